Background: an optimization exercise with open tools, aiming at small area and a short achievable clock period. Do not read the settings as production practice. RTL that was checked went through simulation tests only; none was proved equivalent to the original. Runs are listed by start time; runs that overlapped did not see each other's results, and the first one shown may already differ from the original design. Some runs may be left out. An edit can pass the tests and still lose a function that they never use. Only the layout flow was run in runs 3, 4, 13, 14, 17, 18, 20, 21, 23, 28, 29 and 33; the RTL was not checked for function there. Power figures rest on the tool's default switching activity, not on a simulated workload.

===== flow/config.mk =====
export PLATFORM = sky130hd
export DESIGN_NAME = pod_cvt
export DESIGN_NICKNAME = pod_cvt
export VERILOG_FILES = /design/flow/design.v
export SDC_FILE = /design/flow/constraint.sdc
export NUM_CORES = 4
export LEC_CHECK = 0
export CAP_MARGIN = 20
export CORE_MARGIN = 2
export CORE_UTILIZATION = 40
export SLEW_MARGIN = 20

===== flow/constraint.sdc =====
create_clock -name core_clock -period 18.0 [get_ports {clk}]
set_input_delay 3.6000 -clock core_clock [delete_from_list [all_inputs] [get_ports {clk}]]
set_output_delay 3.6000 -clock core_clock [all_outputs]
set_load 0.01 [all_outputs]

===== flow/design.v =====
module pod_cvt (
    input  wire        clk,
    input  wire        rst,
    input  wire        in_valid,
    input  wire [31:0] in_x,        
    input  wire [3:0]  in_dtype,    
    input  wire        in_sr,       
    input  wire [31:0] in_w,        
    output reg         out_valid,
    output reg  [31:0] out_y,       
    output reg         out_nan      
);
    localparam DT_INT4 = 4'd0, DT_INT8 = 4'd1, DT_UINT8 = 4'd2, DT_UINT16 = 4'd3,
               DT_FP4 = 4'd4, DT_E4M3 = 4'd5, DT_E5M2 = 4'd6, DT_FP16 = 4'd7,
               DT_BF16 = 4'd8, DT_INT32 = 4'd10;
    reg        r_valid;
    reg [31:0] r_x, r_w;
    reg [3:0]  r_dt;
    reg        r_sr;
    always @(posedge clk) begin
        if (rst)
            r_valid <= 1'b0;
        else
            r_valid <= in_valid;
        r_x  <= in_x;
        r_w  <= in_w;
        r_dt <= in_dtype;
        r_sr <= in_sr;
    end
    reg              is_float;
    reg        [3:0] mbits;         
    reg signed [9:0] emin;          
    reg       [18:0] max_code;      
    reg       [18:0] ovf_code;      
    reg       [18:0] nan_code;      
    reg              has_nan;
    reg        [4:0] sign_pos;      
    reg signed [33:0] int_lo, int_hi;
    always @(*) begin
        is_float = 1'b1;
        mbits    = 4'd0;
        emin     = 10'sd0;
        max_code = 19'd0;
        ovf_code = 19'd0;
        nan_code = 19'd0;
        has_nan  = 1'b0;
        sign_pos = 5'd0;
        int_lo   = 34'sd0;
        int_hi   = 34'sd0;
        case (r_dt)
            DT_FP4: begin
                mbits = 4'd1;  emin = 10'sd0;    max_code = 19'h7;
                ovf_code = 19'h7;    sign_pos = 5'd3;
            end
            DT_E4M3: begin
                mbits = 4'd3;  emin = -10'sd6;   max_code = 19'h7E;
                ovf_code = 19'h7E;   nan_code = 19'h7F;   has_nan = 1'b1; sign_pos = 5'd7;
            end
            DT_E5M2: begin
                mbits = 4'd2;  emin = -10'sd14;  max_code = 19'h7B;
                ovf_code = 19'h7C;   nan_code = 19'h7F;   has_nan = 1'b1; sign_pos = 5'd7;
            end
            DT_FP16: begin
                mbits = 4'd10; emin = -10'sd14;  max_code = 19'h7BFF;
                ovf_code = 19'h7C00; nan_code = 19'h7E00; has_nan = 1'b1; sign_pos = 5'd15;
            end
            DT_BF16: begin
                mbits = 4'd7;  emin = -10'sd126; max_code = 19'h7F7F;
                ovf_code = 19'h7F80; nan_code = 19'h7FC0; has_nan = 1'b1; sign_pos = 5'd15;
            end
            DT_INT4:   begin is_float = 1'b0; int_lo = -34'sd8;   int_hi = 34'sd7;   end
            DT_INT8:   begin is_float = 1'b0; int_lo = -34'sd128; int_hi = 34'sd127; end
            DT_UINT8:  begin is_float = 1'b0; int_lo = 34'sd0;    int_hi = 34'sd255; end
            DT_UINT16: begin is_float = 1'b0; int_lo = 34'sd0;    int_hi = 34'sd65535; end
            DT_INT32:  begin is_float = 1'b0; int_lo = -34'sd2147483648;
                             int_hi = 34'sd2147483647; end
            default:   begin is_float = 1'b0; end
        endcase
    end
    wire        sgn   = r_x[31];
    wire [7:0]  efld  = r_x[30:23];
    wire [22:0] mfld  = r_x[22:0];
    wire        x_nan = (efld == 8'hFF) && (mfld != 23'd0);
    wire        x_inf = (efld == 8'hFF) && (mfld == 23'd0);
    wire [23:0] sig   = {efld != 8'd0, mfld};
    wire signed [9:0] eu = (efld == 8'd0) ? -10'sd126 : $signed({2'b00, efld}) - 10'sd127;
    wire signed [9:0] eg = (eu > emin) ? eu : emin;
    wire signed [9:0] u  = is_float ? eg - $signed({6'd0, mbits}) : 10'sd0;
    wire signed [10:0] d = u - eu + 11'sd23;
    wire [5:0]  dsh = d[10] ? 6'd0 : (d > 11'sd56) ? 6'd56 : d[5:0];
    wire [55:0] shifted = {sig, 32'd0} >> dsh;
    wire [23:0] n   = shifted[55:32];      
    wire [31:0] f32 = shifted[31:0];       
    wire        up_rne = f32[31] & ((f32[30:0] != 31'd0) | n[0]);
    wire [32:0] srsum  = {1'b0, f32} + {1'b0, r_w};
    wire        up_sr  = srsum[32];
    wire        up     = d[10] ? 1'b0 : (r_sr ? up_sr : up_rne);
    wire [24:0] nr     = {1'b0, n} + {24'd0, up};
    wire [9:0]  kexp  = eg - emin;
    wire [18:0] code  = ({9'd0, kexp} << mbits) + nr[18:0];
    wire        f_ovf = (code > max_code) || (nr[24:19] != 6'd0);
    reg  [18:0] fmag;
    reg  [31:0] fres;
    wire        i_big = !d[10] ? 1'b0 : (eu > 10'sd31);
    wire [33:0] imag  = d[10] ? ({10'd0, sig} << (-d)) : {9'd0, nr};
    wire signed [34:0] ival = sgn ? -$signed({1'b0, imag}) : $signed({1'b0, imag});
    reg  signed [34:0] isat;
    reg  [31:0] y;
    reg         nanflag;
    always @(*) begin
        y       = 32'd0;
        nanflag = 1'b0;
        fmag    = 19'd0;
        fres    = 32'd0;
        isat    = 35'sd0;
        if (is_float) begin
            if (x_nan) begin
                fres    = {13'd0, nan_code};
                nanflag = ~has_nan;
            end else begin
                if (x_inf || f_ovf)
                    fmag = ovf_code;
                else
                    fmag = code;
                fres = {13'd0, fmag} | ({31'd0, sgn} << sign_pos);
            end
            y = fres;
        end else begin
            if (x_nan) begin
                nanflag = (r_dt == DT_INT4) || (r_dt == DT_INT8) || (r_dt == DT_UINT8) ||
                          (r_dt == DT_UINT16) || (r_dt == DT_INT32);
                isat    = 35'sd0;
            end else if (x_inf || i_big)
                isat = sgn ? int_lo : int_hi;
            else if (ival < int_lo)
                isat = int_lo;
            else if (ival > int_hi)
                isat = int_hi;
            else
                isat = ival;
            case (r_dt)
                DT_INT4:   y = {28'd0, isat[3:0]};
                DT_INT8, DT_UINT8: y = {24'd0, isat[7:0]};
                DT_UINT16: y = {16'd0, isat[15:0]};
                DT_INT32:  y = isat[31:0];
                default:   y = 32'd0;
            endcase
        end
    end
    always @(posedge clk) begin
        if (rst)
            out_valid <= 1'b0;
        else
            out_valid <= r_valid;
        out_y   <= y;
        out_nan <= nanflag;
    end
endmodule

===== flow/run.sh =====
#!/bin/bash
# synth_recipe.tcl (not shown) runs the flow's synth.tcl, then flattens the netlist and writes it again
# the make line also repeats each setting of config.mk as NAME=value (left out here)
make -C /OpenROAD-flow-scripts/flow DESIGN_CONFIG=/design/flow/config.mk WORK_HOME=/design/flow/orfs CLKGATE_MAP_FILE= SYNTH_SCRIPT=/design/flow/synth_recipe.tcl finish

==> results of run 1 <==
## area by class of cell
class	count	area share, %
multi-input cells	1899	69.87
flip-flops and latches	127	13.01
repair buffers	188	8.588
well taps	539	3.452
clock buffers	17	2.178
inverters	105	2.017
clock inverters	15	0.8838
## worst reg2reg max path, delay by kind of cell, from the launching register on
family                   cells  cell delay, ns
XOR/XNOR                     2            0.42
AND/OR/NAND/NOR             23            6.20
buffers and inverters        2            0.49
AO/OA/AOI/OAI               26            6.20
adder cells (fa/ha/maj)      9            3.10
flip-flops                   1            0.46
## per-stage QoR
stage | total power [mW] | util [%]
6_report | 2.684 | 46.57
5_1_grt | 2.869 | 46.57
4_1_cts | 2.615 | 45.96
3_5_place_dp | 2.241 | 44.53
3_3_place_gp | 2.219 | 44.53
2_1_floorplan | 1.672 | -
## per-layer routing
metal / vias up / routed length (um) / GRT usage (%)
li1: 8701 / - / -
met1: 8788 / 28650 / 39.00
met2: 983 / 32200 / 51.30
met3: 231 / 5993 / 7.151
met4: 0 / 4271 / 19.52
met5: - / 0 / 0
## logic make-up (layout without fill, tap and decap cells)
group / Yosys count / after routing / share of synthesized area, %
AOI/OAI and AO/OA: 718 / 718 / 29.59
xor gates and xnor gates: 87 / 87 / 4.651
adders and majority gates: 178 / 178 / 13.19
buffers and inverters: 244 / 325 / 6.255
DFF: 127 / 127 / 14.95
muxes: 85 / 85 / 6.123
and+or+nand+nor: 831 / 831 / 25.24
## synthesized netlist by cell type, drive strengths merged, types with 10 or more instances
master / n / share of area, %
a211oi: 37 / 1.8
a21boi: 10 / 0.44
a21o: 37 / 1.6
a21oi: 158 / 5.0
a22oi: 16 / 0.71
a31o: 12 / 0.67
a31oi: 29 / 1.3
and2: 27 / 1.0
and3: 17 / 0.63
buf: 62 / 2.2
clkbuf: 77 / 1.7
dfxtp: 127 / 15
ha: 172 / 13
inv: 103 / 2.3
mux2: 12 / 0.79
mux2i: 59 / 3.5
mux4: 14 / 1.9
nand2: 204 / 4.5
nand2b: 32 / 1.2
nand3: 82 / 2.4
nand4: 51 / 1.9
nor2: 184 / 4.2
nor2b: 33 / 1.2
nor3: 69 / 2.1
nor3b: 11 / 0.55
nor4: 40 / 1.7
o211ai: 27 / 1.3
o21a: 14 / 0.62
o21ai: 169 / 5.0
o221ai: 13 / 0.67
o22ai: 34 / 1.3
o31ai: 22 / 1.2
or2: 15 / 0.55
or3: 18 / 0.75
or4: 19 / 0.88
xnor2: 59 / 3.1
xor2: 27 / 1.4
## where the power goes
group	leakage, nW	switching [mW]	internal (mW)
combinational	6.49	1.28	0.722
clock	0.295	0.153	0.207
sequential	1.06	0.0235	0.303
total	7.84	1.45	1.23
## flip-flops by register name, summed over array words and instances (netlist names)
| register | cells |
|---|---|
| r_dt | 4 |
| out_nan | 1 |
| out_valid | 1 |
| out_y | 32 |
| int_hi | 5 |
| r_sr | 1 |
| emin | 2 |
| sign_pos | 2 |
| max_code | 3 |
| mbits | 1 |
| r_valid | 1 |
| r_w | 32 |
| ovf_code | 6 |
| int_lo | 3 |
| nan_code | 1 |
| r_x | 32 |
## worst min path at each step
stage	end	slack, ns	cells after the start
floorplan	out_valid$_SDFF_PP0_	0.41	1
global placement	out_valid$_SDFF_PP0_	0.43	1
detailed placement	out_valid$_SDFF_PP0_	0.43	1
CTS	out_valid$_SDFF_PP0_	0.45	1
global route	out_valid$_SDFF_PP0_	0.47	1
finish	out_valid$_SDFF_PP0_	0.45	1
## what timing repair did
item / CTS / global route
endpoints found under the setup margin: 0 / 32
setup buffers: 0 / 5
gates resized for setup: 0 / 44
==> flow_summary.toml, run 1 <==
[routing]
vias = 18700
firstDrtPassIters = 6
vias_per_cell = 6.472
drc = 0
routedWlPerCell_um = 24.61
ant_nets = 0
wirelength_um = 71110
initialDrtViolationCount = 2095

[cells_and_area]
multi_input_area_mm2 = 0.01365
drive_gt1_share_pct = 11.74
stdcell_count = 2890
ff_latch_area_mm2 = 0.002542
fill_cells = 4216
synthToLayoutAreaGrowth_pct = 14.91
layout.nets = 2585
design_area_mm2 = 0.01954
antennaDiodeCount = 0
mostFrequentLayoutCell = "nand2_1"
final_cell_mix = "nand2_1, nor2_1, ha_1, o21ai_0, a21oi_1"

[logic_synthesis]
synth_edf_count = 0
ys_ff_latch = 127
ys_types = 120
syn_nets = 2517
yosysWarnings = 1
ys_seq_area_share_pct = 14.95
syn_inst = 2270
synth_ff_type = "dfxtp_1"
ys_async_sr_fraction_pct = 0
syn_area_mm2 = 0.01700
syn_area_per_cell_um2 = 7.490

[setup_path]
r2r_cells = 62
slowest_delay_ns = 0.72
r2r_start = "r_x[25]$_DFF_P_"
worstPathRequired_ns = 18.36
cp_max_fo = 23
r2r_slack_ns = 1.0
cp_num_cells = 62
worstSetupEndpoint = "out_y[23]$_SDFF_PP0_"
crit_buf_inv = 2
critical_path_class = "reg -> reg"
cp-startpoint = "r_x[25]$_DFF_P_"
endpoint_kind = "register"
crit_path_frequent_cell = "ha_1"
worstReg2RegEnd = "out_y[23]$_SDFF_PP0_"
crit_path_top_delay_cell = "o32ai_1"
cp.arrival_ns = 17.37
startpoint_type = "register"
critical_path.top_delay_family = "compound AO/OA/AOI/OAI gates"

[pwr]
p_leak_nw = 7.837
p_per_area_mw_per_mm2 = 137.4
peakVddDrop_mv = 0.07521

[sta]
maxSlewHeadroom_pct = 31.77
fin_skew_ns = 0.01391
max_freq_mhz = 58.81
fin_setup_tns_ns = 0
holdWs_ns = 0.4472
worst_slack_ns = 0.9953
tightest_slew_ns = 1.013
min_period_ns = 17.00
setup_viol = 0
hold_viol = 0
slew_viol_final = 0
fin_crit_sh_pct = 94.47

[global_route]
grt_max_degree = 53
first_global_vias = 17780
antenna_found_initial = 0
overflow = 0
grt_first_pass_wirelength_um = 107400
grt_use_total_pct = 31.96

[clocking]
cts.hold.buffers_added = 0
ctsRootBufferMaster = "clkbuf_16"
tritoncts = "built"
clock-sinks = 127
clkSlewWorstSetupHoldPaths_ns = 0.07
htree_levels = 4
cts_buffers = 17
cts_buffer_depth = 2
clk_latency_ns = 0.49

[placed_design]
port_buffers = 105
gp_congestion = 1.133
dpl_cell_area_mm2 = 0.01868
pre_cts_slack_ns = 0.2271
dpl.hpwl_um = 56500
place_inst = 2853

[floorplanning]
placement_rows = 75
core_area_mm2 = 0.04195
die_y_um = 210.2
dieWidth_um = 210.2
initial_core_util_pct = 40.53
ios = 106
dieArea_mm2 = 0.04417

[job]
maxCapViolations = 0

[worst_hold_path]
holdCritStartpoint = "r_valid$_SDFF_PP0_"
hp-class = "reg -> reg"

[status]
status = "complete, no violations"
==> run 2: changes to the inputs <==
==> flow/design.v (replaced) <==
module pod_cvt (
    input  wire        clk,
    input  wire        rst,
    input  wire        in_valid,
    input  wire [31:0] in_x,        
    input  wire [3:0]  in_dtype,    
    input  wire        in_sr,       
    input  wire [31:0] in_w,        
    output reg         out_valid,
    output reg  [31:0] out_y,       
    output reg         out_nan      
);
    reg        r_valid;
    reg [31:0] r_x, r_w;
    reg [3:0]  r_dt;
    reg        r_sr;
    always @(posedge clk) begin
        if (rst)
            r_valid <= 1'b0;
        else
            r_valid <= in_valid;
        r_x  <= in_x;
        r_w  <= in_w;
        r_dt <= in_dtype;
        r_sr <= in_sr;
    end
    wire t_i4  = (r_dt == 4'd0);
    wire t_i8  = (r_dt == 4'd1);
    wire t_u8  = (r_dt == 4'd2);
    wire t_u16 = (r_dt == 4'd3);
    wire t_f4  = (r_dt == 4'd4);
    wire t_e4  = (r_dt == 4'd5);
    wire t_e5  = (r_dt == 4'd6);
    wire t_h   = (r_dt == 4'd7);
    wire t_bf  = (r_dt == 4'd8);
    wire t_i32 = (r_dt == 4'd10);
    wire isint = t_i4 | t_i8 | t_u8 | t_u16 | t_i32;
    wire        sgn  = r_x[31];
    wire [7:0]  ex   = r_x[30:23];
    wire [22:0] mf   = r_x[22:0];
    wire        enz  = |ex;
    wire        eff  = &ex;
    wire        mnz  = |mf;
    wire        x_nan = eff & mnz;
    wire        x_inf = eff & ~mnz;
    wire [23:0] sig  = {enz, mf};
    wire [7:0]  ex1  = {ex[7:1], ex[0] | ~enz};    
    reg  [7:0] c2;       
    reg  [5:0] c1;       
    reg        nrm;      
    always @(*) begin
        c2 = 8'd158; c1 = 6'd0; nrm = 1'b0;
        if (t_h)  begin c2 = 8'd134; c1 = 6'd21; nrm = (ex >= 8'd113); end
        if (t_bf) begin c2 = 8'd25;  c1 = 6'd24; nrm = 1'b1;           end
        if (t_e4) begin c2 = 8'd149; c1 = 6'd28; nrm = (ex >= 8'd121); end
        if (t_e5) begin c2 = 8'd142; c1 = 6'd29; nrm = (ex >= 8'd113); end
        if (t_f4) begin c2 = 8'd157; c1 = 6'd30; nrm = (ex >= 8'd127); end
    end
    wire [8:0] sd   = {1'b0, c2} - {1'b0, ex1};
    wire       big  = isint & sd[8];                  
    wire       zero = ~sd[8] & (sd[7] | sd[6]);        
    wire [5:0] s    = nrm ? c1 : sd[5:0];
    wire [63:0] v   = (zero | big) ? 64'd0 : ({sig, 40'd0} >> s);
    wire [31:0] n   = v[63:32];
    wire [31:0] f32 = v[31:0];
    wire [32:0] srs   = {1'b0, f32} + {1'b0, r_w};
    wire        up_sr = srs[32];
    wire        up_ne = f32[31] & ((|f32[30:0]) | n[0]);
    wire        up    = r_sr ? up_sr : up_ne;
    reg  [31:0] t;
    always @(*) begin
        t = 32'd0;
        if (isint) t = n ^ {32{sgn}};
        if (t_f4)  t[2:0]  = {(nrm ? {~ex[1], ex[0]} : 2'd0), n[0]};
        if (t_e4)  t[6:0]  = {(nrm ? {~ex[3], ex[2:0]} : 4'd0), n[2:0]};
        if (t_e5)  t[6:0]  = {(nrm ? {~ex[4], ex[3:0]} : 5'd0), n[1:0]};
        if (t_h)   t[14:0] = {(nrm ? {~ex[4], ex[3:0]} : 5'd0), n[9:0]};
        if (t_bf)  t[14:0] = {ex, n[6:0]};
    end
    wire        cin = up ^ (isint & sgn);
    wire [31:0] r   = t + {31'd0, cin};
    wire m_ge8   = (|n[31:3])  | (up & (&n[2:0]));
    wire m_ge128 = (|n[31:7])  | (up & (&n[6:0]));
    wire m_ge256 = (|n[31:8])  | (up & (&n[7:0]));
    wire m_ge64k = (|n[31:16]) | (up & (&n[15:0]));
    wire m_ge2g  = n[31];
    wire ibig    = big | x_inf;
    wire o_f4 = (ex >= 8'd130) | r[3];
    wire o_e4 = (ex >= 8'd136) | r[7] | (&r[6:0]);
    wire o_e5 = (ex >= 8'd143) | (&r[6:2]);
    wire o_h  = (ex >= 8'd143) | (&r[14:10]);
    wire o_bf = (&r[14:7]);
    reg [31:0] y;
    reg        nanflag;
    always @(*) begin
        y = 32'd0;
        nanflag = 1'b0;
        if (isint | t_f4) nanflag = x_nan;
        if (!x_nan) begin
            if (t_i4)  y[3:0]  = (ibig | m_ge8)   ? {sgn, {3{~sgn}}}  : r[3:0];
            if (t_i8)  y[7:0]  = (ibig | m_ge128) ? {sgn, {7{~sgn}}}  : r[7:0];
            if (t_u8)  y[7:0]  = sgn ? 8'd0  : (ibig | m_ge256) ? 8'hFF   : r[7:0];
            if (t_u16) y[15:0] = sgn ? 16'd0 : (ibig | m_ge64k) ? 16'hFFFF : r[15:0];
            if (t_i32) y       = (ibig | m_ge2g)  ? {sgn, {31{~sgn}}} : r;
            if (t_f4)  y[3:0]  = {sgn, (x_inf | o_f4) ? 3'h7    : r[2:0]};
            if (t_e4)  y[7:0]  = {sgn, (x_inf | o_e4) ? 7'h7E   : r[6:0]};
            if (t_e5)  y[7:0]  = {sgn, (x_inf | o_e5) ? 7'h7C   : r[6:0]};
            if (t_h)   y[15:0] = {sgn, (x_inf | o_h)  ? 15'h7C00 : r[14:0]};
            if (t_bf)  y[15:0] = {sgn, (x_inf | o_bf) ? 15'h7F80 : r[14:0]};
        end else begin
            if (t_e4 | t_e5) y[7:0]  = 8'h7F;
            if (t_h)         y[15:0] = 16'h7E00;
            if (t_bf)        y[15:0] = 16'h7FC0;
        end
    end
    always @(posedge clk) begin
        if (rst)
            out_valid <= 1'b0;
        else
            out_valid <= r_valid;
        out_y   <= y;
        out_nan <= nanflag;
    end
endmodule
--- a/flow/config.mk
+++ b/flow/config.mk
@@ -6,4 +6,5 @@
 export NUM_CORES = 4
 export LEC_CHECK = 0
+export ABC_AREA = 1
 export CAP_MARGIN = 20
 export CORE_MARGIN = 2
==> run 2 against run 1 <==
Effect of this change:
- still clean
- power shrank 64%
- synthesized cell count decreased by 27%
- non-clock buffer count down 76
- cell count shrank 29%
- clock power fell by about 40%
- hold slack got worse by 0.041 ns
- worst setup slack improved by 8.4 ns
- critical endpoint is now out_y[1]$_DFF_P_
==> flow_summary.toml, run 2 <==
[status]
status = "complete, no violations"

[setup_path]
cp_max_fo = 32
crit_path_frequent_cell = "nand2_1"
worstReg2RegEnd = "out_y[1]$_DFF_P_"
endpoint_kind = "register"
cp_num_cells = 43
startpoint_type = "register"
crit_buf_inv = 4
crit_path_top_delay_cell = "inv_1"
critical_path.top_delay_family = "simple AND/OR/NAND/NOR gates"
r2r_start = "r_dt[1]$_DFF_P_"
worstPathRequired_ns = 18.26
cp.arrival_ns = 8.87
r2r_slack_ns = 9.39
slowest_delay_ns = 0.81
r2r_cells = 43
critical_path_class = "reg -> reg"

[placed_design]
port_buffers = 105
dpl.hpwl_um = 29180
gp_congestion = 0.9963
dpl_cell_area_mm2 = 0.01092

[logic_synthesis]
ys_types = 53
synth_top_area_cell = "dfxtp_1"
synth_common_cells = "nand2_1, nand3_1, inv_1, nor2_1, dfxtp_1"
synth_edf_count = 0
syn_area_per_cell_um2 = 5.917
synth_compound_area_share_pct = 10.78
synthSimpleGateAreaFrac_pct = 48.49
synth_area_leaders = "dfxtp_1, nand2_1, nand3_1"
ys_async_sr_fraction_pct = 0
syn_area_mm2 = 0.009757
netlist.area_leader.share_pct = 21.34
yosysWarnings = 1
yosysMostFrequentCell = "nand2_1"
synthMuxAreaShare_pct = 0
ys_seq_area_share_pct = 21.34
ys_ff_latch = 104
synth_xor_area_share_pct = 3.475
syn_nets = 1761
syn_inst = 1649
synth_comb_area_leader = "simple AND/OR/NAND/NOR gates"
synth_ff_type = "dfxtp_1"
synth_adder_area_share_pct = 5.206

[clocking]
clock-sinks = 104
ctsRootBufferMaster = "clkbuf_16"
cts_setup_buffers = 0
clkSlewWorstSetupHoldPaths_ns = 0.08
cts_buffer_depth = 2
ctsResizeCount = 0
tritoncts = "built"
cts.hold.buffers_added = 0
clk_latency_ns = 0.37
cts_buffers = 9
htree_levels = 3

[sta]
slew_viol_final = 0
fin_setup_tns_ns = 0
setup_viol = 0
rsz0062_at_grt = "no"
maxSlewHeadroom_pct = 26.27
max_freq_mhz = 116.2
hold_viol = 0
holdWs_ns = 0.4061
fin_skew_ns = 0.01136
tightest_slew_ns = 1.097
fin_crit_sh_pct = 47.82
min_period_ns = 8.608

[global_route]
overflow = 0
grt_first_pass_wirelength_um = 56450
antenna_found_initial = 0
grt_use_total_pct = 27.91
grt_max_degree = 43
first_global_vias = 10150

[pwr]
peakVddDrop_mv = 0.03836
p_leak_nw = 5.466
finalPower_mw = 0.9732
p_per_area_mw_per_mm2 = 86.55

[floorplanning]
core_area_mm2 = 0.02411
placement_rows = 57
initial_core_util_pct = 40.48
dieArea_mm2 = 0.02566
dieWidth_um = 160.2
ios = 106
die_y_um = 160.2

[worst_hold_path]
holdCritStartpoint = "r_valid$_SDFF_PP0_"
hp-class = "reg -> reg"
holdPathStages = 2
min_to = "out_valid$_SDFF_PP0_"

[routing]
initialDrtViolationCount = 1273
vias_per_cell = 5.481
routedWlPerCell_um = 17.69
vias = 11180
wl_met3_um = 2623
wl_met1_um = 16860
met2_length_um = 15700
wirelength_um = 36100
ant_nets = 0
drc = 0
top_layer = "met4"
firstDrtPassIters = 6

[cells_and_area]
synthToLayoutAreaGrowth_pct = 15.25
drive_gt1_share_pct = 6.294
largest_registers = "out_y (32), r_w (32), r_x (32)"
final_cell_mix = "nand2_1, nand3_1, inv_1, nor2_1, clkdlybuf4s50_1"
antennaDiodeCount = 0
mostFrequentLayoutCell = "nand2_1"
fill_cells = 2657
layout.nets = 1823
design_area_mm2 = 0.01124

[job]
maxCapViolations = 0
==> run 2: cell families after synthesis <==
group,Yosys count
compound gates,184
xor+xnor,37
fa+ha+maj,40
buf+inv,246
flops,104
simple gates,1038
==> run 2: layout make-up <==
cell class              count  area (um2)  area share (%)
well taps                 324       405.4           3.605
flip-flops and latches    104        2082           18.52
clock inverters             7       103.9          0.9236
inverters                 185       694.4           6.176
clock buffers               9       225.2           2.003
multi-input cells        1299        6630           58.96
repair buffers            112        1104           9.814
==> run 2: worst register-to-register path, delay by kind of cell (launching register included) <==
family,cells,cell delay [ns]
compound gates,4,1.25
xor+xnor,3,0.47
fa+ha+maj,4,1.14
buf+inv,4,1.28
flops,1,0.38
simple gates,28,3.98
==> run 2: power by group <==
group          switching (mW)  internal, mW  leakage [nW]
clock network           0.103         0.113         0.155
logic                   0.355         0.152          4.44
registers             0.00672         0.244         0.868
total                   0.464         0.509          5.47
==> run 2: through the flow <==
step / util [%] / setup slack [ns] / std cells
2_1_floorplan: - / 11.75 / 1649
3_3_place_gp: 45.28 / 9.605 / 2024
3_5_place_dp: 45.28 / 9.523 / 2024
4_1_cts: 46.65 / 9.503 / 2040
5_1_grt: 46.65 / 8.724 / 2040
6_report: 46.65 / 9.392 / 2040
==> run 2: how the worst max path moves through the flow <==
stage               slack, ns                to       startpoint
finish                   9.39  out_y[1]$_DFF_P_  r_dt[1]$_DFF_P_
global route             8.72  out_y[1]$_DFF_P_  r_dt[2]$_DFF_P_
CTS                      9.50  out_y[1]$_DFF_P_  r_dt[1]$_DFF_P_
detailed placement       9.52  out_y[1]$_DFF_P_  r_dt[1]$_DFF_P_
global placement         9.60  out_y[1]$_DFF_P_  r_dt[1]$_DFF_P_
floorplan               11.75  out_y[3]$_DFF_P_  r_dt[1]$_DFF_P_
==> run 2: per-layer routing <==
layer / vias up / track usage (%)
li1: 5567 / -
met5: - / 0
met4: 0 / 7.862
met1: 5076 / 39.88
met3: 64 / 3.688
met2: 475 / 43.98
==> run 3: changes to the inputs <==
==> flow/design.v (replaced) <==
module pod_cvt (
    input  wire        clk,
    input  wire        rst,
    input  wire        in_valid,
    input  wire [31:0] in_x,        
    input  wire [3:0]  in_dtype,    
    input  wire        in_sr,       
    input  wire [31:0] in_w,        
    output reg         out_valid,
    output reg  [31:0] out_y,       
    output reg         out_nan      
);
    genvar gi;
    reg        r_valid;
    reg [31:0] r_x, r_w;
    reg [3:0]  r_dt;
    reg        r_sr;
    always @(posedge clk) begin
        if (rst)
            r_valid <= 1'b0;
        else
            r_valid <= in_valid;
        r_x  <= in_x;
        r_w  <= in_w;
        r_dt <= in_dtype;
        r_sr <= in_sr;
    end
    wire t_i4  = (r_dt == 4'd0);
    wire t_i8  = (r_dt == 4'd1);
    wire t_u8  = (r_dt == 4'd2);
    wire t_u16 = (r_dt == 4'd3);
    wire t_f4  = (r_dt == 4'd4);
    wire t_e4  = (r_dt == 4'd5);
    wire t_e5  = (r_dt == 4'd6);
    wire t_h   = (r_dt == 4'd7);
    wire t_bf  = (r_dt == 4'd8);
    wire t_i32 = (r_dt == 4'd10);
    wire isint = t_i4 | t_i8 | t_u8 | t_u16 | t_i32;
    wire isflt = t_f4 | t_e4 | t_e5 | t_h | t_bf;
    wire        sgn   = r_x[31];
    wire [7:0]  ex    = r_x[30:23];
    wire [22:0] mf    = r_x[22:0];
    wire        enz   = |ex;
    wire        eff   = &ex;
    wire        mnz   = |mf;
    wire        x_nan = eff & mnz;
    wire        x_inf = eff & ~mnz;
    wire [23:0] sig   = {enz, mf};
    wire [7:0]  ex1   = {ex[7:1], ex[0] | ~enz};    
    reg  [7:0] c2;       
    reg  [5:0] c1;       
    reg        nrm;      
    always @(*) begin
        c2 = 8'd158; c1 = 6'd0; nrm = 1'b0;
        if (t_h)  begin c2 = 8'd134; c1 = 6'd21; nrm = (ex >= 8'd113); end
        if (t_bf) begin c2 = 8'd25;  c1 = 6'd24; nrm = 1'b1;           end
        if (t_e4) begin c2 = 8'd149; c1 = 6'd28; nrm = (ex >= 8'd121); end
        if (t_e5) begin c2 = 8'd142; c1 = 6'd29; nrm = (ex >= 8'd113); end
        if (t_f4) begin c2 = 8'd157; c1 = 6'd30; nrm = (ex >= 8'd127); end
    end
    wire [8:0] sd;
    wire [8:0] sc;
    wire [7:0] nex = ~ex1;
    assign sc[0] = 1'b1;
    generate for (gi = 0; gi < 8; gi = gi + 1) begin : g_sd
        assign sd[gi]   = c2[gi] ^ nex[gi] ^ sc[gi];
        assign sc[gi+1] = (c2[gi] & nex[gi]) | ((c2[gi] ^ nex[gi]) & sc[gi]);
    end endgenerate
    assign sd[8] = ~sc[8];                             
    wire       big  = sd[8];                           
    wire       zero = ~nrm & ~sd[8] & (sd[7] | sd[6]);  
    wire [5:0] s    = nrm ? c1 : sd[5:0];
    wire [63:0] v0  = {sig, 40'd0};
    wire [63:0] v1  = s[0] ? {1'd0,  v0[63:1]}  : v0;
    wire [63:0] v2  = s[1] ? {2'd0,  v1[63:2]}  : v1;
    wire [63:0] v3  = s[2] ? {4'd0,  v2[63:4]}  : v2;
    wire [63:0] v4  = s[3] ? {8'd0,  v3[63:8]}  : v3;
    wire [63:0] v5  = s[4] ? {16'd0, v4[63:16]} : v4;
    wire [63:0] v   = s[5] ? {32'd0, v5[63:32]} : v5;
    wire [31:0] n   = v[63:32];
    wire [31:0] f32 = v[31:0];
    wire [31:0] g0 = f32 & r_w;
    wire [31:0] p0 = f32 | r_w;
    wire [15:0] g1, p1;
    wire [7:0]  g2, p2;
    wire [3:0]  g3, p3;
    wire [1:0]  g4, p4;
    generate
        for (gi = 0; gi < 16; gi = gi + 1) begin : g_l1
            assign g1[gi] = g0[2*gi+1] | (p0[2*gi+1] & g0[2*gi]);
            assign p1[gi] = p0[2*gi+1] & p0[2*gi];
        end
        for (gi = 0; gi < 8; gi = gi + 1) begin : g_l2
            assign g2[gi] = g1[2*gi+1] | (p1[2*gi+1] & g1[2*gi]);
            assign p2[gi] = p1[2*gi+1] & p1[2*gi];
        end
        for (gi = 0; gi < 4; gi = gi + 1) begin : g_l3
            assign g3[gi] = g2[2*gi+1] | (p2[2*gi+1] & g2[2*gi]);
            assign p3[gi] = p2[2*gi+1] & p2[2*gi];
        end
        for (gi = 0; gi < 2; gi = gi + 1) begin : g_l4
            assign g4[gi] = g3[2*gi+1] | (p3[2*gi+1] & g3[2*gi]);
            assign p4[gi] = p3[2*gi+1] & p3[2*gi];
        end
    endgenerate
    wire up_sr = g4[1] | (p4[1] & g4[0]);
    wire up_ne = f32[31] & ((|f32[30:0]) | n[0]);
    wire up    = r_sr ? up_sr : up_ne;
    reg  [31:0] t;
    always @(*) begin
        t = 32'd0;
        if (isint) t = n ^ {32{sgn}};
        if (t_f4)  t[2:0]  = {(nrm ? {~ex[1], ex[0]} : 2'd0), n[0]};
        if (t_e4)  t[6:0]  = {(nrm ? {~ex[3], ex[2:0]} : 4'd0), n[2:0]};
        if (t_e5)  t[6:0]  = {(nrm ? {~ex[4], ex[3:0]} : 5'd0), n[1:0]};
        if (t_h)   t[14:0] = {(nrm ? {~ex[4], ex[3:0]} : 5'd0), n[9:0]};
        if (t_bf)  t[14:0] = {ex, n[6:0]};
    end
    wire        cin = up ^ (isint & sgn);
    wire [32:0] ci;
    assign ci[0] = cin;
    generate for (gi = 0; gi < 32; gi = gi + 1) begin : g_ci
        assign ci[gi+1] = ci[gi] & t[gi];
    end endgenerate
    wire [31:0] r = t ^ ci[31:0];
    wire o16 = |n[31:16];
    wire o8  = o16 | (|n[15:8]);
    wire o7  = o8 | n[7];
    wire o3  = o7 | (|n[6:3]);
    wire a3  = &n[2:0];
    wire a7  = a3 & (&n[6:3]);
    wire a8  = a7 & n[7];
    wire a16 = a8 & (&n[15:8]);
    wire ibig = big | x_inf;
    wire sat_i = isint & (ibig | (~zero & ((t_i4  & (o3  | (up & a3)))  |
                                  (t_i8  & (o7  | (up & a7)))  |
                                  (t_u8  & (o8  | (up & a8)))  |
                                  (t_u16 & (o16 | (up & a16))) |
                                  (t_i32 & n[31]))));
    wire ovf_f = isflt & (x_inf | (~zero & ((t_f4 & ((ex >= 8'd130) | r[3])) |
                                   (t_e4 & ((ex >= 8'd136) | r[7] | (&r[6:0]))) |
                                   (t_e5 & ((ex >= 8'd143) | (&r[6:2]))) |
                                   (t_h  & ((ex >= 8'd143) | (&r[14:10]))) |
                                   (t_bf & (&r[14:7])))));
    wire uneg  = (t_u8 | t_u16) & sgn;
    wire f3  = t_i4 | t_f4;                                
    wire f7  = f3 | t_i8 | t_u8 | t_e4 | t_e5;             
    wire w15 = t_u16 | t_h | t_bf | t_i32;                 
    wire keep_any = ~x_nan & ~zero & ((isint & ~sat_i & ~uneg) | (isflt & ~ovf_f));
    wire k_2_0   = keep_any & (f7 | w15);
    wire k_3     = keep_any & (t_i4 | t_i8 | t_u8 | t_e4 | t_e5 | w15);
    wire k_6_4   = keep_any & (t_i8 | t_u8 | t_e4 | t_e5 | w15);
    wire k_7     = keep_any & (t_i8 | t_u8 | w15);
    wire k_14_8  = keep_any & w15;
    wire k_15    = keep_any & (t_u16 | t_i32);
    wire k_31_16 = keep_any & t_i32;
    wire ps  = sat_i & ~sgn & ~x_nan;                      
    wire ns  = sat_i &  sgn & ~x_nan;                      
    wire fo  = ovf_f & ~x_nan;                             
    wire fs  = isflt & sgn & ~x_nan;                       
    wire fn  = isflt & x_nan;                              
    wire [31:0] frc;
    wire pi  = ps & (t_i8 | t_u8 | t_u16 | t_i32);
    wire pw  = ps & (t_u16 | t_i32);
    wire e45 = t_e4 | t_e5;
    assign frc[0]     = (ps & isint) | (fo & t_f4) | (fn & e45);
    assign frc[1]     = (ps & isint) | (fo & (t_f4 | t_e4)) | (fn & e45);
    assign frc[2]     = (ps & isint) | (fo & (t_f4 | e45)) | (fn & e45);
    assign frc[3]     = pi | (ns & t_i4) | (fs & t_f4) | ((fo | fn) & e45);
    assign frc[5:4]   = {2{pi | ((fo | fn) & e45)}};
    assign frc[6]     = pi | ((fo | fn) & e45) | (fn & t_bf);
    assign frc[7]     = (ps & (t_u8 | t_u16 | t_i32)) | (ns & t_i8) | (fs & e45) | ((fo | fn) & t_bf);
    assign frc[8]     = pw | ((fo | fn) & t_bf);
    assign frc[9]     = pw | ((fo | fn) & t_bf) | (fn & t_h);
    assign frc[14:10] = {5{pw | ((fo | fn) & (t_bf | t_h))}};
    assign frc[15]    = pw | (fs & (t_h | t_bf));
    assign frc[30:16] = {15{ps & t_i32}};
    assign frc[31]  = ns & t_i32;
    wire [31:0] keep = {k_31_16, {15{k_31_16}}, k_15, {7{k_14_8}}, k_7, {3{k_6_4}}, k_3, {3{k_2_0}}};
    wire [31:0] y = (r & keep) | frc;
    wire nanflag  = x_nan & (isint | t_f4);
    always @(posedge clk) begin
        if (rst)
            out_valid <= 1'b0;
        else
            out_valid <= r_valid;
        out_y   <= y;
        out_nan <= nanflag;
    end
endmodule
==> run 3 against run 2 <==
Effect of this change:
- first-iteration DRC count is 35% lower
- die area is 16% lower
- area after synthesis is 16% lower
- via count is 18% lower
- wire length is 17% lower
- cell count is 18% lower
- critical path type unchanged
==> flow_summary.toml, run 3 <==
[status]
status = "complete, no violations"

[routing]
wl_met1_um = 13040
routedWlPerCell_um = 17.75
met2_length_um = 13630
vias = 9168
drc = 0
firstDrtPassIters = 5
wirelength_um = 29830
initialDrtViolationCount = 832
ant_nets = 0
top_layer = "met4"
wl_met3_um = 1734
vias_per_cell = 5.457

[clocking]
cts_buffer_depth = 2
ctsResizeCount = 0
clock-sinks = 104
ctsRootBufferMaster = "clkbuf_16"
cts_setup_buffers = 0
tritoncts = "built"
cts.hold.buffers_added = 0
htree_levels = 3
cts_buffers = 9
clk_latency_ns = 0.37
clkSlewWorstSetupHoldPaths_ns = 0.07

[sta]
maxSlewHeadroom_pct = 49.62
fin_setup_tns_ns = 0
tightest_slew_ns = 0.7538
rsz0062_at_grt = "no"
slew_viol_final = 0
fin_crit_sh_pct = 68.61
fin_skew_ns = 0.01165
hold_viol = 0
min_period_ns = 12.35
setup_viol = 0
max_freq_mhz = 80.98

[global_route]
first_global_vias = 8741
grt_first_pass_wirelength_um = 46720
antenna_found_initial = 0
grt_max_degree = 47
grt_use_total_pct = 27.66
overflow = 0

[logic_synthesis]
synth_top_area_cell = "dfxtp_1"
syn_area_mm2 = 0.008158
ys_seq_area_share_pct = 25.52
synth_common_cells = "nand2_1, nand3_1, nor2_1, dfxtp_1, inv_1"
netlist.area_leader.share_pct = 25.52
syn_inst = 1345
synth_edf_count = 0
synth_ff_type = "dfxtp_1"
ys_async_sr_fraction_pct = 0
ys_types = 48
ys_ff_latch = 104
syn_nets = 1456
synth_area_leaders = "dfxtp_1, nand2_1, nand3_1"
yosysMostFrequentCell = "nand2_1"
yosysWarnings = 1
syn_area_per_cell_um2 = 6.065

[floorplanning]
placement_rows = 52
initial_core_util_pct = 40.58
die_y_um = 146.8
dieWidth_um = 146.8
dieArea_mm2 = 0.02155
core_area_mm2 = 0.02010
ios = 106

[setup_path]
worstPathRequired_ns = 18.30
cp_max_fo = 33
worstSetupEndpoint = "out_y[31]$_DFF_P_"
cp.arrival_ns = 12.65
crit_path_top_delay_cell = "inv_1"
slowest_delay_ns = 0.49
endpoint_kind = "register"
worstReg2RegEnd = "out_y[31]$_DFF_P_"
r2r_slack_ns = 5.65
startpoint_type = "register"
r2r_start = "r_dt[0]$_DFF_P_"
crit_path_frequent_cell = "ha_1"
critical_path_class = "reg -> reg"
r2r_cells = 61
cp-startpoint = "r_dt[0]$_DFF_P_"

[cells_and_area]
drive_gt1_share_pct = 3.972
mostFrequentLayoutCell = "nand2_1"
design_area_mm2 = 0.009509
antennaDiodeCount = 0
final_cell_mix = "nand2_1, nand3_1, nor2_1, clkdlybuf4s50_1, dfxtp_1"
synthToLayoutAreaGrowth_pct = 16.56
layout.nets = 1516
largest_registers = "out_y (32), r_w (32), r_x (32)"

[placed_design]
dpl_cell_area_mm2 = 0.009224
dpl.hpwl_um = 23700
port_buffers = 105
gp_congestion = 1.014

[pwr]
p_leak_nw = 4.698
peakVddDrop_mv = 0.04091
p_per_area_mw_per_mm2 = 89.34

[job]
maxCapViolations = 0

[worst_hold_path]
hp-class = "reg -> reg"
holdCritStartpoint = "r_valid$_SDFF_PP0_"
-- run 3: metrics by stage --
stage	setup slack [ns]	utilization (%)	cells	power (mW)	hold WS, ns
after global placement	5.897	45.88	1664	0.6560	0.3937
after floorplan	7.438	-	1345	0.5398	0.3883
after global routing	4.807	47.30	1680	0.9132	0.4462
after detailed placement	5.722	45.88	1664	0.6533	0.4072
final	5.651	47.30	1680	0.8496	0.4117
after CTS	5.669	47.27	1680	0.8517	0.4200
-- run 3: where the power goes --
group	leakage (nW)	switching, mW	total, mW	internal, mW
Sequential	0.866	0.00747	0.249	0.241
Clock	0.134	0.0937	0.193	0.0993
Combinational	3.70	0.285	0.408	0.122
Total	4.70	0.386	0.850	0.463
-- run 3: routing by layer --
layer	vias to the layer above	global-route usage, %
li1	4611	-
met1	4155	34.71
met2	324	45.59
met3	78	5.186
met4	0	13.79
met5	-	0
-- run 3: final cells by class --
type,count,area (um2)
clock buffers,12,246.5
clock inverters,4,33.78
fillers,2163,10600
inverters,110,415.4
multi-input cells,1070,5305
flip-flops and latches,104,2082
well taps,270,337.8
repair buffers,110,1089
-- run 3: worst max-delay path, delay by kind of cell, from the launching register on --
kind / cells / cell delay (ns)
fa+ha+maj: 36 / 7.79
simple gates: 16 / 2.53
buf+inv: 5 / 1.08
flops: 1 / 0.35
xor+xnor: 2 / 0.29
compound gates: 2 / 0.21
-- run 3: cell families (layout without fill, tap and decap cells) --
family | count (synthesis) | count (layout) | synth area share [%]
buf+inv | 171 | 236 | 9.540
simple gates | 906 | 906 | 50.08
flops | 104 | 104 | 25.52
fa+ha+maj | 39 | 39 | 6.442
xor+xnor | 4 | 4 | 0.4295
compound gates | 121 | 121 | 7.991
-- run 3: how the worst min path moves through the flow --
stage | end | depth (start not counted)
6_report | out_valid$_SDFF_PP0_ | 2
2_1_floorplan | out_valid$_SDFF_PP0_ | 2
3_5_place_dp | out_valid$_SDFF_PP0_ | 2
3_3_place_gp | out_valid$_SDFF_PP0_ | 2
4_1_cts | out_valid$_SDFF_PP0_ | 2
5_1_grt | out_valid$_SDFF_PP0_ | 2
==> run 4: changes to the inputs <==
==> flow/flow/run.sh (new file) <==
#!/bin/bash
# Own layout flow: ORFS, as standard.sh runs it, with two changes:
#  - synthesis maps the logic with the ABC script in flow/abc.script (same Yosys
#    steps as synth_recipe.tcl otherwise, so the registers keep their names and cells);
#  - ports are buffered with the cell named in flow/port_buffer (same buffer_ports step).
# Each tool's output goes to a log of its own in this folder.
set -euo pipefail
W=$(pwd)
F=$W/flow
ABC_D=$(cat $F/abc_delay 2>/dev/null || echo "")
{
  head -n 1 $W/synth_recipe.tcl
  echo "proc abc {args} {"
  echo "  set i [lsearch \$args -script]; if {\$i >= 0} { lset args [expr {\$i+1}] $F/abc.script }"
  if [[ -n "$ABC_D" ]]; then
    echo "  set i [lsearch \$args -D]; if {\$i >= 0} { lset args [expr {\$i+1}] $ABC_D } else { lappend args -D $ABC_D }"
  fi
  echo "  yosys abc {*}\$args"
  echo "}"
  tail -n +2 $W/synth_recipe.tcl
} > $W/own_synth.tcl
SYN=SYNTH_SCRIPT=$W/own_synth.tcl
# the knobs standard.sh passes on make's command line
KNOBS=$(sed -n 's/^make .*CLKGATE_MAP_FILE= [^ ]* \(.*\) "\${@:-finish}"$/\1/p' $W/standard.sh)
BUF=$(cat $F/port_buffer 2>/dev/null || echo sky130_fd_sc_hd__buf_1)
MK="make -C $FLOW_HOME DESIGN_CONFIG=$W/config.mk WORK_HOME=$W/orfs CLKGATE_MAP_FILE="
eval "$MK $SYN $KNOBS synth" > $W/log_synth.txt 2>&1
eval "$MK $SYN $KNOBS BUFFER_PORTS_ARGS=\"-buffer_cell $BUF\" finish" > $W/log_layout.txt 2>&1
R=$W/orfs/results/$FLOW_PLATFORM/pod_cvt/base
: # left out here: write the final layout as DEF
==> flow/flow/abc.script (new file) <==
strash
dc2
strash
dch
amap
buffer -c
upsize -c
dnsize -c
==> flow/standard.sh (new file) <==
#!/bin/bash
# synth_recipe.tcl (not shown) runs the flow's synth.tcl, then flattens the netlist and writes it again
# the make line also repeats each setting of config.mk as NAME=value (left out here)
make -C /OpenROAD-flow-scripts/flow DESIGN_CONFIG=/design/flow/config.mk WORK_HOME=/design/flow/orfs CLKGATE_MAP_FILE= SYNTH_SCRIPT=/design/flow/synth_recipe.tcl "${@:-finish}"
removed: flow/run.sh
==> run 4 against run 3 <==
Effect of this change:
- sequential share of layout area is 5.8 points higher
- utilization fell by 1.9 points
- fmax is 9.6% lower
- power fell by 9.6%
- non-clock buffer count up 5
- wire length down 29%
- combinational power is 21% lower
- critical endpoint unchanged
- highest routed layer unchanged
==> flow_summary.toml, run 4 <==
[placed_design]
place_inst = 1156
dpl_cell_area_mm2 = 0.007231
pre_cts_slack_ns = 4.459
gp_congestion = 0.9685
dpl.hpwl_um = 16680
port_buffers = 105

[pwr]
p_sw_share_pct = 39.05
peakVddDrop_mv = 0.07079
internal-power_mw = 0.4682
clockPowerShare_pct = 25.7
comb_power_share_pct = 41.9
p_per_area_mw_per_mm2 = 102.1
p_leak_nw = 2.980
switchingPower_mw = 0.3000
pwr-share-seq_pct = 32.4

[logic_synthesis]
yosysMostFrequentCell = "nor2_1"
synth_area_leaders = "dfxtp_1, o22a_1, nor2_1"
ys_seq_area_share_pct = 30.59
syn_area_per_cell_um2 = 7.849
ys_types = 66
syn_inst = 867
netlist.area_leader.share_pct = 30.59
ys_ff_latch = 104
ys_async_sr_fraction_pct = 0
syn_area_mm2 = 0.006805
synth_common_cells = "nor2_1, dfxtp_1, inv_1, o22a_1, o22ai_1"
synth_ff_type = "dfxtp_1"
yosysWarnings = 1
syn_nets = 978
synth_edf_count = 0
synth_top_area_cell = "dfxtp_1"

[worst_hold_path]
hp-class = "reg -> reg"
holdPathStages = 1
min_to = "out_valid$_SDFF_PP0_"
holdCritStartpoint = "r_valid$_SDFF_PP0_"

[floorplanning]
dieArea_mm2 = 0.01807
die_y_um = 134.4
initial_core_util_pct = 41.04
ios = 106
core_area_mm2 = 0.01658
dieWidth_um = 134.4
placement_rows = 47

[routing]
wirelength_um = 21310
firstDrtPassIters = 5
ant_nets = 0
drc = 0
routedWlPerCell_um = 18.18
initialDrtViolationCount = 688
vias = 6873
vias_per_cell = 5.864

[setup_path]
cp_num_cells = 67
critical_path_class = "reg -> reg"
cp.arrival_ns = 13.89
crit_path_top_delay_cell = "clkinv_1"
crit_path_frequent_cell = "ha_1"
r2r_start = "r_x[24]$_DFF_P_"
r2r_cells = 67
cp_max_fo = 32
worstPathRequired_ns = 18.23
startpoint_type = "register"
endpoint_kind = "register"
slowest_delay_ns = 0.59
r2r_slack_ns = 4.34
crit_buf_inv = 5
critical_path.top_delay_family = "adder cells"
worstReg2RegEnd = "out_y[31]$_DFF_P_"

[cells_and_area]
drive_gt1_share_pct = 7.248
layout.nets = 1058
final_cell_mix = "nor2_1, buf_1, dfxtp_1, inv_1, o22a_1"
largest_registers = "out_y (32), r_w (32), r_x (32)"
mostFrequentLayoutCell = "nor2_1"
antennaDiodeCount = 0
design_area_mm2 = 0.007527
stdcell_count = 1172
synthToLayoutAreaGrowth_pct = 10.61

[sta]
fin_skew_ns = 0.008766
rsz0062_at_grt = "no"
maxSlewHeadroom_pct = 31.29
min_period_ns = 13.66
fin_setup_tns_ns = 0
hold_viol = 0
max_freq_mhz = 73.22
holdWs_ns = 0.4388
tightest_slew_ns = 1.030
slew_viol_final = 0
worst_slack_ns = 4.343
fin_crit_sh_pct = 75.87
setup_viol = 0

[global_route]
overflow = 0
grt_use_total_pct = 23.65
first_global_vias = 6139
grt_first_pass_wirelength_um = 33600
antenna_found_initial = 0
grt_max_degree = 42

[clocking]
cts_buffers = 9
cts_buffer_depth = 2
cts_setup_buffers = 0
htree_levels = 3
clk_latency_ns = 0.36
clkSlewWorstSetupHoldPaths_ns = 0.07
ctsResizeCount = 0
clock-sinks = 104
cts.hold.buffers_added = 0
tritoncts = "built"
ctsRootBufferMaster = "clkbuf_16"

[status]
status = "complete, no violations"

[job]
maxCapViolations = 0
==> run 4: cell types whose count changed in the layout (fill, tap and decap cells not counted), moves of 26 or more <==
| cell | previous run | this run |
|---|---|---|
| nand2_1 | 401 | 35 |
| nand3_1 | 278 | 19 |
| buf_1 | 0 | 105 |
| clkdlybuf4s50_1 | 105 | 0 |
| o22a_1 | 0 | 65 |
| o22ai_1 | 3 | 58 |
| nand4_1 | 51 | 8 |
| o21ai_0 | 60 | 32 |
| nor2_1 | 118 | 144 |
==> run 4: final cells by class <==
cell class | instances | area (um2)
well taps | 220 | 275.3
repair buffers | 115 | 469.2
inverters | 92 | 345.3
clock inverters | 5 | 63.81
fillers | 1740 | 9056
flip-flops and latches | 104 | 2082
multi-input cells | 625 | 4059
clock buffers | 11 | 232.7
==> run 4: cell families after synthesis <==
logic type	Yosys count	share of synthesized area, %
AOI/OAI and AO/OA	298	31.94
and+or+nand+nor	288	19.93
buffers and inverters	138	9.818
DFF	104	30.59
adders and majority gates	39	7.722
==> run 4: per-stage QoR <==
step | util (%) | total power [mW]
after floorplan | - | 0.4965
after global placement | 43.60 | 0.5692
after detailed placement | 43.60 | 0.5660
after CTS | 45.39 | 0.7658
after global routing | 45.39 | 0.8144
final | 45.39 | 0.7682
==> run 4: metal layers <==
| metal | vias up | wire length (um) | GRT usage [%] |
|---|---|---|---|
| li1 | 3365 | - | - |
| met1 | 3163 | 10350 | 35.48 |
| met2 | 310 | 8789 | 33.76 |
| met3 | 35 | 1639 | 4.497 |
| met4 | 0 | 533 | 7.719 |
| met5 | - | 0 | 0 |
==> run 4: worst max path at each step <==
stage / end / start / slack [ns]
final: out_y[31]$_DFF_P_ / r_x[24]$_DFF_P_ / 4.34
after global routing: out_y[31]$_DFF_P_ / r_x[24]$_DFF_P_ / 3.34
after CTS: out_y[31]$_DFF_P_ / r_x[24]$_DFF_P_ / 4.43
after detailed placement: out_y[31]$_DFF_P_ / r_x[24]$_DFF_P_ / 4.46
after global placement: out_y[31]$_DFF_P_ / r_dt[0]$_DFF_P_ / 4.70
after floorplan: out_y[31]$_DFF_P_ / r_x[24]$_DFF_P_ / 6.23
==> run 4: power by group through the flow <==
stage	Sequential [mW]	Clock [mW]	Combinational (mW)
floorplan	0.253	0	0.243
global placement	0.254	0	0.315
detailed placement	0.254	0	0.312
CTS	0.249	0.204	0.313
global route	0.250	0.214	0.350
finish	0.249	0.197	0.322
==> run 5: changes to the inputs <==
==> flow/design.v (replaced) <==
module pod_cvt (
    input  wire        clk,
    input  wire        rst,
    input  wire        in_valid,
    input  wire [31:0] in_x,        
    input  wire [3:0]  in_dtype,    
    input  wire        in_sr,       
    input  wire [31:0] in_w,        
    output reg         out_valid,
    output reg  [31:0] out_y,       
    output reg         out_nan      
);
    genvar gi;
    wire a_i4  = (in_dtype == 4'd0);
    wire a_i8  = (in_dtype == 4'd1);
    wire a_u8  = (in_dtype == 4'd2);
    wire a_u16 = (in_dtype == 4'd3);
    wire a_f4  = (in_dtype == 4'd4);
    wire a_e4  = (in_dtype == 4'd5);
    wire a_e5  = (in_dtype == 4'd6);
    wire a_h   = (in_dtype == 4'd7);
    wire a_bf  = (in_dtype == 4'd8);
    wire a_i32 = (in_dtype == 4'd10);
    wire a_int = a_i4 | a_i8 | a_u8 | a_u16 | a_i32;
    wire a_flt = a_f4 | a_e4 | a_e5 | a_h | a_bf;
    wire [7:0] ex  = in_x[30:23];
    wire       enz = |ex;
    wire       eff = &ex;
    wire       mnz = |in_x[22:0];
    wire [7:0] ex1 = {ex[7:1], ex[0] | ~enz};      
    wire [5:0] el = ex1[5:0];
    wire [5:0] s_int = 6'd30 - el;      
    wire [5:0] s_h   = 6'd6  - el;      
    wire [5:0] s_e5  = 6'd14 - el;      
    wire [5:0] s_e4  = 6'd21 - el;      
    wire [5:0] s_f4  = 6'd29 - el;      
    wire nrm_h  = (ex >= 8'd113);
    wire nrm_e4 = (ex >= 8'd121);
    wire nrm_f4 = (ex >= 8'd127);
    reg  [5:0] s;
    reg        zero;     
    reg        nrm;      
    reg  [7:0] ef;       
    reg        eovf;     
    always @(*) begin
        s = s_int; zero = (ex1 <= 8'd94); nrm = 1'b0; ef = 8'd0; eovf = 1'b0;
        if (a_h)  begin s = nrm_h ? 6'd21 : s_h;   zero = (ex1 <= 8'd70); nrm = nrm_h;
                        ef = {3'd0, ~ex[4], ex[3:0]}; eovf = (ex >= 8'd143); end
        if (a_bf) begin s = 6'd24;                 zero = 1'b0;           nrm = 1'b1;
                        ef = ex;                      eovf = 1'b0;           end
        if (a_e4) begin s = nrm_e4 ? 6'd28 : s_e4; zero = (ex1 <= 8'd85); nrm = nrm_e4;
                        ef = {4'd0, ~ex[3], ex[2:0]}; eovf = (ex >= 8'd136); end
        if (a_e5) begin s = nrm_h ? 6'd29 : s_e5;  zero = (ex1 <= 8'd78); nrm = nrm_h;
                        ef = {3'd0, ~ex[4], ex[3:0]}; eovf = (ex >= 8'd143); end
        if (a_f4) begin s = nrm_f4 ? 6'd30 : s_f4; zero = (ex1 <= 8'd93); nrm = nrm_f4;
                        ef = {6'd0, ~ex[1], ex[0]};   eovf = (ex >= 8'd130); end
    end
    wire       big  = (ex1 >= 8'd159);
    wire       huge = (eff & ~mnz) | (a_int & big) | (a_flt & eovf);
    reg        r_valid;
    reg [23:0] r_sig;
    reg        r_sgn;
    reg [5:0]  r_s;
    reg        r_zero, r_huge, r_nan;
    reg [7:0]  r_ef;
    reg [31:0] r_w;
    reg [3:0]  r_dt;
    reg        r_sr;
    always @(posedge clk) begin
        if (rst)
            r_valid <= 1'b0;
        else
            r_valid <= in_valid;
        r_sig  <= {enz, in_x[22:0]};
        r_sgn  <= in_x[31];
        r_s    <= s;
        r_zero <= zero;
        r_huge <= huge;
        r_nan  <= eff & mnz;
        r_ef   <= nrm ? ef : 8'd0;
        r_w    <= in_w;
        r_dt   <= in_dtype;
        r_sr   <= in_sr;
    end
    wire t_i4  = (r_dt == 4'd0);
    wire t_i8  = (r_dt == 4'd1);
    wire t_u8  = (r_dt == 4'd2);
    wire t_u16 = (r_dt == 4'd3);
    wire t_f4  = (r_dt == 4'd4);
    wire t_e4  = (r_dt == 4'd5);
    wire t_e5  = (r_dt == 4'd6);
    wire t_h   = (r_dt == 4'd7);
    wire t_bf  = (r_dt == 4'd8);
    wire t_i32 = (r_dt == 4'd10);
    wire isint = t_i4 | t_i8 | t_u8 | t_u16 | t_i32;
    wire isflt = t_f4 | t_e4 | t_e5 | t_h | t_bf;
    wire sgn   = r_sgn;
    wire [63:0] v0  = {r_sig, 40'd0};
    wire [63:0] v1  = r_s[0] ? {1'd0,  v0[63:1]}  : v0;
    wire [63:0] v2  = r_s[1] ? {2'd0,  v1[63:2]}  : v1;
    wire [63:0] v3  = r_s[2] ? {4'd0,  v2[63:4]}  : v2;
    wire [63:0] v4  = r_s[3] ? {8'd0,  v3[63:8]}  : v3;
    wire [63:0] v5  = r_s[4] ? {16'd0, v4[63:16]} : v4;
    wire [63:0] v   = r_s[5] ? {32'd0, v5[63:32]} : v5;
    wire [31:0] n   = v[63:32];
    wire [31:0] f32 = v[31:0];
    wire [31:0] g0 = f32 & r_w;
    wire [31:0] p0 = f32 | r_w;
    wire [15:0] g1, p1;
    wire [7:0]  g2, p2;
    wire [3:0]  g3, p3;
    wire [1:0]  g4, p4;
    generate
        for (gi = 0; gi < 16; gi = gi + 1) begin : g_l1
            assign g1[gi] = g0[2*gi+1] | (p0[2*gi+1] & g0[2*gi]);
            assign p1[gi] = p0[2*gi+1] & p0[2*gi];
        end
        for (gi = 0; gi < 8; gi = gi + 1) begin : g_l2
            assign g2[gi] = g1[2*gi+1] | (p1[2*gi+1] & g1[2*gi]);
            assign p2[gi] = p1[2*gi+1] & p1[2*gi];
        end
        for (gi = 0; gi < 4; gi = gi + 1) begin : g_l3
            assign g3[gi] = g2[2*gi+1] | (p2[2*gi+1] & g2[2*gi]);
            assign p3[gi] = p2[2*gi+1] & p2[2*gi];
        end
        for (gi = 0; gi < 2; gi = gi + 1) begin : g_l4
            assign g4[gi] = g3[2*gi+1] | (p3[2*gi+1] & g3[2*gi]);
            assign p4[gi] = p3[2*gi+1] & p3[2*gi];
        end
    endgenerate
    wire up_sr = g4[1] | (p4[1] & g4[0]);
    wire up_ne = f32[31] & ((|f32[30:0]) | n[0]);
    wire up    = r_sr ? up_sr : up_ne;
    reg  [31:0] t;
    always @(*) begin
        t = 32'd0;
        if (isint) t = n ^ {32{sgn}};
        if (t_f4)  t[2:0]  = {r_ef[1:0], n[0]};
        if (t_e4)  t[6:0]  = {r_ef[3:0], n[2:0]};
        if (t_e5)  t[6:0]  = {r_ef[4:0], n[1:0]};
        if (t_h)   t[14:0] = {r_ef[4:0], n[9:0]};
        if (t_bf)  t[14:0] = {r_ef[7:0], n[6:0]};
    end
    wire [31:0] pa0 = t;
    wire [31:0] pa1, pa2, pa3, pa4, pa5;
    generate for (gi = 0; gi < 32; gi = gi + 1) begin : g_pa
        assign pa1[gi] = ((gi >> 0) % 2 == 1) ? pa0[gi] & pa0[(gi >> 0 << 0) - 1] : pa0[gi];
        assign pa2[gi] = ((gi >> 1) % 2 == 1) ? pa1[gi] & pa1[(gi >> 1 << 1) - 1] : pa1[gi];
        assign pa3[gi] = ((gi >> 2) % 2 == 1) ? pa2[gi] & pa2[(gi >> 2 << 2) - 1] : pa2[gi];
        assign pa4[gi] = ((gi >> 3) % 2 == 1) ? pa3[gi] & pa3[(gi >> 3 << 3) - 1] : pa3[gi];
        assign pa5[gi] = ((gi >> 4) % 2 == 1) ? pa4[gi] & pa4[(gi >> 4 << 4) - 1] : pa4[gi];
    end endgenerate
    wire        cin = up ^ (isint & sgn);
    wire [31:0] r   = t ^ ({32{cin}} & {pa5[30:0], 1'b1});
    wire o16 = |n[31:16];
    wire o8  = |n[31:8];
    wire o7  = |n[31:7];
    wire o3  = |n[31:3];
    wire a3  = &n[2:0];
    wire a7  = &n[6:0];
    wire a8  = &n[7:0];
    wire a16 = &n[15:0];
    wire sat_i = isint & (r_huge | (~r_zero & ((t_i4  & (o3  | (up & a3)))  |
                                               (t_i8  & (o7  | (up & a7)))  |
                                               (t_u8  & (o8  | (up & a8)))  |
                                               (t_u16 & (o16 | (up & a16))) |
                                               (t_i32 & n[31]))));
    wire of_a = (t_e4 & (&t[6:0]));
    wire of_c = (t_f4 & (&t[2:0])) |
                (t_e4 & (&t[6:1])) |
                (t_e5 & (t[6:2] == 5'b11110) & (&t[1:0])) |
                (t_h  & (t[14:10] == 5'b11110) & (&t[9:0])) |
                (t_bf & (t[14:7] == 8'hFE) & (&t[6:0]));
    wire ovf_f = isflt & (r_huge | (~r_zero & (of_a | (cin & of_c))));
    wire uneg  = (t_u8 | t_u16) & sgn;
    wire f7  = t_i4 | t_f4 | t_i8 | t_u8 | t_e4 | t_e5;
    wire w15 = t_u16 | t_h | t_bf | t_i32;
    wire keep_any = ~r_nan & ~r_zero & ((isint & ~sat_i & ~uneg) | (isflt & ~ovf_f));
    wire k_2_0   = keep_any & (f7 | w15);
    wire k_3     = keep_any & (t_i4 | t_i8 | t_u8 | t_e4 | t_e5 | w15);
    wire k_6_4   = keep_any & (t_i8 | t_u8 | t_e4 | t_e5 | w15);
    wire k_7     = keep_any & (t_i8 | t_u8 | w15);
    wire k_14_8  = keep_any & w15;
    wire k_15    = keep_any & (t_u16 | t_i32);
    wire k_31_16 = keep_any & t_i32;
    wire ps  = sat_i & ~sgn & ~r_nan;                      
    wire ns  = sat_i &  sgn & ~r_nan;                      
    wire fo  = ovf_f & ~r_nan;                             
    wire fs  = isflt & sgn & ~r_nan;                       
    wire fn  = isflt & r_nan;                              
    wire pi  = ps & (t_i8 | t_u8 | t_u16 | t_i32);
    wire pw  = ps & (t_u16 | t_i32);
    wire e45 = t_e4 | t_e5;
    wire [31:0] frc;
    assign frc[0]     = (ps & isint) | (fo & t_f4) | (fn & e45);
    assign frc[1]     = (ps & isint) | (fo & (t_f4 | t_e4)) | (fn & e45);
    assign frc[2]     = (ps & isint) | (fo & (t_f4 | e45)) | (fn & e45);
    assign frc[3]     = pi | (ns & t_i4) | (fs & t_f4) | ((fo | fn) & e45);
    assign frc[5:4]   = {2{pi | ((fo | fn) & e45)}};
    assign frc[6]     = pi | ((fo | fn) & e45) | (fn & t_bf);
    assign frc[7]     = (ps & (t_u8 | t_u16 | t_i32)) | (ns & t_i8) | (fs & e45) | ((fo | fn) & t_bf);
    assign frc[8]     = pw | ((fo | fn) & t_bf);
    assign frc[9]     = pw | ((fo | fn) & t_bf) | (fn & t_h);
    assign frc[14:10] = {5{pw | ((fo | fn) & (t_bf | t_h))}};
    assign frc[15]    = pw | (fs & (t_h | t_bf));
    assign frc[30:16] = {15{ps & t_i32}};
    assign frc[31]    = ns & t_i32;
    wire [31:0] keep = {k_31_16, {15{k_31_16}}, k_15, {7{k_14_8}}, k_7, {3{k_6_4}}, k_3, {3{k_2_0}}};
    wire [31:0] y = (r & keep) | frc;
    wire nanflag  = r_nan & (isint | t_f4);
    always @(posedge clk) begin
        if (rst)
            out_valid <= 1'b0;
        else
            out_valid <= r_valid;
        out_y   <= y;
        out_nan <= nanflag;
    end
endmodule
==> flow/flow/run.sh (replaced) <==
#!/bin/bash
# Own layout flow: ORFS, as standard.sh runs it, with these changes:
#  - synthesis (the same Yosys steps as synth_recipe.tcl, so the registers keep
#    their names and cells) maps the logic with ABC scripts of its own
#    (flow/abc_proc.tcl): the logic feeding the input registers with
#    flow/abc1.script at delay target flow/abc1_delay, the rest with
#    flow/abc.script at flow/abc_delay; Yosys's full-adder extraction is off
#    (ADDER_MAP_FILE empty) so that ABC sees all of the logic;
#  - ports are buffered (the same buffer_ports step) with the cell named in
#    flow/port_buffer.
# Each tool's output goes to a log of its own in this folder.
set -euo pipefail
W=$(pwd)
F=$W/flow
export OWN_ABC_D=$(cat $F/abc_delay)
export OWN_ABC_SCRIPT=$W/own_abc.script
sed "s/{D}/-D $OWN_ABC_D/g" $F/abc.script > $OWN_ABC_SCRIPT
if [[ -f $F/abc1.script ]]; then
  export OWN_ABC1_D=$(cat $F/abc1_delay)
  export OWN_ABC1_SCRIPT=$W/own_abc1.script
  sed "s/{D}/-D $OWN_ABC1_D/g" $F/abc1.script > $OWN_ABC1_SCRIPT
fi
{ head -n 1 $W/synth_recipe.tcl; cat $F/abc_proc.tcl; tail -n +2 $W/synth_recipe.tcl; } > $W/own_synth.tcl
SYN=SYNTH_SCRIPT=$W/own_synth.tcl
# the knobs standard.sh passes on make's command line
KNOBS=$(sed -n 's/^make .*CLKGATE_MAP_FILE= [^ ]* \(.*\) "\${@:-finish}"$/\1/p' $W/standard.sh)
BUF=$(cat $F/port_buffer 2>/dev/null || echo sky130_fd_sc_hd__buf_1)
MK="make -C $FLOW_HOME DESIGN_CONFIG=$W/config.mk WORK_HOME=$W/orfs CLKGATE_MAP_FILE="
eval "$MK $SYN $KNOBS ADDER_MAP_FILE= synth" > $W/log_synth.txt 2>&1
eval "$MK $SYN $KNOBS BUFFER_PORTS_ARGS=\"-buffer_cell $BUF\" finish" > $W/log_layout.txt 2>&1
R=$W/orfs/results/$FLOW_PLATFORM/pod_cvt/base
: # left out here: write the final layout as DEF
==> flow/flow/abc.script (replaced) <==
strash
dc2
strash
dch
map {D}
buffer -p
upsize {D}
dnsize {D}
==> flow/flow/abc1.script (new file) <==
strash
dc2
strash
dch
map {D}
==> flow/flow/abc1_delay (new file) <==
800
==> flow/flow/abc_delay (new file) <==
3500
==> flow/flow/abc_proc.tcl (new file) <==
# Technology mapping with own ABC scripts: the logic that feeds the input
# registers (cells named r_*) first, with its own delay target, then the rest.
proc abc {args} {
  set a $args
  set i [lsearch $a -script]; lset a [expr {$i+1}] $::env(OWN_ABC_SCRIPT)
  set i [lsearch $a -D]; lset a [expr {$i+1}] $::env(OWN_ABC_D)
  if {[info exists ::env(OWN_ABC1_SCRIPT)] && $::env(OWN_ABC1_SCRIPT) ne ""} {
    set a1 $args
    set i [lsearch $a1 -script]; lset a1 [expr {$i+1}] $::env(OWN_ABC1_SCRIPT)
    set i [lsearch $a1 -D]; lset a1 [expr {$i+1}] $::env(OWN_ABC1_D)
    yosys select -set s1 {c:r_*} %ci*
    yosys abc {*}$a1 {@s1}
  }
  yosys abc {*}$a
}
==> flow/flow/port_buffer (new file) <==
sky130_fd_sc_hd__buf_1
==> run 5 against run 4 <==
Effect of this change:
- die area rose by 14%
- first-iteration DRC count rose by 43%
- critical path depth fell by 37
- register-to-register slack improved by 7.5 ns
- worst setup slack improved by 7.5 ns
- sequential share of layout area fell by 2.2 points
- power rose by 15%
- sequential power rose by 11%
- still clean on timing, DRC and antenna
- combinational power fell by about 20%
- non-clock buffer count fell by 3
- sequential cell count rose by 10
==> flow_summary.toml, run 5 <==
[floorplanning]
die_y_um = 143.7
placement_rows = 51
core_area_mm2 = 0.01927
ios = 106
dieWidth_um = 143.7
dieArea_mm2 = 0.02064
initial_core_util_pct = 40.49

[setup_path]
startpoint_type = "register"
worstSetupEndpoint = "out_y[9]$_DFF_P_"
crit_path_frequent_cell = "nand2_1"
r2r_start = "r_s[1]$_DFF_P_"
slowest_delay_ns = 0.95
crit_path_top_delay_cell = "dfxtp_1"
r2r_cells = 30
worstPathRequired_ns = 18.28
cp.arrival_ns = 6.45
cp_max_fo = 29
r2r_slack_ns = 11.83
worstReg2RegEnd = "out_y[9]$_DFF_P_"
critical_path_class = "reg -> reg"
cp-startpoint = "r_s[1]$_DFF_P_"
endpoint_kind = "register"

[clocking]
cts_buffers = 17
clock-sinks = 114
cts.hold.buffers_added = 0
clk_latency_ns = 0.43
cts_setup_buffers = 0
tritoncts = "built"
ctsRootBufferMaster = "clkbuf_16"
cts_buffer_depth = 2
ctsResizeCount = 0
clkSlewWorstSetupHoldPaths_ns = 0.06
htree_levels = 4

[global_route]
grt_max_degree = 46
antenna_found_initial = 0
first_global_vias = 8038
overflow = 0
grt_first_pass_wirelength_um = 41340
grt_use_total_pct = 25.62

[logic_synthesis]
syn_inst = 1245
syn_nets = 1317
synth_top_area_cell = "dfxtp_1"
netlist.area_leader.share_pct = 29.25
synth_common_cells = "nand2_1, nor2_1, inv_1, dfxtp_1, o21ai_0"
synth_area_leaders = "dfxtp_1, nand2_1, nor2_1"
synth_edf_count = 0
syn_area_per_cell_um2 = 6.267
ys_async_sr_fraction_pct = 0
synth_ff_type = "dfxtp_1"
yosysMostFrequentCell = "nand2_1"
syn_area_mm2 = 0.007802
ys_types = 61
yosysWarnings = 1
ys_seq_area_share_pct = 29.25
ys_ff_latch = 114

[pwr]
clockPowerShare_pct = 39.6
pwr-share-seq_pct = 31.3
internal-power_mw = 0.5532
p_leak_nw = 3.763
p_sw_share_pct = 37.50
switchingPower_mw = 0.3319
comb_power_share_pct = 29.2
peakVddDrop_mv = 0.07043
p_per_area_mw_per_mm2 = 98.53

[job]
maxCapViolations = 0

[sta]
fin_skew_ns = 0.01334
min_period_ns = 6.166
fin_setup_tns_ns = 0
max_freq_mhz = 162.2
tightest_slew_ns = 1.006
setup_viol = 0
hold_viol = 0
worst_slack_ns = 11.83
maxSlewHeadroom_pct = 32.85
slew_viol_final = 0
fin_crit_sh_pct = 34.26
rsz0062_at_grt = "no"

[cells_and_area]
final_cell_mix = "nand2_1, nor2_1, inv_1, dfxtp_1, o21ai_0"
layout.nets = 1403
synthToLayoutAreaGrowth_pct = 15.12
mostFrequentLayoutCell = "nand2_1"
fill_cells = 2116
drive_gt1_share_pct = 5.208
design_area_mm2 = 0.008982
largest_registers = "out_y (32), r_w (32), r_sig (24)"
antennaDiodeCount = 0

[placed_design]
gp_congestion = 1.008
pre_cts_slack_ns = 11.91
dpl_cell_area_mm2 = 0.008374
port_buffers = 105
dpl.hpwl_um = 20110

[routing]
ant_nets = 0
met2_length_um = 11200
wl_met1_um = 11970
wl_met3_um = 1945
firstDrtPassIters = 5
wirelength_um = 25580
drc = 0
initialDrtViolationCount = 983
vias = 8800
routedWlPerCell_um = 15.89
top_layer = "met4"
vias_per_cell = 5.469

[status]
status = "complete, no violations"

[worst_hold_path]
hp-class = "reg -> reg"
## run 5: cell count changes after synthesis, sizes merged, moves of 16 or more
| cell | previous run | this run |
|---|---|---|
| a21oi | 29 | 58 |
| clkinv | 1 | 23 |
| ha | 34 | 0 |
| inv | 91 | 118 |
| nand2 | 36 | 302 |
| nand3 | 19 | 54 |
| nor2 | 149 | 167 |
| o21ai | 52 | 136 |
| o22a | 67 | 0 |
| o22ai | 60 | 21 |
| or2 | 22 | 4 |
| xor2 | 0 | 16 |
## run 5: critical path: cells and delay by family (launching register included)
kind	cells	cell delay (ns)
buf+inv	2	0.66
flops	1	0.95
simple gates	13	1.76
compound gates	15	2.65
## run 5: layer usage
metal  track usage, %  vias up
met3            5.365       40
met5                0        -
li1                 -     4409
met2            40.53      388
met4            7.018        0
met1            35.35     3963
## run 5: worst min path at each step
stage / to / startpoint / depth (start not counted)
global placement: out_valid$_SDFF_PP0_ / r_valid$_SDFF_PP0_ / 2
finish: out_valid$_SDFF_PP0_ / r_valid$_SDFF_PP0_ / 2
floorplan: out_valid$_SDFF_PP0_ / r_valid$_SDFF_PP0_ / 2
CTS: out_valid$_SDFF_PP0_ / r_valid$_SDFF_PP0_ / 2
global route: out_valid$_SDFF_PP0_ / r_valid$_SDFF_PP0_ / 2
detailed placement: out_valid$_SDFF_PP0_ / r_valid$_SDFF_PP0_ / 2
## run 5: kinds of logic after synthesis
logic type	after synthesis	synth area share, %
compound gates	317	25.05
flops	114	29.25
buf+inv	186	9.429
mux	8	1.026
xor+xnor	19	2.133
simple gates	601	33.11
## run 5: power by group through the flow
stage | Clock [mW] | Combinational (mW) | Sequential (mW)
2_1_floorplan | 0 | 0.186 | 0.277
3_3_place_gp | 0 | 0.251 | 0.282
3_5_place_dp | 0 | 0.251 | 0.282
4_1_cts | 0.355 | 0.252 | 0.277
5_1_grt | 0.368 | 0.287 | 0.279
6_report | 0.350 | 0.258 | 0.277
## run 5: final cells by class
cell class / instances / area (um2) / area share (%)
Clock buffer: 18 / 439.2 / 4.889
Clock inverter: 14 / 167.7 / 1.867
Inverter: 141 / 529.3 / 5.892
Multi-Input combinational cell: 945 / 4785 / 53.27
Sequential cell: 114 / 2283 / 25.42
Tap cell: 265 / 331.6 / 3.691
Timing Repair Buffer: 112 / 446.7 / 4.973
## run 5: stage by stage
step / hold slack [ns] / std cells / util [%] / power, mW
floorplan: 0.3883 / 1245 / - / 0.4632
global placement: 0.3912 / 1577 / 43.46 / 0.5336
detailed placement: 0.4000 / 1577 / 43.46 / 0.5331
CTS: 0.4087 / 1609 / 46.60 / 0.8838
global route: 0.4261 / 1609 / 46.61 / 0.9343
finish: 0.4067 / 1609 / 46.61 / 0.8850
==> run 6: changes to the inputs <==
--- a/flow/flow/run.sh
+++ b/flow/flow/run.sh
@@ -8,5 +8,7 @@
 #    (ADDER_MAP_FILE empty) so that ABC sees all of the logic;
 #  - ports are buffered (the same buffer_ports step) with the cell named in
-#    flow/port_buffer.
+#    flow/port_buffer;
+#  - the layout steps get the make variables in flow/make_vars, if any
+#    (optimisation settings such as repair_timing's setup margin).
 # Each tool's output goes to a log of its own in this folder.
 set -euo pipefail
@@ -26,7 +28,9 @@
 KNOBS=$(sed -n 's/^make .*CLKGATE_MAP_FILE= [^ ]* \(.*\) "\${@:-finish}"$/\1/p' $W/standard.sh)
 BUF=$(cat $F/port_buffer 2>/dev/null || echo sky130_fd_sc_hd__buf_1)
+# extra make variables for the layout steps (optimisation effort only)
+EXTRA=$(cat $F/make_vars 2>/dev/null | tr '\n' ' ' || true)
 MK="make -C $FLOW_HOME DESIGN_CONFIG=$W/config.mk WORK_HOME=$W/orfs CLKGATE_MAP_FILE="
 eval "$MK $SYN $KNOBS ADDER_MAP_FILE= synth" > $W/log_synth.txt 2>&1
-eval "$MK $SYN $KNOBS BUFFER_PORTS_ARGS=\"-buffer_cell $BUF\" finish" > $W/log_layout.txt 2>&1
+eval "$MK $SYN $KNOBS $EXTRA BUFFER_PORTS_ARGS=\"-buffer_cell $BUF\" finish" > $W/log_layout.txt 2>&1
 R=$W/orfs/results/$FLOW_PLATFORM/pod_cvt/base
 : # left out here: write the final layout as DEF
--- a/flow/config.mk
+++ b/flow/config.mk
@@ -10,3 +10,4 @@
 export CORE_MARGIN = 2
 export CORE_UTILIZATION = 40
+export GPL_TIMING_DRIVEN = 0
 export SLEW_MARGIN = 20
==> run 6 against run 5 <==
Effect of this change:
- sequential cell count stayed put
- fmax is 12% higher
- via count is 2.5% higher
- die area stayed put
- synthesized cell count stayed put
- cell count is 2.4% higher
==> flow_summary.toml, run 6 <==
[status]
status = "complete, no violations"

[setup_path]
r2r_slack_ns = 12.50
critical_path_class = "reg -> reg"
cp.arrival_ns = 5.80
worstSetupEndpoint = "out_y[12]$_DFF_P_"
r2r_start = "r_s[3]$_DFF_P_"
endpoint_kind = "register"
worstPathRequired_ns = 18.31
startpoint_type = "register"
cp-startpoint = "r_s[3]$_DFF_P_"
worstReg2RegEnd = "out_y[12]$_DFF_P_"
r2r_cells = 25
cp_max_fo = 10

[routing]
routedWlPerCell_um = 16.67
vias_per_cell = 5.474
drc = 0
vias = 9016
firstDrtPassIters = 6
initialDrtViolationCount = 762
wirelength_um = 27460
ant_nets = 0

[sta]
min_period_ns = 5.497
worst_slack_ns = 12.50
rsz0062_at_grt = "no"
setup_viol = 0
fin_crit_sh_pct = 30.54
tightest_slew_ns = 0.9394
slew_viol_final = 0
fin_skew_ns = 0.009374
holdWs_ns = 0.4092
maxSlewHeadroom_pct = 36.89
hold_viol = 0
fin_setup_tns_ns = 0
max_freq_mhz = 181.9

[pwr]
p_per_area_mw_per_mm2 = 98.00
p_leak_nw = 3.813
peakVddDrop_mv = 0.06628

[floorplanning]
core_area_mm2 = 0.01927
placement_rows = 51
die_y_um = 143.7
ios = 106
dieWidth_um = 143.7
dieArea_mm2 = 0.02064
initial_core_util_pct = 40.49

[clocking]
cts.hold.buffers_added = 0
ctsResizeCount = 0
clkSlewWorstSetupHoldPaths_ns = 0.06
cts_buffers = 17
ctsRootBufferMaster = "clkbuf_16"
tritoncts = "built"
clk_latency_ns = 0.43
cts_setup_buffers = 0
cts_buffer_depth = 2
clock-sinks = 114
htree_levels = 4

[logic_synthesis]
ys_async_sr_fraction_pct = 0
netlist.area_leader.share_pct = 29.25
syn_inst = 1245
syn_nets = 1317
yosysMostFrequentCell = "nand2_1"
ys_ff_latch = 114
yosysWarnings = 1
synth_common_cells = "nand2_1, nor2_1, inv_1, dfxtp_1, o21ai_0"
synth_top_area_cell = "dfxtp_1"
syn_area_per_cell_um2 = 6.267
syn_area_mm2 = 0.007802
ys_types = 61
synth_edf_count = 0
synth_ff_type = "dfxtp_1"
ys_seq_area_share_pct = 29.25
synth_area_leaders = "dfxtp_1, nand2_1, nor2_1"

[placed_design]
port_buffers = 105
pre_cts_slack_ns = 12.34
gp_congestion = 0.9796
dpl.hpwl_um = 22390

[worst_hold_path]
hp-class = "reg -> reg"
holdCritStartpoint = "r_valid$_SDFF_PP0_"

[job]
maxCapViolations = 0

[global_route]
grt_first_pass_wirelength_um = 43040
antenna_found_initial = 0
overflow = 0
grt_max_degree = 17
grt_use_total_pct = 27.21
first_global_vias = 8049

[cells_and_area]
synthToLayoutAreaGrowth_pct = 16.85
layout.nets = 1441
largest_registers = "out_y (32), r_w (32), r_sig (24)"
mostFrequentLayoutCell = "nand2_1"
final_cell_mix = "nand2_1, nor2_1, inv_1, dfxtp_1, buf_1"
fill_cells = 2102
antennaDiodeCount = 0
drive_gt1_share_pct = 5.427
run 6: cell count changes in the layout (fill, tap and decap cells not counted), moves of 2 or more:
cell,previous run,this run
buf_2,0,9
inv_8,2,6
clkinv_4,3,1
buf_1,105,110
clkbuf_1,0,27
buf_6,0,3
buf_4,7,1
run 6: final cells by class:
type	count	area, um2	area share, %
multi-input combinational	945	4785	52.48
sequential	114	2282	25.03
inverter	141	529.3	5.805
clock buffer	17	425.4	4.666
timing repair buffer	105	394.1	4.323
tap	265	331.6	3.637
buffer	45	206.4	2.264
clock inverter	15	163.9	1.798
run 6: worst min path at each step:
| stage | to | cells past startpoint |
|---|---|---|
| after global routing | out_valid$_SDFF_PP0_ | 2 |
| after global placement | out_valid$_SDFF_PP0_ | 2 |
| final | out_valid$_SDFF_PP0_ | 2 |
| after CTS | out_valid$_SDFF_PP0_ | 2 |
| after detailed placement | out_valid$_SDFF_PP0_ | 2 |
| after floorplan | out_valid$_SDFF_PP0_ | 2 |
run 6: stage by stage:
| step | instance area [um2] | power [mW] | util (%) | cells |
|---|---|---|---|---|
| 2_1_floorplan | 7802 | 0.4632 | - | 1245 |
| 3_3_place_gp | 8528 | 0.5509 | 44.25 | 1615 |
| 5_1_grt | 9117 | 0.9395 | 47.31 | 1647 |
| 6_report | 9117 | 0.8935 | 47.31 | 1647 |
| 4_1_cts | 9117 | 0.8904 | 47.31 | 1647 |
| 3_5_place_dp | 8528 | 0.5484 | 44.25 | 1615 |
run 6: critical path, cell delays in order (launching register included):
cell and delay [ns]:
dfxtp_1 0.31, clkbuf_1 0.47, clkbuf_1 0.39, clkbuf_1 0.46, nor2_1 0.12, o21ai_0 0.62
nor2_1 0.08, a31oi_1 0.33, nand2_1 0.08, o21ai_0 0.08, nor2_1 0.06, o2bb2ai_1 0.13
a21oi_1 0.13, nor2_1 0.06, o211ai_2 0.15, o211ai_2 0.10, nand2_2 0.17, inv_2 0.06
a31oi_1 0.16, o211ai_1 0.11, o21ai_1 0.19, nand4_1 0.20, nand2_1 0.19, nand2_1 0.14
buf_2 0.23, o41ai_1 0.31
run 6: cell families (layout without fill, tap and decap cells):
| kind of cell | count (synthesis) | count (layout) | synth area share [%] |
|---|---|---|---|
| muxes | 8 | 8 | 1.026 |
| xor gates and xnor gates | 19 | 19 | 2.133 |
| AOI/OAI and AO/OA | 317 | 317 | 25.05 |
| DFF | 114 | 114 | 29.25 |
| and+or+nand+nor | 601 | 601 | 33.11 |
| buffers and inverters | 186 | 323 | 9.429 |
run 6: power by group:
part	internal (mW)	leakage, nW	switching, mW
logic	0.0800	2.58	0.200
clock network	0.197	0.283	0.144
registers	0.265	0.947	0.00749
run 6: layer usage:
metal / track usage (%) / part of all wire, % / up-vias
met5: 0 / 0 / -
met4: 8.772 / 2.0 / 0
met3: 5.998 / 8.1 / 45
met2: 41.23 / 43 / 390
met1: 38.31 / 47 / 4087
li1: - / - / 4494
==> run 7: changes to the inputs <==
==> flow/flow/make_vars (new file) <==
SETUP_SLACK_MARGIN=13
--- a/flow/config.mk
+++ b/flow/config.mk
@@ -10,4 +10,3 @@
 export CORE_MARGIN = 2
 export CORE_UTILIZATION = 40
-export GPL_TIMING_DRIVEN = 0
 export SLEW_MARGIN = 20
==> run 7 against run 6 <==
Effect of this change:
- synthesized cell count stayed put
- count of clock-buffer cells in the layout is 1 higher
- worst setup slack gained 0.59 ns
- wire length is 2.6% lower
- area after synthesis unchanged
- register-to-register slack better by 0.76 ns
- non-clock buffer count decreased by 15
- sequential cell count did not move
- clock power grew 3%
- combinational power increased by 5%
==> flow_summary.toml, run 7 <==
[logic_synthesis]
synth_adder_area_share_pct = 0
synth_xor_area_share_pct = 2.133
yosysMostFrequentCell = "nand2_1"
ys_ff_latch = 114
synth_area_leaders = "dfxtp_1, nand2_1, nor2_1"
ys_seq_area_share_pct = 29.25
synth_ff_type = "dfxtp_1"
netlist.area_leader.share_pct = 29.25
synth_compound_area_share_pct = 25.05
synthMuxAreaShare_pct = 1.026
synth_common_cells = "nand2_1, nor2_1, inv_1, dfxtp_1, o21ai_0"
syn_area_mm2 = 0.007802
yosysWarnings = 1
syn_nets = 1317
ys_async_sr_fraction_pct = 0
syn_inst = 1245
syn_area_per_cell_um2 = 6.267
ys_types = 61
synth_comb_area_leader = "simple AND/OR/NAND/NOR gates"
synth_edf_count = 0
synthSimpleGateAreaFrac_pct = 33.11
synth_top_area_cell = "dfxtp_1"

[cells_and_area]
antennaDiodeCount = 0
mostFrequentLayoutCell = "nand2_1"
largest_registers = "out_y (32), r_w (32), r_sig (24)"
final_cell_mix = "nand2_1, nor2_1, dfxtp_1, inv_1, buf_1"
drive_gt1_share_pct = 11.88
synthToLayoutAreaGrowth_pct = 21.99
design_area_mm2 = 0.009518
stdcell_count = 1637
layout.nets = 1431

[pwr]
peakVddDrop_mv = 0.07187
switchingPower_mw = 0.3512
p_leak_nw = 3.959
p_per_area_mw_per_mm2 = 96.75
comb_power_share_pct = 31.9
p_sw_share_pct = 38.14
internal-power_mw = 0.5697
pwr-share-seq_pct = 30.0
clockPowerShare_pct = 38.1
finalPower_mw = 0.9209

[setup_path]
endpoint_kind = "register"
r2r_cells = 32
cp_num_cells = 7
slowest_delay_ns = 0.35
startpoint_type = "input port"
crit_buf_inv = 1
worstPathRequired_ns = 18.34
crit_path_top_delay_cell = "nor2_1"
critical_path.top_delay_family = "simple AND/OR/NAND/NOR gates"
cp.arrival_ns = 5.25
path_cells = "buf_1 > nand3_1 > nor2_1 > o21ai_1 > a31oi_1 > nand2_1 > a211oi_1"
critical_path_class = "in -> reg"
cp_max_fo = 6

[placed_design]
pre_cts_slack_ns = 11.91
place_inst = 1577
dpl.hpwl_um = 20110
dpl_cell_area_mm2 = 0.008374
gp_congestion = 1.008
port_buffers = 105

[clocking]
clk_latency_ns = 0.43
htree_levels = 4
clock-sinks = 114
clkSlewWorstSetupHoldPaths_ns = 0.06
tritoncts = "built"
cts_buffer_depth = 2
cts_buffers = 17
ctsRootBufferMaster = "clkbuf_16"

[floorplanning]
initial_core_util_pct = 40.49
dieWidth_um = 143.7
dieArea_mm2 = 0.02064
die_y_um = 143.7
core_area_mm2 = 0.01927
placement_rows = 51
ios = 106

[sta]
worst_slack_ns = 13.09
fin_skew_ns = 0.01280
maxSlewHeadroom_pct = 50.13
hold_viol = 0
fin_crit_sh_pct = 27.29
tightest_slew_ns = 0.7423
rsz0062_at_grt = "yes"
setup_viol = 0
min_period_ns = 4.912
max_freq_mhz = 203.6
fin_setup_tns_ns = 0
slew_viol_final = 0

[routing]
vias_per_cell = 5.506
wl_met1_um = 12180
drc = 0
met2_length_um = 11490
initialDrtViolationCount = 976
wl_met3_um = 2260
ant_nets = 0
routedWlPerCell_um = 16.33
vias = 9013
wirelength_um = 26740
top_layer = "met4"
firstDrtPassIters = 6

[worst_hold_path]
holdPathStages = 2
hp-class = "reg -> reg"

[global_route]
overflow = 0
first_global_vias = 8164
grt_use_total_pct = 26.13
grt_max_degree = 46
antenna_found_initial = 0
grt_first_pass_wirelength_um = 42070

[job]
maxCapViolations = 0

[status]
status = "complete, no violations"
## run 7: cell counts after synthesis
Identical to the previous run, type by type.
## run 7: final timing paths
| check | to | start | slack [ns] |
|---|---|---|---|
| worst min-delay path | out_valid$_SDFF_PP0_ | r_valid$_SDFF_PP0_ | 0.41 |
| worst max register to register | out_y[6]$_DFF_P_ | r_s[0]$_DFF_P_ | 13.26 |
| worst max-delay path | r_ef[0]$_SDFF_PP0_ | in_dtype[0] | 13.09 |
| worst min register to register | out_valid$_SDFF_PP0_ | r_valid$_SDFF_PP0_ | 0.41 |
## run 7: layout make-up
class,instances,area (um2)
clock buffer,18,439.2
tap,265,331.6
timing repair inverter,4,27.53
multi-input combinational,946,5054
timing repair buffer,135,659.4
fill,2067,9753
sequential,114,2290
clock inverter,14,167.7
inverter,141,549.3
## run 7: cell families (layout without fill, tap and decap cells)
logic type	count (synthesis)	after routing
AOI/OAI and AO/OA	317	317
DFF	114	114
xor gates and xnor gates	19	19
and+or+nand+nor	601	602
muxes	8	8
buffers and inverters	186	312
## run 7: through the flow
stage	util [%]	hold slack [ns]
final	49.39	0.4066
after global routing	49.39	0.4261
after CTS	47.18	0.4087
after detailed placement	43.46	0.4000
after global placement	43.46	0.3912
after floorplan	-	0.3883
## run 7: routing by layer
layer  up-vias  GRT usage [%]
li1       4473              -
met1      4073          35.80
met2       407          41.13
met3        60          5.598
met4         0          8.050
met5         -              0
## run 7: power groups by stage
stage	sequential [mW]	combinational, mW	clock (mW)
after floorplan	0.277	0.186	0
after global placement	0.282	0.251	0
after detailed placement	0.282	0.251	0
after CTS	0.276	0.258	0.355
after global routing	0.278	0.323	0.368
final	0.276	0.294	0.351
## run 7: worst register-to-register path, delay by kind of cell (launching register included)
family                 cells  cell delay, ns
AO/OA/AOI/OAI             16            2.32
buffers and inverters      2            0.27
flip-flops                 1            0.48
AND/OR/NAND/NOR           14            1.57
## run 7: repair_timing
action,in CTS,in global routing
gates cloned,3,2
hold buffers,0,0
pin swaps,2,11
resized for setup,18,97
setup endpoints to repair,35,44
setup buffers,6,17
==> run 8: changes to the inputs <==
==> flow/flow/make_vars (replaced) <==
SETUP_SLACK_MARGIN=13.5
==> run 8 against run 7 <==
Effect of this change:
- global-route usage up 1.2 points
- fmax up 2.4%
- wire length up 7.3%
- clock skew down 0.0042 ns
- critical path type is now reg -> reg
==> flow_summary.toml, run 8 <==
[status]
status = "complete, no violations"

[floorplanning]
die_y_um = 143.7
initial_core_util_pct = 40.49
dieWidth_um = 143.7
ios = 106
dieArea_mm2 = 0.02064
placement_rows = 51
core_area_mm2 = 0.01927

[setup_path]
cp_max_fo = 7
slowest_delay_ns = 0.38
crit_path_frequent_cell = "o21ai_1"
endpoint_kind = "register"
cp.arrival_ns = 5.10
crit_path_top_delay_cell = "dfxtp_4"
critical_path_class = "reg -> reg"
worstPathRequired_ns = 18.30
startpoint_type = "register"
r2r_slack_ns = 13.21

[sta]
setup_viol = 0
rsz0062_at_grt = "yes"
fin_crit_sh_pct = 26.64
fin_skew_ns = 0.008619
tightest_slew_ns = 1.177
slew_viol_final = 0
fin_setup_tns_ns = 0
hold_viol = 0
worst_slack_ns = 13.21
min_period_ns = 4.794
max_freq_mhz = 208.6
maxSlewHeadroom_pct = 21.27
holdWs_ns = 0.4082

[logic_synthesis]
synth_ff_type = "dfxtp_1"
ys_seq_area_share_pct = 29.25
synth_area_leaders = "dfxtp_1, nand2_1, nor2_1"
netlist.area_leader.share_pct = 29.25
syn_area_mm2 = 0.007802
syn_area_per_cell_um2 = 6.267
yosysMostFrequentCell = "nand2_1"
syn_inst = 1245
synth_common_cells = "nand2_1, nor2_1, inv_1, dfxtp_1, o21ai_0"
yosysWarnings = 1
synth_edf_count = 0
ys_async_sr_fraction_pct = 0
ys_ff_latch = 114
ys_types = 61
synth_top_area_cell = "dfxtp_1"
syn_nets = 1317

[worst_hold_path]
hp-class = "reg -> reg"

[pwr]
peakVddDrop_mv = 0.06252
p_leak_nw = 4.391
p_per_area_mw_per_mm2 = 90.00
finalPower_mw = 0.9521

[cells_and_area]
synthToLayoutAreaGrowth_pct = 35.58
largest_registers = "out_y (32), r_w (32), r_sig (24)"
design_area_mm2 = 0.01058
layout.nets = 1467
mostFrequentLayoutCell = "nand2_1"
fill_cells = 1979
antennaDiodeCount = 0
drive_gt1_share_pct = 21.91
final_cell_mix = "nand2_1, nor2_1, dfxtp_1, inv_1, o21ai_0"
post-route-util_pct = 54.90
stdcell_count = 1671

[routing]
ant_nets = 0
drc = 0
wirelength_um = 28700
firstDrtPassIters = 6
vias = 9246
initialDrtViolationCount = 799
vias_per_cell = 5.533
routedWlPerCell_um = 17.18

[global_route]
antenna_found_initial = 0
grt_max_degree = 47
first_global_vias = 8361
grt_first_pass_wirelength_um = 44220
overflow = 0
grt_use_total_pct = 27.30

[placed_design]
dpl.hpwl_um = 20620
dpl_cell_area_mm2 = 0.008588
pre_cts_slack_ns = 11.96
place_inst = 1577
port_buffers = 105
gp_congestion = 0.9630

[clocking]
cts_buffer_depth = 2
clk_latency_ns = 0.42
cts_buffers = 17
clock-sinks = 114
clkSlewWorstSetupHoldPaths_ns = 0.06
tritoncts = "built"
cts.hold.buffers_added = 0
ctsRootBufferMaster = "clkbuf_16"
htree_levels = 4

[job]
maxCapViolations = 0
run 8: path summary, 6_finish.rpt:
path | from | to | depth (start not counted)
worst max-delay path | r_s[0]$_DFF_P_ | out_y[10]$_DFF_P_ | 29
worst max register to register | r_s[0]$_DFF_P_ | out_y[10]$_DFF_P_ | 29
worst min-delay path | r_valid$_SDFF_PP0_ | out_valid$_SDFF_PP0_ | 2
worst min register to register | r_valid$_SDFF_PP0_ | out_valid$_SDFF_PP0_ | 2
run 8: kinds of logic (layout without fill, tap and decap cells):
group                     Yosys count  count (layout)  synth area share (%)
muxes                               8               8                 1.026
DFF                               114             114                 29.25
and+or+nand+nor                   601             602                 33.11
AOI/OAI and AO/OA                 317             317                 25.05
buffers and inverters             186             346                 9.429
xor gates and xnor gates           19              19                 2.133
run 8: timing repair:
action,CTS,global route
pin swaps,25,50
setup endpoints to repair,46,63
cloned,5,4
setup buffers,37,18
hold endpoints to repair,0,0
gates resized for setup,114,149
run 8: cell type report:
type                    instances  area, um2  share of cell area [%]
clock buffers                  21      470.5                   4.447
multi-input cells             946       5628                   53.20
repair buffers                168       1054                   9.959
repair inverters                7      50.05                  0.4731
flip-flops and latches        114       2290                   21.64
clock inverters                 9      131.4                   1.242
inverters                     141      624.3                   5.902
well taps                     265      331.6                   3.134
run 8: power by group:
group / switching [mW] / internal (mW)
Combinational: 0.222 / 0.111
Clock: 0.117 / 0.226
Sequential: 0.00900 / 0.266
Total: 0.348 / 0.604
run 8: worst max-delay path: cells and delay by family (launching register included):
kind	cells	cell delay, ns
flip-flops	1	0.38
multiplexers	1	0.24
AND/OR/NAND/NOR	11	1.45
buffers and inverters	2	0.28
AO/OA/AOI/OAI	15	2.32
run 8: metal layers:
metal	track usage, %	wire, um
met1	37.04	12540
met2	43.28	13000
met3	3.965	2039
met4	11.56	1126
met5	0	0
==> run 9: changes to the inputs <==
--- a/flow/design.v
+++ b/flow/design.v
@@ -39,29 +39,18 @@
     wire nrm_f4 = (ex >= 8'd127);
     reg  [5:0] s;
-    reg        zero;     
-    reg        nrm;      
-    reg  [7:0] ef;       
-    reg        eovf;     
     always @(*) begin
-        s = s_int; zero = (ex1 <= 8'd94); nrm = 1'b0; ef = 8'd0; eovf = 1'b0;
-        if (a_h)  begin s = nrm_h ? 6'd21 : s_h;   zero = (ex1 <= 8'd70); nrm = nrm_h;
-                        ef = {3'd0, ~ex[4], ex[3:0]}; eovf = (ex >= 8'd143); end
-        if (a_bf) begin s = 6'd24;                 zero = 1'b0;           nrm = 1'b1;
-                        ef = ex;                      eovf = 1'b0;           end
-        if (a_e4) begin s = nrm_e4 ? 6'd28 : s_e4; zero = (ex1 <= 8'd85); nrm = nrm_e4;
-                        ef = {4'd0, ~ex[3], ex[2:0]}; eovf = (ex >= 8'd136); end
-        if (a_e5) begin s = nrm_h ? 6'd29 : s_e5;  zero = (ex1 <= 8'd78); nrm = nrm_h;
-                        ef = {3'd0, ~ex[4], ex[3:0]}; eovf = (ex >= 8'd143); end
-        if (a_f4) begin s = nrm_f4 ? 6'd30 : s_f4; zero = (ex1 <= 8'd93); nrm = nrm_f4;
-                        ef = {6'd0, ~ex[1], ex[0]};   eovf = (ex >= 8'd130); end
-    end
-    wire       big  = (ex1 >= 8'd159);
-    wire       huge = (eff & ~mnz) | (a_int & big) | (a_flt & eovf);
+        s = s_int;
+        if (a_h)  s = nrm_h  ? 6'd21 : s_h;
+        if (a_bf) s = 6'd24;
+        if (a_e4) s = nrm_e4 ? 6'd28 : s_e4;
+        if (a_e5) s = nrm_h  ? 6'd29 : s_e5;
+        if (a_f4) s = nrm_f4 ? 6'd30 : s_f4;
+    end
     reg        r_valid;
     reg [23:0] r_sig;
     reg        r_sgn;
     reg [5:0]  r_s;
-    reg        r_zero, r_huge, r_nan;
-    reg [7:0]  r_ef;
+    reg        r_mnz;
+    reg [7:0]  r_ex;
     reg [31:0] r_w;
     reg [3:0]  r_dt;
@@ -75,8 +64,6 @@
         r_sgn  <= in_x[31];
         r_s    <= s;
-        r_zero <= zero;
-        r_huge <= huge;
-        r_nan  <= eff & mnz;
-        r_ef   <= nrm ? ef : 8'd0;
+        r_mnz  <= mnz;
+        r_ex   <= ex;
         r_w    <= in_w;
         r_dt   <= in_dtype;
@@ -96,4 +83,20 @@
     wire isflt = t_f4 | t_e4 | t_e5 | t_h | t_bf;
     wire sgn   = r_sgn;
+    wire [7:0] rx1   = {r_ex[7:1], r_ex[0] | ~(|r_ex)};
+    wire       r_eff = &r_ex;
+    wire       r_nan = r_eff & r_mnz;
+    wire       r_inf = r_eff & ~r_mnz;
+    reg        r_zero;   
+    reg        r_nrm;    
+    reg        eovf;     
+    always @(*) begin
+        r_zero = (rx1 <= 8'd94); r_nrm = 1'b0; eovf = 1'b0;
+        if (t_h)  begin r_zero = (rx1 <= 8'd70); r_nrm = (r_ex >= 8'd113); eovf = (r_ex >= 8'd143); end
+        if (t_bf) begin r_zero = 1'b0;           r_nrm = 1'b1;             eovf = 1'b0;             end
+        if (t_e4) begin r_zero = (rx1 <= 8'd85); r_nrm = (r_ex >= 8'd121); eovf = (r_ex >= 8'd136); end
+        if (t_e5) begin r_zero = (rx1 <= 8'd78); r_nrm = (r_ex >= 8'd113); eovf = (r_ex >= 8'd143); end
+        if (t_f4) begin r_zero = (rx1 <= 8'd93); r_nrm = (r_ex >= 8'd127); eovf = (r_ex >= 8'd130); end
+    end
+    wire r_huge = r_inf | (isint & (rx1 >= 8'd159)) | (isflt & eovf);
     wire [63:0] v0  = {r_sig, 40'd0};
     wire [63:0] v1  = r_s[0] ? {1'd0,  v0[63:1]}  : v0;
@@ -132,4 +135,6 @@
     wire up_ne = f32[31] & ((|f32[30:0]) | n[0]);
     wire up    = r_sr ? up_sr : up_ne;
+    wire [7:0] r_ef = {r_ex[7:5], r_ex[4] ^ (t_h | t_e5), r_ex[3] ^ t_e4, r_ex[2], r_ex[1] ^ t_f4, r_ex[0]}
+                      & {8{r_nrm}};
     reg  [31:0] t;
     always @(*) begin
==> flow/flow/make_vars (replaced) <==
SETUP_SLACK_MARGIN=13
==> run 9 against run 8 <==
Effect of this change:
- still clean
- wire length down 11%
- utilization down 5.7 points
- via count decreased by 3.2%
- synthesized cell count rose by 1.8%
- combinational power hardly changed
- clock power down 44%
- non-clock buffer count decreased by 25
==> flow_summary.toml, run 9 <==
[logic_synthesis]
ys_ff_latch = 112
synth_area_leaders = "dfxtp_1, nand2_1, nor2_1"
yosysWarnings = 1
synth_top_area_cell = "dfxtp_1"
ys_types = 71
synth_edf_count = 0
syn_inst = 1267
syn_area_mm2 = 0.007868
yosysMostFrequentCell = "nand2_1"
synth_ff_type = "dfxtp_1"
ys_seq_area_share_pct = 28.50
syn_nets = 1339
netlist.area_leader.share_pct = 28.50
ys_async_sr_fraction_pct = 0
syn_area_per_cell_um2 = 6.210
synth_common_cells = "nand2_1, nor2_1, inv_1, dfxtp_1, o21ai_0"

[cells_and_area]
antennaDiodeCount = 0
final_cell_mix = "nand2_1, nor2_1, inv_1, dfxtp_1, buf_1"
layout.nets = 1452
drive_gt1_share_pct = 13.43
mostFrequentLayoutCell = "nand2_1"
stdcell_count = 1650
fill_cells = 2048
synthToLayoutAreaGrowth_pct = 21.41
largest_registers = "out_y (32), r_w (32), r_sig (24)"

[pwr]
internal-power_mw = 0.4699
p_sw_share_pct = 40.93
peakVddDrop_mv = 0.05437
finalPower_mw = 0.7955
clockPowerShare_pct = 24.1
switchingPower_mw = 0.3256
comb_power_share_pct = 41.9
pwr-share-seq_pct = 34.0
p_leak_nw = 4.011
p_per_area_mw_per_mm2 = 83.29

[placed_design]
pre_cts_slack_ns = 12.34
place_inst = 1601
dpl.hpwl_um = 19600
port_buffers = 105
gp_congestion = 1.001

[global_route]
antenna_found_initial = 0
grt_max_degree = 47
overflow = 0
grt_first_pass_wirelength_um = 39360
first_global_vias = 7745
grt_use_total_pct = 23.86

[setup_path]
cp.arrival_ns = 5.17
r2r_slack_ns = 13.12
critical_path.top_delay_family = "compound AO/OA/AOI/OAI gates"
r2r_start = "r_s[0]$_DFF_P_"
worstReg2RegEnd = "out_y[4]$_DFF_P_"
crit_path_frequent_cell = "nand2_1"
r2r_cells = 28
critical_path_class = "reg -> reg"
crit_path_top_delay_cell = "dfxtp_4"
endpoint_kind = "register"
worstPathRequired_ns = 18.29
crit_buf_inv = 4
startpoint_type = "register"
slowest_delay_ns = 0.45
cp_max_fo = 8

[clocking]
ctsRootBufferMaster = "clkbuf_16"
htree_levels = 3
clk_latency_ns = 0.36
cts_buffers = 9
clkSlewWorstSetupHoldPaths_ns = 0.08
clock-sinks = 112
tritoncts = "built"
cts_buffer_depth = 2

[routing]
vias_per_cell = 5.427
vias = 8954
drc = 0
routedWlPerCell_um = 15.56
wirelength_um = 25680
initialDrtViolationCount = 871
firstDrtPassIters = 6
ant_nets = 0

[sta]
min_period_ns = 4.875
fin_setup_tns_ns = 0
max_freq_mhz = 205.1
hold_viol = 0
rsz0062_at_grt = "yes"
tightest_slew_ns = 0.7422
slew_viol_final = 0
fin_crit_sh_pct = 27.08
fin_skew_ns = 0.009592
setup_viol = 0
maxSlewHeadroom_pct = 50.34
holdWs_ns = 0.4150
worst_slack_ns = 13.12

[floorplanning]
initial_core_util_pct = 40.56
dieArea_mm2 = 0.02081
ios = 106
dieWidth_um = 144.2
die_y_um = 144.2
core_area_mm2 = 0.01940
placement_rows = 51

[worst_hold_path]
holdPathStages = 2
min_to = "out_valid$_SDFF_PP0_"
holdCritStartpoint = "r_valid$_SDFF_PP0_"
hp-class = "reg -> reg"

[status]
status = "complete, no violations"

[job]
maxCapViolations = 0
## run 9: worst max-delay path by stage
stage / cells past startpoint / slack, ns / endpoint / start
after floorplan: 7 / 13.36 / r_s[4]$_DFF_P_ / in_x[25]
after global placement: 29 / 12.52 / out_y[12]$_DFF_P_ / r_s[0]$_DFF_P_
after detailed placement: 29 / 12.34 / out_y[14]$_DFF_P_ / r_s[0]$_DFF_P_
after CTS: 7 / 13.00 / r_s[0]$_DFF_P_ / in_dtype[1]
after global routing: 30 / 12.82 / out_y[12]$_DFF_P_ / r_s[0]$_DFF_P_
final: 28 / 13.12 / out_y[4]$_DFF_P_ / r_s[0]$_DFF_P_
## run 9: kinds of logic (layout without fill, tap and decap cells)
family | after synthesis | count (layout) | share of synthesized area, %
multiplexers | 12 | 12 | 1.686
AO/OA/AOI/OAI | 313 | 313 | 24.38
flip-flops | 112 | 112 | 28.50
AND/OR/NAND/NOR | 620 | 620 | 33.75
XOR/XNOR | 16 | 16 | 1.781
buffers and inverters | 194 | 312 | 9.908
## run 9: worst reg2reg max path, delay by kind of cell, from the launching register on
family	cells	cell delay, ns
AOI/OAI and AO/OA	14	2.66
buffers and inverters	4	0.58
muxes	2	0.29
and+or+nand+nor	8	0.84
DFF	1	0.45
## run 9: area by class of cell
class,instances,area (um2),share of cell area (%)
tap,265,331.6,3.471
clock inverter,5,47.55,0.4978
multi-input combinational,961,5298,55.46
timing repair inverter,3,20.02,0.2096
inverter,150,594.3,6.222
clock buffer,11,232.7,2.436
sequential,112,2250,23.55
timing repair buffer,143,778.2,8.148
## run 9: per-layer routing
metal,share of wire (%),GRT usage [%],vias up
met1,47,34.55,4047
met2,44,36.17,356
met3,7.4,3.907,42
met4,2.3,7.409,0
li1,-,-,4509
met5,0,0,-
## run 9: per-stage QoR
step | util (%) | instance area, um2
finish | 49.24 | 9552
global route | 49.24 | 9552
CTS | 45.10 | 8748
detailed placement | 43.50 | 8439
global placement | 43.50 | 8439
floorplan | - | 7868
## run 9: repair_timing
item | CTS | global route
pin swaps | 0 | 24
resized for setup | 8 | 124
gates cloned | 1 | 3
hold buffers | 0 | 0
setup endpoints to repair | 32 | 35
setup buffers | 0 | 29
## run 9: power groups by stage
stage | sequential [mW] | combinational (mW) | clock (mW)
after floorplan | 0.273 | 0.205 | 0
after global placement | 0.276 | 0.274 | 0
after detailed placement | 0.276 | 0.274 | 0
after CTS | 0.270 | 0.277 | 0.197
after global routing | 0.272 | 0.366 | 0.208
final | 0.271 | 0.333 | 0.191
==> run 10: changes to the inputs <==
==> flow/flow/make_vars (replaced) <==
SETUP_SLACK_MARGIN=12.5
==> run 10 against run 9 <==
Effect of this change:
- largest power group unchanged
- fmax down 2.5%
- utilization down 3.9 points
- highest routed layer unchanged
- combinational power down 14%
- global-route usage down 0.077 points
- still clean on timing, DRC and antenna
- sequential share of layout area up 2.0 points
- cell count down 1.7%
- synthesized cell count unchanged
- largest cell class unchanged
==> flow_summary.toml, run 10 <==
[sta]
tightest_slew_ns = 0.7514
setup_viol = 0
rsz0062_at_grt = "no"
fin_skew_ns = 0.009541
maxSlewHeadroom_pct = 49.72
hold_viol = 0
min_period_ns = 5.002
fin_setup_tns_ns = 0
fin_crit_sh_pct = 27.79
max_freq_mhz = 199.9
worst_slack_ns = 13.00
holdWs_ns = 0.4150
slew_viol_final = 0

[setup_path]
cp-startpoint = "r_s[4]$_DFF_P_"
path_cells = "buf_4 > clkinvlp_4 > nor2_2 > inv_1 > o21ai_0 > o22ai_1 > nor2_1 > o21ai_0 > a21oi_1 > o21ai_0 > o221a_1 > o211ai_2 > nand2_2 > nand2_1 > nand4_2 > nor3_4 > nand4_2 > nor2_2 > nand2_1 > nor2_4 > nand4_1 > nand2_1 > o21ai_1"
critical_path_class = "reg -> reg"
worstReg2RegEnd = "out_y[30]$_DFF_P_"
cp.arrival_ns = 5.24
crit_path_top_delay_cell = "o21ai_0"
cp_max_fo = 43
worstPathRequired_ns = 18.23
startpoint_type = "register"
r2r_cells = 23
r2r_slack_ns = 13.00
slowest_delay_ns = 0.48
worstSetupEndpoint = "out_y[30]$_DFF_P_"
endpoint_kind = "register"
r2r_start = "r_s[4]$_DFF_P_"

[status]
status = "complete, no violations"

[pwr]
clockPowerShare_pct = 25.6
pwr-share-seq_pct = 36.2
p_leak_nw = 3.717
p_sw_share_pct = 40.58
comb_power_share_pct = 38.2
switchingPower_mw = 0.3031
p_per_area_mw_per_mm2 = 84.93
peakVddDrop_mv = 0.05375
finalPower_mw = 0.7468
internal-power_mw = 0.4437

[placed_design]
gp_congestion = 1.001
port_buffers = 105
place_inst = 1601
pre_cts_slack_ns = 12.34
dpl.hpwl_um = 19600

[job]
maxCapViolations = 0

[logic_synthesis]
yosysMostFrequentCell = "nand2_1"
synth_ff_type = "dfxtp_1"
syn_nets = 1339
ys_async_sr_fraction_pct = 0
syn_inst = 1267
ys_ff_latch = 112
synth_common_cells = "nand2_1, nor2_1, inv_1, dfxtp_1, o21ai_0"
syn_area_mm2 = 0.007868
synth_area_leaders = "dfxtp_1, nand2_1, nor2_1"
yosysWarnings = 1
ys_types = 71
syn_area_per_cell_um2 = 6.210
synth_edf_count = 0
synth_top_area_cell = "dfxtp_1"
netlist.area_leader.share_pct = 28.50
ys_seq_area_share_pct = 28.50

[clocking]
cts_buffer_depth = 2
clock-sinks = 112
cts_buffers = 9
ctsRootBufferMaster = "clkbuf_16"
htree_levels = 3
clkSlewWorstSetupHoldPaths_ns = 0.08
clk_latency_ns = 0.36
tritoncts = "built"
cts.hold.buffers_added = 0

[cells_and_area]
layout.nets = 1424
mostFrequentLayoutCell = "nand2_1"
stdcell_count = 1622
drive_gt1_share_pct = 6.043
antennaDiodeCount = 0
synthToLayoutAreaGrowth_pct = 11.77
fill_cells = 2129
final_cell_mix = "nand2_1, nor2_1, inv_1, dfxtp_1, buf_1"
largest_registers = "out_y (32), r_w (32), r_sig (24)"

[global_route]
grt_max_degree = 47
first_global_vias = 7709
overflow = 0
grt_first_pass_wirelength_um = 39200
antenna_found_initial = 0
grt_use_total_pct = 23.78

[routing]
wirelength_um = 24680
wl_met1_um = 11740
drc = 0
firstDrtPassIters = 6
initialDrtViolationCount = 763
top_layer = "met4"
met2_length_um = 10530
routedWlPerCell_um = 15.22
vias = 8730
wl_met3_um = 1858
ant_nets = 0
vias_per_cell = 5.382

[floorplanning]
initial_core_util_pct = 40.56
core_area_mm2 = 0.01940
ios = 106
dieArea_mm2 = 0.02081
die_y_um = 144.2
dieWidth_um = 144.2
placement_rows = 51

[worst_hold_path]
hp-class = "reg -> reg"
==> run 10: cell counts after synthesis <==
No cell type changed its count.
==> run 10: logic make-up after synthesis <==
| family | synth area share (%) |
|---|---|
| and+or+nand+nor | 33.75 |
| DFF | 28.50 |
| muxes | 1.686 |
| buffers and inverters | 9.908 |
| xor gates and xnor gates | 1.781 |
| AOI/OAI and AO/OA | 24.38 |
==> run 10: timing repair <==
item | 4_1_cts | 5_1_grt
resized for setup | 1 | 10
endpoints found under the setup margin | 16 | 32
cloned | 0 | 3
pin swaps | 0 | 2
setup buffers | 0 | 2
endpoints found under the hold margin | 0 | 0
==> run 10: worst max-delay path: cells and delay by family (launching register included) <==
family / cells / cell delay (ns)
AO/OA/AOI/OAI: 8 / 1.56
buffers and inverters: 3 / 1.01
flip-flops: 1 / 0.31
AND/OR/NAND/NOR: 12 / 1.97
==> run 10: how the worst min path moves through the flow <==
stage,from,endpoint,slack (ns),depth (start not counted)
6_report,r_valid$_SDFF_PP0_,out_valid$_SDFF_PP0_,0.42,2
5_1_grt,r_valid$_SDFF_PP0_,out_valid$_SDFF_PP0_,0.44,2
4_1_cts,r_valid$_SDFF_PP0_,out_valid$_SDFF_PP0_,0.42,2
3_5_place_dp,r_valid$_SDFF_PP0_,out_valid$_SDFF_PP0_,0.41,2
3_3_place_gp,r_valid$_SDFF_PP0_,out_valid$_SDFF_PP0_,0.40,2
2_1_floorplan,r_valid$_SDFF_PP0_,out_valid$_SDFF_PP0_,0.39,2
==> run 10: cell type report <==
cell class / instances / area, um2 / area share, %
Clock buffer: 11 / 232.7 / 2.647
Clock inverter: 5 / 47.55 / 0.5407
Inverter: 150 / 576.8 / 6.559
Multi-Input combinational cell: 961 / 4858 / 55.25
Sequential cell: 112 / 2246 / 25.54
Tap cell: 265 / 331.6 / 3.771
Timing Repair Buffer: 115 / 485.5 / 5.521
Timing Repair inverter: 3 / 15.01 / 0.1707
==> run 10: per-layer routing <==
| metal | vias to the layer above | track usage (%) |
|---|---|---|
| met5 | - | 0 |
| met4 | 0 | 7.409 |
| met3 | 38 | 3.974 |
| met2 | 359 | 36.09 |
| met1 | 3887 | 34.35 |
| li1 | 4446 | - |
==> run 10: metrics by stage <==
step / area (um2) / utilization, %
6_report: 8793 / 45.33
5_1_grt: 8793 / 45.33
4_1_cts: 8721 / 44.96
3_5_place_dp: 8439 / 43.50
3_3_place_gp: 8439 / 43.50
2_1_floorplan: 7868 / -
==> run 10: power groups by stage <==
stage	combinational [mW]	sequential, mW	clock [mW]
2_1_floorplan	0.205	0.273	0
3_3_place_gp	0.274	0.276	0
3_5_place_dp	0.274	0.276	0
4_1_cts	0.276	0.270	0.197
5_1_grt	0.318	0.272	0.208
6_report	0.285	0.270	0.191
==> run 11: changes to the inputs <==
==> flow/flow/make_vars (replaced) <==
SETUP_SLACK_MARGIN=12
==> run 11 against run 10 <==
Effect of this change:
- worst setup slack lost 0.39 ns
- sequential power is essentially flat
- critical endpoint is now out_y[14]$_DFF_P_
- via count shrank 1.2%
- critical path depth shrank 3
- synthesized cell count is the same
- sequential cell count is the same
- design area shrank 0.83%
- combinational power shrank 1%
- first-iteration DRC count grew 0.26%
- fmax shrank 7.3%
- area after synthesis is the same
- critical path type unchanged
==> flow_summary.toml, run 11 <==
[status]
status = "complete, no violations"

[clocking]
cts.hold.buffers_added = 0
tritoncts = "built"
clock-sinks = 112
clk_latency_ns = 0.36
htree_levels = 3
cts_buffers = 9
cts_setup_buffers = 0
cts_buffer_depth = 2
ctsRootBufferMaster = "clkbuf_16"
clkSlewWorstSetupHoldPaths_ns = 0.07
ctsResizeCount = 0

[floorplanning]
core_area_mm2 = 0.01940
ios = 106
dieWidth_um = 144.2
initial_core_util_pct = 40.56
die_y_um = 144.2
placement_rows = 51
dieArea_mm2 = 0.02081

[sta]
min_period_ns = 5.395
maxSlewHeadroom_pct = 33.80
setup_viol = 0
hold_viol = 0
tightest_slew_ns = 0.9893
holdWs_ns = 0.4153
fin_skew_ns = 0.008976
fin_crit_sh_pct = 29.97
slew_viol_final = 0
rsz0062_at_grt = "no"
fin_setup_tns_ns = 0
max_freq_mhz = 185.3

[routing]
top_layer = "met4"
ant_nets = 0
routedWlPerCell_um = 15.15
drc = 0
initialDrtViolationCount = 765
met2_length_um = 10520
vias = 8621
firstDrtPassIters = 6
wl_met1_um = 11630
wl_met3_um = 1813
vias_per_cell = 5.331
wirelength_um = 24500

[setup_path]
r2r_start = "r_s[4]$_DFF_P_"
cp-startpoint = "r_s[4]$_DFF_P_"
crit_path_top_delay_cell = "a21oi_2"
endpoint_kind = "register"
r2r_slack_ns = 12.60
path_cells = "buf_4 > inv_1 > nor2_1 > inv_1 > o21ai_1 > o221ai_1 > nor2_1 > o21ai_0 > a21oi_1 > o21ai_0 > o221a_1 > o211ai_2 > nand3_1 > nand2_1 > inv_2 > a22oi_1 > nand3_1 > a21oi_2 > o21ai_2 > o31ai_1"
slowest_delay_ns = 0.53
cp_max_fo = 42
worstReg2RegEnd = "out_y[14]$_DFF_P_"
cp_num_cells = 20
critical_path.top_delay_family = "compound AO/OA/AOI/OAI gates"
startpoint_type = "register"
crit_buf_inv = 4
worstSetupEndpoint = "out_y[14]$_DFF_P_"
cp.arrival_ns = 5.66
r2r_cells = 20
worstPathRequired_ns = 18.27
critical_path_class = "reg -> reg"

[pwr]
p_per_area_mw_per_mm2 = 85.06
finalPower_mw = 0.7418
p_leak_nw = 3.717
peakVddDrop_mv = 0.05404

[logic_synthesis]
synth_common_cells = "nand2_1, nor2_1, inv_1, dfxtp_1, o21ai_0"
netlist.area_leader.share_pct = 28.50
synth_area_leaders = "dfxtp_1, nand2_1, nor2_1"
syn_area_per_cell_um2 = 6.210
ys_types = 71
ys_async_sr_fraction_pct = 0
ys_seq_area_share_pct = 28.50
synth_top_area_cell = "dfxtp_1"
synth_edf_count = 0
ys_ff_latch = 112
yosysMostFrequentCell = "nand2_1"
syn_area_mm2 = 0.007868
syn_nets = 1339
yosysWarnings = 1
syn_inst = 1267
synth_ff_type = "dfxtp_1"

[cells_and_area]
antennaDiodeCount = 0
largest_registers = "out_y (32), r_w (32), r_sig (24)"
design_area_mm2 = 0.008721
final_cell_mix = "nand2_1, nor2_1, inv_1, dfxtp_1, buf_1"
fill_cells = 2133
stdcell_count = 1617
mostFrequentLayoutCell = "nand2_1"
layout.nets = 1419
synthToLayoutAreaGrowth_pct = 10.85
drive_gt1_share_pct = 5.325

[global_route]
first_global_vias = 7709
overflow = 0
grt_max_degree = 47
antenna_found_initial = 0
grt_use_total_pct = 23.78
grt_first_pass_wirelength_um = 39200

[placed_design]
dpl.hpwl_um = 19600
dpl_cell_area_mm2 = 0.008439
place_inst = 1601
port_buffers = 105
gp_congestion = 1.001

[worst_hold_path]
hp-class = "reg -> reg"

[job]
maxCapViolations = 0
## run 11: cell count changes in the layout (fill, tap and decap cells not counted), moves of 2 or more
cell / change
clkinvlp_4: -3
nor2_1: +2
clkinvlp_2: -3
inv_1: +3
nor2_2: -2
## run 11: cells by family (layout without fill, tap and decap cells)
kind of cell	count (synthesis)	after routing	synth area share, %
buffers and inverters	194	279	9.908
AO/OA/AOI/OAI	313	313	24.38
multiplexers	12	12	1.686
flip-flops	112	112	28.50
AND/OR/NAND/NOR	620	620	33.75
XOR/XNOR	16	16	1.781
## run 11: cell type report
type                            count  area [um2]  area share (%)
Clock buffer                       11       232.7           2.669
Multi-Input combinational cell    961        4846           55.57
Inverter                          150       565.5           6.485
Timing Repair Buffer              113       454.2           5.208
Clock inverter                      5       47.55          0.5452
Tap cell                          265       331.6           3.802
Sequential cell                   112        2243           25.72
## run 11: metal layers
metal  track usage (%)  vias to the layer above
met5                 0                        -
met4             7.409                        0
met3             3.974                       36
met2             36.09                      328
met1             34.35                     3826
li1                  -                     4431
## run 11: worst min-delay path by stage
| stage | cells after the start | endpoint | from |
|---|---|---|---|
| 2_1_floorplan | 2 | out_valid$_SDFF_PP0_ | r_valid$_SDFF_PP0_ |
| 3_3_place_gp | 2 | out_valid$_SDFF_PP0_ | r_valid$_SDFF_PP0_ |
| 3_5_place_dp | 2 | out_valid$_SDFF_PP0_ | r_valid$_SDFF_PP0_ |
| 4_1_cts | 2 | out_valid$_SDFF_PP0_ | r_valid$_SDFF_PP0_ |
| 5_1_grt | 2 | out_valid$_SDFF_PP0_ | r_valid$_SDFF_PP0_ |
| 6_report | 2 | out_valid$_SDFF_PP0_ | r_valid$_SDFF_PP0_ |
## run 11: power breakdown
group	internal (mW)	switching, mW
clock network	0.0970	0.0937
logic	0.0846	0.196
registers	0.261	0.00940
## run 11: through the flow
step,setup slack [ns],util (%)
after floorplan,13.36,-
after CTS,12.32,44.95
after detailed placement,12.34,43.50
after global placement,12.52,43.50
final,12.60,44.96
after global routing,12.04,44.96
## run 11: tightest hold or removal path, stage by stage (launching register included)
cell and delay, ns:
dfxtp_1 0.30, inv_1 0.05, nor2_1 0.03
==> run 12: changes to the inputs <==
==> flow/flow/abc.script (replaced) <==
strash
dc2
strash
dch
amap
==> flow/flow/abc_delay (replaced) <==
6000
==> flow/flow/make_vars (replaced) <==
SETUP_SLACK_MARGIN=12.5
==> run 12 against run 11 <==
Effect of this change:
- global-route usage is 2.4 points higher
- critical path type unchanged
- combinational power is 13% higher
- register-to-register slack worse by 2.3 ns
- highest routed layer unchanged
- area after synthesis is 12% lower
- cell count is 11% lower
- design area is 3.9% higher
- non-clock buffer count is 63 higher
- still clean
==> flow_summary.toml, run 12 <==
[status]
status = "complete, no violations"

[sta]
hold_viol = 0
tightest_slew_ns = 0.8593
max_freq_mhz = 130.1
rsz0062_at_grt = "yes"
setup_viol = 0
min_period_ns = 7.688
fin_skew_ns = 0.01114
maxSlewHeadroom_pct = 42.72
holdWs_ns = 0.4392
slew_viol_final = 0
fin_crit_sh_pct = 42.71
fin_setup_tns_ns = 0

[logic_synthesis]
ys_async_sr_fraction_pct = 0
syn_area_mm2 = 0.006937
synth_ff_type = "dfxtp_1"
syn_nets = 1086
synth_common_cells = "nor2_1, nand2_1, dfxtp_1, clkinv_1, o21ai_0"
netlist.area_leader.share_pct = 32.32
yosysMostFrequentCell = "nor2_1"
synth_area_leaders = "dfxtp_1, nor2_1, o22a_1"
yosysWarnings = 1
synth_top_area_cell = "dfxtp_1"
ys_types = 45
ys_ff_latch = 112
syn_inst = 1014
syn_area_per_cell_um2 = 6.841
ys_seq_area_share_pct = 32.32
synth_edf_count = 0

[clocking]
clock-sinks = 112
cts.hold.buffers_added = 0
cts_buffer_depth = 2
tritoncts = "built"
clkSlewWorstSetupHoldPaths_ns = 0.08
ctsRootBufferMaster = "clkbuf_16"
clk_latency_ns = 0.37
cts_buffers = 9
htree_levels = 3

[floorplanning]
ios = 106
dieArea_mm2 = 0.01841
core_area_mm2 = 0.01712
placement_rows = 48
initial_core_util_pct = 40.53
die_y_um = 135.7
dieWidth_um = 135.7

[pwr]
p_per_area_mw_per_mm2 = 90.37
p_leak_nw = 3.255
peakVddDrop_mv = 0.05598

[cells_and_area]
multi_input_area_mm2 = 0.004711
mostFrequentLayoutCell = "nor2_1"
synthToLayoutAreaGrowth_pct = 30.57
ff_latch_area_mm2 = 0.002260
antennaDiodeCount = 0
fill_cells = 1724
layout.nets = 1274
final_cell_mix = "nor2_1, nand2_1, dfxtp_1, buf_1, clkinv_1"
largest_registers = "out_y (32), r_w (32), r_sig (24)"
drive_gt1_share_pct = 14.17

[global_route]
grt_first_pass_wirelength_um = 38140
grt_use_total_pct = 26.20
grt_max_degree = 49
antenna_found_initial = 0
first_global_vias = 7498
overflow = 0

[setup_path]
slowest_delay_ns = 0.50
critical_path.top_delay_family = "simple AND/OR/NAND/NOR gates"
crit_buf_inv = 8
cp_max_fo = 12
crit_path_top_delay_cell = "dfxtp_4"
worstPathRequired_ns = 18.29
critical_path_class = "reg -> reg"
cp.arrival_ns = 7.98
endpoint_kind = "register"
startpoint_type = "register"

[routing]
vias = 8442
wirelength_um = 24050
drc = 0
ant_nets = 0
firstDrtPassIters = 6
initialDrtViolationCount = 836
vias_per_cell = 5.895
routedWlPerCell_um = 16.79

[placed_design]
port_buffers = 105
dpl.hpwl_um = 17900
gp_congestion = 0.9867

[job]
maxCapViolations = 0

[worst_hold_path]
hp-class = "reg -> reg"
-- run 12: worst paths after layout --
path                                          from                   end  slack, ns  cells after the start
worst min-delay path            r_valid$_SDFF_PP0_  out_valid$_SDFF_PP0_       0.44                      1
worst max-delay path                r_s[0]$_DFF_P_     out_y[31]$_DFF_P_      10.31                     54
worst min register to register  r_valid$_SDFF_PP0_  out_valid$_SDFF_PP0_       0.44                      1
worst max register to register      r_s[0]$_DFF_P_     out_y[31]$_DFF_P_      10.31                     54
-- run 12: per-layer routing --
layer	GRT usage [%]	part of all wire [%]	wire length [um]	vias up
li1	-	-	-	4166
met1	36.45	45	10920	3867
met2	40.49	44	10610	367
met3	4.789	8.0	1928	42
met4	9.491	2.4	587	0
met5	0	0	0	-
-- run 12: area by class of cell --
type / instances / share of cell area (%)
timing repair inverter: 1 / 0.1243
inverter: 98 / 4.669
clock buffer: 9 / 2.487
sequential: 112 / 24.95
tap: 225 / 3.108
timing repair buffer: 176 / 11.40
multi-input combinational: 804 / 52.01
clock inverter: 7 / 1.257
-- run 12: worst reg2reg max path, delay by kind of cell (launching register included) --
kind	cells	cell delay (ns)
DFF	1	0.50
AOI/OAI and AO/OA	18	2.78
and+or+nand+nor	28	3.72
buffers and inverters	8	0.64
-- run 12: power breakdown --
group / switching [mW] / internal, mW / leakage [nW]
registers: 0.0232 / 0.261 / 0.934
clock network: 0.102 / 0.114 / 0.159
logic: 0.193 / 0.126 / 2.16
total: 0.318 / 0.501 / 3.26
-- run 12: kinds of logic (layout without fill, tap and decap cells) --
kind of cell    Yosys count  count (layout)  synth area share [%]
compound gates          368             368                 34.96
flops                   112             112                 32.32
simple gates            433             433                 27.04
buf+inv                  98             291                 5.303
xor+xnor                  3               3                0.3789
-- run 12: what timing repair did --
item                       CTS  global route
pin swaps                   34             5
gates cloned                 2             0
setup endpoints to repair   32            32
resized for setup           79            22
setup buffers               58             8
-- run 12: stage by stage --
| stage | power [mW] | worst slack, ns | cell area, um2 | utilization [%] | cells |
|---|---|---|---|---|---|
| 2_1_floorplan | 0.4684 | 10.60 | 7101 | - | 1014 |
| 3_3_place_gp | 0.5407 | 9.703 | 7806 | 45.61 | 1348 |
| 3_5_place_dp | 0.5413 | 9.528 | 7806 | 45.61 | 1348 |
| 6_report | 0.8186 | 10.31 | 9057 | 52.92 | 1432 |
| 5_1_grt | 0.8619 | 9.855 | 9057 | 52.92 | 1432 |
| 4_1_cts | 0.8042 | 10.41 | 8910 | 52.05 | 1424 |
==> run 13: changes to the inputs <==
--- a/flow/design.v
+++ b/flow/design.v
@@ -147,15 +147,5 @@
         if (t_bf)  t[14:0] = {r_ef[7:0], n[6:0]};
     end
-    wire [31:0] pa0 = t;
-    wire [31:0] pa1, pa2, pa3, pa4, pa5;
-    generate for (gi = 0; gi < 32; gi = gi + 1) begin : g_pa
-        assign pa1[gi] = ((gi >> 0) % 2 == 1) ? pa0[gi] & pa0[(gi >> 0 << 0) - 1] : pa0[gi];
-        assign pa2[gi] = ((gi >> 1) % 2 == 1) ? pa1[gi] & pa1[(gi >> 1 << 1) - 1] : pa1[gi];
-        assign pa3[gi] = ((gi >> 2) % 2 == 1) ? pa2[gi] & pa2[(gi >> 2 << 2) - 1] : pa2[gi];
-        assign pa4[gi] = ((gi >> 3) % 2 == 1) ? pa3[gi] & pa3[(gi >> 3 << 3) - 1] : pa3[gi];
-        assign pa5[gi] = ((gi >> 4) % 2 == 1) ? pa4[gi] & pa4[(gi >> 4 << 4) - 1] : pa4[gi];
-    end endgenerate
-    wire        cin = up ^ (isint & sgn);
-    wire [31:0] r   = t ^ ({32{cin}} & {pa5[30:0], 1'b1});
+    wire cin = up ^ (isint & sgn);
     wire o16 = |n[31:16];
     wire o8  = |n[31:8];
@@ -178,45 +168,85 @@
                 (t_bf & (t[14:7] == 8'hFE) & (&t[6:0]));
     wire ovf_f = isflt & (r_huge | (~r_zero & (of_a | (cin & of_c))));
-    wire uneg  = (t_u8 | t_u16) & sgn;
-    wire f7  = t_i4 | t_f4 | t_i8 | t_u8 | t_e4 | t_e5;
-    wire w15 = t_u16 | t_h | t_bf | t_i32;
-    wire keep_any = ~r_nan & ~r_zero & ((isint & ~sat_i & ~uneg) | (isflt & ~ovf_f));
+    reg        m_valid;
+    reg [31:0] m_t;
+    reg        m_cin, m_sat, m_ovf, m_nan, m_zero, m_sgn;
+    reg [3:0]  m_dt;
+    always @(posedge clk) begin
+        if (rst)
+            m_valid <= 1'b0;
+        else
+            m_valid <= r_valid;
+        m_t    <= t;
+        m_cin  <= cin;
+        m_sat  <= sat_i;
+        m_ovf  <= ovf_f;
+        m_nan  <= r_nan;
+        m_zero <= r_zero;
+        m_sgn  <= sgn;
+        m_dt   <= r_dt;
+    end
+    wire u_i4  = (m_dt == 4'd0);
+    wire u_i8  = (m_dt == 4'd1);
+    wire u_u8  = (m_dt == 4'd2);
+    wire u_u16 = (m_dt == 4'd3);
+    wire u_f4  = (m_dt == 4'd4);
+    wire u_e4  = (m_dt == 4'd5);
+    wire u_e5  = (m_dt == 4'd6);
+    wire u_h   = (m_dt == 4'd7);
+    wire u_bf  = (m_dt == 4'd8);
+    wire u_i32 = (m_dt == 4'd10);
+    wire uint_ = u_i4 | u_i8 | u_u8 | u_u16 | u_i32;
+    wire uflt  = u_f4 | u_e4 | u_e5 | u_h | u_bf;
+    wire [31:0] pa0 = m_t;
+    wire [31:0] pa1, pa2, pa3, pa4, pa5;
+    generate for (gi = 0; gi < 32; gi = gi + 1) begin : g_pa
+        assign pa1[gi] = ((gi >> 0) % 2 == 1) ? pa0[gi] & pa0[(gi >> 0 << 0) - 1] : pa0[gi];
+        assign pa2[gi] = ((gi >> 1) % 2 == 1) ? pa1[gi] & pa1[(gi >> 1 << 1) - 1] : pa1[gi];
+        assign pa3[gi] = ((gi >> 2) % 2 == 1) ? pa2[gi] & pa2[(gi >> 2 << 2) - 1] : pa2[gi];
+        assign pa4[gi] = ((gi >> 3) % 2 == 1) ? pa3[gi] & pa3[(gi >> 3 << 3) - 1] : pa3[gi];
+        assign pa5[gi] = ((gi >> 4) % 2 == 1) ? pa4[gi] & pa4[(gi >> 4 << 4) - 1] : pa4[gi];
+    end endgenerate
+    wire [31:0] r = m_t ^ ({32{m_cin}} & {pa5[30:0], 1'b1});
+    wire uneg  = (u_u8 | u_u16) & m_sgn;
+    wire f7  = u_i4 | u_f4 | u_i8 | u_u8 | u_e4 | u_e5;
+    wire w15 = u_u16 | u_h | u_bf | u_i32;
+    wire keep_any = ~m_nan & ~m_zero & ((uint_ & ~m_sat & ~uneg) | (uflt & ~m_ovf));
     wire k_2_0   = keep_any & (f7 | w15);
-    wire k_3     = keep_any & (t_i4 | t_i8 | t_u8 | t_e4 | t_e5 | w15);
-    wire k_6_4   = keep_any & (t_i8 | t_u8 | t_e4 | t_e5 | w15);
-    wire k_7     = keep_any & (t_i8 | t_u8 | w15);
+    wire k_3     = keep_any & (u_i4 | u_i8 | u_u8 | u_e4 | u_e5 | w15);
+    wire k_6_4   = keep_any & (u_i8 | u_u8 | u_e4 | u_e5 | w15);
+    wire k_7     = keep_any & (u_i8 | u_u8 | w15);
     wire k_14_8  = keep_any & w15;
-    wire k_15    = keep_any & (t_u16 | t_i32);
-    wire k_31_16 = keep_any & t_i32;
-    wire ps  = sat_i & ~sgn & ~r_nan;                      
-    wire ns  = sat_i &  sgn & ~r_nan;                      
-    wire fo  = ovf_f & ~r_nan;                             
-    wire fs  = isflt & sgn & ~r_nan;                       
-    wire fn  = isflt & r_nan;                              
-    wire pi  = ps & (t_i8 | t_u8 | t_u16 | t_i32);
-    wire pw  = ps & (t_u16 | t_i32);
-    wire e45 = t_e4 | t_e5;
+    wire k_15    = keep_any & (u_u16 | u_i32);
+    wire k_31_16 = keep_any & u_i32;
+    wire ps  = m_sat & ~m_sgn & ~m_nan;                      
+    wire ns  = m_sat &  m_sgn & ~m_nan;                      
+    wire fo  = m_ovf & ~m_nan;                             
+    wire fs  = uflt & m_sgn & ~m_nan;                       
+    wire fn  = uflt & m_nan;                              
+    wire pi  = ps & (u_i8 | u_u8 | u_u16 | u_i32);
+    wire pw  = ps & (u_u16 | u_i32);
+    wire e45 = u_e4 | u_e5;
     wire [31:0] frc;
-    assign frc[0]     = (ps & isint) | (fo & t_f4) | (fn & e45);
-    assign frc[1]     = (ps & isint) | (fo & (t_f4 | t_e4)) | (fn & e45);
-    assign frc[2]     = (ps & isint) | (fo & (t_f4 | e45)) | (fn & e45);
-    assign frc[3]     = pi | (ns & t_i4) | (fs & t_f4) | ((fo | fn) & e45);
+    assign frc[0]     = (ps & uint_) | (fo & u_f4) | (fn & e45);
+    assign frc[1]     = (ps & uint_) | (fo & (u_f4 | u_e4)) | (fn & e45);
+    assign frc[2]     = (ps & uint_) | (fo & (u_f4 | e45)) | (fn & e45);
+    assign frc[3]     = pi | (ns & u_i4) | (fs & u_f4) | ((fo | fn) & e45);
     assign frc[5:4]   = {2{pi | ((fo | fn) & e45)}};
-    assign frc[6]     = pi | ((fo | fn) & e45) | (fn & t_bf);
-    assign frc[7]     = (ps & (t_u8 | t_u16 | t_i32)) | (ns & t_i8) | (fs & e45) | ((fo | fn) & t_bf);
-    assign frc[8]     = pw | ((fo | fn) & t_bf);
-    assign frc[9]     = pw | ((fo | fn) & t_bf) | (fn & t_h);
-    assign frc[14:10] = {5{pw | ((fo | fn) & (t_bf | t_h))}};
-    assign frc[15]    = pw | (fs & (t_h | t_bf));
-    assign frc[30:16] = {15{ps & t_i32}};
-    assign frc[31]    = ns & t_i32;
+    assign frc[6]     = pi | ((fo | fn) & e45) | (fn & u_bf);
+    assign frc[7]     = (ps & (u_u8 | u_u16 | u_i32)) | (ns & u_i8) | (fs & e45) | ((fo | fn) & u_bf);
+    assign frc[8]     = pw | ((fo | fn) & u_bf);
+    assign frc[9]     = pw | ((fo | fn) & u_bf) | (fn & u_h);
+    assign frc[14:10] = {5{pw | ((fo | fn) & (u_bf | u_h))}};
+    assign frc[15]    = pw | (fs & (u_h | u_bf));
+    assign frc[30:16] = {15{ps & u_i32}};
+    assign frc[31]    = ns & u_i32;
     wire [31:0] keep = {k_31_16, {15{k_31_16}}, k_15, {7{k_14_8}}, k_7, {3{k_6_4}}, k_3, {3{k_2_0}}};
     wire [31:0] y = (r & keep) | frc;
-    wire nanflag  = r_nan & (isint | t_f4);
+    wire nanflag  = m_nan & (uint_ | u_f4);
     always @(posedge clk) begin
         if (rst)
             out_valid <= 1'b0;
         else
-            out_valid <= r_valid;
+            out_valid <= m_valid;
         out_y   <= y;
         out_nan <= nanflag;
==> flow/flow/abc.script (replaced) <==
strash
dc2
strash
dch
map {D}
buffer -p
upsize {D}
dnsize {D}
==> flow/flow/abc_delay (replaced) <==
4000
==> flow/flow/make_vars (replaced) <==
SETUP_SLACK_MARGIN=13.4
==> run 13 against run 12 <==
Effect of this change:
- still clean on timing, DRC and antenna
- critical endpoint is now r_s[1]$_DFF_P_
- via count is 14% higher
- hold slack lost 0.039 ns
- utilization decreased by 3.6 points
- sequential share of layout area up 4.9 points
- sequential cell count rose by 43
- synthesized cell count increased by 34%
- highest routed layer unchanged
- critical path type is now in -> reg
- design area up 15%
- power is 23% higher
- clock skew decreased by 0.0028 ns
==> flow_summary.toml, run 13 <==
[logic_synthesis]
syn_inst = 1363
synth_ff_type = "dfxtp_1"
syn_nets = 1435
ys_async_sr_fraction_pct = 0
syn_area_mm2 = 0.008686
syn_area_per_cell_um2 = 6.373
synth_common_cells = "nand2_1, nor2_1, dfxtp_1, o21ai_0, inv_1"
synth_top_area_cell = "dfxtp_1"
ys_ff_latch = 155
synth_area_leaders = "dfxtp_1, nand2_1, nor2_1"
synth_edf_count = 0
ys_types = 49
yosysWarnings = 1
netlist.area_leader.share_pct = 35.72
yosysMostFrequentCell = "nand2_1"
ys_seq_area_share_pct = 35.72

[setup_path]
worstPathRequired_ns = 18.31
r2r_slack_ns = 13.60
slowest_delay_ns = 0.30
crit_buf_inv = 3
r2r_start = "r_s[0]$_DFF_P_"
endpoint_kind = "register"
cp_max_fo = 8
crit_path_top_delay_cell = "a41oi_2"
cp.arrival_ns = 4.91
critical_path_class = "in -> reg"
startpoint_type = "input port"
r2r_cells = 24
path_cells = "buf_2 > clkinv_1 > a41oi_2 > clkinv_1 > nor2_1 > o21ai_1 > a22oi_2"
worstReg2RegEnd = "m_sat$_DFF_P_"
crit_path_frequent_cell = "clkinv_1"
critical_path.top_delay_family = "compound AO/OA/AOI/OAI gates"

[placed_design]
dpl.hpwl_um = 20900
port_buffers = 105
place_inst = 1706
gp_congestion = 0.9792

[global_route]
antenna_found_initial = 0
grt_max_degree = 51
first_global_vias = 8496
overflow = 0
grt_use_total_pct = 24.45
grt_first_pass_wirelength_um = 44080

[sta]
fin_setup_tns_ns = 0
fin_skew_ns = 0.008323
max_freq_mhz = 217.5
rsz0062_at_grt = "yes"
tightest_slew_ns = 0.9312
min_period_ns = 4.599
setup_viol = 0
hold_viol = 0
slew_viol_final = 0
fin_crit_sh_pct = 25.55
maxSlewHeadroom_pct = 37.85

[cells_and_area]
final_cell_mix = "nand2_1, nor2_1, dfxtp_1, inv_1, o21ai_0"
drive_gt1_share_pct = 9.182
synthToLayoutAreaGrowth_pct = 20.12
mostFrequentLayoutCell = "nand2_1"
stdcell_count = 1767
post-route-util_pct = 49.32
antennaDiodeCount = 0
largest_registers = "m_t (32), out_y (32), r_w (32)"
layout.nets = 1553

[clocking]
htree_levels = 4
clkSlewWorstSetupHoldPaths_ns = 0.07
cts_buffers = 17
clock-sinks = 155
clk_latency_ns = 0.42
cts_buffer_depth = 2
tritoncts = "built"
ctsRootBufferMaster = "clkbuf_16"

[routing]
vias = 9645
drc = 0
vias_per_cell = 5.458
ant_nets = 0
firstDrtPassIters = 5
initialDrtViolationCount = 1001
wirelength_um = 27870
routedWlPerCell_um = 15.77

[floorplanning]
dieWidth_um = 151.4
initial_core_util_pct = 41.06
die_y_um = 151.4
dieArea_mm2 = 0.02291
placement_rows = 53
ios = 106
core_area_mm2 = 0.02115

[pwr]
p_leak_nw = 4.368
peakVddDrop_mv = 0.06049
p_per_area_mw_per_mm2 = 96.26

[worst_hold_path]
min_to = "m_valid$_SDFF_PP0_"
holdCritStartpoint = "r_valid$_SDFF_PP0_"
holdPathStages = 2
hp-class = "reg -> reg"

[status]
status = "complete, no violations"

[job]
maxCapViolations = 0
==> run 13: where the power goes <==
| group | internal (mW) | leakage (nW) | switching (mW) | total, mW |
|---|---|---|---|---|
| clock | 0.192 | 0.261 | 0.142 | 0.334 |
| sequential | 0.368 | 1.29 | 0.0167 | 0.384 |
| combinational | 0.0904 | 2.82 | 0.196 | 0.286 |
==> run 13: through the flow <==
step / worst slack [ns] / hold WS (ns) / total power, mW / cell area (um2)
final: 13.40 / 0.4007 / 1.004 / 10430
after global routing: 13.23 / 0.4184 / 1.061 / 10430
after CTS: 13.42 / 0.4022 / 0.9852 / 10110
after detailed placement: 12.56 / 0.3960 / 0.6430 / 9369
after global placement: 12.56 / 0.3880 / 0.6424 / 9369
after floorplan: 13.37 / 0.3678 / 0.5657 / 8740
==> run 13: cell type report <==
class                           instances  area [um2]
Clock inverter                         11       98.84
Clock buffer                           19       442.9
Inverter                              169       650.6
Timing Repair inverter                  8       55.05
Multi-Input combinational cell        994        5027
Fill cell                            2211       10720
Sequential cell                       155        3110
Timing Repair Buffer                  136       704.4
Tap cell                              275       344.1
==> run 13: worst reg2reg max path, delay by kind of cell, from the launching register on <==
family,cells,cell delay [ns]
and+or+nand+nor,8,0.69
DFF,1,0.39
AOI/OAI and AO/OA,14,2.84
buffers and inverters,2,0.32
==> run 13: per-layer routing <==
layer	share of wire, %	up-vias	global-route usage, %
li1	-	4863	-
met1	46	4297	34.87
met2	44	436	37.78
met3	7.7	49	3.855
met4	2.4	0	7.617
met5	0	-	0
==> run 13: logic make-up (layout without fill, tap and decap cells) <==
family / count (synthesis) / in the layout / synth area share (%)
AO/OA/AOI/OAI: 355 / 355 / 24.29
XOR/XNOR: 6 / 6 / 0.6050
buffers and inverters: 214 / 343 / 9.248
flip-flops: 155 / 155 / 35.72
multiplexers: 1 / 1 / 0.1152
AND/OR/NAND/NOR: 632 / 632 / 30.02
==> run 13: worst max-delay path by stage <==
stage | from | end | slack (ns) | cells past startpoint
after floorplan | in_dtype[3] | r_s[5]$_DFF_P_ | 13.37 | 7
after global placement | in_dtype[3] | r_s[1]$_DFF_P_ | 12.56 | 8
after detailed placement | in_dtype[3] | r_s[1]$_DFF_P_ | 12.56 | 8
after CTS | in_dtype[3] | r_s[5]$_DFF_P_ | 13.42 | 9
after global routing | r_s[0]$_DFF_P_ | m_sat$_DFF_P_ | 13.23 | 33
final | in_x[26] | r_s[1]$_DFF_P_ | 13.40 | 7
==> run 13: repair_timing <==
| item | in CTS | in global routing |
|---|---|---|
| setup buffers | 8 | 14 |
| gates resized for setup | 35 | 60 |
| endpoints found under the hold margin | 0 | 0 |
| cloned | 6 | 3 |
| hold buffers | 0 | 0 |
| pin swaps | 6 | 18 |
| endpoints found under the setup margin | 9 | 9 |
==> run 14: changes to the inputs <==
==> flow/flow/make_vars (replaced) <==
SETUP_SLACK_MARGIN=13
==> run 14 against run 13 <==
Effect of this change:
- global-route usage down 1.5 points
- critical path type unchanged
- sequential cell count did not move
- clock power shrank 1%
- sequential share of layout area is 1.1 points higher
- first-iteration DRC count down 10%
- cell count shrank 0.91%
- still clean
- fmax decreased by 5.3%
- largest cell class unchanged
==> flow_summary.toml, run 14 <==
[sta]
hold_viol = 0
maxSlewHeadroom_pct = 37.44
fin_crit_sh_pct = 26.97
min_period_ns = 4.854
fin_setup_tns_ns = 0
rsz0062_at_grt = "yes"
setup_viol = 0
max_freq_mhz = 206.0
tightest_slew_ns = 0.9374
fin_skew_ns = 0.01335
slew_viol_final = 0

[floorplanning]
die_y_um = 151.4
dieWidth_um = 151.4
dieArea_mm2 = 0.02291
ios = 106
core_area_mm2 = 0.02115
initial_core_util_pct = 41.06
placement_rows = 53

[global_route]
grt_first_pass_wirelength_um = 41470
grt_use_total_pct = 22.95
grt_max_degree = 51
antenna_found_initial = 0
overflow = 0
first_global_vias = 8200

[setup_path]
crit_path_top_delay_cell = "o21ai_0"
critical_path.top_delay_family = "compound AO/OA/AOI/OAI gates"
critical_path_class = "in -> reg"
path_cells = "buf_1 > nor3_1 > a21oi_1 > o21ai_0 > nand2_1 > a221oi_1 > o22ai_1"
worstPathRequired_ns = 18.31
crit_buf_inv = 1
r2r_slack_ns = 13.31
slowest_delay_ns = 0.43
cp.arrival_ns = 5.16
cp_max_fo = 12
endpoint_kind = "register"
startpoint_type = "input port"

[cells_and_area]
antennaDiodeCount = 0
largest_registers = "m_t (32), out_y (32), r_w (32)"
drive_gt1_share_pct = 5.149
final_cell_mix = "nand2_1, nor2_1, dfxtp_1, o21ai_0, inv_1"
mostFrequentLayoutCell = "nand2_1"
layout.nets = 1535
stdcell_count = 1751
synthToLayoutAreaGrowth_pct = 15.64
design_area_mm2 = 0.01004

[logic_synthesis]
syn_nets = 1435
ys_seq_area_share_pct = 35.72
yosysWarnings = 1
syn_inst = 1363
syn_area_per_cell_um2 = 6.373
ys_ff_latch = 155
ys_async_sr_fraction_pct = 0
synth_ff_type = "dfxtp_1"
synth_top_area_cell = "dfxtp_1"
netlist.area_leader.share_pct = 35.72
synth_edf_count = 0
synth_area_leaders = "dfxtp_1, nand2_1, nor2_1"
ys_types = 49
synth_common_cells = "nand2_1, nor2_1, dfxtp_1, o21ai_0, inv_1"
syn_area_mm2 = 0.008686
yosysMostFrequentCell = "nand2_1"

[clocking]
ctsRootBufferMaster = "clkbuf_16"
cts_buffer_depth = 2
tritoncts = "built"
clk_latency_ns = 0.43
clkSlewWorstSetupHoldPaths_ns = 0.07
htree_levels = 4
cts_buffers = 17
cts.hold.buffers_added = 0
clock-sinks = 155

[placed_design]
dpl_cell_area_mm2 = 0.009315
port_buffers = 105
place_inst = 1706
dpl.hpwl_um = 20260
gp_congestion = 0.9538

[pwr]
p_per_area_mw_per_mm2 = 97.68
peakVddDrop_mv = 0.05992
p_leak_nw = 4.202
finalPower_mw = 0.9812

[routing]
routedWlPerCell_um = 15.16
drc = 0
wirelength_um = 26550
firstDrtPassIters = 6
vias = 9396
ant_nets = 0
vias_per_cell = 5.366
initialDrtViolationCount = 899

[worst_hold_path]
hp-class = "reg -> reg"

[status]
status = "complete, no violations"

[job]
maxCapViolations = 0
## run 14: cell count changes in the layout (fill, tap and decap cells not counted), sizes merged
cell,delta
inv,+4
buf,-15
clkbuf,-3
clkinv,+2
bufbuf,-1
bufinv,-1
clkinvlp,-2
## run 14: metal layers
layer  part of all wire (%)  GRT usage (%)
met1                     48          32.57
met2                     44          36.06
met3                    6.7          3.283
met4                    1.4          6.822
met5                      0              0
## run 14: tightest hold or removal path: cells and delay by family, from the launching register on
| kind | cells | cell delay (ns) |
|---|---|---|
| AND/OR/NAND/NOR | 1 | 0.03 |
| flip-flops | 1 | 0.30 |
| buffers and inverters | 1 | 0.04 |
## run 14: report_power, final
part           internal, mW  total, mW  switching (mW)  leakage (nW)
Combinational        0.0814      0.268           0.187          2.65
Clock                 0.178      0.330           0.152         0.265
Sequential            0.367      0.383          0.0154          1.29
## run 14: cell type report
| type | count | area (um2) |
|---|---|---|
| Timing Repair inverter | 7 | 47.55 |
| Tap cell | 275 | 344.1 |
| Sequential cell | 155 | 3107 |
| Clock inverter | 15 | 113.9 |
| Inverter | 169 | 649.4 |
| Timing Repair Buffer | 119 | 536.8 |
| Clock buffer | 17 | 425.4 |
| Multi-Input combinational cell | 994 | 4821 |
| Fill cell | 2268 | 11110 |
## run 14: final timing paths
path	from	end	depth (start not counted)
setup / recovery	in_x[24]	r_s[0]$_DFF_P_	7
hold / removal	r_valid$_SDFF_PP0_	m_valid$_SDFF_PP0_	2
setup reg to reg	r_s[2]$_DFF_P_	m_sat$_DFF_P_	25
hold reg to reg	r_valid$_SDFF_PP0_	m_valid$_SDFF_PP0_	2
## run 14: what timing repair did
item | CTS | global route
setup buffers | 0 | 5
endpoints found under the hold margin | 0 | 0
gates resized for setup | 2 | 32
endpoints found under the setup margin | 6 | 3
gates cloned | 0 | 8
pin swaps | 0 | 2
## run 14: logic make-up (layout without fill, tap and decap cells)
logic type                count (synthesis)  in the layout  share of synthesized area, %
and+or+nand+nor                         632            632                         30.02
AOI/OAI and AO/OA                       355            355                         24.29
muxes                                     1              1                        0.1152
DFF                                     155            155                         35.72
xor gates and xnor gates                  6              6                        0.6050
buffers and inverters                   214            327                         9.248
## run 14: through the flow
step	hold WS (ns)	utilization (%)	worst slack (ns)
4_1_cts	0.4053	46.61	13.00
6_report	0.4028	47.48	13.15
2_1_floorplan	0.3678	-	13.10
3_5_place_dp	0.3959	44.04	12.50
5_1_grt	0.4224	47.48	12.98
3_3_place_gp	0.3884	44.04	12.44
==> run 15: changes to the inputs <==
==> flow/design.v: back to that of run 9 <==
==> flow/flow/abc_delay (replaced) <==
3500
==> flow/flow/make_vars (replaced) <==
SETUP_SLACK_MARGIN=12.75
==> run 15 against run 14 <==
Effect of this change:
- synthesized cell count shrank 7.0%
- largest cell class unchanged
- worst setup slack lost 0.11 ns
- critical endpoint unchanged
- die area shrank 9.2%
- still clean
==> flow_summary.toml, run 15 <==
[logic_synthesis]
ys_async_sr_fraction_pct = 0
netlist.area_leader.share_pct = 28.50
synth_ff_type = "dfxtp_1"
ys_types = 71
yosysWarnings = 1
syn_area_per_cell_um2 = 6.210
synth_common_cells = "nand2_1, nor2_1, inv_1, dfxtp_1, o21ai_0"
synth_area_leaders = "dfxtp_1, nand2_1, nor2_1"
syn_nets = 1339
synth_top_area_cell = "dfxtp_1"
syn_area_mm2 = 0.007868
ys_ff_latch = 112
synth_edf_count = 0
ys_seq_area_share_pct = 28.50
syn_inst = 1267
yosysMostFrequentCell = "nand2_1"

[floorplanning]
initial_core_util_pct = 40.56
die_y_um = 144.2
dieArea_mm2 = 0.02081
core_area_mm2 = 0.01940
dieWidth_um = 144.2
placement_rows = 51
ios = 106

[sta]
min_period_ns = 4.961
setup_viol = 0
tightest_slew_ns = 0.7785
slew_viol_final = 0
max_freq_mhz = 201.6
rsz0062_at_grt = "no"
fin_skew_ns = 0.008534
fin_setup_tns_ns = 0
fin_crit_sh_pct = 27.56
hold_viol = 0
maxSlewHeadroom_pct = 47.91

[global_route]
antenna_found_initial = 0
first_global_vias = 7711
grt_first_pass_wirelength_um = 39230
grt_max_degree = 47
grt_use_total_pct = 23.79
overflow = 0

[setup_path]
r2r_slack_ns = 13.14
crit_path_top_delay_cell = "a41oi_1"
path_cells = "buf_1 > clkinv_1 > a41oi_1 > nand2_1 > a31oi_1 > o22ai_1"
slowest_delay_ns = 0.49
cp.arrival_ns = 5.18
critical_path_class = "in -> reg"
cp_max_fo = 8
startpoint_type = "input port"
endpoint_kind = "register"
worstPathRequired_ns = 18.22

[cells_and_area]
antennaDiodeCount = 0
layout.nets = 1432
mostFrequentLayoutCell = "nand2_1"
final_cell_mix = "nand2_1, nor2_1, inv_1, dfxtp_1, buf_1"
drive_gt1_share_pct = 6.886
stdcell_count = 1630
largest_registers = "out_y (32), r_w (32), r_sig (24)"
synthToLayoutAreaGrowth_pct = 13.41

[pwr]
peakVddDrop_mv = 0.05380
finalPower_mw = 0.7538
p_leak_nw = 3.770
p_per_area_mw_per_mm2 = 84.49

[placed_design]
gp_congestion = 1.001
place_inst = 1601
dpl.hpwl_um = 19600
port_buffers = 105

[clocking]
htree_levels = 3
cts_buffers = 9
clock-sinks = 112
tritoncts = "built"
cts_buffer_depth = 2
ctsRootBufferMaster = "clkbuf_16"
clkSlewWorstSetupHoldPaths_ns = 0.07
clk_latency_ns = 0.36

[routing]
drc = 0
firstDrtPassIters = 5
routedWlPerCell_um = 15.26
ant_nets = 0
wirelength_um = 24880
vias_per_cell = 5.393
vias = 8791
initialDrtViolationCount = 831

[worst_hold_path]
hp-class = "reg -> reg"

[status]
status = "complete, no violations"

[job]
maxCapViolations = 0
[run 15: cell count changes in the layout (fill, tap and decap cells not counted), sizes merged, moves of 7 or more]
cell	change
clkbuf	-7
dfxtp	-43
o31ai	-7
a31oi	-14
mux2i	+11
xor2	+9
nand3	+17
nor2	-22
clkinv	-31
a21oi	-18
[run 15: final timing paths]
kind / start / endpoint / cells past startpoint
worst min-delay path: r_valid$_SDFF_PP0_ / out_valid$_SDFF_PP0_ / 2
worst max-delay path: in_x[27] / r_s[0]$_DFF_P_ / 6
worst max register to register: r_dt[0]$_DFF_P_ / out_y[30]$_DFF_P_ / 23
worst min register to register: r_valid$_SDFF_PP0_ / out_valid$_SDFF_PP0_ / 2
[run 15: per-layer routing]
layer / GRT usage [%] / part of all wire [%]
met5: 0 / 0
met4: 7.409 / 2.1
met3: 3.974 / 7.5
met2: 36.09 / 43
met1: 34.39 / 48
[run 15: worst max-delay path: cells and delay by family]
family | cells | cell delay (ns)
AOI/OAI and AO/OA | 3 | 0.85
buffers and inverters | 2 | 0.62
and+or+nand+nor | 1 | 0.11
[run 15: what timing repair did]
action                                  CTS  global route
gates resized for setup                   3            25
hold buffers                              0             0
setup buffers                             0            10
endpoints found under the setup margin   32            32
pin swaps                                 0             3
cloned                                    0             3
[run 15: cell type report]
cell class | instances | area [um2]
inverter | 150 | 581.8
fill | 2122 | 10480
sequential | 112 | 2246
timing repair inverter | 3 | 20.02
tap | 265 | 331.6
clock buffer | 11 | 232.7
clock inverter | 5 | 47.55
timing repair buffer | 123 | 569.3
multi-input combinational | 961 | 4893
[run 15: logic make-up after synthesis]
family	Yosys count	synth area share [%]
compound gates	313	24.38
buf+inv	194	9.908
mux	12	1.686
simple gates	620	33.75
xor+xnor	16	1.781
flops	112	28.50
[run 15: report_power, final]
| group | internal (mW) | switching, mW |
|---|---|---|
| Sequential | 0.261 | 0.00835 |
| Combinational | 0.0907 | 0.203 |
| Clock | 0.0970 | 0.0938 |
| Total | 0.448 | 0.305 |
[run 15: metrics by stage]
step	hold WS [ns]	util [%]	worst slack (ns)	cell area [um2]
floorplan	0.3883	-	13.36	7868
global placement	0.4024	43.50	12.52	8439
detailed placement	0.4116	43.50	12.34	8439
CTS	0.4237	44.99	12.88	8728
global route	0.4429	45.99	12.75	8922
finish	0.4153	45.99	13.04	8922
==> run 16: changes to the inputs <==
--- a/flow/config.mk
+++ b/flow/config.mk
@@ -9,4 +9,4 @@
 export CAP_MARGIN = 20
 export CORE_MARGIN = 2
-export CORE_UTILIZATION = 40
+export CORE_UTILIZATION = 60
 export SLEW_MARGIN = 20
==> run 16 against run 15 <==
Effect of this change:
- sequential power grew 2%
- power grew 2.5%
- via count grew 3.6%
- largest power group unchanged
- register-to-register slack lost 0.03 ns
- largest cell class unchanged
- critical path type unchanged
- combinational power is essentially flat
- non-clock buffer count grew 6
- die area shrank 32%
==> flow_summary.toml, run 16 <==
[logic_synthesis]
synth_area_leaders = "dfxtp_1, nand2_1, nor2_1"
netlist.area_leader.share_pct = 28.50
ys_async_sr_fraction_pct = 0
syn_nets = 1339
synth_edf_count = 0
synth_ff_type = "dfxtp_1"
yosysMostFrequentCell = "nand2_1"
ys_seq_area_share_pct = 28.50
syn_area_mm2 = 0.007868
syn_inst = 1267
ys_types = 71
synth_top_area_cell = "dfxtp_1"
yosysWarnings = 1
syn_area_per_cell_um2 = 6.210
synth_common_cells = "nand2_1, nor2_1, inv_1, dfxtp_1, o21ai_0"
ys_ff_latch = 112

[clocking]
clock-sinks = 112
clk_latency_ns = 0.36
tritoncts = "built"
ctsRootBufferMaster = "clkbuf_16"
cts_buffer_depth = 2
cts_buffers = 9
htree_levels = 3
clkSlewWorstSetupHoldPaths_ns = 0.08

[floorplanning]
dieWidth_um = 118.5
placement_rows = 41
ios = 106
die_y_um = 118.5
core_area_mm2 = 0.01272
dieArea_mm2 = 0.01404
initial_core_util_pct = 61.84

[global_route]
grt_max_degree = 47
antenna_found_initial = 0
first_global_vias = 7707
grt_first_pass_wirelength_um = 37780
overflow = 0
grt_use_total_pct = 33.09

[pwr]
p_per_area_mw_per_mm2 = 86.72
p_leak_nw = 3.819
peakVddDrop_mv = 0.08556

[routing]
initialDrtViolationCount = 1147
wirelength_um = 24130
vias = 9108
drc = 0
firstDrtPassIters = 7
vias_per_cell = 5.903
routedWlPerCell_um = 15.64
ant_nets = 0

[sta]
fin_skew_ns = 0.01095
holdWs_ns = 0.4249
fin_setup_tns_ns = 0
slew_viol_final = 0
fin_crit_sh_pct = 28.05
maxSlewHeadroom_pct = 48.28
setup_viol = 0
hold_viol = 0
min_period_ns = 5.049
worst_slack_ns = 12.95
rsz0062_at_grt = "no"
max_freq_mhz = 198.1
tightest_slew_ns = 0.7677

[setup_path]
cp_max_fo = 8
cp-startpoint = "in_x[27]"
worstReg2RegEnd = "out_y[11]$_DFF_P_"
worstSetupEndpoint = "r_s[2]$_DFF_P_"
endpoint_kind = "register"
path_cells = "buf_1 > clkinv_1 > a41oi_1 > o21bai_1 > nand3_1 > a31oi_1 > o21ai_0"
cp.arrival_ns = 5.28
critical_path_class = "in -> reg"
critical_path.top_delay_family = "compound AO/OA/AOI/OAI gates"
r2r_start = "r_s[0]$_DFF_P_"
cp_num_cells = 7
startpoint_type = "input port"
slowest_delay_ns = 0.45
crit_buf_inv = 2
crit_path_top_delay_cell = "a41oi_1"
r2r_cells = 29
r2r_slack_ns = 13.11
worstPathRequired_ns = 18.23

[placed_design]
dpl_cell_area_mm2 = 0.008300
gp_congestion = 0.9966
pre_cts_slack_ns = 12.35
dpl.hpwl_um = 18300
port_buffers = 105
place_inst = 1505

[cells_and_area]
largest_registers = "out_y (32), r_w (32), r_sig (24)"
stdcell_count = 1543
layout.nets = 1438
drive_gt1_share_pct = 7.950
synthToLayoutAreaGrowth_pct = 13.20
design_area_mm2 = 0.008906
antennaDiodeCount = 0
mostFrequentLayoutCell = "nand2_1"
final_cell_mix = "nand2_1, nor2_1, inv_1, dfxtp_1, buf_1"

[job]
maxCapViolations = 0

[status]
status = "complete, no violations"

[worst_hold_path]
holdCritStartpoint = "r_valid$_SDFF_PP0_"
hp-class = "reg -> reg"
run 16: cell counts after synthesis:
Identical to the previous run, type by type.
run 16: worst min-delay path by stage:
stage	endpoint	slack, ns	cells after the start
floorplan	out_valid$_SDFF_PP0_	0.39	2
global placement	out_valid$_SDFF_PP0_	0.40	2
detailed placement	out_valid$_SDFF_PP0_	0.41	2
CTS	out_valid$_SDFF_PP0_	0.42	2
global route	out_valid$_SDFF_PP0_	0.47	2
finish	out_valid$_SDFF_PP0_	0.42	2
run 16: power by group:
| group | leakage [nW] | internal, mW | switching, mW | total (mW) |
|---|---|---|---|---|
| Clock | 0.151 | 0.111 | 0.0936 | 0.204 |
| Combinational | 2.73 | 0.0928 | 0.201 | 0.294 |
| Sequential | 0.933 | 0.261 | 0.0130 | 0.274 |
run 16: repair_timing:
item	CTS	global route
endpoints found under the setup margin	32	32
pin swaps	0	4
setup buffers	0	19
cloned	1	2
resized for setup	6	26
hold buffers	0	0
run 16: tightest hold or removal path: stages, from the launching register on:
cell     delay [ns]
dfxtp_1        0.30
inv_1          0.05
nor2_1         0.04
run 16: routing by layer:
layer | part of all wire [%] | global-route usage (%) | up-vias
met4 | 3.1 | 12.87 | 0
met3 | 9.6 | 4.778 | 76
met1 | 43 | 46.48 | 4020
met2 | 44 | 51.19 | 543
li1 | - | - | 4469
met5 | 0 | 0 | -
run 16: layout make-up:
class | instances | area, um2
multi-input cells | 961 | 4922
repair inverters | 3 | 20.02
fillers | 1211 | 3816
repair buffers | 129 | 605.6
well taps | 172 | 215.2
clock buffers | 9 | 225.2
clock inverters | 7 | 87.58
flip-flops and latches | 112 | 2251
inverters | 150 | 579.3
run 16: cells by family (layout without fill, tap and decap cells):
kind of cell / after synthesis / after routing / share of synthesized area [%]
flops: 112 / 112 / 28.50
buf+inv: 194 / 298 / 9.908
xor+xnor: 16 / 16 / 1.781
mux: 12 / 12 / 1.686
compound gates: 313 / 313 / 24.38
simple gates: 620 / 620 / 33.75
run 16: per-stage QoR:
stage / utilization [%] / total power, mW
after floorplan: - / 0.4787
after global placement: 65.24 / 0.5428
after detailed placement: 65.24 / 0.5443
after CTS: 67.88 / 0.7483
after global routing: 70.00 / 0.8146
final: 70.00 / 0.7724
==> run 17: changes to the inputs <==
--- a/flow/design.v
+++ b/flow/design.v
@@ -158,8 +158,9 @@
     wire        cin = up ^ (isint & sgn);
     wire [31:0] r   = t ^ ({32{cin}} & {pa5[30:0], 1'b1});
-    wire o16 = |n[31:16];
-    wire o8  = |n[31:8];
-    wire o7  = |n[31:7];
-    wire o3  = |n[31:3];
+    wire o16 = (r_ex >= 8'd143);
+    wire o8  = (r_ex >= 8'd135);
+    wire o7  = (r_ex >= 8'd134);
+    wire o3  = (r_ex >= 8'd130);
+    wire o31 = (r_ex >= 8'd158);
     wire a3  = &n[2:0];
     wire a7  = &n[6:0];
@@ -170,5 +171,5 @@
                                                (t_u8  & (o8  | (up & a8)))  |
                                                (t_u16 & (o16 | (up & a16))) |
-                                               (t_i32 & n[31]))));
+                                               (t_i32 & o31))));
     wire of_a = (t_e4 & (&t[6:0]));
     wire of_c = (t_f4 & (&t[2:0])) |
--- a/flow/config.mk
+++ b/flow/config.mk
@@ -9,4 +9,5 @@
 export CAP_MARGIN = 20
 export CORE_MARGIN = 2
-export CORE_UTILIZATION = 60
+export CORE_UTILIZATION = 40
+export CTS_BUF_LIST = sky130_fd_sc_hd__clkbuf_8
 export SLEW_MARGIN = 20
==> run 17 against run 16 <==
Effect of this change:
- largest cell class unchanged
- still clean on timing, DRC and antenna
- wire length up 7.3%
- sequential power about the same
- register-to-register slack worse by 0.13 ns
- utilization down 21 points
- first-iteration DRC count down 26%
- count of clock-buffer cells in the layout unchanged
==> flow_summary.toml, run 17 <==
[status]
status = "complete, no violations"

[sta]
fin_setup_tns_ns = 0
maxSlewHeadroom_pct = 50.22
setup_viol = 0
min_period_ns = 5.086
tightest_slew_ns = 0.7389
fin_crit_sh_pct = 28.25
worst_slack_ns = 12.91
max_freq_mhz = 196.6
holdWs_ns = 0.4201
rsz0062_at_grt = "yes"
hold_viol = 0
slew_viol_final = 0
fin_skew_ns = 0.01517

[global_route]
grt_first_pass_wirelength_um = 38960
antenna_found_initial = 0
grt_max_degree = 51
first_global_vias = 7575
overflow = 0
grt_use_total_pct = 24.09

[logic_synthesis]
ys_seq_area_share_pct = 29.05
synth_top_area_cell = "dfxtp_1"
syn_inst = 1248
syn_area_per_cell_um2 = 6.184
netlist.area_leader.share_pct = 29.05
synth_area_leaders = "dfxtp_1, nand2_1, nor2_1"
ys_ff_latch = 112
synth_common_cells = "nand2_1, nor2_1, inv_1, o21ai_0, dfxtp_1"
syn_area_mm2 = 0.007717
yosysWarnings = 1
synth_ff_type = "dfxtp_1"
yosysMostFrequentCell = "nand2_1"
syn_nets = 1320
synth_edf_count = 0
ys_types = 58
ys_async_sr_fraction_pct = 0

[setup_path]
critical_path_class = "in -> reg"
cp_max_fo = 6
endpoint_kind = "register"
r2r_start = "r_s[4]$_DFF_P_"
r2r_cells = 23
r2r_slack_ns = 12.98
worstPathRequired_ns = 18.27
cp.arrival_ns = 5.36
worstReg2RegEnd = "out_y[26]$_DFF_P_"
startpoint_type = "input port"

[cells_and_area]
final_cell_mix = "nand2_1, nor2_1, inv_1, dfxtp_1, buf_1"
layout.nets = 1436
fill_cells = 2030
antennaDiodeCount = 0
mostFrequentLayoutCell = "nand2_1"
post-route-util_pct = 48.76
largest_registers = "out_y (32), r_w (32), r_sig (24)"
synthToLayoutAreaGrowth_pct = 18.99
multi_input_area_mm2 = 0.004979
ff_latch_area_mm2 = 0.002257
drive_gt1_share_pct = 10.45

[pwr]
p_leak_nw = 3.767
p_per_area_mw_per_mm2 = 79.81
peakVddDrop_mv = 0.03868
finalPower_mw = 0.7329

[clocking]
clock-sinks = 112
tritoncts = "built"
clk_latency_ns = 0.40
cts_buffers = 9
htree_levels = 3
ctsRootBufferMaster = "clkbuf_8"
cts_buffer_depth = 2
cts.hold.buffers_added = 0
clkSlewWorstSetupHoldPaths_ns = 0.11

[floorplanning]
dieArea_mm2 = 0.02042
core_area_mm2 = 0.01883
dieWidth_um = 142.9
ios = 106
placement_rows = 50
initial_core_util_pct = 40.98
die_y_um = 142.9

[placed_design]
gp_congestion = 0.9655
pre_cts_slack_ns = 11.57
port_buffers = 105
dpl.hpwl_um = 19010

[worst_hold_path]
hp-class = "reg -> reg"
min_to = "out_valid$_SDFF_PP0_"
holdCritStartpoint = "r_valid$_SDFF_PP0_"
holdPathStages = 2

[routing]
drc = 0
firstDrtPassIters = 5
wirelength_um = 25890
routedWlPerCell_um = 15.90
initialDrtViolationCount = 854
ant_nets = 0
vias_per_cell = 5.506
vias = 8970

[job]
maxCapViolations = 0
[run 17: cell types whose count changed in the layout (fill, tap and decap cells not counted), sizes merged, moves of 6 or more]
cell    change
nand2      -36
inv         -8
nor2       -13
mux2i       -8
o211ai      +6
nand3      -21
buf        +17
o21ai      +30
xor2        +9
nand4      +11
o31ai       -6
[run 17: per-layer routing]
layer | up-vias | wire (um) | track usage (%)
met4 | 0 | 836 | 10.42
met3 | 52 | 2044 | 3.722
met1 | 4033 | 12040 | 35.27
met5 | - | 0 | 0
li1 | 4468 | - | -
met2 | 417 | 10970 | 34.75
[run 17: kinds of logic after synthesis]
| group | after synthesis | synth area share (%) |
|---|---|---|
| and+or+nand+nor | 565 | 31.47 |
| AOI/OAI and AO/OA | 341 | 25.78 |
| buffers and inverters | 197 | 9.857 |
| DFF | 112 | 29.05 |
| xor gates and xnor gates | 28 | 3.178 |
| muxes | 5 | 0.6647 |
[run 17: layout make-up]
| class | instances | area share (%) |
|---|---|---|
| Tap cell | 260 | 3.543 |
| Clock buffer | 9 | 1.349 |
| Timing Repair inverter | 5 | 0.3543 |
| Timing Repair Buffer | 148 | 8.584 |
| Sequential cell | 112 | 24.58 |
| Multi-Input combinational cell | 940 | 54.22 |
| Clock inverter | 7 | 1.117 |
| Inverter | 148 | 6.254 |
[run 17: how the worst max path moves through the flow]
stage | slack (ns) | endpoint | startpoint | depth (start not counted)
6_report | 12.91 | r_s[1]$_DFF_P_ | in_x[30] | 9
5_1_grt | 12.67 | out_y[26]$_DFF_P_ | r_s[0]$_DFF_P_ | 31
4_1_cts | 12.78 | out_y[21]$_DFF_P_ | r_s[2]$_DFF_P_ | 26
3_5_place_dp | 11.57 | out_y[21]$_DFF_P_ | r_s[1]$_DFF_P_ | 27
3_3_place_gp | 11.84 | out_y[31]$_DFF_P_ | r_s[1]$_DFF_P_ | 27
2_1_floorplan | 13.05 | r_s[0]$_DFF_P_ | in_dtype[2] | 5
[run 17: stage by stage]
step	std cells	area, um2
after floorplan	1248	7717
after global placement	1573	8304
after detailed placement	1573	8304
after CTS	1591	8596
after global routing	1629	9183
final	1629	9183
[run 17: critical path, cell delays in order]
cell,delay [ns]
buf_1,0.22
clkinv_1,0.20
nand4_1,0.15
a21oi_1,0.05
o21ai_0,0.50
nand2_1,0.09
o21ai_0,0.16
nand2_1,0.07
a22oi_1,0.31
[run 17: what timing repair did]
item                                    4_1_cts  5_1_grt
resized for setup                            16       86
setup buffers                                 0       31
endpoints found under the setup margin       32       32
pin swaps                                     0       10
gates cloned                                  2        7
[run 17: report_power, final]
part	switching [mW]	internal [mW]	total, mW
clock network	0.0906	0.0804	0.171
registers	0.0127	0.261	0.274
logic	0.193	0.0949	0.288
total	0.297	0.436	0.733
==> run 18: changes to the inputs <==
==> flow/flow/abc.script (replaced) <==
strash
dc2
strash
dch
map {D}
==> run 18 against run 17 <==
Effect of this change:
- via count shrank 3.2%
- worst setup slack gained 0.11 ns
- sequential power is essentially flat
- die area shrank 3.3%
- area after synthesis shrank 3.4%
- fmax grew 2.3%
- clock power shrank 9.9%
- power shrank 4.1%
- design area shrank 3.2%
- critical path depth is the same
- first-iteration DRC count shrank 18%
- critical path type unchanged
- critical endpoint unchanged
- largest cell class unchanged
- largest power group unchanged
- highest routed layer unchanged
==> flow_summary.toml, run 18 <==
[status]
status = "complete, no violations"

[worst_hold_path]
holdCritStartpoint = "r_valid$_SDFF_PP0_"
holdPathStages = 2
hp-class = "reg -> reg"
min_to = "out_valid$_SDFF_PP0_"

[clocking]
clock-sinks = 112
htree_levels = 3
clkSlewWorstSetupHoldPaths_ns = 0.12
cts_buffers = 9
cts_buffer_depth = 2
ctsRootBufferMaster = "clkbuf_8"
tritoncts = "built"
clk_latency_ns = 0.41

[sta]
maxSlewHeadroom_pct = 46.94
rsz0062_at_grt = "no"
slew_viol_final = 0
hold_viol = 0
fin_crit_sh_pct = 27.62
min_period_ns = 4.972
setup_viol = 0
fin_skew_ns = 0.01654
tightest_slew_ns = 0.7930
worst_slack_ns = 13.03
fin_setup_tns_ns = 0
max_freq_mhz = 201.1

[setup_path]
crit_buf_inv = 2
cp_max_fo = 6
critical_path_class = "in -> reg"
crit_path_top_delay_cell = "o21ai_0"
cp.arrival_ns = 5.27
path_cells = "buf_1 > clkinv_1 > nand4_1 > a21oi_1 > o21ai_0 > nand2_1 > o21ai_0 > nand2_1 > a22oi_1"
r2r_slack_ns = 13.04
startpoint_type = "input port"
critical_path.top_delay_family = "compound AO/OA/AOI/OAI gates"
r2r_start = "r_dt[2]$_DFF_P_"
worstReg2RegEnd = "out_y[26]$_DFF_P_"
worstPathRequired_ns = 18.29
endpoint_kind = "register"
slowest_delay_ns = 0.48
r2r_cells = 28

[global_route]
antenna_found_initial = 0
grt_max_degree = 51
grt_first_pass_wirelength_um = 39470
overflow = 0
first_global_vias = 7591
grt_use_total_pct = 24.75

[cells_and_area]
synthToLayoutAreaGrowth_pct = 19.21
layout.nets = 1419
largest_registers = "out_y (32), r_w (32), r_sig (24)"
mostFrequentLayoutCell = "nand2_1"
antennaDiodeCount = 0
final_cell_mix = "nand2_1, nor2_1, clkinv_1, o21ai_0, dfxtp_1"
drive_gt1_share_pct = 9.246
design_area_mm2 = 0.008889
post-route-util_pct = 48.98

[logic_synthesis]
synth_top_area_cell = "dfxtp_1"
yosysWarnings = 1
syn_inst = 1199
synth_ff_type = "dfxtp_1"
syn_nets = 1271
synth_edf_count = 0
ys_async_sr_fraction_pct = 0
yosysMostFrequentCell = "nand2_1"
synth_common_cells = "nand2_1, o21ai_0, nor2_1, clkinv_1, dfxtp_1"
netlist.area_leader.share_pct = 30.07
ys_seq_area_share_pct = 30.07
synth_area_leaders = "dfxtp_1, nand2_1, o21ai_0"
ys_ff_latch = 112
syn_area_per_cell_um2 = 6.218
ys_types = 42
syn_area_mm2 = 0.007456

[floorplanning]
dieArea_mm2 = 0.01975
dieWidth_um = 140.5
die_y_um = 140.5
core_area_mm2 = 0.01815
initial_core_util_pct = 41.09
ios = 106
placement_rows = 49

[routing]
vias = 8683
wirelength_um = 24790
initialDrtViolationCount = 699
vias_per_cell = 5.492
ant_nets = 0
firstDrtPassIters = 5
routedWlPerCell_um = 15.68
drc = 0

[pwr]
finalPower_mw = 0.7028
p_per_area_mw_per_mm2 = 79.07
p_leak_nw = 3.275
peakVddDrop_mv = 0.05621

[placed_design]
gp_congestion = 0.9845
dpl_cell_area_mm2 = 0.008230
pre_cts_slack_ns = 11.52
port_buffers = 105
dpl.hpwl_um = 19120

[job]
maxCapViolations = 0
[run 18: cell types whose count changed after synthesis, sizes merged]
cell / previous run / this run
clkbuf: 34 / 0
buf: 15 / 0
clkinv: 20 / 148
inv: 128 / 0
[run 18: where the power goes]
part | internal [mW] | switching, mW | leakage, nW | total, mW
clock network | 0.0563 | 0.0979 | 0.107 | 0.154
logic | 0.0883 | 0.188 | 2.23 | 0.276
registers | 0.261 | 0.0116 | 0.934 | 0.272
total | 0.405 | 0.297 | 3.27 | 0.703
[run 18: how the worst max path moves through the flow]
stage	startpoint	to	depth (start not counted)
2_1_floorplan	r_s[2]$_DFF_P_	out_y[28]$_DFF_P_	25
3_3_place_gp	r_s[0]$_DFF_P_	out_y[28]$_DFF_P_	28
3_5_place_dp	r_s[0]$_DFF_P_	out_y[28]$_DFF_P_	28
4_1_cts	r_s[0]$_DFF_P_	out_y[26]$_DFF_P_	30
5_1_grt	r_s[0]$_DFF_P_	out_y[25]$_DFF_P_	30
6_report	in_x[30]	r_s[1]$_DFF_P_	9
[run 18: metrics by stage]
stage | hold WS [ns] | instances
global route | 0.4175 | 1581
CTS | 0.4124 | 1565
floorplan | 0.3833 | 1199
finish | 0.4072 | 1581
detailed placement | 0.3950 | 1543
global placement | 0.3902 | 1543
[run 18: layout make-up]
type,instances,area [um2]
well taps,229,286.5
fillers,1935,9259
multi-input cells,939,4902
repair buffers,137,670.6
clock buffers,9,123.9
flip-flops and latches,112,2255
clock inverters,7,82.58
inverters,148,568.0
[run 18: cell families after synthesis]
logic type,count (synthesis),synth area share [%]
xor+xnor,28,3.289
mux,5,0.6880
compound gates,341,26.65
simple gates,565,31.85
buf+inv,148,7.451
flops,112,30.07
[run 18: worst min-delay path: stages, from the launching register on]
cell and delay, ns:
dfxtp_1 0.32, clkinv_1 0.03, nor2_1 0.03
[run 18: per-layer routing]
layer	GRT usage, %	routed length (um)	vias up
met2	36.27	10360	345
li1	-	-	4445
met1	36.35	12010	3846
met3	4.103	1721	47
met5	0	0	-
met4	9.158	697	0
[run 18: timing repair]
item / CTS / global route
hold buffers: 0 / 0
setup endpoints to repair: 32 / 32
resized for setup: 20 / 94
pin swaps: 4 / 13
setup buffers: 6 / 16
==> run 19: changes to the inputs <==
--- a/flow/design.v
+++ b/flow/design.v
@@ -158,9 +158,8 @@
     wire        cin = up ^ (isint & sgn);
     wire [31:0] r   = t ^ ({32{cin}} & {pa5[30:0], 1'b1});
-    wire o16 = (r_ex >= 8'd143);
-    wire o8  = (r_ex >= 8'd135);
-    wire o7  = (r_ex >= 8'd134);
-    wire o3  = (r_ex >= 8'd130);
-    wire o31 = (r_ex >= 8'd158);
+    wire o16 = |n[31:16];
+    wire o8  = |n[31:8];
+    wire o7  = |n[31:7];
+    wire o3  = |n[31:3];
     wire a3  = &n[2:0];
     wire a7  = &n[6:0];
@@ -171,5 +170,5 @@
                                                (t_u8  & (o8  | (up & a8)))  |
                                                (t_u16 & (o16 | (up & a16))) |
-                                               (t_i32 & o31))));
+                                               (t_i32 & n[31]))));
     wire of_a = (t_e4 & (&t[6:0]));
     wire of_c = (t_f4 & (&t[2:0])) |
==> flow/flow/abc.script (replaced) <==
strash
dc2
strash
dch
map {D}
buffer -p
upsize {D}
dnsize {D}
==> run 19 against run 18 <==
Effect of this change:
- hold slack improved by 0.013 ns
- utilization fell by 3.5 points
- clock power fell by 8%
- synthesized cell count rose by 5.7%
- global-route usage fell by 1.0 points
- worst setup slack improved by 0.050 ns
- sequential share of layout area rose by 0.11 points
- critical path depth fell by 3
- combinational power rose by 7%
- highest routed layer unchanged
==> flow_summary.toml, run 19 <==
[status]
status = "complete, no violations"

[global_route]
grt_first_pass_wirelength_um = 39100
first_global_vias = 7694
grt_max_degree = 47
grt_use_total_pct = 23.72
overflow = 0
antenna_found_initial = 0

[pwr]
p_leak_nw = 3.728
switchingPower_mw = 0.3014
clockPowerShare_pct = 20.0
internal-power_mw = 0.4033
peakVddDrop_mv = 0.05262
pwr-share-seq_pct = 38.2
p_per_area_mw_per_mm2 = 79.94
comb_power_share_pct = 41.8
p_sw_share_pct = 42.78

[routing]
wirelength_um = 24810
vias_per_cell = 5.379
firstDrtPassIters = 5
vias = 8763
drc = 0
ant_nets = 0
routedWlPerCell_um = 15.23
initialDrtViolationCount = 789

[logic_synthesis]
syn_area_mm2 = 0.007868
synth_top_area_cell = "dfxtp_1"
ys_seq_area_share_pct = 28.50
syn_nets = 1339
ys_types = 71
yosysWarnings = 1
ys_ff_latch = 112
synth_ff_type = "dfxtp_1"
synth_area_leaders = "dfxtp_1, nand2_1, nor2_1"
synth_common_cells = "nand2_1, nor2_1, inv_1, dfxtp_1, o21ai_0"
synth_edf_count = 0
syn_inst = 1267
yosysMostFrequentCell = "nand2_1"
syn_area_per_cell_um2 = 6.210
netlist.area_leader.share_pct = 28.50
ys_async_sr_fraction_pct = 0

[setup_path]
slowest_delay_ns = 0.49
cp.arrival_ns = 5.18
critical_path_class = "in -> reg"
crit_path_top_delay_cell = "a41oi_1"
path_cells = "buf_1 > clkinv_1 > a41oi_1 > nand2_1 > a31oi_1 > o22ai_1"
startpoint_type = "input port"
endpoint_kind = "register"
cp_max_fo = 8
worstPathRequired_ns = 18.26

[sta]
slew_viol_final = 0
maxSlewHeadroom_pct = 49.34
min_period_ns = 4.922
fin_skew_ns = 0.01461
hold_viol = 0
tightest_slew_ns = 0.7571
fin_setup_tns_ns = 0
max_freq_mhz = 203.2
fin_crit_sh_pct = 27.35
setup_viol = 0
rsz0062_at_grt = "yes"

[floorplanning]
ios = 106
core_area_mm2 = 0.01940
dieWidth_um = 144.2
initial_core_util_pct = 40.56
dieArea_mm2 = 0.02081
die_y_um = 144.2
placement_rows = 51

[cells_and_area]
largest_registers = "out_y (32), r_w (32), r_sig (24)"
design_area_mm2 = 0.008816
synthToLayoutAreaGrowth_pct = 12.05
layout.nets = 1431
final_cell_mix = "nand2_1, nor2_1, inv_1, dfxtp_1, buf_1"
drive_gt1_share_pct = 6.891
fill_cells = 2140
mostFrequentLayoutCell = "nand2_1"
antennaDiodeCount = 0

[placed_design]
port_buffers = 105
gp_congestion = 1.001
dpl.hpwl_um = 19600
dpl_cell_area_mm2 = 0.008439

[clocking]
cts_buffers = 9
cts.hold.buffers_added = 0
tritoncts = "built"
clkSlewWorstSetupHoldPaths_ns = 0.11
ctsRootBufferMaster = "clkbuf_8"
htree_levels = 3
cts_buffer_depth = 2
clk_latency_ns = 0.40
clock-sinks = 112

[job]
maxCapViolations = 0

[worst_hold_path]
hp-class = "reg -> reg"
==> run 19: changes by cell type in the layout (fill, tap and decap cells not counted), moves of 7 or more <==
cell | before | now
inv_1 | 0 | 126
clkinv_1 | 141 | 16
o21ai_0 | 122 | 86
nand2_1 | 267 | 301
nand3_1 | 42 | 64
buf_4 | 27 | 13
nand4_1 | 25 | 12
nor2_1 | 157 | 169
mux2i_1 | 2 | 11
xor2_1 | 22 | 13
o21ai_1 | 37 | 45
o211ai_1 | 13 | 6
==> run 19: kinds of logic after synthesis <==
| logic type | count (synthesis) | synth area share, % |
|---|---|---|
| compound gates | 313 | 24.38 |
| xor+xnor | 16 | 1.781 |
| buf+inv | 194 | 9.908 |
| flops | 112 | 28.50 |
| mux | 12 | 1.686 |
| simple gates | 620 | 33.75 |
==> run 19: worst paths after layout <==
kind	cells after the start	slack, ns	end	startpoint
worst max-delay path	6	13.08	r_s[0]$_DFF_P_	in_x[27]
worst min-delay path	2	0.42	out_valid$_SDFF_PP0_	r_valid$_SDFF_PP0_
worst max register to register	29	13.18	out_y[30]$_DFF_P_	r_s[0]$_DFF_P_
worst min register to register	2	0.42	out_valid$_SDFF_PP0_	r_valid$_SDFF_PP0_
==> run 19: stage by stage <==
| step | utilization [%] | power (mW) | worst slack (ns) | hold slack (ns) | std cells |
|---|---|---|---|---|---|
| 4_1_cts | 44.47 | 0.6929 | 12.87 | 0.4288 | 1617 |
| 2_1_floorplan | - | 0.4787 | 13.36 | 0.3883 | 1267 |
| 5_1_grt | 45.45 | 0.7552 | 12.73 | 0.4485 | 1629 |
| 3_5_place_dp | 43.50 | 0.5501 | 12.34 | 0.4116 | 1601 |
| 3_3_place_gp | 43.50 | 0.5499 | 12.52 | 0.4024 | 1601 |
| 6_report | 45.45 | 0.7047 | 13.08 | 0.4199 | 1629 |
==> run 19: worst max-delay path: cells and delay by family <==
| family | cells | cell delay [ns] |
|---|---|---|
| simple gates | 1 | 0.11 |
| compound gates | 3 | 0.85 |
| buf+inv | 2 | 0.62 |
==> run 19: power by group through the flow <==
stage	sequential, mW	combinational [mW]	clock, mW
3_5_place_dp	0.276	0.274	0
6_report	0.269	0.294	0.141
2_1_floorplan	0.273	0.205	0
4_1_cts	0.270	0.276	0.147
3_3_place_gp	0.276	0.274	0
5_1_grt	0.271	0.327	0.157
==> run 19: repair_timing <==
item | 4_1_cts | 5_1_grt
pin swaps | 0 | 2
gates cloned | 0 | 3
endpoints found under the hold margin | 0 | 0
resized for setup | 3 | 26
endpoints found under the setup margin | 32 | 32
setup buffers | 0 | 9
==> run 19: layout make-up <==
type                    instances  area (um2)  share of cell area [%]
well taps                     265       331.6                   3.761
clock buffers                   9       123.9                   1.405
repair inverters                3       20.02                  0.2271
clock inverters                 7       55.05                  0.6245
repair buffers                122       545.5                   6.188
flip-flops and latches        112        2246                   25.48
multi-input cells             961        4915                   55.75
inverters                     150       579.3                   6.571
==> run 19: metal layers <==
layer	GRT usage (%)	up-vias	share of wire [%]	wire length, um
met5	0	-	0	0
met4	7.103	0	2.2	540
met3	3.940	35	7.7	1916
met2	36.04	347	42	10520
met1	34.35	3916	48	11830
li1	-	4465	-	-
==> run 20: changes to the inputs <==
--- a/flow/design.v
+++ b/flow/design.v
@@ -158,8 +158,9 @@
     wire        cin = up ^ (isint & sgn);
     wire [31:0] r   = t ^ ({32{cin}} & {pa5[30:0], 1'b1});
-    wire o16 = |n[31:16];
-    wire o8  = |n[31:8];
-    wire o7  = |n[31:7];
-    wire o3  = |n[31:3];
+    wire o16 = (r_ex >= 8'd143);
+    wire o8  = (r_ex >= 8'd135);
+    wire o7  = (r_ex >= 8'd134);
+    wire o3  = (r_ex >= 8'd130);
+    wire o31 = (r_ex >= 8'd158);
     wire a3  = &n[2:0];
     wire a7  = &n[6:0];
@@ -170,11 +171,11 @@
                                                (t_u8  & (o8  | (up & a8)))  |
                                                (t_u16 & (o16 | (up & a16))) |
-                                               (t_i32 & n[31]))));
-    wire of_a = (t_e4 & (&t[6:0]));
-    wire of_c = (t_f4 & (&t[2:0])) |
-                (t_e4 & (&t[6:1])) |
-                (t_e5 & (t[6:2] == 5'b11110) & (&t[1:0])) |
-                (t_h  & (t[14:10] == 5'b11110) & (&t[9:0])) |
-                (t_bf & (t[14:7] == 8'hFE) & (&t[6:0]));
+                                               (t_i32 & o31))));
+    wire of_a = t_e4 & (r_ex == 8'd135) & (&n[2:0]);
+    wire of_c = (t_f4 & (r_ex == 8'd129) & n[0]) |
+                (t_e4 & (r_ex == 8'd135) & (&n[2:1])) |
+                (t_e5 & (r_ex == 8'd142) & (&n[1:0])) |
+                (t_h  & (r_ex == 8'd142) & (&n[9:0])) |
+                (t_bf & (r_ex == 8'd254) & (&n[6:0]));
     wire ovf_f = isflt & (r_huge | (~r_zero & (of_a | (cin & of_c))));
     wire uneg  = (t_u8 | t_u16) & sgn;
==> run 20 against run 19 <==
Effect of this change:
- critical path type is now reg -> reg
- hold slack got worse by 0.0079 ns
- die area decreased by 1.3%
- utilization rose by 6.4 points
- synthesized cell count fell by 2.3%
- largest power group unchanged
- wire length grew 10%
- non-clock buffer count is 37 higher
- cell count grew 0.37%
- global-route usage rose by 1.8 points
- fmax decreased by 8.6%
- register-to-register slack got worse by 0.56 ns
==> flow_summary.toml, run 20 <==
[global_route]
overflow = 0
first_global_vias = 8019
grt_first_pass_wirelength_um = 41300
grt_use_total_pct = 25.54
antenna_found_initial = 0
grt_max_degree = 45

[logic_synthesis]
ys_async_sr_fraction_pct = 0
ys_seq_area_share_pct = 28.89
syn_nets = 1310
synth_area_leaders = "dfxtp_1, nand2_1, nor2_1"
netlist.area_leader.share_pct = 28.89
synth_top_area_cell = "dfxtp_1"
syn_inst = 1238
synth_ff_type = "dfxtp_1"
synth_edf_count = 0
ys_ff_latch = 112
syn_area_per_cell_um2 = 6.268
yosysWarnings = 1
yosysMostFrequentCell = "nand2_1"
ys_types = 67
synth_common_cells = "nand2_1, nor2_1, inv_1, dfxtp_1, o21ai_0"
syn_area_mm2 = 0.007760

[cells_and_area]
synthToLayoutAreaGrowth_pct = 26.31
layout.nets = 1442
design_area_mm2 = 0.009802
drive_gt1_share_pct = 17.31
multi_input_area_mm2 = 0.005484
ff_latch_area_mm2 = 0.002250
antennaDiodeCount = 0
mostFrequentLayoutCell = "nand2_1"
fill_cells = 1983
largest_registers = "out_y (32), r_w (32), r_sig (24)"
final_cell_mix = "nand2_1, nor2_1, dfxtp_1, inv_1, buf_1"

[pwr]
p_leak_nw = 3.985
peakVddDrop_mv = 0.04785
finalPower_mw = 0.7630
p_per_area_mw_per_mm2 = 77.84

[setup_path]
worstPathRequired_ns = 18.30
critical_path.top_delay_family = "simple AND/OR/NAND/NOR gates"
crit_path_frequent_cell = "nand2_1"
cp.arrival_ns = 5.69
crit_path_top_delay_cell = "dfxtp_4"
crit_buf_inv = 5
critical_path_class = "reg -> reg"
slowest_delay_ns = 0.43
startpoint_type = "register"
endpoint_kind = "register"
cp_max_fo = 6

[routing]
routedWlPerCell_um = 16.72
wl_met1_um = 12310
drc = 0
initialDrtViolationCount = 775
wl_met3_um = 2096
top_layer = "met4"
ant_nets = 0
met2_length_um = 11990
wirelength_um = 27340
vias = 9153
vias_per_cell = 5.598
firstDrtPassIters = 6

[sta]
tightest_slew_ns = 0.7681
maxSlewHeadroom_pct = 48.74
rsz0062_at_grt = "yes"
slew_viol_final = 0
setup_viol = 0
hold_viol = 0
max_freq_mhz = 185.7
min_period_ns = 5.384
fin_skew_ns = 0.01350
fin_setup_tns_ns = 0
fin_crit_sh_pct = 29.91

[floorplanning]
placement_rows = 50
core_area_mm2 = 0.01889
die_y_um = 143.3
initial_core_util_pct = 41.07
ios = 106
dieArea_mm2 = 0.02053
dieWidth_um = 143.3

[placed_design]
dpl_cell_area_mm2 = 0.008356
port_buffers = 105
gp_congestion = 0.9623
dpl.hpwl_um = 20260

[clocking]
cts_buffers = 9
tritoncts = "built"
ctsRootBufferMaster = "clkbuf_8"
clock-sinks = 112
htree_levels = 3
clkSlewWorstSetupHoldPaths_ns = 0.11
cts_buffer_depth = 2
clk_latency_ns = 0.41

[status]
status = "complete, no violations"

[worst_hold_path]
hp-class = "reg -> reg"

[job]
maxCapViolations = 0
[run 20: changes by cell type after synthesis, sizes merged, moves of 4 or more]
cell    before  now
nand2      307  276
nand3       68   38
inv        134  116
a21oi       60   75
nand4       14   22
nor3        25   31
o211ai       7   12
clkinv      16   20
[run 20: kinds of logic (layout without fill, tap and decap cells)]
logic type | after synthesis | after routing | synth area share [%]
multiplexers | 9 | 9 | 1.161
flip-flops | 112 | 112 | 28.89
buffers and inverters | 179 | 316 | 9.045
AND/OR/NAND/NOR | 583 | 583 | 32.91
AO/OA/AOI/OAI | 339 | 339 | 26.19
XOR/XNOR | 16 | 16 | 1.806
[run 20: cell type report]
| type | instances | area share (%) |
|---|---|---|
| timing repair buffer | 159 | 9.420 |
| timing repair inverter | 5 | 0.4595 |
| sequential | 112 | 22.95 |
| clock inverter | 7 | 0.9063 |
| inverter | 136 | 5.731 |
| tap | 260 | 3.319 |
| multi-input combinational | 947 | 55.95 |
| clock buffer | 9 | 1.264 |
[run 20: worst paths after layout]
kind / startpoint / endpoint / slack, ns / depth (start not counted)
hold reg to reg: r_valid$_SDFF_PP0_ / out_valid$_SDFF_PP0_ / 0.41 / 2
setup / recovery: r_s[0]$_DFF_P_ / out_y[31]$_DFF_P_ / 12.62 / 35
setup reg to reg: r_s[0]$_DFF_P_ / out_y[31]$_DFF_P_ / 12.62 / 35
hold / removal: r_valid$_SDFF_PP0_ / out_valid$_SDFF_PP0_ / 0.41 / 2
[run 20: per-stage QoR]
stage / utilization [%] / hold slack (ns) / setup slack [ns] / std cells
2_1_floorplan: - / 0.3883 / 13.03 / 1238
3_3_place_gp: 44.23 / 0.3981 / 11.87 / 1569
3_5_place_dp: 44.23 / 0.3959 / 11.79 / 1569
4_1_cts: 47.86 / 0.4133 / 12.62 / 1609
5_1_grt: 51.88 / 0.4322 / 12.21 / 1635
6_report: 51.88 / 0.4119 / 12.62 / 1635
[run 20: worst min-delay path, cell delays in order (launching register included)]
cell,delay (ns)
dfxtp_1,0.31
inv_1,0.04
nor2_1,0.03
[run 20: repair_timing]
action                                  CTS  global route
hold buffers                              0             0
gates resized for setup                  80           133
endpoints found under the setup margin   35            32
cloned                                    4             5
setup buffers                            20            21
pin swaps                                33            37
[run 20: layer usage]
metal  up-vias  global-route usage (%)
met5         -                       0
met4         0                   10.27
met3        69                   4.728
met2       460                   39.03
met1      4128                   35.44
li1       4496                       -
[run 20: power breakdown]
group / switching (mW) / internal [mW]
combinational: 0.223 / 0.115
clock: 0.0979 / 0.0574
sequential: 0.00953 / 0.261
total: 0.330 / 0.433
==> run 21: changes to the inputs <==
--- a/flow/config.mk
+++ b/flow/config.mk
@@ -11,3 +11,4 @@
 export CORE_UTILIZATION = 40
 export CTS_BUF_LIST = sky130_fd_sc_hd__clkbuf_8
+export GPL_TIMING_DRIVEN = 0
 export SLEW_MARGIN = 20
==> run 21 against run 20 <==
Effect of this change:
- still clean
- fmax is 1.9% higher
- area after synthesis stayed put
- clock skew is 0.0023 ns lower
- sequential cell count stayed put
- die area stayed put
- cell count is 2.7% higher
- power is 3.2% higher
- critical path type unchanged
- critical endpoint is now out_y[29]$_DFF_P_
- largest cell class unchanged
- highest routed layer unchanged
==> flow_summary.toml, run 21 <==
[logic_synthesis]
netlist.area_leader.share_pct = 28.89
syn_area_mm2 = 0.007760
synth_common_cells = "nand2_1, nor2_1, inv_1, dfxtp_1, o21ai_0"
ys_types = 67
ys_async_sr_fraction_pct = 0
synth_area_leaders = "dfxtp_1, nand2_1, nor2_1"
yosysWarnings = 1
ys_ff_latch = 112
synth_ff_type = "dfxtp_1"
syn_inst = 1238
ys_seq_area_share_pct = 28.89
synth_top_area_cell = "dfxtp_1"
synth_edf_count = 0
syn_nets = 1310
syn_area_per_cell_um2 = 6.268
yosysMostFrequentCell = "nand2_1"

[setup_path]
worstReg2RegEnd = "out_y[29]$_DFF_P_"
crit_path_top_delay_cell = "dfxtp_4"
cp.arrival_ns = 5.63
endpoint_kind = "register"
critical_path_class = "reg -> reg"
slowest_delay_ns = 0.46
worstPathRequired_ns = 18.34
cp_max_fo = 10
startpoint_type = "register"
cp_num_cells = 29
critical_path.top_delay_family = "simple AND/OR/NAND/NOR gates"
worstSetupEndpoint = "out_y[29]$_DFF_P_"
crit_path_frequent_cell = "nand2_1"
crit_buf_inv = 3
r2r_start = "r_s[0]$_DFF_P_"
r2r_cells = 29
r2r_slack_ns = 12.72
cp-startpoint = "r_s[0]$_DFF_P_"

[pwr]
comb_power_share_pct = 46.4
p_leak_nw = 4.095
clockPowerShare_pct = 19.4
p_sw_share_pct = 43.30
switchingPower_mw = 0.3410
peakVddDrop_mv = 0.06311
pwr-share-seq_pct = 34.2
p_per_area_mw_per_mm2 = 78.92
internal-power_mw = 0.4466

[clocking]
cts_buffer_depth = 2
tritoncts = "built"
clock-sinks = 112
ctsRootBufferMaster = "clkbuf_8"
clkSlewWorstSetupHoldPaths_ns = 0.11
cts_buffers = 9
clk_latency_ns = 0.40
htree_levels = 3
cts.hold.buffers_added = 0

[placed_design]
dpl_cell_area_mm2 = 0.008479
port_buffers = 105
dpl.hpwl_um = 21740
gp_congestion = 0.9909

[routing]
ant_nets = 0
routedWlPerCell_um = 16.69
vias = 9241
vias_per_cell = 5.504
initialDrtViolationCount = 669
firstDrtPassIters = 7
wirelength_um = 28020
drc = 0

[cells_and_area]
design_area_mm2 = 0.009980
layout.nets = 1486
final_cell_mix = "nand2_1, nor2_1, inv_1, dfxtp_1, buf_1"
mostFrequentLayoutCell = "nand2_1"
ff_latch_area_mm2 = 0.002247
synthToLayoutAreaGrowth_pct = 28.60
largest_registers = "out_y (32), r_w (32), r_sig (24)"
drive_gt1_share_pct = 18.46
antennaDiodeCount = 0
fill_cells = 2012
multi_input_area_mm2 = 0.005550

[sta]
setup_viol = 0
fin_skew_ns = 0.01121
maxSlewHeadroom_pct = 48.24
rsz0062_at_grt = "yes"
slew_viol_final = 0
fin_crit_sh_pct = 29.36
min_period_ns = 5.284
tightest_slew_ns = 0.7736
max_freq_mhz = 189.2
fin_setup_tns_ns = 0
hold_viol = 0

[global_route]
grt_first_pass_wirelength_um = 43310
antenna_found_initial = 0
grt_max_degree = 23
overflow = 0
grt_use_total_pct = 26.81
first_global_vias = 8275

[floorplanning]
dieArea_mm2 = 0.02053
initial_core_util_pct = 41.07
ios = 106
core_area_mm2 = 0.01889
die_y_um = 143.3
placement_rows = 50
dieWidth_um = 143.3

[job]
maxCapViolations = 0

[worst_hold_path]
hp-class = "reg -> reg"

[status]
status = "complete, no violations"
==> run 21: cell counts after synthesis <==
Identical to the previous run, type by type.
==> run 21: through the flow <==
stage	worst slack [ns]	std cells	hold WS [ns]	util [%]	power, mW
2_1_floorplan	13.03	1238	0.3883	-	0.4613
3_3_place_gp	11.93	1603	0.3948	44.88	0.5425
3_5_place_dp	12.03	1603	0.4064	44.88	0.5424
4_1_cts	12.64	1664	0.4249	50.38	0.7530
5_1_grt	12.34	1679	0.4534	52.82	0.8330
6_report	12.72	1679	0.4219	52.82	0.7876
==> run 21: cell families after synthesis <==
group | synth area share, %
compound gates | 26.19
mux | 1.161
flops | 28.89
simple gates | 32.91
buf+inv | 9.045
xor+xnor | 1.806
==> run 21: worst min-delay path by stage <==
stage,from,endpoint,slack (ns),cells past startpoint
2_1_floorplan,r_valid$_SDFF_PP0_,out_valid$_SDFF_PP0_,0.39,2
3_3_place_gp,r_valid$_SDFF_PP0_,out_valid$_SDFF_PP0_,0.39,2
3_5_place_dp,r_valid$_SDFF_PP0_,out_valid$_SDFF_PP0_,0.41,2
4_1_cts,r_valid$_SDFF_PP0_,out_valid$_SDFF_PP0_,0.42,2
5_1_grt,r_valid$_SDFF_PP0_,out_valid$_SDFF_PP0_,0.45,2
6_report,r_valid$_SDFF_PP0_,out_valid$_SDFF_PP0_,0.42,2
==> run 21: area by class of cell <==
class | count | area share, %
inverters | 136 | 5.316
clock buffers | 9 | 1.241
plain buffers | 43 | 2.558
clock inverters | 7 | 0.8526
multi-input cells | 947 | 55.62
well taps | 260 | 3.260
flip-flops and latches | 112 | 22.52
repair inverters | 1 | 0.06269
repair buffers | 164 | 8.576
==> run 21: routing by layer <==
| metal | GRT usage, % | part of all wire (%) | up-vias |
|---|---|---|---|
| li1 | - | - | 4596 |
| met1 | 36.59 | 45 | 4144 |
| met2 | 42.08 | 44 | 436 |
| met3 | 4.930 | 7.4 | 65 |
| met4 | 10.11 | 3.1 | 0 |
| met5 | 0 | 0 | - |
==> run 21: worst min-delay path, cell delays in order, from the launching register on <==
cell and delay, ns:
dfxtp_1 0.32, inv_1 0.04, nor2_1 0.03
==> run 21: power by group through the flow <==
stage,Combinational (mW),Sequential [mW],Clock (mW)
2_1_floorplan,0.189,0.273,0
4_1_cts,0.325,0.269,0.159
5_1_grt,0.394,0.271,0.168
3_3_place_gp,0.269,0.274,0
3_5_place_dp,0.269,0.274,0
6_report,0.365,0.270,0.153
==> run 21: what timing repair did <==
item	in CTS	in global routing
setup buffers	44	12
pin swaps	37	23
endpoints found under the setup margin	24	36
resized for setup	141	85
cloned	1	3
==> run 22: changes to the inputs <==
--- a/flow/design.v
+++ b/flow/design.v
@@ -158,9 +158,8 @@
     wire        cin = up ^ (isint & sgn);
     wire [31:0] r   = t ^ ({32{cin}} & {pa5[30:0], 1'b1});
-    wire o16 = (r_ex >= 8'd143);
-    wire o8  = (r_ex >= 8'd135);
-    wire o7  = (r_ex >= 8'd134);
-    wire o3  = (r_ex >= 8'd130);
-    wire o31 = (r_ex >= 8'd158);
+    wire o16 = |n[31:16];
+    wire o8  = |n[31:8];
+    wire o7  = |n[31:7];
+    wire o3  = |n[31:3];
     wire a3  = &n[2:0];
     wire a7  = &n[6:0];
@@ -171,11 +170,11 @@
                                                (t_u8  & (o8  | (up & a8)))  |
                                                (t_u16 & (o16 | (up & a16))) |
-                                               (t_i32 & o31))));
-    wire of_a = t_e4 & (r_ex == 8'd135) & (&n[2:0]);
-    wire of_c = (t_f4 & (r_ex == 8'd129) & n[0]) |
-                (t_e4 & (r_ex == 8'd135) & (&n[2:1])) |
-                (t_e5 & (r_ex == 8'd142) & (&n[1:0])) |
-                (t_h  & (r_ex == 8'd142) & (&n[9:0])) |
-                (t_bf & (r_ex == 8'd254) & (&n[6:0]));
+                                               (t_i32 & n[31]))));
+    wire of_a = (t_e4 & (&t[6:0]));
+    wire of_c = (t_f4 & (&t[2:0])) |
+                (t_e4 & (&t[6:1])) |
+                (t_e5 & (t[6:2] == 5'b11110) & (&t[1:0])) |
+                (t_h  & (t[14:10] == 5'b11110) & (&t[9:0])) |
+                (t_bf & (t[14:7] == 8'hFE) & (&t[6:0]));
     wire ovf_f = isflt & (r_huge | (~r_zero & (of_a | (cin & of_c))));
     wire uneg  = (t_u8 | t_u16) & sgn;
==> run 22 against run 21 <==
Effect of this change:
- still clean
- power fell by 2.5%
- wire length fell by 2.4%
- clock skew rose by 0.0094 ns
- sequential cell count did not move
- via count fell by 1.3%
- register-to-register slack improved by 0.26 ns
- sequential share of layout area rose by 1.1 points
- first-iteration DRC count rose by 6.0%
- clock power barely moved
- fmax rose by 5.3%
- combinational power fell by 5%
- critical path type unchanged
- largest cell class unchanged
- highest routed layer unchanged
==> flow_summary.toml, run 22 <==
[cells_and_area]
design_area_mm2 = 0.009530
stdcell_count = 1682
drive_gt1_share_pct = 13.20
antennaDiodeCount = 0
synthToLayoutAreaGrowth_pct = 21.14
final_cell_mix = "nand2_1, nor2_1, inv_1, dfxtp_1, buf_1"
largest_registers = "out_y (32), r_w (32), r_sig (24)"
fill_cells = 2087
multi_input_area_mm2 = 0.005228
layout.nets = 1484
mostFrequentLayoutCell = "nand2_1"
ff_latch_area_mm2 = 0.002248

[setup_path]
crit_path_top_delay_cell = "dfxtp_4"
slowest_delay_ns = 0.41
crit_path_frequent_cell = "nand2_1"
startpoint_type = "register"
cp_max_fo = 9
worstPathRequired_ns = 18.33
critical_path_class = "reg -> reg"
endpoint_kind = "register"
cp.arrival_ns = 5.35

[global_route]
first_global_vias = 7862
overflow = 0
grt_use_total_pct = 25.85
grt_max_degree = 22
grt_first_pass_wirelength_um = 41750
antenna_found_initial = 0

[status]
status = "complete, no violations"

[floorplanning]
initial_core_util_pct = 40.56
die_y_um = 144.2
dieWidth_um = 144.2
ios = 106
dieArea_mm2 = 0.02081
core_area_mm2 = 0.01940
placement_rows = 51

[placed_design]
dpl.hpwl_um = 21820
port_buffers = 105
dpl_cell_area_mm2 = 0.008593
gp_congestion = 0.9910
place_inst = 1637

[sta]
fin_skew_ns = 0.02057
slew_viol_final = 0
fin_crit_sh_pct = 27.88
maxSlewHeadroom_pct = 50.40
hold_viol = 0
max_freq_mhz = 199.2
min_period_ns = 5.019
setup_viol = 0
fin_setup_tns_ns = 0
tightest_slew_ns = 0.7372
rsz0062_at_grt = "yes"

[logic_synthesis]
yosysMostFrequentCell = "nand2_1"
syn_inst = 1267
synth_area_leaders = "dfxtp_1, nand2_1, nor2_1"
syn_area_per_cell_um2 = 6.210
syn_nets = 1339
synth_edf_count = 0
synth_common_cells = "nand2_1, nor2_1, inv_1, dfxtp_1, o21ai_0"
synth_ff_type = "dfxtp_1"
yosysWarnings = 1
ys_seq_area_share_pct = 28.50
ys_ff_latch = 112
syn_area_mm2 = 0.007868
netlist.area_leader.share_pct = 28.50
ys_types = 71
ys_async_sr_fraction_pct = 0
synth_top_area_cell = "dfxtp_1"

[routing]
drc = 0
vias = 9123
firstDrtPassIters = 5
wirelength_um = 27360
routedWlPerCell_um = 16.26
ant_nets = 0
initialDrtViolationCount = 709
vias_per_cell = 5.424

[clocking]
clock-sinks = 112
cts_buffers = 9
clkSlewWorstSetupHoldPaths_ns = 0.12
cts.hold.buffers_added = 0
cts_buffer_depth = 2
htree_levels = 3
tritoncts = "built"
clk_latency_ns = 0.41
ctsRootBufferMaster = "clkbuf_8"

[worst_hold_path]
hp-class = "reg -> reg"

[pwr]
p_per_area_mw_per_mm2 = 80.55
p_leak_nw = 4.020
finalPower_mw = 0.7677
peakVddDrop_mv = 0.04088

[job]
maxCapViolations = 0
==> run 22: kinds of logic after synthesis <==
| kind of cell | Yosys count | share of synthesized area (%) |
|---|---|---|
| AND/OR/NAND/NOR | 620 | 33.75 |
| AO/OA/AOI/OAI | 313 | 24.38 |
| buffers and inverters | 194 | 9.908 |
| flip-flops | 112 | 28.50 |
| XOR/XNOR | 16 | 1.781 |
| multiplexers | 12 | 1.686 |
==> run 22: timing repair <==
action / in CTS / in global routing
endpoints found under the setup margin: 0 / 32
setup buffers: 0 / 26
gates resized for setup: 0 / 126
==> run 22: through the flow <==
step	hold WS (ns)	setup slack, ns	util [%]
6_report	0.4120	12.98	49.13
5_1_grt	0.4252	12.64	49.13
4_1_cts	0.4147	12.86	45.30
3_5_place_dp	0.3944	12.75	44.30
3_3_place_gp	0.3955	12.72	44.30
2_1_floorplan	0.3883	13.36	-
==> run 22: where the power goes <==
| part | total (mW) | switching (mW) | internal (mW) |
|---|---|---|---|
| sequential | 0.271 | 0.0101 | 0.261 |
| clock | 0.150 | 0.0958 | 0.0545 |
| combinational | 0.346 | 0.229 | 0.117 |
==> run 22: cell type report <==
cell class	instances	area share, %
timing repair buffer	134	7.273
clock inverter	7	0.7483
inverter	150	6.026
sequential	112	23.59
buffer	44	2.731
clock buffer	9	1.300
multi-input combinational	961	54.85
tap	265	3.479
==> run 22: worst paths after layout <==
kind	slack (ns)	cells after the start	end	startpoint
setup / recovery	12.98	26	out_y[16]$_DFF_P_	r_s[0]$_DFF_P_
hold / removal	0.41	2	out_valid$_SDFF_PP0_	r_valid$_SDFF_PP0_
setup reg to reg	12.98	26	out_y[16]$_DFF_P_	r_s[0]$_DFF_P_
hold reg to reg	0.41	2	out_valid$_SDFF_PP0_	r_valid$_SDFF_PP0_
==> run 22: layer usage <==
metal	track usage [%]	routed length (um)	vias up
met5	0	0	-
met3	3.642	2298	48
met4	9.044	748	0
met1	37.08	12500	4128
li1	-	-	4572
met2	39.57	11810	375
==> run 22: worst max-delay path, delay by kind of cell (launching register included) <==
family	cells	cell delay (ns)
buf+inv	3	0.43
simple gates	10	1.44
mux	1	0.26
compound gates	12	2.39
flops	1	0.41
==> run 23: changes to the inputs <==
--- a/flow/design.v
+++ b/flow/design.v
@@ -158,8 +158,9 @@
     wire        cin = up ^ (isint & sgn);
     wire [31:0] r   = t ^ ({32{cin}} & {pa5[30:0], 1'b1});
-    wire o16 = |n[31:16];
-    wire o8  = |n[31:8];
-    wire o7  = |n[31:7];
-    wire o3  = |n[31:3];
+    wire o16 = (r_ex >= 8'd143);
+    wire o8  = (r_ex >= 8'd135);
+    wire o7  = (r_ex >= 8'd134);
+    wire o3  = (r_ex >= 8'd130);
+    wire o31 = (r_ex >= 8'd158);
     wire a3  = &n[2:0];
     wire a7  = &n[6:0];
@@ -170,5 +171,5 @@
                                                (t_u8  & (o8  | (up & a8)))  |
                                                (t_u16 & (o16 | (up & a16))) |
-                                               (t_i32 & n[31]))));
+                                               (t_i32 & o31))));
     wire of_a = (t_e4 & (&t[6:0]));
     wire of_c = (t_f4 & (&t[2:0])) |
==> flow/flow/abc_delay (replaced) <==
3000
--- a/flow/config.mk
+++ b/flow/config.mk
@@ -11,4 +11,3 @@
 export CORE_UTILIZATION = 40
 export CTS_BUF_LIST = sky130_fd_sc_hd__clkbuf_8
-export GPL_TIMING_DRIVEN = 0
 export SLEW_MARGIN = 20
==> run 23 against run 22 <==
Effect of this change:
- highest routed layer unchanged
- wire length fell by 8.6%
- cell count is 5.5% lower
- critical path depth is 4 lower
- power shrank 8.3%
- largest power group is now sequential cells
- hold slack is essentially flat
- non-clock buffer count down 54
==> flow_summary.toml, run 23 <==
[routing]
initialDrtViolationCount = 766
met2_length_um = 10530
ant_nets = 0
routedWlPerCell_um = 15.73
firstDrtPassIters = 7
wirelength_um = 24990
drc = 0
top_layer = "met4"
wl_met3_um = 1812
vias = 8726
vias_per_cell = 5.492
wl_met1_um = 12050

[cells_and_area]
post-route-util_pct = 46.50
synthToLayoutAreaGrowth_pct = 12.98
layout.nets = 1396
antennaDiodeCount = 0
design_area_mm2 = 0.008756
mostFrequentLayoutCell = "nand2_1"
stdcell_count = 1589
final_cell_mix = "nand2_1, nor2_1, o21ai_0, inv_1, dfxtp_1"
fill_cells = 2081
largest_registers = "out_y (32), r_w (32), r_sig (24)"
drive_gt1_share_pct = 5.719

[logic_synthesis]
yosysMostFrequentCell = "nand2_1"
ys_async_sr_fraction_pct = 0
ys_seq_area_share_pct = 28.93
syn_inst = 1233
yosysWarnings = 1
ys_ff_latch = 112
netlist.area_leader.share_pct = 28.93
syn_area_mm2 = 0.007750
ys_types = 61
synth_ff_type = "dfxtp_1"
synth_common_cells = "nand2_1, nor2_1, o21ai_0, inv_1, dfxtp_1"
synth_edf_count = 0
synth_area_leaders = "dfxtp_1, nand2_1, o21ai_0"
syn_nets = 1305
syn_area_per_cell_um2 = 6.285
synth_top_area_cell = "dfxtp_1"

[setup_path]
worstReg2RegEnd = "out_y[27]$_DFF_P_"
cp.arrival_ns = 5.20
crit_buf_inv = 3
crit_path_top_delay_cell = "clkinvlp_4"
endpoint_kind = "register"
startpoint_type = "register"
worstPathRequired_ns = 18.27
slowest_delay_ns = 0.42
r2r_cells = 22
r2r_start = "r_s[4]$_DFF_P_"
path_cells = "buf_4 > clkinvlp_4 > nor2_2 > inv_1 > o22ai_1 > nor2_1 > a21oi_1 > o21ai_0 > a21oi_1 > o22ai_1 > a21oi_1 > o221ai_1 > a21oi_2 > o21ai_1 > nand2_2 > nand4_4 > nor4_4 > nand4_2 > nor2_4 > nand3_1 > nand4_1 > o22ai_1"
cp_max_fo = 38
critical_path_class = "reg -> reg"
critical_path.top_delay_family = "simple AND/OR/NAND/NOR gates"
r2r_slack_ns = 13.07

[floorplanning]
dieWidth_um = 143.2
dieArea_mm2 = 0.02050
initial_core_util_pct = 41.16
core_area_mm2 = 0.01883
ios = 106
placement_rows = 50
die_y_um = 143.2

[pwr]
p_per_area_mw_per_mm2 = 80.37
internal-power_mw = 0.4268
comb_power_share_pct = 37.9
switchingPower_mw = 0.2769
p_leak_nw = 3.520
p_sw_share_pct = 39.35
clockPowerShare_pct = 24.2
peakVddDrop_mv = 0.04171
pwr-share-seq_pct = 38.0
finalPower_mw = 0.7037

[global_route]
grt_max_degree = 52
first_global_vias = 7577
overflow = 0
grt_use_total_pct = 24.43
antenna_found_initial = 0
grt_first_pass_wirelength_um = 39540

[clocking]
ctsRootBufferMaster = "clkbuf_8"
cts_buffer_depth = 2
htree_levels = 3
cts.hold.buffers_added = 0
clock-sinks = 112
tritoncts = "built"
clk_latency_ns = 0.40
cts_buffers = 9
clkSlewWorstSetupHoldPaths_ns = 0.10

[sta]
fin_skew_ns = 0.01512
fin_setup_tns_ns = 0
setup_viol = 0
hold_viol = 0
maxSlewHeadroom_pct = 43.49
fin_crit_sh_pct = 27.39
rsz0062_at_grt = "no"
max_freq_mhz = 202.8
tightest_slew_ns = 0.8445
min_period_ns = 4.931
slew_viol_final = 0

[placed_design]
gp_congestion = 0.9758
dpl_cell_area_mm2 = 0.008354
port_buffers = 105
place_inst = 1562
dpl.hpwl_um = 19570

[worst_hold_path]
min_to = "out_valid$_SDFF_PP0_"
holdPathStages = 2
holdCritStartpoint = "r_valid$_SDFF_PP0_"
hp-class = "reg -> reg"

[job]
maxCapViolations = 0

[status]
status = "complete, no violations"
run 23: cell count changes in the layout (fill, tap and decap cells not counted), moves of 19 or more:
cell,delta
clkbuf_1,-21
nand2_1,-26
nand2_2,-19
nor2_1,-23
o21ai_0,+43
o21ai_2,-24
run 23: metrics by stage:
step	setup slack, ns	hold slack, ns
detailed placement	12.47	0.4009
finish	13.07	0.4116
CTS	12.84	0.4183
global placement	12.45	0.4006
global route	12.75	0.4399
floorplan	13.05	0.3883
run 23: cells by family after synthesis:
| family | share of synthesized area, % |
|---|---|
| and+or+nand+nor | 31.24 |
| AOI/OAI and AO/OA | 26.99 |
| buffers and inverters | 9.235 |
| DFF | 28.93 |
| xor gates and xnor gates | 2.825 |
| muxes | 0.7750 |
run 23: worst max-delay path by stage:
stage / startpoint / to / slack [ns] / cells after the start
after floorplan: in_dtype[2] / r_s[0]$_DFF_P_ / 13.05 / 5
after global placement: in_dtype[2] / r_s[2]$_DFF_P_ / 12.45 / 8
after detailed placement: in_dtype[2] / r_s[5]$_DFF_P_ / 12.47 / 7
after CTS: r_s[0]$_DFF_P_ / out_y[16]$_DFF_P_ / 12.84 / 26
after global routing: r_s[4]$_DFF_P_ / out_y[28]$_DFF_P_ / 12.75 / 19
final: r_s[4]$_DFF_P_ / out_y[27]$_DFF_P_ / 13.07 / 22
run 23: power groups by stage:
stage	sequential (mW)	clock, mW	combinational (mW)
2_1_floorplan	0.273	0	0.181
3_3_place_gp	0.273	0	0.250
3_5_place_dp	0.273	0	0.251
4_1_cts	0.267	0.175	0.252
5_1_grt	0.269	0.186	0.296
6_report	0.267	0.170	0.266
run 23: routing by layer:
layer / track usage (%) / up-vias
met5: 0 / -
met4: 9.276 / 0
li1: - / 4406
met1: 35.35 / 3913
met3: 3.823 / 43
met2: 36.31 / 364
run 23: repair_timing:
item | in CTS | in global routing
endpoints found under the setup margin | 11 | 32
resized for setup | 2 | 23
setup buffers | 0 | 8
pin swaps | 0 | 3
gates cloned | 0 | 3
run 23: worst register-to-register path: stages (launching register included):
cell	delay (ns)
dfxtp_1	0.32
buf_4	0.36
clkinvlp_4	0.45
nor2_2	0.37
inv_1	0.27
o22ai_1	0.34
nor2_1	0.10
a21oi_1	0.12
o21ai_0	0.09
a21oi_1	0.13
o22ai_1	0.08
a21oi_1	0.14
o221ai_1	0.13
a21oi_2	0.31
o21ai_1	0.18
nand2_2	0.15
nand4_4	0.16
nor4_4	0.40
nand4_2	0.20
nor2_4	0.24
nand3_1	0.11
nand4_1	0.10
o22ai_1	0.08
run 23: cell type report:
class | count | area [um2] | share of cell area (%)
well taps | 260 | 325.3 | 3.715
clock inverters | 5 | 80.08 | 0.9145
clock buffers | 11 | 151.4 | 1.729
inverters | 138 | 529.3 | 6.045
repair inverters | 3 | 17.52 | 0.2001
multi-input cells | 936 | 4853 | 55.43
flip-flops and latches | 112 | 2242 | 25.61
repair buffers | 124 | 556.8 | 6.359
==> run 24: changes to the inputs <==
--- a/flow/design.v
+++ b/flow/design.v
@@ -158,9 +158,8 @@
     wire        cin = up ^ (isint & sgn);
     wire [31:0] r   = t ^ ({32{cin}} & {pa5[30:0], 1'b1});
-    wire o16 = (r_ex >= 8'd143);
-    wire o8  = (r_ex >= 8'd135);
-    wire o7  = (r_ex >= 8'd134);
-    wire o3  = (r_ex >= 8'd130);
-    wire o31 = (r_ex >= 8'd158);
+    wire o16 = |n[31:16];
+    wire o8  = |n[31:8];
+    wire o7  = |n[31:7];
+    wire o3  = |n[31:3];
     wire a3  = &n[2:0];
     wire a7  = &n[6:0];
@@ -171,5 +170,5 @@
                                                (t_u8  & (o8  | (up & a8)))  |
                                                (t_u16 & (o16 | (up & a16))) |
-                                               (t_i32 & o31))));
+                                               (t_i32 & n[31]))));
     wire of_a = (t_e4 & (&t[6:0]));
     wire of_c = (t_f4 & (&t[2:0])) |
==> flow/flow/abc_delay (replaced) <==
3500
--- a/flow/config.mk
+++ b/flow/config.mk
@@ -9,5 +9,5 @@
 export CAP_MARGIN = 20
 export CORE_MARGIN = 2
-export CORE_UTILIZATION = 40
+export CORE_UTILIZATION = 30
 export CTS_BUF_LIST = sky130_fd_sc_hd__clkbuf_8
 export SLEW_MARGIN = 20
==> run 24 against run 23 <==
Effect of this change:
- first-iteration DRC count rose by 10%
- area after synthesis rose by 1.5%
- clock skew rose by 0.0020 ns
- combinational power rose by 11%
- worst setup slack got worse by 0.15 ns
- design area rose by 2.4%
- wire length rose by 5.6%
- die area rose by 34%
- non-clock buffer count rose by 1
- count of clock-buffer cells in the layout fell by 1
- largest power group is now combinational logic
- highest routed layer unchanged
==> flow_summary.toml, run 24 <==
[placed_design]
place_inst = 1668
gp_congestion = 1.003
pre_cts_slack_ns = 12.25
port_buffers = 105
dpl.hpwl_um = 20830

[cells_and_area]
post-route-util_pct = 34.59
drive_gt1_share_pct = 7.675
largest_registers = "out_y (32), r_w (32), r_sig (24)"
final_cell_mix = "nand2_1, nor2_1, inv_1, dfxtp_1, buf_1"
layout.nets = 1435
mostFrequentLayoutCell = "nand2_1"
fill_cells = 2885
synthToLayoutAreaGrowth_pct = 13.92
antennaDiodeCount = 0
stdcell_count = 1703

[global_route]
use_met2_pct = 29.28
grt_util_met3_pct = 3.170
grt_first_pass_wirelength_um = 41700
grt_max_degree = 47
use_met1_pct = 25.31
first_global_vias = 8174
busiest_layer = "met2"
antenna_found_initial = 0
grt_use_total_pct = 18.53
overflow = 0

[sta]
holdWs_ns = 0.4089
fin_skew_ns = 0.01714
hold_viol = 0
max_freq_mhz = 196.8
setup_viol = 0
tightest_slew_ns = 0.7522
worst_slack_ns = 12.92
maxSlewHeadroom_pct = 49.67
rsz0062_at_grt = "yes"
fin_crit_sh_pct = 28.23
slew_viol_final = 0
fin_setup_tns_ns = 0
min_period_ns = 5.081

[clocking]
htree_levels = 3
cts_buffers = 9
clkSlewWorstSetupHoldPaths_ns = 0.10
ctsRootBufferMaster = "clkbuf_8"
tritoncts = "built"
cts_buffer_depth = 2
clock-sinks = 112
clk_latency_ns = 0.40
cts.hold.buffers_added = 0

[pwr]
p_sw_share_pct = 43.10
clockPowerShare_pct = 20.4
p_per_area_mw_per_mm2 = 80.22
switchingPower_mw = 0.3099
peakVddDrop_mv = 0.03745
pwr-share-seq_pct = 38.4
comb_power_share_pct = 41.2
internal-power_mw = 0.4090
p_leak_nw = 3.734

[logic_synthesis]
yosysMostFrequentCell = "nand2_1"
synth_top_area_cell = "dfxtp_1"
synth_ff_type = "dfxtp_1"
synth_compound_area_share_pct = 24.38
synth_common_cells = "nand2_1, nor2_1, inv_1, dfxtp_1, o21ai_0"
syn_area_per_cell_um2 = 6.210
synth_xor_area_share_pct = 1.781
ys_types = 71
syn_inst = 1267
synth_comb_area_leader = "simple AND/OR/NAND/NOR gates"
synthMuxAreaShare_pct = 1.686
ys_seq_area_share_pct = 28.50
ys_async_sr_fraction_pct = 0
synth_adder_area_share_pct = 0
netlist.area_leader.share_pct = 28.50
yosysWarnings = 1
synth_edf_count = 0
synthSimpleGateAreaFrac_pct = 33.75
syn_area_mm2 = 0.007868
syn_nets = 1339
synth_area_leaders = "dfxtp_1, nand2_1, nor2_1"
ys_ff_latch = 112

[job]
maxCapViolations = 0

[setup_path]
worstPathRequired_ns = 18.25
cp_max_fo = 8
endpoint_kind = "register"
critical_path_class = "in -> reg"
startpoint_type = "input port"
cp.arrival_ns = 5.33

[status]
status = "complete, no violations"

[routing]
firstDrtPassIters = 5
ant_nets = 0
vias = 8830
routedWlPerCell_um = 15.49
initialDrtViolationCount = 846
vias_per_cell = 5.185
wirelength_um = 26390
drc = 0

[floorplanning]
ios = 106
initial_core_util_pct = 30.36
die_y_um = 165.9
core_area_mm2 = 0.02591
dieArea_mm2 = 0.02754
dieWidth_um = 165.9
placement_rows = 59

[worst_hold_path]
hp-class = "reg -> reg"
[run 24: cell count changes in the layout (fill, tap and decap cells not counted), moves of 5 or more]
cell	delta
nor2_1	+26
nand4_1	-13
inv_1	+11
o21ai_2	+6
nand2_2	+5
nand2_1	+41
clkinv_1	-6
mux2i_1	+5
o21ai_0	-31
o211ai_1	-5
xor2_1	-8
o21a_1	-9
[run 24: power groups by stage]
stage | sequential (mW) | clock, mW | combinational, mW
after detailed placement | 0.283 | 0 | 0.270
after global placement | 0.283 | 0 | 0.271
after global routing | 0.278 | 0.160 | 0.327
final | 0.276 | 0.147 | 0.296
after CTS | 0.278 | 0.152 | 0.272
after floorplan | 0.273 | 0 | 0.205
[run 24: cells by family (layout without fill, tap and decap cells)]
| group | count (synthesis) | after routing |
|---|---|---|
| buffers and inverters | 194 | 295 |
| DFF | 112 | 112 |
| muxes | 12 | 12 |
| xor gates and xnor gates | 16 | 16 |
| and+or+nand+nor | 620 | 620 |
| AOI/OAI and AO/OA | 313 | 313 |
[run 24: layout make-up]
type                            instances  area (um2)  share of cell area (%)
Clock buffer                           10       137.6                   1.536
Clock inverter                          6       52.55                  0.5863
Inverter                              150       580.6                   6.478
Multi-Input combinational cell        961        4910                   54.78
Sequential cell                       112        2257                   25.18
Tap cell                              335       419.2                   4.677
Timing Repair Buffer                  125       580.6                   6.478
Timing Repair inverter                  4       25.02                  0.2792
[run 24: routing by layer]
metal / part of all wire (%) / wire (um) / vias to the layer above
li1: - / - / 4454
met1: 47 / 12450 / 3980
met2: 44 / 11490 / 353
met3: 6.8 / 1785 / 43
met4: 2.5 / 658 / 0
met5: 0 / 0 / -
[run 24: what timing repair did]
item	4_1_cts	5_1_grt
gates resized for setup	8	19
pin swaps	0	2
setup endpoints to repair	32	32
setup buffers	0	15
gates cloned	1	3
[run 24: per-stage QoR]
step           power [mW]  instance area (um2)
2_1_floorplan      0.4787                 7868
3_3_place_gp       0.5540                 8504
3_5_place_dp       0.5528                 8504
4_1_cts            0.7017                 8718
5_1_grt            0.7654                 8962
6_report           0.7189                 8962
[run 24: worst paths after layout]
| check | start | end | slack (ns) | depth (start not counted) |
|---|---|---|---|---|
| setup / recovery | in_x[27] | r_s[2]$_DFF_P_ | 12.92 | 7 |
| hold / removal | r_valid$_SDFF_PP0_ | out_valid$_SDFF_PP0_ | 0.41 | 2 |
| setup reg to reg | r_s[0]$_DFF_P_ | out_y[31]$_DFF_P_ | 13.16 | 27 |
| hold reg to reg | r_valid$_SDFF_PP0_ | out_valid$_SDFF_PP0_ | 0.41 | 2 |
[run 24: worst max-delay path: stages]
cell      delay (ns)
buf_1           0.29
clkinv_1        0.31
a41oi_1         0.48
o21bai_1        0.14
nand3_1         0.10
a31oi_1         0.07
o21ai_0         0.34
==> run 25: changes to the inputs <==
--- a/flow/config.mk
+++ b/flow/config.mk
@@ -9,5 +9,6 @@
 export CAP_MARGIN = 20
 export CORE_MARGIN = 2
-export CORE_UTILIZATION = 30
+export CORE_UTILIZATION = 40
 export CTS_BUF_LIST = sky130_fd_sc_hd__clkbuf_8
+export PLACE_DENSITY = 0.75
 export SLEW_MARGIN = 20
==> run 25 against run 24 <==
Effect of this change:
- utilization grew 12 points
- cell count shrank 3.8%
- hold slack gained 0.0071 ns
- via count grew 2.2%
- sequential cell count is the same
- design area shrank 0.22%
- global-route usage grew 5.0 points
- critical path depth grew 25
- first-iteration DRC count grew 14%
- wire length shrank 4.1%
- sequential share of layout area is essentially flat
- highest routed layer unchanged
==> flow_summary.toml, run 25 <==
[status]
status = "complete, no violations"

[cells_and_area]
design_area_mm2 = 0.008942
synthToLayoutAreaGrowth_pct = 13.66
fill_cells = 2092
multi_input_area_mm2 = 0.004926
antennaDiodeCount = 0
post-route-util_pct = 46.10
ff_latch_area_mm2 = 0.002250
largest_registers = "out_y (32), r_w (32), r_sig (24)"
mostFrequentLayoutCell = "nand2_1"
drive_gt1_share_pct = 8.157
stdcell_count = 1638
final_cell_mix = "nand2_1, nor2_1, inv_1, dfxtp_1, buf_1"
layout.nets = 1440

[pwr]
finalPower_mw = 0.7298
comb_power_share_pct = 41.0
pwr-share-seq_pct = 37.1
clockPowerShare_pct = 22.0
peakVddDrop_mv = 0.04146
p_per_area_mw_per_mm2 = 81.61
internal-power_mw = 0.4230
p_sw_share_pct = 42.04
p_leak_nw = 3.777
switchingPower_mw = 0.3068

[setup_path]
endpoint_kind = "register"
slowest_delay_ns = 0.37
r2r_cells = 32
cp-startpoint = "r_s[0]$_DFF_P_"
cp_max_fo = 17
r2r_start = "r_s[0]$_DFF_P_"
worstReg2RegEnd = "out_y[31]$_DFF_P_"
cp.arrival_ns = 5.18
crit_path_top_delay_cell = "dfxtp_4"
critical_path_class = "reg -> reg"
startpoint_type = "register"
r2r_slack_ns = 13.11
crit_path_frequent_cell = "nand2_1"
worstPathRequired_ns = 18.29

[logic_synthesis]
ys_ff_latch = 112
yosysWarnings = 1
syn_inst = 1267
synth_ff_type = "dfxtp_1"
synth_comb_area_leader = "simple AND/OR/NAND/NOR gates"
syn_area_per_cell_um2 = 6.210
ys_types = 71
synth_edf_count = 0
synthMuxAreaShare_pct = 1.686
synth_compound_area_share_pct = 24.38
netlist.area_leader.share_pct = 28.50
yosysMostFrequentCell = "nand2_1"
ys_seq_area_share_pct = 28.50
synthSimpleGateAreaFrac_pct = 33.75
synth_xor_area_share_pct = 1.781
synth_common_cells = "nand2_1, nor2_1, inv_1, dfxtp_1, o21ai_0"
synth_adder_area_share_pct = 0
synth_area_leaders = "dfxtp_1, nand2_1, nor2_1"
synth_top_area_cell = "dfxtp_1"
syn_area_mm2 = 0.007868
syn_nets = 1339
ys_async_sr_fraction_pct = 0

[sta]
slew_viol_final = 0
tightest_slew_ns = 0.7017
min_period_ns = 4.892
setup_viol = 0
maxSlewHeadroom_pct = 52.86
holdWs_ns = 0.4161
hold_viol = 0
fin_crit_sh_pct = 27.18
fin_setup_tns_ns = 0
max_freq_mhz = 204.4
worst_slack_ns = 13.11
rsz0062_at_grt = "yes"
fin_skew_ns = 0.01615

[floorplanning]
die_y_um = 144.2
dieWidth_um = 144.2
initial_core_util_pct = 40.56
core_area_mm2 = 0.01940
dieArea_mm2 = 0.02081
placement_rows = 51
ios = 106

[clocking]
cts_buffer_depth = 2
htree_levels = 3
ctsRootBufferMaster = "clkbuf_8"
clkSlewWorstSetupHoldPaths_ns = 0.10
clock-sinks = 112
clk_latency_ns = 0.40
cts_buffers = 9
tritoncts = "built"

[routing]
vias_per_cell = 5.508
routedWlPerCell_um = 15.44
initialDrtViolationCount = 964
firstDrtPassIters = 5
wirelength_um = 25300
drc = 0
vias = 9022
ant_nets = 0

[worst_hold_path]
min_to = "out_valid$_SDFF_PP0_"
holdPathStages = 2
holdCritStartpoint = "r_valid$_SDFF_PP0_"
hp-class = "reg -> reg"

[global_route]
use_met1_pct = 32.68
use_met2_pct = 36.92
overflow = 0
busiest_layer = "met2"
grt_max_degree = 47
first_global_vias = 7716
grt_use_total_pct = 23.50
grt_util_met3_pct = 4.007
grt_first_pass_wirelength_um = 38830
antenna_found_initial = 0

[job]
maxCapViolations = 0

[placed_design]
gp_congestion = 1.032
dpl_cell_area_mm2 = 0.008432
port_buffers = 105
pre_cts_slack_ns = 12.26
dpl.hpwl_um = 19640
place_inst = 1600
run 25: cell counts after synthesis:
Identical to the previous run, type by type.
run 25: worst max-delay path by stage:
stage                              endpoint  cells after the start
after floorplan              r_s[4]$_DFF_P_                      7
after global routing      out_y[31]$_DFF_P_                     32
after CTS                 out_y[31]$_DFF_P_                     26
final                     out_y[31]$_DFF_P_                     32
after global placement    out_y[11]$_DFF_P_                     23
after detailed placement  out_y[12]$_DFF_P_                     23
run 25: critical path: cells and delay by family (launching register included):
kind	cells	cell delay (ns)
compound gates	12	1.88
buf+inv	2	0.26
flops	1	0.37
mux	1	0.19
simple gates	17	2.10
run 25: cell type report:
cell class | count | area share [%]
clock inverter | 6 | 0.8395
clock buffer | 10 | 1.539
inverter | 150 | 6.478
timing repair inverter | 4 | 0.2798
sequential | 112 | 25.16
multi-input combinational | 961 | 55.09
tap | 265 | 3.708
timing repair buffer | 130 | 6.912
run 25: kinds of logic (layout without fill, tap and decap cells):
logic type | count (synthesis) | in the layout
buffers and inverters | 194 | 300
AND/OR/NAND/NOR | 620 | 620
AO/OA/AOI/OAI | 313 | 313
multiplexers | 12 | 12
flip-flops | 112 | 112
XOR/XNOR | 16 | 16
run 25: per-layer routing:
| metal | wire length (um) | part of all wire (%) |
|---|---|---|
| met5 | 0 | 0 |
| met4 | 682 | 2.7 |
| met2 | 11230 | 44 |
| met3 | 1992 | 7.9 |
| met1 | 11390 | 45 |
run 25: power by group through the flow:
stage          combinational (mW)  clock, mW  sequential (mW)
4_1_cts                     0.272      0.164            0.273
3_3_place_gp                0.271          0            0.278
6_report                    0.299      0.160            0.271
5_1_grt                     0.328      0.175            0.272
3_5_place_dp                0.271          0            0.278
2_1_floorplan               0.205          0            0.273
run 25: timing repair:
item | CTS | global route
endpoints found under the setup margin | 32 | 32
gates cloned | 0 | 4
pin swaps | 0 | 8
hold buffers | 0 | 0
gates resized for setup | 4 | 31
setup buffers | 0 | 18
==> run 26: changes to the inputs <==
==> flow/flow/make_vars (replaced) <==
SETUP_SLACK_MARGIN=13.1
--- a/flow/config.mk
+++ b/flow/config.mk
@@ -11,4 +11,4 @@
 export CORE_UTILIZATION = 40
 export CTS_BUF_LIST = sky130_fd_sc_hd__clkbuf_8
-export PLACE_DENSITY = 0.75
 export SLEW_MARGIN = 20
+export TNS_END_PERCENT = 10
==> run 26 against run 25 <==
Effect of this change:
- non-clock buffer count grew 9
- wire length up 0.49%
- highest routed layer unchanged
- largest power group unchanged
- still clean on timing, DRC and antenna
- combinational power up 8.7%
- power rose by 1.0%
- sequential power is essentially flat
- critical path depth down 25
- register-to-register slack improved by 0.04 ns
- fmax is 0.77% higher
- global-route usage up 0.34 points
- critical path type is now in -> reg
==> flow_summary.toml, run 26 <==
[clocking]
cts_buffers = 9
clkSlewWorstSetupHoldPaths_ns = 0.11
cts_buffer_depth = 2
clk_latency_ns = 0.39
clock-sinks = 112
htree_levels = 3
tritoncts = "built"
ctsRootBufferMaster = "clkbuf_8"

[sta]
slew_viol_final = 0
tightest_slew_ns = 0.7641
maxSlewHeadroom_pct = 48.87
hold_viol = 0
rsz0062_at_grt = "yes"
fin_crit_sh_pct = 26.97
fin_skew_ns = 0.01380
holdWs_ns = 0.4198
min_period_ns = 4.854
max_freq_mhz = 206.0
worst_slack_ns = 13.15
setup_viol = 0
fin_setup_tns_ns = 0

[logic_synthesis]
synth_area_leaders = "dfxtp_1, nand2_1, nor2_1"
syn_inst = 1267
syn_area_mm2 = 0.007868
syn_nets = 1339
netlist.area_leader.share_pct = 28.50
ys_ff_latch = 112
synth_top_area_cell = "dfxtp_1"
syn_area_per_cell_um2 = 6.210
synth_edf_count = 0
yosysWarnings = 1
ys_async_sr_fraction_pct = 0
ys_seq_area_share_pct = 28.50
ys_types = 71
yosysMostFrequentCell = "nand2_1"
synth_ff_type = "dfxtp_1"
synth_common_cells = "nand2_1, nor2_1, inv_1, dfxtp_1, o21ai_0"

[routing]
vias_per_cell = 5.403
firstDrtPassIters = 6
routedWlPerCell_um = 15.43
wirelength_um = 25420
initialDrtViolationCount = 819
ant_nets = 0
drc = 0
vias = 8899

[job]
maxCapViolations = 0

[floorplanning]
initial_core_util_pct = 40.56
ios = 106
die_y_um = 144.2
placement_rows = 51
dieArea_mm2 = 0.02081
core_area_mm2 = 0.01940
dieWidth_um = 144.2

[setup_path]
r2r_slack_ns = 13.15
slowest_delay_ns = 0.38
worstPathRequired_ns = 18.28
cp.arrival_ns = 5.14
crit_path_top_delay_cell = "nor2_1"
crit_buf_inv = 1
worstReg2RegEnd = "out_y[30]$_DFF_P_"
critical_path_class = "in -> reg"
cp_num_cells = 7
critical_path.top_delay_family = "simple AND/OR/NAND/NOR gates"
endpoint_kind = "register"
r2r_start = "r_s[0]$_DFF_P_"
cp_max_fo = 6
startpoint_type = "input port"
cp-startpoint = "in_dtype[1]"
worstSetupEndpoint = "r_s[0]$_DFF_P_"
r2r_cells = 31
path_cells = "buf_1 > nand3_1 > nor2_1 > o21ai_0 > nand2_1 > a31oi_1 > o22ai_1"

[placed_design]
port_buffers = 105
pre_cts_slack_ns = 12.34
place_inst = 1601
gp_congestion = 1.001
dpl_cell_area_mm2 = 0.008439
dpl.hpwl_um = 19600

[cells_and_area]
antennaDiodeCount = 0
mostFrequentLayoutCell = "nand2_1"
layout.nets = 1449
drive_gt1_share_pct = 11.65
final_cell_mix = "nand2_1, nor2_1, inv_1, dfxtp_1, buf_1"
synthToLayoutAreaGrowth_pct = 18.19
largest_registers = "out_y (32), r_w (32), r_sig (24)"
design_area_mm2 = 0.009299
post-route-util_pct = 47.94
stdcell_count = 1647

[global_route]
first_global_vias = 7763
antenna_found_initial = 0
overflow = 0
grt_use_total_pct = 23.85
grt_first_pass_wirelength_um = 39370
grt_max_degree = 47

[pwr]
p_leak_nw = 3.895
finalPower_mw = 0.7372
p_per_area_mw_per_mm2 = 79.28
peakVddDrop_mv = 0.05278

[status]
status = "complete, no violations"

[worst_hold_path]
hp-class = "reg -> reg"
==> run 26: cell counts after synthesis <==
No cell type changed its count.
==> run 26: worst min-delay path, cell delays in order, from the launching register on <==
cell and delay, ns:
dfxtp_1 0.31, inv_1 0.05, nor2_1 0.03
==> run 26: final cells by class <==
type | instances | area, um2
Fill cell | 2094 | 10100
Multi-Input combinational cell | 961 | 5186
Sequential cell | 112 | 2247
Timing Repair Buffer | 139 | 740.7
Inverter | 150 | 589.3
Tap cell | 265 | 331.6
Clock buffer | 9 | 123.9
Clock inverter | 7 | 55.05
Timing Repair inverter | 4 | 25.02
==> run 26: power breakdown <==
part	total (mW)	switching [mW]	internal, mW
Clock	0.141	0.0889	0.0523
Sequential	0.271	0.00972	0.261
Combinational	0.325	0.217	0.108
==> run 26: logic make-up (layout without fill, tap and decap cells) <==
kind of cell	Yosys count	after routing	share of synthesized area, %
buffers and inverters	194	309	9.908
xor gates and xnor gates	16	16	1.781
muxes	12	12	1.686
DFF	112	112	28.50
AOI/OAI and AO/OA	313	313	24.38
and+or+nand+nor	620	620	33.75
==> run 26: what timing repair did <==
item                       4_1_cts  5_1_grt
pin swaps                        2       35
resized for setup                9       99
cloned                           2        3
setup endpoints to repair       33       36
setup buffers                    3       22
hold buffers                     0        0
==> run 26: layer usage <==
layer,global-route usage [%],routed length [um]
met3,3.874,1755
met4,7.103,508
met5,0,0
met1,34.53,12020
met2,36.34,11130
==> run 26: worst min path at each step <==
stage / from / endpoint / slack (ns) / cells after the start
floorplan: r_valid$_SDFF_PP0_ / out_valid$_SDFF_PP0_ / 0.39 / 2
detailed placement: r_valid$_SDFF_PP0_ / out_valid$_SDFF_PP0_ / 0.41 / 2
finish: r_valid$_SDFF_PP0_ / out_valid$_SDFF_PP0_ / 0.42 / 2
global placement: r_valid$_SDFF_PP0_ / out_valid$_SDFF_PP0_ / 0.40 / 2
CTS: r_valid$_SDFF_PP0_ / out_valid$_SDFF_PP0_ / 0.43 / 2
global route: r_valid$_SDFF_PP0_ / out_valid$_SDFF_PP0_ / 0.45 / 2
==> run 27: changes to the inputs <==
==> flow/flow/make_vars (replaced) <==
SETUP_SLACK_MARGIN=12.75
==> run 27 against run 26 <==
Effect of this change:
- cell count is 1.1% lower
- synthesized cell count is the same
- first-iteration DRC count fell by 7.3%
- sequential share of layout area grew 1.3 points
- worst setup slack got worse by 0.061 ns
- critical path type unchanged
==> flow_summary.toml, run 27 <==
[global_route]
first_global_vias = 7694
grt_use_total_pct = 23.72
antenna_found_initial = 0
overflow = 0
grt_first_pass_wirelength_um = 39100
grt_max_degree = 47

[setup_path]
crit_buf_inv = 2
crit_path_top_delay_cell = "a41oi_1"
critical_path_class = "in -> reg"
path_cells = "buf_1 > clkinv_1 > a41oi_1 > nand2_1 > a31oi_1 > o22ai_1"
slowest_delay_ns = 0.49
worstPathRequired_ns = 18.26
critical_path.top_delay_family = "compound AO/OA/AOI/OAI gates"
cp.arrival_ns = 5.18
cp_max_fo = 8
endpoint_kind = "register"
startpoint_type = "input port"

[logic_synthesis]
ys_types = 71
synthMuxAreaShare_pct = 1.686
synth_adder_area_share_pct = 0
yosysWarnings = 1
synth_comb_area_leader = "simple AND/OR/NAND/NOR gates"
yosysMostFrequentCell = "nand2_1"
ys_async_sr_fraction_pct = 0
synthSimpleGateAreaFrac_pct = 33.75
syn_nets = 1339
synth_compound_area_share_pct = 24.38
synth_area_leaders = "dfxtp_1, nand2_1, nor2_1"
ys_seq_area_share_pct = 28.50
netlist.area_leader.share_pct = 28.50
syn_area_mm2 = 0.007868
synth_top_area_cell = "dfxtp_1"
synth_edf_count = 0
synth_ff_type = "dfxtp_1"
synth_xor_area_share_pct = 1.781
synth_common_cells = "nand2_1, nor2_1, inv_1, dfxtp_1, o21ai_0"
syn_area_per_cell_um2 = 6.210
syn_inst = 1267
ys_ff_latch = 112

[cells_and_area]
synthToLayoutAreaGrowth_pct = 11.99
mostFrequentLayoutCell = "nand2_1"
largest_registers = "out_y (32), r_w (32), r_sig (24)"
antennaDiodeCount = 0
layout.nets = 1431
final_cell_mix = "nand2_1, nor2_1, inv_1, dfxtp_1, buf_1"
drive_gt1_share_pct = 6.891

[sta]
tightest_slew_ns = 0.7608
fin_skew_ns = 0.01242
max_freq_mhz = 203.5
min_period_ns = 4.915
hold_viol = 0
maxSlewHeadroom_pct = 49.09
setup_viol = 0
fin_crit_sh_pct = 27.31
slew_viol_final = 0
rsz0062_at_grt = "yes"
fin_setup_tns_ns = 0

[clocking]
tritoncts = "built"
htree_levels = 3
cts_buffer_depth = 2
clk_latency_ns = 0.39
clock-sinks = 112
cts.hold.buffers_added = 0
cts_buffers = 9
clkSlewWorstSetupHoldPaths_ns = 0.11
ctsRootBufferMaster = "clkbuf_8"

[job]
maxCapViolations = 0

[routing]
ant_nets = 0
routedWlPerCell_um = 15.31
wirelength_um = 24940
vias = 8801
firstDrtPassIters = 8
vias_per_cell = 5.403
initialDrtViolationCount = 759
drc = 0

[placed_design]
gp_congestion = 1.001
dpl.hpwl_um = 19600
port_buffers = 105

[floorplanning]
die_y_um = 144.2
ios = 106
core_area_mm2 = 0.01940
initial_core_util_pct = 40.56
dieArea_mm2 = 0.02081
dieWidth_um = 144.2
placement_rows = 51

[pwr]
p_leak_nw = 3.727
peakVddDrop_mv = 0.05236
finalPower_mw = 0.7042
p_per_area_mw_per_mm2 = 79.92

[status]
status = "complete, no violations"

[worst_hold_path]
hp-class = "reg -> reg"
-- run 27: timing repair --
item	in CTS	in global routing
endpoints found under the setup margin	32	32
resized for setup	3	25
setup buffers	0	9
cloned	0	3
endpoints found under the hold margin	0	0
pin swaps	0	2
-- run 27: worst reg2reg max path: cells and delay by family (launching register included) --
| family | cells | cell delay [ns] |
|---|---|---|
| AO/OA/AOI/OAI | 8 | 1.30 |
| buffers and inverters | 7 | 0.77 |
| flip-flops | 1 | 0.39 |
| AND/OR/NAND/NOR | 13 | 2.28 |
-- run 27: layer usage --
metal / vias up / share of wire, % / GRT usage [%]
met4: 0 / 2.1 / 7.103
li1: 4470 / - / -
met5: - / 0 / 0
met3: 39 / 7.5 / 3.940
met2: 349 / 43 / 36.04
met1: 3943 / 48 / 34.35
-- run 27: through the flow --
| stage | hold slack [ns] | cells | utilization, % | setup WS [ns] | area, um2 |
|---|---|---|---|---|---|
| 6_report | 0.4200 | 1629 | 45.42 | 13.08 | 8811 |
| 5_1_grt | 0.4485 | 1629 | 45.42 | 12.73 | 8811 |
| 3_3_place_gp | 0.4024 | 1601 | 43.50 | 12.52 | 8439 |
| 2_1_floorplan | 0.3883 | 1267 | - | 13.36 | 7868 |
| 3_5_place_dp | 0.4116 | 1601 | 43.50 | 12.34 | 8439 |
| 4_1_cts | 0.4288 | 1617 | 44.47 | 12.87 | 8627 |
-- run 27: cell families after synthesis --
| logic type | Yosys count |
|---|---|
| multiplexers | 12 |
| flip-flops | 112 |
| AND/OR/NAND/NOR | 620 |
| buffers and inverters | 194 |
| XOR/XNOR | 16 |
| AO/OA/AOI/OAI | 313 |
-- run 27: area by class of cell --
| class | count | area (um2) |
|---|---|---|
| clock buffers | 9 | 123.9 |
| clock inverters | 7 | 55.05 |
| fillers | 2141 | 10590 |
| inverters | 150 | 579.3 |
| multi-input cells | 961 | 4910 |
| flip-flops and latches | 112 | 2246 |
| well taps | 265 | 331.6 |
| repair buffers | 122 | 545.5 |
| repair inverters | 3 | 20.02 |
-- run 27: final timing paths --
check | from | cells after the start | endpoint | slack [ns]
setup reg to reg | r_dt[2]$_DFF_P_ | 28 | out_y[3]$_DFF_P_ | 13.13
hold / removal | r_valid$_SDFF_PP0_ | 2 | out_valid$_SDFF_PP0_ | 0.42
setup / recovery | in_x[27] | 6 | r_s[0]$_DFF_P_ | 13.08
hold reg to reg | r_valid$_SDFF_PP0_ | 2 | out_valid$_SDFF_PP0_ | 0.42
-- run 27: power breakdown --
| part | switching [mW] | internal [mW] |
|---|---|---|
| Combinational | 0.205 | 0.0901 |
| Clock | 0.0879 | 0.0523 |
| Sequential | 0.00839 | 0.261 |
| Total | 0.301 | 0.403 |
==> run 28: changes to the inputs <==
--- a/flow/design.v
+++ b/flow/design.v
@@ -54,5 +54,5 @@
     reg [7:0]  r_ex;
     reg [31:0] r_w;
-    reg [3:0]  r_dt;
+    reg [9:0]  r_ty;      
     reg        r_sr;
     always @(posedge clk) begin
@@ -67,17 +67,17 @@
         r_ex   <= ex;
         r_w    <= in_w;
-        r_dt   <= in_dtype;
+        r_ty   <= {a_i32, a_bf, a_h, a_e5, a_e4, a_f4, a_u16, a_u8, a_i8, a_i4};
         r_sr   <= in_sr;
     end
-    wire t_i4  = (r_dt == 4'd0);
-    wire t_i8  = (r_dt == 4'd1);
-    wire t_u8  = (r_dt == 4'd2);
-    wire t_u16 = (r_dt == 4'd3);
-    wire t_f4  = (r_dt == 4'd4);
-    wire t_e4  = (r_dt == 4'd5);
-    wire t_e5  = (r_dt == 4'd6);
-    wire t_h   = (r_dt == 4'd7);
-    wire t_bf  = (r_dt == 4'd8);
-    wire t_i32 = (r_dt == 4'd10);
+    wire t_i4  = r_ty[0];
+    wire t_i8  = r_ty[1];
+    wire t_u8  = r_ty[2];
+    wire t_u16 = r_ty[3];
+    wire t_f4  = r_ty[4];
+    wire t_e4  = r_ty[5];
+    wire t_e5  = r_ty[6];
+    wire t_h   = r_ty[7];
+    wire t_bf  = r_ty[8];
+    wire t_i32 = r_ty[9];
     wire isint = t_i4 | t_i8 | t_u8 | t_u16 | t_i32;
     wire isflt = t_f4 | t_e4 | t_e5 | t_h | t_bf;
@@ -158,8 +158,9 @@
     wire        cin = up ^ (isint & sgn);
     wire [31:0] r   = t ^ ({32{cin}} & {pa5[30:0], 1'b1});
-    wire o16 = |n[31:16];
-    wire o8  = |n[31:8];
-    wire o7  = |n[31:7];
-    wire o3  = |n[31:3];
+    wire o16 = (r_ex >= 8'd143);
+    wire o8  = (r_ex >= 8'd135);
+    wire o7  = (r_ex >= 8'd134);
+    wire o3  = (r_ex >= 8'd130);
+    wire o31 = (r_ex >= 8'd158);
     wire a3  = &n[2:0];
     wire a7  = &n[6:0];
@@ -170,5 +171,5 @@
                                                (t_u8  & (o8  | (up & a8)))  |
                                                (t_u16 & (o16 | (up & a16))) |
-                                               (t_i32 & n[31]))));
+                                               (t_i32 & o31))));
     wire of_a = (t_e4 & (&t[6:0]));
     wire of_c = (t_f4 & (&t[2:0])) |
--- a/flow/config.mk
+++ b/flow/config.mk
@@ -12,3 +12,2 @@
 export CTS_BUF_LIST = sky130_fd_sc_hd__clkbuf_8
 export SLEW_MARGIN = 20
-export TNS_END_PERCENT = 10
==> run 28 against run 27 <==
Effect of this change:
- critical endpoint is now r_s[1]$_DFF_P_
- highest routed layer unchanged
- still clean
- largest power group unchanged
- sequential cell count is 6 higher
- critical path type unchanged
- combinational power is 2% higher
- clock skew is 0.0089 ns higher
- power is 16% higher
==> flow_summary.toml, run 28 <==
[job]
maxCapViolations = 0

[clocking]
tritoncts = "built"
ctsRootBufferMaster = "clkbuf_8"
clk_latency_ns = 0.48
cts_buffer_depth = 2
cts.hold.buffers_added = 0
cts_buffers = 17
htree_levels = 4
clock-sinks = 118
clkSlewWorstSetupHoldPaths_ns = 0.07

[setup_path]
startpoint_type = "input port"
critical_path_class = "in -> reg"
worstPathRequired_ns = 18.33
r2r_start = "r_s[0]$_DFF_P_"
worstReg2RegEnd = "out_y[9]$_DFF_P_"
endpoint_kind = "register"
cp.arrival_ns = 5.44
r2r_cells = 27
cp_max_fo = 12
r2r_slack_ns = 12.96

[cells_and_area]
mostFrequentLayoutCell = "nand2_1"
antennaDiodeCount = 0
synthToLayoutAreaGrowth_pct = 19.60
drive_gt1_share_pct = 11.27
layout.nets = 1416
final_cell_mix = "nand2_1, nor2_1, dfxtp_1, buf_1, inv_1"
largest_registers = "out_y (32), r_w (32), r_sig (24)"

[sta]
min_period_ns = 5.110
fin_skew_ns = 0.02127
hold_viol = 0
tightest_slew_ns = 1.006
fin_crit_sh_pct = 28.39
slew_viol_final = 0
holdWs_ns = 0.4140
worst_slack_ns = 12.89
rsz0062_at_grt = "no"
maxSlewHeadroom_pct = 32.91
setup_viol = 0
fin_setup_tns_ns = 0
max_freq_mhz = 195.7

[logic_synthesis]
syn_inst = 1232
ys_types = 66
synth_top_area_cell = "dfxtp_1"
synth_area_leaders = "dfxtp_1, nand2_1, nor2_1"
synth_common_cells = "nand2_1, nor2_1, o21ai_0, dfxtp_1, inv_1"
syn_area_mm2 = 0.007840
yosysMostFrequentCell = "nand2_1"
ys_async_sr_fraction_pct = 0
netlist.area_leader.share_pct = 30.13
syn_area_per_cell_um2 = 6.364
synth_ff_type = "dfxtp_1"
ys_ff_latch = 118
synth_edf_count = 0
yosysWarnings = 1
ys_seq_area_share_pct = 30.13
syn_nets = 1304

[floorplanning]
initial_core_util_pct = 40.55
dieArea_mm2 = 0.02074
ios = 106
dieWidth_um = 144
placement_rows = 51
core_area_mm2 = 0.01933
die_y_um = 144

[routing]
ant_nets = 0
vias = 9120
wirelength_um = 26100
vias_per_cell = 5.623
firstDrtPassIters = 5
initialDrtViolationCount = 757
routedWlPerCell_um = 16.09
drc = 0

[worst_hold_path]
holdPathStages = 2
min_to = "out_valid$_SDFF_PP0_"
holdCritStartpoint = "r_valid$_SDFF_PP0_"
hp-class = "reg -> reg"

[global_route]
antenna_found_initial = 0
grt_use_total_pct = 24.81
grt_first_pass_wirelength_um = 40340
grt_max_degree = 46
overflow = 0
first_global_vias = 8009

[placed_design]
port_buffers = 105
gp_congestion = 1.005
dpl.hpwl_um = 19280
pre_cts_slack_ns = 11.92

[pwr]
p_per_area_mw_per_mm2 = 86.84
peakVddDrop_mv = 0.05357
finalPower_mw = 0.8142
p_leak_nw = 3.804

[status]
status = "complete, no violations"
## run 28: repair_timing
action,in CTS,in global routing
setup buffers,5,16
endpoints found under the setup margin,35,32
resized for setup,22,96
pin swaps,3,21
cloned,2,5
## run 28: cells by family after synthesis
logic type / after synthesis / share of synthesized area (%)
flops: 118 / 30.13
xor+xnor: 21 / 2.346
mux: 8 / 1.021
compound gates: 339 / 26.46
buf+inv: 172 / 8.618
simple gates: 574 / 31.42
## run 28: worst max path at each step
stage                    from           endpoint  depth (start not counted)
6_report             in_x[24]     r_s[1]$_DFF_P_                          8
3_3_place_gp   r_s[1]$_DFF_P_  out_y[16]$_DFF_P_                         29
4_1_cts        r_s[0]$_DFF_P_  out_y[27]$_DFF_P_                         27
5_1_grt        r_s[0]$_DFF_P_  out_y[25]$_DFF_P_                         32
2_1_floorplan     in_dtype[2]     r_s[2]$_DFF_P_                          6
3_5_place_dp   r_s[1]$_DFF_P_  out_y[18]$_DFF_P_                         29
## run 28: per-layer routing
metal	part of all wire, %	global-route usage, %	vias up
met5	0	0	-
li1	-	-	4456
met2	43	37.22	475
met4	2.6	9.598	0
met1	46	34.61	4141
met3	9.2	5.563	48
## run 28: report_power, final
part / internal, mW / total, mW / switching, mW
logic: 0.0975 / 0.302 / 0.205
registers: 0.274 / 0.284 / 0.00965
clock network: 0.111 / 0.228 / 0.117
total: 0.482 / 0.814 / 0.332
## run 28: cell type report
cell class / instances / area, um2
Multi-Input combinational cell: 942 / 5099
Inverter: 125 / 493.0
Clock inverter: 14 / 113.9
Clock buffer: 18 / 247.7
Fill cell: 2075 / 9958
Timing Repair Buffer: 135 / 684.4
Timing Repair inverter: 5 / 32.53
Tap cell: 265 / 331.6
Sequential cell: 118 / 2375
## run 28: worst max-delay path, stage by stage
cell and delay [ns]:
buf_1 0.24, nor2_1 0.29, nand3_1 0.16, a31oi_1 0.36
nand2_1 0.24, o21ai_0 0.13, o21ai_0 0.10, a22oi_1 0.31
## run 28: stage by stage
step                cell area (um2)  std cells  utilization [%]
global placement               8412       1562            43.51
finish                         9376       1622            48.50
CTS                            8896       1601            46.01
detailed placement             8412       1562            43.51
floorplan                      7840       1232                -
global route                   9376       1622            48.50
==> run 29: changes to the inputs <==
==> flow/flow/make_vars (replaced) <==
SETUP_SLACK_MARGIN=12.5
==> run 29 against run 28 <==
Effect of this change:
- still clean
- critical path depth decreased by 1
- worst setup slack got worse by 0.21 ns
- clock skew increased by 0.0019 ns
- die area unchanged
- global-route usage about the same
- via count decreased by 1.1%
- design area decreased by 3.7%
- synthesized cell count unchanged
- sequential power about the same
- clock power about the same
- critical endpoint is now r_s[0]$_DFF_P_
==> flow_summary.toml, run 29 <==
[status]
status = "complete, no violations"

[cells_and_area]
final_cell_mix = "nand2_1, nor2_1, dfxtp_1, o21ai_0, buf_1"
synthToLayoutAreaGrowth_pct = 15.18
design_area_mm2 = 0.009030
layout.nets = 1405
drive_gt1_share_pct = 7.281
mostFrequentLayoutCell = "nand2_1"
antennaDiodeCount = 0
largest_registers = "out_y (32), r_w (32), r_sig (24)"

[placed_design]
dpl_cell_area_mm2 = 0.008412
port_buffers = 105
dpl.hpwl_um = 19280
gp_congestion = 1.005

[sta]
tightest_slew_ns = 1.011
slew_viol_final = 0
fin_setup_tns_ns = 0
fin_crit_sh_pct = 29.54
maxSlewHeadroom_pct = 32.59
hold_viol = 0
fin_skew_ns = 0.02321
max_freq_mhz = 188.1
setup_viol = 0
rsz0062_at_grt = "no"
min_period_ns = 5.316

[routing]
ant_nets = 0
wirelength_um = 25560
firstDrtPassIters = 6
initialDrtViolationCount = 773
routedWlPerCell_um = 15.87
vias_per_cell = 5.597
vias = 9017
drc = 0

[setup_path]
cp_max_fo = 5
critical_path_class = "in -> reg"
crit_buf_inv = 3
critical_path.top_delay_family = "simple AND/OR/NAND/NOR gates"
slowest_delay_ns = 0.49
crit_path_frequent_cell = "clkinv_1"
cp.arrival_ns = 5.68
endpoint_kind = "register"
startpoint_type = "input port"
path_cells = "buf_1 > or2b_2 > nor2_1 > clkinv_1 > nor3_1 > clkinv_1 > o22ai_1"
crit_path_top_delay_cell = "nor3_1"
worstPathRequired_ns = 18.36

[floorplanning]
dieArea_mm2 = 0.02074
die_y_um = 144
ios = 106
placement_rows = 51
dieWidth_um = 144
initial_core_util_pct = 40.55
core_area_mm2 = 0.01933

[pwr]
comb_power_share_pct = 35.1
p_per_area_mw_per_mm2 = 87.20
internal-power_mw = 0.4693
peakVddDrop_mv = 0.05234
p_leak_nw = 3.679
p_sw_share_pct = 40.40
switchingPower_mw = 0.3181
clockPowerShare_pct = 28.9
pwr-share-seq_pct = 36.1

[logic_synthesis]
yosysMostFrequentCell = "nand2_1"
ys_async_sr_fraction_pct = 0
syn_area_per_cell_um2 = 6.364
ys_types = 66
yosysWarnings = 1
ys_seq_area_share_pct = 30.13
syn_nets = 1304
synth_edf_count = 0
ys_ff_latch = 118
synth_common_cells = "nand2_1, nor2_1, o21ai_0, dfxtp_1, inv_1"
synth_area_leaders = "dfxtp_1, nand2_1, nor2_1"
synth_top_area_cell = "dfxtp_1"
syn_inst = 1232
syn_area_mm2 = 0.007840
synth_ff_type = "dfxtp_1"
netlist.area_leader.share_pct = 30.13

[clocking]
cts_buffer_depth = 2
tritoncts = "built"
htree_levels = 4
ctsRootBufferMaster = "clkbuf_8"
clk_latency_ns = 0.48
clkSlewWorstSetupHoldPaths_ns = 0.07
clock-sinks = 118
cts.hold.buffers_added = 0
cts_buffers = 17

[global_route]
grt_use_total_pct = 24.82
first_global_vias = 7990
grt_first_pass_wirelength_um = 40340
antenna_found_initial = 0
grt_max_degree = 46
overflow = 0

[worst_hold_path]
hp-class = "reg -> reg"

[job]
maxCapViolations = 0
==> run 29: through the flow <==
stage | setup slack, ns | hold slack (ns) | std cells | power (mW) | utilization, %
after floorplan | 12.93 | 0.3883 | 1232 | 0.4741 | -
after global placement | 12.11 | 0.4032 | 1562 | 0.5445 | 43.51
after detailed placement | 11.92 | 0.4013 | 1562 | 0.5442 | 43.51
after CTS | 12.51 | 0.4144 | 1600 | 0.7756 | 45.78
after global routing | 12.49 | 0.4365 | 1611 | 0.8343 | 46.70
final | 12.68 | 0.4140 | 1611 | 0.7874 | 46.70
==> run 29: cells by family after synthesis <==
logic type | after synthesis | synth area share (%)
and+or+nand+nor | 574 | 31.42
AOI/OAI and AO/OA | 339 | 26.46
buffers and inverters | 172 | 8.618
DFF | 118 | 30.13
xor gates and xnor gates | 21 | 2.346
muxes | 8 | 1.021
==> run 29: routing by layer <==
metal  vias up  part of all wire, %  global-route usage (%)
met4         0                  2.5                   9.546
met2       467                   42                   37.17
met1      4073                   46                   34.76
met5         -                    0                       0
li1       4423                    -                       -
met3        54                  8.6                   5.464
==> run 29: power groups by stage <==
stage	logic [mW]	clock network, mW	registers (mW)
5_1_grt	0.305	0.244	0.285
4_1_cts	0.259	0.232	0.284
2_1_floorplan	0.188	0	0.287
6_report	0.276	0.227	0.284
3_5_place_dp	0.255	0	0.290
3_3_place_gp	0.255	0	0.289
==> run 29: cell type report <==
| class | instances | area (um2) |
|---|---|---|
| Clock inverter | 14 | 113.9 |
| Inverter | 125 | 486.7 |
| Timing Repair inverter | 4 | 27.53 |
| Sequential cell | 118 | 2370 |
| Clock buffer | 18 | 247.7 |
| Timing Repair Buffer | 125 | 558.0 |
| Tap cell | 265 | 331.6 |
| Fill cell | 2121 | 10300 |
| Multi-Input combinational cell | 942 | 4895 |
==> run 29: repair_timing <==
action,in CTS,in global routing
setup buffers,5,8
endpoints found under the setup margin,32,33
gates cloned,1,3
pin swaps,2,3
resized for setup,11,30
==> run 29: worst paths after layout <==
check        slack [ns]  cells past startpoint              endpoint                from
max               12.68                      7        r_s[0]$_DFF_P_         in_dtype[2]
min                0.41                      2  out_valid$_SDFF_PP0_  r_valid$_SDFF_PP0_
max reg2reg       12.79                     22      out_y[9]$_DFF_P_      r_s[4]$_DFF_P_
min reg2reg        0.41                      2  out_valid$_SDFF_PP0_  r_valid$_SDFF_PP0_
==> run 29: worst register-to-register path: stages (launching register included) <==
cell        delay, ns
dfxtp_1          0.31
buf_4            0.41
clkinvlp_4       0.35
nor2_2           0.33
inv_1            0.25
o21ai_0          0.51
o221ai_1         0.23
o211ai_1         0.21
a21oi_1          0.09
o22ai_1          0.20
nor4b_4          0.30
o221ai_1         0.20
or3_1            0.37
nor2_1           0.15
nand3_1          0.11
a21boi_2         0.19
o21bai_4         0.10
nand4_1          0.15
a21boi_4         0.11
buf_4            0.14
buf_4            0.15
nand3_1          0.09
o211ai_1         0.11
==> run 30: changes to the inputs <==
--- a/flow/design.v
+++ b/flow/design.v
@@ -54,5 +54,5 @@
     reg [7:0]  r_ex;
     reg [31:0] r_w;
-    reg [9:0]  r_ty;      
+    reg [3:0]  r_dt;
     reg        r_sr;
     always @(posedge clk) begin
@@ -67,17 +67,17 @@
         r_ex   <= ex;
         r_w    <= in_w;
-        r_ty   <= {a_i32, a_bf, a_h, a_e5, a_e4, a_f4, a_u16, a_u8, a_i8, a_i4};
+        r_dt   <= in_dtype;
         r_sr   <= in_sr;
     end
-    wire t_i4  = r_ty[0];
-    wire t_i8  = r_ty[1];
-    wire t_u8  = r_ty[2];
-    wire t_u16 = r_ty[3];
-    wire t_f4  = r_ty[4];
-    wire t_e4  = r_ty[5];
-    wire t_e5  = r_ty[6];
-    wire t_h   = r_ty[7];
-    wire t_bf  = r_ty[8];
-    wire t_i32 = r_ty[9];
+    wire t_i4  = (r_dt == 4'd0);
+    wire t_i8  = (r_dt == 4'd1);
+    wire t_u8  = (r_dt == 4'd2);
+    wire t_u16 = (r_dt == 4'd3);
+    wire t_f4  = (r_dt == 4'd4);
+    wire t_e4  = (r_dt == 4'd5);
+    wire t_e5  = (r_dt == 4'd6);
+    wire t_h   = (r_dt == 4'd7);
+    wire t_bf  = (r_dt == 4'd8);
+    wire t_i32 = (r_dt == 4'd10);
     wire isint = t_i4 | t_i8 | t_u8 | t_u16 | t_i32;
     wire isflt = t_f4 | t_e4 | t_e5 | t_h | t_bf;
@@ -158,9 +158,8 @@
     wire        cin = up ^ (isint & sgn);
     wire [31:0] r   = t ^ ({32{cin}} & {pa5[30:0], 1'b1});
-    wire o16 = (r_ex >= 8'd143);
-    wire o8  = (r_ex >= 8'd135);
-    wire o7  = (r_ex >= 8'd134);
-    wire o3  = (r_ex >= 8'd130);
-    wire o31 = (r_ex >= 8'd158);
+    wire o16 = |n[31:16];
+    wire o8  = |n[31:8];
+    wire o7  = |n[31:7];
+    wire o3  = |n[31:3];
     wire a3  = &n[2:0];
     wire a7  = &n[6:0];
@@ -171,5 +170,5 @@
                                                (t_u8  & (o8  | (up & a8)))  |
                                                (t_u16 & (o16 | (up & a16))) |
-                                               (t_i32 & o31))));
+                                               (t_i32 & n[31]))));
     wire of_a = (t_e4 & (&t[6:0]));
     wire of_c = (t_f4 & (&t[2:0])) |
==> flow/flow/abc_delay (replaced) <==
3750
==> flow/flow/make_vars (replaced) <==
SETUP_SLACK_MARGIN=12.75
==> run 30 against run 29 <==
Effect of this change:
- largest power group is now combinational logic
- highest routed layer unchanged
- utilization rose by 1.4 points
- die area down 0.75%
- count of clock-buffer cells in the layout decreased by 9
==> flow_summary.toml, run 30 <==
[global_route]
overflow = 0
grt_use_total_pct = 24.40
grt_max_degree = 44
grt_first_pass_wirelength_um = 40230
first_global_vias = 7905
antenna_found_initial = 0

[sta]
fin_skew_ns = 0.01208
min_period_ns = 5.379
fin_crit_sh_pct = 29.89
slew_viol_final = 0
max_freq_mhz = 185.9
maxSlewHeadroom_pct = 28.87
tightest_slew_ns = 1.059
fin_setup_tns_ns = 0
hold_viol = 0
rsz0062_at_grt = "yes"
setup_viol = 0

[logic_synthesis]
yosysWarnings = 1
syn_inst = 1247
synth_common_cells = "nand2_1, nor2_1, inv_1, o21ai_0, dfxtp_1"
synth_top_area_cell = "dfxtp_1"
synth_edf_count = 0
synth_ff_type = "dfxtp_1"
ys_seq_area_share_pct = 28.82
syn_nets = 1319
ys_ff_latch = 112
netlist.area_leader.share_pct = 28.82
syn_area_mm2 = 0.007780
ys_types = 67
ys_async_sr_fraction_pct = 0
yosysMostFrequentCell = "nand2_1"
synth_area_leaders = "dfxtp_1, nand2_1, nor2_1"
syn_area_per_cell_um2 = 6.239

[cells_and_area]
post-route-util_pct = 48.10
synthToLayoutAreaGrowth_pct = 19.14
final_cell_mix = "nand2_1, nor2_1, inv_1, dfxtp_1, buf_1"
design_area_mm2 = 0.009269
mostFrequentLayoutCell = "nand2_1"
ff_latch_area_mm2 = 0.002253
stdcell_count = 1638
largest_registers = "out_y (32), r_w (32), r_sig (24)"
fill_cells = 2077
multi_input_area_mm2 = 0.005167
drive_gt1_share_pct = 12.96
antennaDiodeCount = 0
layout.nets = 1440

[pwr]
peakVddDrop_mv = 0.04888
p_per_area_mw_per_mm2 = 78.91
p_leak_nw = 3.838
finalPower_mw = 0.7314

[worst_hold_path]
hp-class = "reg -> reg"

[clocking]
clk_latency_ns = 0.40
cts_buffer_depth = 2
ctsRootBufferMaster = "clkbuf_8"
htree_levels = 3
cts_buffers = 9
clkSlewWorstSetupHoldPaths_ns = 0.10
tritoncts = "built"
clock-sinks = 112

[routing]
vias_per_cell = 5.471
firstDrtPassIters = 12
routedWlPerCell_um = 15.44
initialDrtViolationCount = 864
vias = 8962
ant_nets = 0
drc = 0
wirelength_um = 25290

[setup_path]
crit_buf_inv = 2
cp_max_fo = 7
r2r_slack_ns = 12.62
endpoint_kind = "register"
critical_path.top_delay_family = "simple AND/OR/NAND/NOR gates"
critical_path_class = "reg -> reg"
worstPathRequired_ns = 18.30
slowest_delay_ns = 0.44
cp.arrival_ns = 5.68
crit_path_top_delay_cell = "dfxtp_4"
crit_path_frequent_cell = "nand2_1"
startpoint_type = "register"

[placed_design]
dpl.hpwl_um = 19240
dpl_cell_area_mm2 = 0.008333
place_inst = 1578
gp_congestion = 0.9848
port_buffers = 105

[job]
maxCapViolations = 0

[status]
status = "complete, no violations"

[floorplanning]
die_y_um = 143.5
dieWidth_um = 143.5
dieArea_mm2 = 0.02058
placement_rows = 51
ios = 106
initial_core_util_pct = 40.37
core_area_mm2 = 0.01927
[run 30: cell count changes in the layout (fill, tap and decap cells not counted), moves of 9 or more]
cell	delta
buf_4	+24
clkbuf_8	-9
inv_1	+15
nand2_2	+16
nor3_1	+9
o21ai_0	-20
o21ai_2	+27
o31ai_1	-9
[run 30: repair_timing]
item                                    in CTS  in global routing
gates resized for setup                     22                113
hold buffers                                 0                  0
endpoints found under the setup margin      32                 33
pin swaps                                    0                 37
hold endpoints to repair                     0                  0
setup buffers                               12                 29
gates cloned                                 3                  0
[run 30: metrics by stage]
step | setup WS, ns | hold slack [ns]
6_report | 12.62 | 0.4112
5_1_grt | 12.31 | 0.4571
4_1_cts | 12.74 | 0.4138
3_5_place_dp | 11.57 | 0.3981
3_3_place_gp | 11.73 | 0.3898
2_1_floorplan | 13.36 | 0.3883
[run 30: worst register-to-register path, delay by kind of cell (launching register included)]
family	cells	cell delay [ns]
and+or+nand+nor	20	2.71
AOI/OAI and AO/OA	13	1.88
buffers and inverters	2	0.24
DFF	1	0.44
[run 30: cells by family after synthesis]
| logic type | share of synthesized area (%) |
|---|---|
| DFF | 28.82 |
| AOI/OAI and AO/OA | 25.19 |
| and+or+nand+nor | 33.37 |
| xor gates and xnor gates | 1.914 |
| buffers and inverters | 9.424 |
| muxes | 1.287 |
[run 30: path summary, 6_finish.rpt]
| check | end | cells past startpoint | startpoint |
|---|---|---|---|
| setup / recovery | out_y[31]$_DFF_P_ | 35 | r_s[0]$_DFF_P_ |
| hold / removal | out_valid$_SDFF_PP0_ | 2 | r_valid$_SDFF_PP0_ |
| setup reg to reg | out_y[31]$_DFF_P_ | 35 | r_s[0]$_DFF_P_ |
| hold reg to reg | out_valid$_SDFF_PP0_ | 2 | r_valid$_SDFF_PP0_ |
[run 30: final cells by class]
cell class	count	area share (%)
Multi-Input combinational cell	953	55.75
Sequential cell	112	24.31
Timing Repair Buffer	151	8.302
Inverter	138	5.926
Tap cell	265	3.577
Clock buffer	9	1.336
Clock inverter	7	0.5805
Timing Repair inverter	3	0.2160
[run 30: power by group]
part | internal [mW] | switching [mW]
registers | 0.261 | 0.0126
clock network | 0.0518 | 0.0875
logic | 0.105 | 0.213
total | 0.418 | 0.314
[run 30: layer usage]
layer  up-vias  routed length, um  global-route usage [%]  share of wire, %
met5         -                  0                       0                 0
met4         0                705                   8.359               2.8
met3        48               2084                   3.266               8.2
met2       377              10720                   36.67                42
met1      4064              11780                   35.70                47
li1       4473                  -                       -                 -
==> run 31: changes to the inputs <==
==> flow/flow/abc_delay (replaced) <==
3250
==> run 31 against run 30 <==
Effect of this change:
- clock power rose by 8%
- sequential share of layout area rose by 1.1 points
- design area fell by 4.5%
- area after synthesis rose by 0.43%
- worst setup slack improved by 0.29 ns
- via count rose by 0.51%
- highest routed layer unchanged
==> flow_summary.toml, run 31 <==
[floorplanning]
dieWidth_um = 143.8
initial_core_util_pct = 40.41
die_y_um = 143.8
dieArea_mm2 = 0.02067
core_area_mm2 = 0.01933
ios = 106
placement_rows = 51

[logic_synthesis]
synth_edf_count = 0
ys_types = 59
syn_nets = 1358
synthSimpleGateAreaFrac_pct = 34.46
synth_area_leaders = "dfxtp_1, nand2_1, nor2_1"
synth_common_cells = "nand2_1, nor2_1, inv_1, dfxtp_1, o21ai_0"
netlist.area_leader.share_pct = 28.69
synth_comb_area_leader = "simple AND/OR/NAND/NOR gates"
synth_compound_area_share_pct = 24.24
ys_ff_latch = 112
yosysMostFrequentCell = "nand2_1"
syn_area_mm2 = 0.007814
ys_async_sr_fraction_pct = 0
syn_area_per_cell_um2 = 6.076
synth_xor_area_share_pct = 1.681
yosysWarnings = 1
ys_seq_area_share_pct = 28.69
synth_ff_type = "dfxtp_1"
synth_adder_area_share_pct = 0
synth_top_area_cell = "dfxtp_1"
syn_inst = 1286
synthMuxAreaShare_pct = 1.153

[sta]
max_freq_mhz = 196.5
setup_viol = 0
fin_skew_ns = 0.009968
fin_crit_sh_pct = 28.27
rsz0062_at_grt = "yes"
slew_viol_final = 0
tightest_slew_ns = 1.047
hold_viol = 0
worst_slack_ns = 12.91
maxSlewHeadroom_pct = 30.13
fin_setup_tns_ns = 0
min_period_ns = 5.089

[clocking]
htree_levels = 3
tritoncts = "built"
clock-sinks = 112
ctsRootBufferMaster = "clkbuf_8"
clkSlewWorstSetupHoldPaths_ns = 0.10
cts.hold.buffers_added = 0
cts_buffers = 9
clk_latency_ns = 0.41
cts_buffer_depth = 2

[setup_path]
r2r_slack_ns = 13.11
worstReg2RegEnd = "out_y[30]$_DFF_P_"
endpoint_kind = "register"
cp_max_fo = 8
r2r_start = "r_s[4]$_DFF_P_"
worstPathRequired_ns = 18.24
startpoint_type = "input port"
critical_path_class = "in -> reg"
r2r_cells = 21
cp.arrival_ns = 5.33

[cells_and_area]
antennaDiodeCount = 0
layout.nets = 1452
fill_cells = 2101
drive_gt1_share_pct = 5.853
synthToLayoutAreaGrowth_pct = 13.32
post-route-util_pct = 45.80
mostFrequentLayoutCell = "nand2_1"
final_cell_mix = "nand2_1, nor2_1, inv_1, dfxtp_1, buf_1"
largest_registers = "out_y (32), r_w (32), r_sig (24)"

[pwr]
p_per_area_mw_per_mm2 = 80.29
peakVddDrop_mv = 0.04479
p_leak_nw = 3.820

[worst_hold_path]
holdCritStartpoint = "r_valid$_SDFF_PP0_"
min_to = "out_valid$_SDFF_PP0_"
holdPathStages = 2
hp-class = "reg -> reg"

[global_route]
grt_use_total_pct = 24.63
first_global_vias = 7859
grt_first_pass_wirelength_um = 40190
overflow = 0
antenna_found_initial = 0
grt_max_degree = 44

[placed_design]
dpl.hpwl_um = 19780
pre_cts_slack_ns = 12.24
port_buffers = 105
gp_congestion = 1.007

[routing]
ant_nets = 0
vias = 9008
firstDrtPassIters = 6
initialDrtViolationCount = 929
routedWlPerCell_um = 15.56
vias_per_cell = 5.463
drc = 0
wirelength_um = 25670

[status]
status = "complete, no violations"

[job]
maxCapViolations = 0
## run 31: changes by cell type in the layout (fill, tap and decap cells not counted), moves of 8 or more
cell	delta
nand2_1	+44
buf_4	-29
o21ai_2	-25
o21ai_1	+18
nand2_2	-17
inv_1	+12
nand4_1	+8
## run 31: report_power, final
group,switching (mW),internal (mW)
Clock,0.0909,0.0592
Sequential,0.00981,0.261
Combinational,0.203,0.0871
Total,0.304,0.407
## run 31: layout make-up
class	count	area (um2)	area share, %
sequential	112	2250	25.41
multi-input combinational	977	4905	55.39
timing repair inverter	3	20.02	0.2261
inverter	153	581.8	6.571
clock buffer	11	151.4	1.710
clock inverter	4	36.28	0.4098
tap	265	331.6	3.745
timing repair buffer	124	579.3	6.542
## run 31: per-stage QoR
step	cell area [um2]	power, mW	hold WS (ns)	std cells
final	8855	0.7110	0.4122	1649
after global routing	8855	0.7586	0.4461	1649
after CTS	8616	0.6967	0.4178	1635
after detailed placement	8416	0.5460	0.4031	1620
after global placement	8411	0.5467	0.4011	1620
after floorplan	7814	0.4720	0.3883	1286
## run 31: layer usage
metal	GRT usage, %	up-vias	part of all wire (%)
met3	3.099	46	7.5
li1	-	4531	-
met1	35.46	4048	47
met5	0	-	0
met4	8.927	0	2.6
met2	37.57	383	43
## run 31: cells by family after synthesis
family | after synthesis
buffers and inverters | 197
flip-flops | 112
multiplexers | 9
XOR/XNOR | 15
AND/OR/NAND/NOR | 635
AO/OA/AOI/OAI | 318
## run 31: what timing repair did
item / 4_1_cts / 5_1_grt
cloned: 0 / 3
resized for setup: 6 / 29
setup buffers: 0 / 11
setup endpoints to repair: 32 / 32
pin swaps: 0 / 5
## run 31: worst max path at each step
stage	startpoint	end	slack, ns	cells after the start
2_1_floorplan	in_x[25]	r_s[4]$_DFF_P_	13.36	7
3_3_place_gp	r_s[0]$_DFF_P_	out_y[19]$_DFF_P_	12.08	27
3_5_place_dp	r_s[0]$_DFF_P_	out_y[27]$_DFF_P_	12.24	30
4_1_cts	r_s[4]$_DFF_P_	out_y[30]$_DFF_P_	12.76	20
5_1_grt	r_s[0]$_DFF_P_	out_y[12]$_DFF_P_	12.70	30
6_report	in_x[27]	r_s[1]$_DFF_P_	12.91	5
## run 31: worst max-delay path: stages
cell	delay (ns)
buf_1	0.31
clkinv_1	0.32
a41oi_1	0.47
xor2_1	0.12
o31ai_1	0.51
==> run 32: changes to the inputs <==
==> flow/flow/abc_delay (replaced) <==
3500
--- a/flow/config.mk
+++ b/flow/config.mk
@@ -11,3 +11,4 @@
 export CORE_UTILIZATION = 40
 export CTS_BUF_LIST = sky130_fd_sc_hd__clkbuf_8
+export CTS_CLUSTER_SIZE = 40
 export SLEW_MARGIN = 20
==> run 32 against run 31 <==
Effect of this change:
- fmax rose by 3.4%
- cell count decreased by 1.2%
- register-to-register slack better by 0.07 ns
- first-iteration DRC count is 15% lower
- combinational power is 1% higher
- count of clock-buffer cells in the layout fell by 2
- critical path type unchanged
==> flow_summary.toml, run 32 <==
[status]
status = "complete, no violations"

[logic_synthesis]
yosysMostFrequentCell = "nand2_1"
ys_seq_area_share_pct = 28.50
netlist.area_leader.share_pct = 28.50
syn_nets = 1339
yosysWarnings = 1
synth_top_area_cell = "dfxtp_1"
ys_async_sr_fraction_pct = 0
synth_area_leaders = "dfxtp_1, nand2_1, nor2_1"
ys_types = 71
synth_common_cells = "nand2_1, nor2_1, inv_1, dfxtp_1, o21ai_0"
syn_area_per_cell_um2 = 6.210
synth_edf_count = 0
ys_ff_latch = 112
syn_area_mm2 = 0.007868
syn_inst = 1267
synth_ff_type = "dfxtp_1"

[routing]
wirelength_um = 24810
firstDrtPassIters = 5
drc = 0
ant_nets = 0
routedWlPerCell_um = 15.23
initialDrtViolationCount = 789
vias = 8763
vias_per_cell = 5.379

[cells_and_area]
synthToLayoutAreaGrowth_pct = 12.05
drive_gt1_share_pct = 6.891
antennaDiodeCount = 0
layout.nets = 1431
largest_registers = "out_y (32), r_w (32), r_sig (24)"
final_cell_mix = "nand2_1, nor2_1, inv_1, dfxtp_1, buf_1"
mostFrequentLayoutCell = "nand2_1"

[setup_path]
cp_max_fo = 8
path_cells = "buf_1 > clkinv_1 > a41oi_1 > nand2_1 > a31oi_1 > o22ai_1"
crit_path_top_delay_cell = "a41oi_1"
critical_path_class = "in -> reg"
endpoint_kind = "register"
startpoint_type = "input port"
slowest_delay_ns = 0.49
worstPathRequired_ns = 18.26
cp.arrival_ns = 5.18
crit_buf_inv = 2
critical_path.top_delay_family = "compound AO/OA/AOI/OAI gates"

[sta]
fin_skew_ns = 0.01461
tightest_slew_ns = 0.7571
setup_viol = 0
min_period_ns = 4.922
maxSlewHeadroom_pct = 49.34
worst_slack_ns = 13.08
rsz0062_at_grt = "yes"
max_freq_mhz = 203.2
slew_viol_final = 0
fin_crit_sh_pct = 27.35
hold_viol = 0
fin_setup_tns_ns = 0

[global_route]
grt_use_total_pct = 23.72
overflow = 0
grt_max_degree = 47
first_global_vias = 7694
grt_first_pass_wirelength_um = 39100
antenna_found_initial = 0

[clocking]
cts_buffer_depth = 2
clock-sinks = 112
ctsRootBufferMaster = "clkbuf_8"
clk_latency_ns = 0.40
clkSlewWorstSetupHoldPaths_ns = 0.11
tritoncts = "built"
cts_buffers = 9
htree_levels = 3
cts.hold.buffers_added = 0

[floorplanning]
dieArea_mm2 = 0.02081
placement_rows = 51
dieWidth_um = 144.2
ios = 106
initial_core_util_pct = 40.56
die_y_um = 144.2
core_area_mm2 = 0.01940

[placed_design]
port_buffers = 105
gp_congestion = 1.001
dpl.hpwl_um = 19600
pre_cts_slack_ns = 12.34

[worst_hold_path]
hp-class = "reg -> reg"

[pwr]
peakVddDrop_mv = 0.05262
p_per_area_mw_per_mm2 = 79.94
p_leak_nw = 3.728

[job]
maxCapViolations = 0
run 32: cell types whose count changed in the layout (fill, tap and decap cells not counted), sizes merged, moves of 6 or more:
cell   previous run  this run
o21ai           148       139
nand2           319       307
nand4            22        14
nor2            171       177
run 32: final timing paths:
| kind | from | to | slack, ns | depth (start not counted) |
|---|---|---|---|---|
| max | in_x[27] | r_s[0]$_DFF_P_ | 13.08 | 6 |
| max reg2reg | r_s[0]$_DFF_P_ | out_y[30]$_DFF_P_ | 13.18 | 29 |
| min reg2reg | r_valid$_SDFF_PP0_ | out_valid$_SDFF_PP0_ | 0.42 | 2 |
| min | r_valid$_SDFF_PP0_ | out_valid$_SDFF_PP0_ | 0.42 | 2 |
run 32: repair_timing:
| action | in CTS | in global routing |
|---|---|---|
| pin swaps | 0 | 2 |
| gates resized for setup | 3 | 26 |
| gates cloned | 0 | 3 |
| setup endpoints to repair | 32 | 32 |
| setup buffers | 0 | 9 |
run 32: stage by stage:
step	utilization, %	power [mW]	instance area [um2]	instances	hold WS (ns)
floorplan	-	0.4787	7868	1267	0.3883
global placement	43.50	0.5499	8439	1601	0.4024
detailed placement	43.50	0.5501	8439	1601	0.4116
CTS	44.47	0.6929	8627	1617	0.4288
global route	45.45	0.7552	8816	1629	0.4485
finish	45.45	0.7047	8816	1629	0.4199
run 32: final cells by class:
cell class / instances / area, um2
fill: 2140 / 10580
multi-input combinational: 961 / 4915
sequential: 112 / 2246
inverter: 150 / 579.3
timing repair buffer: 122 / 545.5
tap: 265 / 331.6
clock buffer: 9 / 123.9
clock inverter: 7 / 55.05
timing repair inverter: 3 / 20.02
run 32: logic make-up after synthesis:
kind of cell           count (synthesis)  synth area share [%]
XOR/XNOR                              16                 1.781
AO/OA/AOI/OAI                        313                 24.38
multiplexers                          12                 1.686
buffers and inverters                194                 9.908
flip-flops                           112                 28.50
AND/OR/NAND/NOR                      620                 33.75
run 32: report_power, final:
group | internal, mW | total, mW | leakage [nW] | switching (mW)
clock | 0.0523 | 0.141 | 0.0967 | 0.0889
combinational | 0.0902 | 0.294 | 2.70 | 0.204
sequential | 0.261 | 0.269 | 0.933 | 0.00840
total | 0.403 | 0.705 | 3.73 | 0.301
run 32: layer usage:
layer / track usage (%) / vias up / wire (um) / share of wire, %
met4: 7.103 / 0 / 540 / 2.2
met3: 3.940 / 35 / 1916 / 7.7
li1: - / 4465 / - / -
met2: 36.04 / 347 / 10520 / 42
met5: 0 / - / 0 / 0
met1: 34.35 / 3916 / 11830 / 48
run 32: worst register-to-register path: cells and delay by family, from the launching register on:
kind,cells,cell delay (ns)
AOI/OAI and AO/OA,10,1.76
DFF,1,0.45
muxes,1,0.14
buffers and inverters,1,0.22
and+or+nand+nor,17,2.10
==> run 33: changes to the inputs <==
--- a/flow/design.v
+++ b/flow/design.v
@@ -158,8 +158,9 @@
     wire        cin = up ^ (isint & sgn);
     wire [31:0] r   = t ^ ({32{cin}} & {pa5[30:0], 1'b1});
-    wire o16 = |n[31:16];
-    wire o8  = |n[31:8];
-    wire o7  = |n[31:7];
-    wire o3  = |n[31:3];
+    wire o16 = (r_ex >= 8'd143);
+    wire o8  = (r_ex >= 8'd135);
+    wire o7  = (r_ex >= 8'd134);
+    wire o3  = (r_ex >= 8'd130);
+    wire o31 = (r_ex >= 8'd158);
     wire a3  = &n[2:0];
     wire a7  = &n[6:0];
@@ -170,5 +171,5 @@
                                                (t_u8  & (o8  | (up & a8)))  |
                                                (t_u16 & (o16 | (up & a16))) |
-                                               (t_i32 & n[31]))));
+                                               (t_i32 & o31))));
     wire of_a = (t_e4 & (&t[6:0]));
     wire of_c = (t_f4 & (&t[2:0])) |
==> flow/flow/abc_delay (replaced) <==
3250
--- a/flow/config.mk
+++ b/flow/config.mk
@@ -11,4 +11,3 @@
 export CORE_UTILIZATION = 40
 export CTS_BUF_LIST = sky130_fd_sc_hd__clkbuf_8
-export CTS_CLUSTER_SIZE = 40
 export SLEW_MARGIN = 20
==> run 33 against run 32 <==
Effect of this change:
- still clean on timing, DRC and antenna
- hold slack worse by 0.0082 ns
- sequential power about the same
- register-to-register slack got worse by 0.18 ns
- utilization increased by 2.6 points
- critical endpoint is now out_y[0]$_DFF_P_
- largest cell class unchanged
- largest power group unchanged
- highest routed layer unchanged
==> flow_summary.toml, run 33 <==
[cells_and_area]
antennaDiodeCount = 0
final_cell_mix = "nand2_1, nor2_1, inv_1, dfxtp_1, buf_1"
synthToLayoutAreaGrowth_pct = 16.83
layout.nets = 1421
largest_registers = "out_y (32), r_w (32), r_sig (24)"
mostFrequentLayoutCell = "nand2_1"
drive_gt1_share_pct = 9.675
post-route-util_pct = 48.01

[setup_path]
cp.arrival_ns = 5.34
worstPathRequired_ns = 18.34
critical_path_class = "reg -> reg"
cp_max_fo = 31
startpoint_type = "register"
r2r_cells = 22
endpoint_kind = "register"

[logic_synthesis]
synth_top_area_cell = "dfxtp_1"
ys_ff_latch = 112
netlist.area_leader.share_pct = 28.88
syn_area_per_cell_um2 = 6.241
ys_seq_area_share_pct = 28.88
yosysWarnings = 1
synth_area_leaders = "dfxtp_1, nand2_1, o21ai_0"
synth_ff_type = "dfxtp_1"
syn_area_mm2 = 0.007764
synth_edf_count = 0
synth_common_cells = "nand2_1, nor2_1, inv_1, o21ai_0, dfxtp_1"
ys_async_sr_fraction_pct = 0
yosysMostFrequentCell = "nand2_1"
syn_inst = 1244
syn_nets = 1316
ys_types = 60

[clocking]
clk_latency_ns = 0.42
ctsRootBufferMaster = "clkbuf_8"
cts.hold.buffers_added = 0
tritoncts = "built"
clkSlewWorstSetupHoldPaths_ns = 0.12
cts_buffers = 9
htree_levels = 3
clock-sinks = 112
cts_buffer_depth = 2

[floorplanning]
initial_core_util_pct = 41.09
placement_rows = 50
die_y_um = 143.3
dieWidth_um = 143.3
ios = 106
dieArea_mm2 = 0.02054
core_area_mm2 = 0.01889

[routing]
initialDrtViolationCount = 1014
firstDrtPassIters = 5
wirelength_um = 25900
ant_nets = 0
vias = 8863
drc = 0
routedWlPerCell_um = 16.05
vias_per_cell = 5.491

[pwr]
comb_power_share_pct = 39.6
p_sw_share_pct = 41.55
internal-power_mw = 0.4168
pwr-share-seq_pct = 38.0
peakVddDrop_mv = 0.05140
p_per_area_mw_per_mm2 = 78.62
p_leak_nw = 3.739
clockPowerShare_pct = 22.3
switchingPower_mw = 0.2963

[sta]
setup_viol = 0
maxSlewHeadroom_pct = 39.23
hold_viol = 0
rsz0062_at_grt = "no"
slew_viol_final = 0
fin_setup_tns_ns = 0
min_period_ns = 5.005
tightest_slew_ns = 0.9082
fin_crit_sh_pct = 27.80
max_freq_mhz = 199.8
fin_skew_ns = 0.01871

[placed_design]
dpl.hpwl_um = 19560
port_buffers = 105
gp_congestion = 0.9897

[job]
maxCapViolations = 0

[global_route]
first_global_vias = 7822
grt_use_total_pct = 25.04
grt_max_degree = 50
grt_first_pass_wirelength_um = 40620
overflow = 0
antenna_found_initial = 0

[status]
status = "complete, no violations"

[worst_hold_path]
hp-class = "reg -> reg"
holdPathStages = 2
-- run 33: final timing paths --
| path | start | to | slack (ns) |
|---|---|---|---|
| worst max-delay path | r_s[2]$_DFF_P_ | out_y[0]$_DFF_P_ | 13.00 |
| worst min-delay path | r_valid$_SDFF_PP0_ | out_valid$_SDFF_PP0_ | 0.41 |
| worst max register to register | r_s[2]$_DFF_P_ | out_y[0]$_DFF_P_ | 13.00 |
| worst min register to register | r_valid$_SDFF_PP0_ | out_valid$_SDFF_PP0_ | 0.41 |
-- run 33: logic make-up (layout without fill, tap and decap cells) --
logic type / after synthesis / after routing / synth area share [%]
AND/OR/NAND/NOR: 556 / 556 / 30.89
AO/OA/AOI/OAI: 350 / 350 / 26.91
buffers and inverters: 197 / 307 / 9.944
flip-flops: 112 / 112 / 28.88
XOR/XNOR: 24 / 24 / 2.708
multiplexers: 5 / 5 / 0.6608
-- run 33: area by class of cell --
| cell class | count | area, um2 |
|---|---|---|
| Fill cell | 2038 | 9823 |
| Multi-Input combinational cell | 935 | 4974 |
| Sequential cell | 112 | 2250 |
| Timing Repair Buffer | 140 | 728.2 |
| Inverter | 148 | 569.3 |
| Tap cell | 260 | 325.3 |
| Clock buffer | 9 | 123.9 |
| Clock inverter | 7 | 80.08 |
| Timing Repair inverter | 3 | 20.02 |
-- run 33: repair_timing --
item,CTS,global route
pin swaps,10,23
cloned,4,2
setup endpoints to repair,32,32
endpoints found under the hold margin,0,0
setup buffers,6,13
gates resized for setup,26,65
-- run 33: stage by stage --
| stage | power, mW | cells | hold slack (ns) | instance area, um2 | setup slack [ns] |
|---|---|---|---|---|---|
| CTS | 0.6930 | 1599 | 0.4165 | 8743 | 12.78 |
| finish | 0.7131 | 1614 | 0.4117 | 9070 | 13.00 |
| global route | 0.7595 | 1614 | 0.4268 | 9070 | 12.72 |
| global placement | 0.5279 | 1573 | 0.3942 | 8364 | 12.12 |
| detailed placement | 0.5255 | 1573 | 0.3988 | 8364 | 12.09 |
| floorplan | 0.4562 | 1244 | 0.3883 | 7764 | 13.05 |
-- run 33: power groups by stage --
stage               logic (mW)  clock network (mW)  registers (mW)
finish                   0.283               0.159           0.271
global route             0.313               0.174           0.273
CTS                      0.259               0.164           0.271
detailed placement       0.250                   0           0.275
global placement         0.253                   0           0.275
floorplan                0.183                   0           0.273
-- run 33: layer usage --
metal,track usage [%],part of all wire [%],vias up
met5,0,0,-
met4,12.28,4.4,0
met3,4.332,7.3,83
met2,38.10,42,390
met1,34.27,46,3929
li1,-,-,4461
-- run 33: critical path: stages (launching register included) --
cell and delay, ns:
dfxtp_4 0.57, clkinvlp_4 0.27, buf_4 0.20, o21ai_1 0.24, o21ai_0 0.24, nand2_1 0.11, nand2_1 0.07, o21ai_0 0.46
o221ai_1 0.23, o21ai_0 0.56, o221ai_2 0.21, a21oi_2 0.28, o21a_1 0.23, nand2_2 0.12, nand2_4 0.11, inv_1 0.07
nand2_1 0.07, nand3_2 0.14, o21ai_4 0.23, buf_6 0.17, buf_4 0.12, nand4_1 0.09, o2111ai_1 0.11
==> run 34: changes to the inputs <==
--- a/flow/design.v
+++ b/flow/design.v
@@ -158,9 +158,8 @@
     wire        cin = up ^ (isint & sgn);
     wire [31:0] r   = t ^ ({32{cin}} & {pa5[30:0], 1'b1});
-    wire o16 = (r_ex >= 8'd143);
-    wire o8  = (r_ex >= 8'd135);
-    wire o7  = (r_ex >= 8'd134);
-    wire o3  = (r_ex >= 8'd130);
-    wire o31 = (r_ex >= 8'd158);
+    wire o16 = |n[31:16];
+    wire o8  = |n[31:8];
+    wire o7  = |n[31:7];
+    wire o3  = |n[31:3];
     wire a3  = &n[2:0];
     wire a7  = &n[6:0];
@@ -171,5 +170,5 @@
                                                (t_u8  & (o8  | (up & a8)))  |
                                                (t_u16 & (o16 | (up & a16))) |
-                                               (t_i32 & o31))));
+                                               (t_i32 & n[31]))));
     wire of_a = (t_e4 & (&t[6:0]));
     wire of_c = (t_f4 & (&t[2:0])) |
==> flow/flow/abc_delay (replaced) <==
3500
==> flow/flow/make_vars (replaced) <==
SETUP_SLACK_MARGIN=12.6
==> run 34 against run 33 <==
Effect of this change:
- sequential share of layout area is 0.95 points higher
- non-clock buffer count is 23 lower
- via count is 1.4% lower
- critical path type unchanged
- largest cell class unchanged
- largest power group unchanged
==> flow_summary.toml, run 34 <==
[sta]
fin_setup_tns_ns = 0
tightest_slew_ns = 0.7524
fin_skew_ns = 0.01428
maxSlewHeadroom_pct = 49.65
hold_viol = 0
max_freq_mhz = 200.3
slew_viol_final = 0
min_period_ns = 4.993
rsz0062_at_grt = "no"
setup_viol = 0
fin_crit_sh_pct = 27.74

[routing]
drc = 0
vias = 8742
firstDrtPassIters = 5
vias_per_cell = 5.383
routedWlPerCell_um = 15.25
initialDrtViolationCount = 767
wirelength_um = 24760
ant_nets = 0

[clocking]
ctsRootBufferMaster = "clkbuf_8"
htree_levels = 3
clk_latency_ns = 0.40
clock-sinks = 112
tritoncts = "built"
cts.hold.buffers_added = 0
cts_buffers = 9
cts_buffer_depth = 2
clkSlewWorstSetupHoldPaths_ns = 0.11

[logic_synthesis]
syn_nets = 1339
synth_area_leaders = "dfxtp_1, nand2_1, nor2_1"
yosysMostFrequentCell = "nand2_1"
ys_ff_latch = 112
ys_types = 71
ys_seq_area_share_pct = 28.50
synth_top_area_cell = "dfxtp_1"
ys_async_sr_fraction_pct = 0
yosysWarnings = 1
syn_area_per_cell_um2 = 6.210
netlist.area_leader.share_pct = 28.50
syn_inst = 1267
synth_ff_type = "dfxtp_1"
syn_area_mm2 = 0.007868
synth_common_cells = "nand2_1, nor2_1, inv_1, dfxtp_1, o21ai_0"
synth_edf_count = 0

[floorplanning]
initial_core_util_pct = 40.56
die_y_um = 144.2
dieWidth_um = 144.2
dieArea_mm2 = 0.02081
ios = 106
placement_rows = 51
core_area_mm2 = 0.01940

[cells_and_area]
final_cell_mix = "nand2_1, nor2_1, inv_1, dfxtp_1, buf_1"
synthToLayoutAreaGrowth_pct = 10.83
drive_gt1_share_pct = 6.255
stdcell_count = 1624
layout.nets = 1426
post-route-util_pct = 44.95
design_area_mm2 = 0.008720
antennaDiodeCount = 0
mostFrequentLayoutCell = "nand2_1"
largest_registers = "out_y (32), r_w (32), r_sig (24)"

[placed_design]
gp_congestion = 1.001
place_inst = 1601
port_buffers = 105
dpl.hpwl_um = 19600
dpl_cell_area_mm2 = 0.008439

[worst_hold_path]
hp-class = "reg -> reg"

[setup_path]
cp_max_fo = 43
endpoint_kind = "register"
worstPathRequired_ns = 18.27
critical_path_class = "reg -> reg"
startpoint_type = "register"
cp.arrival_ns = 5.26

[pwr]
peakVddDrop_mv = 0.05314
p_leak_nw = 3.691
finalPower_mw = 0.6978
p_per_area_mw_per_mm2 = 80.03

[global_route]
grt_use_total_pct = 23.70
overflow = 0
grt_max_degree = 47
antenna_found_initial = 0
first_global_vias = 7692
grt_first_pass_wirelength_um = 39070

[status]
status = "complete, no violations"

[job]
maxCapViolations = 0
## run 34: path summary, 6_finish.rpt
check | startpoint | end | slack, ns | cells past startpoint
worst max-delay path | r_s[4]$_DFF_P_ | out_y[30]$_DFF_P_ | 13.01 | 23
worst min-delay path | r_valid$_SDFF_PP0_ | out_valid$_SDFF_PP0_ | 0.42 | 2
worst max register to register | r_s[4]$_DFF_P_ | out_y[30]$_DFF_P_ | 13.01 | 23
worst min register to register | r_valid$_SDFF_PP0_ | out_valid$_SDFF_PP0_ | 0.42 | 2
## run 34: metrics by stage
stage | hold WS (ns) | setup slack, ns
3_5_place_dp | 0.4116 | 12.34
2_1_floorplan | 0.3883 | 13.36
3_3_place_gp | 0.4024 | 12.52
5_1_grt | 0.4485 | 12.61
4_1_cts | 0.4288 | 12.60
6_report | 0.4198 | 13.01
## run 34: cell families (layout without fill, tap and decap cells)
group	Yosys count	count (layout)	synth area share (%)
muxes	12	12	1.686
xor gates and xnor gates	16	16	1.781
DFF	112	112	28.50
and+or+nand+nor	620	620	33.75
AOI/OAI and AO/OA	313	313	24.38
buffers and inverters	194	286	9.908
## run 34: per-layer routing
metal	part of all wire (%)	track usage, %
met5	0	0
met2	43	36.04
met1	47	34.30
met3	8.4	3.940
met4	2.1	7.103
## run 34: repair_timing
action / CTS / global route
endpoints found under the hold margin: 0 / 0
setup buffers: 0 / 4
endpoints found under the setup margin: 32 / 32
cloned: 0 / 3
gates resized for setup: 1 / 13
pin swaps: 0 / 2
## run 34: power by group
group | switching [mW] | internal [mW]
logic | 0.201 | 0.0871
registers | 0.00857 | 0.261
clock network | 0.0881 | 0.0523
total | 0.298 | 0.400
## run 34: worst max-delay path: stages (launching register included)
cell and delay, ns:
dfxtp_1 0.32, buf_4 0.38, clkinvlp_4 0.39, nor2_2 0.30, inv_1 0.23, o21ai_1 0.44
o221ai_1 0.19, nor2_1 0.14, o21ai_0 0.09, a21oi_1 0.17, o21ai_0 0.11, o221a_1 0.28
o211ai_2 0.26, nand2_2 0.10, nand2_1 0.11, nand4_2 0.15, nor3_4 0.20, nand4_2 0.18
nor2_2 0.19, nand2_1 0.12, nor2_4 0.18, nand4_1 0.16, nand2_1 0.11, o21ai_1 0.05
## run 34: area by class of cell
| class | count | area (um2) |
|---|---|---|
| fillers | 2145 | 10680 |
| multi-input cells | 961 | 4862 |
| flip-flops and latches | 112 | 2246 |
| inverters | 150 | 576.8 |
| repair buffers | 117 | 504.2 |
| well taps | 265 | 331.6 |
| clock buffers | 9 | 123.9 |
| clock inverters | 7 | 55.05 |
| repair inverters | 3 | 20.02 |
==> run 35: changes to the inputs <==
==> flow/flow/make_vars (replaced) <==
SETUP_SLACK_MARGIN=12.9
==> run 35 against run 34 <==
Effect of this change:
- non-clock buffer count is 22 higher
- critical path depth fell by 16
- sequential power hardly changed
- worst setup slack improved by 0.14 ns
- sequential share of layout area fell by 1.6 points
- die area is the same
- synthesized cell count unchanged
- count of clock-buffer cells in the layout stayed put
- clock skew about the same
- power increased by 5.9%
- area after synthesis unchanged
==> flow_summary.toml, run 35 <==
[status]
status = "complete, no violations"

[setup_path]
crit_buf_inv = 1
r2r_start = "r_s[0]$_DFF_P_"
path_cells = "buf_1 > nand3_1 > nor2_1 > o21ai_0 > nand2_1 > a31oi_1 > o22ai_1"
r2r_slack_ns = 13.16
r2r_cells = 31
worstPathRequired_ns = 18.28
critical_path.top_delay_family = "simple AND/OR/NAND/NOR gates"
endpoint_kind = "register"
cp_max_fo = 6
slowest_delay_ns = 0.38
critical_path_class = "in -> reg"
startpoint_type = "input port"
crit_path_top_delay_cell = "nor2_1"
worstSetupEndpoint = "r_s[0]$_DFF_P_"
worstReg2RegEnd = "out_y[30]$_DFF_P_"
cp.arrival_ns = 5.13
cp_num_cells = 7
cp-startpoint = "in_dtype[1]"

[sta]
max_freq_mhz = 206.2
fin_setup_tns_ns = 0
tightest_slew_ns = 0.7860
rsz0062_at_grt = "yes"
fin_skew_ns = 0.01471
hold_viol = 0
fin_crit_sh_pct = 26.94
setup_viol = 0
holdWs_ns = 0.4198
min_period_ns = 4.849
maxSlewHeadroom_pct = 47.40
slew_viol_final = 0

[logic_synthesis]
synth_area_leaders = "dfxtp_1, nand2_1, nor2_1"
ys_seq_area_share_pct = 28.50
syn_area_per_cell_um2 = 6.210
synthSimpleGateAreaFrac_pct = 33.75
ys_ff_latch = 112
synth_comb_area_leader = "simple AND/OR/NAND/NOR gates"
ys_async_sr_fraction_pct = 0
synth_ff_type = "dfxtp_1"
synth_top_area_cell = "dfxtp_1"
yosysMostFrequentCell = "nand2_1"
yosysWarnings = 1
synth_xor_area_share_pct = 1.781
syn_area_mm2 = 0.007868
synth_adder_area_share_pct = 0
synth_edf_count = 0
syn_nets = 1339
netlist.area_leader.share_pct = 28.50
syn_inst = 1267
synthMuxAreaShare_pct = 1.686
synth_common_cells = "nand2_1, nor2_1, inv_1, dfxtp_1, o21ai_0"
ys_types = 71
synth_compound_area_share_pct = 24.38

[floorplanning]
placement_rows = 51
ios = 106
dieWidth_um = 144.2
die_y_um = 144.2
dieArea_mm2 = 0.02081
initial_core_util_pct = 40.56
core_area_mm2 = 0.01940

[clocking]
cts_buffer_depth = 2
clock-sinks = 112
cts.hold.buffers_added = 0
clkSlewWorstSetupHoldPaths_ns = 0.11
htree_levels = 3
tritoncts = "built"
ctsRootBufferMaster = "clkbuf_8"
cts_buffers = 9
clk_latency_ns = 0.40

[cells_and_area]
final_cell_mix = "nand2_1, nor2_1, inv_1, dfxtp_1, buf_1"
largest_registers = "out_y (32), r_w (32), r_sig (24)"
synthToLayoutAreaGrowth_pct = 18.45
stdcell_count = 1646
mostFrequentLayoutCell = "nand2_1"
layout.nets = 1448
antennaDiodeCount = 0
drive_gt1_share_pct = 11.66

[pwr]
p_leak_nw = 3.900
finalPower_mw = 0.7392
p_per_area_mw_per_mm2 = 79.32
peakVddDrop_mv = 0.05262

[global_route]
grt_max_degree = 47
overflow = 0
antenna_found_initial = 0
grt_first_pass_wirelength_um = 39100
first_global_vias = 7694
grt_use_total_pct = 23.72

[worst_hold_path]
hp-class = "reg -> reg"

[routing]
drc = 0
firstDrtPassIters = 6
initialDrtViolationCount = 820
routedWlPerCell_um = 15.55
vias_per_cell = 5.454
ant_nets = 0
wirelength_um = 25590
vias = 8977

[placed_design]
port_buffers = 105
dpl.hpwl_um = 19600
place_inst = 1601
gp_congestion = 1.001

[job]
maxCapViolations = 0
[run 35: cell count changes in the layout (fill, tap and decap cells not counted), sizes merged]
cell    previous run  this run
clkbuf             9        10
buf              117       138
[run 35: report_power, final]
part | switching (mW) | leakage (nW) | internal (mW)
clock network | 0.0890 | 0.0967 | 0.0523
logic | 0.219 | 2.87 | 0.108
registers | 0.00984 | 0.933 | 0.261
[run 35: timing repair]
| action | in CTS | in global routing |
|---|---|---|
| pin swaps | 0 | 33 |
| resized for setup | 4 | 113 |
| setup endpoints to repair | 32 | 33 |
| gates cloned | 0 | 4 |
| hold endpoints to repair | 0 | 0 |
| setup buffers | 0 | 25 |
[run 35: kinds of logic (layout without fill, tap and decap cells)]
kind of cell	count (synthesis)	count (layout)
DFF	112	112
xor gates and xnor gates	16	16
muxes	12	12
buffers and inverters	194	308
AOI/OAI and AO/OA	313	313
and+or+nand+nor	620	620
[run 35: routing by layer]
metal,global-route usage (%),wire length [um]
met1,34.35,12040
met3,3.940,1900
met4,7.103,553
met5,0,0
met2,36.04,11100
[run 35: metrics by stage]
step	util [%]	setup slack (ns)	area, um2
after floorplan	-	13.36	7868
after global placement	43.50	12.52	8439
after detailed placement	43.50	12.34	8439
after CTS	44.49	12.91	8630
after global routing	48.04	12.79	9319
final	48.04	13.15	9319
[run 35: how the worst min path moves through the flow]
stage / startpoint / to / slack (ns) / depth (start not counted)
floorplan: r_valid$_SDFF_PP0_ / out_valid$_SDFF_PP0_ / 0.39 / 2
global placement: r_valid$_SDFF_PP0_ / out_valid$_SDFF_PP0_ / 0.40 / 2
detailed placement: r_valid$_SDFF_PP0_ / out_valid$_SDFF_PP0_ / 0.41 / 2
CTS: r_valid$_SDFF_PP0_ / out_valid$_SDFF_PP0_ / 0.43 / 2
global route: r_valid$_SDFF_PP0_ / out_valid$_SDFF_PP0_ / 0.45 / 2
finish: r_valid$_SDFF_PP0_ / out_valid$_SDFF_PP0_ / 0.42 / 2
[run 35: cell type report]
type	instances	area, um2
Clock buffer	9	123.9
Clock inverter	7	55.05
Fill cell	2089	10080
Inverter	150	586.8
Multi-Input combinational cell	961	5213
Sequential cell	112	2250
Tap cell	265	331.6
Timing Repair Buffer	139	739.5
Timing Repair inverter	3	20.02
[run 35: tightest hold or removal path, cell delays in order, from the launching register on]
cell and delay [ns]:
dfxtp_1 0.31, inv_1 0.05, nor2_1 0.03

what the ideal ports hide:
The flow's constraints put no driver on any port. The routed layouts listed below were extracted and timed again, unchanged, in two steps. Step 1: set_driving_cell puts a clkbuf_16 on clk and a buf_2 on each other input, an assumption about the parent block. Step 2 adds t to the input delays and takes it off the output delays; t is the mean of the earliest and latest rising clock arrival at the registers after step 1. Input paths then give back, and output paths get back, about the clock's delay inside the block. a / b / c = no drivers / after step 1 / after step 2; a / b = the first two.
| run | shift t [ns] | slack for setup (ns) | worst hold slack (ns) | latest minus earliest clock arrival (ns) | pins driven straight from the clock port |
|---|---|---|---|---|---|
| run 1 | 0.541 | 0.995 / 0.995 / 0.995 | 0.447 / 0.447 / 0.447 | 0.014 / 0.014 | 1 |
| run 2 | 0.409 | 9.392 / 9.392 / 9.392 | 0.406 / 0.406 / 0.406 | 0.012 / 0.012 | 1 |
| run 3 | 0.410 | 5.651 / 5.651 / 5.651 | 0.412 / 0.412 / 0.412 | 0.012 / 0.012 | 1 |
| run 4 | 0.394 | 4.343 / 4.343 / 4.343 | 0.439 / 0.439 / 0.439 | 0.010 / 0.010 | 1 |
| run 5 | 0.475 | 11.834 / 11.834 / 11.834 | 0.407 / 0.407 / 0.407 | 0.013 / 0.013 | 1 |
| run 6 | 0.475 | 12.503 / 12.503 / 12.207 | 0.409 / 0.409 / 0.409 | 0.009 / 0.009 | 1 |
| run 7 | 0.471 | 13.088 / 13.112 / 12.642 | 0.407 / 0.407 / 0.407 | 0.013 / 0.013 | 1 |
| run 8 | 0.462 | 13.206 / 13.206 / 13.059 | 0.408 / 0.408 / 0.408 | 0.010 / 0.011 | 1 |
| run 9 | 0.406 | 13.125 / 13.125 / 12.811 | 0.415 / 0.415 / 0.415 | 0.010 / 0.010 | 1 |
| run 10 | 0.402 | 12.999 / 12.999 / 12.655 | 0.415 / 0.415 / 0.415 | 0.010 / 0.009 | 1 |
| run 11 | 0.402 | 12.605 / 12.605 / 12.605 | 0.415 / 0.415 / 0.415 | 0.009 / 0.009 | 1 |
| run 12 | 0.404 | 10.312 / 10.312 / 10.312 | 0.439 / 0.439 / 0.439 | 0.011 / 0.011 | 1 |
| run 13 | 0.470 | 13.401 / 13.420 / 12.950 | 0.401 / 0.401 / 0.401 | 0.010 / 0.010 | 1 |
| run 14 | 0.474 | 13.146 / 13.164 / 12.690 | 0.403 / 0.403 / 0.403 | 0.014 / 0.013 | 1 |
| run 15 | 0.403 | 13.039 / 13.062 / 12.658 | 0.415 / 0.415 / 0.415 | 0.009 / 0.009 | 1 |
| run 16 | 0.401 | 12.951 / 12.971 / 12.570 | 0.425 / 0.425 / 0.425 | 0.011 / 0.011 | 1 |
| run 17 | 0.433 | 12.915 / 12.927 / 12.494 | 0.420 / 0.420 / 0.420 | 0.016 / 0.016 | 1 |
| run 18 | 0.437 | 13.028 / 13.038 / 12.605 | 0.407 / 0.407 / 0.407 | 0.017 / 0.016 | 1 |
| run 19 | 0.432 | 13.078 / 13.096 / 12.664 | 0.420 / 0.420 / 0.420 | 0.015 / 0.014 | 1 |
| run 20 | 0.445 | 12.616 / 12.616 / 12.576 | 0.412 / 0.412 / 0.412 | 0.014 / 0.014 | 1 |
| run 21 | 0.439 | 12.716 / 12.716 / 12.613 | 0.422 / 0.422 / 0.422 | 0.011 / 0.011 | 1 |
| run 22 | 0.442 | 12.981 / 12.981 / 12.704 | 0.412 / 0.412 / 0.412 | 0.021 / 0.021 | 1 |
| run 23 | 0.438 | 13.069 / 13.069 / 12.685 | 0.412 / 0.412 / 0.412 | 0.016 / 0.016 | 1 |
| run 24 | 0.440 | 12.920 / 12.939 / 12.500 | 0.409 / 0.409 / 0.409 | 0.017 / 0.017 | 1 |
| run 25 | 0.439 | 13.108 / 13.108 / 12.769 | 0.416 / 0.416 / 0.416 | 0.016 / 0.017 | 1 |
| run 26 | 0.431 | 13.146 / 13.155 / 12.733 | 0.420 / 0.420 / 0.420 | 0.014 / 0.014 | 1 |
| run 27 | 0.430 | 13.085 / 13.103 / 12.673 | 0.420 / 0.420 / 0.420 | 0.012 / 0.012 | 1 |
| run 28 | 0.509 | 12.890 / 12.913 / 12.404 | 0.414 / 0.414 / 0.414 | 0.022 / 0.022 | 1 |
| run 29 | 0.509 | 12.684 / 12.705 / 12.196 | 0.414 / 0.414 / 0.414 | 0.024 / 0.024 | 1 |
| run 30 | 0.434 | 12.621 / 12.621 / 12.621 | 0.411 / 0.411 / 0.411 | 0.015 / 0.015 | 1 |
| run 31 | 0.443 | 12.911 / 12.921 / 12.478 | 0.412 / 0.412 / 0.412 | 0.010 / 0.010 | 1 |
| run 32 | 0.432 | 13.078 / 13.096 / 12.664 | 0.420 / 0.420 / 0.420 | 0.015 / 0.014 | 1 |
| run 33 | 0.449 | 12.995 / 12.995 / 12.668 | 0.412 / 0.412 / 0.412 | 0.019 / 0.019 | 1 |
| run 34 | 0.431 | 13.007 / 13.007 / 12.668 | 0.420 / 0.420 / 0.420 | 0.015 / 0.014 | 1 |
| run 35 | 0.431 | 13.151 / 13.164 / 12.739 | 0.420 / 0.420 / 0.420 | 0.014 / 0.014 | 1 |
After both steps every run listed still meets setup and hold. For run 29, which loses most, drivers alone change the setup slack by +0.021 ns; drivers and shift together by -0.488 ns.
